Context: an optimization exercise on an open-source flow, tuned for small area and a short achievable clock period. The choices shown serve that exercise and are no tape-out recipe. At most, simulation tests tie the RTL to the original design; equivalence was not proved. Runs are listed by start time; runs that overlapped did not see each other's results, and the first one shown may already differ from the original design. Not every run is shown, and edits may drop behaviour that the tests do not exercise. For runs 6 to 9, 11 to 13, 27 and 38, only the layout was checked, not whether the RTL still works. In runs 5 to 39 the design's own scripts or RTL, not TritonCTS, make the clock network. No driver is modelled on the clock port, so clock power and skew are understated where the tree is cut down; a real chip needs a root buffer or a tree.

===== run.sh =====
#!/bin/bash
# synth_recipe.tcl (not shown) runs the flow's synth.tcl, then flattens the netlist and writes it again
# the make line also repeats each setting of config.mk as NAME=value (left out here)
make -C /OpenROAD-flow-scripts/flow DESIGN_CONFIG=/design/flow/config.mk WORK_HOME=/design/flow/orfs CLKGATE_MAP_FILE= SYNTH_SCRIPT=/design/flow/synth_recipe.tcl finish

===== constraint.sdc =====
create_clock -name core_clock -period 12.0 [get_ports {clk}]
set_input_delay 2.4000 -clock core_clock [delete_from_list [all_inputs] [get_ports {clk}]]
set_output_delay 2.4000 -clock core_clock [all_outputs]
set_load 0.01 [all_outputs]

===== config.mk =====
export PLATFORM = sky130hd
export DESIGN_NAME = fehel_flit_rx
export DESIGN_NICKNAME = fehel_flit_rx
export VERILOG_FILES = /design/flow/design.v
export SDC_FILE = /design/flow/constraint.sdc
export NUM_CORES = 4
export LEC_CHECK = 0
export CAP_MARGIN = 20
export CORE_MARGIN = 2
export CORE_UTILIZATION = 40
export SLEW_MARGIN = 20

===== design.v =====
module fehel_flit_rx (
    input  wire        clk,
    input  wire        rst,
    input  wire        in_valid,
    input  wire [63:0] in_data,
    output reg         res_valid,
    output reg         res_crc_ok,
    output reg         res_ctrl,
    output reg  [3:0]  res_err,        
    output reg  [4:0]  res_msgs,
    output reg  [19:0] res_vc_slots,   
    output reg  [11:0] res_fseq,
    output reg  [11:0] res_fack
);
    localparam [63:0] CRC_POLY_REFL = 64'hC96C_5795_D787_0F42;
    function [63:0] crc64_step;
        input [63:0] crc_in;
        input [63:0] data;
        integer i;
        reg [63:0] c;
        begin
            c = crc_in;
            for (i = 0; i < 64; i = i + 1) begin
                if (c[0] ^ data[i])
                    c = (c >> 1) ^ CRC_POLY_REFL;
                else
                    c = c >> 1;
            end
            crc64_step = c;
        end
    endfunction
    function op_known;
        input [7:0] op;
        begin
            case (op)
                8'h00, 8'h01, 8'h02, 8'h03, 8'h04, 8'h05,
                8'h10, 8'h11, 8'h12, 8'h13, 8'h14, 8'h1F,
                8'h20, 8'h21, 8'h22, 8'h23, 8'h24, 8'h25, 8'h2F,
                8'h30, 8'h31, 8'h32, 8'h33,
                8'h40, 8'h41, 8'h4F: op_known = 1'b1;
                default:             op_known = 1'b0;
            endcase
        end
    endfunction
    function len_ok;
        input [7:0] op;
        input [4:0] len;
        begin
            case (op)
                8'h10, 8'h21, 8'h30: len_ok = (len == 5'd4);
                8'h11, 8'h40:        len_ok = (len == 5'd16);
                8'h12:               len_ok = (len >= 5'd1) && (len <= 5'd16);
                8'h22:               len_ok = (len == 5'd5);
                8'h25, 8'h33:        len_ok = (len <= 5'd16);
                8'h32:               len_ok = (len == 5'd0) || (len == 5'd4);
                default:             len_ok = (len == 5'd0);
            endcase
        end
    endfunction
    reg  [5:0]  beat;
    reg  [63:0] crc;
    reg  [3:0]  ftype;
    reg  [11:0] fseq;
    reg  [11:0] fack;
    reg         walking;       
    reg  [4:0]  rem;           
    reg         cur_counted;   
    reg  [1:0]  cur_vc;
    reg         cont_err;
    reg         opcode_err;
    reg         len_err;
    reg  [4:0]  msgs;
    reg  [4:0]  vc_cnt [0:3];
    reg  [4:0]  carry;
    reg  [1:0]  carry_vc;
    wire [63:0] crc_start = (beat == 6'd0) ? 64'hFFFF_FFFF_FFFF_FFFF : crc;
    wire [63:0] crc_next  = crc64_step(crc_start, in_data);
    wire        crc_good  = ((crc ^ 64'hFFFF_FFFF_FFFF_FFFF) == in_data);
    wire [7:0]  slot_op   = in_data[7:0];
    wire [4:0]  slot_len  = in_data[12:8];
    wire        slot_beat = beat[0] && (beat != 6'd63);
    wire        ftype_err = (ftype > 4'd1);
    wire        any_err   = ftype_err | cont_err | opcode_err | len_err;
    integer v;
    always @(posedge clk) begin
        if (rst) begin
            beat      <= 6'd0;
            carry     <= 5'd0;
            carry_vc  <= 2'd0;
            res_valid <= 1'b0;
        end else begin
            res_valid <= 1'b0;
            if (in_valid) begin
                beat <= beat + 6'd1;
                if (beat != 6'd63)
                    crc <= crc_next;
                if (beat == 6'd0) begin
                    ftype       <= in_data[63:60];
                    fseq        <= in_data[59:48];
                    fack        <= in_data[47:36];
                    msgs        <= 5'd0;
                    for (v = 0; v < 4; v = v + 1)
                        vc_cnt[v] <= 5'd0;
                    opcode_err  <= 1'b0;
                    len_err     <= 1'b0;
                    cur_vc      <= carry_vc;
                    if (in_data[63:60] == 4'h0) begin
                        walking     <= 1'b1;
                        rem         <= in_data[35:31];
                        cont_err    <= (in_data[35:31] != carry);
                        cur_counted <= (in_data[35:31] == carry);
                    end else begin
                        walking     <= 1'b0;
                        rem         <= 5'd0;
                        cont_err    <= 1'b0;
                        cur_counted <= 1'b0;
                    end
                end else if (slot_beat && walking) begin
                    if (rem != 5'd0) begin
                        rem <= rem - 5'd1;
                        if (cur_counted)
                            vc_cnt[cur_vc] <= vc_cnt[cur_vc] + 5'd1;
                    end else if (!op_known(slot_op)) begin
                        opcode_err <= 1'b1;
                        walking    <= 1'b0;
                    end else if (!len_ok(slot_op, slot_len)) begin
                        len_err    <= 1'b1;
                        walking    <= 1'b0;
                    end else begin
                        rem <= slot_len;
                        if (slot_op != 8'h00)
                            msgs <= msgs + 5'd1;
                        if (slot_op[7:4] != 4'h0) begin
                            cur_vc      <= slot_op[5:4] - 2'd1;
                            cur_counted <= 1'b1;
                            vc_cnt[slot_op[5:4] - 2'd1] <= vc_cnt[slot_op[5:4] - 2'd1] + 5'd1;
                        end else begin
                            cur_counted <= 1'b0;
                        end
                    end
                end else if (beat == 6'd63) begin
                    res_valid    <= 1'b1;
                    res_crc_ok   <= crc_good;
                    res_ctrl     <= (ftype == 4'h1);
                    res_err      <= {len_err, opcode_err, cont_err, ftype_err};
                    res_msgs     <= msgs;
                    res_vc_slots <= {vc_cnt[3], vc_cnt[2], vc_cnt[1], vc_cnt[0]};
                    res_fseq     <= fseq;
                    res_fack     <= fack;
                    if (crc_good) begin
                        if (any_err) begin
                            carry    <= 5'd0;
                            carry_vc <= 2'd0;
                        end else if (ftype == 4'h0) begin
                            carry    <= rem;
                            carry_vc <= cur_vc;
                        end
                    end
                end
            end
        end
    end
endmodule

==> results of run 1 <==
## stage by stage
stage / area [µm²] / util / hold slack [ns] / instances / setup TNS, ns
after floorplan: 24900 / - / 0.400 / 2059 / 0
after global placement: 27900 / 0.453 / 0.400 / 3090 / 0
after detailed placement: 27900 / 0.453 / 0.405 / 3090 / -0.0537
after CTS: 28600 / 0.464 / 0.424 / 3122 / 0
after global routing: 28600 / 0.464 / 0.431 / 3124 / 0
final: 28600 / 0.464 / 0.423 / 3125 / 0
## worst max-delay path, stage by stage
cell and delay, ns:
clkdlybuf4s50_1 0.63, xnor2_4 0.49, xnor3_1 0.53, xnor2_4 0.21
xnor2_2 0.51, xnor2_4 0.25, xnor3_1 0.43, xnor2_1 0.48
xnor3_1 0.49, xnor3_2 0.50, xnor3_1 0.53, xnor3_2 0.54
xnor3_2 0.52, xor2_4 0.47, xnor3_2 0.53, xnor3_1 0.47
xnor2_4 0.53, xnor3_4 0.70, xor2_4 0.25, xnor3_1 0.35
## worst max path at each step
stage | startpoint | end | slack [ns] | depth (start not counted)
2_1_floorplan | in_data[1] | crc[25] | 1.22 | 22
3_3_place_gp | in_data[1] | crc[25] | 0.13 | 20
3_5_place_dp | in_data[1] | crc[25] | -0.05 | 20
4_1_cts | in_data[1] | crc[25] | 0.43 | 20
5_1_grt | in_data[1] | crc[25] | 0.18 | 20
6_report | in_data[1] | crc[25] | 0.37 | 20
## cells by family after synthesis
logic type | synth area share
AND/OR/NAND/NOR | 0.0444
adder cells (fa/ha/maj) | 0.00502
flip-flops | 0.235
XOR/XNOR | 0.673
buffers and inverters | 0.0188
multiplexers | 0.0107
AO/OA/AOI/OAI | 0.0130
## flip-flops by register name, indices dropped and copies added (netlist names), 2 cells and up, named ones only
register,flops
vc_cnt,20
carry_vc,2
carry,5
res_fseq,12
res_vc_slots,20
cur_vc,2
res_err,4
rem,5
msgs,5
ftype,4
fack,12
res_fack,12
beat,6
crc,64
fseq,12
res_msgs,5
## routing by layer
layer | part of all wire | up-vias | track usage
li1 | - | 7203 | -
met3 | 0.064 | 138 | 0.0405
met2 | 0.46 | 694 | 0.454
met4 | 0.046 | 0 | 0.119
met1 | 0.43 | 8020 | 0.380
met5 | 0 | - | 0
## Yosys cell counts (4+ instances only)
cell / number
o22ai_1: 4
xnor3_1: 194
ha_1: 10
buf_4: 16
xnor2_4: 15
dfxtp_1: 16
a21oi_1: 25
nor2b_1: 4
mux4_2: 10
and3_1: 4
xor2_1: 231
xnor2_1: 917
nand4_1: 8
edfxtp_1: 184
clkbuf_1: 19
xnor2_2: 34
nor2_1: 90
nand2b_1: 10
buf_6: 4
buf_2: 26
or3_1: 6
o21ai_0: 12
xor3_1: 24
xor2_4: 9
nand3_1: 20
nor4_1: 21
xnor3_2: 14
xor2_2: 13
buf_1: 10
inv_1: 15
nand2_1: 55
## cell type report
class	instances	area, µm²	share of cell area
tap	837	1050	0.0367
clock buffer	17	425	0.0149
timing repair buffer	269	2320	0.0814
clock inverter	15	210	0.00736
sequential	200	5850	0.205
multi-input combinational	1767	18600	0.653
antenna	3	7.51	0.000263
inverter	17	63.8	0.00223
==> run summary, run 1 <==
- Status: timing/DRC/antenna clean
- Max-Cap Viols: 0
- Drt pass-1 iters: 5
- FF-to-FF End: crc[25]
- Total Routing Usage GR: 0.282
- Port bufs: around 120
- Drt initial violations: about 1,800
- Vias: roughly 16,000
- Cells after Synth: between 2,000 and 2,500
- Crit Path Max Fanout: 8
- Vias per std cell: a little over 5
- Area growth syn-to-layout: 14.7%
- Place WS: -0.0537 ns
- Gr ovfl total: 0
- Initial antenna violation count: 3
- R2R depth: 23
- Fill cells: ~5,600
- FFs w/ async S/R, synth: 0
- Synthesis Warnings: 1
- CP arrival: about 12 ns
- Hold Path Class: reg2reg
- Vias in the first global route: 16,433
- Remaining antenna violation count: 0
- CTS Buf Count: 17
- Total wire length: approximately 90,000 µm
- Flop and latch count out of synthesis: 200
- HP Start: fack[7]
- Core area: between 60,000 and 70,000 µm²
- First-pass GRT wire length: between 100,000 and 150,000 µm
- Netlist cell types: between 50 and 60
- Post-synthesis sequential area ratio: 0.235
- WHS Path Cells: 0
- Critical path capture point type: flop
- Tmin final: ~12 ns
- DRC: 0
- Tcrit/Tclk final: 0.970
- Unrepaired setup endpoints after global routing: no
- Reg2reg setup slack: approximately 1.8 ns
- Root buffer cell: clkbuf_16
- Post-route clock skew: 0.0161 ns
- CTS sink count: 200
- Io pins: ~120
- Post-Syn Area per Cell: roughly 12 µm²
- Setup Fix Bufs, Post-CTS: 0
- Top cells by area, synth: xnor2_1, edfxtp_1, xnor3_1
- Max-Slew Margin vs Limit: 0.326
- Setup Crit Path Kind: in2reg
- Clock transition at the registers of the reported paths: roughly 0.080 ns
- Post-synth EDFFs: between 150 and 200
- Leading area contributor after synthesis: xnor2_1
- R2R Path Start: beat[0]
- Final setup viols: 0
- Area share of the largest cell type after synthesis: 0.322
- Most common cell after layout, fill and taps aside: xnor2_1
- WP data required: 12.20 ns
- Share of cells above drive strength 1: 0.125
- Fmax: around 0.086 GHz
- CTS Hold Bufs: 0
- Largest net degree at the start of global routing: 67
- Clk buf depth: 2
- Final worst slack: approximately 0.37 ns
- Drt wl/cell: 28.8 µm
- Most frequent cells in the layout: xnor2_1, xor2_1, xnor3_1, edfxtp_1, buf_4
- Routability Congestion: 0.994
- Row count: 91
- Final hold violations: 0
- CTS tree: done
- Die height: approximately 250 µm
- Worst Tran Pin Value: about 1 ns
- Worst skew pair latency: 0.46 ns
- Number of H-tree levels: 4
- Synthesized area: between 20,000 and 25,000 µm²
- Worst hold endpoint: res_fack[7]
- Post-CTS sizing: 0
- Die ar.: about 64,000 µm²
- Fin nets: approximately 2,300
- Initial Util: 0.404
- Die Width: ~250 µm
- Dpl hpwl: 75,100 µm
- Final Max Slew Viols: 0
- Critical Path Start Type: input port
- Synth Flop Type: edfxtp_1
Power of run 1 is not shown: default switching activity piles up to over one toggle a cycle in this logic, so the estimate is an artifact.
==> run 2: changes to the inputs <==
==> design.v (replaced) <==
module fehel_flit_rx (
    input  wire        clk,
    input  wire        rst,
    input  wire        in_valid,
    input  wire [63:0] in_data,
    output reg         res_valid,
    output reg         res_crc_ok,
    output wire        res_ctrl,
    output wire [3:0]  res_err,        
    output wire [4:0]  res_msgs,
    output wire [19:0] res_vc_slots,   
    output wire [11:0] res_fseq,
    output wire [11:0] res_fack
);
    reg  [63:0] u;
    wire [63:0] m_u;
    wire x64 = u[39] ^ u[59];
    wire x65 = u[0] ^ u[56];
    wire x66 = u[46] ^ u[51];
    wire x67 = u[47] ^ u[52];
    wire x68 = u[4] ^ u[58];
    wire x69 = u[8] ^ u[43];
    wire x70 = u[9] ^ u[44];
    wire x71 = u[21] ^ u[26];
    wire x72 = u[15] ^ u[45];
    wire x73 = u[22] ^ u[27];
    wire x74 = u[40] ^ u[60];
    wire x75 = u[41] ^ u[61];
    wire x76 = u[18] ^ u[32];
    wire x77 = u[19] ^ u[33];
    wire x78 = u[20] ^ u[34];
    wire x79 = u[50] ^ u[54];
    wire x80 = u[5] ^ u[12];
    wire x81 = u[48] ^ u[55];
    wire x82 = u[35] ^ u[63];
    wire x83 = u[16] ^ u[53];
    wire x84 = u[6] ^ u[29];
    wire x85 = u[7] ^ u[28];
    wire x86 = u[13] ^ u[49];
    wire x87 = u[10] ^ u[62];
    wire x88 = u[17] ^ u[42];
    wire x89 = u[23] ^ u[30];
    wire x90 = u[24] ^ u[31];
    wire x91 = u[25] ^ x76;
    wire x92 = u[11] ^ x66;
    wire x93 = u[14] ^ u[57];
    wire x94 = u[36] ^ x73;
    wire x95 = x67 ^ x72;
    wire x96 = x64 ^ x68;
    wire x97 = x71 ^ x82;
    wire x98 = u[1] ^ x69;
    wire x99 = u[2] ^ x70;
    wire x100 = u[38] ^ x65;
    wire x101 = x74 ^ x80;
    wire x102 = x77 ^ x79;
    wire x103 = x81 ^ x83;
    wire x104 = u[3] ^ x75;
    wire x105 = u[37] ^ x90;
    wire x106 = u[29] ^ x85;
    wire x107 = u[43] ^ x84;
    wire x108 = u[50] ^ x81;
    wire x109 = u[62] ^ x89;
    wire x110 = u[58] ^ x86;
    wire x111 = u[26] ^ x88;
    wire x112 = u[24] ^ x91;
    wire x113 = u[45] ^ x70;
    wire x114 = u[55] ^ x78;
    wire x115 = u[25] ^ u[42];
    wire x116 = x65 ^ x92;
    wire x117 = u[12] ^ u[37];
    wire x118 = u[10] ^ x100;
    wire x119 = u[7] ^ u[30];
    wire x120 = u[57] ^ x77;
    wire x121 = u[14] ^ x87;
    wire x122 = u[31] ^ x72;
    wire x123 = u[17] ^ x75;
    wire x124 = u[22] ^ u[36];
    wire x125 = x67 ^ x74;
    wire x126 = u[11] ^ u[46];
    wire x127 = u[6] ^ x69;
    wire x128 = u[51] ^ x94;
    wire x129 = u[19] ^ u[63];
    wire x130 = u[27] ^ u[56];
    wire x131 = u[44] ^ x64;
    wire x132 = u[20] ^ x90;
    wire x133 = u[4] ^ u[28];
    wire x134 = u[23] ^ x105;
    wire x135 = u[48] ^ x99;
    wire x136 = x71 ^ x88;
    wire x137 = u[5] ^ u[38];
    wire x138 = u[53] ^ x93;
    wire x139 = x84 ^ x96;
    wire x140 = u[16] ^ u[59];
    wire x141 = u[32] ^ x101;
    wire x142 = u[34] ^ x87;
    wire x143 = u[54] ^ x83;
    wire x144 = u[5] ^ x82;
    wire x145 = u[49] ^ x68;
    wire x146 = u[13] ^ x78;
    wire x147 = u[28] ^ u[45];
    wire x148 = u[0] ^ u[47];
    wire x149 = u[1] ^ u[11];
    wire x150 = u[6] ^ x85;
    wire x151 = u[16] ^ x93;
    wire x152 = u[40] ^ x80;
    wire x153 = u[3] ^ x103;
    wire x154 = x86 ^ x91;
    wire x155 = x73 ^ x104;
    wire x156 = u[35] ^ x71;
    wire x157 = u[9] ^ x97;
    wire x158 = u[30] ^ x116;
    wire x159 = x94 ^ x95;
    wire x160 = u[31] ^ u[33];
    wire x161 = u[60] ^ x102;
    wire x162 = x66 ^ x78;
    wire x163 = u[12] ^ u[53];
    wire x164 = u[3] ^ u[61];
    wire x165 = u[47] ^ x118;
    wire x166 = u[18] ^ u[25];
    wire x167 = u[42] ^ x65;
    wire x168 = u[26] ^ x107;
    wire x169 = u[39] ^ x108;
    wire x170 = u[56] ^ x68;
    wire x171 = u[52] ^ x66;
    wire x172 = x89 ^ x130;
    wire x173 = u[4] ^ x64;
    wire x174 = u[41] ^ x89;
    wire x175 = x67 ^ x98;
    wire x176 = x85 ^ x114;
    wire x177 = u[57] ^ x69;
    wire x178 = u[37] ^ x133;
    wire x179 = x83 ^ x121;
    wire x180 = u[41] ^ x76;
    wire x181 = u[48] ^ x70;
    wire x182 = u[63] ^ x92;
    wire x183 = x77 ^ x111;
    wire x184 = u[15] ^ x67;
    wire x185 = x145 ^ x161;
    wire x186 = u[8] ^ u[22];
    wire x187 = u[14] ^ x97;
    wire x188 = x65 ^ x125;
    wire x189 = u[40] ^ x79;
    wire x190 = u[23] ^ x95;
    wire x191 = x79 ^ x96;
    wire x192 = u[24] ^ u[47];
    wire x193 = u[1] ^ x86;
    wire x194 = x104 ^ x113;
    wire x195 = u[28] ^ u[46];
    wire x196 = x73 ^ x113;
    wire x197 = x102 ^ x119;
    wire x198 = u[10] ^ u[23];
    wire x199 = u[21] ^ u[35];
    wire x200 = x87 ^ x124;
    wire x201 = u[13] ^ x106;
    wire x202 = u[0] ^ x147;
    wire x203 = u[19] ^ u[21];
    wire x204 = u[10] ^ x82;
    wire x205 = x98 ^ x120;
    wire x206 = u[17] ^ x78;
    wire x207 = u[13] ^ x128;
    wire x208 = u[18] ^ x101;
    wire x209 = u[38] ^ x72;
    wire x210 = x109 ^ x149;
    wire x211 = u[2] ^ x75;
    wire x212 = u[15] ^ x129;
    wire x213 = x131 ^ x211;
    wire x214 = x151 ^ x152;
    wire x215 = u[11] ^ x80;
    wire x216 = u[56] ^ x91;
    wire x217 = x85 ^ x132;
    wire x218 = x128 ^ x216;
    wire x219 = u[52] ^ u[53];
    wire x220 = u[54] ^ x84;
    wire x221 = x101 ^ x134;
    wire x222 = x133 ^ x135;
    wire x223 = u[30] ^ x112;
    wire x224 = x102 ^ x176;
    wire x225 = x110 ^ x138;
    wire x226 = u[8] ^ x115;
    wire x227 = x92 ^ x156;
    wire x228 = x121 ^ x139;
    wire x229 = x106 ^ x114;
    wire x230 = x140 ^ x141;
    wire x231 = u[39] ^ x95;
    wire x232 = u[40] ^ x137;
    wire x233 = u[55] ^ x123;
    wire x234 = x70 ^ x178;
    wire x235 = u[39] ^ x84;
    wire x236 = x100 ^ x183;
    wire x237 = x142 ^ x181;
    wire x238 = x143 ^ x182;
    wire x239 = u[37] ^ x144;
    wire x240 = u[41] ^ x162;
    wire x241 = u[45] ^ x117;
    wire x242 = u[59] ^ u[62];
    wire x243 = u[61] ^ x88;
    wire x244 = x68 ^ x186;
    wire x245 = x143 ^ x146;
    wire x246 = u[7] ^ u[31];
    wire x247 = u[14] ^ x126;
    wire x248 = u[15] ^ u[27];
    wire x249 = u[42] ^ u[49];
    wire x250 = u[57] ^ x98;
    wire x251 = u[12] ^ x147;
    wire x252 = u[16] ^ x110;
    wire x253 = u[25] ^ x79;
    wire x254 = x127 ^ x160;
    wire x255 = u[29] ^ x111;
    wire x256 = u[59] ^ x76;
    wire x257 = u[2] ^ x69;
    wire x258 = u[27] ^ x95;
    wire x259 = u[26] ^ x146;
    wire x260 = u[31] ^ x83;
    wire x261 = x125 ^ x196;
    wire x262 = u[13] ^ u[58];
    wire x263 = u[19] ^ u[43];
    wire x264 = u[20] ^ x115;
    wire x265 = u[44] ^ x95;
    wire x266 = u[7] ^ x64;
    wire x267 = u[60] ^ x103;
    wire x268 = u[8] ^ u[32];
    wire x269 = u[34] ^ u[39];
    wire x270 = u[46] ^ u[54];
    wire x271 = u[49] ^ x150;
    wire x272 = x198 ^ x269;
    wire x273 = u[9] ^ u[18];
    wire x274 = u[35] ^ u[53];
    wire x275 = x75 ^ x126;
    wire x276 = x108 ^ x200;
    wire x277 = u[36] ^ x116;
    wire x278 = u[58] ^ x117;
    wire x279 = u[20] ^ x88;
    wire x280 = u[63] ^ x163;
    wire x281 = x81 ^ x166;
    wire x282 = x96 ^ x279;
    wire x283 = x171 ^ x202;
    wire x284 = u[38] ^ x117;
    wire x285 = x109 ^ x159;
    wire x286 = u[47] ^ x204;
    wire x287 = x64 ^ x79;
    wire x288 = x103 ^ x110;
    wire x289 = u[9] ^ x80;
    wire x290 = u[62] ^ x140;
    wire x291 = x112 ^ x123;
    wire x292 = u[6] ^ x166;
    wire x293 = u[50] ^ x87;
    wire x294 = u[63] ^ x73;
    wire x295 = u[17] ^ u[57];
    wire x296 = u[38] ^ x86;
    wire x297 = u[0] ^ x122;
    wire x298 = x80 ^ x118;
    wire x299 = u[44] ^ x184;
    wire x300 = u[60] ^ x76;
    wire x301 = u[61] ^ x99;
    wire x302 = x193 ^ x301;
    wire x303 = x72 ^ x81;
    wire x304 = x99 ^ x109;
    wire x305 = u[58] ^ x78;
    wire x306 = x105 ^ x173;
    wire x307 = x115 ^ x205;
    wire x308 = u[62] ^ x135;
    wire x309 = u[37] ^ x157;
    wire x310 = x74 ^ x154;
    wire x311 = u[22] ^ x98;
    wire x312 = u[7] ^ x155;
    wire x313 = u[51] ^ x167;
    wire x314 = u[33] ^ x74;
    wire x315 = u[2] ^ u[29];
    wire x316 = u[34] ^ x74;
    wire x317 = x64 ^ x94;
    wire x318 = x93 ^ x131;
    wire x319 = x93 ^ x170;
    wire x320 = x209 ^ x168;
    wire x321 = x169 ^ x208;
    wire x322 = x210 ^ x319;
    wire x323 = x207 ^ x320;
    wire x324 = x321 ^ x322;
    wire x325 = x323 ^ x324;
    wire x326 = x105 ^ x110;
    wire x327 = x150 ^ x171;
    wire x328 = x172 ^ x212;
    wire x329 = x213 ^ x214;
    wire x330 = x326 ^ x327;
    wire x331 = x328 ^ x329;
    wire x332 = x330 ^ x331;
    wire x333 = x111 ^ x173;
    wire x334 = x174 ^ x215;
    wire x335 = x153 ^ x175;
    wire x336 = x217 ^ x333;
    wire x337 = x334 ^ x218;
    wire x338 = x335 ^ x336;
    wire x339 = x337 ^ x338;
    wire x340 = x69 ^ x130;
    wire x341 = x219 ^ x120;
    wire x342 = x136 ^ x220;
    wire x343 = x340 ^ x154;
    wire x344 = x341 ^ x342;
    wire x345 = x221 ^ x222;
    wire x346 = x343 ^ x344;
    wire x347 = x345 ^ x346;
    wire x348 = u[10] ^ x137;
    wire x349 = x113 ^ x348;
    wire x350 = x155 ^ x168;
    wire x351 = x225 ^ x349;
    wire x352 = x223 ^ x224;
    wire x353 = x350 ^ x351;
    wire x354 = x352 ^ x353;
    wire x355 = u[44] ^ x122;
    wire x356 = x172 ^ x226;
    wire x357 = x227 ^ x355;
    wire x358 = x356 ^ x224;
    wire x359 = x228 ^ x357;
    wire x360 = x358 ^ x359;
    wire x361 = x90 ^ x177;
    wire x362 = x157 ^ x159;
    wire x363 = x229 ^ x361;
    wire x364 = x158 ^ x230;
    wire x365 = x362 ^ x363;
    wire x366 = x364 ^ x365;
    wire x367 = u[50] ^ x69;
    wire x368 = x160 ^ x91;
    wire x369 = x232 ^ x367;
    wire x370 = x179 ^ x227;
    wire x371 = x231 ^ x233;
    wire x372 = x234 ^ x368;
    wire x373 = x369 ^ x370;
    wire x374 = x371 ^ x372;
    wire x375 = x373 ^ x374;
    wire x376 = x152 ^ x180;
    wire x377 = x235 ^ x159;
    wire x378 = x237 ^ x376;
    wire x379 = x236 ^ x238;
    wire x380 = x377 ^ x378;
    wire x381 = x379 ^ x380;
    wire x382 = x124 ^ x100;
    wire x383 = x106 ^ x111;
    wire x384 = x184 ^ x179;
    wire x385 = x239 ^ x240;
    wire x386 = x382 ^ x383;
    wire x387 = x185 ^ x384;
    wire x388 = x385 ^ x386;
    wire x389 = x387 ^ x388;
    wire x390 = x242 ^ x241;
    wire x391 = x243 ^ x244;
    wire x392 = x187 ^ x188;
    wire x393 = x245 ^ x390;
    wire x394 = x391 ^ x392;
    wire x395 = x393 ^ x394;
    wire x396 = u[45] ^ x163;
    wire x397 = x123 ^ x189;
    wire x398 = x396 ^ x139;
    wire x399 = x157 ^ x397;
    wire x400 = x158 ^ x398;
    wire x401 = x399 ^ x400;
    wire x402 = u[41] ^ u[42];
    wire x403 = u[48] ^ x246;
    wire x404 = x402 ^ x247;
    wire x405 = x403 ^ x118;
    wire x406 = x168 ^ x190;
    wire x407 = x191 ^ x404;
    wire x408 = x405 ^ x406;
    wire x409 = x407 ^ x408;
    wire x410 = x119 ^ x192;
    wire x411 = x248 ^ x249;
    wire x412 = x92 ^ x103;
    wire x413 = x131 ^ x410;
    wire x414 = x411 ^ x141;
    wire x415 = x250 ^ x412;
    wire x416 = x413 ^ x414;
    wire x417 = x415 ^ x416;
    wire x418 = x123 ^ x251;
    wire x419 = x253 ^ x135;
    wire x420 = x188 ^ x252;
    wire x421 = x254 ^ x418;
    wire x422 = x419 ^ x420;
    wire x423 = x421 ^ x422;
    wire x424 = u[7] ^ x66;
    wire x425 = x108 ^ x138;
    wire x426 = x142 ^ x193;
    wire x427 = x256 ^ x424;
    wire x428 = x194 ^ x255;
    wire x429 = x425 ^ x426;
    wire x430 = x427 ^ x428;
    wire x431 = x429 ^ x430;
    wire x432 = u[18] ^ u[42];
    wire x433 = x82 ^ x432;
    wire x434 = x121 ^ x257;
    wire x435 = x433 ^ x258;
    wire x436 = x434 ^ x158;
    wire x437 = x185 ^ x435;
    wire x438 = x436 ^ x437;
    wire x439 = u[14] ^ u[18];
    wire x440 = x129 ^ x164;
    wire x441 = x195 ^ x439;
    wire x442 = x100 ^ x109;
    wire x443 = x260 ^ x440;
    wire x444 = x441 ^ x139;
    wire x445 = x259 ^ x442;
    wire x446 = x443 ^ x261;
    wire x447 = x444 ^ x445;
    wire x448 = x446 ^ x447;
    wire x449 = x79 ^ x124;
    wire x450 = x163 ^ x262;
    wire x451 = x263 ^ x92;
    wire x452 = x97 ^ x132;
    wire x453 = x150 ^ x256;
    wire x454 = x449 ^ x450;
    wire x455 = x233 ^ x451;
    wire x456 = x452 ^ x453;
    wire x457 = x454 ^ x165;
    wire x458 = x455 ^ x456;
    wire x459 = x457 ^ x458;
    wire x460 = u[32] ^ u[37];
    wire x461 = u[59] ^ x68;
    wire x462 = x71 ^ x460;
    wire x463 = x127 ^ x232;
    wire x464 = x264 ^ x461;
    wire x465 = x462 ^ x197;
    wire x466 = x265 ^ x463;
    wire x467 = x464 ^ x465;
    wire x468 = x466 ^ x467;
    wire x469 = x71 ^ x137;
    wire x470 = x266 ^ x469;
    wire x471 = x196 ^ x240;
    wire x472 = x254 ^ x267;
    wire x473 = x470 ^ x471;
    wire x474 = x472 ^ x473;
    wire x475 = u[56] ^ x199;
    wire x476 = x268 ^ x270;
    wire x477 = x243 ^ x272;
    wire x478 = x475 ^ x476;
    wire x479 = x271 ^ x477;
    wire x480 = x478 ^ x261;
    wire x481 = x479 ^ x480;
    wire x482 = u[23] ^ u[33];
    wire x483 = u[40] ^ u[45];
    wire x484 = x192 ^ x273;
    wire x485 = x274 ^ x482;
    wire x486 = x483 ^ x106;
    wire x487 = x177 ^ x275;
    wire x488 = x484 ^ x485;
    wire x489 = x276 ^ x486;
    wire x490 = x487 ^ x488;
    wire x491 = x489 ^ x490;
    wire x492 = u[29] ^ u[49];
    wire x493 = u[54] ^ x129;
    wire x494 = x192 ^ x492;
    wire x495 = x174 ^ x226;
    wire x496 = x278 ^ x493;
    wire x497 = x494 ^ x237;
    wire x498 = x495 ^ x496;
    wire x499 = x277 ^ x497;
    wire x500 = x498 ^ x499;
    wire x501 = u[15] ^ u[49];
    wire x502 = x273 ^ x501;
    wire x503 = x144 ^ x264;
    wire x504 = x502 ^ x128;
    wire x505 = x134 ^ x188;
    wire x506 = x503 ^ x228;
    wire x507 = x504 ^ x505;
    wire x508 = x506 ^ x507;
    wire x509 = u[21] ^ u[51];
    wire x510 = u[52] ^ u[55];
    wire x511 = x65 ^ x73;
    wire x512 = x75 ^ x129;
    wire x513 = x509 ^ x510;
    wire x514 = x96 ^ x241;
    wire x515 = x511 ^ x512;
    wire x516 = x513 ^ x112;
    wire x517 = x179 ^ x201;
    wire x518 = x514 ^ x515;
    wire x519 = x516 ^ x517;
    wire x520 = x518 ^ x519;
    wire x521 = u[27] ^ u[36];
    wire x522 = x521 ^ x102;
    wire x523 = x127 ^ x280;
    wire x524 = x281 ^ x282;
    wire x525 = x283 ^ x522;
    wire x526 = x523 ^ x524;
    wire x527 = x525 ^ x526;
    wire x528 = x78 ^ x126;
    wire x529 = x203 ^ x138;
    wire x530 = x181 ^ x284;
    wire x531 = x528 ^ x191;
    wire x532 = x271 ^ x529;
    wire x533 = x530 ^ x285;
    wire x534 = x531 ^ x532;
    wire x535 = x533 ^ x534;
    wire x536 = u[20] ^ u[21];
    wire x537 = x66 ^ x186;
    wire x538 = x536 ^ x106;
    wire x539 = x209 ^ x287;
    wire x540 = x537 ^ x286;
    wire x541 = x288 ^ x538;
    wire x542 = x539 ^ x221;
    wire x543 = x540 ^ x541;
    wire x544 = x542 ^ x543;
    wire x545 = x71 ^ x270;
    wire x546 = x145 ^ x289;
    wire x547 = x290 ^ x545;
    wire x548 = x250 ^ x258;
    wire x549 = x546 ^ x547;
    wire x550 = x291 ^ x548;
    wire x551 = x549 ^ x550;
    wire x552 = u[5] ^ u[59];
    wire x553 = x148 ^ x195;
    wire x554 = x262 ^ x552;
    wire x555 = x99 ^ x292;
    wire x556 = x293 ^ x294;
    wire x557 = x553 ^ x554;
    wire x558 = x183 ^ x267;
    wire x559 = x555 ^ x556;
    wire x560 = x557 ^ x558;
    wire x561 = x559 ^ x560;
    wire x562 = u[30] ^ x148;
    wire x563 = x164 ^ x295;
    wire x564 = x152 ^ x200;
    wire x565 = x212 ^ x296;
    wire x566 = x562 ^ x563;
    wire x567 = x176 ^ x191;
    wire x568 = x564 ^ x565;
    wire x569 = x566 ^ x567;
    wire x570 = x568 ^ x569;
    wire x571 = u[20] ^ u[30];
    wire x572 = u[41] ^ x140;
    wire x573 = x571 ^ x94;
    wire x574 = x97 ^ x177;
    wire x575 = x284 ^ x572;
    wire x576 = x297 ^ x573;
    wire x577 = x574 ^ x575;
    wire x578 = x576 ^ x577;
    wire x579 = u[62] ^ x76;
    wire x580 = x107 ^ x108;
    wire x581 = x122 ^ x136;
    wire x582 = x579 ^ x214;
    wire x583 = x234 ^ x580;
    wire x584 = x581 ^ x158;
    wire x585 = x582 ^ x583;
    wire x586 = x584 ^ x585;
    wire x587 = u[1] ^ u[17];
    wire x588 = u[31] ^ x66;
    wire x589 = x119 ^ x587;
    wire x590 = x107 ^ x120;
    wire x591 = x180 ^ x294;
    wire x592 = x588 ^ x589;
    wire x593 = x252 ^ x265;
    wire x594 = x590 ^ x591;
    wire x595 = x592 ^ x298;
    wire x596 = x593 ^ x594;
    wire x597 = x595 ^ x596;
    wire x598 = u[4] ^ x66;
    wire x599 = x242 ^ x94;
    wire x600 = x257 ^ x260;
    wire x601 = x598 ^ x141;
    wire x602 = x229 ^ x299;
    wire x603 = x599 ^ x600;
    wire x604 = x236 ^ x601;
    wire x605 = x602 ^ x603;
    wire x606 = x604 ^ x605;
    wire x607 = u[21] ^ u[28];
    wire x608 = u[33] ^ u[48];
    wire x609 = x295 ^ x607;
    wire x610 = x608 ^ x172;
    wire x611 = x235 ^ x300;
    wire x612 = x609 ^ x175;
    wire x613 = x194 ^ x239;
    wire x614 = x245 ^ x610;
    wire x615 = x611 ^ x612;
    wire x616 = x613 ^ x614;
    wire x617 = x615 ^ x616;
    wire x618 = u[43] ^ x80;
    wire x619 = x85 ^ x90;
    wire x620 = x248 ^ x274;
    wire x621 = x136 ^ x272;
    wire x622 = x618 ^ x619;
    wire x623 = x620 ^ x116;
    wire x624 = x161 ^ x621;
    wire x625 = x622 ^ x302;
    wire x626 = x623 ^ x624;
    wire x627 = x625 ^ x626;
    wire x628 = u[2] ^ u[11];
    wire x629 = u[35] ^ u[44];
    wire x630 = x84 ^ x87;
    wire x631 = x164 ^ x628;
    wire x632 = x629 ^ x114;
    wire x633 = x151 ^ x189;
    wire x634 = x251 ^ x630;
    wire x635 = x631 ^ x112;
    wire x636 = x175 ^ x632;
    wire x637 = x633 ^ x634;
    wire x638 = x207 ^ x635;
    wire x639 = x636 ^ x637;
    wire x640 = x638 ^ x639;
    wire x641 = u[3] ^ u[17];
    wire x642 = u[25] ^ u[41];
    wire x643 = x68 ^ x77;
    wire x644 = x117 ^ x219;
    wire x645 = x641 ^ x642;
    wire x646 = x303 ^ x643;
    wire x647 = x644 ^ x645;
    wire x648 = x187 ^ x201;
    wire x649 = x304 ^ x646;
    wire x650 = x647 ^ x277;
    wire x651 = x648 ^ x649;
    wire x652 = x650 ^ x651;
    wire x653 = u[0] ^ x87;
    wire x654 = x249 ^ x125;
    wire x655 = x127 ^ x287;
    wire x656 = x305 ^ x653;
    wire x657 = x134 ^ x153;
    wire x658 = x182 ^ x654;
    wire x659 = x655 ^ x656;
    wire x660 = x657 ^ x658;
    wire x661 = x659 ^ x660;
    wire x662 = u[5] ^ x70;
    wire x663 = x97 ^ x220;
    wire x664 = x266 ^ x662;
    wire x665 = x225 ^ x663;
    wire x666 = x664 ^ x285;
    wire x667 = x291 ^ x665;
    wire x668 = x666 ^ x667;
    wire x669 = x201 ^ x306;
    wire x670 = x238 ^ x298;
    wire x671 = x307 ^ x669;
    wire x672 = x670 ^ x671;
    wire x673 = u[4] ^ u[8];
    wire x674 = x79 ^ x673;
    wire x675 = x206 ^ x674;
    wire x676 = x190 ^ x675;
    wire x677 = x218 ^ x308;
    wire x678 = x676 ^ x677;
    wire x679 = u[5] ^ u[18];
    wire x680 = u[24] ^ u[49];
    wire x681 = x198 ^ x679;
    wire x682 = x680 ^ x120;
    wire x683 = x681 ^ x153;
    wire x684 = x283 ^ x682;
    wire x685 = x309 ^ x683;
    wire x686 = x684 ^ x685;
    wire x687 = u[17] ^ u[24];
    wire x688 = u[26] ^ u[54];
    wire x689 = x86 ^ x87;
    wire x690 = x89 ^ x263;
    wire x691 = x687 ^ x688;
    wire x692 = x101 ^ x138;
    wire x693 = x162 ^ x281;
    wire x694 = x689 ^ x690;
    wire x695 = x691 ^ x231;
    wire x696 = x692 ^ x693;
    wire x697 = x694 ^ x695;
    wire x698 = x696 ^ x697;
    wire x699 = u[19] ^ x130;
    wire x700 = x132 ^ x189;
    wire x701 = x275 ^ x292;
    wire x702 = x699 ^ x187;
    wire x703 = x288 ^ x299;
    wire x704 = x700 ^ x701;
    wire x705 = x702 ^ x703;
    wire x706 = x704 ^ x705;
    wire x707 = x85 ^ x137;
    wire x708 = x148 ^ x149;
    wire x709 = x203 ^ x107;
    wire x710 = x143 ^ x174;
    wire x711 = x707 ^ x708;
    wire x712 = x282 ^ x709;
    wire x713 = x710 ^ x711;
    wire x714 = x310 ^ x712;
    wire x715 = x713 ^ x714;
    wire x716 = u[14] ^ x81;
    wire x717 = x84 ^ x132;
    wire x718 = x136 ^ x716;
    wire x719 = x197 ^ x208;
    wire x720 = x213 ^ x311;
    wire x721 = x717 ^ x718;
    wire x722 = x719 ^ x720;
    wire x723 = x721 ^ x722;
    wire x724 = x203 ^ x114;
    wire x725 = x122 ^ x127;
    wire x726 = x304 ^ x313;
    wire x727 = x724 ^ x725;
    wire x728 = x310 ^ x312;
    wire x729 = x726 ^ x727;
    wire x730 = x728 ^ x729;
    wire x731 = u[4] ^ u[23];
    wire x732 = u[32] ^ u[46];
    wire x733 = u[52] ^ x77;
    wire x734 = x731 ^ x732;
    wire x735 = x97 ^ x151;
    wire x736 = x167 ^ x293;
    wire x737 = x733 ^ x734;
    wire x738 = x194 ^ x217;
    wire x739 = x311 ^ x735;
    wire x740 = x736 ^ x737;
    wire x741 = x738 ^ x739;
    wire x742 = x740 ^ x741;
    wire x743 = u[6] ^ u[8];
    wire x744 = u[14] ^ u[46];
    wire x745 = x743 ^ x744;
    wire x746 = x99 ^ x136;
    wire x747 = x146 ^ x280;
    wire x748 = x314 ^ x745;
    wire x749 = x169 ^ x746;
    wire x750 = x747 ^ x748;
    wire x751 = x165 ^ x223;
    wire x752 = x749 ^ x750;
    wire x753 = x751 ^ x752;
    wire x754 = u[25] ^ u[36];
    wire x755 = u[38] ^ u[55];
    wire x756 = x84 ^ x89;
    wire x757 = x148 ^ x199;
    wire x758 = x246 ^ x754;
    wire x759 = x755 ^ x104;
    wire x760 = x142 ^ x289;
    wire x761 = x756 ^ x757;
    wire x762 = x758 ^ x759;
    wire x763 = x760 ^ x761;
    wire x764 = x185 ^ x762;
    wire x765 = x763 ^ x764;
    wire x766 = u[6] ^ u[61];
    wire x767 = x119 ^ x149;
    wire x768 = x268 ^ x766;
    wire x769 = x144 ^ x767;
    wire x770 = x768 ^ x259;
    wire x771 = x276 ^ x306;
    wire x772 = x313 ^ x769;
    wire x773 = x770 ^ x771;
    wire x774 = x772 ^ x773;
    wire x775 = u[33] ^ u[52];
    wire x776 = x119 ^ x315;
    wire x777 = x775 ^ x122;
    wire x778 = x244 ^ x776;
    wire x779 = x154 ^ x169;
    wire x780 = x777 ^ x778;
    wire x781 = x309 ^ x779;
    wire x782 = x780 ^ x781;
    wire x783 = u[9] ^ u[12];
    wire x784 = x86 ^ x126;
    wire x785 = x783 ^ x142;
    wire x786 = x300 ^ x784;
    wire x787 = x139 ^ x153;
    wire x788 = x205 ^ x297;
    wire x789 = x785 ^ x786;
    wire x790 = x787 ^ x788;
    wire x791 = x789 ^ x790;
    wire x792 = x170 ^ x206;
    wire x793 = x247 ^ x197;
    wire x794 = x286 ^ x792;
    wire x795 = x230 ^ x302;
    wire x796 = x793 ^ x794;
    wire x797 = x795 ^ x796;
    wire x798 = u[40] ^ x89;
    wire x799 = x160 ^ x315;
    wire x800 = x96 ^ x98;
    wire x801 = x156 ^ x206;
    wire x802 = x798 ^ x799;
    wire x803 = x155 ^ x800;
    wire x804 = x801 ^ x802;
    wire x805 = x165 ^ x803;
    wire x806 = x804 ^ x805;
    wire x807 = u[3] ^ u[5];
    wire x808 = u[42] ^ u[57];
    wire x809 = x90 ^ x199;
    wire x810 = x807 ^ x808;
    wire x811 = x180 ^ x316;
    wire x812 = x809 ^ x810;
    wire x813 = x210 ^ x317;
    wire x814 = x811 ^ x812;
    wire x815 = x222 ^ x813;
    wire x816 = x814 ^ x815;
    wire x817 = u[2] ^ x77;
    wire x818 = x115 ^ x124;
    wire x819 = x104 ^ x107;
    wire x820 = x145 ^ x202;
    wire x821 = x204 ^ x817;
    wire x822 = x818 ^ x134;
    wire x823 = x141 ^ x819;
    wire x824 = x820 ^ x821;
    wire x825 = x822 ^ x823;
    wire x826 = x824 ^ x825;
    wire x827 = x162 ^ x167;
    wire x828 = x278 ^ x303;
    wire x829 = x314 ^ x112;
    wire x830 = x318 ^ x827;
    wire x831 = x828 ^ x312;
    wire x832 = x829 ^ x830;
    wire x833 = x831 ^ x832;
    wire x834 = x75 ^ x195;
    wire x835 = x156 ^ x170;
    wire x836 = x290 ^ x296;
    wire x837 = x316 ^ x834;
    wire x838 = x190 ^ x835;
    wire x839 = x836 ^ x837;
    wire x840 = x307 ^ x838;
    wire x841 = x839 ^ x840;
    wire x842 = u[24] ^ u[43];
    wire x843 = u[46] ^ u[50];
    wire x844 = u[60] ^ x75;
    wire x845 = x83 ^ x93;
    wire x846 = x148 ^ x842;
    wire x847 = x843 ^ x144;
    wire x848 = x305 ^ x844;
    wire x849 = x845 ^ x846;
    wire x850 = x255 ^ x317;
    wire x851 = x847 ^ x848;
    wire x852 = x849 ^ x308;
    wire x853 = x850 ^ x851;
    wire x854 = x852 ^ x853;
    wire x855 = u[22] ^ u[29];
    wire x856 = u[55] ^ x86;
    wire x857 = x88 ^ x164;
    wire x858 = x855 ^ x97;
    wire x859 = x178 ^ x215;
    wire x860 = x253 ^ x856;
    wire x861 = x857 ^ x318;
    wire x862 = x858 ^ x859;
    wire x863 = x860 ^ x165;
    wire x864 = x861 ^ x862;
    wire x865 = x863 ^ x864;
    assign m_u[0] = x325;
    assign m_u[1] = x332;
    assign m_u[2] = x339;
    assign m_u[3] = x347;
    assign m_u[4] = x354;
    assign m_u[5] = x360;
    assign m_u[6] = x366;
    assign m_u[7] = x375;
    assign m_u[8] = x381;
    assign m_u[9] = x389;
    assign m_u[10] = x395;
    assign m_u[11] = x401;
    assign m_u[12] = x409;
    assign m_u[13] = x417;
    assign m_u[14] = x423;
    assign m_u[15] = x431;
    assign m_u[16] = x438;
    assign m_u[17] = x448;
    assign m_u[18] = x459;
    assign m_u[19] = x468;
    assign m_u[20] = x474;
    assign m_u[21] = x481;
    assign m_u[22] = x491;
    assign m_u[23] = x500;
    assign m_u[24] = x508;
    assign m_u[25] = x520;
    assign m_u[26] = x527;
    assign m_u[27] = x535;
    assign m_u[28] = x544;
    assign m_u[29] = x551;
    assign m_u[30] = x561;
    assign m_u[31] = x570;
    assign m_u[32] = x578;
    assign m_u[33] = x586;
    assign m_u[34] = x597;
    assign m_u[35] = x606;
    assign m_u[36] = x617;
    assign m_u[37] = x627;
    assign m_u[38] = x640;
    assign m_u[39] = x652;
    assign m_u[40] = x661;
    assign m_u[41] = x668;
    assign m_u[42] = x672;
    assign m_u[43] = x678;
    assign m_u[44] = x686;
    assign m_u[45] = x698;
    assign m_u[46] = x706;
    assign m_u[47] = x715;
    assign m_u[48] = x723;
    assign m_u[49] = x730;
    assign m_u[50] = x742;
    assign m_u[51] = x753;
    assign m_u[52] = x765;
    assign m_u[53] = x774;
    assign m_u[54] = x782;
    assign m_u[55] = x791;
    assign m_u[56] = x797;
    assign m_u[57] = x806;
    assign m_u[58] = x816;
    assign m_u[59] = x826;
    assign m_u[60] = x833;
    assign m_u[61] = x841;
    assign m_u[62] = x854;
    assign m_u[63] = x865;
    reg  [5:0]  beat;
    wire        first = (beat == 6'd0);
    always @(posedge clk) begin
        if (in_valid)
            u <= (m_u | {64{first}}) ^ in_data;
    end
    wire crc_good = &u;
    reg        hdr_ev;     
    reg        slot_ev;    
    reg        last_ev;    
    reg  [7:0] op_r;
    reg  [4:0] len_r;
    always @(posedge clk) begin
        op_r  <= in_data[7:0];
        len_r <= in_data[12:8];
        if (rst) begin
            beat    <= 6'd0;
            hdr_ev  <= 1'b0;
            slot_ev <= 1'b0;
            last_ev <= 1'b0;
        end else begin
            hdr_ev  <= in_valid && first;
            slot_ev <= in_valid && beat[0] && (beat != 6'd63);
            last_ev <= in_valid && (beat == 6'd63);
            if (in_valid)
                beat <= beat + 6'd1;
        end
    end
    reg  [11:0] fseq;
    reg  [11:0] fack;
    reg         ctrl;
    reg         ftype_err;
    wire [3:0]  h_ftype = ~u[63:60];
    wire [4:0]  h_cont  = ~u[35:31];
    wire        h_data  = (h_ftype == 4'h0);
    always @(posedge clk) begin
        if (hdr_ev) begin
            fseq      <= ~u[59:48];
            fack      <= ~u[47:36];
            ctrl      <= (h_ftype == 4'h1);
            ftype_err <= (h_ftype > 4'h1);
        end
    end
    function op_known;
        input [7:0] op;
        begin
            case (op)
                8'h00, 8'h01, 8'h02, 8'h03, 8'h04, 8'h05,
                8'h10, 8'h11, 8'h12, 8'h13, 8'h14, 8'h1F,
                8'h20, 8'h21, 8'h22, 8'h23, 8'h24, 8'h25, 8'h2F,
                8'h30, 8'h31, 8'h32, 8'h33,
                8'h40, 8'h41, 8'h4F: op_known = 1'b1;
                default:             op_known = 1'b0;
            endcase
        end
    endfunction
    function len_ok;
        input [7:0] op;
        input [4:0] len;
        begin
            case (op)
                8'h10, 8'h21, 8'h30: len_ok = (len == 5'd4);
                8'h11, 8'h40:        len_ok = (len == 5'd16);
                8'h12:               len_ok = (len >= 5'd1) && (len <= 5'd16);
                8'h22:               len_ok = (len == 5'd5);
                8'h25, 8'h33:        len_ok = (len <= 5'd16);
                8'h32:               len_ok = (len == 5'd0) || (len == 5'd4);
                default:             len_ok = (len == 5'd0);
            endcase
        end
    endfunction
    reg         walking;
    reg  [4:0]  rem;
    reg         counted;
    reg  [1:0]  cur_vc;
    reg         cont_err;
    reg         opcode_err;
    reg         len_err;
    reg  [4:0]  msgs;
    reg  [4:0]  vc0, vc1, vc2, vc3;
    reg  [4:0]  carry;
    reg  [1:0]  carry_vc;
    wire        rem_nz  = (rem != 5'd0);
    wire        known   = op_known(op_r);
    wire        lok     = len_ok(op_r, len_r);
    wire        has_vc  = (op_r[7:4] != 4'h0);
    wire [1:0]  op_vc   = op_r[5:4] - 2'd1;
    wire        step    = slot_ev && walking;
    wire        s_cont  = step && rem_nz;
    wire        s_msg   = step && !rem_nz && known && lok;
    wire        inc     = (s_cont && counted) || (s_msg && has_vc);
    wire [1:0]  inc_vc  = rem_nz ? cur_vc : op_vc;
    always @(posedge clk) begin
        if (hdr_ev) begin
            walking    <= h_data;
            rem        <= h_data ? h_cont : 5'd0;
            cont_err   <= h_data && (h_cont != carry);
            counted    <= h_data && (h_cont == carry);
            cur_vc     <= carry_vc;
            opcode_err <= 1'b0;
            len_err    <= 1'b0;
            msgs       <= 5'd0;
            vc0        <= 5'd0;
            vc1        <= 5'd0;
            vc2        <= 5'd0;
            vc3        <= 5'd0;
        end else if (step) begin
            if (rem_nz) begin
                rem <= rem - 5'd1;
            end else if (!known) begin
                opcode_err <= 1'b1;
                walking    <= 1'b0;
            end else if (!lok) begin
                len_err    <= 1'b1;
                walking    <= 1'b0;
            end else begin
                rem <= len_r;
                if (op_r != 8'h00)
                    msgs <= msgs + 5'd1;
                counted <= has_vc;
                if (has_vc)
                    cur_vc <= op_vc;
            end
            if (inc && inc_vc == 2'd0) vc0 <= vc0 + 5'd1;
            if (inc && inc_vc == 2'd1) vc1 <= vc1 + 5'd1;
            if (inc && inc_vc == 2'd2) vc2 <= vc2 + 5'd1;
            if (inc && inc_vc == 2'd3) vc3 <= vc3 + 5'd1;
        end
    end
    wire any_err = ftype_err | cont_err | opcode_err | len_err;
    always @(posedge clk) begin
        res_crc_ok <= crc_good;
        if (rst) begin
            res_valid <= 1'b0;
            carry     <= 5'd0;
            carry_vc  <= 2'd0;
        end else begin
            res_valid <= last_ev;
            if (last_ev && crc_good) begin
                if (any_err) begin
                    carry    <= 5'd0;
                    carry_vc <= 2'd0;
                end else if (!ctrl) begin
                    carry    <= rem;
                    carry_vc <= cur_vc;
                end
            end
        end
    end
    assign res_ctrl     = ctrl;
    assign res_err      = {len_err, opcode_err, cont_err, ftype_err};
    assign res_msgs     = msgs;
    assign res_vc_slots = {vc3, vc2, vc1, vc0};
    assign res_fseq     = fseq;
    assign res_fack     = fack;
endmodule
==> run summary, run 2 <==
- WP data required: 9.60 ns (-2.60 ns)
- Final hold violations: 0 (unchanged)
- Setup Crit Path Kind: reg2out
- R2R Path Start: u[13]
- Clock transition at the registers of the reported paths: 0.07 ns (about the same)
- Drt pass-1 iters: 5 (unchanged)
- Total wire length: 62,500 µm (-31%)
- HP Start: last_ev
- Sum of negative setup slack: 0 ns (unchanged)
- Share of cells above drive strength 1: 0.0897 (-0.0350)
- Vias in the first global route: 10,953 (-33%)
- Worst hold endpoint: res_valid
- Initial antenna violation count: 0 (-3)
- Max-Cap Viols: 0 (unchanged)
- Root buffer cell: clkbuf_16
- Crit path depth: 1 (-95%)
- Synthesis Warnings: 1 (unchanged)
- Worst path bufs/invs: 1 (unchanged)
- Post-route clock skew: 0.0158 ns (-0.000284 ns)
- First-pass GRT wire length: 86,000 µm (-31%)
- Status: timing/DRC/antenna clean
- Row count: 71 (-22%)
- Commonest cells post-synth: xnor2_1, xor2_1, edfxtp_1, nor2_1, dfxtp_1
- Worst Tran Pin Value: 1.18 ns (+0.169 ns)
- Setup Fix Bufs, Post-CTS: 0 (unchanged)
- Total Routing Usage GR: 0.322 (+0.0399)
- Synth Flop Type: edfxtp_1
- Drt initial violations: 1,045 (-42%)
- Dpl hpwl: 48,900 µm (-35%)
- Reg2reg setup slack: 8.27 ns (+6.50 ns)
- Tmin final: 3.85 ns (-7.79 ns)
- Most common cell after layout, fill and taps aside: xnor2_1
- Post-synthesis sequential area ratio: 0.274 (+0.0398)
- Area share of the largest cell type after synthesis: 0.385 (+0.0626)
- CTS Hold Bufs: 0 (unchanged)
- Critical path capture point type: output port
- R2R depth: 8 (-65%)
- Vias: 10,975 (-32%)
- Biggest register: u
- Tcrit/Tclk final: 0.320 (-0.649)
- Die height: 199 µm (-21%)
- Critical Path Start Type: flop
- Number of H-tree levels: 4 (unchanged)
- Fmax: 0.260 GHz (+200%)
- Post-CTS sizing: 0 (unchanged)
- Post-synth EDFFs: 100 (-46%)
- Post-Syn Area per Cell: 10.3 µm² (-15%)
- Clk buf depth: 2 (unchanged)
- Netlist cell types: 65 (+14%)
- Largest registers: u: 64 flops, fack: 12 flops, fseq: 12 flops
- Gr ovfl total: 0 (unchanged)
- Max-Slew Margin vs Limit: 0.207 (-0.118)
- Critical Path, Cell by Cell: clkdlybuf4s50_1
- Flop and latch count out of synthesis: 159 (-21%)
- Fin Hold WS: 0.467 ns (+0.0445 ns)
- Max incr delay on CP: 0.57 ns (-0.13 ns)
- Routability Congestion: 1.03 (+3.3%)
- WHS Path Cells: 1 (+1)
- Worst skew pair latency: 0.47 ns (about the same)
- Hold Path Class: reg2reg
- N_diodes: 0 (-3)
- Final setup viols: 0 (unchanged)
- CTS tree: done
- Crit Path Max Fanout: 4 (-4)
- Most frequent cells in the layout: xnor2_1, xor2_1, clkdlybuf4s50_1, edfxtp_1, nor2_1
- FFs w/ async S/R, synth: 0 (unchanged)
- CTS sink count: 159 (-21%)
- Final Max Slew Viols: 0 (unchanged)
- Unrepaired setup endpoints after global routing: no
- Largest net degree at the start of global routing: 66 (-1.5%)
- CP arrival: 1.45 ns (-10.38 ns)
- Remaining antenna violation count: 0 (unchanged)
- Initial Util: 0.406 (+0.00119)
- FF-to-FF End: u[1]
- Fin nets: 1,651 (-30%)
- Die ar.: 39,700 µm² (-38%)
- Area growth syn-to-layout: 14.6% (about the same)
- Io pins: 123 (unchanged)
- Synthesized area: 15,200 µm² (-39%)
- Top delay family on crit path: buffers and inverters
- Cells after Synth: 1,482 (-28%)
- DRC: 0 (unchanged)
- Port bufs: 122 (unchanged)
- Number of flip-flops under the largest register name: 64 (unchanged)
- Die Width: 199 µm (-21%)
- CTS Buf Count: 17 (unchanged)
- Vias per std cell: 5.24 (+2.0%)
- Critical Path Slowest Stage Cell: clkdlybuf4s50_1
- Top cells by area, synth: xnor2_1, edfxtp_1, xor2_1
- Final Util: 0.465 (+0.00130)
- Core area: 37,600 µm² (-39%)
- Most frequent cell after synthesis: xnor2_1
- Drt wl/cell: 29.8 µm (+3.5%)
- Leading area contributor after synthesis: xnor2_1
-- run 2: cell types whose count changed after synthesis, sizes merged, moves of 12 or more --
cell    change
xor3       -22
xor2       -96
o21ai      +12
xnor2     -263
buf        +18
nor4       -15
nand4      +13
xnor3     -200
inv        +17
nand2      -36
edfxtp     -84
dfxtp      +43
-- run 2: cell families (layout without fill, tap and decap cells) --
logic type | Yosys count | count (layout) | synth area share
multiplexers | 7 | 7 | 0.00468
adder cells (fa/ha/maj) | 14 | 14 | 0.0115
AO/OA/AOI/OAI | 80 | 80 | 0.0366
buffers and inverters | 119 | 220 | 0.0406
XOR/XNOR | 871 | 871 | 0.555
AND/OR/NAND/NOR | 232 | 232 | 0.0767
flip-flops | 159 | 159 | 0.274
-- run 2: worst max-delay path by stage --
| stage | startpoint | endpoint |
|---|---|---|
| 5_1_grt | ftype_err | res_err[0] |
| 4_1_cts | ftype_err | res_err[0] |
| 6_report | msgs[2] | res_msgs[2] |
| 3_3_place_gp | in_valid | beat[4] |
| 2_1_floorplan | in_valid | beat[5] |
| 3_5_place_dp | in_valid | beat[4] |
-- run 2: metal layers --
layer | GRT usage | wire length (µm)
met1 | 0.400 | 25300
met2 | 0.524 | 28800
met3 | 0.0479 | 3950
met4 | 0.203 | 4440
met5 | 0 | 0
-- run 2: cell type report --
type / count / area [µm²]
clock buffers: 19 / 454
clock inverters: 13 / 165
fillers: 3566 / 20100
inverters: 34 / 128
multi-input cells: 1204 / 10400
flip-flops and latches: 159 / 4190
well taps: 511 / 639
repair buffers: 154 / 1460
-- run 2: metrics by stage --
stage                     setup WS, ns  area (µm²)  cells
after global routing              8.10       17500   2094
after detailed placement          7.81       16900   2062
after floorplan                   8.65       15200   1482
final                             8.15       17500   2094
after global placement            7.82       16800   2062
after CTS                         8.11       17500   2094
Power of run 2 is left out for the same reason.
==> run 3: changes to the inputs <==
==> flow/run.sh (new file) <==
#!/bin/bash
# Standard layout, with a plain buffer (buf_1) on every port, and timing
# repair aiming for a setup slack margin.
set -euo pipefail
bash standard.sh "BUFFER_PORTS_ARGS=-buffer_cell sky130_fd_sc_hd__buf_1" SETUP_SLACK_MARGIN=8.8 finish > make_finish.log 2>&1
==> standard.sh (new file) <==
#!/bin/bash
# synth_recipe.tcl (not shown) runs the flow's synth.tcl, then flattens the netlist and writes it again
# the make line also repeats each setting of config.mk as NAME=value (left out here)
make -C /OpenROAD-flow-scripts/flow DESIGN_CONFIG=/design/flow/config.mk WORK_HOME=/design/flow/orfs CLKGATE_MAP_FILE= SYNTH_SCRIPT=/design/flow/synth_recipe.tcl "${@:-finish}"
removed: run.sh
==> run summary, run 3 <==
- Largest registers: u: 64 flops, fack: 12 flops, fseq: 12 flops
- Total wire length: 61,700 µm (-1.2%)
- Worst skew pair latency: 0.47 ns (about the same)
- Fmax: 0.291 GHz (+12%)
- FF-to-FF End: u[48]
- Area share of the largest cell type after synthesis: 0.385 (unchanged)
- Cells after Synth: 1,482 (unchanged)
- FFs w/ async S/R, synth: 0 (unchanged)
- Reg2reg setup slack: 8.77 ns (+0.50 ns)
- Synthesized area: 15,200 µm² (unchanged)
- Worst Tran Pin Value: 0.968 ns (-0.213 ns)
- Max-Cap Viols: 0 (unchanged)
- Post-synth EDFFs: 100 (unchanged)
- Multi-input logic area: 10,700 µm² (+2.5%)
- Top delay family on crit path: flip-flops
- Fill cells: 3,628 (+1.7%)
- WP data required: 9.60 ns (about the same)
- CTS Buf Count: 17 (unchanged)
- Biggest register: u
- Post-Syn Area per Cell: 10.3 µm² (unchanged)
- Final Max Slew Viols: 0 (unchanged)
- Drt initial violations: 1,156 (+11%)
- Flop and latch count out of synthesis: 159 (unchanged)
- Clock transition at the registers of the reported paths: 0.07 ns (about the same)
- Synth Flop Type: edfxtp_1
- Cell Count, Final, Fillers Out: 2,211 (+5.6%)
- CTS Hold Bufs: 0 (unchanged)
- HP Start: last_ev
- Gr ovfl total: 0 (unchanged)
- Leading area contributor after synthesis: xnor2_1
- Setup Crit Path Kind: reg2out
- Core area: 37,600 µm² (unchanged)
- Top cells by area, synth: xnor2_1, edfxtp_1, xor2_1
- CTS sink count: 159 (unchanged)
- Commonest cells post-synth: xnor2_1, xor2_1, edfxtp_1, nor2_1, dfxtp_1
- Placed cells: 2,055 (-0.34%)
- Vias per std cell: 5.22 (-0.36%)
- Register area: 4220 µm² (+0.87%)
- Status: timing/DRC/antenna clean
- WHS Path Cells: 1 (unchanged)
- DRC: 0 (unchanged)
- Fin Hold WS: 0.469 ns (+0.00150 ns)
- Post-synthesis sequential area ratio: 0.274 (unchanged)
- Number of flip-flops under the largest register name: 64 (unchanged)
- Final Util: 0.487 (+0.0215)
- Dpl hpwl: 46,200 µm (-5.5%)
- First-pass GRT wire length: 85,100 µm (-1.1%)
- Most frequent cell after synthesis: xnor2_1
- Vias in the first global route: 11,334 (+3.5%)
- CTS tree: done
- Vias: 11,547 (+5.2%)
- Die height: 199 µm (unchanged)
- Fin nets: 1,767 (+7.0%)
- Root buffer cell: clkbuf_16
- Worst hold endpoint: res_valid
- Worst path bufs/invs: 1 (unchanged)
- Routability Congestion: 1.06 (+3.3%)
- Most common cell after layout, fill and taps aside: xnor2_1
- Synthesis Warnings: 1 (unchanged)
- Critical Path Start Type: flop
- Port bufs: 122 (unchanged)
- Tcrit/Tclk final: 0.286 (-0.0343)
- CP arrival: 1.03 ns (-0.42 ns)
- Drt pass-1 iters: 5 (unchanged)
- Most frequent cells in the layout: xnor2_1, buf_4, xor2_1, edfxtp_1, nor2_1
- Number of H-tree levels: 4 (unchanged)
- Clk buf depth: 2 (unchanged)
- Post-route clock skew: 0.0226 ns (+0.00681 ns)
- Hold Path Class: reg2reg
- Final setup viols: 0 (unchanged)
- Area growth syn-to-layout: 19.9%
- Tmin final: 3.43 ns (-0.412 ns)
- Die Width: 199 µm (unchanged)
- Share of cells above drive strength 1: 0.214 (+0.125)
- Critical Path, Cell by Cell: clkbuf_2
- Initial antenna violation count: 0 (unchanged)
- Max-Slew Margin vs Limit: 0.355 (+0.147)
- Critical path capture point type: output port
- Remaining antenna violation count: 0 (unchanged)
- R2R Path Start: u[43]
- Row count: 71 (unchanged)
- Max incr delay on CP: 0.42 ns (-0.15 ns)
- R2R depth: 8 (unchanged)
- Die ar.: 39,700 µm² (unchanged)
- Largest net degree at the start of global routing: 66 (unchanged)
- Final hold violations: 0 (unchanged)
- Netlist cell types: 65 (unchanged)
- Initial Util: 0.406 (unchanged)
- Total Routing Usage GR: 0.316 (-0.00558)
- Crit Path Max Fanout: 2 (-2)
- Drt wl/cell: 27.9 µm (-6.4%)
- Critical Path Slowest Stage Cell: edfxtp_1
- Unrepaired setup endpoints after global routing: yes
- Sum of negative setup slack: 0 ns (unchanged)
- Io pins: 123 (unchanged)
==> run 3: cell counts after synthesis <==
No cell type changed its count.
==> run 3: area by class of cell <==
type	count	area share
clock inverter	14	0.00691
tap	511	0.0350
sequential	159	0.231
inverter	34	0.00698
timing repair buffer	270	0.111
multi-input combinational	1204	0.586
antenna	1	0.000137
clock buffer	18	0.0235
==> run 3: through the flow <==
stage | setup WS, ns | cell area [µm²]
after floorplan | 8.83 | 15200
after global placement | 8.02 | 16000
after detailed placement | 8.00 | 16000
after CTS | 8.52 | 17600
after global routing | 8.53 | 18300
final | 8.57 | 18300
==> run 3: cell families (layout without fill, tap and decap cells) <==
logic type | Yosys count | after routing | share of synthesized area
AND/OR/NAND/NOR | 232 | 232 | 0.0767
XOR/XNOR | 871 | 871 | 0.555
buffers and inverters | 119 | 336 | 0.0406
adder cells (fa/ha/maj) | 14 | 14 | 0.0115
other | 0 | 1 | 0
multiplexers | 7 | 7 | 0.00468
AO/OA/AOI/OAI | 80 | 80 | 0.0366
flip-flops | 159 | 159 | 0.274
==> run 3: worst max-delay path by stage <==
stage / cells after the start / to / startpoint
2_1_floorplan: 4 / beat[5] / in_valid
3_3_place_gp: 5 / beat[5] / in_valid
3_5_place_dp: 5 / beat[5] / in_valid
5_1_grt: 1 / res_err[0] / ftype_err
4_1_cts: 1 / res_err[0] / ftype_err
6_report: 1 / res_err[0] / ftype_err
==> run 3: routing by layer <==
metal	wire length [µm]	track usage	vias up
met1	24400	0.403	5578
met5	0	0	-
li1	-	-	5152
met2	27900	0.497	651
met4	4150	0.199	0
met3	5320	0.0554	166
==> run 3: what timing repair did <==
action                     in CTS  in global routing
setup endpoints to repair     129                109
setup buffers                  70                 51
pin swaps                       5                  5
gates cloned                    0                  2
gates resized for setup       105                 43
Power of run 3 is left out for the same reason.
==> run 4: changes to the inputs <==
==> flow/run.sh (replaced) <==
#!/bin/bash
# Standard layout, with a plain buffer (buf_1) on every port instead of the
# default port buffer cell.
set -euo pipefail
bash standard.sh "BUFFER_PORTS_ARGS=-buffer_cell sky130_fd_sc_hd__buf_1" finish > make_finish.log 2>&1
==> run summary, run 4 <==
- Status: timing/DRC/antenna clean
- Worst path bufs/invs: 2 (+1)
- First-pass GRT wire length: 80,500 µm (-5.4%)
- Worst skew pair latency: 0.47 ns (about the same)
- FF-to-FF End: u[10]
- Post-CTS sizing: 0 (-100%)
- Area growth syn-to-layout: 8.54%
- N_diodes: 0 (-1)
- Root buffer cell: clkbuf_16
- Fin nets: 1,637 (-7.4%)
- Remaining antenna violation count: 0 (unchanged)
- Port bufs: 122 (unchanged)
- Top delay family on crit path: buffers and inverters
- Critical Path Start Type: input port
- Die Width: 199 µm (unchanged)
- Crit Path Max Fanout: 37 (+35)
- Vias in the first global route: 10,774 (-4.9%)
- Placed Area: 16,000 µm² (-0.31%)
- Cell Count, Final, Fillers Out: 2,079 (-6.0%)
- Synthesis Warnings: 1 (unchanged)
- HP Start: last_ev
- Io pins: 123 (unchanged)
- Die ar.: 39,700 µm² (unchanged)
- Final setup viols: 0 (unchanged)
- Critical Path, Cell by Cell: clkbuf_4 -> buf_4 -> nand4_1 -> or3_1 -> a21oi_1
- Gr ovfl total: 0 (unchanged)
- Vias per std cell: 5.28 (+1.1%)
- Initial Util: 0.406 (unchanged)
- CP arrival: 4.25 ns (+3.22 ns)
- Clk buf depth: 2 (unchanged)
- Worst hold endpoint: res_valid
- Leading area contributor after synthesis: xnor2_1
- Most common cell after layout, fill and taps aside: xnor2_1
- Setup Crit Path Kind: in2reg
- Vias: 10,978 (-4.9%)
- Die height: 199 µm (unchanged)
- DRC: 0 (unchanged)
- Biggest register: u
- Post-synthesis sequential area ratio: 0.274 (unchanged)
- Area share of the largest cell type after synthesis: 0.385 (unchanged)
- R2R Path Start: u[53]
- Top cells by area, synth: xnor2_1, edfxtp_1, xor2_1
- CTS tree: done
- CTS Buf Count: 17 (unchanged)
- Post-Syn Area per Cell: 10.3 µm² (unchanged)
- Total wire length: 57,900 µm (-6.2%)
- Synth Flop Type: edfxtp_1
- Setup Fix Bufs, Post-CTS: 0 (-100%)
- Commonest cells post-synth: xnor2_1, xor2_1, edfxtp_1, nor2_1, dfxtp_1
- Max-Slew Margin vs Limit: 0.216 (-0.139)
- Share of cells above drive strength 1: 0.0804 (-0.134)
- Max-Cap Viols: 0 (unchanged)
- Flop and latch count out of synthesis: 159 (unchanged)
- Synthesized area: 15,200 µm² (unchanged)
- Cells after Synth: 1,482 (unchanged)
- CTS Hold Bufs: 0 (unchanged)
- Drt initial violations: 1,059 (-8.4%)
- Sum of negative setup slack: 0 ns (unchanged)
- Tcrit/Tclk final: 0.322 (+0.0359)
- Tmin final: 3.86 ns (+0.430 ns)
- Final Max Slew Viols: 0 (unchanged)
- Initial antenna violation count: 0 (unchanged)
- Routability Congestion: 1.11 (+5.0%)
- Post-synth EDFFs: 100 (unchanged)
- Netlist cell types: 65 (unchanged)
- Most frequent cell after synthesis: xnor2_1
- Total Routing Usage GR: 0.299 (-0.0176)
- Number of flip-flops under the largest register name: 64 (unchanged)
- Post-route clock skew: 0.0152 ns (-0.00747 ns)
- Worst Tran Pin Value: 1.17 ns (+0.200 ns)
- Most frequent cells in the layout: xnor2_1, xor2_1, buf_1, edfxtp_1, nor2_1
- Core area: 37,600 µm² (unchanged)
- Dpl hpwl: 44,800 µm (-3.1%)
- Final hold violations: 0 (unchanged)
- Fmax: 0.259 GHz (-11%)
- WP data required: 12.39 ns (+2.79 ns)
- Unrepaired setup endpoints after global routing: no
- Drt wl/cell: 27.8 µm (-0.28%)
- WHS Path Cells: 1 (unchanged)
- FFs w/ async S/R, synth: 0 (unchanged)
- Hold Path Class: reg2reg
- Max incr delay on CP: 0.54 ns (+0.12 ns)
- Drt pass-1 iters: 5 (unchanged)
- Reg2reg setup slack: 8.27 ns (-0.50 ns)
- Critical Path Slowest Stage Cell: buf_4
- Largest net degree at the start of global routing: 66 (unchanged)
- CTS sink count: 159 (unchanged)
- R2R depth: 8 (unchanged)
- Final Cell Area: 16,500 µm² (-9.5%)
- Row count: 71 (unchanged)
- Number of H-tree levels: 4 (unchanged)
- Critical path capture point type: flop
- Largest registers: u: 64 flops, fack: 12 flops, fseq: 12 flops
- Clock transition at the registers of the reported paths: 0.07 ns (about the same)
- Placed cells: 2,048 (-0.34%)
-- run 4: routing by layer --
metal | share of wire | wire length, µm | track usage | vias to the layer above
met5 | 0 | 0 | 0 | -
met4 | 0.066 | 3810 | 0.177 | 0
met3 | 0.084 | 4840 | 0.0587 | 176
met2 | 0.44 | 25700 | 0.465 | 594
met1 | 0.41 | 23500 | 0.384 | 5324
li1 | - | - | - | 4884
-- run 4: how the worst max path moves through the flow --
stage / endpoint / from / cells after the start
after floorplan: beat[5] / in_valid / 4
after global placement: beat[5] / in_valid / 5
after detailed placement: beat[5] / in_valid / 5
after CTS: beat[5] / in_valid / 5
after global routing: beat[5] / in_valid / 5
final: beat[5] / in_valid / 5
-- run 4: cells by family after synthesis --
| group | Yosys count | synth area share |
|---|---|---|
| xor gates and xnor gates | 871 | 0.555 |
| buffers and inverters | 119 | 0.0406 |
| DFF | 159 | 0.274 |
| AOI/OAI and AO/OA | 80 | 0.0366 |
| muxes | 7 | 0.00468 |
| adders and majority gates | 14 | 0.0115 |
| and+or+nand+nor | 232 | 0.0767 |
-- run 4: worst register-to-register path: stages, from the launching register on --
cell      delay (ns)
edfxtp_1        0.89
xor2_4          0.28
xnor2_1         0.78
xnor2_1         0.28
xnor2_1         0.38
xnor2_1         0.24
xor2_1          0.36
nor2_1          0.11
xnor2_1         0.16
-- run 4: final cells by class --
| cell class | instances | area, µm² |
|---|---|---|
| Clock inverter | 14 | 129 |
| Clock buffer | 17 | 425 |
| Tap cell | 511 | 639 |
| Fill cell | 3686 | 21000 |
| Timing Repair Buffer | 140 | 597 |
| Multi-Input combinational cell | 1204 | 10400 |
| Inverter | 34 | 128 |
| Sequential cell | 159 | 4190 |
-- run 4: metrics by stage --
stage / hold slack (ns) / util / setup WS [ns]
after detailed placement: 0.468 / 0.426 / 7.66
after CTS: 0.477 / 0.440 / 8.15
after global routing: 0.498 / 0.440 / 8.00
after floorplan: 0.438 / - / 8.65
after global placement: 0.459 / 0.426 / 7.69
final: 0.475 / 0.440 / 8.14
Power of run 4 is left out for the same reason.
==> run 5: changes to the inputs <==
--- a/design.v
+++ b/design.v
@@ -893,19 +893,15 @@
     reg  [7:0] op_r;
     reg  [4:0] len_r;
+    wire [5:0] beat_inc   = beat + 6'd1;
+    wire       slot_beat  = beat[0] && (beat != 6'd63);
+    wire       last_beat  = (beat == 6'd63);
     always @(posedge clk) begin
-        op_r  <= in_data[7:0];
-        len_r <= in_data[12:8];
-        if (rst) begin
-            beat    <= 6'd0;
-            hdr_ev  <= 1'b0;
-            slot_ev <= 1'b0;
-            last_ev <= 1'b0;
-        end else begin
-            hdr_ev  <= in_valid && first;
-            slot_ev <= in_valid && beat[0] && (beat != 6'd63);
-            last_ev <= in_valid && (beat == 6'd63);
-            if (in_valid)
-                beat <= beat + 6'd1;
-        end
+        op_r    <= in_data[7:0];
+        len_r   <= in_data[12:8];
+        hdr_ev  <= !rst && in_valid && first;
+        slot_ev <= !rst && in_valid && slot_beat;
+        last_ev <= !rst && in_valid && last_beat;
+        if (rst || in_valid)
+            beat <= beat_inc & {6{!rst}};
     end
     reg  [11:0] fseq;
@@ -1011,21 +1007,11 @@
     end
     wire any_err = ftype_err | cont_err | opcode_err | len_err;
+    wire carry_ld = last_ev && crc_good && (any_err || !ctrl);
     always @(posedge clk) begin
         res_crc_ok <= crc_good;
-        if (rst) begin
-            res_valid <= 1'b0;
-            carry     <= 5'd0;
-            carry_vc  <= 2'd0;
-        end else begin
-            res_valid <= last_ev;
-            if (last_ev && crc_good) begin
-                if (any_err) begin
-                    carry    <= 5'd0;
-                    carry_vc <= 2'd0;
-                end else if (!ctrl) begin
-                    carry    <= rem;
-                    carry_vc <= cur_vc;
-                end
-            end
+        res_valid  <= !rst && last_ev;
+        if (rst || carry_ld) begin
+            carry    <= (any_err || rst) ? 5'd0 : rem;
+            carry_vc <= (any_err || rst) ? 2'd0 : cur_vc;
         end
     end
==> flow/run.sh (replaced) <==
#!/bin/bash
# Layout: the standard ORFS flow (standard.sh), with three changes:
#  - every port gets a plain buf_1 as its port buffer;
#  - clock tree: two short levels of clock buffers (flow/cts_manual.tcl);
#  - the timing repair after CTS and after global routing aims for a setup
#    slack margin of 8.5 ns.
# Each make call's output goes to its own make_*.log; ORFS keeps each tool's
# log under orfs/logs/.
set -euo pipefail
H=$PWD
B="BUFFER_PORTS_ARGS=-buffer_cell sky130_fd_sc_hd__buf_1"
C="PRE_CTS_TCL=$H/flow/cts_manual.tcl"
bash standard.sh "$B" "$C" synth > make_synth.log 2>&1
bash standard.sh "$B" "$C" floorplan place > make_place.log 2>&1
bash standard.sh "$B" "$C" SETUP_SLACK_MARGIN=8.5 cts > make_cts.log 2>&1
bash standard.sh "$B" "$C" SETUP_SLACK_MARGIN=8.5 finish > make_finish.log 2>&1
==> flow/cts_manual.tcl (new file) <==
# Sourced by ORFS's cts.tcl as PRE_CTS_TCL. Replaces clock_tree_synthesis
# with a short two-level clock tree: the registers are split by location
# into NLEAF groups of equal size (halving by x, then by y, ...), each driven
# by a leaf clock buffer at the group's centre; the leaf buffers are split
# the same way into NROOT groups, each driven by a root clock buffer at its
# centre. The clock port feeds only the NROOT root buffers, and every
# register sees exactly one root and one leaf buffer.

proc mcts_split { items n } {
  set groups [list $items]
  set axis 0
  while { [llength $groups] < $n } {
    set ng {}
    foreach g $groups {
      set s [lsort -integer -index $axis $g]
      set h [expr { [llength $s] / 2 }]
      lappend ng [lrange $s 0 [expr { $h - 1 }]] [lrange $s $h end]
    }
    set groups $ng
    set axis [expr { 1 - $axis }]
  }
  return $groups
}

proc mcts_drive { block master name in_net group } {
  # group: list of {x y iterm}; returns {cx cy A-iterm}
  set sx 0; set sy 0
  foreach s $group { incr sx [lindex $s 0]; incr sy [lindex $s 1] }
  set n [llength $group]
  set cx [expr { $sx / $n }]
  set cy [expr { $sy / $n }]
  set inst [odb::dbInst_create $block $master $name]
  set net [odb::dbNet_create $block "${name}_net"]
  $net setSigType CLOCK
  [$inst findITerm X] connect $net
  foreach s $group {
    set it [lindex $s 2]
    $it disconnect
    $it connect $net
  }
  $inst setLocation [expr { $cx - [$master getWidth] / 2 }] [expr { $cy - [$master getHeight] / 2 }]
  $inst setPlacementStatus PLACED
  set a [$inst findITerm A]
  $a connect $in_net
  puts "manual_cts: $name drives $n pins at ($cx, $cy)"
  return [list $cx $cy $a]
}

proc manual_cts { } {
  set nleaf 8
  set nroot 2
  if { [info exists ::env(MCTS_NLEAF)] } { set nleaf $::env(MCTS_NLEAF) }
  if { [info exists ::env(MCTS_NROOT)] } { set nroot $::env(MCTS_NROOT) }
  set block [ord::get_db_block]
  set db [ord::get_db]
  set master [$db findMaster sky130_fd_sc_hd__clkbuf_16]
  set clk_net [$block findNet clk]
  set sinks {}
  foreach it [$clk_net getITerms] {
    set bb [[$it getInst] getBBox]
    lappend sinks [list [expr { ([$bb xMin] + [$bb xMax]) / 2 }] \
                        [expr { ([$bb yMin] + [$bb yMax]) / 2 }] $it]
  }
  set leaves {}
  set k 0
  foreach g [mcts_split $sinks $nleaf] {
    lappend leaves [mcts_drive $block $master "clkbuf_leaf_$k" $clk_net $g]
    incr k
  }
  set k 0
  foreach g [mcts_split $leaves $nroot] {
    mcts_drive $block $master "clkbuf_root_$k" $clk_net $g
    incr k
  }
  $clk_net setSigType CLOCK
  set_propagated_clock [all_clocks]
}

rename clock_tree_synthesis orig_clock_tree_synthesis
proc clock_tree_synthesis { args } {
  manual_cts
}
--- a/config.mk
+++ b/config.mk
@@ -8,4 +8,4 @@
 export CAP_MARGIN = 20
 export CORE_MARGIN = 2
-export CORE_UTILIZATION = 40
+export CORE_UTILIZATION = 55
 export SLEW_MARGIN = 20
==> run summary, run 5 <==
- Flop and latch count out of synthesis: 159 (unchanged)
- Top cells by area, synth: xnor2_1, edfxtp_1, xor2_1
- Netlist cell types: 62 (-4.6%)
- Post-synthesis sequential area ratio: 0.293 (+0.0185)
- HP Start: last_ev
- Tmin final: 3.55 ns (-0.309 ns)
- Initial antenna violation count: 0 (unchanged)
- Total Routing Usage GR: 0.374 (+0.0752)
- Register area: 4320 µm² (+3.1%)
- Final Max Slew Viols: 0 (unchanged)
- Synth Flop Type: edfxtp_1
- Multi-input logic area: 9970 µm² (-4.5%)
- Port bufs: 122 (unchanged)
- WP data required: 12.12 ns (-0.27 ns)
- Share of cells above drive strength 1: 0.0710 (-0.00939)
- Dpl hpwl: 41,600 µm (-7.2%)
- R2R Path Start: u[41]
- Routability Congestion: 1.13 (+1.5%)
- Max-Cap Viols: 0 (unchanged)
- N_diodes: 0 (unchanged)
- Remaining antenna violation count: 0 (unchanged)
- Cell Count, Final, Fillers Out: 1,885 (-9.3%)
- Drt pass-1 iters: 7 (+2)
- First-pass GRT wire length: 75,000 µm (-6.8%)
- Total wire length: 53,200 µm (-8.0%)
- Final hold violations: 0 (unchanged)
- Synthesized area: 14,700 µm² (-3.4%)
- Area share of the largest cell type after synthesis: 0.386 (+0.00112)
- DRT met1 WL: 20,000 µm (-15%)
- Largest registers: u: 64 flops, fack: 12 flops, fseq: 12 flops
- Fmax: 0.281 GHz (+8.7%)
- Worst Tran Pin Value: 1.13 ns (-0.0417 ns)
- Die Width: 168 µm (-16%)
- Post-route clock skew: 0.0605 ns (+0.0454 ns)
- Largest net degree at the start of global routing: 63 (-4.5%)
- Initial Util: 0.562 (+0.156)
- Most frequent cells in the layout: xnor2_1, xor2_1, buf_1, edfxtp_1, nor2_1
- Fill cells: 2,322 (-37%)
- Crit Path Max Fanout: 9 (-76%)
- Sum of negative setup slack: 0 ns (unchanged)
- Most common cell after layout, fill and taps aside: xnor2_1
- Clock transition at the registers of the reported paths: 0.09 ns (+0.02 ns)
- Post-Syn Area per Cell: 10.1 µm² (-2.1%)
- Final setup viols: 0 (unchanged)
- Leading area contributor after synthesis: xnor2_1
- Status: timing/DRC/antenna clean
- Metal3 WL: 5010 µm (+3.6%)
- Number of flip-flops under the largest register name: 64 (unchanged)
- Drt wl/cell: 28.2 µm (+1.4%)
- Synthesis Warnings: 1 (unchanged)
- Setup Crit Path Kind: reg2reg
- Die ar.: 28,100 µm² (-29%)
- Uppermost layer routed: met4
- Max-Slew Margin vs Limit: 0.247 (+0.0308)
- Drt initial violations: 1,198 (+13%)
- Reg2reg setup slack: 8.45 ns (+0.18 ns)
- Die height: 168 µm (-16%)
- Commonest cells post-synth: xnor2_1, xor2_1, edfxtp_1, nor2_1, dfxtp_1
- Crit path from: u[41]
- FFs w/ async S/R, synth: 0 (unchanged)
- Gr ovfl total: 0 (unchanged)
- Vias in the first global route: 10,734 (-0.37%)
- Met2 WL post-DR: 23,700 µm (-7.9%)
- Io pins: 123 (unchanged)
- Tcrit/Tclk final: 0.296 (-0.0257)
- CP arrival: 3.68 ns (-0.57 ns)
- Vias per std cell: 5.77 (+9.2%)
- Hold Path Class: reg2reg
- Biggest register: u
- Cells after Synth: 1,462 (-1.3%)
- Critical Path Start Type: flop
- Row count: 59 (-17%)
- Placed cells: 1,859 (-9.2%)
- Most frequent cell after synthesis: xnor2_1
- Unrepaired setup endpoints after global routing: yes
- Core area: 26,200 µm² (-30%)
- Worst skew pair latency: 0.36 ns (-0.11 ns)
- Post-synth EDFFs: 113 (+13%)
- Fin nets: 1,633 (-0.24%)
- Critical path capture point type: flop
- Area growth syn-to-layout: 8.06%
- Vias: 10,873 (-0.96%)
- DRC: 0 (unchanged)
==> run 5: cell types whose count changed after synthesis, sizes merged, moves of 10 or more <==
cell and change:
xnor2 -40, xor2 +37, buf -24, clkbuf +24
o21ai -16, dfxtp -13, edfxtp +13, a21oi -12
or3 -11, nand3 -10
==> run 5: cell families (layout without fill, tap and decap cells) <==
logic type	Yosys count	count (layout)	share of synthesized area
XOR/XNOR	867	867	0.543
AND/OR/NAND/NOR	222	222	0.0734
flip-flops	159	159	0.293
buffers and inverters	126	214	0.0375
AO/OA/AOI/OAI	65	65	0.0347
adder cells (fa/ha/maj)	14	14	0.0119
multiplexers	9	9	0.00646
==> run 5: final cells by class <==
class,instances,share of cell area
sequential,159,0.271
multi-input combinational,1177,0.627
tap,335,0.0263
timing repair buffer,162,0.0499
inverter,42,0.00991
buffer,10,0.0157
==> run 5: final timing paths <==
kind / end / depth (start not counted)
worst min register to register: res_valid / 1
worst min-delay path: res_valid / 1
worst max register to register: u[36] / 7
worst max-delay path: u[36] / 7
==> run 5: through the flow <==
stage	instance area [µm²]	hold slack, ns	setup WS [ns]	util
6_report	15900	0.479	8.45	0.607
5_1_grt	15900	0.508	8.49	0.607
4_1_cts	15700	0.486	8.51	0.600
3_5_place_dp	15400	0.475	7.78	0.588
3_3_place_gp	15400	0.454	7.83	0.587
2_1_floorplan	14700	0.439	8.81	-
==> run 5: layer usage <==
metal | GRT usage | vias up
li1 | - | 4835
met1 | 0.466 | 5138
met2 | 0.603 | 697
met3 | 0.0593 | 203
met4 | 0.247 | 0
met5 | 0 | -
==> run 5: timing repair <==
| action | 4_1_cts | 5_1_grt |
|---|---|---|
| pin swaps | 1 | 1 |
| resized for setup | 7 | 10 |
| setup buffers | 3 | 13 |
| setup endpoints to repair | 57 | 23 |
| hold buffers | 0 | 0 |
| cloned | 0 | 0 |
==> run 5: worst max-delay path, cell delays in order, from the launching register on <==
cell	delay [ns]
edfxtp_1	0.97
xnor3_1	0.63
xnor2_1	0.72
xor2_1	0.25
xnor2_1	0.36
xnor2_1	0.16
nor2_1	0.06
xnor2_1	0.15
Power of run 5 is left out for the same reason.
==> run 6: changes to the inputs <==
==> design.v (replaced) <==
module fehel_flit_rx (
    input  wire        clk,
    input  wire        rst,
    input  wire        in_valid,
    input  wire [63:0] in_data,
    output reg         res_valid,
    output reg         res_crc_ok,
    output wire        res_ctrl,
    output wire [3:0]  res_err,        
    output wire [4:0]  res_msgs,
    output wire [19:0] res_vc_slots,   
    output wire [11:0] res_fseq,
    output wire [11:0] res_fack
);
    reg  [63:0] u;
    wire [63:0] m_u;
    wire x64 = u[0] ^ u[63];
    wire x65 = u[39] ^ u[59];
    wire x66 = u[46] ^ u[53];
    wire x67 = u[47] ^ u[54];
    wire x68 = u[45] ^ u[52];
    wire x69 = u[4] ^ u[58];
    wire x70 = u[21] ^ u[26];
    wire x71 = u[9] ^ u[44];
    wire x72 = u[8] ^ u[43];
    wire x73 = u[22] ^ u[27];
    wire x74 = u[51] ^ u[56];
    wire x75 = u[41] ^ u[61];
    wire x76 = u[18] ^ u[32];
    wire x77 = u[20] ^ u[34];
    wire x78 = u[40] ^ u[60];
    wire x79 = u[19] ^ u[33];
    wire x80 = u[50] ^ u[55];
    wire x81 = u[5] ^ u[12];
    wire x82 = u[13] ^ u[49];
    wire x83 = u[10] ^ u[35];
    wire x84 = u[16] ^ u[28];
    wire x85 = u[6] ^ u[31];
    wire x86 = u[15] ^ u[62];
    wire x87 = u[7] ^ u[30];
    wire x88 = u[48] ^ x66;
    wire x89 = u[17] ^ u[42];
    wire x90 = u[14] ^ u[29];
    wire x91 = u[24] ^ u[57];
    wire x92 = u[23] ^ u[25];
    wire x93 = u[11] ^ x74;
    wire x94 = x67 ^ x68;
    wire x95 = u[36] ^ x73;
    wire x96 = u[37] ^ x64;
    wire x97 = x65 ^ x69;
    wire x98 = x71 ^ x76;
    wire x99 = u[1] ^ x72;
    wire x100 = x77 ^ x78;
    wire x101 = x79 ^ x81;
    wire x102 = x70 ^ x75;
    wire x103 = x80 ^ x83;
    wire x104 = x82 ^ x87;
    wire x105 = u[51] ^ x88;
    wire x106 = x86 ^ x92;
    wire x107 = u[38] ^ x84;
    wire x108 = u[26] ^ x90;
    wire x109 = u[3] ^ u[23];
    wire x110 = u[24] ^ x85;
    wire x111 = x65 ^ x91;
    wire x112 = u[42] ^ u[46];
    wire x113 = u[2] ^ x89;
    wire x114 = u[29] ^ x101;
    wire x115 = u[6] ^ x94;
    wire x116 = u[3] ^ u[45];
    wire x117 = u[0] ^ x85;
    wire x118 = u[17] ^ x102;
    wire x119 = u[22] ^ u[36];
    wire x120 = u[15] ^ u[44];
    wire x121 = u[47] ^ x64;
    wire x122 = u[5] ^ x77;
    wire x123 = u[13] ^ u[62];
    wire x124 = u[49] ^ x83;
    wire x125 = u[12] ^ u[25];
    wire x126 = u[10] ^ x80;
    wire x127 = u[38] ^ u[57];
    wire x128 = u[4] ^ u[31];
    wire x129 = u[50] ^ x71;
    wire x130 = u[48] ^ x78;
    wire x131 = u[56] ^ x82;
    wire x132 = x70 ^ x72;
    wire x133 = u[11] ^ u[16];
    wire x134 = u[28] ^ u[54];
    wire x135 = u[7] ^ x66;
    wire x136 = u[2] ^ x69;
    wire x137 = x75 ^ x116;
    wire x138 = u[35] ^ x95;
    wire x139 = u[15] ^ u[31];
    wire x140 = u[19] ^ x97;
    wire x141 = x68 ^ x79;
    wire x142 = u[9] ^ u[29];
    wire x143 = u[42] ^ x96;
    wire x144 = u[14] ^ x100;
    wire x145 = x87 ^ x93;
    wire x146 = u[30] ^ x93;
    wire x147 = u[58] ^ x67;
    wire x148 = u[12] ^ x96;
    wire x149 = u[16] ^ u[41];
    wire x150 = u[32] ^ u[59];
    wire x151 = u[56] ^ u[61];
    wire x152 = u[43] ^ x108;
    wire x153 = u[8] ^ x70;
    wire x154 = u[55] ^ x81;
    wire x155 = u[63] ^ x104;
    wire x156 = u[37] ^ u[48];
    wire x157 = x73 ^ x74;
    wire x158 = u[34] ^ u[62];
    wire x159 = u[33] ^ u[39];
    wire x160 = u[28] ^ x119;
    wire x161 = u[44] ^ x90;
    wire x162 = u[20] ^ x110;
    wire x163 = x81 ^ x86;
    wire x164 = u[60] ^ x122;
    wire x165 = u[58] ^ x111;
    wire x166 = u[7] ^ u[23];
    wire x167 = x75 ^ x84;
    wire x168 = u[52] ^ x74;
    wire x169 = u[47] ^ x99;
    wire x170 = u[27] ^ x134;
    wire x171 = u[53] ^ x98;
    wire x172 = x71 ^ x73;
    wire x173 = u[18] ^ x80;
    wire x174 = x84 ^ x91;
    wire x175 = u[11] ^ x103;
    wire x176 = u[30] ^ x109;
    wire x177 = u[41] ^ u[48];
    wire x178 = x72 ^ x86;
    wire x179 = x110 ^ x143;
    wire x180 = u[37] ^ u[40];
    wire x181 = x83 ^ x129;
    wire x182 = u[11] ^ u[21];
    wire x183 = u[6] ^ x126;
    wire x184 = u[43] ^ x76;
    wire x185 = x88 ^ x121;
    wire x186 = x89 ^ x98;
    wire x187 = u[34] ^ u[39];
    wire x188 = u[40] ^ x64;
    wire x189 = u[50] ^ x79;
    wire x190 = u[3] ^ x67;
    wire x191 = u[5] ^ u[18];
    wire x192 = x93 ^ x135;
    wire x193 = x107 ^ x128;
    wire x194 = x78 ^ x124;
    wire x195 = x76 ^ x125;
    wire x196 = u[38] ^ u[56];
    wire x197 = u[7] ^ u[55];
    wire x198 = u[45] ^ x146;
    wire x199 = x82 ^ x105;
    wire x200 = u[59] ^ x69;
    wire x201 = x86 ^ x88;
    wire x202 = u[17] ^ x94;
    wire x203 = x113 ^ x185;
    wire x204 = u[10] ^ x114;
    wire x205 = u[19] ^ x147;
    wire x206 = u[53] ^ x89;
    wire x207 = x77 ^ x95;
    wire x208 = x92 ^ x114;
    wire x209 = u[26] ^ x95;
    wire x210 = x78 ^ x107;
    wire x211 = u[14] ^ u[27];
    wire x212 = x90 ^ x106;
    wire x213 = u[22] ^ x65;
    wire x214 = u[2] ^ x98;
    wire x215 = u[49] ^ x87;
    wire x216 = x68 ^ x121;
    wire x217 = u[8] ^ x166;
    wire x218 = u[1] ^ u[61];
    wire x219 = u[17] ^ u[46];
    wire x220 = x65 ^ x179;
    wire x221 = x102 ^ x141;
    wire x222 = x99 ^ x174;
    wire x223 = x72 ^ x125;
    wire x224 = x92 ^ x206;
    wire x225 = u[60] ^ x82;
    wire x226 = x137 ^ x157;
    wire x227 = u[20] ^ x132;
    wire x228 = u[6] ^ u[20];
    wire x229 = u[47] ^ x175;
    wire x230 = x97 ^ x170;
    wire x231 = u[35] ^ u[63];
    wire x232 = x102 ^ x162;
    wire x233 = u[21] ^ u[24];
    wire x234 = x151 ^ x172;
    wire x235 = u[4] ^ x70;
    wire x236 = u[40] ^ x88;
    wire x237 = x155 ^ x165;
    wire x238 = x136 ^ x155;
    wire x239 = u[62] ^ x109;
    wire x240 = u[57] ^ x156;
    wire x241 = u[50] ^ x97;
    wire x242 = u[24] ^ x177;
    wire x243 = x154 ^ x169;
    wire x244 = u[1] ^ u[41];
    wire x245 = u[45] ^ x103;
    wire x246 = u[36] ^ x141;
    wire x247 = x71 ^ x148;
    wire x248 = u[61] ^ x190;
    wire x249 = x100 ^ x216;
    wire x250 = u[16] ^ x94;
    wire x251 = u[25] ^ x99;
    wire x252 = u[28] ^ x115;
    wire x253 = u[38] ^ x69;
    wire x254 = u[30] ^ x144;
    wire x255 = x140 ^ x182;
    wire x256 = x98 ^ x159;
    wire x257 = x130 ^ x173;
    wire x258 = x163 ^ x198;
    wire x259 = u[2] ^ u[40];
    wire x260 = x195 ^ x197;
    wire x261 = u[22] ^ x153;
    wire x262 = u[18] ^ x91;
    wire x263 = u[62] ^ x75;
    wire x264 = x178 ^ x193;
    wire x265 = u[25] ^ x68;
    wire x266 = x120 ^ x180;
    wire x267 = u[58] ^ x183;
    wire x268 = x115 ^ x171;
    wire x269 = u[35] ^ x200;
    wire x270 = u[33] ^ u[45];
    wire x271 = x144 ^ x151;
    wire x272 = x127 ^ x248;
    wire x273 = u[42] ^ x214;
    wire x274 = x107 ^ x108;
    wire x275 = u[25] ^ x79;
    wire x276 = u[35] ^ x142;
    wire x277 = x106 ^ x112;
    wire x278 = u[3] ^ x145;
    wire x279 = x85 ^ x132;
    wire x280 = u[55] ^ x100;
    wire x281 = x135 ^ x168;
    wire x282 = x161 ^ x213;
    wire x283 = u[10] ^ x112;
    wire x284 = x89 ^ x96;
    wire x285 = u[2] ^ x167;
    wire x286 = u[5] ^ x138;
    wire x287 = u[0] ^ u[33];
    wire x288 = x101 ^ x113;
    wire x289 = x64 ^ x112;
    wire x290 = u[23] ^ x127;
    wire x291 = u[29] ^ x210;
    wire x292 = u[12] ^ x118;
    wire x293 = u[32] ^ x194;
    wire x294 = u[9] ^ x191;
    wire x295 = u[29] ^ x176;
    wire x296 = u[19] ^ x106;
    wire x297 = x120 ^ x133;
    wire x298 = u[8] ^ u[48];
    wire x299 = x104 ^ x184;
    wire x300 = u[13] ^ u[17];
    wire x301 = x124 ^ x189;
    wire x302 = u[20] ^ x128;
    wire x303 = u[34] ^ u[57];
    wire x304 = x123 ^ x140;
    wire x305 = u[25] ^ x131;
    wire x306 = u[26] ^ x123;
    wire x307 = u[36] ^ x158;
    wire x308 = u[4] ^ x298;
    wire x309 = x130 ^ x131;
    wire x310 = x91 ^ x171;
    wire x311 = u[38] ^ x149;
    wire x312 = u[21] ^ x117;
    wire x313 = u[13] ^ x192;
    wire x314 = x127 ^ x149;
    wire x315 = x138 ^ x139;
    wire x316 = u[1] ^ x219;
    wire x317 = u[1] ^ u[6];
    wire x318 = u[13] ^ u[39];
    wire x319 = x69 ^ x317;
    wire x320 = x318 ^ x95;
    wire x321 = x290 ^ x319;
    wire x322 = x152 ^ x257;
    wire x323 = x320 ^ x321;
    wire x324 = x322 ^ x323;
    wire x325 = x258 ^ x324;
    wire x326 = u[19] ^ u[23];
    wire x327 = u[46] ^ x81;
    wire x328 = x85 ^ x211;
    wire x329 = x326 ^ x168;
    wire x330 = x266 ^ x327;
    wire x331 = x328 ^ x285;
    wire x332 = x329 ^ x330;
    wire x333 = x237 ^ x331;
    wire x334 = x332 ^ x333;
    wire x335 = u[52] ^ x65;
    wire x336 = x76 ^ x84;
    wire x337 = x242 ^ x302;
    wire x338 = x335 ^ x336;
    wire x339 = x209 ^ x224;
    wire x340 = x337 ^ x338;
    wire x341 = x243 ^ x278;
    wire x342 = x339 ^ x340;
    wire x343 = x341 ^ x342;
    wire x344 = u[4] ^ u[37];
    wire x345 = u[52] ^ x344;
    wire x346 = x113 ^ x170;
    wire x347 = x345 ^ x279;
    wire x348 = x309 ^ x346;
    wire x349 = x208 ^ x310;
    wire x350 = x347 ^ x348;
    wire x351 = x349 ^ x350;
    wire x352 = u[38] ^ x73;
    wire x353 = x134 ^ x104;
    wire x354 = x122 ^ x137;
    wire x355 = x275 ^ x352;
    wire x356 = x152 ^ x353;
    wire x357 = x354 ^ x355;
    wire x358 = x267 ^ x310;
    wire x359 = x356 ^ x357;
    wire x360 = x358 ^ x359;
    wire x361 = x77 ^ x79;
    wire x362 = x85 ^ x153;
    wire x363 = x161 ^ x361;
    wire x364 = x145 ^ x230;
    wire x365 = x245 ^ x277;
    wire x366 = x362 ^ x363;
    wire x367 = x364 ^ x365;
    wire x368 = x366 ^ x367;
    wire x369 = u[46] ^ x142;
    wire x370 = x150 ^ x132;
    wire x371 = x154 ^ x174;
    wire x372 = x369 ^ x145;
    wire x373 = x370 ^ x371;
    wire x374 = x249 ^ x315;
    wire x375 = x372 ^ x373;
    wire x376 = x374 ^ x375;
    wire x377 = u[5] ^ u[14];
    wire x378 = u[51] ^ x66;
    wire x379 = x180 ^ x377;
    wire x380 = x265 ^ x378;
    wire x381 = x379 ^ x118;
    wire x382 = x256 ^ x380;
    wire x383 = x229 ^ x264;
    wire x384 = x381 ^ x382;
    wire x385 = x383 ^ x384;
    wire x386 = x187 ^ x93;
    wire x387 = x188 ^ x311;
    wire x388 = x115 ^ x186;
    wire x389 = x201 ^ x209;
    wire x390 = x386 ^ x387;
    wire x391 = x204 ^ x388;
    wire x392 = x389 ^ x390;
    wire x393 = x391 ^ x392;
    wire x394 = u[41] ^ x67;
    wire x395 = x69 ^ x86;
    wire x396 = x119 ^ x394;
    wire x397 = x395 ^ x164;
    wire x398 = x274 ^ x281;
    wire x399 = x284 ^ x301;
    wire x400 = x396 ^ x397;
    wire x401 = x398 ^ x399;
    wire x402 = x400 ^ x401;
    wire x403 = x123 ^ x206;
    wire x404 = x148 ^ x250;
    wire x405 = x261 ^ x269;
    wire x406 = x403 ^ x271;
    wire x407 = x404 ^ x405;
    wire x408 = x406 ^ x407;
    wire x409 = u[6] ^ u[54];
    wire x410 = x66 ^ x409;
    wire x411 = x188 ^ x276;
    wire x412 = x410 ^ x241;
    wire x413 = x411 ^ x198;
    wire x414 = x292 ^ x412;
    wire x415 = x413 ^ x414;
    wire x416 = u[11] ^ u[15];
    wire x417 = x166 ^ x177;
    wire x418 = x196 ^ x416;
    wire x419 = x94 ^ x117;
    wire x420 = x283 ^ x417;
    wire x421 = x418 ^ x152;
    wire x422 = x241 ^ x419;
    wire x423 = x420 ^ x421;
    wire x424 = x422 ^ x423;
    wire x425 = u[27] ^ u[32];
    wire x426 = u[42] ^ x78;
    wire x427 = x425 ^ x111;
    wire x428 = x215 ^ x297;
    wire x429 = x426 ^ x105;
    wire x430 = x427 ^ x428;
    wire x431 = x243 ^ x429;
    wire x432 = x430 ^ x431;
    wire x433 = u[33] ^ u[58];
    wire x434 = x433 ^ x117;
    wire x435 = x129 ^ x223;
    wire x436 = x202 ^ x285;
    wire x437 = x309 ^ x434;
    wire x438 = x435 ^ x436;
    wire x439 = x437 ^ x438;
    wire x440 = u[1] ^ u[7];
    wire x441 = u[57] ^ u[59];
    wire x442 = x158 ^ x440;
    wire x443 = x441 ^ x108;
    wire x444 = x126 ^ x137;
    wire x445 = x442 ^ x186;
    wire x446 = x443 ^ x444;
    wire x447 = x199 ^ x445;
    wire x448 = x446 ^ x447;
    wire x449 = u[18] ^ u[60];
    wire x450 = x211 ^ x449;
    wire x451 = x94 ^ x136;
    wire x452 = x178 ^ x289;
    wire x453 = x450 ^ x146;
    wire x454 = x301 ^ x451;
    wire x455 = x452 ^ x453;
    wire x456 = x454 ^ x455;
    wire x457 = u[18] ^ x66;
    wire x458 = x85 ^ x176;
    wire x459 = x457 ^ x234;
    wire x460 = x274 ^ x458;
    wire x461 = x249 ^ x304;
    wire x462 = x459 ^ x460;
    wire x463 = x461 ^ x462;
    wire x464 = u[38] ^ u[59];
    wire x465 = x64 ^ x464;
    wire x466 = x103 ^ x160;
    wire x467 = x184 ^ x465;
    wire x468 = x162 ^ x205;
    wire x469 = x466 ^ x467;
    wire x470 = x292 ^ x313;
    wire x471 = x468 ^ x469;
    wire x472 = x470 ^ x471;
    wire x473 = u[5] ^ u[25];
    wire x474 = u[42] ^ x87;
    wire x475 = x150 ^ x473;
    wire x476 = x189 ^ x253;
    wire x477 = x266 ^ x474;
    wire x478 = x475 ^ x115;
    wire x479 = x227 ^ x476;
    wire x480 = x477 ^ x478;
    wire x481 = x479 ^ x480;
    wire x482 = x65 ^ x197;
    wire x483 = x270 ^ x172;
    wire x484 = x311 ^ x482;
    wire x485 = x105 ^ x164;
    wire x486 = x279 ^ x483;
    wire x487 = x484 ^ x485;
    wire x488 = x486 ^ x487;
    wire x489 = u[21] ^ u[46];
    wire x490 = x89 ^ x187;
    wire x491 = x489 ^ x217;
    wire x492 = x490 ^ x234;
    wire x493 = x491 ^ x252;
    wire x494 = x293 ^ x492;
    wire x495 = x493 ^ x494;
    wire x496 = x72 ^ x142;
    wire x497 = x166 ^ x270;
    wire x498 = x160 ^ x262;
    wire x499 = x263 ^ x496;
    wire x500 = x497 ^ x236;
    wire x501 = x498 ^ x499;
    wire x502 = x229 ^ x500;
    wire x503 = x501 ^ x502;
    wire x504 = u[8] ^ u[29];
    wire x505 = u[49] ^ x92;
    wire x506 = x504 ^ x242;
    wire x507 = x283 ^ x307;
    wire x508 = x505 ^ x146;
    wire x509 = x205 ^ x506;
    wire x510 = x507 ^ x247;
    wire x511 = x508 ^ x509;
    wire x512 = x510 ^ x511;
    wire x513 = u[47] ^ x95;
    wire x514 = x97 ^ x168;
    wire x515 = x294 ^ x143;
    wire x516 = x162 ^ x194;
    wire x517 = x212 ^ x513;
    wire x518 = x514 ^ x515;
    wire x519 = x516 ^ x517;
    wire x520 = x518 ^ x519;
    wire x521 = u[10] ^ u[53];
    wire x522 = x68 ^ x90;
    wire x523 = x233 ^ x521;
    wire x524 = x96 ^ x157;
    wire x525 = x167 ^ x522;
    wire x526 = x523 ^ x260;
    wire x527 = x524 ^ x525;
    wire x528 = x304 ^ x526;
    wire x529 = x527 ^ x528;
    wire x530 = x64 ^ x89;
    wire x531 = x228 ^ x173;
    wire x532 = x223 ^ x530;
    wire x533 = x105 ^ x230;
    wire x534 = x246 ^ x531;
    wire x535 = x532 ^ x533;
    wire x536 = x534 ^ x535;
    wire x537 = u[12] ^ u[14];
    wire x538 = u[37] ^ x537;
    wire x539 = x129 ^ x215;
    wire x540 = x290 ^ x538;
    wire x541 = x201 ^ x207;
    wire x542 = x539 ^ x540;
    wire x543 = x252 ^ x255;
    wire x544 = x541 ^ x542;
    wire x545 = x543 ^ x544;
    wire x546 = u[20] ^ u[37];
    wire x547 = u[63] ^ x81;
    wire x548 = x139 ^ x233;
    wire x549 = x546 ^ x147;
    wire x550 = x213 ^ x217;
    wire x551 = x547 ^ x548;
    wire x552 = x245 ^ x549;
    wire x553 = x550 ^ x551;
    wire x554 = x199 ^ x291;
    wire x555 = x552 ^ x553;
    wire x556 = x554 ^ x555;
    wire x557 = u[9] ^ u[27];
    wire x558 = u[46] ^ u[49];
    wire x559 = x76 ^ x91;
    wire x560 = x557 ^ x558;
    wire x561 = x163 ^ x200;
    wire x562 = x559 ^ x560;
    wire x563 = x118 ^ x250;
    wire x564 = x251 ^ x561;
    wire x565 = x562 ^ x563;
    wire x566 = x564 ^ x565;
    wire x567 = u[59] ^ u[60];
    wire x568 = x84 ^ x191;
    wire x569 = x567 ^ x172;
    wire x570 = x275 ^ x306;
    wire x571 = x568 ^ x569;
    wire x572 = x570 ^ x203;
    wire x573 = x267 ^ x571;
    wire x574 = x572 ^ x573;
    wire x575 = u[17] ^ x77;
    wire x576 = x104 ^ x126;
    wire x577 = x160 ^ x163;
    wire x578 = x188 ^ x575;
    wire x579 = x140 ^ x576;
    wire x580 = x577 ^ x578;
    wire x581 = x272 ^ x579;
    wire x582 = x580 ^ x581;
    wire x583 = u[30] ^ u[45];
    wire x584 = u[59] ^ x583;
    wire x585 = x314 ^ x584;
    wire x586 = x148 ^ x227;
    wire x587 = x585 ^ x315;
    wire x588 = x586 ^ x587;
    wire x589 = u[40] ^ u[43];
    wire x590 = u[46] ^ x80;
    wire x591 = x84 ^ x90;
    wire x592 = x589 ^ x117;
    wire x593 = x235 ^ x240;
    wire x594 = x590 ^ x591;
    wire x595 = x186 ^ x592;
    wire x596 = x593 ^ x594;
    wire x597 = x595 ^ x596;
    wire x598 = x258 ^ x597;
    wire x599 = u[58] ^ x85;
    wire x600 = x120 ^ x157;
    wire x601 = x314 ^ x316;
    wire x602 = x599 ^ x216;
    wire x603 = x299 ^ x600;
    wire x604 = x601 ^ x204;
    wire x605 = x602 ^ x603;
    wire x606 = x604 ^ x605;
    wire x607 = u[0] ^ u[44];
    wire x608 = u[47] ^ x150;
    wire x609 = x607 ^ x113;
    wire x610 = x608 ^ x114;
    wire x611 = x209 ^ x280;
    wire x612 = x281 ^ x609;
    wire x613 = x264 ^ x610;
    wire x614 = x611 ^ x612;
    wire x615 = x613 ^ x614;
    wire x616 = u[21] ^ u[27];
    wire x617 = u[56] ^ x159;
    wire x618 = x231 ^ x300;
    wire x619 = x616 ^ x99;
    wire x620 = x167 ^ x240;
    wire x621 = x617 ^ x618;
    wire x622 = x164 ^ x295;
    wire x623 = x619 ^ x620;
    wire x624 = x621 ^ x268;
    wire x625 = x622 ^ x623;
    wire x626 = x624 ^ x625;
    wire x627 = u[0] ^ u[23];
    wire x628 = u[24] ^ u[43];
    wire x629 = x70 ^ x139;
    wire x630 = x187 ^ x218;
    wire x631 = x627 ^ x628;
    wire x632 = x170 ^ x225;
    wire x633 = x629 ^ x630;
    wire x634 = x631 ^ x181;
    wire x635 = x192 ^ x288;
    wire x636 = x632 ^ x633;
    wire x637 = x634 ^ x635;
    wire x638 = x636 ^ x637;
    wire x639 = u[3] ^ u[51];
    wire x640 = u[61] ^ x123;
    wire x641 = x259 ^ x639;
    wire x642 = x161 ^ x195;
    wire x643 = x640 ^ x641;
    wire x644 = x115 ^ x175;
    wire x645 = x207 ^ x222;
    wire x646 = x642 ^ x643;
    wire x647 = x644 ^ x645;
    wire x648 = x646 ^ x647;
    wire x649 = u[28] ^ u[35];
    wire x650 = u[41] ^ u[55];
    wire x651 = x70 ^ x300;
    wire x652 = x649 ^ x650;
    wire x653 = x88 ^ x136;
    wire x654 = x651 ^ x652;
    wire x655 = x212 ^ x246;
    wire x656 = x653 ^ x654;
    wire x657 = x247 ^ x278;
    wire x658 = x655 ^ x656;
    wire x659 = x657 ^ x658;
    wire x660 = u[49] ^ u[52];
    wire x661 = x72 ^ x133;
    wire x662 = x660 ^ x100;
    wire x663 = x126 ^ x147;
    wire x664 = x239 ^ x661;
    wire x665 = x105 ^ x662;
    wire x666 = x663 ^ x664;
    wire x667 = x665 ^ x666;
    wire x668 = x220 ^ x667;
    wire x669 = x118 ^ x212;
    wire x670 = x237 ^ x268;
    wire x671 = x286 ^ x669;
    wire x672 = x670 ^ x671;
    wire x673 = u[54] ^ x111;
    wire x674 = x143 ^ x193;
    wire x675 = x251 ^ x673;
    wire x676 = x204 ^ x313;
    wire x677 = x674 ^ x675;
    wire x678 = x676 ^ x677;
    wire x679 = u[50] ^ x74;
    wire x680 = x106 ^ x308;
    wire x681 = x679 ^ x202;
    wire x682 = x207 ^ x214;
    wire x683 = x680 ^ x681;
    wire x684 = x682 ^ x683;
    wire x685 = u[55] ^ x70;
    wire x686 = x109 ^ x96;
    wire x687 = x124 ^ x141;
    wire x688 = x174 ^ x294;
    wire x689 = x685 ^ x105;
    wire x690 = x686 ^ x687;
    wire x691 = x688 ^ x689;
    wire x692 = x690 ^ x691;
    wire x693 = u[10] ^ u[26];
    wire x694 = u[39] ^ u[43];
    wire x695 = x693 ^ x694;
    wire x696 = x154 ^ x262;
    wire x697 = x695 ^ x202;
    wire x698 = x296 ^ x696;
    wire x699 = x199 ^ x254;
    wire x700 = x697 ^ x698;
    wire x701 = x699 ^ x700;
    wire x702 = u[52] ^ x211;
    wire x703 = x231 ^ x173;
    wire x704 = x297 ^ x702;
    wire x705 = x205 ^ x236;
    wire x706 = x305 ^ x703;
    wire x707 = x704 ^ x232;
    wire x708 = x705 ^ x706;
    wire x709 = x707 ^ x708;
    wire x710 = u[0] ^ u[5];
    wire x711 = x67 ^ x228;
    wire x712 = x244 ^ x710;
    wire x713 = x711 ^ x712;
    wire x714 = x224 ^ x299;
    wire x715 = x713 ^ x255;
    wire x716 = x291 ^ x714;
    wire x717 = x715 ^ x716;
    wire x718 = u[54] ^ x87;
    wire x719 = x99 ^ x718;
    wire x720 = x257 ^ x282;
    wire x721 = x288 ^ x719;
    wire x722 = x232 ^ x720;
    wire x723 = x721 ^ x722;
    wire x724 = x72 ^ x104;
    wire x725 = x226 ^ x280;
    wire x726 = x296 ^ x312;
    wire x727 = x724 ^ x273;
    wire x728 = x725 ^ x726;
    wire x729 = x727 ^ x728;
    wire x730 = u[7] ^ u[14];
    wire x731 = u[22] ^ u[32];
    wire x732 = u[56] ^ x730;
    wire x733 = x731 ^ x239;
    wire x734 = x289 ^ x302;
    wire x735 = x732 ^ x181;
    wire x736 = x221 ^ x222;
    wire x737 = x733 ^ x734;
    wire x738 = x735 ^ x736;
    wire x739 = x737 ^ x738;
    wire x740 = u[13] ^ u[24];
    wire x741 = x125 ^ x196;
    wire x742 = x740 ^ x153;
    wire x743 = x741 ^ x183;
    wire x744 = x256 ^ x742;
    wire x745 = x203 ^ x254;
    wire x746 = x743 ^ x744;
    wire x747 = x745 ^ x746;
    wire x748 = u[9] ^ u[60];
    wire x749 = x75 ^ x748;
    wire x750 = x103 ^ x190;
    wire x751 = x215 ^ x253;
    wire x752 = x307 ^ x749;
    wire x753 = x312 ^ x750;
    wire x754 = x751 ^ x752;
    wire x755 = x208 ^ x753;
    wire x756 = x754 ^ x755;
    wire x757 = u[32] ^ x119;
    wire x758 = x218 ^ x103;
    wire x759 = x122 ^ x306;
    wire x760 = x308 ^ x757;
    wire x761 = x145 ^ x758;
    wire x762 = x759 ^ x760;
    wire x763 = x761 ^ x762;
    wire x764 = x220 ^ x763;
    wire x765 = x76 ^ x80;
    wire x766 = x139 ^ x156;
    wire x767 = x159 ^ x265;
    wire x768 = x276 ^ x765;
    wire x769 = x766 ^ x261;
    wire x770 = x767 ^ x768;
    wire x771 = x238 ^ x769;
    wire x772 = x770 ^ x771;
    wire x773 = u[10] ^ u[12];
    wire x774 = u[55] ^ x76;
    wire x775 = x79 ^ x116;
    wire x776 = x133 ^ x142;
    wire x777 = x303 ^ x773;
    wire x778 = x97 ^ x99;
    wire x779 = x117 ^ x225;
    wire x780 = x774 ^ x775;
    wire x781 = x776 ^ x777;
    wire x782 = x201 ^ x778;
    wire x783 = x779 ^ x780;
    wire x784 = x781 ^ x782;
    wire x785 = x783 ^ x784;
    wire x786 = x67 ^ x133;
    wire x787 = x150 ^ x101;
    wire x788 = x316 ^ x786;
    wire x789 = x181 ^ x787;
    wire x790 = x788 ^ x238;
    wire x791 = x271 ^ x789;
    wire x792 = x790 ^ x791;
    wire x793 = u[31] ^ x73;
    wire x794 = x77 ^ x83;
    wire x795 = x196 ^ x259;
    wire x796 = x287 ^ x97;
    wire x797 = x793 ^ x794;
    wire x798 = x795 ^ x118;
    wire x799 = x169 ^ x295;
    wire x800 = x796 ^ x797;
    wire x801 = x798 ^ x799;
    wire x802 = x800 ^ x801;
    wire x803 = u[28] ^ x128;
    wire x804 = x158 ^ x182;
    wire x805 = x244 ^ x111;
    wire x806 = x130 ^ x176;
    wire x807 = x803 ^ x804;
    wire x808 = x805 ^ x806;
    wire x809 = x807 ^ x273;
    wire x810 = x286 ^ x808;
    wire x811 = x809 ^ x810;
    wire x812 = u[43] ^ x136;
    wire x813 = x137 ^ x160;
    wire x814 = x812 ^ x813;
    wire x815 = x179 ^ x208;
    wire x816 = x293 ^ x814;
    wire x817 = x815 ^ x816;
    wire x818 = x112 ^ x120;
    wire x819 = x156 ^ x287;
    wire x820 = x818 ^ x819;
    wire x821 = x144 ^ x165;
    wire x822 = x226 ^ x260;
    wire x823 = x820 ^ x821;
    wire x824 = x822 ^ x823;
    wire x825 = x303 ^ x131;
    wire x826 = x169 ^ x210;
    wire x827 = x221 ^ x269;
    wire x828 = x277 ^ x825;
    wire x829 = x826 ^ x827;
    wire x830 = x828 ^ x829;
    wire x831 = u[16] ^ x129;
    wire x832 = x263 ^ x138;
    wire x833 = x152 ^ x164;
    wire x834 = x165 ^ x831;
    wire x835 = x203 ^ x832;
    wire x836 = x833 ^ x834;
    wire x837 = x835 ^ x836;
    wire x838 = u[28] ^ x81;
    wire x839 = x235 ^ x838;
    wire x840 = x175 ^ x282;
    wire x841 = x284 ^ x305;
    wire x842 = x839 ^ x272;
    wire x843 = x840 ^ x841;
    wire x844 = x842 ^ x843;
    assign m_u[0] = x325;
    assign m_u[1] = x334;
    assign m_u[2] = x343;
    assign m_u[3] = x351;
    assign m_u[4] = x360;
    assign m_u[5] = x368;
    assign m_u[6] = x376;
    assign m_u[7] = x385;
    assign m_u[8] = x393;
    assign m_u[9] = x402;
    assign m_u[10] = x408;
    assign m_u[11] = x415;
    assign m_u[12] = x424;
    assign m_u[13] = x432;
    assign m_u[14] = x439;
    assign m_u[15] = x448;
    assign m_u[16] = x456;
    assign m_u[17] = x463;
    assign m_u[18] = x472;
    assign m_u[19] = x481;
    assign m_u[20] = x488;
    assign m_u[21] = x495;
    assign m_u[22] = x503;
    assign m_u[23] = x512;
    assign m_u[24] = x520;
    assign m_u[25] = x529;
    assign m_u[26] = x536;
    assign m_u[27] = x545;
    assign m_u[28] = x556;
    assign m_u[29] = x566;
    assign m_u[30] = x574;
    assign m_u[31] = x582;
    assign m_u[32] = x588;
    assign m_u[33] = x598;
    assign m_u[34] = x606;
    assign m_u[35] = x615;
    assign m_u[36] = x626;
    assign m_u[37] = x638;
    assign m_u[38] = x648;
    assign m_u[39] = x659;
    assign m_u[40] = x668;
    assign m_u[41] = x672;
    assign m_u[42] = x678;
    assign m_u[43] = x684;
    assign m_u[44] = x692;
    assign m_u[45] = x701;
    assign m_u[46] = x709;
    assign m_u[47] = x717;
    assign m_u[48] = x723;
    assign m_u[49] = x729;
    assign m_u[50] = x739;
    assign m_u[51] = x747;
    assign m_u[52] = x756;
    assign m_u[53] = x764;
    assign m_u[54] = x772;
    assign m_u[55] = x785;
    assign m_u[56] = x792;
    assign m_u[57] = x802;
    assign m_u[58] = x811;
    assign m_u[59] = x817;
    assign m_u[60] = x824;
    assign m_u[61] = x830;
    assign m_u[62] = x837;
    assign m_u[63] = x844;
    reg  [5:0]  beat;
    wire        first = (beat == 6'd0);
    always @(posedge clk) begin
        if (in_valid)
            u <= (m_u | {64{first}}) ^ in_data;
    end
    wire crc_good = &u;
    reg        hdr_ev;     
    reg        slot_ev;    
    reg        last_ev;    
    reg  [7:0] op_r;
    reg  [4:0] len_r;
    wire [5:0] beat_inc   = beat + 6'd1;
    wire       slot_beat  = beat[0] && (beat != 6'd63);
    wire       last_beat  = (beat == 6'd63);
    always @(posedge clk) begin
        op_r    <= in_data[7:0];
        len_r   <= in_data[12:8];
        hdr_ev  <= !rst && in_valid && first;
        slot_ev <= !rst && in_valid && slot_beat;
        last_ev <= !rst && in_valid && last_beat;
        if (rst || in_valid)
            beat <= beat_inc & {6{!rst}};
    end
    reg  [11:0] fseq;
    reg  [11:0] fack;
    reg         ctrl;
    reg         ftype_err;
    wire [3:0]  h_ftype = ~u[63:60];
    wire [4:0]  h_cont  = ~u[35:31];
    wire        h_data  = (h_ftype == 4'h0);
    always @(posedge clk) begin
        if (hdr_ev) begin
            fseq      <= ~u[59:48];
            fack      <= ~u[47:36];
            ctrl      <= (h_ftype == 4'h1);
            ftype_err <= (h_ftype > 4'h1);
        end
    end
    function op_known;
        input [7:0] op;
        begin
            case (op)
                8'h00, 8'h01, 8'h02, 8'h03, 8'h04, 8'h05,
                8'h10, 8'h11, 8'h12, 8'h13, 8'h14, 8'h1F,
                8'h20, 8'h21, 8'h22, 8'h23, 8'h24, 8'h25, 8'h2F,
                8'h30, 8'h31, 8'h32, 8'h33,
                8'h40, 8'h41, 8'h4F: op_known = 1'b1;
                default:             op_known = 1'b0;
            endcase
        end
    endfunction
    function len_ok;
        input [7:0] op;
        input [4:0] len;
        begin
            case (op)
                8'h10, 8'h21, 8'h30: len_ok = (len == 5'd4);
                8'h11, 8'h40:        len_ok = (len == 5'd16);
                8'h12:               len_ok = (len >= 5'd1) && (len <= 5'd16);
                8'h22:               len_ok = (len == 5'd5);
                8'h25, 8'h33:        len_ok = (len <= 5'd16);
                8'h32:               len_ok = (len == 5'd0) || (len == 5'd4);
                default:             len_ok = (len == 5'd0);
            endcase
        end
    endfunction
    reg         walking;
    reg  [4:0]  rem;
    reg         counted;
    reg  [1:0]  cur_vc;
    reg         cont_err;
    reg         opcode_err;
    reg         len_err;
    reg  [4:0]  msgs;
    reg  [4:0]  vc0, vc1, vc2, vc3;
    reg  [4:0]  carry;
    reg  [1:0]  carry_vc;
    wire        rem_nz  = (rem != 5'd0);
    wire        known   = op_known(op_r);
    wire        lok     = len_ok(op_r, len_r);
    wire        has_vc  = (op_r[7:4] != 4'h0);
    wire [1:0]  op_vc   = op_r[5:4] - 2'd1;
    wire        step    = slot_ev && walking;
    wire        s_cont  = step && rem_nz;
    wire        s_msg   = step && !rem_nz && known && lok;
    wire        inc     = (s_cont && counted) || (s_msg && has_vc);
    wire [1:0]  inc_vc  = rem_nz ? cur_vc : op_vc;
    always @(posedge clk) begin
        if (hdr_ev) begin
            walking    <= h_data;
            rem        <= h_data ? h_cont : 5'd0;
            cont_err   <= h_data && (h_cont != carry);
            counted    <= h_data && (h_cont == carry);
            cur_vc     <= carry_vc;
            opcode_err <= 1'b0;
            len_err    <= 1'b0;
            msgs       <= 5'd0;
            vc0        <= 5'd0;
            vc1        <= 5'd0;
            vc2        <= 5'd0;
            vc3        <= 5'd0;
        end else if (step) begin
            if (rem_nz) begin
                rem <= rem - 5'd1;
            end else if (!known) begin
                opcode_err <= 1'b1;
                walking    <= 1'b0;
            end else if (!lok) begin
                len_err    <= 1'b1;
                walking    <= 1'b0;
            end else begin
                rem <= len_r;
                if (op_r != 8'h00)
                    msgs <= msgs + 5'd1;
                counted <= has_vc;
                if (has_vc)
                    cur_vc <= op_vc;
            end
            if (inc && inc_vc == 2'd0) vc0 <= vc0 + 5'd1;
            if (inc && inc_vc == 2'd1) vc1 <= vc1 + 5'd1;
            if (inc && inc_vc == 2'd2) vc2 <= vc2 + 5'd1;
            if (inc && inc_vc == 2'd3) vc3 <= vc3 + 5'd1;
        end
    end
    wire any_err = ftype_err | cont_err | opcode_err | len_err;
    wire carry_ld = last_ev && crc_good && (any_err || !ctrl);
    always @(posedge clk) begin
        res_crc_ok <= crc_good;
        res_valid  <= !rst && last_ev;
        if (rst || carry_ld) begin
            carry    <= (any_err || rst) ? 5'd0 : rem;
            carry_vc <= (any_err || rst) ? 2'd0 : cur_vc;
        end
    end
    assign res_ctrl     = ctrl;
    assign res_err      = {len_err, opcode_err, cont_err, ftype_err};
    assign res_msgs     = msgs;
    assign res_vc_slots = {vc3, vc2, vc1, vc0};
    assign res_fseq     = fseq;
    assign res_fack     = fack;
endmodule
==> flow/run.sh (replaced) <==
#!/bin/bash
# Layout: the standard ORFS flow (standard.sh), with these changes:
#  - every port gets a plain buf_1 as its port buffer;
#  - clock tree: two short levels of clock buffers (flow/cts_manual.tcl);
#  - the timing repair after CTS and after global routing aims for a setup
#    slack margin of 8.8 ns; extra settings: "SETUP_MOVE_SEQUENCE=unbuffer,sizeup,swap" RECOVER_POWER=100
# Each make call's output goes to its own make_*.log; ORFS keeps each tool's
# log under orfs/logs/.
set -euo pipefail
H=$PWD
B="BUFFER_PORTS_ARGS=-buffer_cell sky130_fd_sc_hd__buf_1"
C="PRE_CTS_TCL=$H/flow/cts_manual.tcl"
bash standard.sh "$B" "$C" synth > make_synth.log 2>&1
bash standard.sh "$B" "$C" floorplan place > make_place.log 2>&1
bash standard.sh "$B" "$C" SETUP_SLACK_MARGIN=8.8 "SETUP_MOVE_SEQUENCE=unbuffer,sizeup,swap" RECOVER_POWER=100 cts > make_cts.log 2>&1
bash standard.sh "$B" "$C" SETUP_SLACK_MARGIN=8.8 "SETUP_MOVE_SEQUENCE=unbuffer,sizeup,swap" RECOVER_POWER=100 finish > make_finish.log 2>&1
==> run summary, run 6 <==
- Status: failed layout checks
- Failing Checks: max-capacitance violations, max-slew violations
- Leading area contributor after synthesis: xnor2_1
- Flop and latch count out of synthesis: 159 (unchanged)
- Synthesis Warnings: 1 (unchanged)
- First-pass GRT wire length: 78,300 µm (+4.4%)
- Fin nets: 1,552 (-5.0%)
- Drt initial violations: 1,390 (+16%)
- Top cells by area, synth: xnor2_1, edfxtp_1, xnor3_1
- Fmax: 0.164 GHz (-42%)
- Critical Path Start Type: input port
- Hold Path Class: reg2reg
- Io pins: 123 (unchanged)
- Post-synth EDFFs: 113 (unchanged)
- R2R Path Start: u[35]
- Tcrit/Tclk final: 0.508 (+0.212)
- Multi-input logic area: 11,100 µm² (+11%)
- Final Max Slew Viols: 150 (+150)
- Max-Cap Viols: 5 (+5)
- Dpl hpwl: 43,300 µm (+4.2%)
- Routability Congestion: 1.10 (-2.3%)
- Largest registers: u: 64 flops, fack: 12 flops, fseq: 12 flops
- Initial antenna violation count: 0 (unchanged)
- Total Routing Usage GR: 0.388 (+0.0138)
- FFs w/ async S/R, synth: 0 (unchanged)
- Tmin final: 6.10 ns (+2.54 ns)
- Netlist cell types: 53 (-15%)
- Synthesized area: 15,400 µm² (+4.5%)
- Post-synthesis sequential area ratio: 0.280 (-0.0125)
- Fill cells: 2,378 (+2.4%)
- N_diodes: 0 (unchanged)
- CP arrival: 6.08 ns (+2.40 ns)
- Commonest cells post-synth: xnor2_1, xor2_1, edfxtp_1, nor2_1, xnor3_1
- Vias: 11,014 (+1.3%)
- Remaining antenna violation count: 0 (unchanged)
- Most frequent cells in the layout: xnor2_1, edfxtp_1, xor2_1, nor2_1, xnor3_1
- Cells after Synth: 1,396 (-4.5%)
- Die height: 171 µm (+2.2%)
- Post-Syn Area per Cell: 11.0 µm² (+9.4%)
- Core area: 27,600 µm² (+5.4%)
- Post-route clock skew: 0.0430 ns (-0.0176 ns)
- Drt wl/cell: 30.7 µm (+8.8%)
- Vias per std cell: 5.96 (+3.3%)
- Clock transition at the registers of the reported paths: 0.08 ns (about the same)
- DRC: 0 (unchanged)
- Setup Crit Path Kind: in2reg
- Die Width: 171 µm (+2.2%)
- Unrepaired setup endpoints after global routing: yes
- Drt pass-1 iters: 7 (unchanged)
- Worst Tran Pin Value: 4.48 ns (+3.35 ns)
- Place WS: 8.09 ns (+0.306 ns)
- Area growth syn-to-layout: 11.1%
- Final hold violations: 0 (unchanged)
- Setup Fix Bufs, Post-CTS: 0 (-3)
- Synth Flop Type: edfxtp_1
- Gr ovfl total: 0 (unchanged)
- Critical path capture point type: flop
- Row count: 61 (+3.4%)
- Area share of the largest cell type after synthesis: 0.304 (-0.0826)
- Crit Path Max Fanout: 66 (+57)
- Worst skew pair latency: 0.35 ns (about the same)
- Crit path from: in_valid
- Final worst slack: 5.90 ns (-2.54 ns)
- Most common cell after layout, fill and taps aside: xnor2_1
- Biggest register: u
- WP data required: 11.99 ns (-0.13 ns)
- HP Start: last_ev
- Register area: 4310 µm² (about the same)
- R2R depth: 8 (+1)
- Final setup viols: 0 (unchanged)
- Most frequent cell after synthesis: xnor2_1
- Final Util: 0.619 (+0.0115)
- Number of flip-flops under the largest register name: 64 (unchanged)
- Port bufs: 122 (unchanged)
- Share of cells above drive strength 1: 0.102 (+0.0310)
- Vias in the first global route: 10,547 (-1.7%)
- Total wire length: 56,800 µm (+6.7%)
- Fin Hold WS: 0.501 ns (+0.0221 ns)
- Die ar.: 29,300 µm² (+4.4%)
- CTS Hold Bufs: 0 (unchanged)
- WHS Path Cells: 1 (unchanged)
- Sum of negative setup slack: 0 ns (unchanged)
- Max-Slew Margin vs Limit: -1.98 (-2.23)
- Initial Util: 0.557 (-0.00511)
- Largest net degree at the start of global routing: 67 (+6.3%)
run 6: cell count changes after synthesis, moves of 14 or more:
| cell | delta |
|---|---|
| xor2_1 | -64 |
| nor2b_1 | +14 |
| mux2_2 | +17 |
| xnor3_1 | +92 |
| xnor2_1 | -116 |
run 6: per-stage QoR:
| step | cells | area, µm² |
|---|---|---|
| 2_1_floorplan | 1396 | 15400 |
| 3_3_place_gp | 1839 | 16200 |
| 3_5_place_dp | 1839 | 16200 |
| 4_1_cts | 1849 | 17000 |
| 5_1_grt | 1849 | 17100 |
| 6_report | 1849 | 17100 |
run 6: final timing paths:
check / to / slack [ns]
worst min-delay path: res_valid / 0.50
worst max-delay path: beat[0] / 5.90
worst min register to register: res_valid / 0.50
worst max register to register: u[18] / 7.58
run 6: kinds of logic (layout without fill, tap and decap cells):
| family | Yosys count | in the layout | synth area share |
|---|---|---|---|
| xor gates and xnor gates | 783 | 783 | 0.557 |
| and+or+nand+nor | 234 | 234 | 0.0749 |
| DFF | 159 | 159 | 0.280 |
| buffers and inverters | 121 | 196 | 0.0339 |
| AOI/OAI and AO/OA | 65 | 65 | 0.0284 |
| muxes | 22 | 22 | 0.0158 |
| adders and majority gates | 12 | 12 | 0.00976 |
run 6: timing repair:
action | in CTS | in global routing
pin swaps | 5 | 22
setup endpoints to repair | 183 | 98
resized for setup | 130 | 97
run 6: worst max-delay path, stage by stage:
cell and delay (ns):
buf_2 0.08, clkbuf_1 3.11, or2_0 0.50
run 6: layer usage:
layer  wire [µm]  vias to the layer above  global-route usage
met1       22500                     5323               0.542
met5           0                        -                   0
met4        3460                        0               0.167
li1            -                     4705                   -
met2       23000                      794               0.560
met3        7790                      192               0.114
run 6: layout make-up:
type                    instances  share of cell area
multi-input cells            1116               0.648
flip-flops and latches        159               0.252
inverters                      35             0.00769
plain buffers                  10              0.0146
repair buffers                151              0.0493
well taps                     378              0.0277
Power of run 6 is left out for the same reason.
==> run 7: changes to the inputs <==
==> flow/run.sh (replaced) <==
#!/bin/bash
# Layout: the standard ORFS flow (standard.sh), with these changes:
#  - every port gets a plain buf_1 as its port buffer;
#  - clock tree: two short levels of clock buffers (flow/cts_manual.tcl);
#  - the timing repair after CTS and after global routing aims for a setup
#    slack margin of 8.7 ns; extra settings: RECOVER_POWER=100
# Each make call's output goes to its own make_*.log; ORFS keeps each tool's
# log under orfs/logs/.
set -euo pipefail
H=$PWD
B="BUFFER_PORTS_ARGS=-buffer_cell sky130_fd_sc_hd__buf_1"
C="PRE_CTS_TCL=$H/flow/cts_manual.tcl"
bash standard.sh "$B" "$C" synth > make_synth.log 2>&1
bash standard.sh "$B" "$C" floorplan place > make_place.log 2>&1
bash standard.sh "$B" "$C" SETUP_SLACK_MARGIN=8.7 RECOVER_POWER=100 cts > make_cts.log 2>&1
bash standard.sh "$B" "$C" SETUP_SLACK_MARGIN=8.7 RECOVER_POWER=100 finish > make_finish.log 2>&1
==> run summary, run 7 <==
- Drt initial violations: 1,430 (+2.9%)
- Remaining antenna violation count: 0 (unchanged)
- Initial antenna violation count: 0 (unchanged)
- CP arrival: 5.98 ns (-0.10 ns)
- Row count: 61 (unchanged)
- WP data required: 11.98 ns (about the same)
- Gr ovfl total: 0 (unchanged)
- Top delay family on crit path: buffers and inverters
- Top cells by area, synth: xnor2_1, edfxtp_1, xnor3_1
- Critical Path Start Type: input port
- Die height: 171 µm (unchanged)
- Critical Path, Cell by Cell: buf_2 -> clkbuf_1 -> or2_0
- Setup Crit Path Kind: in2reg
- Max-Cap Viols: 4 (-1)
- Uppermost layer routed: met4
- Most frequent cells in the layout: xnor2_1, xor2_1, edfxtp_1, nor2_1, xnor3_1
- Metal3 WL: 7860 µm (+0.83%)
- Vias in the first global route: 10,578 (+0.29%)
- Sum of negative setup slack: 0 ns (unchanged)
- Fin Hold WS: 0.493 ns (-0.00773 ns)
- Commonest cells post-synth: xnor2_1, xor2_1, edfxtp_1, nor2_1, xnor3_1
- Drt wl/cell: 30.3 µm (-1.5%)
- Post-Syn Area per Cell: 11.0 µm² (unchanged)
- Synthesis Warnings: 1 (unchanged)
- Area growth syn-to-layout: 9.17%
- CTS Hold Bufs: 0 (unchanged)
- Vias: 11,193 (+1.6%)
- Worst path bufs/invs: 2 (unchanged)
- Routability Congestion: 1.10 (unchanged)
- Total wire length: 57,200 µm (+0.76%)
- Netlist cell types: 53 (unchanged)
- Dpl hpwl: 43,300 µm (unchanged)
- Io pins: 123 (unchanged)
- Failing Checks: max-capacitance violations, max-slew violations
- Leading area contributor after synthesis: xnor2_1
- Max incr delay on CP: 3.01 ns (-0.10 ns)
- FFs w/ async S/R, synth: 0 (unchanged)
- Biggest register: u
- Status: failed layout checks
- Tmin final: 5.99 ns (-0.104 ns)
- Fmax: 0.167 GHz (+1.7%)
- Largest registers: u: 64 flops, fack: 12 flops, fseq: 12 flops
- Share of cells above drive strength 1: 0.0806 (-0.0213)
- Final worst slack: 6.01 ns (+0.104 ns)
- Die ar.: 29,300 µm² (unchanged)
- N_diodes: 0 (unchanged)
- Final setup viols: 0 (unchanged)
- Most common cell after layout, fill and taps aside: xnor2_1
- Unrepaired setup endpoints after global routing: yes
- Fin nets: 1,594 (+2.7%)
- Max-Slew Margin vs Limit: -1.89 (+0.0975)
- Post-synth EDFFs: 113 (unchanged)
- First-pass GRT wire length: 78,700 µm (+0.53%)
- DRC: 0 (unchanged)
- Number of flip-flops under the largest register name: 64 (unchanged)
- Initial Util: 0.557 (unchanged)
- DRT met1 WL: 22,800 µm (+1.3%)
- Cells after Synth: 1,396 (unchanged)
- Critical path capture point type: flop
- Place WS: 8.09 ns (unchanged)
- Worst Tran Pin Value: 4.33 ns (-0.146 ns)
- Post-route clock skew: 0.0426 ns (-0.000374 ns)
- Synthesized area: 15,400 µm² (unchanged)
- Drt pass-1 iters: 7 (unchanged)
- Core area: 27,600 µm² (unchanged)
- Final Max Slew Viols: 158 (+5.3%)
- Die Width: 171 µm (unchanged)
- Final hold violations: 0 (unchanged)
- Crit Path Max Fanout: 66 (unchanged)
- Clock transition at the registers of the reported paths: 0.08 ns (about the same)
- Final Util: 0.608 (-0.0108)
- Tcrit/Tclk final: 0.500 (-0.00866)
- Most frequent cell after synthesis: xnor2_1
- Largest net degree at the start of global routing: 67 (unchanged)
- Met2 WL post-DR: 23,300 µm (+1.0%)
- Flop and latch count out of synthesis: 159 (unchanged)
- Post-synthesis sequential area ratio: 0.280 (unchanged)
- Critical Path Slowest Stage Cell: clkbuf_1
- Area share of the largest cell type after synthesis: 0.304 (unchanged)
- Total Routing Usage GR: 0.389 (+0.00166)
- Hold Path Class: reg2reg
- Synth Flop Type: edfxtp_1
- Vias per std cell: 5.92 (-0.63%)
- Port bufs: 122 (unchanged)
- Worst skew pair latency: 0.35 ns (about the same)
==> run 7: cell counts after synthesis <==
No cell type changed its count.
==> run 7: final timing paths <==
| path | cells past startpoint | endpoint | slack, ns | from |
|---|---|---|---|---|
| worst max register to register | 7 | u[49] | 7.82 | u[15] |
| worst min-delay path | 2 | len_err | 0.49 | len_err |
| worst min register to register | 2 | len_err | 0.49 | len_err |
| worst max-delay path | 3 | beat[0] | 6.01 | in_valid |
==> run 7: layout make-up <==
class,instances,area (µm²)
Buffer,10,250
Fill cell,2411,10800
Inverter,35,131
Multi-Input combinational cell,1116,10600
Sequential cell,159,4310
Tap cell,378,473
Timing Repair Buffer,193,1010
==> run 7: cell families after synthesis <==
| logic type | after synthesis | synth area share |
|---|---|---|
| xor gates and xnor gates | 783 | 0.557 |
| and+or+nand+nor | 234 | 0.0749 |
| DFF | 159 | 0.280 |
| buffers and inverters | 121 | 0.0339 |
| AOI/OAI and AO/OA | 65 | 0.0284 |
| muxes | 22 | 0.0158 |
| adders and majority gates | 12 | 0.00976 |
==> run 7: tightest hold or removal path, stage by stage (launching register included) <==
cell and delay [ns]:
dfxtp_1 0.34, inv_1 0.06, a21oi_1 0.05
==> run 7: timing repair <==
action / 4_1_cts / 5_1_grt
gates cloned: 0 / 0
pin swaps: 0 / 1
resized for setup: 22 / 43
endpoints found under the setup margin: 105 / 61
setup buffers: 15 / 27
hold endpoints to repair: 0 / 0
==> run 7: routing by layer <==
layer | GRT usage | up-vias
met2 | 0.556 | 790
met1 | 0.546 | 5427
met5 | 0 | -
met3 | 0.111 | 176
met4 | 0.180 | 0
li1 | - | 4800
==> run 7: per-stage QoR <==
step,instance area (µm²),std cells
2_1_floorplan,15400,1396
3_3_place_gp,16200,1839
3_5_place_dp,16200,1839
4_1_cts,16700,1864
5_1_grt,16800,1891
6_report,16800,1891
Power of run 7 is left out for the same reason.
==> run 8: changes to the inputs <==
==> flow/run.sh (replaced) <==
#!/bin/bash
# Layout: the standard ORFS flow (standard.sh), with these changes:
#  - every port gets a plain buf_1 as its port buffer;
#  - clock tree: two short levels of clock buffers (flow/cts_manual.tcl);
#  - the timing repair after CTS and after global routing aims for a setup
#    slack margin of 8.7 ns. Extra settings: 
# Each make call's output goes to its own make_*.log; ORFS keeps each tool's
# log under orfs/logs/.
set -euo pipefail
H=$PWD
B="BUFFER_PORTS_ARGS=-buffer_cell sky130_fd_sc_hd__buf_1"
C="PRE_CTS_TCL=$H/flow/cts_manual.tcl"
bash standard.sh "$B" "$C" synth > make_synth.log 2>&1
bash standard.sh "$B" "$C" floorplan place > make_place.log 2>&1
bash standard.sh "$B" "$C" SETUP_SLACK_MARGIN=8.7  cts > make_cts.log 2>&1
bash standard.sh "$B" "$C" SETUP_SLACK_MARGIN=8.7  finish > make_finish.log 2>&1
--- a/flow/cts_manual.tcl
+++ b/flow/cts_manual.tcl
@@ -49,5 +49,5 @@
 proc manual_cts { } {
   set nleaf 8
-  set nroot 2
+  set nroot 4
   if { [info exists ::env(MCTS_NLEAF)] } { set nleaf $::env(MCTS_NLEAF) }
   if { [info exists ::env(MCTS_NROOT)] } { set nroot $::env(MCTS_NROOT) }
==> run summary, run 8 <==
- Post-route clock skew: 0.0455 ns (+0.00293 ns)
- Die height: 171 µm (unchanged)
- Vias in the first global route: 10,587 (+0.085%)
- Fmax: 0.299 GHz (+79%)
- Max-Cap Viols: 0 (-4)
- Routability Congestion: 1.10 (unchanged)
- Core area: 27,600 µm² (unchanged)
- Max-Slew Margin vs Limit: 0.244 (+2.13)
- Crit Path Max Fanout: 8 (-88%)
- DRT met1 WL: 22,400 µm (-1.8%)
- Final Util: 0.619 (+0.0111)
- N_diodes: 0 (unchanged)
- Most frequent cells in the layout: xnor2_1, buf_1, xor2_1, edfxtp_1, nor2_1
- Initial Util: 0.557 (unchanged)
- Top cells by area, synth: xnor2_1, edfxtp_1, xnor3_1
- Critical Path Start Type: flop
- Leading area contributor after synthesis: xnor2_1
- Drt pass-1 iters: 8 (+1)
- Tcrit/Tclk final: 0.279 (-0.221)
- Synthesized area: 15,400 µm² (unchanged)
- Drt wl/cell: 30.2 µm (-0.31%)
- Sum of negative setup slack: 0 ns (unchanged)
- Place WS: 8.09 ns (unchanged)
- Netlist cell types: 53 (unchanged)
- CTS Hold Bufs: 0 (unchanged)
- Largest net degree at the start of global routing: 67 (unchanged)
- Fin nets: 1,596 (+0.13%)
- Final Max Slew Viols: 0 (-100%)
- Largest registers: u: 64 flops, fack: 12 flops, fseq: 12 flops
- Final setup viols: 0 (unchanged)
- Post-Syn Area per Cell: 11.0 µm² (unchanged)
- FFs w/ async S/R, synth: 0 (unchanged)
- Post-synth EDFFs: 113 (unchanged)
- Gr ovfl total: 0 (unchanged)
- Post-synthesis sequential area ratio: 0.280 (unchanged)
- Worst skew pair latency: 0.31 ns (-0.04 ns)
- Remaining antenna violation count: 0 (unchanged)
- Area share of the largest cell type after synthesis: 0.304 (unchanged)
- Die ar.: 29,300 µm² (unchanged)
- DRC: 0 (unchanged)
- Most frequent cell after synthesis: xnor2_1
- Biggest register: u
- Metal3 WL: 8060 µm (+2.6%)
- Synthesis Warnings: 1 (unchanged)
- Total wire length: 57,100 µm (-0.20%)
- Share of cells above drive strength 1: 0.109 (+0.0283)
- Number of flip-flops under the largest register name: 64 (unchanged)
- Io pins: 123 (unchanged)
- Setup Crit Path Kind: reg2reg
- Clock transition at the registers of the reported paths: 0.11 ns (+0.03 ns)
- Unrepaired setup endpoints after global routing: no
- Status: timing/DRC/antenna clean
- Hold Path Class: reg2reg
- Port bufs: 122 (unchanged)
- Synth Flop Type: edfxtp_1
- Worst Tran Pin Value: 1.13 ns (-3.20 ns)
- Cells after Synth: 1,396 (unchanged)
- Final worst slack: 8.66 ns (+2.65 ns)
- Drt initial violations: 1,584 (+11%)
- CP arrival: 3.37 ns (-2.61 ns)
- WP data required: 12.02 ns (+0.04 ns)
- Most common cell after layout, fill and taps aside: xnor2_1
- Row count: 61 (unchanged)
- Dpl hpwl: 43,300 µm (unchanged)
- Initial antenna violation count: 0 (unchanged)
- Vias: 11,239 (+0.41%)
- Fin Hold WS: 0.490 ns (-0.00286 ns)
- Uppermost layer routed: met4
- Tmin final: 3.34 ns (-2.65 ns)
- Commonest cells post-synth: xnor2_1, xor2_1, edfxtp_1, nor2_1, xnor3_1
- Total Routing Usage GR: 0.389 (-0.000818)
- Final hold violations: 0 (unchanged)
- Flop and latch count out of synthesis: 159 (unchanged)
- Vias per std cell: 5.94 (+0.30%)
- Met2 WL post-DR: 23,200 µm (-0.26%)
- First-pass GRT wire length: 78,600 µm (-0.15%)
- Area growth syn-to-layout: 11.2%
- Die Width: 171 µm (unchanged)
- Critical path capture point type: flop
[run 8: cells by family (layout without fill, tap and decap cells)]
group | Yosys count | in the layout | synth area share
buf+inv | 121 | 240 | 0.0339
mux | 22 | 22 | 0.0158
simple gates | 234 | 234 | 0.0749
xor+xnor | 783 | 783 | 0.557
compound gates | 65 | 65 | 0.0284
flops | 159 | 159 | 0.280
fa+ha+maj | 12 | 12 | 0.00976
[run 8: per-layer routing]
layer	vias up	global-route usage
met5	-	0
met4	0	0.167
met3	208	0.116
met2	871	0.563
met1	5369	0.540
li1	4791	-
[run 8: layout make-up]
class	count	area, µm²
fillers	2367	10500
inverters	35	131
repair buffers	193	1050
flip-flops and latches	159	4330
well taps	378	473
plain buffers	12	300
multi-input cells	1116	10800
[run 8: critical path: stages, from the launching register on]
cell and delay [ns]:
edfxtp_1 0.56, xnor2_2 0.71, xor2_1 0.32, xnor2_1 0.50, xnor2_1 0.25, xnor2_1 0.44
nor2_1 0.12, xnor2_1 0.16
[run 8: final timing paths]
check | from | end | slack (ns) | depth (start not counted)
worst max register to register | u[5] | u[0] | 8.66 | 7
worst min-delay path | len_err | len_err | 0.49 | 2
worst max-delay path | u[5] | u[0] | 8.66 | 7
worst min register to register | len_err | len_err | 0.49 | 2
[run 8: metrics by stage]
stage | cells | cell area [µm²]
after floorplan | 1396 | 15400
after global placement | 1839 | 16200
after detailed placement | 1839 | 16200
after CTS | 1866 | 16700
after global routing | 1893 | 17100
final | 1893 | 17100
[run 8: what timing repair did]
| item | 4_1_cts | 5_1_grt |
|---|---|---|
| pin swaps | 0 | 1 |
| setup endpoints to repair | 104 | 54 |
| setup buffers | 15 | 27 |
| gates resized for setup | 16 | 25 |
Power of run 8 is left out for the same reason.
==> run 9: changes to the inputs <==
==> flow/run.sh (replaced) <==
#!/bin/bash
# Layout: the standard ORFS flow (standard.sh), with these changes:
#  - every port gets a plain buf_1 as its port buffer;
#  - clock tree: two short levels of clock buffers (flow/cts_manual.tcl);
#  - the timing repair after CTS and after global routing aims for a setup
#    slack margin of 8.8 ns. Extra settings: "SETUP_MOVE_SEQUENCE=unbuffer,sizeup,swap"
# Each make call's output goes to its own make_*.log; ORFS keeps each tool's
# log under orfs/logs/.
set -euo pipefail
H=$PWD
B="BUFFER_PORTS_ARGS=-buffer_cell sky130_fd_sc_hd__buf_1"
C="PRE_CTS_TCL=$H/flow/cts_manual.tcl"
bash standard.sh "$B" "$C" synth > make_synth.log 2>&1
bash standard.sh "$B" "$C" floorplan place > make_place.log 2>&1
bash standard.sh "$B" "$C" SETUP_SLACK_MARGIN=8.8 "SETUP_MOVE_SEQUENCE=unbuffer,sizeup,swap" cts > make_cts.log 2>&1
bash standard.sh "$B" "$C" SETUP_SLACK_MARGIN=8.8 "SETUP_MOVE_SEQUENCE=unbuffer,sizeup,swap" finish > make_finish.log 2>&1
==> run summary, run 9 <==
- Status: timing/DRC/antenna clean
- Synth Flop Type: edfxtp_1
- Clock transition at the registers of the reported paths: 0.12 ns (about the same)
- Vias: 11,016 (-2.0%)
- Reg2reg setup slack: 8.67 ns (about the same)
- Final Max Slew Viols: 0 (unchanged)
- Max-Cap Viols: 0 (unchanged)
- Vias in the first global route: 10,513 (-0.70%)
- Netlist cell types: 53 (unchanged)
- FFs w/ async S/R, synth: 0 (unchanged)
- Critical Path Start Type: flop
- Leading area contributor after synthesis: xnor2_1
- Most frequent cells in the layout: xnor2_1, edfxtp_1, xor2_1, nor2_1, xnor3_1
- Largest net degree at the start of global routing: 67 (unchanged)
- Core area: 27,600 µm² (unchanged)
- Remaining antenna violation count: 0 (unchanged)
- Critical Path, Cell by Cell: xor3_2 -> xnor2_2 -> xnor2_1 -> xnor3_1 -> xnor2_1 -> nor2_1 -> xnor2_1
- Synthesized area: 15,400 µm² (unchanged)
- Most common cell after layout, fill and taps aside: xnor2_1
- Top cells by area, synth: xnor2_1, edfxtp_1, xnor3_1
- Most frequent cell after synthesis: xnor2_1
- Drt wl/cell: 30.5 µm (+1.1%)
- Fin nets: 1,554 (-2.6%)
- Critical Path Slowest Stage Cell: edfxtp_1
- HP Start: len_err
- Routability Congestion: 1.10 (unchanged)
- Top delay family on crit path: XOR/XNOR gates
- Worst path bufs/invs: 0 (unchanged)
- Critical Path Most Common Cell: xnor2_1
- Total Routing Usage GR: 0.386 (-0.00244)
- Unrepaired setup endpoints after global routing: yes
- Setup Crit Path Kind: reg2reg
- Vias per std cell: 5.95 (+0.24%)
- Post-synth EDFFs: 113 (unchanged)
- Worst Tran Pin Value: 1.20 ns (+0.0764 ns)
- Drt pass-1 iters: 5 (-3)
- Tmin final: 3.33 ns (-0.0122 ns)
- Die Width: 171 µm (unchanged)
- FF-to-FF End: u[0]
- Hold Path Class: reg2reg
- Critical path capture point type: flop
- N_diodes: 0 (unchanged)
- CTS Hold Bufs: 0 (unchanged)
- Gr ovfl total: 0 (unchanged)
- Drt initial violations: 1,282 (-19%)
- Post-synthesis sequential area ratio: 0.280 (unchanged)
- Max-Slew Margin vs Limit: 0.199 (-0.0456)
- Max incr delay on CP: 0.95 ns (+0.24 ns)
- Commonest cells post-synth: xnor2_1, xor2_1, edfxtp_1, nor2_1, xnor3_1
- Sum of negative setup slack: 0 ns (unchanged)
- Number of flip-flops under the largest register name: 64 (unchanged)
- Post-route clock skew: 0.0482 ns (+0.00267 ns)
- WP data required: 12.02 ns (about the same)
- Die height: 171 µm (unchanged)
- Biggest register: u
- WHS Path Cells: 2 (unchanged)
- Area growth syn-to-layout: 13.2%
- R2R depth: 7 (unchanged)
- Final setup viols: 0 (unchanged)
- Initial Util: 0.557 (unchanged)
- Final hold violations: 0 (unchanged)
- Worst skew pair latency: 0.31 ns (about the same)
- Area share of the largest cell type after synthesis: 0.304 (unchanged)
- Crit Path Max Fanout: 9 (+1)
- R2R Path Start: u[40]
- DRC: 0 (unchanged)
- CP arrival: 3.35 ns (-0.02 ns)
- Largest registers: u: 64 flops, fack: 12 flops, fseq: 12 flops
- Synthesis Warnings: 1 (unchanged)
- Dpl hpwl: 43,300 µm (unchanged)
- Port bufs: 122 (unchanged)
- Cells after Synth: 1,396 (unchanged)
- Tcrit/Tclk final: 0.278 (-0.00102)
- Initial antenna violation count: 0 (unchanged)
- Die ar.: 29,300 µm² (unchanged)
- Row count: 61 (unchanged)
- Flop and latch count out of synthesis: 159 (unchanged)
- First-pass GRT wire length: 78,000 µm (-0.71%)
- Share of cells above drive strength 1: 0.166 (+0.0567)
- Worst hold endpoint: len_err
- Post-Syn Area per Cell: 11.0 µm² (unchanged)
- Total wire length: 56,500 µm (-1.1%)
- Fmax: 0.300 GHz (+0.37%)
- Io pins: 123 (unchanged)
==> run 9: worst max path at each step <==
stage,end,slack (ns),startpoint,depth (start not counted)
after floorplan,beat[0],8.80,rst,2
after global placement,beat[1],8.14,in_valid,3
after CTS,u[61],8.66,u[46],7
final,u[0],8.67,u[40],7
after global routing,u[56],8.70,u[13],8
after detailed placement,beat[1],8.09,in_valid,3
==> run 9: area by class of cell <==
class	count	area [µm²]
tap	378	473
timing repair buffer	151	861
multi-input combinational	1116	11300
sequential	159	4370
fill	2273	10200
inverter	35	131
buffer	12	300
==> run 9: repair_timing <==
| action | 4_1_cts | 5_1_grt |
|---|---|---|
| endpoints found under the setup margin | 164 | 106 |
| pin swaps | 4 | 17 |
| setup buffers | 0 | 0 |
| gates resized for setup | 93 | 114 |
==> run 9: metal layers <==
layer,global-route usage,wire length [µm]
met4,0.165,3300
met5,0,0
met3,0.108,7640
met2,0.560,23100
met1,0.541,22500
==> run 9: per-stage QoR <==
stage / setup WS, ns / hold WS, ns / util / area (µm²) / instances
3_3_place_gp: 8.14 / 0.473 / 0.585 / 16200 / 1839
3_5_place_dp: 8.09 / 0.481 / 0.585 / 16200 / 1839
2_1_floorplan: 8.80 / 0.439 / - / 15400 / 1396
5_1_grt: 8.70 / 0.497 / 0.630 / 17400 / 1851
6_report: 8.67 / 0.468 / 0.630 / 17400 / 1851
4_1_cts: 8.66 / 0.474 / 0.611 / 16900 / 1851
==> run 9: cell families (layout without fill, tap and decap cells) <==
family,after synthesis,in the layout,synth area share
buffers and inverters,121,198,0.0339
AO/OA/AOI/OAI,65,65,0.0284
flip-flops,159,159,0.280
AND/OR/NAND/NOR,234,234,0.0749
adder cells (fa/ha/maj),12,12,0.00976
multiplexers,22,22,0.0158
XOR/XNOR,783,783,0.557
==> run 9: worst min-delay path, cell delays in order (launching register included) <==
cell,delay [ns]
dfxtp_2,0.34
inv_1,0.05
a21oi_1,0.05
Power of run 9 is left out for the same reason.
==> run 10: changes to the inputs <==
==> design.v: back to that of run 5 <==
==> flow/run.sh (replaced) <==
#!/bin/bash
# Layout: the standard ORFS flow (standard.sh), with three changes:
#  - every port gets a plain buf_1 as its port buffer;
#  - clock tree: two short levels of clock buffers (flow/cts_manual.tcl);
#  - the timing repair after CTS and after global routing aims for a setup
#    slack margin of 8.7 ns.
# Each make call's output goes to its own make_*.log; ORFS keeps each tool's
# log under orfs/logs/.
set -euo pipefail
H=$PWD
B="BUFFER_PORTS_ARGS=-buffer_cell sky130_fd_sc_hd__buf_1"
C="PRE_CTS_TCL=$H/flow/cts_manual.tcl"
bash standard.sh "$B" "$C" synth > make_synth.log 2>&1
bash standard.sh "$B" "$C" floorplan place > make_place.log 2>&1
bash standard.sh "$B" "$C" SETUP_SLACK_MARGIN=8.7 cts > make_cts.log 2>&1
bash standard.sh "$B" "$C" SETUP_SLACK_MARGIN=8.7 finish > make_finish.log 2>&1
--- a/flow/cts_manual.tcl
+++ b/flow/cts_manual.tcl
@@ -49,5 +49,5 @@
 proc manual_cts { } {
   set nleaf 8
-  set nroot 4
+  set nroot 2
   if { [info exists ::env(MCTS_NLEAF)] } { set nleaf $::env(MCTS_NLEAF) }
   if { [info exists ::env(MCTS_NROOT)] } { set nroot $::env(MCTS_NROOT) }
==> run summary, run 10 <==
- Initial Util: 0.562 (+0.00511)
- Simple-gate portion of the synthesized area: 0.0734 (-0.00150)
- R2R depth: 8 (+1)
- Port bufs: 122 (unchanged)
- R2R Path Start: u[22]
- DRC: 0 (unchanged)
- Fin nets: 1,681 (+8.2%)
- Synth Flop Type: edfxtp_1
- Leading area contributor after synthesis: xnor2_1
- Max-Slew Margin vs Limit: 0.203 (+0.00409)
- Met2 WL post-DR: 24,300 µm (+5.5%)
- Cells after Synth: 1,462 (+4.7%)
- Most frequent cells in the layout: xnor2_1, xor2_1, edfxtp_1, buf_1, nor2_1
- Clock transition at the registers of the reported paths: 0.10 ns (-0.02 ns)
- Metal3 WL: 5220 µm (-32%)
- Drt wl/cell: 28.0 µm (-8.2%)
- Vias in the first global route: 10,816 (+2.9%)
- HP Start: last_ev
- Xor-xnor portion of the synthesized cell area: 0.543 (-0.0137)
- Drt pass-1 iters: 6 (+1)
- Drt initial violations: 1,135 (-11%)
- CP arrival: 3.50 ns (+0.15 ns)
- Unrepaired setup endpoints after global routing: yes
- Sum of negative setup slack: 0 ns (unchanged)
- Post-synthesis compound-gate area fraction: 0.0347 (+0.00628)
- Area share of the largest cell type after synthesis: 0.386 (+0.0826)
- Adder-cell share of the synthesized area: 0.0119 (+0.00214)
- WP data required: 12.12 ns (+0.10 ns)
- Total Routing Usage GR: 0.378 (-0.00823)
- FFs w/ async S/R, synth: 0 (unchanged)
- Post-synthesis mux area share: 0.00646 (-0.00932)
- Biggest register: u
- Worst Tran Pin Value: 1.19 ns (-0.0147 ns)
- Largest net degree at the start of global routing: 63 (-6.0%)
- Die Width: 168 µm (-2.1%)
- Remaining antenna violation count: 0 (unchanged)
- Synthesis Warnings: 1 (unchanged)
- Netlist cell types: 62 (+17%)
- Fmax: 0.296 GHz (-1.5%)
- Final Util: 0.628 (-0.00244)
- Share of cells above drive strength 1: 0.121 (-0.0449)
- Synthesized area: 14,700 µm² (-4.3%)
- FF-to-FF End: u[53]
- DRT met1 WL: 20,200 µm (-10%)
- Number of flip-flops under the largest register name: 64 (unchanged)
- Worst hold endpoint: res_valid
- Top cells by area, synth: xnor2_1, edfxtp_1, xor2_1
- Setup Crit Path Kind: reg2reg
- Die height: 168 µm (-2.1%)
- Io pins: 123 (unchanged)
- WHS Path Cells: 1 (-1)
- Initial antenna violation count: 0 (unchanged)
- Post-Syn Area per Cell: 10.1 µm² (-8.6%)
- Post-synthesis sequential area ratio: 0.293 (+0.0125)
- Gr ovfl total: 0 (unchanged)
- Dpl hpwl: 41,600 µm (-4.0%)
- Crit Path Max Fanout: 8 (-1)
- Placed cells: 1,859 (+1.1%)
- Most frequent cell after synthesis: xnor2_1
- CTS Hold Bufs: 0 (unchanged)
- Final setup viols: 0 (unchanged)
- Critical path capture point type: flop
- Multi-input logic area: 10,100 µm² (-10%)
- Reg2reg setup slack: 8.62 ns (-0.05 ns)
- Tcrit/Tclk final: 0.282 (+0.00412)
- Post-route clock skew: 0.0649 ns (+0.0167 ns)
- Register area: 4330 µm² (-0.86%)
- Most common cell after layout, fill and taps aside: xnor2_1
- Tmin final: 3.38 ns (+0.0494 ns)
- Hold Path Class: reg2reg
- Final hold violations: 0 (unchanged)
- Vias: 11,058 (+0.38%)
- Max-Cap Viols: 0 (unchanged)
- Largest registers: u: 64 flops, fack: 12 flops, fseq: 12 flops
- Critical Path Start Type: flop
- Final Max Slew Viols: 0 (unchanged)
- Core area: 26,200 µm² (-5.1%)
- Commonest cells post-synth: xnor2_1, xor2_1, edfxtp_1, nor2_1, dfxtp_1
- Main combinational cell family by area after synthesis: XOR/XNOR gates
- Total wire length: 54,200 µm (-4.1%)
- First-pass GRT wire length: 75,700 µm (-2.9%)
- Fill cells: 2,285 (+0.53%)
- Flop and latch count out of synthesis: 159 (unchanged)
- Cell Count, Final, Fillers Out: 1,934 (+4.5%)
- Routability Congestion: 1.13 (+2.4%)
- Die ar.: 28,100 µm² (-4.2%)
- Vias per std cell: 5.72 (-3.9%)
- Status: timing/DRC/antenna clean
- Uppermost layer routed: met4
- Row count: 59 (-3.3%)
- Post-synth EDFFs: 113 (unchanged)
- Area growth syn-to-layout: 11.8%
- Worst skew pair latency: 0.37 ns (+0.06 ns)
==> run 10: changes by cell type in the layout (fill, tap and decap cells not counted), sizes merged, moves of 19 or more <==
cell    before  now
xnor3      101    9
xnor2      549  663
xor2       122  194
clkbuf      40   21
buf        123  199
==> run 10: worst max-delay path by stage <==
stage,depth (start not counted),slack [ns],start,endpoint
floorplan,2,8.81,rst,carry[0]
global placement,3,7.83,in_valid,beat[3]
detailed placement,3,7.78,in_valid,beat[3]
CTS,7,8.69,u[9],u[21]
global route,9,8.59,u[22],u[2]
finish,8,8.62,u[22],u[53]
==> run 10: cells by family (layout without fill, tap and decap cells) <==
group | count (synthesis) | in the layout
buf+inv | 126 | 262
mux | 9 | 9
flops | 159 | 159
compound gates | 65 | 65
other cells | 0 | 1
xor+xnor | 867 | 867
simple gates | 222 | 222
fa+ha+maj | 14 | 14
==> run 10: critical path, cell delays in order, from the launching register on <==
cell and delay (ns):
edfxtp_1 0.68, xnor2_1 0.93, xnor2_1 0.19, xnor2_1 0.43, xnor2_1 0.15, xnor2_1 0.27
xnor2_1 0.21, nor2_1 0.10, xnor2_1 0.16
==> run 10: layer usage <==
| metal | up-vias | track usage |
|---|---|---|
| li1 | 4921 | - |
| met1 | 5243 | 0.463 |
| met2 | 681 | 0.612 |
| met3 | 213 | 0.0702 |
| met4 | 0 | 0.248 |
| met5 | - | 0 |
==> run 10: cell type report <==
cell class,count,share of cell area
Antenna cell,1,0.000152
Buffer,10,0.0152
Inverter,42,0.00958
Multi-Input combinational cell,1177,0.614
Sequential cell,159,0.263
Tap cell,335,0.0255
Timing Repair Buffer,210,0.0724
==> run 10: what timing repair did <==
item / 4_1_cts / 5_1_grt
pin swaps: 3 / 3
cloned: 0 / 0
setup buffers: 17 / 47
resized for setup: 25 / 34
endpoints found under the setup margin: 85 / 72
==> run 10: per-stage QoR <==
step           cell area, µm²  worst slack (ns)  hold WS (ns)
2_1_floorplan           14700              8.81         0.439
3_3_place_gp            15400              7.83         0.454
6_report                16500              8.62         0.479
4_1_cts                 16000              8.69         0.486
3_5_place_dp            15400              7.78         0.475
5_1_grt                 16500              8.59         0.508
Power of run 10 is left out for the same reason.
==> run 11: changes to the inputs <==
==> design.v: back to that of run 6 <==
==> flow/run.sh (replaced) <==
#!/bin/bash
# Layout: the standard ORFS flow (standard.sh), with these changes:
#  - every port gets a plain buf_1 as its port buffer;
#  - clock tree: two short levels of clock buffers (flow/cts_manual.tcl);
#  - the timing repair after CTS and after global routing aims for a setup
#    slack margin of 8.7 ns. Extra settings: 
# Each make call's output goes to its own make_*.log; ORFS keeps each tool's
# log under orfs/logs/.
set -euo pipefail
H=$PWD
B="BUFFER_PORTS_ARGS=-buffer_cell sky130_fd_sc_hd__buf_1"
C="PRE_CTS_TCL=$H/flow/cts_manual.tcl"
bash standard.sh "$B" "$C" synth > make_synth.log 2>&1
bash standard.sh "$B" "$C" floorplan place > make_place.log 2>&1
bash standard.sh "$B" "$C" SETUP_SLACK_MARGIN=8.7  cts > make_cts.log 2>&1
bash standard.sh "$B" "$C" SETUP_SLACK_MARGIN=8.7  finish > make_finish.log 2>&1
--- a/config.mk
+++ b/config.mk
@@ -8,4 +8,4 @@
 export CAP_MARGIN = 20
 export CORE_MARGIN = 2
-export CORE_UTILIZATION = 55
+export CORE_UTILIZATION = 65
 export SLEW_MARGIN = 20
==> run summary, run 11 <==
- Status: timing/DRC/antenna clean
- Area growth syn-to-layout: 10.7%
- Vias in the first global route: 10,481 (-3.1%)
- Commonest cells post-synth: xnor2_1, xor2_1, edfxtp_1, nor2_1, xnor3_1
- Critical path capture point type: flop
- Synthesized area: 15,400 µm² (+4.5%)
- Port bufs: 122 (unchanged)
- Most common cell after layout, fill and taps aside: xnor2_1
- Die height: 158 µm (-5.8%)
- Worst skew pair latency: 0.34 ns (-0.03 ns)
- Row count: 56 (-5.1%)
- Final Util: 0.730 (+0.102)
- Dpl hpwl: 39,900 µm (-4.0%)
- Share of cells above drive strength 1: 0.117 (-0.00383)
- Post-route clock skew: 0.0282 ns (-0.0367 ns)
- FFs w/ async S/R, synth: 0 (unchanged)
- CTS Hold Bufs: 0 (unchanged)
- Max incr delay on CP: 0.72 ns (-0.21 ns)
- Synthesis Warnings: 1 (unchanged)
- Cells after Synth: 1,396 (-4.5%)
- Max-Slew Margin vs Limit: 0.235 (+0.0320)
- Largest net degree at the start of global routing: 75 (+19%)
- Critical Path, Cell by Cell: xnor2_1 -> xnor3_1 -> xnor2_1 -> xnor2_1 -> xnor2_1 -> nand2_1 -> xor2_1
- Fin nets: 1,586 (-5.7%)
- Flop and latch count out of synthesis: 159 (unchanged)
- Die ar.: 24,900 µm² (-11%)
- Initial antenna violation count: 1 (+1)
- Leading area contributor after synthesis: xnor2_1
- Vias: 11,293 (+2.1%)
- Drt initial violations: 1,718 (+51%)
- Sum of negative setup slack: 0 ns (unchanged)
- Gr ovfl total: 0 (unchanged)
- Tmin final: 3.35 ns (-0.0289 ns)
- CP arrival: 3.43 ns (-0.07 ns)
- Vias per std cell: 6.19 (+8.3%)
- Worst Tran Pin Value: 1.14 ns (-0.0434 ns)
- Die Width: 158 µm (-5.8%)
- Post-Syn Area per Cell: 11.0 µm² (+9.4%)
- N_diodes: 0 (-1)
- Number of flip-flops under the largest register name: 64 (unchanged)
- Netlist cell types: 53 (-15%)
- Routability Congestion: 1.20 (+5.9%)
- Hold Path Class: reg2reg
- Area share of the largest cell type after synthesis: 0.304 (-0.0826)
- Critical Path Start Type: flop
- Most frequent cell after synthesis: xnor2_1
- WP data required: 12.08 ns (-0.04 ns)
- Io pins: 123 (unchanged)
- Core area: 23,300 µm² (-11%)
- Most frequent cells in the layout: xnor2_1, xor2_1, edfxtp_1, buf_1, nor2_1
- Total wire length: 53,300 µm (-1.7%)
- Post-synth EDFFs: 113 (unchanged)
- Critical Path Most Common Cell: xnor2_1
- Largest registers: u: 64 flops, fack: 12 flops, fseq: 12 flops
- Critical Path Slowest Stage Cell: xnor2_1
- DRC: 0 (unchanged)
- Unrepaired setup endpoints after global routing: yes
- Drt wl/cell: 29.2 µm (+4.2%)
- Fmax: 0.298 GHz (+0.86%)
- Tcrit/Tclk final: 0.279 (-0.00241)
- Initial Util: 0.659 (+0.0974)
- Crit Path Max Fanout: 8 (unchanged)
- Synth Flop Type: edfxtp_1
- Total Routing Usage GR: 0.428 (+0.0502)
- First-pass GRT wire length: 74,300 µm (-1.9%)
- Final setup viols: 0 (unchanged)
- Final hold violations: 0 (unchanged)
- Post-synthesis sequential area ratio: 0.280 (-0.0125)
- Remaining antenna violation count: 0 (unchanged)
- Drt pass-1 iters: 6 (unchanged)
- Max-Cap Viols: 0 (unchanged)
- Clock transition at the registers of the reported paths: 0.11 ns (about the same)
- Top cells by area, synth: xnor2_1, edfxtp_1, xnor3_1
- Setup Crit Path Kind: reg2reg
- Biggest register: u
- Final Max Slew Viols: 0 (unchanged)
## run 11: changes by cell type after synthesis, moves of 5 or more
cell,change
a21oi_1,+10
nand4_1,+6
xor2_1,-64
a21boi_0,+5
nor2b_1,+14
buf_2,-7
nand3_1,-6
xnor2_1,-116
xor3_1,+10
xnor3_1,+92
inv_1,-6
clkbuf_1,+10
mux2_2,+17
## run 11: worst max-delay path, delay by kind of cell (launching register included)
kind          cells  cell delay [ns]
xor+xnor          6             2.30
simple gates      1             0.08
flops             1             0.70
## run 11: metrics by stage
stage / hold slack, ns / worst slack [ns] / cells / cell area (µm²)
3_5_place_dp: 0.469 / 8.14 / 1773 / 16000
3_3_place_gp: 0.467 / 8.18 / 1773 / 16000
4_1_cts: 0.480 / 8.61 / 1793 / 16500
5_1_grt: 0.502 / 8.69 / 1824 / 17000
2_1_floorplan: 0.439 / 8.80 / 1396 / 15400
6_report: 0.487 / 8.65 / 1824 / 17000
## run 11: cells by family after synthesis
logic type | Yosys count | synth area share
AO/OA/AOI/OAI | 65 | 0.0284
buffers and inverters | 121 | 0.0339
XOR/XNOR | 783 | 0.557
AND/OR/NAND/NOR | 234 | 0.0749
adder cells (fa/ha/maj) | 12 | 0.00976
flip-flops | 159 | 0.280
multiplexers | 22 | 0.0158
## run 11: final timing paths
path              startpoint       to  slack, ns  depth (start not counted)
setup / recovery       u[53]    u[18]       8.65                          7
hold / removal       len_err  len_err       0.49                          2
setup reg to reg       u[53]    u[18]       8.65                          7
hold reg to reg      len_err  len_err       0.49                          2
## run 11: area by class of cell
class	count	area [µm²]
Multi-Input combinational cell	1116	10900
Inverter	35	131
Fill cell	1725	6310
Tap cell	319	399
Buffer	10	250
Sequential cell	159	4330
Timing Repair Buffer	185	1040
## run 11: metal layers
layer  vias to the layer above  track usage  part of all wire
li1                       4789            -                 -
met5                         -            0           0.00026
met3                       232        0.150              0.16
met4                         2        0.227             0.066
met2                       906        0.600              0.40
met1                      5364        0.581              0.37
## run 11: repair_timing
action,CTS,global route
pin swaps,1,1
setup endpoints to repair,45,64
gates resized for setup,23,43
endpoints found under the hold margin,0,0
setup buffers,10,31
Power of run 11 is left out for the same reason.
==> run 12: changes to the inputs <==
==> flow/run.sh (replaced) <==
#!/bin/bash
# Layout: the standard ORFS flow (standard.sh), with these changes:
#  - every port gets a plain buf_1 as its port buffer;
#  - clock tree: two short levels of clock buffers (flow/cts_manual.tcl);
#  - the timing repair after CTS and after global routing aims for a setup
#    slack margin of 8.7 ns. Extra settings: REMOVE_ABC_BUFFERS=1
#  - after floorplan, ABC's buffers are removed and upsized cells set back
#    to drive strength 1 (flow/downsize.tcl).
# Each make call's output goes to its own make_*.log; ORFS keeps each tool's
# log under orfs/logs/.
set -euo pipefail
H=$PWD
B="BUFFER_PORTS_ARGS=-buffer_cell sky130_fd_sc_hd__buf_1"
C="PRE_CTS_TCL=$H/flow/cts_manual.tcl"
D="POST_FLOORPLAN_TCL=$H/flow/downsize.tcl"
bash standard.sh "$B" "$C" "$D" synth > make_synth.log 2>&1
bash standard.sh "$B" "$C" "$D" REMOVE_ABC_BUFFERS=1 floorplan place > make_place.log 2>&1
bash standard.sh "$B" "$C" "$D" SETUP_SLACK_MARGIN=8.7 REMOVE_ABC_BUFFERS=1 cts > make_cts.log 2>&1
bash standard.sh "$B" "$C" "$D" SETUP_SLACK_MARGIN=8.7 REMOVE_ABC_BUFFERS=1 finish > make_finish.log 2>&1
==> flow/downsize.tcl (new file) <==
# Sourced as POST_FLOORPLAN_TCL: put every combinational cell that synthesis
# upsized back to its smallest drive strength (_1), so that the later timing
# repair sizes up only the cells on paths that need it. Registers, clock
# cells and physical cells are left as they are.
set n 0
foreach inst [get_cells *] {
  set m [get_property $inst ref_name]
  if { ![regexp {^sky130_fd_sc_hd__([a-z0-9]+)_([0-9]+)$} $m -> base drive] } { continue }
  if { $drive == 1 || [string match "*df*" $base] || [string match "clk*" $base] \
       || [string match "tap*" $base] || [string match "*fill*" $base] \
       || [string match "*decap*" $base] || [string match "conb" $base] } { continue }
  set target [get_lib_cells -quiet */sky130_fd_sc_hd__${base}_1]
  if { [llength $target] == 0 } { continue }
  replace_cell $inst [lindex $target 0]
  incr n
}
puts "downsize: $n cells set to drive strength 1"
--- a/config.mk
+++ b/config.mk
@@ -8,4 +8,4 @@
 export CAP_MARGIN = 20
 export CORE_MARGIN = 2
-export CORE_UTILIZATION = 65
+export CORE_UTILIZATION = 55
 export SLEW_MARGIN = 20
==> run summary, run 12 <==
- Status: timing/DRC/antenna clean
- Initial antenna violation count: 0 (-1)
- Vias per std cell: 5.85 (-5.5%)
- Sum of negative setup slack: 0 ns (unchanged)
- First-pass GRT wire length: 79,400 µm (+6.9%)
- Register area: 4330 µm² (+0.12%)
- Drt pass-1 iters: 5 (-1)
- Clock transition at the registers of the reported paths: 0.12 ns (about the same)
- Max-Slew Margin vs Limit: 0.374 (+0.139)
- Total wire length: 58,100 µm (+9.0%)
- Area share of the largest cell type after synthesis: 0.304 (unchanged)
- Die ar.: 29,300 µm² (+18%)
- Netlist cell types: 53 (unchanged)
- GRT met3 Usage: 0.102 (-0.0481)
- Largest net degree at the start of global routing: 75 (unchanged)
- Top cells by area, synth: xnor2_1, edfxtp_1, xnor3_1
- Share of cells above drive strength 1: 0.112 (-0.00475)
- Grt met1 use: 0.545 (-0.0360)
- DRC: 0 (unchanged)
- Post-route clock skew: 0.0418 ns (+0.0136 ns)
- FF-to-FF End: u[39]
- WHS Path Cells: 2 (unchanged)
- R2R depth: 7 (unchanged)
- R2R Path Start: u[37]
- Crit Path Max Fanout: 9 (+1)
- Port bufs: 122 (unchanged)
- Worst Tran Pin Value: 0.932 ns (-0.212 ns)
- Worst hold endpoint: vc0[1]
- Cells after Synth: 1,396 (unchanged)
- Commonest cells post-synth: xnor2_1, xor2_1, edfxtp_1, nor2_1, xnor3_1
- Die height: 171 µm (+8.5%)
- Post-Syn Area per Cell: 11.0 µm² (unchanged)
- Critical path capture point type: flop
- Final Max Slew Viols: 0 (unchanged)
- Placed cells: 1,851 (+4.4%)
- Worst skew pair latency: 0.35 ns (about the same)
- Reg2reg setup slack: 8.61 ns (-0.04 ns)
- Fin nets: 1,614 (+1.8%)
- Tcrit/Tclk final: 0.283 (+0.00348)
- Drt wl/cell: 30.4 µm (+4.1%)
- Cell Count, Final, Fillers Out: 1,911 (+4.8%)
- CP arrival: 3.49 ns (+0.06 ns)
- Gr ovfl total: 0 (unchanged)
- Fill cells: 2,412 (+40%)
- Routability Congestion: 1.09 (-9.2%)
- Core area: 27,600 µm² (+18%)
- Final hold violations: 0 (unchanged)
- Setup Crit Path Kind: reg2reg
- Remaining antenna violation count: 0 (unchanged)
- Post-synth EDFFs: 113 (unchanged)
- Flop and latch count out of synthesis: 159 (unchanged)
- Multi-input logic area: 10,700 µm² (-1.8%)
- Biggest register: u
- Dpl hpwl: 43,200 µm (+8.4%)
- Vias in the first global route: 10,640 (+1.5%)
- Post-synthesis sequential area ratio: 0.280 (unchanged)
- Final setup viols: 0 (unchanged)
- N_diodes: 0 (unchanged)
- GR peak layer: met2
- Initial Util: 0.557 (-0.103)
- Tmin final: 3.39 ns (+0.0418 ns)
- Most common cell after layout, fill and taps aside: xnor2_1
- Max-Cap Viols: 0 (unchanged)
- Die Width: 171 µm (+8.5%)
- HP Start: vc0[1]
- Most frequent cells in the layout: xnor2_1, edfxtp_1, xor2_1, buf_1, nor2_1
- Hold Path Class: reg2reg
- Synthesized area: 15,400 µm² (unchanged)
- Synthesis Warnings: 1 (unchanged)
- Number of flip-flops under the largest register name: 64 (unchanged)
- Largest registers: u: 64 flops, fack: 12 flops, fseq: 12 flops
- FFs w/ async S/R, synth: 0 (unchanged)
- WP data required: 12.10 ns (+0.02 ns)
- Leading area contributor after synthesis: xnor2_1
- Critical Path Start Type: flop
- Drt initial violations: 1,465 (-15%)
- Io pins: 123 (unchanged)
- Fmax: 0.295 GHz (-1.2%)
- Met2 GRT Util: 0.571 (-0.0284)
- Most frequent cell after synthesis: xnor2_1
- Row count: 61 (+8.9%)
- Vias: 11,181 (-0.99%)
- CTS Hold Bufs: 0 (unchanged)
- Area growth syn-to-layout: 11.1%
- Synth Flop Type: edfxtp_1
- Total Routing Usage GR: 0.395 (-0.0331)
- Unrepaired setup endpoints after global routing: yes
## run 12: cell counts after synthesis
No cell type changed its count.
## run 12: cells by family after synthesis
kind of cell             Yosys count  share of synthesized area
XOR/XNOR                         783                      0.557
AND/OR/NAND/NOR                  234                     0.0749
flip-flops                       159                      0.280
buffers and inverters            121                     0.0339
AO/OA/AOI/OAI                     65                     0.0284
multiplexers                      22                     0.0158
adder cells (fa/ha/maj)           12                    0.00976
## run 12: layout make-up
| type | instances | share of cell area |
|---|---|---|
| multi-input cells | 1116 | 0.625 |
| flip-flops and latches | 159 | 0.254 |
| repair buffers | 213 | 0.0709 |
| well taps | 378 | 0.0277 |
| plain buffers | 10 | 0.0146 |
| inverters | 35 | 0.00769 |
## run 12: metal layers
metal,vias up,wire [µm]
li1,4848,-
met1,5399,23300
met2,723,23900
met3,211,7050
met4,0,3760
met5,-,0
## run 12: how the worst max path moves through the flow
stage          depth (start not counted)       to      from
3_5_place_dp                           3  beat[1]  in_valid
5_1_grt                                7    u[39]     u[37]
2_1_floorplan                          6     u[0]   beat[0]
3_3_place_gp                           7    u[59]     u[12]
4_1_cts                                7    u[59]     u[12]
6_report                               7    u[39]     u[37]
## run 12: worst max-delay path: stages (launching register included)
cell	delay (ns)
edfxtp_1	0.66
xnor3_1	0.65
xor2_2	0.28
xnor2_1	0.63
xnor3_1	0.53
xnor2_1	0.16
nor2_1	0.07
xnor2_1	0.16
## run 12: timing repair
| item | in CTS | in global routing |
|---|---|---|
| gates cloned | 0 | 0 |
| pin swaps | 0 | 1 |
| setup buffers | 30 | 20 |
| gates resized for setup | 28 | 40 |
| endpoints found under the setup margin | 103 | 48 |
## run 12: per-stage QoR
stage                     hold slack, ns   util  worst slack, ns  cell area, µm²
after floorplan                    0.439      -             6.39           15000
after global placement             0.473  0.583             8.11           16100
after detailed placement           0.476  0.583             8.06           16100
after CTS                          0.489  0.607             8.59           16800
after global routing               0.511  0.618             8.59           17100
final                              0.489  0.618             8.61           17100
Power of run 12 is left out for the same reason.
==> run 13: changes to the inputs <==
==> flow/run.sh (replaced) <==
#!/bin/bash
# Layout: the standard ORFS flow (standard.sh), with these changes:
#  - every port gets a plain buf_1 as its port buffer;
#  - clock tree: two short levels of clock buffers (flow/cts_manual.tcl);
#  - the timing repair after CTS and after global routing aims for a setup
#    slack margin of 8.75 ns. Extra settings: 
# Each make call's output goes to its own make_*.log; ORFS keeps each tool's
# log under orfs/logs/.
set -euo pipefail
H=$PWD
B="BUFFER_PORTS_ARGS=-buffer_cell sky130_fd_sc_hd__buf_1"
C="PRE_CTS_TCL=$H/flow/cts_manual.tcl"
bash standard.sh "$B" "$C" synth > make_synth.log 2>&1
bash standard.sh "$B" "$C" floorplan place > make_place.log 2>&1
bash standard.sh "$B" "$C" SETUP_SLACK_MARGIN=8.75  cts > make_cts.log 2>&1
bash standard.sh "$B" "$C" SETUP_SLACK_MARGIN=8.75  finish > make_finish.log 2>&1
--- a/flow/cts_manual.tcl
+++ b/flow/cts_manual.tcl
@@ -48,11 +48,16 @@
 
 proc manual_cts { } {
-  set nleaf 8
-  set nroot 2
+  set nleaf 16
+  set nroot 4
   if { [info exists ::env(MCTS_NLEAF)] } { set nleaf $::env(MCTS_NLEAF) }
   if { [info exists ::env(MCTS_NROOT)] } { set nroot $::env(MCTS_NROOT) }
   set block [ord::get_db_block]
   set db [ord::get_db]
-  set master [$db findMaster sky130_fd_sc_hd__clkbuf_16]
+  set leafcell sky130_fd_sc_hd__clkbuf_8
+  set rootcell sky130_fd_sc_hd__clkbuf_16
+  if { [info exists ::env(MCTS_LEAF)] } { set leafcell $::env(MCTS_LEAF) }
+  if { [info exists ::env(MCTS_ROOT)] } { set rootcell $::env(MCTS_ROOT) }
+  set leafm [$db findMaster $leafcell]
+  set rootm [$db findMaster $rootcell]
   set clk_net [$block findNet clk]
   set sinks {}
@@ -65,10 +70,10 @@
   set k 0
   foreach g [mcts_split $sinks $nleaf] {
-    lappend leaves [mcts_drive $block $master "clkbuf_leaf_$k" $clk_net $g]
+    lappend leaves [mcts_drive $block $leafm "clkbuf_leaf_$k" $clk_net $g]
     incr k
   }
   set k 0
   foreach g [mcts_split $leaves $nroot] {
-    mcts_drive $block $master "clkbuf_root_$k" $clk_net $g
+    mcts_drive $block $rootm "clkbuf_root_$k" $clk_net $g
     incr k
   }
removed: flow/downsize.tcl
==> run summary, run 13 <==
- Tmin final: 3.35 ns (-0.0405 ns)
- Core area: 27,600 µm² (unchanged)
- Fmax: 0.298 GHz (+1.2%)
- Netlist cell types: 53 (unchanged)
- Status: timing/DRC/antenna clean
- Max-Slew Margin vs Limit: 0.229 (-0.145)
- Unrepaired setup endpoints after global routing: yes
- Share of cells above drive strength 1: 0.145 (+0.0327)
- N_diodes: 0 (unchanged)
- Critical Path Start Type: flop
- Cells after Synth: 1,396 (unchanged)
- CP arrival: 3.41 ns (-0.08 ns)
- Flop and latch count out of synthesis: 159 (unchanged)
- Final Util: 0.628 (+0.00996)
- Worst Tran Pin Value: 1.15 ns (+0.216 ns)
- WHS Path Cells: 2 (unchanged)
- Vias in the first global route: 10,676 (+0.34%)
- DRC: 0 (unchanged)
- Initial Util: 0.557 (unchanged)
- Remaining antenna violation count: 0 (unchanged)
- Most frequent cells in the layout: xnor2_1, xor2_1, edfxtp_1, nor2_1, xnor3_1
- Total wire length: 57,500 µm (-1.1%)
- Total Routing Usage GR: 0.391 (-0.00395)
- FFs w/ async S/R, synth: 0 (unchanged)
- Die ar.: 29,300 µm² (unchanged)
- Initial antenna violation count: 0 (unchanged)
- Port bufs: 122 (unchanged)
- Fill cells: 2,334 (-3.2%)
- Synthesis Warnings: 1 (unchanged)
- Area share of the largest cell type after synthesis: 0.304 (unchanged)
- CTS Hold Bufs: 0 (unchanged)
- Post-synthesis sequential area ratio: 0.280 (unchanged)
- Biggest register: u
- Crit Path Max Fanout: 8 (-1)
- Top cells by area, synth: xnor2_1, edfxtp_1, xnor3_1
- Critical path capture point type: flop
- Largest registers: u: 64 flops, fack: 12 flops, fseq: 12 flops
- Io pins: 123 (unchanged)
- Vias per std cell: 5.87 (+0.38%)
- Post-Syn Area per Cell: 11.0 µm² (unchanged)
- Area growth syn-to-layout: 12.9%
- Synth Flop Type: edfxtp_1
- Drt pass-1 iters: 5 (unchanged)
- Gr ovfl total: 0 (unchanged)
- Tcrit/Tclk final: 0.279 (-0.00338)
- Drt wl/cell: 30.0 µm (-1.4%)
- Hold Path Class: reg2reg
- Final setup viols: 0 (unchanged)
- Sum of negative setup slack: 0 ns (unchanged)
- Largest net degree at the start of global routing: 67 (-11%)
- Vias: 11,259 (+0.70%)
- R2R depth: 7 (unchanged)
- WP data required: 12.06 ns (-0.04 ns)
- Most frequent cell after synthesis: xnor2_1
- First-pass GRT wire length: 78,800 µm (-0.70%)
- Die height: 171 µm (unchanged)
- Dpl hpwl: 43,300 µm (+0.13%)
- Commonest cells post-synth: xnor2_1, xor2_1, edfxtp_1, nor2_1, xnor3_1
- Row count: 61 (unchanged)
- Drt initial violations: 1,429 (-2.5%)
- Synthesized area: 15,400 µm² (unchanged)
- Final hold violations: 0 (unchanged)
- Post-route clock skew: 0.0603 ns (+0.0185 ns)
- Fin nets: 1,620 (+0.37%)
- Worst skew pair latency: 0.33 ns (-0.02 ns)
- Post-synth EDFFs: 113 (unchanged)
- Number of flip-flops under the largest register name: 64 (unchanged)
- Final Max Slew Viols: 0 (unchanged)
- Most common cell after layout, fill and taps aside: xnor2_1
- Routability Congestion: 1.10 (+1.6%)
- Max-Cap Viols: 0 (unchanged)
- Clock transition at the registers of the reported paths: 0.08 ns (-0.04 ns)
- Die Width: 171 µm (unchanged)
- Setup Crit Path Kind: reg2reg
- Leading area contributor after synthesis: xnor2_1
-- run 13: cell count changes in the layout (fill, tap and decap cells not counted), moves of 6 or more --
cell       delta
buf_1         -9
clkbuf_16     -6
clkbuf_2      +8
clkbuf_8     +16
mux2_1       -18
mux2_2       +18
o21ai_0      +11
o21ai_1      -11
xnor2_1      -11
xnor2_4       +9
-- run 13: layout make-up --
type | count | area (µm²) | area share
timing repair buffer | 209 | 1200 | 0.0694
multi-input combinational | 1116 | 10900 | 0.628
sequential | 159 | 4340 | 0.250
tap | 378 | 473 | 0.0272
inverter | 35 | 131 | 0.00757
buffer | 20 | 320 | 0.0185
-- run 13: critical path, stage by stage (launching register included) --
cell      delay [ns]
edfxtp_1        0.71
xnor2_1         0.63
xnor3_1         0.69
xor2_1          0.26
xnor2_1         0.17
xnor2_1         0.39
nor2_1          0.11
xnor2_1         0.16
-- run 13: cell families (layout without fill, tap and decap cells) --
logic type	count (synthesis)	count (layout)	share of synthesized area
and+or+nand+nor	234	234	0.0749
adders and majority gates	12	12	0.00976
xor gates and xnor gates	783	783	0.557
muxes	22	22	0.0158
DFF	159	159	0.280
AOI/OAI and AO/OA	65	65	0.0284
buffers and inverters	121	264	0.0339
-- run 13: per-layer routing --
layer	up-vias	global-route usage	wire, µm
met5	-	0	0
met4	0	0.188	3640
met3	190	0.120	7960
met2	847	0.558	23300
met1	5375	0.541	22600
li1	4847	-	-
-- run 13: worst paths after layout --
| kind | start | endpoint | slack [ns] |
|---|---|---|---|
| hold reg to reg | vc2[1] | vc2[1] | 0.49 |
| setup reg to reg | u[9] | u[7] | 8.65 |
| hold / removal | vc2[1] | vc2[1] | 0.49 |
| setup / recovery | u[9] | u[7] | 8.65 |
-- run 13: per-stage QoR --
| step | hold slack, ns | worst slack [ns] | instance area [µm²] | cells |
|---|---|---|---|---|
| 2_1_floorplan | 0.439 | 8.80 | 15400 | 1396 |
| 3_3_place_gp | 0.473 | 8.14 | 16200 | 1839 |
| 3_5_place_dp | 0.481 | 8.09 | 16200 | 1839 |
| 4_1_cts | 0.491 | 8.68 | 16800 | 1879 |
| 5_1_grt | 0.499 | 8.72 | 17400 | 1917 |
| 6_report | 0.485 | 8.65 | 17400 | 1917 |
-- run 13: what timing repair did --
| item | CTS | global route |
|---|---|---|
| pin swaps | 0 | 1 |
| setup endpoints to repair | 116 | 84 |
| setup buffers | 20 | 38 |
| hold endpoints to repair | 0 | 0 |
| resized for setup | 28 | 52 |
Power of run 13 is left out for the same reason.
==> run 14: changes to the inputs <==
==> design.v: back to that of run 5 <==
==> flow/run.sh (replaced) <==
#!/bin/bash
# Layout: the standard ORFS flow (standard.sh), with these changes:
#  - every port gets a plain buf_1 as its port buffer;
#  - clock tree: two short levels of clock buffers (flow/cts_manual.tcl);
#  - the timing repair after CTS and after global routing aims for a setup
#    slack margin of 8.7 ns. Extra settings: PLACE_DENSITY=0.75
# Each make call's output goes to its own make_*.log; ORFS keeps each tool's
# log under orfs/logs/.
set -euo pipefail
H=$PWD
B="BUFFER_PORTS_ARGS=-buffer_cell sky130_fd_sc_hd__buf_1"
C="PRE_CTS_TCL=$H/flow/cts_manual.tcl"
bash standard.sh "$B" "$C" synth > make_synth.log 2>&1
bash standard.sh "$B" "$C" floorplan place > make_place.log 2>&1
bash standard.sh "$B" "$C" SETUP_SLACK_MARGIN=8.7 PLACE_DENSITY=0.75 cts > make_cts.log 2>&1
bash standard.sh "$B" "$C" SETUP_SLACK_MARGIN=8.7 PLACE_DENSITY=0.75 finish > make_finish.log 2>&1
--- a/flow/cts_manual.tcl
+++ b/flow/cts_manual.tcl
@@ -48,11 +48,11 @@
 
 proc manual_cts { } {
-  set nleaf 16
-  set nroot 4
+  set nleaf 8
+  set nroot 2
   if { [info exists ::env(MCTS_NLEAF)] } { set nleaf $::env(MCTS_NLEAF) }
   if { [info exists ::env(MCTS_NROOT)] } { set nroot $::env(MCTS_NROOT) }
   set block [ord::get_db_block]
   set db [ord::get_db]
-  set leafcell sky130_fd_sc_hd__clkbuf_8
+  set leafcell sky130_fd_sc_hd__clkbuf_16
   set rootcell sky130_fd_sc_hd__clkbuf_16
   if { [info exists ::env(MCTS_LEAF)] } { set leafcell $::env(MCTS_LEAF) }
==> run summary, run 14 <==
- Io pins: 123 (unchanged)
- Xor-xnor portion of the synthesized cell area: 0.543 (-0.0137)
- Top cells by area, synth: xnor2_1, edfxtp_1, xor2_1
- Fin Hold WS: 0.479 ns (-0.00628 ns)
- Most common cell after layout, fill and taps aside: xnor2_1
- Critical Path Most Common Cell: xnor2_1
- Unrepaired setup endpoints after global routing: yes
- Worst skew pair latency: 0.37 ns (+0.04 ns)
- Max-Cap Viols: 0 (unchanged)
- Post-synthesis mux area share: 0.00646 (-0.00932)
- FF-to-FF End: u[53]
- Adder-cell share of the synthesized area: 0.0119 (+0.00214)
- Post-route clock skew: 0.0649 ns (+0.00464 ns)
- Post-synthesis sequential area ratio: 0.293 (+0.0125)
- Row count: 59 (-3.3%)
- Initial antenna violation count: 0 (unchanged)
- Drt wl/cell: 28.0 µm (-6.6%)
- Core area: 26,200 µm² (-5.1%)
- Total Routing Usage GR: 0.378 (-0.0132)
- Vias per std cell: 5.72 (-2.6%)
- Leading area contributor after synthesis: xnor2_1
- Synth Flop Type: edfxtp_1
- DRT met1 WL: 20,200 µm (-11%)
- First-pass GRT wire length: 75,700 µm (-4.0%)
- CP arrival: 3.50 ns (+0.09 ns)
- Area share of the largest cell type after synthesis: 0.386 (+0.0826)
- Drt initial violations: 1,135 (-21%)
- Vias in the first global route: 10,816 (+1.3%)
- Status: timing/DRC/antenna clean
- Biggest register: u
- Final Max Slew Viols: 0 (unchanged)
- Critical Path End: u[53]
- Flop and latch count out of synthesis: 159 (unchanged)
- Netlist cell types: 62 (+17%)
- Final Util: 0.628 (about the same)
- Die ar.: 28,100 µm² (-4.2%)
- WP data required: 12.12 ns (+0.06 ns)
- Post-synth EDFFs: 113 (unchanged)
- Critical Path Start Type: flop
- Commonest cells post-synth: xnor2_1, xor2_1, edfxtp_1, nor2_1, dfxtp_1
- Routability Congestion: 1.13 (+2.4%)
- Port bufs: 122 (unchanged)
- Total wire length: 54,200 µm (-5.7%)
- Reg2reg setup slack: 8.62 ns (-0.03 ns)
- Worst Tran Pin Value: 1.19 ns (+0.0387 ns)
- Critical Path, Cell by Cell: xnor2_1 -> xnor2_1 -> xnor2_1 -> xnor2_1 -> xnor2_1 -> xnor2_1 -> nor2_1 -> xnor2_1
- Synthesis Warnings: 1 (unchanged)
- Area growth syn-to-layout: 11.8%
- Clock transition at the registers of the reported paths: 0.10 ns (+0.02 ns)
- Die Width: 168 µm (-2.1%)
- Hold Path Class: reg2reg
- Remaining antenna violation count: 0 (unchanged)
- Final setup viols: 0 (unchanged)
- Max incr delay on CP: 0.93 ns (+0.22 ns)
- Most frequent cell after synthesis: xnor2_1
- Tmin final: 3.38 ns (+0.0276 ns)
- Vias: 11,058 (-1.8%)
- Gr ovfl total: 0 (unchanged)
- Metal3 WL: 5220 µm (-34%)
- Final Cell Area: 16,500 µm² (-5.2%)
- R2R depth: 8 (+1)
- Fmax: 0.296 GHz (-0.82%)
- Dpl hpwl: 41,600 µm (-4.0%)
- Share of cells above drive strength 1: 0.121 (-0.0241)
- Placed Area: 15,400 µm² (-4.7%)
- Uppermost layer routed: met4
- DRC: 0 (unchanged)
- Met2 WL post-DR: 24,300 µm (+4.6%)
- Crit Path Max Fanout: 8 (unchanged)
- Tcrit/Tclk final: 0.282 (+0.00230)
- Simple-gate portion of the synthesized area: 0.0734 (-0.00150)
- Drt pass-1 iters: 6 (+1)
- Sum of negative setup slack: 0 ns (unchanged)
- Synthesized area: 14,700 µm² (-4.3%)
- Main combinational cell family by area after synthesis: XOR/XNOR gates
- Post-Syn Area per Cell: 10.1 µm² (-8.6%)
- Final hold violations: 0 (unchanged)
- Critical path capture point type: flop
- Max-Slew Margin vs Limit: 0.203 (-0.0260)
- Setup Crit Path Kind: reg2reg
- R2R Path Start: u[22]
- Fin nets: 1,681 (+3.8%)
- Number of flip-flops under the largest register name: 64 (unchanged)
- Crit path from: u[22]
- Initial Util: 0.562 (+0.00511)
- Post-synthesis compound-gate area fraction: 0.0347 (+0.00628)
- CTS Hold Bufs: 0 (unchanged)
- Die height: 168 µm (-2.1%)
- Cells after Synth: 1,462 (+4.7%)
- Critical Path Slowest Stage Cell: xnor2_1
- Largest registers: u: 64 flops, fack: 12 flops, fseq: 12 flops
- Largest net degree at the start of global routing: 63 (-6.0%)
- Most frequent cells in the layout: xnor2_1, xor2_1, edfxtp_1, buf_1, nor2_1
- FFs w/ async S/R, synth: 0 (unchanged)
## run 14: cell count changes after synthesis, sizes merged, moves of 5 or more
| cell | delta |
|---|---|
| nand4 | -6 |
| mux2 | -14 |
| a21oi | -9 |
| xnor2 | +114 |
| xor2 | +72 |
| nand3 | +6 |
| buf | +6 |
| xor3 | -10 |
| inv | +6 |
| xnor3 | -92 |
| nor2b | -14 |
| clkbuf | -8 |
| a21boi | -5 |
## run 14: cell families after synthesis
| logic type | Yosys count |
|---|---|
| AND/OR/NAND/NOR | 222 |
| AO/OA/AOI/OAI | 65 |
| multiplexers | 9 |
| XOR/XNOR | 867 |
| adder cells (fa/ha/maj) | 14 |
| buffers and inverters | 126 |
| flip-flops | 159 |
## run 14: worst max-delay path: cells and delay by family (launching register included)
family           cells  cell delay [ns]
AND/OR/NAND/NOR      1             0.10
flip-flops           1             0.68
XOR/XNOR             7             2.34
## run 14: layout make-up
type,instances,area (µm²)
Inverter,42,158
Timing Repair Buffer,210,1190
Antenna cell,1,2.50
Buffer,10,250
Fill cell,2285,9750
Multi-Input combinational cell,1177,10100
Tap cell,335,419
Sequential cell,159,4330
## run 14: layer usage
metal / vias up / GRT usage
met3: 213 / 0.0702
met2: 681 / 0.612
met1: 5243 / 0.463
li1: 4921 / -
met5: - / 0
met4: 0 / 0.248
## run 14: repair_timing
| action | in CTS | in global routing |
|---|---|---|
| setup buffers | 17 | 47 |
| pin swaps | 3 | 3 |
| resized for setup | 25 | 34 |
| endpoints found under the setup margin | 85 | 72 |
## run 14: how the worst min path moves through the flow
stage	start	end	slack, ns	depth (start not counted)
floorplan	last_ev	res_valid	0.44	1
global placement	last_ev	res_valid	0.45	1
detailed placement	last_ev	res_valid	0.47	1
CTS	last_ev	res_valid	0.49	1
global route	last_ev	res_valid	0.51	1
finish	last_ev	res_valid	0.48	1
## run 14: stage by stage
step / cells / worst slack [ns]
after global placement: 1859 / 7.83
after detailed placement: 1859 / 7.78
after global routing: 1933 / 8.59
after CTS: 1886 / 8.69
after floorplan: 1462 / 8.81
final: 1934 / 8.62
Power of run 14 is left out for the same reason.
==> run 15: changes to the inputs <==
==> flow/run.sh (replaced) <==
#!/bin/bash
# Layout: the standard ORFS flow (standard.sh), with these changes:
#  - every port gets a plain buf_1 as its port buffer;
#  - clock tree: two short levels of clock buffers (flow/cts_manual.tcl,
#    8 leaf buffers under 2 root buffers);
#  - the timing repair after CTS and after global routing aims for a setup
#    slack margin of 8.6 ns.
#  Placement settings: none. Repair settings: none.
# Each make call's output goes to its own make_*.log; ORFS keeps each tool's
# log under orfs/logs/.
set -euo pipefail
H=$PWD
B="BUFFER_PORTS_ARGS=-buffer_cell sky130_fd_sc_hd__buf_1"
C="PRE_CTS_TCL=$H/flow/cts_manual.tcl"
bash standard.sh "$B" "$C" synth > make_synth.log 2>&1
bash standard.sh "$B" "$C"  floorplan place > make_place.log 2>&1
bash standard.sh "$B" "$C"  SETUP_SLACK_MARGIN=8.6  cts > make_cts.log 2>&1
bash standard.sh "$B" "$C"  SETUP_SLACK_MARGIN=8.6  finish > make_finish.log 2>&1
==> run summary, run 15 <==
- Setup Crit Path Kind: reg2reg
- Total wire length: 53,400 µm (-1.4%)
- Multi-input logic area: 10,000 µm² (-0.67%)
- Number of flip-flops under the largest register name: 64 (unchanged)
- Vias in the first global route: 10,777 (-0.36%)
- First-pass GRT wire length: 75,300 µm (-0.46%)
- Final setup viols: 0 (unchanged)
- Area growth syn-to-layout: 9.25%
- Tcrit/Tclk final: 0.290 (+0.00791)
- Drt pass-1 iters: 6 (unchanged)
- Synthesized area: 14,700 µm² (unchanged)
- Die ar.: 28,100 µm² (unchanged)
- Largest net degree at the start of global routing: 63 (unchanged)
- Leading area contributor after synthesis: xnor2_1
- FFs w/ async S/R, synth: 0 (unchanged)
- Port bufs: 122 (unchanged)
- Fmax: 0.288 GHz (-2.7%)
- Total Routing Usage GR: 0.376 (-0.00221)
- DRC: 0 (unchanged)
- CP arrival: 3.60 ns (+0.10 ns)
- CTS Hold Bufs: 0 (unchanged)
- Hold Path Class: reg2reg
- Share of cells above drive strength 1: 0.0844 (-0.0364)
- Fill cells: 2,314 (+1.3%)
- Remaining antenna violation count: 0 (unchanged)
- Synthesis Warnings: 1 (unchanged)
- Area share of the largest cell type after synthesis: 0.386 (unchanged)
- Core area: 26,200 µm² (unchanged)
- Initial antenna violation count: 0 (unchanged)
- Final hold violations: 0 (unchanged)
- Post-synth EDFFs: 113 (unchanged)
- Worst skew pair latency: 0.36 ns (about the same)
- Max-Slew Margin vs Limit: 0.174 (-0.0284)
- Max-Cap Viols: 0 (unchanged)
- Vias per std cell: 5.72 (about the same)
- Commonest cells post-synth: xnor2_1, xor2_1, edfxtp_1, nor2_1, dfxtp_1
- Worst Tran Pin Value: 1.23 ns (+0.0424 ns)
- Die Width: 168 µm (unchanged)
- Crit Path Max Fanout: 8 (unchanged)
- Io pins: 123 (unchanged)
- Most frequent cell after synthesis: xnor2_1
- Flop and latch count out of synthesis: 159 (unchanged)
- Status: timing/DRC/antenna clean
- Reg2reg setup slack: 8.52 ns (-0.09 ns)
- Register area: 4320 µm² (-0.35%)
- Initial Util: 0.562 (unchanged)
- Gr ovfl total: 0 (unchanged)
- Routability Congestion: 1.13 (unchanged)
- Final Max Slew Viols: 0 (unchanged)
- Netlist cell types: 62 (unchanged)
- Clock transition at the registers of the reported paths: 0.09 ns (about the same)
- N_diodes: 0 (-1)
- WP data required: 12.12 ns (about the same)
- Top cells by area, synth: xnor2_1, edfxtp_1, xor2_1
- Post-route clock skew: 0.0576 ns (-0.00733 ns)
- Post-synthesis sequential area ratio: 0.293 (unchanged)
- Post-Syn Area per Cell: 10.1 µm² (unchanged)
- Dpl hpwl: 41,600 µm (unchanged)
- Drt wl/cell: 28.1 µm (+0.45%)
- Row count: 59 (unchanged)
- Unrepaired setup endpoints after global routing: yes
- Sum of negative setup slack: 0 ns (unchanged)
- Vias: 10,866 (-1.7%)
- Drt initial violations: 1,126 (-0.79%)
- Critical Path Start Type: flop
- Die height: 168 µm (unchanged)
- Cells after Synth: 1,462 (unchanged)
- Tmin final: 3.48 ns (+0.0949 ns)
- Synth Flop Type: edfxtp_1
- Largest registers: u: 64 flops, fack: 12 flops, fseq: 12 flops
- Most common cell after layout, fill and taps aside: xnor2_1
- Biggest register: u
- Most frequent cells in the layout: xnor2_1, xor2_1, buf_1, edfxtp_1, nor2_1
- Critical path capture point type: flop
- Fin nets: 1,647 (-2.0%)
==> run 15: cell counts after synthesis <==
No cell type changed its count.
==> run 15: per-layer routing <==
layer  track usage  part of all wire  up-vias
met3        0.0681             0.093      187
met1         0.464              0.38     5184
li1              -                 -     4852
met2         0.606              0.45      643
met4         0.243             0.081        0
met5             0                 0        -
==> run 15: cell type report <==
cell class	instances	area share
tap	335	0.0261
multi-input combinational	1177	0.624
buffer	10	0.0156
sequential	159	0.268
timing repair buffer	176	0.0562
inverter	42	0.00980
==> run 15: stage by stage <==
stage | utilization | area (µm²) | setup WS (ns) | hold WS (ns) | cells
3_3_place_gp | 0.587 | 15400 | 7.83 | 0.454 | 1859
4_1_cts | 0.605 | 15900 | 8.61 | 0.486 | 1880
6_report | 0.614 | 16100 | 8.52 | 0.478 | 1899
2_1_floorplan | - | 14700 | 8.81 | 0.439 | 1462
5_1_grt | 0.614 | 16100 | 8.53 | 0.508 | 1899
3_5_place_dp | 0.588 | 15400 | 7.78 | 0.475 | 1859
==> run 15: worst paths after layout <==
check           from  cells after the start        end
min          last_ev                      1  res_valid
min reg2reg  last_ev                      1  res_valid
max             u[9]                      8      u[36]
max reg2reg     u[9]                      8      u[36]
==> run 15: kinds of logic (layout without fill, tap and decap cells) <==
kind of cell | Yosys count | after routing | synth area share
compound gates | 65 | 65 | 0.0347
xor+xnor | 867 | 867 | 0.543
fa+ha+maj | 14 | 14 | 0.0119
buf+inv | 126 | 228 | 0.0375
flops | 159 | 159 | 0.293
mux | 9 | 9 | 0.00646
simple gates | 222 | 222 | 0.0734
==> run 15: critical path: stages (launching register included) <==
cell and delay, ns:
edfxtp_1 0.70, xor2_1 0.40, xnor2_1 0.34, xnor2_1 0.78, xor2_1 0.25, xnor2_1 0.38
xnor2_1 0.16, nor2_1 0.06, xnor2_1 0.15
==> run 15: timing repair <==
| action | 4_1_cts | 5_1_grt |
|---|---|---|
| setup buffers | 11 | 19 |
| endpoints found under the setup margin | 66 | 24 |
| resized for setup | 16 | 10 |
| pin swaps | 2 | 1 |
Power of run 15 is left out for the same reason.
==> run 16: changes to the inputs <==
--- a/flow/run.sh
+++ b/flow/run.sh
@@ -5,5 +5,5 @@
 #    8 leaf buffers under 2 root buffers);
 #  - the timing repair after CTS and after global routing aims for a setup
-#    slack margin of 8.6 ns.
+#    slack margin of 8.8 ns.
 #  Placement settings: none. Repair settings: none.
 # Each make call's output goes to its own make_*.log; ORFS keeps each tool's
@@ -15,4 +15,4 @@
 bash standard.sh "$B" "$C" synth > make_synth.log 2>&1
 bash standard.sh "$B" "$C"  floorplan place > make_place.log 2>&1
-bash standard.sh "$B" "$C"  SETUP_SLACK_MARGIN=8.6  cts > make_cts.log 2>&1
-bash standard.sh "$B" "$C"  SETUP_SLACK_MARGIN=8.6  finish > make_finish.log 2>&1
+bash standard.sh "$B" "$C"  SETUP_SLACK_MARGIN=8.8  cts > make_cts.log 2>&1
+bash standard.sh "$B" "$C"  SETUP_SLACK_MARGIN=8.8  finish > make_finish.log 2>&1
==> run summary, run 16 <==
- Total wire length: 55,500 µm (+4.0%)
- Most common cell after layout, fill and taps aside: xnor2_1
- Final Util: 0.651 (+0.0377)
- Post-Syn Area per Cell: 10.1 µm² (unchanged)
- Uppermost layer routed: met4
- Most frequent cell after synthesis: xnor2_1
- Initial Util: 0.562 (unchanged)
- Crit Path Max Fanout: 1 (-7)
- Gr ovfl total: 0 (unchanged)
- Post-route clock skew: 0.0612 ns (+0.00359 ns)
- Post-synthesis sequential area ratio: 0.293 (unchanged)
- Port bufs: 122 (unchanged)
- Most frequent cells in the layout: xnor2_1, xor2_1, buf_4, edfxtp_1, nor2_1
- Top cells by area, synth: xnor2_1, edfxtp_1, xor2_1
- Status: timing/DRC/antenna clean
- Synthesis Warnings: 1 (unchanged)
- WHS Path Cells: 1 (unchanged)
- Crit path depth: 1 (-7)
- Area growth syn-to-layout: 16.0%
- Largest registers: u: 64 flops, fack: 12 flops, fseq: 12 flops
- Commonest cells post-synth: xnor2_1, xor2_1, edfxtp_1, nor2_1, dfxtp_1
- Tmin final: 3.29 ns (-0.190 ns)
- Die ar.: 28,100 µm² (unchanged)
- Final Max Slew Viols: 0 (unchanged)
- Clock transition at the registers of the reported paths: 0.10 ns (about the same)
- Total Routing Usage GR: 0.389 (+0.0132)
- Io pins: 123 (unchanged)
- Vias per std cell: 5.69 (-0.59%)
- Max-Cap Viols: 0 (unchanged)
- N_diodes: 0 (unchanged)
- Synth Flop Type: edfxtp_1
- WP data required: 9.60 ns (-2.52 ns)
- Vias in the first global route: 11,162 (+3.6%)
- Critical Path Start Type: flop
- FFs w/ async S/R, synth: 0 (unchanged)
- Critical path capture point type: output port
- CP arrival: 0.89 ns (-2.71 ns)
- Unrepaired setup endpoints after global routing: yes
- Number of flip-flops under the largest register name: 64 (unchanged)
- Area share of the largest cell type after synthesis: 0.386 (unchanged)
- Tcrit/Tclk final: 0.274 (-0.0158)
- DRT met1 WL: 20,300 µm (+1.0%)
- Netlist cell types: 62 (unchanged)
- Final hold violations: 0 (unchanged)
- Max incr delay on CP: 0.38 ns (-0.40 ns)
- Worst Tran Pin Value: 1.00 ns (-0.230 ns)
- Critical Path Slowest Stage Cell: edfxtp_1
- Initial antenna violation count: 0 (unchanged)
- Leading area contributor after synthesis: xnor2_1
- Post-synth EDFFs: 113 (unchanged)
- Flop and latch count out of synthesis: 159 (unchanged)
- Max-Slew Margin vs Limit: 0.329 (+0.154)
- Critical Path, Cell by Cell: buf_1
- Cells after Synth: 1,462 (unchanged)
- Sum of negative setup slack: 0 ns (unchanged)
- Final setup viols: 0 (unchanged)
- Vias: 11,217 (+3.2%)
- Die Width: 168 µm (unchanged)
- Share of cells above drive strength 1: 0.187 (+0.103)
- First-pass GRT wire length: 77,900 µm (+3.4%)
- R2R depth: 8 (unchanged)
- Drt initial violations: 1,289 (+14%)
- Drt wl/cell: 28.2 µm (+0.11%)
- Synthesized area: 14,700 µm² (unchanged)
- Die height: 168 µm (unchanged)
- Remaining antenna violation count: 0 (unchanged)
- Fin nets: 1,720 (+4.4%)
- Dpl hpwl: 41,600 µm (unchanged)
- Biggest register: u
- Worst skew pair latency: 0.37 ns (about the same)
- Setup Crit Path Kind: reg2out
- Worst path bufs/invs: 1 (+1)
- Core area: 26,200 µm² (unchanged)
- Met2 WL post-DR: 25,200 µm (+4.7%)
- DRC: 0 (unchanged)
- Row count: 59 (unchanged)
- Top delay family on crit path: flip-flops
- Routability Congestion: 1.13 (unchanged)
- Drt pass-1 iters: 5 (-1)
- Largest net degree at the start of global routing: 63 (unchanged)
- Hold Path Class: reg2reg
- Fmax: 0.304 GHz (+5.8%)
- Metal3 WL: 5460 µm (+9.4%)
run 16: cell count changes in the layout (fill, tap and decap cells not counted), sizes merged:
cell	delta
buf	+47
clkbuf	+26
run 16: path summary, 6_finish.rpt:
kind                  from           end  slack [ns]
hold reg to reg    last_ev     res_valid        0.48
setup reg to reg      u[9]         u[14]        8.78
setup / recovery  fseq[11]  res_fseq[11]        8.71
hold / removal     last_ev     res_valid        0.48
run 16: layout make-up:
cell class	count	area [µm²]
Timing Repair Buffer	249	1620
Buffer	10	250
Multi-Input combinational cell	1177	10300
Sequential cell	159	4350
Inverter	42	158
Tap cell	335	419
Fill cell	2230	9140
run 16: cells by family after synthesis:
group	Yosys count	synth area share
DFF	159	0.293
xor gates and xnor gates	867	0.543
muxes	9	0.00646
buffers and inverters	126	0.0375
and+or+nand+nor	222	0.0734
AOI/OAI and AO/OA	65	0.0347
adders and majority gates	14	0.0119
run 16: metal layers:
layer,vias to the layer above,GRT usage
li1,4992,-
met1,5349,0.469
met2,668,0.629
met3,208,0.0820
met4,0,0.260
met5,-,0
run 16: repair_timing:
item                       in CTS  in global routing
hold buffers                    0                  0
resized for setup             101                 48
setup endpoints to repair     143                106
pin swaps                       4                  5
setup buffers                  54                 49
run 16: through the flow:
step	cells	hold WS [ns]	area, µm²	worst slack, ns
finish	1972	0.479	17100	8.71
global route	1972	0.508	17100	8.69
CTS	1923	0.486	16500	8.70
detailed placement	1859	0.475	15400	7.78
global placement	1859	0.454	15400	7.83
floorplan	1462	0.439	14700	8.81
run 16: worst register-to-register path: cells and delay by family (launching register included):
family / cells / cell delay (ns)
simple gates: 1 / 0.08
xor+xnor: 7 / 2.16
flops: 1 / 0.75
Power of run 16 is left out for the same reason.
==> run 17: changes to the inputs <==
==> flow/run.sh (replaced) <==
#!/bin/bash
# Layout: the standard ORFS flow (standard.sh), with these changes:
#  - every port gets a plain buf_1 as its port buffer;
#  - clock tree: two short levels of clock buffers (flow/cts_manual.tcl,
#    8 leaf buffers under 4 root buffers);
#  - the timing repair after CTS and after global routing aims for a setup
#    slack margin of 8.7 ns.
#  Placement settings: none. Repair settings: none.
# Each make call's output goes to its own make_*.log; ORFS keeps each tool's
# log under orfs/logs/.
set -euo pipefail
H=$PWD
B="BUFFER_PORTS_ARGS=-buffer_cell sky130_fd_sc_hd__buf_1"
C="PRE_CTS_TCL=$H/flow/cts_manual.tcl"
bash standard.sh "$B" "$C" synth > make_synth.log 2>&1
bash standard.sh "$B" "$C"  floorplan place > make_place.log 2>&1
bash standard.sh "$B" "$C"  SETUP_SLACK_MARGIN=8.7  cts > make_cts.log 2>&1
bash standard.sh "$B" "$C"  SETUP_SLACK_MARGIN=8.7  finish > make_finish.log 2>&1
--- a/flow/cts_manual.tcl
+++ b/flow/cts_manual.tcl
@@ -49,5 +49,5 @@
 proc manual_cts { } {
   set nleaf 8
-  set nroot 2
+  set nroot 4
   if { [info exists ::env(MCTS_NLEAF)] } { set nleaf $::env(MCTS_NLEAF) }
   if { [info exists ::env(MCTS_NROOT)] } { set nroot $::env(MCTS_NROOT) }
==> run summary, run 17 <==
- Clock transition at the registers of the reported paths: 0.09 ns (about the same)
- WP data required: 12.06 ns (+2.46 ns)
- FF-to-FF End: u[59]
- Biggest register: u
- Die height: 168 µm (unchanged)
- Xor-xnor portion of the synthesized cell area: 0.543 (unchanged)
- Crit path from: u[5]
- Vias in the first global route: 10,856 (-2.7%)
- Leading area contributor after synthesis: xnor2_1
- Final setup viols: 0 (unchanged)
- Initial Util: 0.562 (unchanged)
- Most common cell after layout, fill and taps aside: xnor2_1
- Fmax: 0.300 GHz (-1.4%)
- Place WS: 7.78 ns (unchanged)
- Vias per std cell: 5.73 (+0.69%)
- Final hold violations: 0 (unchanged)
- N_diodes: 0 (unchanged)
- Critical path capture point type: flop
- Final worst slack: 8.67 ns (-0.0452 ns)
- FFs w/ async S/R, synth: 0 (unchanged)
- Synthesis Warnings: 1 (unchanged)
- Critical Path, Cell by Cell: xnor2_2 -> xor2_2 -> xnor2_1 -> xor2_1 -> xnor2_1 -> xnor2_1 -> nor2_1 -> xnor2_1
- Worst Tran Pin Value: 1.22 ns (+0.215 ns)
- Max-Slew Margin vs Limit: 0.184 (-0.145)
- Tcrit/Tclk final: 0.278 (+0.00377)
- Critical Path Start Type: flop
- Synthesized area: 14,700 µm² (unchanged)
- Status: timing/DRC/antenna clean
- Share of cells above drive strength 1: 0.110 (-0.0768)
- Main combinational cell family by area after synthesis: XOR/XNOR gates
- Simple-gate portion of the synthesized area: 0.0734 (unchanged)
- Post-synthesis compound-gate area fraction: 0.0347 (unchanged)
- Max-Cap Viols: 0 (unchanged)
- Post-synth EDFFs: 113 (unchanged)
- Total Routing Usage GR: 0.378 (-0.0107)
- Vias: 11,071 (-1.3%)
- Total wire length: 54,100 µm (-2.7%)
- First-pass GRT wire length: 75,900 µm (-2.5%)
- R2R Path Start: u[5]
- Drt pass-1 iters: 7 (+2)
- Netlist cell types: 62 (unchanged)
- Max incr delay on CP: 0.95 ns (+0.57 ns)
- Top delay family on crit path: XOR/XNOR gates
- Worst skew pair latency: 0.30 ns (-0.07 ns)
- Setup Crit Path Kind: reg2reg
- Largest net degree at the start of global routing: 63 (unchanged)
- Reg2reg setup slack: 8.67 ns (-0.11 ns)
- Io pins: 123 (unchanged)
- Fin nets: 1,681 (-2.3%)
- Cells after Synth: 1,462 (unchanged)
- Unrepaired setup endpoints after global routing: yes
- Synth Flop Type: edfxtp_1
- Adder-cell share of the synthesized area: 0.0119 (unchanged)
- Dpl hpwl: 41,600 µm (unchanged)
- Core area: 26,200 µm² (unchanged)
- Area share of the largest cell type after synthesis: 0.386 (unchanged)
- Critical Path Most Common Cell: xnor2_1
- Drt initial violations: 1,175 (-8.8%)
- Area growth syn-to-layout: 12.1%
- Port bufs: 122 (unchanged)
- Remaining antenna violation count: 0 (unchanged)
- Post-Syn Area per Cell: 10.1 µm² (unchanged)
- DRC: 0 (unchanged)
- Hold Path Class: reg2reg
- Routability Congestion: 1.13 (unchanged)
- Commonest cells post-synth: xnor2_1, xor2_1, edfxtp_1, nor2_1, dfxtp_1
- R2R depth: 8 (unchanged)
- WHS Path Cells: 1 (unchanged)
- Number of flip-flops under the largest register name: 64 (unchanged)
- Crit Path Max Fanout: 8 (+7)
- Gr ovfl total: 0 (unchanged)
- Final Max Slew Viols: 0 (unchanged)
- Tmin final: 3.33 ns (+0.0452 ns)
- Sum of negative setup slack: 0 ns (unchanged)
- Initial antenna violation count: 0 (unchanged)
- Post-synthesis mux area share: 0.00646 (unchanged)
- Post-route clock skew: 0.0348 ns (-0.0264 ns)
- CTS Hold Bufs: 0 (unchanged)
- Drt wl/cell: 28.0 µm (-0.73%)
- Largest registers: u: 64 flops, fack: 12 flops, fseq: 12 flops
- Die Width: 168 µm (unchanged)
- Post-synthesis sequential area ratio: 0.293 (unchanged)
- Worst hold endpoint: res_valid
- Row count: 59 (unchanged)
- Critical Path Slowest Stage Cell: edfxtp_1
- Most frequent cells in the layout: xnor2_1, xor2_1, buf_1, edfxtp_1, nor2_1
- Flop and latch count out of synthesis: 159 (unchanged)
- CP arrival: 3.39 ns (+2.50 ns)
- Top cells by area, synth: xnor2_1, edfxtp_1, xor2_1
- HP Start: last_ev
- Die ar.: 28,100 µm² (unchanged)
- Most frequent cell after synthesis: xnor2_1
- Worst path bufs/invs: 0 (-1)
-- run 17: cell count changes in the layout (fill, tap and decap cells not counted), moves of 6 or more --
cell      before  now
buf_6          9    0
clkbuf_2      26    1
xnor2_1      625  632
xor2_1       168  176
xor2_2        16   10
buf_4        122   81
dfxtp_2       25    4
buf_2         18    0
buf_1         68  120
dfxtp_1       19   42
xnor2_2       31   25
-- run 17: cell type report --
cell class | count | area, µm²
flip-flops and latches | 159 | 4320
fillers | 2286 | 9700
plain buffers | 12 | 300
repair buffers | 208 | 1180
well taps | 335 | 419
inverters | 42 | 158
multi-input cells | 1177 | 10100
-- run 17: per-stage QoR --
step / util / std cells / hold slack (ns) / area (µm²)
2_1_floorplan: - / 1462 / 0.439 / 14700
3_3_place_gp: 0.587 / 1859 / 0.454 / 15400
3_5_place_dp: 0.588 / 1859 / 0.475 / 15400
4_1_cts: 0.612 / 1890 / 0.486 / 16000
5_1_grt: 0.630 / 1933 / 0.508 / 16500
6_report: 0.630 / 1933 / 0.483 / 16500
-- run 17: worst max path at each step --
stage                          end  slack (ns)  cells after the start
final                        u[59]        8.67                      8
after global routing          u[2]        8.59                      9
after CTS                    u[21]        8.69                      7
after detailed placement   beat[3]        7.78                      3
after global placement     beat[3]        7.83                      3
after floorplan           carry[0]        8.81                      2
-- run 17: routing by layer --
layer,vias to the layer above,share of wire,track usage
met2,685,0.44,0.605
li1,4926,-,-
met5,-,0,0
met4,0,0.083,0.249
met3,203,0.097,0.0730
met1,5257,0.38,0.468
-- run 17: kinds of logic after synthesis --
group,after synthesis
flops,159
fa+ha+maj,14
simple gates,222
mux,9
buf+inv,126
compound gates,65
xor+xnor,867
-- run 17: what timing repair did --
item                       CTS  global route
cloned                       0             0
gates resized for setup     23            20
setup buffers               19            43
setup endpoints to repair   81            58
pin swaps                    3             4
-- run 17: worst reg2reg max path: stages, from the launching register on --
cell and delay, ns:
edfxtp_1 0.95, xnor2_2 0.23, xor2_2 0.44, xnor2_1 0.33, xor2_1 0.45, xnor2_1 0.16
xnor2_1 0.29, nor2_1 0.10, xnor2_1 0.17
Power of run 17 is left out for the same reason.
==> run 18: changes to the inputs <==
==> flow/run.sh (replaced) <==
#!/bin/bash
# Layout: the standard ORFS flow (standard.sh), with these changes:
#  - every port gets a plain buf_1 as its port buffer;
#  - clock tree: two short levels of clock buffers (flow/cts_manual.tcl,
#    8 leaf buffers under 2 root buffers);
#  - the timing repair after CTS and after global routing aims for a setup
#    slack margin of 8.7 ns.
#  Placement settings: PLACE_DENSITY=0.7. Repair settings: none.
# Each make call's output goes to its own make_*.log; ORFS keeps each tool's
# log under orfs/logs/.
set -euo pipefail
H=$PWD
B="BUFFER_PORTS_ARGS=-buffer_cell sky130_fd_sc_hd__buf_1"
C="PRE_CTS_TCL=$H/flow/cts_manual.tcl"
bash standard.sh "$B" "$C" synth > make_synth.log 2>&1
bash standard.sh "$B" "$C" PLACE_DENSITY=0.7 floorplan place > make_place.log 2>&1
bash standard.sh "$B" "$C" PLACE_DENSITY=0.7 SETUP_SLACK_MARGIN=8.7  cts > make_cts.log 2>&1
bash standard.sh "$B" "$C" PLACE_DENSITY=0.7 SETUP_SLACK_MARGIN=8.7  finish > make_finish.log 2>&1
--- a/flow/cts_manual.tcl
+++ b/flow/cts_manual.tcl
@@ -49,5 +49,5 @@
 proc manual_cts { } {
   set nleaf 8
-  set nroot 4
+  set nroot 2
   if { [info exists ::env(MCTS_NLEAF)] } { set nleaf $::env(MCTS_NLEAF) }
   if { [info exists ::env(MCTS_NROOT)] } { set nroot $::env(MCTS_NROOT) }
==> run summary, run 18 <==
- Critical Path Slowest Stage Cell: edfxtp_1
- Leading area contributor after synthesis: xnor2_1
- Post-route clock skew: 0.0653 ns (+0.0305 ns)
- Final hold violations: 0 (unchanged)
- Sum of negative setup slack: 0 ns (unchanged)
- Total wire length: 56,000 µm (+3.6%)
- Hold Path Class: reg2reg
- Tmin final: 3.30 ns (-0.0265 ns)
- Reg2reg setup slack: 8.70 ns (+0.03 ns)
- FFs w/ async S/R, synth: 0 (unchanged)
- Vias per std cell: 5.75 (+0.47%)
- CP arrival: 3.41 ns (+0.02 ns)
- Final worst slack: 8.70 ns (+0.0265 ns)
- Number of flip-flops under the largest register name: 64 (unchanged)
- Critical path capture point type: flop
- Register area: 4330 µm² (+0.26%)
- HP Start: msgs[3]
- Max-Cap Viols: 0 (unchanged)
- Biggest register: u
- Worst hold endpoint: msgs[3]
- Crit Path Max Fanout: 6 (-2)
- Netlist cell types: 62 (unchanged)
- Worst Tran Pin Value: 1.05 ns (-0.161 ns)
- Unrepaired setup endpoints after global routing: yes
- Setup Crit Path Kind: reg2reg
- Io pins: 123 (unchanged)
- Die Width: 168 µm (unchanged)
- Top cells by area, synth: xnor2_1, edfxtp_1, xor2_1
- Port bufs: 122 (unchanged)
- Drt wl/cell: 29.3 µm (+4.6%)
- R2R Path Start: u[4]
- Gr ovfl total: 0 (unchanged)
- Post-Syn Area per Cell: 10.1 µm² (unchanged)
- Final setup viols: 0 (unchanged)
- Vias in the first global route: 10,693 (-1.5%)
- DRC: 0 (unchanged)
- Multi-input logic area: 10,200 µm² (+0.64%)
- Total Routing Usage GR: 0.396 (+0.0179)
- Core area: 26,200 µm² (unchanged)
- Cells after Synth: 1,462 (unchanged)
- Critical Path Start Type: flop
- Post-synthesis sequential area ratio: 0.293 (unchanged)
- Area growth syn-to-layout: 11.6%
- Die ar.: 28,100 µm² (unchanged)
- Most common cell after layout, fill and taps aside: xnor2_1
- WP data required: 12.11 ns (+0.05 ns)
- Most frequent cells in the layout: xnor2_1, xor2_1, edfxtp_1, buf_1, nor2_1
- Initial Util: 0.562 (unchanged)
- Drt initial violations: 1,383 (+18%)
- Final Max Slew Viols: 0 (unchanged)
- Max-Slew Margin vs Limit: 0.295 (+0.111)
- Synth Flop Type: edfxtp_1
- Critical Path, Cell by Cell: xor2_4 -> xnor2_4 -> xor2_1 -> xnor2_1 -> xnor2_1 -> xor2_1 -> nor2_1 -> xnor2_1
- Row count: 59 (unchanged)
- Clock transition at the registers of the reported paths: 0.09 ns (about the same)
- Synthesis Warnings: 1 (unchanged)
- Share of cells above drive strength 1: 0.115 (+0.00527)
- Dpl hpwl: 43,400 µm (+4.5%)
- Placed cells: 1,858 (-0.054%)
- Routability Congestion: 1.08 (-4.4%)
- FF-to-FF End: u[17]
- WHS Path Cells: 2 (+1)
- Remaining antenna violation count: 0 (unchanged)
- Tcrit/Tclk final: 0.275 (-0.00221)
- Most frequent cell after synthesis: xnor2_1
- Fin nets: 1,660 (-1.2%)
- CTS Hold Bufs: 0 (unchanged)
- Critical Path Most Common Cell: xnor2_1
- Fill cells: 2,270 (-0.70%)
- Synthesized area: 14,700 µm² (unchanged)
- Place WS: 7.65 ns (-0.135 ns)
- Flop and latch count out of synthesis: 159 (unchanged)
- R2R depth: 8 (unchanged)
- Status: timing/DRC/antenna clean
- Max incr delay on CP: 0.78 ns (-0.17 ns)
- Commonest cells post-synth: xnor2_1, xor2_1, edfxtp_1, nor2_1, dfxtp_1
- Drt pass-1 iters: 5 (-2)
- Fmax: 0.303 GHz (+0.80%)
- Worst skew pair latency: 0.37 ns (+0.07 ns)
- Initial antenna violation count: 1 (+1)
- First-pass GRT wire length: 78,300 µm (+3.2%)
- Die height: 168 µm (unchanged)
- Vias: 11,008 (-0.57%)
- Area share of the largest cell type after synthesis: 0.386 (unchanged)
- Fin Hold WS: 0.502 ns (+0.0193 ns)
- Post-synth EDFFs: 113 (unchanged)
- Largest net degree at the start of global routing: 63 (unchanged)
- Largest registers: u: 64 flops, fack: 12 flops, fseq: 12 flops
- Cell Count, Final, Fillers Out: 1,913 (-1.0%)
## run 18: cells by family (layout without fill, tap and decap cells)
logic type,after synthesis,in the layout,synth area share
AO/OA/AOI/OAI,65,65,0.0347
AND/OR/NAND/NOR,222,222,0.0734
other,0,1,0
adder cells (fa/ha/maj),14,14,0.0119
buffers and inverters,126,241,0.0375
XOR/XNOR,867,867,0.543
flip-flops,159,159,0.293
multiplexers,9,9,0.00646
## run 18: repair_timing
item | in CTS | in global routing
setup buffers | 17 | 27
resized for setup | 35 | 38
setup endpoints to repair | 87 | 65
pin swaps | 4 | 2
cloned | 0 | 0
## run 18: worst max path at each step
stage | start | end | slack [ns] | cells past startpoint
floorplan | rst | carry[0] | 8.81 | 2
global placement | in_valid | beat[1] | 7.67 | 3
detailed placement | in_valid | beat[0] | 7.65 | 3
CTS | u[18] | u[38] | 8.68 | 8
global route | u[4] | u[17] | 8.64 | 8
finish | u[4] | u[17] | 8.70 | 8
## run 18: metrics by stage
| stage | area (µm²) | utilization |
|---|---|---|
| 2_1_floorplan | 14700 | - |
| 3_3_place_gp | 15400 | 0.587 |
| 3_5_place_dp | 15400 | 0.587 |
| 4_1_cts | 16000 | 0.612 |
| 5_1_grt | 16400 | 0.627 |
| 6_report | 16400 | 0.627 |
## run 18: layer usage
metal / up-vias / part of all wire / global-route usage
met5: - / 0 / 0
met4: 0 / 0.071 / 0.227
met3: 169 / 0.10 / 0.0789
met2: 665 / 0.43 / 0.606
met1: 5290 / 0.39 / 0.525
li1: 4884 / - / -
## run 18: critical path: cells and delay by family, from the launching register on
kind / cells / cell delay [ns]
XOR/XNOR: 7 / 2.21
flip-flops: 1 / 0.78
AND/OR/NAND/NOR: 1 / 0.08
## run 18: layout make-up
| class | instances | area share |
|---|---|---|
| Buffer | 10 | 0.0152 |
| Sequential cell | 159 | 0.264 |
| Multi-Input combinational cell | 1177 | 0.620 |
| Antenna cell | 1 | 0.000152 |
| Inverter | 42 | 0.00960 |
| Timing Repair Buffer | 189 | 0.0655 |
| Tap cell | 335 | 0.0255 |
Power of run 18 is left out for the same reason.
==> run 19: changes to the inputs <==
==> flow/run.sh (replaced) <==
#!/bin/bash
# Layout: the standard ORFS flow (standard.sh), with these changes:
#  - every port gets a plain buf_1 as its port buffer;
#  - clock tree: two short levels of clock buffers (flow/cts_manual.tcl,
#    8 leaf buffers under 2 root buffers);
#  - the timing repair after CTS and after global routing aims for a setup
#    slack margin of 8.7 ns.
#  Placement settings: none. Repair settings: none.
# Each make call's output goes to its own make_*.log; ORFS keeps each tool's
# log under orfs/logs/.
set -euo pipefail
H=$PWD
B="BUFFER_PORTS_ARGS=-buffer_cell sky130_fd_sc_hd__buf_1"
C="PRE_CTS_TCL=$H/flow/cts_manual.tcl"
bash standard.sh "$B" "$C" synth > make_synth.log 2>&1
bash standard.sh "$B" "$C"  floorplan place > make_place.log 2>&1
bash standard.sh "$B" "$C"  SETUP_SLACK_MARGIN=8.7  cts > make_cts.log 2>&1
bash standard.sh "$B" "$C"  SETUP_SLACK_MARGIN=8.7  finish > make_finish.log 2>&1
--- a/config.mk
+++ b/config.mk
@@ -8,4 +8,4 @@
 export CAP_MARGIN = 20
 export CORE_MARGIN = 2
-export CORE_UTILIZATION = 55
+export CORE_UTILIZATION = 50
 export SLEW_MARGIN = 20
==> run summary, run 19 <==
- Status: timing/DRC/antenna clean
- Final setup viols: 0 (unchanged)
- Initial Util: 0.510 (-0.0516)
- HP Start: last_ev
- Number of flip-flops under the largest register name: 64 (unchanged)
- Die height: 176 µm (+4.8%)
- Tcrit/Tclk final: 0.277 (+0.00120)
- Drt wl/cell: 29.2 µm (-0.28%)
- Setup Crit Path Kind: reg2out
- Routability Congestion: 1.06 (-1.6%)
- Worst skew pair latency: 0.37 ns (about the same)
- Reg2reg setup slack: 8.70 ns (about the same)
- Clock transition at the registers of the reported paths: 0.11 ns (+0.02 ns)
- Max-Slew Margin vs Limit: 0.354 (+0.0588)
- Row count: 62 (+5.1%)
- Worst Tran Pin Value: 0.963 ns (-0.0915 ns)
- Largest net degree at the start of global routing: 69 (+9.5%)
- Post-synthesis sequential area ratio: 0.293 (unchanged)
- Unrepaired setup endpoints after global routing: yes
- Hold Path Class: reg2reg
- Final Max Slew Viols: 0 (unchanged)
- Crit Path Max Fanout: 1 (-5)
- Total wire length: 57,500 µm (+2.7%)
- FFs w/ async S/R, synth: 0 (unchanged)
- Drt pass-1 iters: 5 (unchanged)
- DRC: 0 (unchanged)
- R2R Path Start: u[13]
- CTS Hold Bufs: 0 (unchanged)
- Io pins: 123 (unchanged)
- Post-Syn Area per Cell: 10.1 µm² (unchanged)
- Gr ovfl total: 0 (unchanged)
- Commonest cells post-synth: xnor2_1, xor2_1, edfxtp_1, nor2_1, dfxtp_1
- N_diodes: 0 (-1)
- Leading area contributor after synthesis: xnor2_1
- Most common cell after layout, fill and taps aside: xnor2_1
- Dpl hpwl: 44,000 µm (+1.3%)
- Drt initial violations: 1,182 (-15%)
- Vias in the first global route: 10,641 (-0.49%)
- Top delay family on crit path: flip-flops
- Critical Path Slowest Stage Cell: edfxtp_1
- Most frequent cell after synthesis: xnor2_1
- Sum of negative setup slack: 0 ns (unchanged)
- Die ar.: 30,800 µm² (+9.8%)
- Synthesized area: 14,700 µm² (unchanged)
- Vias per std cell: 5.57 (-3.3%)
- Cells after Synth: 1,462 (unchanged)
- Max incr delay on CP: 0.41 ns (-0.37 ns)
- Remaining antenna violation count: 0 (unchanged)
- Fmax: 0.301 GHz (-0.43%)
- Flop and latch count out of synthesis: 159 (unchanged)
- Share of cells above drive strength 1: 0.129 (+0.0138)
- Initial antenna violation count: 0 (-1)
- Final hold violations: 0 (unchanged)
- Netlist cell types: 62 (unchanged)
- Fin nets: 1,670 (+0.60%)
- Area growth syn-to-layout: 12.7%
- Critical Path, Cell by Cell: clkbuf_2
- First-pass GRT wire length: 79,300 µm (+1.2%)
- Largest registers: u: 64 flops, fack: 12 flops, fseq: 12 flops
- CP arrival: 0.92 ns (-2.49 ns)
- Post-route clock skew: 0.0601 ns (-0.00519 ns)
- Die Width: 176 µm (+4.8%)
- Port bufs: 122 (unchanged)
- Most frequent cells in the layout: xnor2_1, xor2_1, edfxtp_1, buf_1, nor2_1
- WP data required: 9.60 ns (-2.51 ns)
- Top cells by area, synth: xnor2_1, edfxtp_1, xor2_1
- Worst path bufs/invs: 1 (+1)
- Tmin final: 3.32 ns (+0.0144 ns)
- Total Routing Usage GR: 0.368 (-0.0284)
- Critical path capture point type: output port
- Area share of the largest cell type after synthesis: 0.386 (unchanged)
- Vias: 10,969 (-0.35%)
- Biggest register: u
- Core area: 28,900 µm² (+10%)
- Critical Path Start Type: flop
- Post-synth EDFFs: 113 (unchanged)
- Synthesis Warnings: 1 (unchanged)
- Max-Cap Viols: 0 (unchanged)
- Crit path from: fseq[2]
- Synth Flop Type: edfxtp_1
==> run 19: metal layers <==
metal  GRT usage  part of all wire
met1       0.464              0.39
met3      0.0675             0.086
met4       0.248             0.086
met5           0                 0
met2       0.574              0.44
==> run 19: layout make-up <==
type,instances,area [µm²]
multi-input combinational,1177,10200
inverter,42,158
timing repair buffer,199,1140
buffer,10,250
fill,2701,12300
tap,384,480
sequential,159,4330
==> run 19: stage by stage <==
stage | instance area [µm²] | utilization | setup WS [ns] | hold WS, ns | instances
6_report | 16600 | 0.575 | 8.68 | 0.478 | 1971
5_1_grt | 16600 | 0.575 | 8.66 | 0.493 | 1971
4_1_cts | 16200 | 0.561 | 8.63 | 0.479 | 1943
3_5_place_dp | 15500 | 0.537 | 8.07 | 0.468 | 1913
3_3_place_gp | 15500 | 0.537 | 8.10 | 0.465 | 1913
2_1_floorplan | 14700 | - | 8.81 | 0.439 | 1462
==> run 19: worst paths after layout <==
| check | end | depth (start not counted) |
|---|---|---|
| setup reg to reg | u[15] | 8 |
| hold / removal | res_valid | 1 |
| hold reg to reg | res_valid | 1 |
| setup / recovery | res_fseq[2] | 1 |
==> run 19: logic make-up (layout without fill, tap and decap cells) <==
family | count (synthesis) | count (layout) | share of synthesized area
buf+inv | 126 | 251 | 0.0375
simple gates | 222 | 222 | 0.0734
fa+ha+maj | 14 | 14 | 0.0119
mux | 9 | 9 | 0.00646
compound gates | 65 | 65 | 0.0347
flops | 159 | 159 | 0.293
xor+xnor | 867 | 867 | 0.543
==> run 19: worst register-to-register path, cell delays in order (launching register included) <==
cell      delay, ns
edfxtp_1       0.71
xor2_2         0.42
xor2_1         0.61
xnor2_1        0.25
xnor2_1        0.47
xnor2_1        0.19
xnor2_1        0.14
nor2_1         0.07
xnor2_1        0.17
==> run 19: what timing repair did <==
item,4_1_cts,5_1_grt
resized for setup,40,38
pin swaps,1,3
setup endpoints to repair,76,66
setup buffers,20,28
Power of run 19 is left out for the same reason.
==> run 20: changes to the inputs <==
==> flow/run.sh (replaced) <==
#!/bin/bash
# Layout: the standard ORFS flow (standard.sh), with these changes:
#  - every port gets a plain buf_1 as its port buffer;
#  - clock tree: two short levels of clock buffers (flow/cts_manual.tcl,
#    8 leaf buffers under 4 root buffers);
#  - the timing repair after CTS and after global routing aims for a setup
#    slack margin of 8.9 ns.
#  Placement settings: none. Repair settings: none.
# Each make call's output goes to its own make_*.log; ORFS keeps each tool's
# log under orfs/logs/.
set -euo pipefail
H=$PWD
B="BUFFER_PORTS_ARGS=-buffer_cell sky130_fd_sc_hd__buf_1"
C="PRE_CTS_TCL=$H/flow/cts_manual.tcl"
bash standard.sh "$B" "$C" synth > make_synth.log 2>&1
bash standard.sh "$B" "$C"  floorplan place > make_place.log 2>&1
bash standard.sh "$B" "$C"  SETUP_SLACK_MARGIN=8.9  cts > make_cts.log 2>&1
bash standard.sh "$B" "$C"  SETUP_SLACK_MARGIN=8.9  finish > make_finish.log 2>&1
--- a/flow/cts_manual.tcl
+++ b/flow/cts_manual.tcl
@@ -49,5 +49,5 @@
 proc manual_cts { } {
   set nleaf 8
-  set nroot 2
+  set nroot 4
   if { [info exists ::env(MCTS_NLEAF)] } { set nleaf $::env(MCTS_NLEAF) }
   if { [info exists ::env(MCTS_NROOT)] } { set nroot $::env(MCTS_NROOT) }
--- a/config.mk
+++ b/config.mk
@@ -8,4 +8,4 @@
 export CAP_MARGIN = 20
 export CORE_MARGIN = 2
-export CORE_UTILIZATION = 50
+export CORE_UTILIZATION = 55
 export SLEW_MARGIN = 20
==> run summary, run 20 <==
- Status: timing/DRC/antenna clean
- Clock transition at the registers of the reported paths: 0.08 ns (-0.03 ns)
- WP data required: 9.60 ns (about the same)
- Drt initial violations: 1,173 (-0.76%)
- Die Width: 168 µm (-4.5%)
- GRT met3 Usage: 0.0827 (+0.0152)
- Top delay family on crit path: flip-flops
- Initial antenna violation count: 2 (+2)
- FFs w/ async S/R, synth: 0 (unchanged)
- Top cells by area, synth: xnor2_1, edfxtp_1, xor2_1
- Worst skew pair latency: 0.31 ns (-0.06 ns)
- Leading area contributor after synthesis: xnor2_1
- Met2 GRT Util: 0.635 (+0.0604)
- Hold Path Class: reg2reg
- Worst path bufs/invs: 1 (unchanged)
- Largest net degree at the start of global routing: 63 (-8.7%)
- WHS Path Cells: 1 (unchanged)
- Final Util: 0.672 (+0.0977)
- Critical Path Start Type: flop
- Total wire length: 56,600 µm (-1.5%)
- First-pass GRT wire length: 78,900 µm (-0.40%)
- CP arrival: 0.85 ns (-0.07 ns)
- Most frequent cells in the layout: xnor2_1, xor2_1, buf_4, edfxtp_1, nor2_1
- Post-synthesis sequential area ratio: 0.293 (unchanged)
- Worst hold endpoint: res_valid
- Total Routing Usage GR: 0.396 (+0.0279)
- Post-route clock skew: 0.0365 ns (-0.0236 ns)
- Core area: 26,200 µm² (-9.2%)
- Max-Slew Margin vs Limit: 0.345 (-0.00867)
- Reg2reg setup slack: 8.86 ns (+0.16 ns)
- Drt pass-1 iters: 5 (unchanged)
- Vias in the first global route: 11,274 (+5.9%)
- Post-synth EDFFs: 113 (unchanged)
- Port bufs: 122 (unchanged)
- Synthesized area: 14,700 µm² (unchanged)
- Final setup viols: 0 (unchanged)
- Final Max Slew Viols: 0 (unchanged)
- Grt met1 use: 0.482 (+0.0176)
- Unrepaired setup endpoints after global routing: yes
- Die ar.: 28,100 µm² (-8.9%)
- FF-to-FF End: u[61]
- Gr ovfl total: 0 (unchanged)
- Flop and latch count out of synthesis: 159 (unchanged)
- Io pins: 123 (unchanged)
- Critical Path Slowest Stage Cell: edfxtp_1
- Initial Util: 0.562 (+0.0516)
- Fill cells: 2,160 (-20%)
- Crit Path Max Fanout: 2 (+1)
- Biggest register: u
- Most frequent cell after synthesis: xnor2_1
- Remaining antenna violation count: 0 (unchanged)
- Sum of negative setup slack: 0 ns (unchanged)
- R2R depth: 9 (+1)
- GR peak layer: met2
- Dpl hpwl: 41,600 µm (-5.6%)
- Number of flip-flops under the largest register name: 64 (unchanged)
- Die height: 168 µm (-4.5%)
- Routability Congestion: 1.13 (+6.2%)
- Vias per std cell: 5.73 (+2.9%)
- Max incr delay on CP: 0.43 ns (+0.02 ns)
- Largest registers: u: 64 flops, fack: 12 flops, fseq: 12 flops
- Max-Cap Viols: 0 (unchanged)
- Area share of the largest cell type after synthesis: 0.386 (unchanged)
- Setup Crit Path Kind: reg2out
- Tmin final: 3.25 ns (-0.0640 ns)
- Most common cell after layout, fill and taps aside: xnor2_1
- Fin nets: 1,739 (+4.1%)
- Area growth syn-to-layout: 19.7%
- Share of cells above drive strength 1: 0.207 (+0.0773)
- HP Start: last_ev
- Vias: 11,412 (+4.0%)
- Critical Path, Cell by Cell: clkbuf_2
- Worst Tran Pin Value: 0.975 ns (+0.0129 ns)
- Netlist cell types: 62 (unchanged)
- Synthesis Warnings: 1 (unchanged)
- Fmax: 0.307 GHz (+2.0%)
- CTS Hold Bufs: 0 (unchanged)
- Row count: 59 (-4.8%)
- Critical path capture point type: output port
- DRC: 0 (unchanged)
- R2R Path Start: u[13]
- Final hold violations: 0 (unchanged)
- Tcrit/Tclk final: 0.271 (-0.00534)
- Cells after Synth: 1,462 (unchanged)
- Drt wl/cell: 28.4 µm (-2.6%)
- Synth Flop Type: edfxtp_1
- Post-Syn Area per Cell: 10.1 µm² (unchanged)
- Commonest cells post-synth: xnor2_1, xor2_1, edfxtp_1, nor2_1, dfxtp_1
-- run 20: kinds of logic (layout without fill, tap and decap cells) --
group,after synthesis,after routing,share of synthesized area
other,0,1,0
AO/OA/AOI/OAI,65,65,0.0347
buffers and inverters,126,320,0.0375
multiplexers,9,9,0.00646
XOR/XNOR,867,867,0.543
AND/OR/NAND/NOR,222,222,0.0734
adder cells (fa/ha/maj),14,14,0.0119
flip-flops,159,159,0.293
-- run 20: layout make-up --
cell class              instances  area (µm²)  share of cell area
flip-flops and latches        159        4360               0.247
repair buffers                266        1950               0.111
well taps                     335         419              0.0238
inverters                      42         158             0.00895
multi-input cells            1177       10400               0.592
plain buffers                  12         300              0.0170
diodes                          1        2.50            0.000142
-- run 20: per-stage QoR --
stage | hold WS, ns | instances | instance area (µm²) | worst slack (ns)
4_1_cts | 0.486 | 1950 | 17000 | 8.74
2_1_floorplan | 0.439 | 1462 | 14700 | 8.81
6_report | 0.483 | 1992 | 17600 | 8.75
5_1_grt | 0.508 | 1991 | 17600 | 8.73
3_5_place_dp | 0.475 | 1859 | 15400 | 7.78
3_3_place_gp | 0.454 | 1859 | 15400 | 7.83
-- run 20: repair_timing --
item	CTS	global route
pin swaps	6	7
gates resized for setup	141	53
endpoints found under the setup margin	190	108
cloned	1	0
setup buffers	78	41
-- run 20: routing by layer --
layer | part of all wire | vias up
li1 | - | 5037
met1 | 0.37 | 5430
met2 | 0.45 | 719
met3 | 0.10 | 226
met4 | 0.086 | 0
met5 | 0 | -
-- run 20: worst max path at each step --
stage                         start         end  slack, ns  cells after the start
final                     ftype_err  res_err[0]       8.75                      1
after detailed placement   in_valid     beat[3]       7.78                      3
after global routing      ftype_err  res_err[0]       8.73                      1
after CTS                 ftype_err  res_err[0]       8.74                      1
after global placement     in_valid     beat[3]       7.83                      3
after floorplan                 rst    carry[0]       8.81                      2
Power of run 20 is left out for the same reason.
==> run 21: changes to the inputs <==
==> flow/run.sh (replaced) <==
#!/bin/bash
# Layout: the standard ORFS flow (standard.sh), with these changes:
#  - every port gets a plain buf_1 as its port buffer;
#  - clock tree: two short levels of clock buffers (flow/cts_manual.tcl,
#    8 leaf buffers under 2 root buffers);
#  - the timing repair after CTS and after global routing aims for a setup
#    slack margin of 8.7 ns.
#  Placement settings: none. Repair settings: TNS_END_PERCENT=30.
# Each make call's output goes to its own make_*.log; ORFS keeps each tool's
# log under orfs/logs/.
set -euo pipefail
H=$PWD
B="BUFFER_PORTS_ARGS=-buffer_cell sky130_fd_sc_hd__buf_1"
C="PRE_CTS_TCL=$H/flow/cts_manual.tcl"
bash standard.sh "$B" "$C" synth > make_synth.log 2>&1
bash standard.sh "$B" "$C"  floorplan place > make_place.log 2>&1
bash standard.sh "$B" "$C"  SETUP_SLACK_MARGIN=8.7 TNS_END_PERCENT=30 cts > make_cts.log 2>&1
bash standard.sh "$B" "$C"  SETUP_SLACK_MARGIN=8.7 TNS_END_PERCENT=30 finish > make_finish.log 2>&1
--- a/flow/cts_manual.tcl
+++ b/flow/cts_manual.tcl
@@ -49,5 +49,5 @@
 proc manual_cts { } {
   set nleaf 8
-  set nroot 4
+  set nroot 2
   if { [info exists ::env(MCTS_NLEAF)] } { set nleaf $::env(MCTS_NLEAF) }
   if { [info exists ::env(MCTS_NROOT)] } { set nroot $::env(MCTS_NROOT) }
==> run summary, run 21 <==
- Status: timing/DRC/antenna clean
- Total wire length: 53,600 µm (-5.4%)
- Post-synthesis sequential area ratio: 0.293 (unchanged)
- Initial antenna violation count: 0 (-2)
- Port bufs: 122 (unchanged)
- Flop and latch count out of synthesis: 159 (unchanged)
- Most frequent cells in the layout: xnor2_1, xor2_1, buf_1, edfxtp_1, nor2_1
- Main combinational cell family by area after synthesis: XOR/XNOR gates
- Io pins: 123 (unchanged)
- Post-synthesis compound-gate area fraction: 0.0347 (unchanged)
- Area growth syn-to-layout: 10.9%
- Synth Flop Type: edfxtp_1
- Worst hold endpoint: res_valid
- Tcrit/Tclk final: 0.289 (+0.0177)
- Worst Tran Pin Value: 1.15 ns (+0.178 ns)
- HP Start: last_ev
- Post-synthesis mux area share: 0.00646 (unchanged)
- Row count: 59 (unchanged)
- Sum of negative setup slack: 0 ns (unchanged)
- Area share of the largest cell type after synthesis: 0.386 (unchanged)
- Most common cell after layout, fill and taps aside: xnor2_1
- Xor-xnor portion of the synthesized cell area: 0.543 (unchanged)
- Crit path from: u[9]
- Remaining antenna violation count: 0 (unchanged)
- WHS Path Cells: 1 (unchanged)
- Clock transition at the registers of the reported paths: 0.09 ns (about the same)
- Most frequent cell after synthesis: xnor2_1
- Top cells by area, synth: xnor2_1, edfxtp_1, xor2_1
- WP data required: 12.13 ns (+2.53 ns)
- Fill cells: 2,288 (+5.9%)
- CP arrival: 3.59 ns (+2.74 ns)
- Hold Path Class: reg2reg
- Drt pass-1 iters: 5 (unchanged)
- Share of cells above drive strength 1: 0.0967 (-0.110)
- Max-Cap Viols: 0 (unchanged)
- Final hold violations: 0 (unchanged)
- Vias in the first global route: 10,776 (-4.4%)
- Post-Syn Area per Cell: 10.1 µm² (unchanged)
- Die ar.: 28,100 µm² (unchanged)
- Netlist cell types: 62 (unchanged)
- Commonest cells post-synth: xnor2_1, xor2_1, edfxtp_1, nor2_1, dfxtp_1
- Biggest register: u
- Die Width: 168 µm (unchanged)
- R2R Path Start: u[9]
- Crit Path Max Fanout: 8 (+6)
- Die height: 168 µm (unchanged)
- Unrepaired setup endpoints after global routing: yes
- Synthesis Warnings: 1 (unchanged)
- Drt wl/cell: 27.9 µm (-1.7%)
- Worst skew pair latency: 0.37 ns (+0.06 ns)
- Drt initial violations: 1,247 (+6.3%)
- Number of flip-flops under the largest register name: 64 (unchanged)
- Setup Crit Path Kind: reg2reg
- Largest net degree at the start of global routing: 63 (unchanged)
- Largest registers: u: 64 flops, fack: 12 flops, fseq: 12 flops
- FFs w/ async S/R, synth: 0 (unchanged)
- R2R depth: 8 (-1)
- Cells after Synth: 1,462 (unchanged)
- Total Routing Usage GR: 0.375 (-0.0204)
- Initial Util: 0.562 (unchanged)
- Reg2reg setup slack: 8.53 ns (-0.33 ns)
- Synthesized area: 14,700 µm² (unchanged)
- Leading area contributor after synthesis: xnor2_1
- Simple-gate portion of the synthesized area: 0.0734 (unchanged)
- N_diodes: 0 (-1)
- Fin nets: 1,665 (-4.3%)
- Post-route clock skew: 0.0639 ns (+0.0274 ns)
- Fmax: 0.288 GHz (-6.1%)
- Max-Slew Margin vs Limit: 0.226 (-0.119)
- Final Max Slew Viols: 0 (unchanged)
- Post-synth EDFFs: 113 (unchanged)
- Gr ovfl total: 0 (unchanged)
- Vias: 10,978 (-3.8%)
- Routability Congestion: 1.13 (unchanged)
- First-pass GRT wire length: 75,300 µm (-4.6%)
- Critical Path Start Type: flop
- Adder-cell share of the synthesized area: 0.0119 (unchanged)
- Tmin final: 3.47 ns (+0.213 ns)
- Dpl hpwl: 41,600 µm (unchanged)
- Core area: 26,200 µm² (unchanged)
- Final setup viols: 0 (unchanged)
- Critical path capture point type: flop
- DRC: 0 (unchanged)
- FF-to-FF End: u[36]
- Vias per std cell: 5.73 (about the same)
[run 21: cell types whose count changed in the layout (fill, tap and decap cells not counted), sizes merged]
cell and change:
buf -45, clkbuf -28, bufbuf -1, diode -1
[run 21: final cells by class]
| class | instances | area [µm²] | area share |
|---|---|---|---|
| tap | 335 | 419 | 0.0257 |
| multi-input combinational | 1177 | 10100 | 0.620 |
| timing repair buffer | 194 | 1060 | 0.0652 |
| inverter | 42 | 158 | 0.00966 |
| sequential | 159 | 4320 | 0.264 |
| buffer | 10 | 250 | 0.0153 |
[run 21: how the worst max path moves through the flow]
stage and end:
5_1_grt u[36], 3_5_place_dp beat[3], 4_1_cts u[54], 6_report u[36]
3_3_place_gp beat[3], 2_1_floorplan carry[0]
[run 21: repair_timing]
item,4_1_cts,5_1_grt
gates cloned,0,0
hold buffers,0,0
setup buffers,7,41
gates resized for setup,13,21
pin swaps,2,1
setup endpoints to repair,85,88
endpoints found under the hold margin,0,0
[run 21: through the flow]
| stage | setup WS [ns] | std cells | instance area, µm² | util | hold WS [ns] |
|---|---|---|---|---|---|
| final | 8.53 | 1917 | 16300 | 0.623 | 0.479 |
| after global routing | 8.56 | 1917 | 16300 | 0.623 | 0.508 |
| after CTS | 8.57 | 1876 | 15800 | 0.603 | 0.486 |
| after detailed placement | 7.78 | 1859 | 15400 | 0.588 | 0.475 |
| after global placement | 7.83 | 1859 | 15400 | 0.587 | 0.454 |
| after floorplan | 8.81 | 1462 | 14700 | - | 0.439 |
[run 21: layer usage]
| metal | global-route usage | vias up | part of all wire |
|---|---|---|---|
| li1 | - | 4900 | - |
| met2 | 0.609 | 684 | 0.45 |
| met4 | 0.232 | 0 | 0.080 |
| met3 | 0.0626 | 194 | 0.098 |
| met5 | 0 | - | 0 |
| met1 | 0.469 | 5200 | 0.37 |
[run 21: logic make-up after synthesis]
group	after synthesis
xor+xnor	867
simple gates	222
flops	159
buf+inv	126
compound gates	65
fa+ha+maj	14
mux	9
[run 21: worst max-delay path, stage by stage, from the launching register on]
cell and delay [ns]:
edfxtp_1 0.70, xor2_1 0.41, xnor2_1 0.35, xnor2_1 0.78, xor2_1 0.24, xnor2_1 0.36, xnor2_1 0.16, nor2_1 0.06
xnor2_1 0.15
Power of run 21 is left out for the same reason.
==> run 22: changes to the inputs <==
==> flow/run.sh (replaced) <==
#!/bin/bash
# Layout: the standard ORFS flow (standard.sh), with these changes:
#  - every port gets a plain buf_1 as its port buffer;
#  - clock tree: two short levels of clock buffers (flow/cts_manual.tcl,
#    8 leaf buffers under 4 root buffers);
#  - the timing repair after CTS and after global routing aims for a setup
#    slack margin of 9.0 ns.
#  Placement settings: none. Repair settings: none.
# Each make call's output goes to its own make_*.log; ORFS keeps each tool's
# log under orfs/logs/.
set -euo pipefail
H=$PWD
B="BUFFER_PORTS_ARGS=-buffer_cell sky130_fd_sc_hd__buf_1"
C="PRE_CTS_TCL=$H/flow/cts_manual.tcl"
bash standard.sh "$B" "$C" synth > make_synth.log 2>&1
bash standard.sh "$B" "$C"  floorplan place > make_place.log 2>&1
bash standard.sh "$B" "$C"  SETUP_SLACK_MARGIN=9.0  cts > make_cts.log 2>&1
bash standard.sh "$B" "$C"  SETUP_SLACK_MARGIN=9.0  finish > make_finish.log 2>&1
--- a/flow/cts_manual.tcl
+++ b/flow/cts_manual.tcl
@@ -49,5 +49,5 @@
 proc manual_cts { } {
   set nleaf 8
-  set nroot 2
+  set nroot 4
   if { [info exists ::env(MCTS_NLEAF)] } { set nleaf $::env(MCTS_NLEAF) }
   if { [info exists ::env(MCTS_NROOT)] } { set nroot $::env(MCTS_NROOT) }
==> run summary, run 22 <==
- Total Routing Usage GR: 0.400 (+0.0243)
- Most common cell after layout, fill and taps aside: xnor2_1
- Core area: 26,200 µm² (unchanged)
- WHS Path Cells: 1 (unchanged)
- Clock transition at the registers of the reported paths: 0.08 ns (about the same)
- Unrepaired setup endpoints after global routing: yes
- Vias per std cell: 5.79 (+1.1%)
- Max incr delay on CP: 0.42 ns (-0.36 ns)
- Hold Path Class: reg2reg
- Post-route clock skew: 0.0379 ns (-0.0260 ns)
- R2R depth: 8 (unchanged)
- Fill cells: 2,094 (-8.5%)
- FFs w/ async S/R, synth: 0 (unchanged)
- WP data required: 9.60 ns (-2.53 ns)
- Max-Slew Margin vs Limit: 0.408 (+0.183)
- Vias: 11,649 (+6.1%)
- Row count: 59 (unchanged)
- Synth Flop Type: edfxtp_1
- Fin nets: 1,760 (+5.7%)
- Initial antenna violation count: 1 (+1)
- Remaining antenna violation count: 0 (unchanged)
- Critical path capture point type: output port
- Die Width: 168 µm (unchanged)
- Most frequent cells in the layout: xnor2_1, xor2_1, buf_4, edfxtp_1, nor2_1
- Cells after Synth: 1,462 (unchanged)
- Worst path bufs/invs: 1 (+1)
- Fmax: 0.308 GHz (+6.8%)
- Worst Tran Pin Value: 0.888 ns (-0.266 ns)
- Area growth syn-to-layout: 22.3%
- Port bufs: 122 (unchanged)
- Post-synthesis sequential area ratio: 0.293 (unchanged)
- CTS Hold Bufs: 0 (unchanged)
- Final worst slack: 8.75 ns (+0.221 ns)
- Tmin final: 3.25 ns (-0.221 ns)
- Synthesized area: 14,700 µm² (unchanged)
- DRC: 0 (unchanged)
- Critical Path, Cell by Cell: clkbuf_2
- Flop and latch count out of synthesis: 159 (unchanged)
- Biggest register: u
- Status: timing/DRC/antenna clean
- Synthesis Warnings: 1 (unchanged)
- Sum of negative setup slack: 0 ns (unchanged)
- Tcrit/Tclk final: 0.270 (-0.0184)
- Vias in the first global route: 11,397 (+5.8%)
- Max-Cap Viols: 0 (unchanged)
- Area share of the largest cell type after synthesis: 0.386 (unchanged)
- Drt wl/cell: 28.5 µm (+1.8%)
- Critical Path Start Type: flop
- Die ar.: 28,100 µm² (unchanged)
- Most frequent cell after synthesis: xnor2_1
- First-pass GRT wire length: 79,700 µm (+5.9%)
- Worst skew pair latency: 0.31 ns (-0.06 ns)
- Largest net degree at the start of global routing: 63 (unchanged)
- Crit path depth: 1 (-7)
- Final setup viols: 0 (unchanged)
- Total wire length: 57,300 µm (+6.9%)
- Largest registers: u: 64 flops, fack: 12 flops, fseq: 12 flops
- Netlist cell types: 62 (unchanged)
- Top delay family on crit path: flip-flops
- Setup Crit Path Kind: reg2out
- Top cells by area, synth: xnor2_1, edfxtp_1, xor2_1
- Leading area contributor after synthesis: xnor2_1
- Commonest cells post-synth: xnor2_1, xor2_1, edfxtp_1, nor2_1, dfxtp_1
- Final Max Slew Viols: 0 (unchanged)
- Place WS: 7.78 ns (unchanged)
- Number of flip-flops under the largest register name: 64 (unchanged)
- Post-synth EDFFs: 113 (unchanged)
- Final hold violations: 0 (unchanged)
- Routability Congestion: 1.13 (unchanged)
- Gr ovfl total: 0 (unchanged)
- Post-Syn Area per Cell: 10.1 µm² (unchanged)
- Initial Util: 0.562 (unchanged)
- Drt pass-1 iters: 6 (+1)
- Critical Path Slowest Stage Cell: edfxtp_1
- Dpl hpwl: 41,600 µm (unchanged)
- Die height: 168 µm (unchanged)
- Io pins: 123 (unchanged)
- N_diodes: 0 (unchanged)
- Share of cells above drive strength 1: 0.233 (+0.136)
- Drt initial violations: 1,502 (+20%)
- Crit Path Max Fanout: 2 (-6)
- CP arrival: 0.85 ns (-2.74 ns)
[run 22: cell types whose count changed in the layout (fill, tap and decap cells not counted), moves of 28 or more]
cell	change
dfxtp_1	-28
xnor2_1	-28
clkbuf_2	+28
buf_4	+87
buf_1	-60
[run 22: worst paths after layout]
kind,startpoint,slack (ns),end
worst min-delay path,last_ev,0.48,res_valid
worst max-delay path,ftype_err,8.75,res_err[0]
worst max register to register,u[0],8.95,u[17]
worst min register to register,last_ev,0.48,res_valid
[run 22: repair_timing]
action | 4_1_cts | 5_1_grt
endpoints found under the setup margin | 224 | 118
cloned | 1 | 0
setup buffers | 99 | 41
resized for setup | 158 | 71
pin swaps | 11 | 9
[run 22: area by class of cell]
cell class	count	area [µm²]	area share
multi-input combinational	1177	10600	0.591
timing repair buffer	287	2120	0.118
tap	335	419	0.0233
inverter	42	160	0.00889
buffer	12	300	0.0167
sequential	159	4360	0.242
[run 22: metal layers]
layer | track usage | vias up | wire length [µm]
met4 | 0.273 | 0 | 4950
li1 | - | 5064 | -
met1 | 0.494 | 5569 | 20900
met5 | 0 | - | 0
met2 | 0.638 | 777 | 25600
met3 | 0.0719 | 239 | 5830
[run 22: metrics by stage]
stage	cells	instance area, µm²	hold slack (ns)	util
after floorplan	1462	14700	0.439	-
after global placement	1859	15400	0.454	0.587
after detailed placement	1859	15400	0.475	0.588
after CTS	1971	17300	0.486	0.661
after global routing	2012	18000	0.508	0.687
final	2012	18000	0.484	0.687
[run 22: logic make-up (layout without fill, tap and decap cells)]
family	after synthesis	after routing	synth area share
AO/OA/AOI/OAI	65	65	0.0347
AND/OR/NAND/NOR	222	222	0.0734
multiplexers	9	9	0.00646
buffers and inverters	126	341	0.0375
XOR/XNOR	867	867	0.543
flip-flops	159	159	0.293
adder cells (fa/ha/maj)	14	14	0.0119
Power of run 22 is left out for the same reason.
==> run 23: changes to the inputs <==
==> flow/run.sh (replaced) <==
#!/bin/bash
# Layout: the standard ORFS flow (standard.sh), with these changes:
#  - every port gets a plain buf_1 as its port buffer;
#  - clock tree: two short levels of clock buffers (flow/cts_manual.tcl,
#    8 leaf buffers under 2 root buffers);
#  - the timing repair after CTS and after global routing aims for a setup
#    slack margin of 8.8 ns.
#  Placement settings: none. Repair settings: TNS_END_PERCENT=10.
# Each make call's output goes to its own make_*.log; ORFS keeps each tool's
# log under orfs/logs/.
set -euo pipefail
H=$PWD
B="BUFFER_PORTS_ARGS=-buffer_cell sky130_fd_sc_hd__buf_1"
C="PRE_CTS_TCL=$H/flow/cts_manual.tcl"
bash standard.sh "$B" "$C" synth > make_synth.log 2>&1
bash standard.sh "$B" "$C"  floorplan place > make_place.log 2>&1
bash standard.sh "$B" "$C"  SETUP_SLACK_MARGIN=8.8 TNS_END_PERCENT=10 cts > make_cts.log 2>&1
bash standard.sh "$B" "$C"  SETUP_SLACK_MARGIN=8.8 TNS_END_PERCENT=10 finish > make_finish.log 2>&1
--- a/flow/cts_manual.tcl
+++ b/flow/cts_manual.tcl
@@ -49,5 +49,5 @@
 proc manual_cts { } {
   set nleaf 8
-  set nroot 4
+  set nroot 2
   if { [info exists ::env(MCTS_NLEAF)] } { set nleaf $::env(MCTS_NLEAF) }
   if { [info exists ::env(MCTS_NROOT)] } { set nroot $::env(MCTS_NROOT) }
==> run summary, run 23 <==
- CTS Hold Bufs: 0 (unchanged)
- Io pins: 123 (unchanged)
- Commonest cells post-synth: xnor2_1, xor2_1, edfxtp_1, nor2_1, dfxtp_1
- Max-Cap Viols: 0 (unchanged)
- Synth Flop Type: edfxtp_1
- Fin nets: 1,676 (-4.8%)
- Synthesis Warnings: 1 (unchanged)
- CP arrival: 3.51 ns (+2.66 ns)
- Drt wl/cell: 27.7 µm (-2.5%)
- Remaining antenna violation count: 0 (unchanged)
- Leading area contributor after synthesis: xnor2_1
- N_diodes: 0 (unchanged)
- Critical path capture point type: flop
- Most frequent cells in the layout: xnor2_1, xor2_1, buf_1, edfxtp_1, nor2_1
- Core area: 26,200 µm² (unchanged)
- Placed cells: 1,859 (unchanged)
- Max-Slew Margin vs Limit: 0.246 (-0.163)
- Post-synth EDFFs: 113 (unchanged)
- Final hold violations: 0 (unchanged)
- Total Routing Usage GR: 0.376 (-0.0239)
- Post-synthesis sequential area ratio: 0.293 (unchanged)
- Fmax: 0.296 GHz (-4.0%)
- Worst Tran Pin Value: 1.12 ns (+0.236 ns)
- Drt pass-1 iters: 7 (+1)
- Fill cells: 2,280 (+8.9%)
- Crit Path Max Fanout: 9 (+7)
- Number of flip-flops under the largest register name: 64 (unchanged)
- Post-route clock skew: 0.0614 ns (+0.0235 ns)
- Sum of negative setup slack: 0 ns (unchanged)
- Initial antenna violation count: 0 (-1)
- Tmin final: 3.38 ns (+0.136 ns)
- Initial Util: 0.562 (unchanged)
- Row count: 59 (unchanged)
- Cell Count, Final, Fillers Out: 1,928 (-4.2%)
- Total wire length: 53,500 µm (-6.6%)
- Biggest register: u
- DRC: 0 (unchanged)
- Flop and latch count out of synthesis: 159 (unchanged)
- Final Cell Area: 16,500 µm² (-8.6%)
- Dpl hpwl: 41,600 µm (unchanged)
- Netlist cell types: 62 (unchanged)
- Final Max Slew Viols: 0 (unchanged)
- Vias in the first global route: 10,795 (-5.3%)
- Clock transition at the registers of the reported paths: 0.09 ns (about the same)
- Tcrit/Tclk final: 0.282 (+0.0113)
- Status: timing/DRC/antenna clean
- Critical Path Start Type: flop
- WP data required: 12.13 ns (+2.53 ns)
- Largest registers: u: 64 flops, fack: 12 flops, fseq: 12 flops
- Final setup viols: 0 (unchanged)
- Die height: 168 µm (unchanged)
- Port bufs: 122 (unchanged)
- Most frequent cell after synthesis: xnor2_1
- FFs w/ async S/R, synth: 0 (unchanged)
- Placed Area: 15,400 µm² (unchanged)
- Most common cell after layout, fill and taps aside: xnor2_1
- Cells after Synth: 1,462 (unchanged)
- Share of cells above drive strength 1: 0.107 (-0.126)
- Top cells by area, synth: xnor2_1, edfxtp_1, xor2_1
- Worst skew pair latency: 0.36 ns (+0.05 ns)
- Die ar.: 28,100 µm² (unchanged)
- Unrepaired setup endpoints after global routing: yes
- Post-Syn Area per Cell: 10.1 µm² (unchanged)
- Vias per std cell: 5.65 (-2.4%)
- Largest net degree at the start of global routing: 63 (unchanged)
- Area growth syn-to-layout: 11.8%
- Synthesized area: 14,700 µm² (unchanged)
- Area share of the largest cell type after synthesis: 0.386 (unchanged)
- Die Width: 168 µm (unchanged)
- Routability Congestion: 1.13 (unchanged)
- Drt initial violations: 1,067 (-29%)
- Gr ovfl total: 0 (unchanged)
- Vias: 10,895 (-6.5%)
- Hold Path Class: reg2reg
- Setup Crit Path Kind: reg2reg
- First-pass GRT wire length: 75,300 µm (-5.5%)
## run 23: layout make-up
type	instances	area (µm²)	share of cell area
Multi-Input combinational cell	1177	10200	0.618
Timing Repair Buffer	205	1140	0.0694
Tap cell	335	419	0.0255
Sequential cell	159	4320	0.262
Inverter	42	158	0.00958
Buffer	10	250	0.0152
## run 23: worst paths after layout
check | from | endpoint | slack [ns] | cells after the start
setup / recovery | u[56] | u[17] | 8.62 | 8
hold / removal | last_ev | res_valid | 0.48 | 1
setup reg to reg | u[56] | u[17] | 8.62 | 8
hold reg to reg | last_ev | res_valid | 0.48 | 1
## run 23: critical path: stages, from the launching register on
cell	delay [ns]
edfxtp_1	0.96
xor2_2	0.60
xnor2_1	0.29
xnor2_1	0.32
xnor2_1	0.14
xnor2_1	0.41
xor2_1	0.20
nor2_1	0.07
xnor2_1	0.15
## run 23: logic make-up (layout without fill, tap and decap cells)
family | after synthesis | in the layout | share of synthesized area
compound gates | 65 | 65 | 0.0347
buf+inv | 126 | 257 | 0.0375
simple gates | 222 | 222 | 0.0734
mux | 9 | 9 | 0.00646
xor+xnor | 867 | 867 | 0.543
flops | 159 | 159 | 0.293
fa+ha+maj | 14 | 14 | 0.0119
## run 23: through the flow
stage	util	hold WS, ns	worst slack, ns
2_1_floorplan	-	0.439	8.81
6_report	0.628	0.479	8.62
3_5_place_dp	0.588	0.475	7.78
5_1_grt	0.628	0.508	8.62
4_1_cts	0.606	0.486	8.61
3_3_place_gp	0.587	0.454	7.83
## run 23: repair_timing
item,in CTS,in global routing
pin swaps,2,3
cloned,0,0
setup endpoints to repair,143,148
gates resized for setup,19,24
setup buffers,11,48
## run 23: per-layer routing
metal | global-route usage | vias to the layer above | wire (µm)
li1 | - | 4920 | -
met1 | 0.468 | 5151 | 20100
met2 | 0.608 | 635 | 24000
met3 | 0.0633 | 189 | 5030
met4 | 0.240 | 0 | 4410
met5 | 0 | - | 0
Power of run 23 is left out for the same reason.
==> run 24: changes to the inputs <==
==> flow/run.sh (replaced) <==
#!/bin/bash
# Layout: the standard ORFS flow (standard.sh), with these changes:
#  - every port gets a plain buf_1 as its port buffer;
#  - clock tree: two short levels of clock buffers (flow/cts_manual.tcl,
#    8 leaf buffers under 4 root buffers);
#  - the timing repair after CTS and after global routing aims for a setup
#    slack margin of 8.85 ns.
#  Placement settings: none. Repair settings: none.
# Each make call's output goes to its own make_*.log; ORFS keeps each tool's
# log under orfs/logs/.
set -euo pipefail
H=$PWD
B="BUFFER_PORTS_ARGS=-buffer_cell sky130_fd_sc_hd__buf_1"
C="PRE_CTS_TCL=$H/flow/cts_manual.tcl"
bash standard.sh "$B" "$C" synth > make_synth.log 2>&1
bash standard.sh "$B" "$C"  floorplan place > make_place.log 2>&1
bash standard.sh "$B" "$C"  SETUP_SLACK_MARGIN=8.85  cts > make_cts.log 2>&1
bash standard.sh "$B" "$C"  SETUP_SLACK_MARGIN=8.85  finish > make_finish.log 2>&1
--- a/flow/cts_manual.tcl
+++ b/flow/cts_manual.tcl
@@ -49,5 +49,5 @@
 proc manual_cts { } {
   set nleaf 8
-  set nroot 2
+  set nroot 4
   if { [info exists ::env(MCTS_NLEAF)] } { set nleaf $::env(MCTS_NLEAF) }
   if { [info exists ::env(MCTS_NROOT)] } { set nroot $::env(MCTS_NROOT) }
==> run summary, run 24 <==
- Vias in the first global route: 11,196 (+3.7%)
- Setup Crit Path Kind: reg2out
- Crit Path Max Fanout: 2 (-7)
- Die ar.: 28,100 µm² (unchanged)
- Worst Tran Pin Value: 0.996 ns (-0.128 ns)
- Clock transition at the registers of the reported paths: 0.08 ns (about the same)
- Most frequent cell after synthesis: xnor2_1
- Largest net degree at the start of global routing: 63 (unchanged)
- Cells after Synth: 1,462 (unchanged)
- WP data required: 9.60 ns (-2.53 ns)
- Total Routing Usage GR: 0.392 (+0.0164)
- Row count: 59 (unchanged)
- Crit path depth: 1 (-7)
- GRT met3 Usage: 0.0711 (+0.00780)
- DRC: 0 (unchanged)
- Critical path capture point type: output port
- Number of flip-flops under the largest register name: 64 (unchanged)
- Area growth syn-to-layout: 17.7%
- Sum of negative setup slack: 0 ns (unchanged)
- Initial antenna violation count: 1 (+1)
- First-pass GRT wire length: 78,400 µm (+4.2%)
- Post-synthesis sequential area ratio: 0.293 (unchanged)
- Area share of the largest cell type after synthesis: 0.386 (unchanged)
- Unrepaired setup endpoints after global routing: yes
- Drt pass-1 iters: 6 (-1)
- Vias: 11,434 (+4.9%)
- Dpl hpwl: 41,600 µm (unchanged)
- Most frequent cells in the layout: xnor2_1, xor2_1, buf_4, edfxtp_1, nor2_1
- Synthesis Warnings: 1 (unchanged)
- Critical Path, Cell by Cell: clkbuf_2
- Post-Syn Area per Cell: 10.1 µm² (unchanged)
- Largest registers: u: 64 flops, fack: 12 flops, fseq: 12 flops
- Die height: 168 µm (unchanged)
- Gr ovfl total: 0 (unchanged)
- WHS Path Cells: 1 (unchanged)
- R2R depth: 7 (-1)
- Port bufs: 122 (unchanged)
- Share of cells above drive strength 1: 0.194 (+0.0877)
- Met2 GRT Util: 0.628 (+0.0206)
- Final Cell Area: 17,300 µm² (+5.3%)
- Die Width: 168 µm (unchanged)
- Total wire length: 56,300 µm (+5.3%)
- Drt wl/cell: 28.4 µm (+2.5%)
- Tcrit/Tclk final: 0.271 (-0.0111)
- Max-Cap Viols: 0 (unchanged)
- Biggest register: u
- N_diodes: 0 (unchanged)
- Netlist cell types: 62 (unchanged)
- Max incr delay on CP: 0.42 ns (-0.54 ns)
- Top cells by area, synth: xnor2_1, edfxtp_1, xor2_1
- Fin nets: 1,729 (+3.2%)
- FFs w/ async S/R, synth: 0 (unchanged)
- Post-route clock skew: 0.0367 ns (-0.0246 ns)
- Synthesized area: 14,700 µm² (unchanged)
- Synth Flop Type: edfxtp_1
- Drt initial violations: 1,321 (+24%)
- Worst path bufs/invs: 1 (+1)
- Initial Util: 0.562 (unchanged)
- Fin Hold WS: 0.485 ns (+0.00554 ns)
- Post-synth EDFFs: 113 (unchanged)
- Io pins: 123 (unchanged)
- Placed Area: 15,400 µm² (unchanged)
- Vias per std cell: 5.77 (+2.1%)
- Fmax: 0.308 GHz (+4.1%)
- Max-Slew Margin vs Limit: 0.331 (+0.0858)
- Most common cell after layout, fill and taps aside: xnor2_1
- Cell Count, Final, Fillers Out: 1,981 (+2.7%)
- GR peak layer: met2
- Final setup viols: 0 (unchanged)
- Placed cells: 1,859 (unchanged)
- Status: timing/DRC/antenna clean
- CTS Hold Bufs: 0 (unchanged)
- Final Max Slew Viols: 0 (unchanged)
- Hold Path Class: reg2reg
- Routability Congestion: 1.13 (unchanged)
- Flop and latch count out of synthesis: 159 (unchanged)
- Commonest cells post-synth: xnor2_1, xor2_1, edfxtp_1, nor2_1, dfxtp_1
- Critical Path Start Type: flop
- Grt met1 use: 0.486 (+0.0180)
- Tmin final: 3.25 ns (-0.133 ns)
- Core area: 26,200 µm² (unchanged)
- Final hold violations: 0 (unchanged)
- CP arrival: 0.85 ns (-2.66 ns)
- Remaining antenna violation count: 0 (unchanged)
- Top delay family on crit path: flip-flops
- Critical Path Slowest Stage Cell: edfxtp_1
- Leading area contributor after synthesis: xnor2_1
- Worst skew pair latency: 0.31 ns (-0.05 ns)
[run 24: cells by family (layout without fill, tap and decap cells)]
kind of cell,Yosys count,count (layout),synth area share
multiplexers,9,9,0.00646
AO/OA/AOI/OAI,65,65,0.0347
flip-flops,159,159,0.293
XOR/XNOR,867,867,0.543
adder cells (fa/ha/maj),14,14,0.0119
AND/OR/NAND/NOR,222,222,0.0734
buffers and inverters,126,310,0.0375
[run 24: what timing repair did]
action / CTS / global route
setup buffers: 61 / 48
cloned: 1 / 0
resized for setup: 109 / 57
pin swaps: 5 / 6
setup endpoints to repair: 164 / 92
[run 24: path summary, 6_finish.rpt]
kind | startpoint | to | slack (ns)
setup / recovery | ftype_err | res_err[0] | 8.75
hold / removal | last_ev | res_valid | 0.48
setup reg to reg | u[23] | u[58] | 8.84
hold reg to reg | last_ev | res_valid | 0.48
[run 24: final cells by class]
class | instances | area, µm²
timing repair buffer | 256 | 1770
tap | 335 | 419
multi-input combinational | 1177 | 10300
fill | 2181 | 8880
buffer | 12 | 300
inverter | 42 | 158
sequential | 159 | 4360
[run 24: stage by stage]
stage | setup slack [ns] | util
6_report | 8.75 | 0.661
3_3_place_gp | 7.83 | 0.587
2_1_floorplan | 8.81 | -
5_1_grt | 8.73 | 0.661
3_5_place_dp | 7.78 | 0.588
4_1_cts | 8.71 | 0.638
[run 24: layer usage]
layer | wire (µm) | part of all wire | up-vias
met4 | 4930 | 0.088 | 0
li1 | - | - | 5016
met5 | 0 | 0 | -
met1 | 20700 | 0.37 | 5429
met3 | 5700 | 0.10 | 238
met2 | 25000 | 0.44 | 751
Power of run 24 is left out for the same reason.
==> run 25: changes to the inputs <==
==> flow/run.sh (replaced) <==
#!/bin/bash
# Layout: the standard ORFS flow (standard.sh), with these changes:
#  - every port gets a plain buf_1 as its port buffer;
#  - clock tree: two short levels of clock buffers (flow/cts_manual.tcl,
#    8 leaf buffers under 2 root buffers);
#  - the timing repair after CTS and after global routing aims for a setup
#    slack margin of 8.7 ns.
#  Placement settings: none. Repair settings: none.
# Each make call's output goes to its own make_*.log; ORFS keeps each tool's
# log under orfs/logs/.
set -euo pipefail
H=$PWD
B="BUFFER_PORTS_ARGS=-buffer_cell sky130_fd_sc_hd__buf_1"
C="PRE_CTS_TCL=$H/flow/cts_manual.tcl"
bash standard.sh "$B" "$C" synth > make_synth.log 2>&1
bash standard.sh "$B" "$C"  floorplan place > make_place.log 2>&1
bash standard.sh "$B" "$C"  SETUP_SLACK_MARGIN=8.7  cts > make_cts.log 2>&1
bash standard.sh "$B" "$C"  SETUP_SLACK_MARGIN=8.7  finish > make_finish.log 2>&1
--- a/flow/cts_manual.tcl
+++ b/flow/cts_manual.tcl
@@ -49,5 +49,5 @@
 proc manual_cts { } {
   set nleaf 8
-  set nroot 4
+  set nroot 2
   if { [info exists ::env(MCTS_NLEAF)] } { set nleaf $::env(MCTS_NLEAF) }
   if { [info exists ::env(MCTS_NROOT)] } { set nroot $::env(MCTS_NROOT) }
--- a/config.mk
+++ b/config.mk
@@ -8,4 +8,4 @@
 export CAP_MARGIN = 20
 export CORE_MARGIN = 2
-export CORE_UTILIZATION = 55
+export CORE_UTILIZATION = 60
 export SLEW_MARGIN = 20
==> run summary, run 25 <==
- Area growth syn-to-layout: 11.1%
- Unrepaired setup endpoints after global routing: yes
- Gr ovfl total: 0 (unchanged)
- Die height: 161 µm (-4.2%)
- Initial Util: 0.609 (+0.0472)
- Remaining antenna violation count: 0 (unchanged)
- Netlist cell types: 62 (unchanged)
- Critical path capture point type: flop
- Place WS: 8.13 ns (+0.343 ns)
- Final setup viols: 0 (unchanged)
- Final Util: 0.677 (+0.0155)
- N_diodes: 0 (unchanged)
- Post-Syn Area per Cell: 10.1 µm² (unchanged)
- Max incr delay on CP: 0.72 ns (+0.30 ns)
- Vias: 11,199 (-2.1%)
- Biggest register: u
- Area share of the largest cell type after synthesis: 0.386 (unchanged)
- Crit Path Max Fanout: 7 (+5)
- Number of flip-flops under the largest register name: 64 (unchanged)
- Tmin final: 3.41 ns (+0.166 ns)
- Core area: 24,200 µm² (-7.7%)
- Vias in the first global route: 10,657 (-4.8%)
- Critical Path, Cell by Cell: xor2_2 -> xnor2_1 -> xor2_1 -> xnor2_1 -> xnor2_1 -> xnor2_1 -> nor2_1 -> xnor2_1
- Die Width: 161 µm (-4.2%)
- FFs w/ async S/R, synth: 0 (unchanged)
- Fin nets: 1,665 (-3.7%)
- Cells after Synth: 1,462 (unchanged)
- WP data required: 12.12 ns (+2.52 ns)
- Routability Congestion: 1.14 (+0.79%)
- Most common cell after layout, fill and taps aside: xnor2_1
- Synthesized area: 14,700 µm² (unchanged)
- Hold Path Class: reg2reg
- Setup Crit Path Kind: reg2reg
- First-pass GRT wire length: 74,900 µm (-4.5%)
- Post-synth EDFFs: 113 (unchanged)
- Critical Path Slowest Stage Cell: edfxtp_1
- Dpl hpwl: 41,200 µm (-0.91%)
- Tcrit/Tclk final: 0.285 (+0.0138)
- Worst skew pair latency: 0.37 ns (+0.06 ns)
- Status: timing/DRC/antenna clean
- Worst Tran Pin Value: 1.20 ns (+0.207 ns)
- Commonest cells post-synth: xnor2_1, xor2_1, edfxtp_1, nor2_1, dfxtp_1
- Largest net degree at the start of global routing: 69 (+9.5%)
- Flop and latch count out of synthesis: 159 (unchanged)
- Worst path bufs/invs: 0 (-1)
- Fmax: 0.293 GHz (-4.9%)
- Final worst slack: 8.59 ns (-0.166 ns)
- Most frequent cells in the layout: xnor2_1, xor2_1, edfxtp_1, buf_1, nor2_1
- Max-Cap Viols: 0 (unchanged)
- Synth Flop Type: edfxtp_1
- Post-synthesis sequential area ratio: 0.293 (unchanged)
- Top cells by area, synth: xnor2_1, edfxtp_1, xor2_1
- Die ar.: 25,800 µm² (-8.1%)
- Post-route clock skew: 0.0534 ns (+0.0166 ns)
- Share of cells above drive strength 1: 0.114 (-0.0800)
- Vias per std cell: 5.88 (+1.8%)
- CP arrival: 3.53 ns (+2.68 ns)
- Fin Hold WS: 0.488 ns (+0.00292 ns)
- Clock transition at the registers of the reported paths: 0.08 ns (about the same)
- Io pins: 123 (unchanged)
- Critical Path Most Common Cell: xnor2_1
- Drt initial violations: 1,571 (+19%)
- Total wire length: 54,000 µm (-4.2%)
- Row count: 57 (-3.4%)
- Initial antenna violation count: 0 (-1)
- Final hold violations: 0 (unchanged)
- Synthesis Warnings: 1 (unchanged)
- Max-Slew Margin vs Limit: 0.196 (-0.136)
- Drt pass-1 iters: 6 (unchanged)
- Total Routing Usage GR: 0.408 (+0.0159)
- Port bufs: 122 (unchanged)
- Top delay family on crit path: XOR/XNOR gates
- Leading area contributor after synthesis: xnor2_1
- Critical Path Start Type: flop
- Final Max Slew Viols: 0 (unchanged)
- DRC: 0 (unchanged)
- Largest registers: u: 64 flops, fack: 12 flops, fseq: 12 flops
- Sum of negative setup slack: 0 ns (unchanged)
- Drt wl/cell: 28.3 µm (-0.39%)
- Most frequent cell after synthesis: xnor2_1
run 25: final cells by class:
| type | count | area [µm²] |
|---|---|---|
| buffer | 10 | 250 |
| fill | 2013 | 7820 |
| inverter | 42 | 158 |
| multi-input combinational | 1177 | 10100 |
| sequential | 159 | 4330 |
| tap | 324 | 405 |
| timing repair buffer | 194 | 1080 |
run 25: final timing paths:
kind / slack [ns] / cells past startpoint / endpoint / startpoint
worst max-delay path: 8.59 / 8 / u[52] / u[58]
worst min-delay path: 0.49 / 1 / res_valid / last_ev
worst max register to register: 8.59 / 8 / u[52] / u[58]
worst min register to register: 0.49 / 1 / res_valid / last_ev
run 25: timing repair:
| item | 4_1_cts | 5_1_grt |
|---|---|---|
| hold buffers | 0 | 0 |
| pin swaps | 1 | 4 |
| setup endpoints to repair | 41 | 74 |
| endpoints found under the hold margin | 0 | 0 |
| resized for setup | 22 | 40 |
| setup buffers | 9 | 43 |
run 25: kinds of logic (layout without fill, tap and decap cells):
family          count (synthesis)  after routing  synth area share
flops                         159            159             0.293
xor+xnor                      867            867             0.543
mux                             9              9           0.00646
fa+ha+maj                      14             14            0.0119
simple gates                  222            222            0.0734
buf+inv                       126            246            0.0375
compound gates                 65             65            0.0347
run 25: per-layer routing:
layer	GRT usage	routed length [µm]
met5	0	0
met4	0.274	4830
met3	0.0803	5800
met2	0.647	24000
met1	0.506	19300
run 25: worst register-to-register path, cell delays in order (launching register included):
cell	delay (ns)
edfxtp_1	0.72
xor2_2	0.34
xnor2_1	0.66
xor2_1	0.31
xnor2_1	0.55
xnor2_1	0.20
xnor2_1	0.15
nor2_1	0.07
xnor2_1	0.16
run 25: metrics by stage:
| stage | instances | instance area, µm² |
|---|---|---|
| finish | 1906 | 16400 |
| global route | 1906 | 16400 |
| CTS | 1863 | 15800 |
| detailed placement | 1844 | 15400 |
| global placement | 1844 | 15400 |
| floorplan | 1462 | 14700 |
Power of run 25 is left out for the same reason.
==> run 26: changes to the inputs <==
==> flow/run.sh (replaced) <==
#!/bin/bash
# Layout: the standard ORFS flow (standard.sh), with these changes:
#  - every port gets a plain buf_1 as its port buffer;
#  - clock tree: two short levels of clock buffers (flow/cts_manual.tcl,
#    8 leaf buffers under 2 root buffers);
#  - the timing repair after CTS and after global routing aims for a setup
#    slack margin of 8.75 ns.
#  Placement settings: PLACE_DENSITY=0.7. Repair settings: none.
# Each make call's output goes to its own make_*.log; ORFS keeps each tool's
# log under orfs/logs/.
set -euo pipefail
H=$PWD
B="BUFFER_PORTS_ARGS=-buffer_cell sky130_fd_sc_hd__buf_1"
C="PRE_CTS_TCL=$H/flow/cts_manual.tcl"
bash standard.sh "$B" "$C" synth > make_synth.log 2>&1
bash standard.sh "$B" "$C" PLACE_DENSITY=0.7 floorplan place > make_place.log 2>&1
bash standard.sh "$B" "$C" PLACE_DENSITY=0.7 SETUP_SLACK_MARGIN=8.75  cts > make_cts.log 2>&1
bash standard.sh "$B" "$C" PLACE_DENSITY=0.7 SETUP_SLACK_MARGIN=8.75  finish > make_finish.log 2>&1
--- a/config.mk
+++ b/config.mk
@@ -8,4 +8,4 @@
 export CAP_MARGIN = 20
 export CORE_MARGIN = 2
-export CORE_UTILIZATION = 60
+export CORE_UTILIZATION = 50
 export SLEW_MARGIN = 20
==> run summary, run 26 <==
- Final setup viols: 0 (unchanged)
- Max incr delay on CP: 0.39 ns (-0.33 ns)
- FFs w/ async S/R, synth: 0 (unchanged)
- Status: timing/DRC/antenna clean
- Met2 WL post-DR: 25,500 µm (+6.3%)
- Max-Cap Viols: 0 (unchanged)
- DRC: 0 (unchanged)
- Die ar.: 30,800 µm² (+19%)
- Vias: 11,209 (+0.089%)
- Critical Path, Cell by Cell: clkbuf_2
- Area growth syn-to-layout: 14.2%
- Remaining antenna violation count: 0 (unchanged)
- Critical Path Slowest Stage Cell: edfxtp_1
- Drt pass-1 iters: 6 (unchanged)
- Cells after Synth: 1,462 (unchanged)
- Fin nets: 1,683 (+1.1%)
- Routability Congestion: 1.12 (-1.9%)
- Biggest register: u
- Total wire length: 59,200 µm (+9.7%)
- Leading area contributor after synthesis: xnor2_1
- Share of cells above drive strength 1: 0.161 (+0.0468)
- Post-route clock skew: 0.0669 ns (+0.0135 ns)
- Reg2reg setup slack: 8.72 ns (+0.13 ns)
- Metal3 WL: 5520 µm (-4.9%)
- Synthesis Warnings: 1 (unchanged)
- Final hold violations: 0 (unchanged)
- N_diodes: 0 (unchanged)
- Crit Path Max Fanout: 1 (-6)
- Largest net degree at the start of global routing: 63 (-8.7%)
- First-pass GRT wire length: 82,800 µm (+11%)
- Sum of negative setup slack: 0 ns (unchanged)
- Drt initial violations: 1,350 (-14%)
- Row count: 62 (+8.8%)
- Max-Slew Margin vs Limit: 0.384 (+0.188)
- Setup Crit Path Kind: reg2out
- Io pins: 123 (unchanged)
- Worst skew pair latency: 0.37 ns (about the same)
- FF-to-FF End: u[48]
- Die height: 176 µm (+9.3%)
- Tcrit/Tclk final: 0.275 (-0.00999)
- Flop and latch count out of synthesis: 159 (unchanged)
- Post-synth EDFFs: 113 (unchanged)
- Unrepaired setup endpoints after global routing: yes
- Netlist cell types: 62 (unchanged)
- Synth Flop Type: edfxtp_1
- Post-Syn Area per Cell: 10.1 µm² (unchanged)
- Final Max Slew Viols: 0 (unchanged)
- Vias in the first global route: 11,176 (+4.9%)
- Die Width: 176 µm (+9.3%)
- Worst path bufs/invs: 1 (+1)
- CTS Hold Bufs: 0 (unchanged)
- R2R depth: 8 (unchanged)
- Cell Count, Final, Fillers Out: 1,984 (+4.1%)
- Critical Path Start Type: flop
- Fill cells: 2,639 (+31%)
- Largest registers: u: 64 flops, fack: 12 flops, fseq: 12 flops
- Initial antenna violation count: 0 (unchanged)
- Top cells by area, synth: xnor2_1, edfxtp_1, xor2_1
- Placed cells: 1,918 (+4.0%)
- Uppermost layer routed: met4
- Area share of the largest cell type after synthesis: 0.386 (unchanged)
- Top delay family on crit path: flip-flops
- Core area: 28,900 µm² (+19%)
- Most frequent cell after synthesis: xnor2_1
- Most common cell after layout, fill and taps aside: xnor2_1
- Most frequent cells in the layout: xnor2_1, xor2_1, edfxtp_1, nor2_1, buf_4
- Tmin final: 3.29 ns (-0.120 ns)
- Number of flip-flops under the largest register name: 64 (unchanged)
- WHS Path Cells: 2 (+1)
- WP data required: 9.60 ns (-2.52 ns)
- HP Start: msgs[4]
- Dpl hpwl: 45,200 µm (+9.7%)
- R2R Path Start: u[43]
- Worst Tran Pin Value: 0.916 ns (-0.287 ns)
- Port bufs: 122 (unchanged)
- Initial Util: 0.510 (-0.0988)
- Fmax: 0.303 GHz (+3.6%)
- Hold Path Class: reg2reg
- Gr ovfl total: 0 (unchanged)
- Commonest cells post-synth: xnor2_1, xor2_1, edfxtp_1, nor2_1, dfxtp_1
- Worst hold endpoint: msgs[4]
- Critical path capture point type: output port
- Drt wl/cell: 29.8 µm (+5.4%)
- DRT met1 WL: 23,300 µm (+21%)
- Clock transition at the registers of the reported paths: 0.12 ns (+0.04 ns)
- Vias per std cell: 5.65 (-3.8%)
- Synthesized area: 14,700 µm² (unchanged)
- CP arrival: 0.89 ns (-2.64 ns)
- Post-synthesis sequential area ratio: 0.293 (unchanged)
- Total Routing Usage GR: 0.383 (-0.0249)
==> run 26: cell counts after synthesis <==
No cell type changed its count.
==> run 26: cell families (layout without fill, tap and decap cells) <==
logic type	Yosys count	in the layout	share of synthesized area
fa+ha+maj	14	14	0.0119
simple gates	222	222	0.0734
buf+inv	126	264	0.0375
compound gates	65	65	0.0347
xor+xnor	867	867	0.543
flops	159	159	0.293
mux	9	9	0.00646
==> run 26: worst max path at each step <==
stage                        start  slack (ns)  cells past startpoint     endpoint
after floorplan                rst        8.81                      2     carry[0]
after detailed placement  in_valid        7.62                      3      beat[1]
after global placement    in_valid        7.64                      3      beat[0]
after global routing       fseq[6]        8.69                      1  res_fseq[6]
final                      fseq[6]        8.71                      1  res_fseq[6]
after CTS                  fseq[6]        8.71                      1  res_fseq[6]
==> run 26: stage by stage <==
step	hold WS [ns]	instance area [µm²]	util	worst slack, ns
after global routing	0.520	16800	0.583	8.69
after CTS	0.490	16400	0.569	8.71
after detailed placement	0.480	15500	0.538	7.62
after global placement	0.469	15500	0.538	7.64
final	0.479	16800	0.583	8.71
after floorplan	0.439	14700	-	8.81
==> run 26: area by class of cell <==
cell class	instances	area, µm²	share of cell area
buffer	10	250	0.0149
inverter	42	158	0.00937
multi-input combinational	1177	10300	0.612
sequential	159	4350	0.259
tap	384	480	0.0286
timing repair buffer	212	1290	0.0767
==> run 26: timing repair <==
action,in CTS,in global routing
resized for setup,75,59
endpoints found under the setup margin,131,90
pin swaps,4,3
setup buffers,31,25
==> run 26: routing by layer <==
layer / up-vias / global-route usage
met3: 190 / 0.0643
met1: 5474 / 0.499
met2: 615 / 0.594
met5: - / 0
met4: 0 / 0.241
li1: 4930 / -
Power of run 26 is left out for the same reason.
==> run 27: changes to the inputs <==
==> design.v: back to that of run 6 <==
--- a/config.mk
+++ b/config.mk
@@ -8,4 +8,4 @@
 export CAP_MARGIN = 20
 export CORE_MARGIN = 2
-export CORE_UTILIZATION = 50
+export CORE_UTILIZATION = 55
 export SLEW_MARGIN = 20
==> run summary, run 27 <==
- Flop and latch count out of synthesis: 159 (unchanged)
- Port bufs: 122 (unchanged)
- Final Max Slew Viols: 0 (unchanged)
- Crit path from: ftype_err
- Critical Path Slowest Stage Cell: edfxtp_1
- Initial Util: 0.557 (+0.0465)
- Post-Syn Area per Cell: 11.0 µm² (+9.4%)
- Vias: 11,506 (+2.6%)
- Area share of the largest cell type after synthesis: 0.304 (-0.0826)
- Biggest register: u
- Fmax: 0.301 GHz (-0.95%)
- N_diodes: 0 (unchanged)
- Max-Cap Viols: 0 (unchanged)
- Largest net degree at the start of global routing: 67 (+6.3%)
- Initial antenna violation count: 0 (unchanged)
- Largest registers: u: 64 flops, fack: 12 flops, fseq: 12 flops
- Die height: 171 µm (-2.5%)
- Gr ovfl total: 0 (unchanged)
- Synth Flop Type: edfxtp_1
- Most frequent cell after synthesis: xnor2_1
- Post-synthesis compound-gate area fraction: 0.0284 (-0.00628)
- First-pass GRT wire length: 79,300 µm (-4.2%)
- Dpl hpwl: 43,000 µm (-4.7%)
- Synthesized area: 15,400 µm² (+4.5%)
- Main combinational cell family by area after synthesis: XOR/XNOR gates
- HP Start: len_err
- Place WS: 8.10 ns (+0.476 ns)
- Sum of negative setup slack: 0 ns (unchanged)
- Post-synth EDFFs: 113 (unchanged)
- CP arrival: 0.93 ns (+0.04 ns)
- Xor-xnor portion of the synthesized cell area: 0.557 (+0.0137)
- Post-synthesis mux area share: 0.0158 (+0.00932)
- Synthesis Warnings: 1 (unchanged)
- Setup Crit Path Kind: reg2out
- R2R Path Start: u[42]
- Most frequent cells in the layout: xnor2_1, xor2_1, edfxtp_1, nor2_1, xnor3_1
- DRC: 0 (unchanged)
- Clock transition at the registers of the reported paths: 0.08 ns (-0.04 ns)
- Crit Path Max Fanout: 3 (+2)
- Top delay family on crit path: flip-flops
- Post-route clock skew: 0.0402 ns (-0.0266 ns)
- Drt wl/cell: 30.0 µm (+0.43%)
- Unrepaired setup endpoints after global routing: yes
- Share of cells above drive strength 1: 0.171 (+0.0100)
- Top cells by area, synth: xnor2_1, edfxtp_1, xnor3_1
- Simple-gate portion of the synthesized area: 0.0749 (+0.00150)
- Multi-input logic area: 10,800 µm² (+5.4%)
- Area growth syn-to-layout: 13.6%
- Io pins: 123 (unchanged)
- Routability Congestion: 1.11 (-0.91%)
- FFs w/ async S/R, synth: 0 (unchanged)
- Vias in the first global route: 10,811 (-3.3%)
- Cells after Synth: 1,396 (-4.5%)
- Register area: 4360 µm² (+0.17%)
- Vias per std cell: 5.98 (+5.8%)
- Final hold violations: 0 (unchanged)
- Number of flip-flops under the largest register name: 64 (unchanged)
- Adder-cell share of the synthesized area: 0.00976 (-0.00214)
- Die ar.: 29,300 µm² (-4.9%)
- Critical Path Start Type: flop
- Netlist cell types: 53 (-15%)
- CTS Hold Bufs: 0 (unchanged)
- Tmin final: 3.33 ns (+0.0317 ns)
- Worst Tran Pin Value: 1.19 ns (+0.273 ns)
- Row count: 61 (-1.6%)
- Post-synthesis sequential area ratio: 0.280 (-0.0125)
- Drt pass-1 iters: 5 (-1)
- Fin nets: 1,628 (-3.3%)
- Hold Path Class: reg2reg
- Max-Slew Margin vs Limit: 0.202 (-0.182)
- Critical Path, Cell by Cell: clkbuf_2
- Total wire length: 57,700 µm (-2.6%)
- Cell Count, Final, Fillers Out: 1,925 (-3.0%)
- Remaining antenna violation count: 0 (unchanged)
- WP data required: 9.60 ns (about the same)
- Leading area contributor after synthesis: xnor2_1
- Final setup viols: 0 (unchanged)
- Placed cells: 1,839 (-4.1%)
- Max incr delay on CP: 0.43 ns (+0.04 ns)
- Drt initial violations: 1,625 (+20%)
- Status: timing/DRC/antenna clean
- Worst path bufs/invs: 1 (unchanged)
- Fill cells: 2,369 (-10%)
- Most common cell after layout, fill and taps aside: xnor2_1
- Core area: 27,600 µm² (-4.3%)
- Tcrit/Tclk final: 0.277 (+0.00264)
- Worst skew pair latency: 0.36 ns (about the same)
- Commonest cells post-synth: xnor2_1, xor2_1, edfxtp_1, nor2_1, xnor3_1
- Final worst slack: 8.67 ns (-0.0317 ns)
- Total Routing Usage GR: 0.391 (+0.00779)
- Critical path capture point type: output port
- Die Width: 171 µm (-2.5%)
## run 27: timing repair
item | 4_1_cts | 5_1_grt
setup endpoints to repair | 142 | 102
setup buffers | 19 | 57
gates resized for setup | 60 | 61
pin swaps | 3 | 2
cloned | 0 | 0
## run 27: through the flow
stage                      util  hold WS, ns  area (µm²)
final                     0.632        0.476       17500
after global routing      0.632        0.488       17500
after CTS                 0.607        0.477       16800
after detailed placement  0.585        0.486       16200
after global placement    0.585        0.472       16200
after floorplan               -        0.439       15400
## run 27: cell type report
cell class / count / share of cell area
multi-input combinational: 1116 / 0.621
sequential: 159 / 0.249
timing repair buffer: 227 / 0.0809
tap: 378 / 0.0271
buffer: 10 / 0.0143
inverter: 35 / 0.00752
## run 27: per-layer routing
layer / track usage / vias up / part of all wire
met5: 0 / - / 0
met4: 0.201 / 0 / 0.068
met3: 0.118 / 219 / 0.15
met2: 0.551 / 909 / 0.40
met1: 0.542 / 5519 / 0.39
li1: - / 4859 / -
## run 27: cells by family (layout without fill, tap and decap cells)
group / count (synthesis) / after routing
XOR/XNOR: 783 / 783
buffers and inverters: 121 / 272
AND/OR/NAND/NOR: 234 / 234
adder cells (fa/ha/maj): 12 / 12
AO/OA/AOI/OAI: 65 / 65
multiplexers: 22 / 22
flip-flops: 159 / 159
## run 27: worst paths after layout
path / end / slack [ns] / depth (start not counted)
hold reg to reg: len_err / 0.48 / 2
hold / removal: len_err / 0.48 / 2
setup / recovery: res_err[0] / 8.67 / 1
setup reg to reg: u[26] / 8.70 / 7
Power of run 27 is left out for the same reason.
==> run 28: changes to the inputs <==
==> design.v: back to that of run 5 <==
--- a/flow/run.sh
+++ b/flow/run.sh
@@ -3,5 +3,5 @@
 #  - every port gets a plain buf_1 as its port buffer;
 #  - clock tree: two short levels of clock buffers (flow/cts_manual.tcl,
-#    8 leaf buffers under 2 root buffers);
+#    8 leaf buffers under 4 root buffers);
 #  - the timing repair after CTS and after global routing aims for a setup
 #    slack margin of 8.75 ns.
--- a/flow/cts_manual.tcl
+++ b/flow/cts_manual.tcl
@@ -49,5 +49,5 @@
 proc manual_cts { } {
   set nleaf 8
-  set nroot 2
+  set nroot 4
   if { [info exists ::env(MCTS_NLEAF)] } { set nleaf $::env(MCTS_NLEAF) }
   if { [info exists ::env(MCTS_NROOT)] } { set nroot $::env(MCTS_NROOT) }
==> run summary, run 28 <==
- Netlist cell types: 62 (+17%)
- Fin nets: 1,666 (+2.3%)
- Share of cells above drive strength 1: 0.123 (-0.0487)
- Core area: 26,200 µm² (-5.1%)
- Clock transition at the registers of the reported paths: 0.12 ns (+0.04 ns)
- Largest registers: u: 64 flops, fack: 12 flops, fseq: 12 flops
- CTS Hold Bufs: 0 (unchanged)
- Post-synthesis sequential area ratio: 0.293 (+0.0125)
- Remaining antenna violation count: 0 (unchanged)
- Top cells by area, synth: xnor2_1, edfxtp_1, xor2_1
- Vias: 11,074 (-3.8%)
- Tcrit/Tclk final: 0.274 (-0.00306)
- Place WS: 7.65 ns (-0.448 ns)
- Flop and latch count out of synthesis: 159 (unchanged)
- Cells after Synth: 1,462 (+4.7%)
- Adder-cell share of the synthesized area: 0.0119 (+0.00214)
- Initial Util: 0.562 (+0.00511)
- Setup Crit Path Kind: reg2reg
- Unrepaired setup endpoints after global routing: yes
- WP data required: 12.04 ns (+2.44 ns)
- Synthesis Warnings: 1 (unchanged)
- Post-route clock skew: 0.0458 ns (+0.00562 ns)
- Die height: 168 µm (-2.1%)
- Synthesized area: 14,700 µm² (-4.3%)
- Io pins: 123 (unchanged)
- Die Width: 168 µm (-2.1%)
- Final worst slack: 8.71 ns (+0.0367 ns)
- Fill cells: 2,246 (-5.2%)
- Worst skew pair latency: 0.32 ns (-0.04 ns)
- Main combinational cell family by area after synthesis: XOR/XNOR gates
- Cell Count, Final, Fillers Out: 1,918 (-0.36%)
- N_diodes: 0 (unchanged)
- Largest net degree at the start of global routing: 63 (-6.0%)
- Final hold violations: 0 (unchanged)
- Final Max Slew Viols: 0 (unchanged)
- Simple-gate portion of the synthesized area: 0.0734 (-0.00150)
- Dpl hpwl: 43,400 µm (+0.98%)
- Multi-input logic area: 10,200 µm² (-5.6%)
- Gr ovfl total: 0 (unchanged)
- Hold Path Class: reg2reg
- Vias per std cell: 5.77 (-3.4%)
- Max-Slew Margin vs Limit: 0.318 (+0.116)
- Total Routing Usage GR: 0.398 (+0.00690)
- Biggest register: u
- Reg2reg setup slack: 8.71 ns (about the same)
- DRC: 0 (unchanged)
- Fmax: 0.304 GHz (+1.1%)
- Critical Path Start Type: flop
- Synth Flop Type: edfxtp_1
- Die ar.: 28,100 µm² (-4.2%)
- Most common cell after layout, fill and taps aside: xnor2_1
- Sum of negative setup slack: 0 ns (unchanged)
- First-pass GRT wire length: 78,600 µm (-0.93%)
- Most frequent cells in the layout: xnor2_1, xor2_1, edfxtp_1, buf_1, nor2_1
- Final setup viols: 0 (unchanged)
- Most frequent cell after synthesis: xnor2_1
- Critical path capture point type: flop
- Tmin final: 3.29 ns (-0.0367 ns)
- Post-synthesis mux area share: 0.00646 (-0.00932)
- CP arrival: 3.33 ns (+2.40 ns)
- Crit Path Max Fanout: 6 (+3)
- Status: timing/DRC/antenna clean
- Leading area contributor after synthesis: xnor2_1
- Post-synth EDFFs: 113 (unchanged)
- Area share of the largest cell type after synthesis: 0.386 (+0.0826)
- Drt wl/cell: 29.4 µm (-1.9%)
- Commonest cells post-synth: xnor2_1, xor2_1, edfxtp_1, nor2_1, dfxtp_1
- Register area: 4330 µm² (-0.57%)
- Initial antenna violation count: 0 (unchanged)
- Post-Syn Area per Cell: 10.1 µm² (-8.6%)
- Row count: 59 (-3.3%)
- Final Util: 0.632 (about the same)
- Max-Cap Viols: 0 (unchanged)
- Total wire length: 56,400 µm (-2.2%)
- Routability Congestion: 1.08 (-2.4%)
- Placed cells: 1,858 (+1.0%)
- Port bufs: 122 (unchanged)
- Post-synthesis compound-gate area fraction: 0.0347 (+0.00628)
- Vias in the first global route: 10,694 (-1.1%)
- Worst Tran Pin Value: 1.02 ns (-0.173 ns)
- Xor-xnor portion of the synthesized cell area: 0.543 (-0.0137)
- Drt pass-1 iters: 5 (unchanged)
- Number of flip-flops under the largest register name: 64 (unchanged)
- Area growth syn-to-layout: 12.6%
- Drt initial violations: 1,349 (-17%)
- FFs w/ async S/R, synth: 0 (unchanged)
run 28: cell families after synthesis:
logic type / Yosys count
xor+xnor: 867
simple gates: 222
flops: 159
buf+inv: 126
compound gates: 65
fa+ha+maj: 14
mux: 9
run 28: final timing paths:
kind | from | to | cells after the start
worst max register to register | u[43] | u[19] | 8
worst max-delay path | u[43] | u[19] | 8
worst min-delay path | msgs[3] | msgs[3] | 2
worst min register to register | msgs[3] | msgs[3] | 2
run 28: worst max-delay path, stage by stage (launching register included):
cell      delay [ns]
edfxtp_1        0.78
xor2_4          0.26
xnor2_2         0.57
xnor2_1         0.30
xnor2_1         0.22
xnor2_1         0.36
xnor2_1         0.25
nor2_1          0.12
xnor2_1         0.16
run 28: layout make-up:
cell class,instances,share of cell area
plain buffers,12,0.0181
well taps,335,0.0253
multi-input cells,1177,0.618
inverters,42,0.00951
flip-flops and latches,159,0.261
repair buffers,193,0.0677
run 28: what timing repair did:
| action | CTS | global route |
|---|---|---|
| pin swaps | 4 | 2 |
| endpoints found under the setup margin | 101 | 74 |
| setup buffers | 24 | 24 |
| resized for setup | 37 | 47 |
run 28: through the flow:
| step | instance area, µm² | hold WS (ns) |
|---|---|---|
| 3_5_place_dp | 15400 | 0.495 |
| 2_1_floorplan | 14700 | 0.439 |
| 3_3_place_gp | 15400 | 0.471 |
| 4_1_cts | 16200 | 0.508 |
| 6_report | 16600 | 0.504 |
| 5_1_grt | 16600 | 0.517 |
run 28: layer usage:
layer,vias to the layer above,part of all wire,GRT usage
met5,-,0,0
met4,0,0.071,0.226
met3,164,0.11,0.0726
met2,708,0.43,0.609
met1,5303,0.39,0.531
li1,4899,-,-
Power of run 28 is left out for the same reason.
==> run 29: changes to the inputs <==
--- a/flow/run.sh
+++ b/flow/run.sh
@@ -5,5 +5,5 @@
 #    8 leaf buffers under 4 root buffers);
 #  - the timing repair after CTS and after global routing aims for a setup
-#    slack margin of 8.75 ns.
+#    slack margin of 8.8 ns.
 #  Placement settings: PLACE_DENSITY=0.7. Repair settings: none.
 # Each make call's output goes to its own make_*.log; ORFS keeps each tool's
@@ -15,4 +15,4 @@
 bash standard.sh "$B" "$C" synth > make_synth.log 2>&1
 bash standard.sh "$B" "$C" PLACE_DENSITY=0.7 floorplan place > make_place.log 2>&1
-bash standard.sh "$B" "$C" PLACE_DENSITY=0.7 SETUP_SLACK_MARGIN=8.75  cts > make_cts.log 2>&1
-bash standard.sh "$B" "$C" PLACE_DENSITY=0.7 SETUP_SLACK_MARGIN=8.75  finish > make_finish.log 2>&1
+bash standard.sh "$B" "$C" PLACE_DENSITY=0.7 SETUP_SLACK_MARGIN=8.8  cts > make_cts.log 2>&1
+bash standard.sh "$B" "$C" PLACE_DENSITY=0.7 SETUP_SLACK_MARGIN=8.8  finish > make_finish.log 2>&1
==> run summary, run 29 <==
- Status: timing/DRC/antenna clean
- Critical Path Slowest Stage Cell: edfxtp_1
- Area share of the largest cell type after synthesis: 0.386 (unchanged)
- CP arrival: 0.84 ns (-2.49 ns)
- Worst path bufs/invs: 1 (+1)
- Grt met1 use: 0.529 (-0.00208)
- Initial antenna violation count: 1 (+1)
- Most frequent cells in the layout: xnor2_1, xor2_1, edfxtp_1, nor2_1, buf_4
- CTS Hold Bufs: 0 (unchanged)
- First-pass GRT wire length: 79,100 µm (+0.69%)
- Sum of negative setup slack: 0 ns (unchanged)
- Most common cell after layout, fill and taps aside: xnor2_1
- Met2 GRT Util: 0.615 (+0.00595)
- Post-synth EDFFs: 113 (unchanged)
- WP data required: 9.60 ns (-2.44 ns)
- Worst Tran Pin Value: 1.04 ns (+0.0255 ns)
- Critical Path Start Type: flop
- Simple-gate portion of the synthesized area: 0.0734 (unchanged)
- Total Routing Usage GR: 0.401 (+0.00353)
- Largest net degree at the start of global routing: 63 (unchanged)
- Final setup viols: 0 (unchanged)
- Critical path capture point type: output port
- Placed cells: 1,858 (unchanged)
- Synthesized area: 14,700 µm² (unchanged)
- Drt pass-1 iters: 6 (+1)
- Crit Path Max Fanout: 1 (-5)
- Top cells by area, synth: xnor2_1, edfxtp_1, xor2_1
- Post-Syn Area per Cell: 10.1 µm² (unchanged)
- Most frequent cell after synthesis: xnor2_1
- FFs w/ async S/R, synth: 0 (unchanged)
- Die ar.: 28,100 µm² (unchanged)
- Critical Path, Cell by Cell: clkbuf_2
- Cells after Synth: 1,462 (unchanged)
- Synthesis Warnings: 1 (unchanged)
- Final Max Slew Viols: 0 (unchanged)
- Share of cells above drive strength 1: 0.169 (+0.0463)
- Area growth syn-to-layout: 15.2%
- Fmax: 0.309 GHz (+1.5%)
- Fill cells: 2,210 (-1.6%)
- Adder-cell share of the synthesized area: 0.0119 (unchanged)
- Dpl hpwl: 43,400 µm (unchanged)
- Drt initial violations: 1,327 (-1.6%)
- Max incr delay on CP: 0.39 ns (-0.39 ns)
- Flop and latch count out of synthesis: 159 (unchanged)
- Netlist cell types: 62 (unchanged)
- Cell Count, Final, Fillers Out: 1,946 (+1.5%)
- DRC: 0 (unchanged)
- Post-synthesis sequential area ratio: 0.293 (unchanged)
- Total wire length: 57,100 µm (+1.3%)
- Post-synthesis mux area share: 0.00646 (unchanged)
- Die height: 168 µm (unchanged)
- Remaining antenna violation count: 0 (unchanged)
- Vias: 11,149 (+0.68%)
- Setup Crit Path Kind: reg2out
- Commonest cells post-synth: xnor2_1, xor2_1, edfxtp_1, nor2_1, dfxtp_1
- Hold Path Class: reg2reg
- Initial Util: 0.562 (unchanged)
- Final Util: 0.647 (+0.0146)
- Gr ovfl total: 0 (unchanged)
- Tcrit/Tclk final: 0.270 (-0.00405)
- Fin nets: 1,694 (+1.7%)
- GRT met3 Usage: 0.0858 (+0.0132)
- Worst skew pair latency: 0.32 ns (about the same)
- Routability Congestion: 1.08 (unchanged)
- Tmin final: 3.24 ns (-0.0486 ns)
- N_diodes: 0 (unchanged)
- Clock transition at the registers of the reported paths: 0.12 ns (about the same)
- Port bufs: 122 (unchanged)
- Die Width: 168 µm (unchanged)
- Max-Slew Margin vs Limit: 0.301 (-0.0171)
- Synth Flop Type: edfxtp_1
- Fin Hold WS: 0.489 ns (-0.0147 ns)
- Biggest register: u
- Final hold violations: 0 (unchanged)
- Top delay family on crit path: flip-flops
- Number of flip-flops under the largest register name: 64 (unchanged)
- Vias per std cell: 5.73 (-0.77%)
- Drt wl/cell: 29.4 µm (-0.18%)
- Core area: 26,200 µm² (unchanged)
- GR peak layer: met2
- Post-synthesis compound-gate area fraction: 0.0347 (unchanged)
- Largest registers: u: 64 flops, fack: 12 flops, fseq: 12 flops
- Io pins: 123 (unchanged)
- Row count: 59 (unchanged)
- Main combinational cell family by area after synthesis: XOR/XNOR gates
- Max-Cap Viols: 0 (unchanged)
- Leading area contributor after synthesis: xnor2_1
- Unrepaired setup endpoints after global routing: yes
- Xor-xnor portion of the synthesized cell area: 0.543 (unchanged)
- Post-route clock skew: 0.0447 ns (-0.00113 ns)
- Vias in the first global route: 10,818 (+1.2%)
## run 29: logic make-up (layout without fill, tap and decap cells)
group | after synthesis | count (layout)
flip-flops | 159 | 159
AND/OR/NAND/NOR | 222 | 222
multiplexers | 9 | 9
XOR/XNOR | 867 | 867
buffers and inverters | 126 | 275
AO/OA/AOI/OAI | 65 | 65
adder cells (fa/ha/maj) | 14 | 14
## run 29: metal layers
layer | vias to the layer above | wire length [µm] | part of all wire
li1 | 4941 | - | -
met1 | 5336 | 22300 | 0.39
met2 | 692 | 24600 | 0.43
met3 | 178 | 6180 | 0.11
met4 | 2 | 4060 | 0.071
met5 | - | 13 | 0.00023
## run 29: worst paths after layout
path | start | end | slack (ns) | cells after the start
hold reg to reg | msgs[4] | msgs[4] | 0.49 | 2
setup reg to reg | u[44] | u[21] | 8.79 | 7
setup / recovery | fack[4] | res_fack[4] | 8.76 | 1
hold / removal | msgs[4] | msgs[4] | 0.49 | 2
## run 29: cell type report
| cell class | count | area [µm²] | share of cell area |
|---|---|---|---|
| inverter | 42 | 158 | 0.00930 |
| sequential | 159 | 4350 | 0.257 |
| timing repair buffer | 221 | 1410 | 0.0829 |
| multi-input combinational | 1177 | 10300 | 0.609 |
| tap | 335 | 419 | 0.0247 |
| buffer | 12 | 300 | 0.0177 |
## run 29: what timing repair did
action | in CTS | in global routing
hold endpoints to repair | 0 | 0
gates resized for setup | 80 | 62
pin swaps | 5 | 5
setup endpoints to repair | 165 | 91
setup buffers | 34 | 42
## run 29: through the flow
stage	setup slack [ns]	instance area (µm²)
6_report	8.76	17000
5_1_grt	8.73	17000
4_1_cts	8.76	16400
3_5_place_dp	7.65	15400
3_3_place_gp	7.67	15400
2_1_floorplan	8.81	14700
## run 29: worst register-to-register path, stage by stage, from the launching register on
cell and delay (ns):
edfxtp_1 0.65, xor2_1 0.31, xnor2_1 0.58, xor2_1 0.37, xor2_1 0.42, xnor3_1 0.40
nor2_1 0.12, xnor2_1 0.07
Power of run 29 is left out for the same reason.
==> run 30: changes to the inputs <==
==> flow/run.sh (replaced) <==
#!/bin/bash
# Layout: the standard ORFS flow (standard.sh), with these changes:
#  - every port gets a plain buf_1 as its port buffer;
#  - clock tree: two short levels of clock buffers (flow/cts_manual.tcl,
#    8 leaf buffers under 4 root buffers);
#  - the timing repair after CTS and after global routing aims for a setup
#    slack margin of 8.75 ns.
#  Placement settings: PLACE_DENSITY=0.75. Repair settings: none.
# Each make call's output goes to its own make_*.log; ORFS keeps each tool's
# log under orfs/logs/.
set -euo pipefail
H=$PWD
B="BUFFER_PORTS_ARGS=-buffer_cell sky130_fd_sc_hd__buf_1"
C="PRE_CTS_TCL=$H/flow/cts_manual.tcl"
bash standard.sh "$B" "$C" synth > make_synth.log 2>&1
bash standard.sh "$B" "$C" PLACE_DENSITY=0.75 floorplan place > make_place.log 2>&1
bash standard.sh "$B" "$C" PLACE_DENSITY=0.75 SETUP_SLACK_MARGIN=8.75  cts > make_cts.log 2>&1
bash standard.sh "$B" "$C" PLACE_DENSITY=0.75 SETUP_SLACK_MARGIN=8.75  finish > make_finish.log 2>&1
==> run summary, run 30 <==
- Most common cell after layout, fill and taps aside: xnor2_1
- Final setup viols: 0 (unchanged)
- Drt pass-1 iters: 5 (-1)
- Leading area contributor after synthesis: xnor2_1
- Most frequent cell after synthesis: xnor2_1
- Initial antenna violation count: 0 (-1)
- Final Cell Area: 16,600 µm² (-2.0%)
- Fin nets: 1,677 (-1.0%)
- Largest net degree at the start of global routing: 62 (-1.6%)
- Most frequent cells in the layout: xnor2_1, xor2_1, edfxtp_1, buf_1, nor2_1
- Area share of the largest cell type after synthesis: 0.386 (unchanged)
- Gr ovfl total: 0 (unchanged)
- Initial Util: 0.562 (unchanged)
- Fmax: 0.303 GHz (-1.9%)
- Clock transition at the registers of the reported paths: 0.08 ns (-0.04 ns)
- Share of cells above drive strength 1: 0.129 (-0.0402)
- Vias: 11,218 (+0.62%)
- Place WS: 7.71 ns (+0.0645 ns)
- Register area: 4330 µm² (-0.40%)
- Critical path capture point type: flop
- CP arrival: 3.33 ns (+2.49 ns)
- Final Max Slew Viols: 0 (unchanged)
- Max-Slew Margin vs Limit: 0.349 (+0.0478)
- Post-route clock skew: 0.0510 ns (+0.00626 ns)
- Worst skew pair latency: 0.32 ns (about the same)
- Sum of negative setup slack: 0 ns (unchanged)
- Crit Path Max Fanout: 6 (+5)
- Max incr delay on CP: 0.84 ns (+0.45 ns)
- Final worst slack: 8.69 ns (-0.0639 ns)
- Total wire length: 56,200 µm (-1.7%)
- Cells after Synth: 1,462 (unchanged)
- Drt wl/cell: 29.1 µm (-0.87%)
- Status: timing/DRC/antenna clean
- Post-Syn Area per Cell: 10.1 µm² (unchanged)
- First-pass GRT wire length: 79,000 µm (-0.23%)
- Flop and latch count out of synthesis: 159 (unchanged)
- Max-Cap Viols: 0 (unchanged)
- Tcrit/Tclk final: 0.275 (+0.00532)
- Tmin final: 3.31 ns (+0.0639 ns)
- Setup Crit Path Kind: reg2reg
- Post-synth EDFFs: 113 (unchanged)
- Number of flip-flops under the largest register name: 64 (unchanged)
- Final hold violations: 0 (unchanged)
- Commonest cells post-synth: xnor2_1, xor2_1, edfxtp_1, nor2_1, dfxtp_1
- Die Width: 168 µm (unchanged)
- Routability Congestion: 1.10 (+2.1%)
- Area growth syn-to-layout: 12.8%
- WP data required: 12.03 ns (+2.43 ns)
- Synthesized area: 14,700 µm² (unchanged)
- Top cells by area, synth: xnor2_1, edfxtp_1, xor2_1
- Critical Path Slowest Stage Cell: xnor2_1
- Critical Path, Cell by Cell: xor2_2 -> xnor2_1 -> xor2_1 -> xnor2_1 -> xnor2_1 -> nor2_1 -> xnor2_1
- Synthesis Warnings: 1 (unchanged)
- Placed Area: 15,500 µm² (+0.54%)
- Critical Path Most Common Cell: xnor2_1
- Vias in the first global route: 10,975 (+1.5%)
- Largest registers: u: 64 flops, fack: 12 flops, fseq: 12 flops
- Row count: 59 (unchanged)
- Unrepaired setup endpoints after global routing: yes
- Port bufs: 122 (unchanged)
- Total Routing Usage GR: 0.396 (-0.00560)
- Core area: 26,200 µm² (unchanged)
- FFs w/ async S/R, synth: 0 (unchanged)
- Worst Tran Pin Value: 0.970 ns (-0.0712 ns)
- Die height: 168 µm (unchanged)
- Vias per std cell: 5.81 (+1.5%)
- Critical Path Start Type: flop
- Remaining antenna violation count: 0 (unchanged)
- Fill cells: 2,257 (+2.1%)
- Multi-input logic area: 10,200 µm² (-1.2%)
- Netlist cell types: 62 (unchanged)
- Biggest register: u
- Hold Path Class: reg2reg
- Synth Flop Type: edfxtp_1
- Drt initial violations: 1,289 (-2.9%)
- Die ar.: 28,100 µm² (unchanged)
- Post-synthesis sequential area ratio: 0.293 (unchanged)
- DRC: 0 (unchanged)
- Io pins: 123 (unchanged)
- Final Util: 0.634 (-0.0132)
- Dpl hpwl: 43,300 µm (-0.39%)
## run 30: changes by cell type in the layout (fill, tap and decap cells not counted), sizes merged
cell	previous run	this run
buf	190	193
diode	0	1
clkbuf	43	23
## run 30: area by class of cell
| class | instances | share of cell area |
|---|---|---|
| Buffer | 12 | 0.0181 |
| Inverter | 42 | 0.00949 |
| Multi-Input combinational cell | 1177 | 0.614 |
| Sequential cell | 159 | 0.261 |
| Antenna cell | 1 | 0.000151 |
| Timing Repair Buffer | 204 | 0.0720 |
| Tap cell | 335 | 0.0252 |
## run 30: worst max-delay path, delay by kind of cell (launching register included)
kind             cells  cell delay [ns]
AND/OR/NAND/NOR      1             0.10
XOR/XNOR             6             2.20
flip-flops           1             0.74
## run 30: cells by family after synthesis
logic type      count (synthesis)  synth area share
mux                             9           0.00646
fa+ha+maj                      14            0.0119
simple gates                  222            0.0734
compound gates                 65            0.0347
xor+xnor                      867             0.543
buf+inv                       126            0.0375
flops                         159             0.293
## run 30: path summary, 6_finish.rpt
| check | start | end | slack [ns] | cells after the start |
|---|---|---|---|---|
| setup reg to reg | u[16] | u[10] | 8.69 | 7 |
| hold / removal | last_ev | res_valid | 0.48 | 1 |
| setup / recovery | u[16] | u[10] | 8.69 | 7 |
| hold reg to reg | last_ev | res_valid | 0.48 | 1 |
## run 30: metal layers
metal,vias up,track usage,wire [µm],part of all wire
li1,4909,-,-,-
met1,5359,0.519,21800,0.39
met2,747,0.603,24000,0.43
met3,203,0.0839,6080,0.11
met4,0,0.237,4240,0.075
met5,-,0,0,0
## run 30: metrics by stage
step	cells	hold WS, ns
floorplan	1462	0.439
global placement	1869	0.453
detailed placement	1869	0.466
CTS	1902	0.477
global route	1929	0.516
finish	1930	0.477
## run 30: what timing repair did
item | in CTS | in global routing
setup buffers | 21 | 27
gates resized for setup | 39 | 38
pin swaps | 2 | 5
hold buffers | 0 | 0
gates cloned | 0 | 0
endpoints found under the setup margin | 93 | 70
Power of run 30 is left out for the same reason.
==> run 31: changes to the inputs <==
==> flow/run.sh (replaced) <==
#!/bin/bash
# Layout: the standard ORFS flow (standard.sh), with these changes:
#  - every port gets a plain buf_1 as its port buffer;
#  - clock tree: two short levels of clock buffers (flow/cts_manual.tcl,
#    8 leaf buffers under 4 root buffers);
#  - the timing repair after CTS and after global routing aims for a setup
#    slack margin of 8.75 ns.
#  Placement settings: PLACE_DENSITY=0.7. Repair settings: none.
# Each make call's output goes to its own make_*.log; ORFS keeps each tool's
# log under orfs/logs/.
set -euo pipefail
H=$PWD
B="BUFFER_PORTS_ARGS=-buffer_cell sky130_fd_sc_hd__buf_1"
C="PRE_CTS_TCL=$H/flow/cts_manual.tcl"
bash standard.sh "$B" "$C" synth > make_synth.log 2>&1
bash standard.sh "$B" "$C" PLACE_DENSITY=0.7 floorplan place > make_place.log 2>&1
bash standard.sh "$B" "$C" PLACE_DENSITY=0.7 SETUP_SLACK_MARGIN=8.75  cts > make_cts.log 2>&1
bash standard.sh "$B" "$C" PLACE_DENSITY=0.7 SETUP_SLACK_MARGIN=8.75  finish > make_finish.log 2>&1
--- a/config.mk
+++ b/config.mk
@@ -8,4 +8,4 @@
 export CAP_MARGIN = 20
 export CORE_MARGIN = 2
-export CORE_UTILIZATION = 55
+export CORE_UTILIZATION = 45
 export SLEW_MARGIN = 20
==> run summary, run 31 <==
- Largest net degree at the start of global routing: 62 (unchanged)
- Commonest cells post-synth: xnor2_1, xor2_1, edfxtp_1, nor2_1, dfxtp_1
- Tcrit/Tclk final: 0.273 (-0.00236)
- Gr ovfl total: 0 (unchanged)
- Critical Path Most Common Cell: xnor2_1
- Max-Cap Viols: 0 (unchanged)
- Sum of negative setup slack: 0 ns (unchanged)
- Final Max Slew Viols: 0 (unchanged)
- Hold Path Class: reg2reg
- Vias in the first global route: 10,717 (-2.4%)
- Worst Tran Pin Value: 1.14 ns (+0.171 ns)
- Flop and latch count out of synthesis: 159 (unchanged)
- Drt initial violations: 1,145 (-11%)
- CP arrival: 3.33 ns (about the same)
- Share of cells above drive strength 1: 0.142 (+0.0139)
- CTS Hold Bufs: 0 (unchanged)
- Die ar.: 34,200 µm² (+22%)
- Final setup viols: 0 (unchanged)
- Remaining antenna violation count: 0 (unchanged)
- Critical path capture point type: flop
- Tmin final: 3.28 ns (-0.0283 ns)
- HP Start: last_ev
- Leading area contributor after synthesis: xnor2_1
- FFs w/ async S/R, synth: 0 (unchanged)
- Total wire length: 58,700 µm (+4.6%)
- Post-route clock skew: 0.0493 ns (-0.00169 ns)
- Post-Syn Area per Cell: 10.1 µm² (unchanged)
- WP data required: 12.05 ns (+0.02 ns)
- Initial antenna violation count: 0 (unchanged)
- Unrepaired setup endpoints after global routing: yes
- Dpl hpwl: 44,900 µm (+3.7%)
- Vias: 11,246 (+0.25%)
- Synthesis Warnings: 1 (unchanged)
- Most frequent cell after synthesis: xnor2_1
- Fin nets: 1,676 (-0.060%)
- Max incr delay on CP: 0.62 ns (-0.22 ns)
- Vias per std cell: 5.53 (-4.9%)
- Drt pass-1 iters: 5 (unchanged)
- Setup Crit Path Kind: reg2reg
- Core area: 32,400 µm² (+24%)
- Row count: 66 (+12%)
- Worst skew pair latency: 0.32 ns (about the same)
- Synthesized area: 14,700 µm² (unchanged)
- Crit path from: u[42]
- Cells after Synth: 1,462 (unchanged)
- Crit Path Max Fanout: 7 (+1)
- N_diodes: 0 (-1)
- Critical Path Slowest Stage Cell: edfxtp_1
- Number of flip-flops under the largest register name: 64 (unchanged)
- Clock transition at the registers of the reported paths: 0.09 ns (about the same)
- Fmax: 0.305 GHz (+0.86%)
- Area share of the largest cell type after synthesis: 0.386 (unchanged)
- Largest registers: u: 64 flops, fack: 12 flops, fseq: 12 flops
- Status: timing/DRC/antenna clean
- Post-synth EDFFs: 113 (unchanged)
- Most common cell after layout, fill and taps aside: xnor2_1
- Drt wl/cell: 28.9 µm (-0.79%)
- Post-synthesis sequential area ratio: 0.293 (unchanged)
- Final hold violations: 0 (unchanged)
- Critical Path Start Type: flop
- Total Routing Usage GR: 0.342 (-0.0541)
- Die height: 185 µm (+10%)
- First-pass GRT wire length: 80,600 µm (+2.1%)
- Netlist cell types: 62 (unchanged)
- Critical Path, Cell by Cell: xor2_1 -> buf_4 -> xnor2_2 -> xnor2_1 -> xnor2_1 -> xnor2_1 -> xnor2_1 -> nor2_1 -> xnor2_1
- Routability Congestion: 1.06 (-3.6%)
- Biggest register: u
- Initial Util: 0.455 (-0.107)
- Synth Flop Type: edfxtp_1
- Port bufs: 122 (unchanged)
- Area growth syn-to-layout: 14.8%
- Fin Hold WS: 0.469 ns (-0.00762 ns)
- DRC: 0 (unchanged)
- Max-Slew Margin vs Limit: 0.232 (-0.116)
- Die Width: 185 µm (+10%)
- R2R Path Start: u[42]
- Top cells by area, synth: xnor2_1, edfxtp_1, xor2_1
- Io pins: 123 (unchanged)
- Most frequent cells in the layout: xnor2_1, xor2_1, edfxtp_1, nor2_1, buf_1
-- run 31: cell counts after synthesis --
Identical to the previous run, type by type.
-- run 31: layer usage --
| metal | up-vias | global-route usage | part of all wire |
|---|---|---|---|
| met5 | - | 0 | 0 |
| met2 | 716 | 0.541 | 0.44 |
| li1 | 4917 | - | - |
| met4 | 0 | 0.182 | 0.070 |
| met3 | 184 | 0.0527 | 0.092 |
| met1 | 5429 | 0.450 | 0.40 |
-- run 31: what timing repair did --
item	in CTS	in global routing
pin swaps	2	3
setup buffers	21	30
gates resized for setup	44	65
endpoints found under the setup margin	97	96
-- run 31: per-stage QoR --
stage	util	cell area, µm²	worst slack (ns)	instances
6_report	0.522	16900	8.72	2035
5_1_grt	0.522	16900	8.61	2035
4_1_cts	0.505	16400	8.61	2005
3_5_place_dp	0.481	15600	7.64	1972
3_3_place_gp	0.481	15600	7.68	1972
2_1_floorplan	-	14700	8.81	1462
-- run 31: area by class of cell --
type                    instances  area [µm²]
well taps                     442         553
inverters                      42         158
plain buffers                  12         300
multi-input cells            1177       10300
fillers                      3013       15500
flip-flops and latches        159        4330
repair buffers                203        1200
-- run 31: worst paths after layout --
kind,endpoint,slack (ns),cells past startpoint
worst max-delay path,u[15],8.72,9
worst min-delay path,res_valid,0.47,1
worst max register to register,u[15],8.72,9
worst min register to register,res_valid,0.47,1
-- run 31: critical path: cells and delay by family (launching register included) --
| family | cells | cell delay (ns) |
|---|---|---|
| AND/OR/NAND/NOR | 1 | 0.08 |
| XOR/XNOR | 7 | 2.10 |
| flip-flops | 1 | 0.62 |
| buffers and inverters | 1 | 0.23 |
-- run 31: cells by family after synthesis --
family / Yosys count / share of synthesized area
DFF: 159 / 0.293
AOI/OAI and AO/OA: 65 / 0.0347
muxes: 9 / 0.00646
xor gates and xnor gates: 867 / 0.543
buffers and inverters: 126 / 0.0375
and+or+nand+nor: 222 / 0.0734
adders and majority gates: 14 / 0.0119
Power of run 31 is left out for the same reason.
==> run 32: changes to the inputs <==
==> flow/run.sh (replaced) <==
#!/bin/bash
# Layout: the standard ORFS flow (standard.sh), with these changes:
#  - every port gets a plain buf_1 as its port buffer;
#  - clock tree: two short levels of clock buffers (flow/cts_manual.tcl,
#    8 leaf buffers under 4 root buffers);
#  - the timing repair after CTS and after global routing aims for a setup
#    slack margin of 8.75 ns.
#  Placement settings: PLACE_DENSITY=0.7 GPL_ROUTABILITY_DRIVEN=0. Repair settings: none.
# Each make call's output goes to its own make_*.log; ORFS keeps each tool's
# log under orfs/logs/.
set -euo pipefail
H=$PWD
B="BUFFER_PORTS_ARGS=-buffer_cell sky130_fd_sc_hd__buf_1"
C="PRE_CTS_TCL=$H/flow/cts_manual.tcl"
bash standard.sh "$B" "$C" synth > make_synth.log 2>&1
bash standard.sh "$B" "$C" PLACE_DENSITY=0.7 GPL_ROUTABILITY_DRIVEN=0 floorplan place > make_place.log 2>&1
bash standard.sh "$B" "$C" PLACE_DENSITY=0.7 GPL_ROUTABILITY_DRIVEN=0 SETUP_SLACK_MARGIN=8.75  cts > make_cts.log 2>&1
bash standard.sh "$B" "$C" PLACE_DENSITY=0.7 GPL_ROUTABILITY_DRIVEN=0 SETUP_SLACK_MARGIN=8.75  finish > make_finish.log 2>&1
--- a/config.mk
+++ b/config.mk
@@ -8,4 +8,4 @@
 export CAP_MARGIN = 20
 export CORE_MARGIN = 2
-export CORE_UTILIZATION = 45
+export CORE_UTILIZATION = 55
 export SLEW_MARGIN = 20
==> run summary, run 32 <==
- Dpl hpwl: 37,700 µm (-16%)
- Flop and latch count out of synthesis: 159 (unchanged)
- Critical Path Start Type: flop
- Vias: 11,296 (+0.44%)
- Critical Path Slowest Stage Cell: xnor2_1
- Area share of the largest cell type after synthesis: 0.386 (unchanged)
- Die height: 168 µm (-9.3%)
- Most common cell after layout, fill and taps aside: xnor2_1
- Die ar.: 28,100 µm² (-18%)
- Cells after Synth: 1,462 (unchanged)
- Crit path depth: 8 (-1)
- Status: timing/DRC/antenna clean
- Total wire length: 49,900 µm (-15%)
- Synthesis Warnings: 1 (unchanged)
- Final setup viols: 0 (unchanged)
- Vias per std cell: 5.88 (+6.4%)
- WP data required: 12.04 ns (about the same)
- Drt pass-1 iters: 8 (+3)
- Largest registers: u: 64 flops, fack: 12 flops, fseq: 12 flops
- Drt initial violations: 1,776 (+55%)
- Max-Cap Viols: 0 (unchanged)
- Gr ovfl total: 0 (unchanged)
- Tmin final: 3.34 ns (+0.0654 ns)
- Max incr delay on CP: 1.05 ns (+0.43 ns)
- Fin nets: 1,670 (-0.36%)
- Row count: 59 (-11%)
- Sum of negative setup slack: 0 ns (unchanged)
- Fmax: 0.299 GHz (-2.0%)
- Post-Syn Area per Cell: 10.1 µm² (unchanged)
- Fill cells: 2,197 (-27%)
- Number of flip-flops under the largest register name: 64 (unchanged)
- Final Max Slew Viols: 0 (unchanged)
- Io pins: 123 (unchanged)
- Remaining antenna violation count: 0 (unchanged)
- Initial antenna violation count: 1 (+1)
- Initial Util: 0.562 (+0.107)
- Drt wl/cell: 26.0 µm (-10%)
- Most frequent cells in the layout: xnor2_1, xor2_1, edfxtp_1, buf_1, nor2_1
- CP arrival: 3.39 ns (+0.06 ns)
- Worst skew pair latency: 0.33 ns (about the same)
- Worst path bufs/invs: 0 (-1)
- Synth Flop Type: edfxtp_1
- Unrepaired setup endpoints after global routing: yes
- Commonest cells post-synth: xnor2_1, xor2_1, edfxtp_1, nor2_1, dfxtp_1
- Tcrit/Tclk final: 0.279 (+0.00545)
- Multi-input logic area: 10,200 µm² (-1.9%)
- First-pass GRT wire length: 71,000 µm (-12%)
- Most frequent cell after synthesis: xnor2_1
- Critical Path, Cell by Cell: xnor2_1 -> xnor2_1 -> xnor2_1 -> xnor2_1 -> xnor2_1 -> xnor2_1 -> nor2_1 -> xnor2_1
- Core area: 26,200 µm² (-19%)
- Clock transition at the registers of the reported paths: 0.08 ns (about the same)
- Netlist cell types: 62 (unchanged)
- Port bufs: 122 (unchanged)
- Total Routing Usage GR: 0.347 (+0.00529)
- Vias in the first global route: 10,720 (+0.028%)
- Largest net degree at the start of global routing: 69 (+11%)
- FFs w/ async S/R, synth: 0 (unchanged)
- Critical path capture point type: flop
- Post-synthesis sequential area ratio: 0.293 (unchanged)
- R2R depth: 8 (-1)
- Post-route clock skew: 0.0576 ns (+0.00829 ns)
- Top cells by area, synth: xnor2_1, edfxtp_1, xor2_1
- Worst Tran Pin Value: 1.19 ns (+0.0444 ns)
- Reg2reg setup slack: 8.66 ns (-0.07 ns)
- Top delay family on crit path: XOR/XNOR gates
- Critical Path Most Common Cell: xnor2_1
- Share of cells above drive strength 1: 0.120 (-0.0228)
- Final hold violations: 0 (unchanged)
- Hold Path Class: reg2reg
- Register area: 4330 µm² (-0.12%)
- Max-Slew Margin vs Limit: 0.204 (-0.0283)
- WHS Path Cells: 1 (unchanged)
- DRC: 0 (unchanged)
- Setup Crit Path Kind: reg2reg
- Area growth syn-to-layout: 11.7%
- Die Width: 168 µm (-9.3%)
- Synthesized area: 14,700 µm² (unchanged)
- Post-synth EDFFs: 113 (unchanged)
- Crit Path Max Fanout: 8 (+1)
- N_diodes: 0 (unchanged)
- Biggest register: u
- Final Util: 0.627 (+0.105)
- Leading area contributor after synthesis: xnor2_1
==> run 32: cell counts after synthesis <==
Identical to the previous run, type by type.
==> run 32: final cells by class <==
type / instances / share of cell area
Timing Repair Buffer: 197 / 0.0658
Inverter: 42 / 0.00959
Sequential cell: 159 / 0.263
Tap cell: 335 / 0.0255
Multi-Input combinational cell: 1177 / 0.618
Buffer: 12 / 0.0183
==> run 32: per-stage QoR <==
stage          instances  area, µm²  hold slack, ns  worst slack, ns
3_5_place_dp        1851      15300           0.474             8.08
6_report            1922      16400           0.481             8.66
4_1_cts             1872      15900           0.485             8.68
2_1_floorplan       1462      14700           0.439             8.81
5_1_grt             1922      16400           0.505             8.62
3_3_place_gp        1851      15300           0.466             8.10
==> run 32: routing by layer <==
| metal | part of all wire | GRT usage |
|---|---|---|
| met1 | 0.37 | 0.446 |
| met2 | 0.41 | 0.512 |
| met3 | 0.13 | 0.0969 |
| met4 | 0.086 | 0.226 |
| met5 | 0 | 0 |
==> run 32: cell families (layout without fill, tap and decap cells) <==
logic type	count (synthesis)	count (layout)	share of synthesized area
multiplexers	9	9	0.00646
buffers and inverters	126	251	0.0375
AND/OR/NAND/NOR	222	222	0.0734
AO/OA/AOI/OAI	65	65	0.0347
flip-flops	159	159	0.293
adder cells (fa/ha/maj)	14	14	0.0119
XOR/XNOR	867	867	0.543
==> run 32: repair_timing <==
item | CTS | global route
resized for setup | 26 | 41
setup buffers | 9 | 50
hold buffers | 0 | 0
pin swaps | 2 | 5
setup endpoints to repair | 102 | 92
gates cloned | 0 | 0
==> run 32: path summary, 6_finish.rpt <==
kind              startpoint   endpoint
setup reg to reg       u[27]      u[46]
setup / recovery       u[27]      u[46]
hold / removal       last_ev  res_valid
hold reg to reg      last_ev  res_valid
Power of run 32 is left out for the same reason.
==> run 33: changes to the inputs <==
==> flow/run.sh (replaced) <==
#!/bin/bash
# Layout: the standard ORFS flow (standard.sh), with these changes:
#  - every port gets a plain buf_1 as its port buffer;
#  - clock tree: two short levels of clock buffers (flow/cts_manual.tcl,
#    8 leaf buffers under 4 root buffers);
#  - the timing repair after CTS and after global routing aims for a setup
#    slack margin of 8.75 ns.
#  Placement settings: PLACE_DENSITY=0.65. Repair settings: none.
# Each make call's output goes to its own make_*.log; ORFS keeps each tool's
# log under orfs/logs/.
set -euo pipefail
H=$PWD
B="BUFFER_PORTS_ARGS=-buffer_cell sky130_fd_sc_hd__buf_1"
C="PRE_CTS_TCL=$H/flow/cts_manual.tcl"
bash standard.sh "$B" "$C" synth > make_synth.log 2>&1
bash standard.sh "$B" "$C" PLACE_DENSITY=0.65 floorplan place > make_place.log 2>&1
bash standard.sh "$B" "$C" PLACE_DENSITY=0.65 SETUP_SLACK_MARGIN=8.75  cts > make_cts.log 2>&1
bash standard.sh "$B" "$C" PLACE_DENSITY=0.65 SETUP_SLACK_MARGIN=8.75  finish > make_finish.log 2>&1
==> run summary, run 33 <==
- Status: timing/DRC/antenna clean
- Post-synth EDFFs: 113 (unchanged)
- Max-Slew Margin vs Limit: 0.313 (+0.109)
- Share of cells above drive strength 1: 0.134 (+0.0143)
- Flop and latch count out of synthesis: 159 (unchanged)
- Port bufs: 122 (unchanged)
- Critical Path Start Type: flop
- Final Util: 0.638 (+0.0103)
- Core area: 26,200 µm² (unchanged)
- Post-Syn Area per Cell: 10.1 µm² (unchanged)
- CTS Hold Bufs: 0 (unchanged)
- WP data required: 12.05 ns (about the same)
- Sum of negative setup slack: 0 ns (unchanged)
- Largest registers: u: 64 flops, fack: 12 flops, fseq: 12 flops
- Final hold violations: 0 (unchanged)
- Drt wl/cell: 29.9 µm (+15%)
- Die Width: 168 µm (unchanged)
- FF-to-FF End: u[45]
- Io pins: 123 (unchanged)
- Vias in the first global route: 11,056 (+3.1%)
- Most common cell after layout, fill and taps aside: xnor2_1
- Top delay family on crit path: XOR/XNOR gates
- Most frequent cells in the layout: xnor2_1, xor2_1, edfxtp_1, buf_1, nor2_1
- Commonest cells post-synth: xnor2_1, xor2_1, edfxtp_1, nor2_1, dfxtp_1
- Die ar.: 28,100 µm² (unchanged)
- CP arrival: 3.33 ns (-0.06 ns)
- Initial antenna violation count: 0 (-1)
- Top cells by area, synth: xnor2_1, edfxtp_1, xor2_1
- Post-route clock skew: 0.0473 ns (-0.0103 ns)
- Max-Cap Viols: 0 (unchanged)
- Final setup viols: 0 (unchanged)
- Worst hold endpoint: res_valid
- HP Start: last_ev
- Tcrit/Tclk final: 0.274 (-0.00495)
- FFs w/ async S/R, synth: 0 (unchanged)
- Post-synthesis sequential area ratio: 0.293 (unchanged)
- Reg2reg setup slack: 8.72 ns (+0.06 ns)
- Worst skew pair latency: 0.32 ns (about the same)
- Remaining antenna violation count: 0 (unchanged)
- Synthesis Warnings: 1 (unchanged)
- Synthesized area: 14,700 µm² (unchanged)
- Critical path capture point type: flop
- Biggest register: u
- Critical Path Slowest Stage Cell: edfxtp_1
- Netlist cell types: 62 (unchanged)
- Initial Util: 0.562 (unchanged)
- Routability Congestion: 1.08
- Fin nets: 1,680 (+0.60%)
- Gr ovfl total: 0 (unchanged)
- Worst Tran Pin Value: 1.03 ns (-0.158 ns)
- Area growth syn-to-layout: 13.5%
- DRC: 0 (unchanged)
- Critical Path Most Common Cell: xnor2_1
- Number of flip-flops under the largest register name: 64 (unchanged)
- Final Max Slew Viols: 0 (unchanged)
- Fin Hold WS: 0.487 ns (+0.00602 ns)
- Vias: 11,325 (+0.26%)
- Area share of the largest cell type after synthesis: 0.386 (unchanged)
- Total wire length: 57,800 µm (+16%)
- Row count: 59 (unchanged)
- Setup Crit Path Kind: reg2reg
- Total Routing Usage GR: 0.408 (+0.0608)
- R2R Path Start: u[12]
- Unrepaired setup endpoints after global routing: yes
- WHS Path Cells: 1 (unchanged)
- Drt initial violations: 1,443 (-19%)
- Leading area contributor after synthesis: xnor2_1
- Tmin final: 3.28 ns (-0.0594 ns)
- Clock transition at the registers of the reported paths: 0.09 ns (about the same)
- Critical Path, Cell by Cell: xnor2_4 -> xor2_2 -> xnor2_2 -> xor2_1 -> xnor2_1 -> xnor2_1 -> nor2_1 -> xnor2_1
- N_diodes: 0 (unchanged)
- Fmax: 0.305 GHz (+1.8%)
- Max incr delay on CP: 0.71 ns (-0.34 ns)
- Largest net degree at the start of global routing: 63 (-8.7%)
- Dpl hpwl: 44,600 µm (+18%)
- Most frequent cell after synthesis: xnor2_1
- Worst path bufs/invs: 0 (unchanged)
- R2R depth: 8 (unchanged)
- Drt pass-1 iters: 6 (-2)
- Hold Path Class: reg2reg
- Cells after Synth: 1,462 (unchanged)
- Crit Path Max Fanout: 8 (unchanged)
- Vias per std cell: 5.86 (-0.26%)
- Synth Flop Type: edfxtp_1
- First-pass GRT wire length: 80,900 µm (+14%)
- Die height: 168 µm (unchanged)
-- run 33: cell count changes in the layout (fill, tap and decap cells not counted), sizes merged --
cell	delta
buf	+12
clkbuf	-2
-- run 33: layer usage --
| metal | vias up | track usage | share of wire |
|---|---|---|---|
| met2 | 755 | 0.647 | 0.44 |
| met5 | - | 0 | 0 |
| met1 | 5441 | 0.522 | 0.38 |
| met4 | 0 | 0.252 | 0.081 |
| li1 | 4913 | - | - |
| met3 | 216 | 0.0681 | 0.098 |
-- run 33: metrics by stage --
step	instances	cell area, µm²	worst slack [ns]
after global routing	1932	16700	8.71
after CTS	1905	16300	8.75
after detailed placement	1864	15400	7.64
after global placement	1864	15400	7.68
final	1932	16700	8.72
after floorplan	1462	14700	8.81
-- run 33: layout make-up --
| cell class | instances | area, µm² |
|---|---|---|
| well taps | 335 | 419 |
| fillers | 2234 | 9500 |
| multi-input cells | 1177 | 10300 |
| repair buffers | 207 | 1210 |
| flip-flops and latches | 159 | 4340 |
| inverters | 42 | 158 |
| plain buffers | 12 | 300 |
-- run 33: repair_timing --
action                                  in CTS  in global routing
setup buffers                               29                 27
gates resized for setup                     44                 46
pin swaps                                    3                  4
endpoints found under the setup margin     101                 83
-- run 33: kinds of logic (layout without fill, tap and decap cells) --
kind of cell / Yosys count / in the layout / share of synthesized area
compound gates: 65 / 65 / 0.0347
xor+xnor: 867 / 867 / 0.543
fa+ha+maj: 14 / 14 / 0.0119
buf+inv: 126 / 261 / 0.0375
flops: 159 / 159 / 0.293
mux: 9 / 9 / 0.00646
simple gates: 222 / 222 / 0.0734
-- run 33: worst max path at each step --
stage | endpoint | depth (start not counted) | start
2_1_floorplan | carry[0] | 2 | rst
3_3_place_gp | beat[1] | 3 | in_valid
3_5_place_dp | beat[5] | 3 | in_valid
4_1_cts | u[17] | 8 | u[9]
5_1_grt | u[25] | 7 | u[7]
6_report | u[45] | 8 | u[12]
Power of run 33 is left out for the same reason.
==> run 34: changes to the inputs <==
==> flow/run.sh (replaced) <==
#!/bin/bash
# Layout: the standard ORFS flow (standard.sh), with these changes:
#  - every port gets a plain buf_1 as its port buffer;
#  - clock tree: two short levels of clock buffers (flow/cts_manual.tcl,
#    8 leaf buffers under 4 root buffers);
#  - the timing repair after CTS and after global routing aims for a setup
#    slack margin of 8.78 ns.
#  Placement settings: PLACE_DENSITY=0.7. Repair settings: none.
# Each make call's output goes to its own make_*.log; ORFS keeps each tool's
# log under orfs/logs/.
set -euo pipefail
H=$PWD
B="BUFFER_PORTS_ARGS=-buffer_cell sky130_fd_sc_hd__buf_1"
C="PRE_CTS_TCL=$H/flow/cts_manual.tcl"
bash standard.sh "$B" "$C" synth > make_synth.log 2>&1
bash standard.sh "$B" "$C" PLACE_DENSITY=0.7 floorplan place > make_place.log 2>&1
bash standard.sh "$B" "$C" PLACE_DENSITY=0.7 SETUP_SLACK_MARGIN=8.78  cts > make_cts.log 2>&1
bash standard.sh "$B" "$C" PLACE_DENSITY=0.7 SETUP_SLACK_MARGIN=8.78  finish > make_finish.log 2>&1
==> run summary, run 34 <==
- Status: timing/DRC/antenna clean
- Dpl hpwl: 43,400 µm (-2.6%)
- Max-Slew Margin vs Limit: 0.299 (-0.0132)
- Most common cell after layout, fill and taps aside: xnor2_1
- First-pass GRT wire length: 79,400 µm (-1.9%)
- Largest registers: u: 64 flops, fack: 12 flops, fseq: 12 flops
- Critical Path Start Type: flop
- Gr ovfl total: 0 (unchanged)
- Met2 GRT Util: 0.619 (-0.0278)
- Tmin final: 3.24 ns (-0.0406 ns)
- Row count: 59 (unchanged)
- Number of flip-flops under the largest register name: 64 (unchanged)
- Core area: 26,200 µm² (unchanged)
- Routability Congestion: 1.08 (+0.43%)
- CTS Hold Bufs: 0 (unchanged)
- Post-route clock skew: 0.0407 ns (-0.00657 ns)
- Fmax: 0.308 GHz (+1.3%)
- Port bufs: 122 (unchanged)
- Final hold violations: 0 (unchanged)
- Share of cells above drive strength 1: 0.149 (+0.0146)
- Critical Path Most Common Cell: xnor2_1
- Most frequent cell after synthesis: xnor2_1
- CP arrival: 3.30 ns (-0.03 ns)
- Largest net degree at the start of global routing: 63 (unchanged)
- Netlist cell types: 62 (unchanged)
- Grt met1 use: 0.538 (+0.0164)
- Synthesis Warnings: 1 (unchanged)
- Critical path capture point type: flop
- Total Routing Usage GR: 0.401 (-0.00685)
- Die Width: 168 µm (unchanged)
- Synth Flop Type: edfxtp_1
- Worst Tran Pin Value: 1.05 ns (+0.0181 ns)
- Die height: 168 µm (unchanged)
- Clock transition at the registers of the reported paths: 0.12 ns (+0.03 ns)
- Crit Path Max Fanout: 5 (-3)
- Hold Path Class: reg2reg
- GR peak layer: met2
- Leading area contributor after synthesis: xnor2_1
- Vias in the first global route: 10,803 (-2.3%)
- Tcrit/Tclk final: 0.270 (-0.00338)
- Max-Cap Viols: 0 (unchanged)
- Cells after Synth: 1,462 (unchanged)
- Vias per std cell: 5.74 (-2.1%)
- Initial antenna violation count: 0 (unchanged)
- N_diodes: 0 (unchanged)
- Initial Util: 0.562 (unchanged)
- Post-synthesis sequential area ratio: 0.293 (unchanged)
- Fin nets: 1,678 (-0.12%)
- Commonest cells post-synth: xnor2_1, xor2_1, edfxtp_1, nor2_1, dfxtp_1
- DRC: 0 (unchanged)
- Drt initial violations: 1,306 (-9.5%)
- Io pins: 123 (unchanged)
- Unrepaired setup endpoints after global routing: yes
- Post-synth EDFFs: 113 (unchanged)
- Vias: 11,073 (-2.2%)
- Total wire length: 56,700 µm (-2.0%)
- Biggest register: u
- Die ar.: 28,100 µm² (unchanged)
- Area share of the largest cell type after synthesis: 0.386 (unchanged)
- Worst skew pair latency: 0.31 ns (about the same)
- Sum of negative setup slack: 0 ns (unchanged)
- Flop and latch count out of synthesis: 159 (unchanged)
- Drt pass-1 iters: 5 (-1)
- Synthesized area: 14,700 µm² (unchanged)
- WP data required: 12.06 ns (about the same)
- FFs w/ async S/R, synth: 0 (unchanged)
- Critical Path Slowest Stage Cell: xnor2_1
- Final Max Slew Viols: 0 (unchanged)
- GRT met3 Usage: 0.0645 (-0.00355)
- Critical Path, Cell by Cell: xor2_1 -> xnor2_1 -> xnor2_1 -> xnor2_1 -> xnor2_1 -> xnor2_1 -> nor2_1 -> xnor2_1
- Max incr delay on CP: 0.67 ns (-0.04 ns)
- Most frequent cells in the layout: xnor2_1, xor2_1, edfxtp_1, nor2_1, buf_1
- Post-Syn Area per Cell: 10.1 µm² (unchanged)
- Top cells by area, synth: xnor2_1, edfxtp_1, xor2_1
- Area growth syn-to-layout: 13.6%
- Fill cells: 2,225 (-0.40%)
- Remaining antenna violation count: 0 (unchanged)
- Drt wl/cell: 29.4 µm (-1.9%)
- Setup Crit Path Kind: reg2reg
- Final setup viols: 0 (unchanged)
==> run 34: changes by cell type in the layout (fill, tap and decap cells not counted), sizes merged <==
cell,delta
buf,-12
clkbuf,+10
==> run 34: final timing paths <==
kind,cells past startpoint,slack [ns],endpoint,startpoint
hold / removal,2,0.49,msgs[4],msgs[4]
hold reg to reg,2,0.49,msgs[4],msgs[4]
setup / recovery,8,8.76,u[15],u[44]
setup reg to reg,8,8.76,u[15],u[44]
==> run 34: cells by family after synthesis <==
logic type,after synthesis,synth area share
adders and majority gates,14,0.0119
buffers and inverters,126,0.0375
xor gates and xnor gates,867,0.543
and+or+nand+nor,222,0.0734
DFF,159,0.293
muxes,9,0.00646
AOI/OAI and AO/OA,65,0.0347
==> run 34: timing repair <==
item / in CTS / in global routing
gates resized for setup: 63 / 53
pin swaps: 5 / 2
setup endpoints to repair: 139 / 78
setup buffers: 33 / 27
==> run 34: stage by stage <==
stage | instances | setup WS, ns | hold WS [ns] | area, µm² | util
after floorplan | 1462 | 8.81 | 0.439 | 14700 | -
after global placement | 1858 | 7.67 | 0.471 | 15400 | 0.587
after detailed placement | 1858 | 7.65 | 0.495 | 15400 | 0.587
after CTS | 1903 | 8.76 | 0.503 | 16300 | 0.623
after global routing | 1930 | 8.73 | 0.503 | 16700 | 0.638
final | 1930 | 8.76 | 0.490 | 16700 | 0.638
==> run 34: area by class of cell <==
class	instances	area [µm²]	area share
timing repair buffer	205	1240	0.0740
multi-input combinational	1177	10300	0.614
inverter	42	158	0.00942
buffer	12	300	0.0180
sequential	159	4350	0.260
tap	335	419	0.0251
==> run 34: critical path: cells and delay by family, from the launching register on <==
family | cells | cell delay [ns]
DFF | 1 | 0.63
and+or+nand+nor | 1 | 0.07
xor gates and xnor gates | 7 | 2.26
==> run 34: metal layers <==
| metal | wire length (µm) | share of wire | up-vias |
|---|---|---|---|
| met3 | 6330 | 0.11 | 165 |
| met4 | 4130 | 0.073 | 0 |
| met5 | 0 | 0 | - |
| li1 | - | - | 4904 |
| met1 | 21900 | 0.39 | 5279 |
| met2 | 24300 | 0.43 | 725 |
Power of run 34 is left out for the same reason.
==> run 35: changes to the inputs <==
--- a/flow/run.sh
+++ b/flow/run.sh
@@ -5,5 +5,5 @@
 #    8 leaf buffers under 4 root buffers);
 #  - the timing repair after CTS and after global routing aims for a setup
-#    slack margin of 8.78 ns.
+#    slack margin of 8.72 ns.
 #  Placement settings: PLACE_DENSITY=0.7. Repair settings: none.
 # Each make call's output goes to its own make_*.log; ORFS keeps each tool's
@@ -15,4 +15,4 @@
 bash standard.sh "$B" "$C" synth > make_synth.log 2>&1
 bash standard.sh "$B" "$C" PLACE_DENSITY=0.7 floorplan place > make_place.log 2>&1
-bash standard.sh "$B" "$C" PLACE_DENSITY=0.7 SETUP_SLACK_MARGIN=8.78  cts > make_cts.log 2>&1
-bash standard.sh "$B" "$C" PLACE_DENSITY=0.7 SETUP_SLACK_MARGIN=8.78  finish > make_finish.log 2>&1
+bash standard.sh "$B" "$C" PLACE_DENSITY=0.7 SETUP_SLACK_MARGIN=8.72  cts > make_cts.log 2>&1
+bash standard.sh "$B" "$C" PLACE_DENSITY=0.7 SETUP_SLACK_MARGIN=8.72  finish > make_finish.log 2>&1
==> run summary, run 35 <==
- Status: timing/DRC/antenna clean
- Fmax: 0.297 GHz (-3.6%)
- Total Routing Usage GR: 0.396 (-0.00502)
- Vias: 11,087 (+0.13%)
- Crit Path Max Fanout: 9 (+4)
- WHS Path Cells: 2 (unchanged)
- Most frequent cells in the layout: xnor2_1, xor2_1, buf_1, edfxtp_1, nor2_1
- Remaining antenna violation count: 0 (unchanged)
- Synthesis Warnings: 1 (unchanged)
- FFs w/ async S/R, synth: 0 (unchanged)
- Post-synthesis sequential area ratio: 0.293 (unchanged)
- Commonest cells post-synth: xnor2_1, xor2_1, edfxtp_1, nor2_1, dfxtp_1
- Reg2reg setup slack: 8.64 ns (-0.12 ns)
- Multi-input logic area: 10,200 µm² (-0.73%)
- Max-Cap Viols: 0 (unchanged)
- Drt wl/cell: 29.3 µm (-0.14%)
- Critical path capture point type: flop
- FF-to-FF End: u[17]
- Setup Crit Path Kind: reg2reg
- Worst Tran Pin Value: 1.05 ns (+0.00744 ns)
- Critical Path Most Common Cell: xnor2_1
- Final setup viols: 0 (unchanged)
- Total wire length: 56,200 µm (-0.86%)
- R2R depth: 8 (unchanged)
- Final Max Slew Viols: 0 (unchanged)
- Register area: 4330 µm² (-0.40%)
- Hold Path Class: reg2reg
- Io pins: 123 (unchanged)
- Critical Path Slowest Stage Cell: edfxtp_1
- Unrepaired setup endpoints after global routing: yes
- Max incr delay on CP: 0.87 ns (+0.20 ns)
- Leading area contributor after synthesis: xnor2_1
- Port bufs: 122 (unchanged)
- WP data required: 12.05 ns (about the same)
- Initial antenna violation count: 1 (+1)
- Flop and latch count out of synthesis: 159 (unchanged)
- Share of cells above drive strength 1: 0.108 (-0.0404)
- Clock transition at the registers of the reported paths: 0.12 ns (about the same)
- Max-Slew Margin vs Limit: 0.295 (-0.00391)
- Synth Flop Type: edfxtp_1
- Initial Util: 0.562 (unchanged)
- Area growth syn-to-layout: 12.0%
- Largest net degree at the start of global routing: 63 (unchanged)
- DRC: 0 (unchanged)
- Routability Congestion: 1.08 (unchanged)
- Core area: 26,200 µm² (unchanged)
- Drt pass-1 iters: 5 (unchanged)
- Die height: 168 µm (unchanged)
- Number of flip-flops under the largest register name: 64 (unchanged)
- Tcrit/Tclk final: 0.280 (+0.00998)
- Fill cells: 2,255 (+1.3%)
- Die ar.: 28,100 µm² (unchanged)
- Worst path bufs/invs: 0 (unchanged)
- Top delay family on crit path: XOR/XNOR gates
- Tmin final: 3.36 ns (+0.120 ns)
- CTS Hold Bufs: 0 (unchanged)
- Biggest register: u
- Drt initial violations: 1,232 (-5.7%)
- Post-route clock skew: 0.0490 ns (+0.00827 ns)
- Post-Syn Area per Cell: 10.1 µm² (unchanged)
- CP arrival: 3.42 ns (+0.12 ns)
- Synthesized area: 14,700 µm² (unchanged)
- Dpl hpwl: 43,400 µm (unchanged)
- Most frequent cell after synthesis: xnor2_1
- Gr ovfl total: 0 (unchanged)
- Crit path depth: 8 (unchanged)
- Top cells by area, synth: xnor2_1, edfxtp_1, xor2_1
- Row count: 59 (unchanged)
- Netlist cell types: 62 (unchanged)
- Critical Path Start Type: flop
- Critical Path, Cell by Cell: xor2_2 -> xnor2_1 -> xnor2_1 -> xnor2_1 -> xnor2_1 -> xor2_1 -> nor2_1 -> xnor2_1
- First-pass GRT wire length: 78,300 µm (-1.4%)
- Final hold violations: 0 (unchanged)
- Fin nets: 1,663 (-0.89%)
- Most common cell after layout, fill and taps aside: xnor2_1
- Sum of negative setup slack: 0 ns (unchanged)
- Vias per std cell: 5.79 (+0.86%)
- Worst skew pair latency: 0.32 ns (about the same)
- Cells after Synth: 1,462 (unchanged)
- Vias in the first global route: 10,697 (-0.98%)
- Die Width: 168 µm (unchanged)
- R2R Path Start: u[56]
- Largest registers: u: 64 flops, fack: 12 flops, fseq: 12 flops
- Area share of the largest cell type after synthesis: 0.386 (unchanged)
- Crit path from: u[56]
- Post-synth EDFFs: 113 (unchanged)
- Critical Path End: u[17]
## run 35: cell counts after synthesis
Identical to the previous run, type by type.
## run 35: kinds of logic after synthesis
logic type / after synthesis / synth area share
flops: 159 / 0.293
fa+ha+maj: 14 / 0.0119
xor+xnor: 867 / 0.543
mux: 9 / 0.00646
simple gates: 222 / 0.0734
buf+inv: 126 / 0.0375
compound gates: 65 / 0.0347
## run 35: metal layers
layer	vias to the layer above	wire [µm]	global-route usage
met5	-	0	0
li1	4883	-	-
met1	5328	22000	0.523
met3	173	6050	0.0818
met2	703	24100	0.606
met4	0	4020	0.225
## run 35: area by class of cell
cell class                 count  area share
buffer                        12      0.0182
antenna                        1    0.000152
tap                          335      0.0254
inverter                      42     0.00956
timing repair buffer         190      0.0657
multi-input combinational   1177       0.618
sequential                   159       0.263
## run 35: worst min-delay path by stage
| stage | start | end | slack (ns) |
|---|---|---|---|
| finish | msgs[4] | msgs[4] | 0.50 |
| global route | msgs[2] | msgs[2] | 0.52 |
| CTS | msgs[4] | msgs[4] | 0.51 |
| detailed placement | msgs[4] | msgs[4] | 0.50 |
| global placement | msgs[4] | msgs[4] | 0.47 |
| floorplan | last_ev | res_valid | 0.44 |
## run 35: what timing repair did
item                                    CTS  global route
gates resized for setup                  31            28
setup buffers                            14            31
cloned                                    0             0
endpoints found under the setup margin   87            52
pin swaps                                 3             3
## run 35: metrics by stage
step                area (µm²)  std cells  hold WS [ns]   util  setup slack (ns)
floorplan                14700       1462         0.439      -              8.81
global placement         15400       1858         0.471  0.587              7.67
detailed placement       15400       1858         0.495  0.587              7.65
CTS                      16100       1884         0.508  0.613              8.69
global route             16500       1915         0.516  0.629              8.58
finish                   16500       1916         0.502  0.629              8.64
## run 35: worst register-to-register path, stage by stage, from the launching register on
cell and delay [ns]:
edfxtp_1 0.87, xor2_2 0.59, xnor2_1 0.26, xnor2_1 0.37, xnor2_1 0.13, xnor2_1 0.45
xor2_1 0.21, nor2_1 0.08, xnor2_1 0.16
Power of run 35 is left out for the same reason.
==> run 36: changes to the inputs <==
==> flow/run.sh (replaced) <==
#!/bin/bash
# Layout: the standard ORFS flow (standard.sh), with these changes:
#  - every port gets a plain buf_1 as its port buffer;
#  - clock tree: two short levels of clock buffers (flow/cts_manual.tcl,
#    8 leaf buffers under 4 root buffers);
#  - the timing repair after CTS and after global routing aims for a setup
#    slack margin of 8.75 ns.
#  Placement settings: PLACE_DENSITY=0.7. Repair settings: SKIP_CTS_REPAIR_TIMING=1.
# Each make call's output goes to its own make_*.log; ORFS keeps each tool's
# log under orfs/logs/.
set -euo pipefail
H=$PWD
B="BUFFER_PORTS_ARGS=-buffer_cell sky130_fd_sc_hd__buf_1"
C="PRE_CTS_TCL=$H/flow/cts_manual.tcl"
bash standard.sh "$B" "$C" synth > make_synth.log 2>&1
bash standard.sh "$B" "$C" PLACE_DENSITY=0.7 floorplan place > make_place.log 2>&1
bash standard.sh "$B" "$C" PLACE_DENSITY=0.7 SETUP_SLACK_MARGIN=8.75 SKIP_CTS_REPAIR_TIMING=1 cts > make_cts.log 2>&1
bash standard.sh "$B" "$C" PLACE_DENSITY=0.7 SETUP_SLACK_MARGIN=8.75 SKIP_CTS_REPAIR_TIMING=1 finish > make_finish.log 2>&1
==> run summary, run 36 <==
- Most frequent cells in the layout: xnor2_1, xor2_1, edfxtp_1, buf_1, nor2_1
- Final Max Slew Viols: 0 (unchanged)
- Setup Crit Path Kind: reg2reg
- Synthesis Warnings: 1 (unchanged)
- Area growth syn-to-layout: 13.6%
- Multi-input logic area: 10,200 µm² (+0.52%)
- Flop and latch count out of synthesis: 159 (unchanged)
- Row count: 59 (unchanged)
- Vias in the first global route: 10,613 (-0.79%)
- Post-synth EDFFs: 113 (unchanged)
- Largest net degree at the start of global routing: 63 (unchanged)
- Number of flip-flops under the largest register name: 64 (unchanged)
- Hold Path Class: reg2reg
- Port bufs: 122 (unchanged)
- Final hold violations: 0 (unchanged)
- Cells after Synth: 1,462 (unchanged)
- Post-Syn Area per Cell: 10.1 µm² (unchanged)
- Tcrit/Tclk final: 0.274 (-0.00601)
- N_diodes: 0 (-1)
- Critical Path Start Type: flop
- Die Width: 168 µm (unchanged)
- Drt wl/cell: 28.9 µm (-1.3%)
- Total wire length: 56,000 µm (-0.36%)
- Biggest register: u
- Unrepaired setup endpoints after global routing: yes
- Top cells by area, synth: xnor2_1, edfxtp_1, xor2_1
- Fill cells: 2,231 (-1.1%)
- Place WS: 7.65 ns (unchanged)
- Fmax: 0.304 GHz (+2.2%)
- Largest registers: u: 64 flops, fack: 12 flops, fseq: 12 flops
- Status: timing/DRC/antenna clean
- Max-Slew Margin vs Limit: 0.274 (-0.0217)
- Post-synthesis sequential area ratio: 0.293 (unchanged)
- Vias: 11,105 (+0.16%)
- Netlist cell types: 62 (unchanged)
- Area share of the largest cell type after synthesis: 0.386 (unchanged)
- Remaining antenna violation count: 0 (unchanged)
- Routability Congestion: 1.08 (unchanged)
- Worst Tran Pin Value: 1.08 ns (+0.0284 ns)
- Io pins: 123 (unchanged)
- Initial antenna violation count: 0 (-1)
- Register area: 4330 µm² (+0.12%)
- Dpl hpwl: 43,400 µm (unchanged)
- Total Routing Usage GR: 0.391 (-0.00444)
- Gr ovfl total: 0 (unchanged)
- Vias per std cell: 5.74 (-0.82%)
- Crit Path Max Fanout: 6 (-3)
- Most common cell after layout, fill and taps aside: xnor2_1
- Sum of negative setup slack: 0 ns (unchanged)
- Max-Cap Viols: 0 (unchanged)
- Tmin final: 3.29 ns (-0.0721 ns)
- Clock transition at the registers of the reported paths: 0.12 ns (about the same)
- Synthesized area: 14,700 µm² (unchanged)
- Worst skew pair latency: 0.32 ns (about the same)
- Post-route clock skew: 0.0473 ns (-0.00169 ns)
- Initial Util: 0.562 (unchanged)
- Die height: 168 µm (unchanged)
- DRC: 0 (unchanged)
- Leading area contributor after synthesis: xnor2_1
- Commonest cells post-synth: xnor2_1, xor2_1, edfxtp_1, nor2_1, dfxtp_1
- Most frequent cell after synthesis: xnor2_1
- Fin nets: 1,683 (+1.2%)
- CP arrival: 3.33 ns (-0.09 ns)
- Critical path capture point type: flop
- Core area: 26,200 µm² (unchanged)
- Share of cells above drive strength 1: 0.133 (+0.0249)
- Final worst slack: 8.71 ns (+0.0721 ns)
- First-pass GRT wire length: 77,700 µm (-0.69%)
- WP data required: 12.04 ns (about the same)
- Final setup viols: 0 (unchanged)
- Die ar.: 28,100 µm² (unchanged)
- Synth Flop Type: edfxtp_1
- FFs w/ async S/R, synth: 0 (unchanged)
- Drt initial violations: 1,362 (+11%)
- Drt pass-1 iters: 5 (unchanged)
==> run 36: cell counts after synthesis <==
Identical to the previous run, type by type.
==> run 36: final cells by class <==
type,count,share of cell area
Buffer,12,0.0180
Inverter,42,0.00943
Tap cell,335,0.0251
Multi-Input combinational cell,1177,0.613
Timing Repair Buffer,210,0.0755
Sequential cell,159,0.259
==> run 36: kinds of logic (layout without fill, tap and decap cells) <==
| logic type | Yosys count | count (layout) | share of synthesized area |
|---|---|---|---|
| buffers and inverters | 126 | 264 | 0.0375 |
| flip-flops | 159 | 159 | 0.293 |
| adder cells (fa/ha/maj) | 14 | 14 | 0.0119 |
| AND/OR/NAND/NOR | 222 | 222 | 0.0734 |
| XOR/XNOR | 867 | 867 | 0.543 |
| AO/OA/AOI/OAI | 65 | 65 | 0.0347 |
| multiplexers | 9 | 9 | 0.00646 |
==> run 36: worst paths after layout <==
kind         startpoint  endpoint  slack [ns]  cells after the start
max               u[43]     u[19]        8.71                      8
min             msgs[4]   msgs[4]        0.50                      2
max reg2reg       u[43]     u[19]        8.71                      8
min reg2reg     msgs[4]   msgs[4]        0.50                      2
==> run 36: routing by layer <==
layer / track usage / part of all wire / wire (µm)
met2: 0.607 / 0.44 / 24400
met5: 0 / 0 / 0
met4: 0.214 / 0.065 / 3660
met1: 0.527 / 0.39 / 22100
met3: 0.0610 / 0.10 / 5810
==> run 36: per-stage QoR <==
stage,utilization,area (µm²),instances,hold slack [ns]
floorplan,-,14700,1462,0.439
global placement,0.587,15400,1858,0.471
detailed placement,0.587,15400,1858,0.495
CTS,0.599,15700,1870,0.508
global route,0.638,16700,1935,0.517
finish,0.638,16700,1935,0.503
==> run 36: critical path, stage by stage (launching register included) <==
cell,delay (ns)
edfxtp_1,0.77
xor2_4,0.26
xnor2_2,0.58
xnor2_1,0.27
xnor2_1,0.21
xnor2_1,0.38
xnor2_1,0.25
nor2_1,0.11
xnor2_1,0.16
Power of run 36 is left out for the same reason.
==> run 37: changes to the inputs <==
==> flow/run.sh (replaced) <==
#!/bin/bash
# Layout: the standard ORFS flow (standard.sh), with these changes:
#  - every port gets a plain buf_1 as its port buffer;
#  - clock tree: two short levels of clock buffers (flow/cts_manual.tcl,
#    8 leaf buffers under 4 root buffers);
#  - the timing repair after CTS and after global routing aims for a setup
#    slack margin of 8.8 ns.
#  Placement settings: PLACE_DENSITY=0.7. Repair settings: SKIP_CTS_REPAIR_TIMING=1.
# Each make call's output goes to its own make_*.log; ORFS keeps each tool's
# log under orfs/logs/.
set -euo pipefail
H=$PWD
B="BUFFER_PORTS_ARGS=-buffer_cell sky130_fd_sc_hd__buf_1"
C="PRE_CTS_TCL=$H/flow/cts_manual.tcl"
bash standard.sh "$B" "$C" synth > make_synth.log 2>&1
bash standard.sh "$B" "$C" PLACE_DENSITY=0.7 floorplan place > make_place.log 2>&1
bash standard.sh "$B" "$C" PLACE_DENSITY=0.7 SETUP_SLACK_MARGIN=8.8 SKIP_CTS_REPAIR_TIMING=1 cts > make_cts.log 2>&1
bash standard.sh "$B" "$C" PLACE_DENSITY=0.7 SETUP_SLACK_MARGIN=8.8 SKIP_CTS_REPAIR_TIMING=1 finish > make_finish.log 2>&1
==> run summary, run 37 <==
- R2R depth: 9 (+1)
- Post-Syn Area per Cell: 10.1 µm² (unchanged)
- Critical Path Start Type: flop
- FF-to-FF End: u[53]
- Row count: 59 (unchanged)
- Die height: 168 µm (unchanged)
- Worst Tran Pin Value: 1.02 ns (-0.0583 ns)
- Placed Area: 15,400 µm² (unchanged)
- Status: timing/DRC/antenna clean
- Initial antenna violation count: 0 (unchanged)
- Worst path bufs/invs: 1 (+1)
- CP arrival: 0.85 ns (-2.48 ns)
- Cells after Synth: 1,462 (unchanged)
- Port bufs: 122 (unchanged)
- Total wire length: 56,400 µm (+0.70%)
- Final Cell Area: 17,100 µm² (+2.4%)
- Biggest register: u
- R2R Path Start: u[8]
- Final worst slack: 8.75 ns (+0.0418 ns)
- Most frequent cell after synthesis: xnor2_1
- Fmax: 0.308 GHz (+1.3%)
- Io pins: 123 (unchanged)
- Area share of the largest cell type after synthesis: 0.386 (unchanged)
- Worst skew pair latency: 0.32 ns (about the same)
- Final setup viols: 0 (unchanged)
- Critical path capture point type: output port
- Critical Path Slowest Stage Cell: edfxtp_1
- Crit Path Max Fanout: 1 (-5)
- FFs w/ async S/R, synth: 0 (unchanged)
- Die Width: 168 µm (unchanged)
- Initial Util: 0.562 (unchanged)
- Fin nets: 1,720 (+2.2%)
- Share of cells above drive strength 1: 0.181 (+0.0477)
- Largest net degree at the start of global routing: 63 (unchanged)
- Place WS: 7.65 ns (unchanged)
- Max-Slew Margin vs Limit: 0.313 (+0.0392)
- Leading area contributor after synthesis: xnor2_1
- Flop and latch count out of synthesis: 159 (unchanged)
- Unrepaired setup endpoints after global routing: yes
- Post-synthesis sequential area ratio: 0.293 (unchanged)
- WP data required: 9.60 ns (-2.44 ns)
- Synth Flop Type: edfxtp_1
- Tcrit/Tclk final: 0.271 (-0.00348)
- HP Start: msgs[4]
- Most common cell after layout, fill and taps aside: xnor2_1
- Netlist cell types: 62 (unchanged)
- Area growth syn-to-layout: 16.3%
- Number of flip-flops under the largest register name: 64 (unchanged)
- Largest registers: u: 64 flops, fack: 12 flops, fseq: 12 flops
- Post-synth EDFFs: 113 (unchanged)
- Dpl hpwl: 43,400 µm (unchanged)
- Total Routing Usage GR: 0.391 (unchanged)
- Hold Path Class: reg2reg
- Worst hold endpoint: msgs[4]
- Gr ovfl total: 0 (unchanged)
- Setup Crit Path Kind: reg2out
- Core area: 26,200 µm² (unchanged)
- Tmin final: 3.25 ns (-0.0418 ns)
- First-pass GRT wire length: 77,700 µm (unchanged)
- Max-Cap Viols: 0 (unchanged)
- Sum of negative setup slack: 0 ns (unchanged)
- WHS Path Cells: 2 (unchanged)
- Final Util: 0.654 (+0.0156)
- Top delay family on crit path: flip-flops
- Drt wl/cell: 28.6 µm (-1.2%)
- Die ar.: 28,100 µm² (unchanged)
- DRC: 0 (unchanged)
- Clock transition at the registers of the reported paths: 0.12 ns (about the same)
- Drt initial violations: 1,412 (+3.7%)
- Commonest cells post-synth: xnor2_1, xor2_1, edfxtp_1, nor2_1, dfxtp_1
- Vias in the first global route: 10,613 (unchanged)
- Post-route clock skew: 0.0498 ns (+0.00245 ns)
- Vias per std cell: 5.76 (+0.31%)
- Reg2reg setup slack: 8.76 ns (+0.05 ns)
- Vias: 11,352 (+2.2%)
- Max incr delay on CP: 0.39 ns (-0.38 ns)
- Routability Congestion: 1.08 (unchanged)
- Final hold violations: 0 (unchanged)
- Drt pass-1 iters: 6 (+1)
- Critical Path, Cell by Cell: clkbuf_2
- Top cells by area, synth: xnor2_1, edfxtp_1, xor2_1
- Most frequent cells in the layout: xnor2_1, xor2_1, buf_4, edfxtp_1, nor2_1
- Remaining antenna violation count: 0 (unchanged)
- Synthesis Warnings: 1 (unchanged)
- Synthesized area: 14,700 µm² (unchanged)
- N_diodes: 0 (unchanged)
- Final Max Slew Viols: 0 (unchanged)
run 37: cell count changes in the layout (fill, tap and decap cells not counted), sizes merged:
| cell | delta |
|---|---|
| clkbuf | +29 |
| buf | +8 |
run 37: worst max-delay path by stage:
stage,start,endpoint,slack [ns],cells past startpoint
2_1_floorplan,rst,carry[0],8.81,2
3_3_place_gp,in_valid,beat[1],7.67,3
3_5_place_dp,in_valid,beat[0],7.65,3
4_1_cts,in_valid,beat[5],7.95,3
5_1_grt,ftype_err,res_err[0],8.73,1
6_report,fack[4],res_fack[4],8.75,1
run 37: area by class of cell:
cell class	instances	area, µm²
sequential	159	4350
fill	2193	9080
tap	335	419
inverter	42	158
buffer	12	300
timing repair buffer	247	1600
multi-input combinational	1177	10300
run 37: kinds of logic after synthesis:
family | Yosys count | share of synthesized area
DFF | 159 | 0.293
and+or+nand+nor | 222 | 0.0734
adders and majority gates | 14 | 0.0119
xor gates and xnor gates | 867 | 0.543
AOI/OAI and AO/OA | 65 | 0.0347
muxes | 9 | 0.00646
buffers and inverters | 126 | 0.0375
run 37: through the flow:
| stage | cells | hold slack (ns) |
|---|---|---|
| global placement | 1858 | 0.471 |
| floorplan | 1462 | 0.439 |
| global route | 1972 | 0.505 |
| detailed placement | 1858 | 0.495 |
| CTS | 1870 | 0.508 |
| finish | 1972 | 0.497 |
run 37: routing by layer:
| layer | wire length [µm] | GRT usage |
|---|---|---|
| met1 | 22000 | 0.527 |
| met2 | 24900 | 0.607 |
| met3 | 5860 | 0.0610 |
| met4 | 3570 | 0.214 |
| met5 | 0 | 0 |
run 37: worst register-to-register path: stages (launching register included):
cell      delay [ns]
edfxtp_1        0.57
buf_4           0.22
xor2_1          0.16
xnor2_1         0.59
xnor2_1         0.17
xnor2_1         0.65
xnor2_1         0.23
xnor2_1         0.19
nor2_1          0.07
xnor2_1         0.16
Power of run 37 is left out for the same reason.
==> run 38: changes to the inputs <==
==> design.v (replaced) <==
module fehel_flit_rx (
    input  wire        clk,
    input  wire        rst,
    input  wire        in_valid,
    input  wire [63:0] in_data,
    output reg         res_valid,
    output reg         res_crc_ok,
    output wire        res_ctrl,
    output wire [3:0]  res_err,        
    output wire [4:0]  res_msgs,
    output wire [19:0] res_vc_slots,   
    output wire [11:0] res_fseq,
    output wire [11:0] res_fack
);
    reg  [63:0] u;
    wire [63:0] m_u;
    wire x64 = u[39] ^ u[59];
    wire x65 = u[0] ^ u[56];
    wire x66 = u[46] ^ u[51];
    wire x67 = u[47] ^ u[52];
    wire x68 = u[4] ^ u[58];
    wire x69 = u[8] ^ u[43];
    wire x70 = u[9] ^ u[44];
    wire x71 = u[21] ^ u[26];
    wire x72 = u[15] ^ u[45];
    wire x73 = u[22] ^ u[27];
    wire x74 = u[40] ^ u[60];
    wire x75 = u[41] ^ u[61];
    wire x76 = u[18] ^ u[32];
    wire x77 = u[19] ^ u[33];
    wire x78 = u[20] ^ u[34];
    wire x79 = u[50] ^ u[54];
    wire x80 = u[5] ^ u[12];
    wire x81 = u[48] ^ u[55];
    wire x82 = u[35] ^ u[63];
    wire x83 = u[16] ^ u[53];
    wire x84 = u[6] ^ u[29];
    wire x85 = u[7] ^ u[28];
    wire x86 = u[13] ^ u[49];
    wire x87 = u[10] ^ u[62];
    wire x88 = u[17] ^ u[42];
    wire x89 = u[23] ^ u[30];
    wire x90 = u[24] ^ u[31];
    wire x91 = u[25] ^ x76;
    wire x92 = u[11] ^ x66;
    wire x93 = u[14] ^ u[57];
    wire x94 = u[36] ^ x73;
    wire x95 = x67 ^ x72;
    wire x96 = x64 ^ x68;
    wire x97 = x71 ^ x82;
    wire x98 = u[1] ^ x69;
    wire x99 = u[2] ^ x70;
    wire x100 = u[38] ^ x65;
    wire x101 = x74 ^ x80;
    wire x102 = x77 ^ x79;
    wire x103 = x81 ^ x83;
    wire x104 = u[3] ^ x75;
    wire x105 = u[29] ^ u[37];
    wire x106 = x64 ^ x90;
    wire x107 = u[25] ^ u[42];
    wire x108 = u[7] ^ u[30];
    wire x109 = u[28] ^ u[45];
    wire x110 = u[43] ^ x84;
    wire x111 = u[50] ^ x81;
    wire x112 = u[62] ^ x89;
    wire x113 = u[58] ^ x86;
    wire x114 = u[26] ^ x88;
    wire x115 = u[55] ^ x78;
    wire x116 = u[12] ^ x65;
    wire x117 = u[24] ^ x91;
    wire x118 = u[10] ^ x100;
    wire x119 = u[5] ^ u[37];
    wire x120 = u[22] ^ u[36];
    wire x121 = u[11] ^ u[46];
    wire x122 = u[19] ^ x85;
    wire x123 = u[57] ^ x77;
    wire x124 = x70 ^ x93;
    wire x125 = u[14] ^ x87;
    wire x126 = u[31] ^ x72;
    wire x127 = u[17] ^ x75;
    wire x128 = x67 ^ x74;
    wire x129 = u[6] ^ x69;
    wire x130 = u[27] ^ u[56];
    wire x131 = u[4] ^ u[28];
    wire x132 = u[16] ^ u[59];
    wire x133 = u[13] ^ u[63];
    wire x134 = u[10] ^ u[23];
    wire x135 = u[34] ^ u[35];
    wire x136 = u[0] ^ u[47];
    wire x137 = x71 ^ x88;
    wire x138 = u[54] ^ x83;
    wire x139 = u[49] ^ x68;
    wire x140 = x78 ^ x82;
    wire x141 = u[51] ^ x94;
    wire x142 = u[48] ^ x99;
    wire x143 = x84 ^ x96;
    wire x144 = x85 ^ x92;
    wire x145 = u[32] ^ x101;
    wire x146 = u[1] ^ u[11];
    wire x147 = u[2] ^ u[44];
    wire x148 = u[45] ^ u[53];
    wire x149 = u[31] ^ u[33];
    wire x150 = u[35] ^ u[40];
    wire x151 = u[5] ^ u[41];
    wire x152 = u[3] ^ u[61];
    wire x153 = u[12] ^ u[53];
    wire x154 = u[20] ^ u[38];
    wire x155 = u[18] ^ u[20];
    wire x156 = u[40] ^ x80;
    wire x157 = x65 ^ x90;
    wire x158 = u[39] ^ x70;
    wire x159 = u[34] ^ x87;
    wire x160 = u[37] ^ x78;
    wire x161 = u[3] ^ x103;
    wire x162 = x86 ^ x91;
    wire x163 = x73 ^ x104;
    wire x164 = u[9] ^ x97;
    wire x165 = x94 ^ x95;
    wire x166 = x71 ^ x95;
    wire x167 = u[60] ^ x102;
    wire x168 = x96 ^ x122;
    wire x169 = u[47] ^ x118;
    wire x170 = u[18] ^ u[26];
    wire x171 = u[53] ^ u[54];
    wire x172 = u[30] ^ u[57];
    wire x173 = u[41] ^ u[48];
    wire x174 = u[8] ^ u[22];
    wire x175 = u[7] ^ u[42];
    wire x176 = u[24] ^ u[47];
    wire x177 = u[6] ^ u[8];
    wire x178 = u[25] ^ u[36];
    wire x179 = u[46] ^ u[62];
    wire x180 = u[13] ^ x68;
    wire x181 = u[15] ^ x66;
    wire x182 = x89 ^ x130;
    wire x183 = u[4] ^ x85;
    wire x184 = u[29] ^ x69;
    wire x185 = u[14] ^ x121;
    wire x186 = u[23] ^ x79;
    wire x187 = u[44] ^ x64;
    wire x188 = u[25] ^ x79;
    wire x189 = u[1] ^ x86;
    wire x190 = u[46] ^ x73;
    wire x191 = x68 ^ x108;
    wire x192 = u[21] ^ x135;
    wire x193 = x87 ^ x120;
    wire x194 = u[52] ^ x105;
    wire x195 = u[0] ^ x109;
    wire x196 = x66 ^ x81;
    wire x197 = u[17] ^ x78;
    wire x198 = u[39] ^ x111;
    wire x199 = u[16] ^ x113;
    wire x200 = u[63] ^ x156;
    wire x201 = x67 ^ x98;
    wire x202 = x83 ^ x125;
    wire x203 = x92 ^ x127;
    wire x204 = x76 ^ x159;
    wire x205 = x77 ^ x114;
    wire x206 = u[42] ^ x92;
    wire x207 = u[49] ^ x128;
    wire x208 = x98 ^ x123;
    wire x209 = u[56] ^ x141;
    wire x210 = x139 ^ x167;
    wire x211 = u[21] ^ x168;
    wire x212 = u[37] ^ u[52];
    wire x213 = u[38] ^ u[55];
    wire x214 = u[45] ^ u[61];
    wire x215 = u[59] ^ u[62];
    wire x216 = u[15] ^ u[27];
    wire x217 = u[6] ^ u[58];
    wire x218 = u[40] ^ u[44];
    wire x219 = u[9] ^ u[23];
    wire x220 = u[33] ^ u[57];
    wire x221 = u[58] ^ u[63];
    wire x222 = u[5] ^ u[50];
    wire x223 = u[0] ^ u[12];
    wire x224 = u[17] ^ u[41];
    wire x225 = u[39] ^ u[43];
    wire x226 = u[32] ^ u[42];
    wire x227 = x72 ^ x93;
    wire x228 = u[6] ^ x75;
    wire x229 = x93 ^ x147;
    wire x230 = u[11] ^ x80;
    wire x231 = x69 ^ x131;
    wire x232 = x84 ^ x171;
    wire x233 = x90 ^ x130;
    wire x234 = u[30] ^ x148;
    wire x235 = u[8] ^ x107;
    wire x236 = x132 ^ x172;
    wire x237 = x149 ^ x150;
    wire x238 = x85 ^ x105;
    wire x239 = x88 ^ x214;
    wire x240 = u[49] ^ x176;
    wire x241 = u[7] ^ x66;
    wire x242 = u[2] ^ x82;
    wire x243 = u[30] ^ x65;
    wire x244 = u[14] ^ x78;
    wire x245 = u[19] ^ x70;
    wire x246 = u[31] ^ x83;
    wire x247 = x109 ^ x152;
    wire x248 = u[13] ^ x76;
    wire x249 = u[59] ^ x217;
    wire x250 = x79 ^ x153;
    wire x251 = x90 ^ x120;
    wire x252 = x107 ^ x119;
    wire x253 = u[45] ^ x73;
    wire x254 = u[60] ^ x64;
    wire x255 = u[15] ^ x155;
    wire x256 = x66 ^ x134;
    wire x257 = u[9] ^ x80;
    wire x258 = x132 ^ x179;
    wire x259 = u[25] ^ x87;
    wire x260 = x136 ^ x222;
    wire x261 = u[38] ^ x86;
    wire x262 = x76 ^ x131;
    wire x263 = u[16] ^ x87;
    wire x264 = u[14] ^ x81;
    wire x265 = u[24] ^ x93;
    wire x266 = x74 ^ x146;
    wire x267 = x89 ^ x136;
    wire x268 = u[51] ^ x65;
    wire x269 = x74 ^ x175;
    wire x270 = u[38] ^ x110;
    wire x271 = x101 ^ x170;
    wire x272 = x112 ^ x180;
    wire x273 = u[20] ^ x183;
    wire x274 = x101 ^ x137;
    wire x275 = u[5] ^ x113;
    wire x276 = u[10] ^ x102;
    wire x277 = x115 ^ x126;
    wire x278 = x115 ^ x184;
    wire x279 = x119 ^ x158;
    wire x280 = x84 ^ x138;
    wire x281 = x92 ^ x173;
    wire x282 = x67 ^ x100;
    wire x283 = x114 ^ x140;
    wire x284 = x97 ^ x116;
    wire x285 = u[31] ^ x95;
    wire x286 = u[57] ^ x98;
    wire x287 = x129 ^ x149;
    wire x288 = x104 ^ x124;
    wire x289 = x111 ^ x148;
    wire x290 = x133 ^ x190;
    wire x291 = u[55] ^ x97;
    wire x292 = x102 ^ x129;
    wire x293 = u[52] ^ x195;
    wire x294 = x112 ^ x124;
    wire x295 = x103 ^ x113;
    wire x296 = x79 ^ x115;
    wire x297 = u[37] ^ x126;
    wire x298 = u[17] ^ x140;
    wire x299 = u[53] ^ x99;
    wire x300 = u[61] ^ x189;
    wire x301 = u[4] ^ x106;
    wire x302 = x95 ^ x197;
    wire x303 = x151 ^ x266;
    wire x304 = u[22] ^ x98;
    wire x305 = x106 ^ x161;
    wire x306 = x117 ^ x163;
    wire x307 = x125 ^ x143;
    wire x308 = x144 ^ x157;
    wire x309 = x145 ^ x278;
    wire x310 = x181 ^ x282;
    wire x311 = x110 ^ x118;
    wire x312 = x117 ^ x133;
    wire x313 = x165 ^ x294;
    wire x314 = x117 ^ x127;
    wire x315 = x166 ^ x258;
    wire x316 = x107 ^ x208;
    wire x317 = x94 ^ x142;
    wire x318 = x285 ^ x311;
    wire x319 = x169 ^ x291;
    wire x320 = x146 ^ x227;
    wire x321 = x198 ^ x270;
    wire x322 = x271 ^ x272;
    wire x323 = x320 ^ x209;
    wire x324 = x321 ^ x322;
    wire x325 = x323 ^ x324;
    wire x326 = x212 ^ x106;
    wire x327 = x122 ^ x181;
    wire x328 = x182 ^ x228;
    wire x329 = x229 ^ x199;
    wire x330 = x200 ^ x326;
    wire x331 = x327 ^ x328;
    wire x332 = x329 ^ x330;
    wire x333 = x331 ^ x332;
    wire x334 = u[41] ^ x89;
    wire x335 = x91 ^ x114;
    wire x336 = x230 ^ x334;
    wire x337 = x201 ^ x273;
    wire x338 = x335 ^ x336;
    wire x339 = x209 ^ x305;
    wire x340 = x337 ^ x338;
    wire x341 = x339 ^ x340;
    wire x342 = u[23] ^ x212;
    wire x343 = x123 ^ x231;
    wire x344 = x232 ^ x233;
    wire x345 = x342 ^ x142;
    wire x346 = x162 ^ x274;
    wire x347 = x343 ^ x344;
    wire x348 = x345 ^ x346;
    wire x349 = x347 ^ x348;
    wire x350 = u[26] ^ x85;
    wire x351 = x115 ^ x124;
    wire x352 = x234 ^ x350;
    wire x353 = x270 ^ x275;
    wire x354 = x276 ^ x351;
    wire x355 = x352 ^ x306;
    wire x356 = x353 ^ x354;
    wire x357 = x355 ^ x356;
    wire x358 = u[35] ^ u[44];
    wire x359 = x71 ^ x358;
    wire x360 = x102 ^ x182;
    wire x361 = x235 ^ x359;
    wire x362 = x144 ^ x277;
    wire x363 = x360 ^ x361;
    wire x364 = x307 ^ x362;
    wire x365 = x363 ^ x364;
    wire x366 = x236 ^ x164;
    wire x367 = x165 ^ x308;
    wire x368 = x309 ^ x366;
    wire x369 = x367 ^ x368;
    wire x370 = u[50] ^ x213;
    wire x371 = x91 ^ x231;
    wire x372 = x237 ^ x370;
    wire x373 = x166 ^ x202;
    wire x374 = x203 ^ x279;
    wire x375 = x371 ^ x372;
    wire x376 = x373 ^ x374;
    wire x377 = x375 ^ x376;
    wire x378 = x100 ^ x158;
    wire x379 = x165 ^ x200;
    wire x380 = x204 ^ x205;
    wire x381 = x280 ^ x281;
    wire x382 = x378 ^ x379;
    wire x383 = x380 ^ x381;
    wire x384 = x382 ^ x383;
    wire x385 = x120 ^ x151;
    wire x386 = x238 ^ x385;
    wire x387 = x202 ^ x283;
    wire x388 = x386 ^ x210;
    wire x389 = x310 ^ x387;
    wire x390 = x388 ^ x389;
    wire x391 = u[14] ^ x174;
    wire x392 = x215 ^ x128;
    wire x393 = x138 ^ x160;
    wire x394 = x180 ^ x239;
    wire x395 = x391 ^ x284;
    wire x396 = x392 ^ x393;
    wire x397 = x394 ^ x395;
    wire x398 = x396 ^ x397;
    wire x399 = u[40] ^ x79;
    wire x400 = x116 ^ x234;
    wire x401 = x399 ^ x143;
    wire x402 = x164 ^ x203;
    wire x403 = x400 ^ x401;
    wire x404 = x402 ^ x403;
    wire x405 = u[26] ^ x173;
    wire x406 = x175 ^ x96;
    wire x407 = x185 ^ x186;
    wire x408 = x405 ^ x406;
    wire x409 = x407 ^ x408;
    wire x410 = x318 ^ x409;
    wire x411 = x108 ^ x216;
    wire x412 = x103 ^ x187;
    wire x413 = x240 ^ x411;
    wire x414 = x145 ^ x206;
    wire x415 = x286 ^ x412;
    wire x416 = x413 ^ x414;
    wire x417 = x415 ^ x416;
    wire x418 = x109 ^ x116;
    wire x419 = x127 ^ x128;
    wire x420 = x188 ^ x142;
    wire x421 = x199 ^ x287;
    wire x422 = x418 ^ x419;
    wire x423 = x420 ^ x421;
    wire x424 = x422 ^ x423;
    wire x425 = u[29] ^ u[59];
    wire x426 = x425 ^ x114;
    wire x427 = x189 ^ x241;
    wire x428 = x204 ^ x288;
    wire x429 = x289 ^ x426;
    wire x430 = x427 ^ x428;
    wire x431 = x429 ^ x430;
    wire x432 = u[18] ^ u[27];
    wire x433 = x69 ^ x432;
    wire x434 = x95 ^ x125;
    wire x435 = x242 ^ x243;
    wire x436 = x433 ^ x206;
    wire x437 = x434 ^ x435;
    wire x438 = x210 ^ x436;
    wire x439 = x437 ^ x438;
    wire x440 = x170 ^ x100;
    wire x441 = x112 ^ x128;
    wire x442 = x244 ^ x245;
    wire x443 = x246 ^ x247;
    wire x444 = x143 ^ x290;
    wire x445 = x440 ^ x441;
    wire x446 = x442 ^ x443;
    wire x447 = x444 ^ x445;
    wire x448 = x446 ^ x447;
    wire x449 = u[20] ^ u[43];
    wire x450 = x449 ^ x122;
    wire x451 = x248 ^ x249;
    wire x452 = x250 ^ x251;
    wire x453 = x203 ^ x450;
    wire x454 = x451 ^ x452;
    wire x455 = x453 ^ x454;
    wire x456 = x319 ^ x455;
    wire x457 = u[32] ^ u[59];
    wire x458 = x154 ^ x218;
    wire x459 = x457 ^ x191;
    wire x460 = x252 ^ x458;
    wire x461 = x166 ^ x292;
    wire x462 = x459 ^ x460;
    wire x463 = x461 ^ x462;
    wire x464 = u[38] ^ x70;
    wire x465 = x71 ^ x78;
    wire x466 = x151 ^ x103;
    wire x467 = x241 ^ x253;
    wire x468 = x254 ^ x464;
    wire x469 = x465 ^ x287;
    wire x470 = x466 ^ x467;
    wire x471 = x468 ^ x469;
    wire x472 = x470 ^ x471;
    wire x473 = u[32] ^ u[54];
    wire x474 = u[56] ^ x85;
    wire x475 = x134 ^ x177;
    wire x476 = x473 ^ x158;
    wire x477 = x190 ^ x192;
    wire x478 = x239 ^ x474;
    wire x479 = x475 ^ x207;
    wire x480 = x476 ^ x477;
    wire x481 = x478 ^ x479;
    wire x482 = x480 ^ x481;
    wire x483 = u[18] ^ x75;
    wire x484 = x85 ^ x121;
    wire x485 = x150 ^ x176;
    wire x486 = x219 ^ x220;
    wire x487 = x184 ^ x193;
    wire x488 = x483 ^ x484;
    wire x489 = x485 ^ x486;
    wire x490 = x289 ^ x487;
    wire x491 = x488 ^ x489;
    wire x492 = x490 ^ x491;
    wire x493 = u[36] ^ u[54];
    wire x494 = x89 ^ x105;
    wire x495 = x221 ^ x493;
    wire x496 = x116 ^ x159;
    wire x497 = x235 ^ x240;
    wire x498 = x245 ^ x494;
    wire x499 = x495 ^ x281;
    wire x500 = x496 ^ x497;
    wire x501 = x498 ^ x499;
    wire x502 = x500 ^ x501;
    wire x503 = x82 ^ x219;
    wire x504 = x157 ^ x252;
    wire x505 = x255 ^ x503;
    wire x506 = x141 ^ x207;
    wire x507 = x504 ^ x505;
    wire x508 = x307 ^ x506;
    wire x509 = x507 ^ x508;
    wire x510 = u[51] ^ u[55];
    wire x511 = x75 ^ x510;
    wire x512 = x116 ^ x194;
    wire x513 = x253 ^ x511;
    wire x514 = x202 ^ x512;
    wire x515 = x513 ^ x211;
    wire x516 = x312 ^ x514;
    wire x517 = x515 ^ x516;
    wire x518 = u[27] ^ u[63];
    wire x519 = x88 ^ x153;
    wire x520 = x155 ^ x178;
    wire x521 = x518 ^ x96;
    wire x522 = x196 ^ x519;
    wire x523 = x520 ^ x292;
    wire x524 = x293 ^ x521;
    wire x525 = x522 ^ x523;
    wire x526 = x524 ^ x525;
    wire x527 = u[6] ^ u[38];
    wire x528 = u[48] ^ u[49];
    wire x529 = x121 ^ x527;
    wire x530 = x528 ^ x160;
    wire x531 = x250 ^ x529;
    wire x532 = x530 ^ x531;
    wire x533 = x211 ^ x313;
    wire x534 = x532 ^ x533;
    wire x535 = u[21] ^ u[47];
    wire x536 = x72 ^ x79;
    wire x537 = x82 ^ x154;
    wire x538 = x174 ^ x535;
    wire x539 = x101 ^ x106;
    wire x540 = x238 ^ x256;
    wire x541 = x536 ^ x537;
    wire x542 = x538 ^ x295;
    wire x543 = x539 ^ x540;
    wire x544 = x541 ^ x542;
    wire x545 = x543 ^ x544;
    wire x546 = u[27] ^ u[54];
    wire x547 = x546 ^ x139;
    wire x548 = x257 ^ x286;
    wire x549 = x547 ^ x314;
    wire x550 = x315 ^ x548;
    wire x551 = x549 ^ x550;
    wire x552 = u[18] ^ u[28];
    wire x553 = u[60] ^ x552;
    wire x554 = x99 ^ x103;
    wire x555 = x249 ^ x259;
    wire x556 = x260 ^ x553;
    wire x557 = x205 ^ x290;
    wire x558 = x554 ^ x555;
    wire x559 = x556 ^ x557;
    wire x560 = x558 ^ x559;
    wire x561 = u[15] ^ u[17];
    wire x562 = x136 ^ x152;
    wire x563 = x172 ^ x561;
    wire x564 = x193 ^ x261;
    wire x565 = x562 ^ x563;
    wire x566 = x168 ^ x200;
    wire x567 = x296 ^ x564;
    wire x568 = x565 ^ x566;
    wire x569 = x567 ^ x568;
    wire x570 = u[41] ^ x69;
    wire x571 = x154 ^ x223;
    wire x572 = x94 ^ x97;
    wire x573 = x236 ^ x570;
    wire x574 = x571 ^ x297;
    wire x575 = x572 ^ x573;
    wire x576 = x574 ^ x575;
    wire x577 = u[16] ^ u[62];
    wire x578 = x577 ^ x92;
    wire x579 = x110 ^ x111;
    wire x580 = x124 ^ x137;
    wire x581 = x156 ^ x243;
    wire x582 = x262 ^ x297;
    wire x583 = x578 ^ x579;
    wire x584 = x580 ^ x581;
    wire x585 = x582 ^ x583;
    wire x586 = x584 ^ x585;
    wire x587 = u[1] ^ u[44];
    wire x588 = u[63] ^ x66;
    wire x589 = x73 ^ x76;
    wire x590 = x80 ^ x108;
    wire x591 = x224 ^ x587;
    wire x592 = x123 ^ x588;
    wire x593 = x589 ^ x590;
    wire x594 = x591 ^ x199;
    wire x595 = x592 ^ x593;
    wire x596 = x594 ^ x595;
    wire x597 = x318 ^ x596;
    wire x598 = x147 ^ x215;
    wire x599 = x94 ^ x183;
    wire x600 = x246 ^ x598;
    wire x601 = x205 ^ x599;
    wire x602 = x600 ^ x309;
    wire x603 = x310 ^ x601;
    wire x604 = x602 ^ x603;
    wire x605 = u[21] ^ u[48];
    wire x606 = u[60] ^ x109;
    wire x607 = x220 ^ x605;
    wire x608 = x104 ^ x182;
    wire x609 = x248 ^ x606;
    wire x610 = x607 ^ x201;
    wire x611 = x279 ^ x280;
    wire x612 = x298 ^ x608;
    wire x613 = x609 ^ x610;
    wire x614 = x611 ^ x612;
    wire x615 = x613 ^ x614;
    wire x616 = x80 ^ x134;
    wire x617 = x135 ^ x216;
    wire x618 = x225 ^ x137;
    wire x619 = x616 ^ x617;
    wire x620 = x167 ^ x299;
    wire x621 = x300 ^ x618;
    wire x622 = x619 ^ x308;
    wire x623 = x620 ^ x621;
    wire x624 = x622 ^ x623;
    wire x625 = u[11] ^ u[12];
    wire x626 = u[13] ^ x84;
    wire x627 = x150 ^ x625;
    wire x628 = x229 ^ x247;
    wire x629 = x263 ^ x626;
    wire x630 = x627 ^ x117;
    wire x631 = x141 ^ x201;
    wire x632 = x296 ^ x628;
    wire x633 = x629 ^ x630;
    wire x634 = x631 ^ x632;
    wire x635 = x633 ^ x634;
    wire x636 = u[3] ^ x72;
    wire x637 = x77 ^ x178;
    wire x638 = x224 ^ x194;
    wire x639 = x264 ^ x636;
    wire x640 = x637 ^ x144;
    wire x641 = x272 ^ x284;
    wire x642 = x299 ^ x638;
    wire x643 = x639 ^ x640;
    wire x644 = x641 ^ x642;
    wire x645 = x643 ^ x644;
    wire x646 = u[0] ^ x87;
    wire x647 = x221 ^ x129;
    wire x648 = x160 ^ x186;
    wire x649 = x646 ^ x206;
    wire x650 = x207 ^ x647;
    wire x651 = x648 ^ x305;
    wire x652 = x649 ^ x650;
    wire x653 = x651 ^ x652;
    wire x654 = u[7] ^ x64;
    wire x655 = x97 ^ x232;
    wire x656 = x654 ^ x275;
    wire x657 = x655 ^ x313;
    wire x658 = x314 ^ x656;
    wire x659 = x657 ^ x658;
    wire x660 = x80 ^ x105;
    wire x661 = x133 ^ x138;
    wire x662 = x660 ^ x118;
    wire x663 = x144 ^ x301;
    wire x664 = x661 ^ x316;
    wire x665 = x662 ^ x663;
    wire x666 = x664 ^ x665;
    wire x667 = u[4] ^ u[8];
    wire x668 = u[62] ^ x667;
    wire x669 = x91 ^ x186;
    wire x670 = x668 ^ x142;
    wire x671 = x302 ^ x669;
    wire x672 = x209 ^ x670;
    wire x673 = x671 ^ x672;
    wire x674 = u[18] ^ u[24];
    wire x675 = u[49] ^ x119;
    wire x676 = x674 ^ x123;
    wire x677 = x256 ^ x675;
    wire x678 = x161 ^ x164;
    wire x679 = x293 ^ x676;
    wire x680 = x677 ^ x678;
    wire x681 = x679 ^ x680;
    wire x682 = u[19] ^ x86;
    wire x683 = x89 ^ x171;
    wire x684 = x225 ^ x196;
    wire x685 = x259 ^ x265;
    wire x686 = x682 ^ x683;
    wire x687 = x271 ^ x302;
    wire x688 = x684 ^ x685;
    wire x689 = x686 ^ x687;
    wire x690 = x688 ^ x689;
    wire x691 = u[19] ^ x67;
    wire x692 = x218 ^ x97;
    wire x693 = x185 ^ x188;
    wire x694 = x228 ^ x233;
    wire x695 = x255 ^ x691;
    wire x696 = x295 ^ x692;
    wire x697 = x693 ^ x694;
    wire x698 = x695 ^ x696;
    wire x699 = x697 ^ x698;
    wire x700 = x88 ^ x154;
    wire x701 = x110 ^ x138;
    wire x702 = x267 ^ x700;
    wire x703 = x162 ^ x303;
    wire x704 = x701 ^ x702;
    wire x705 = x211 ^ x703;
    wire x706 = x704 ^ x705;
    wire x707 = x75 ^ x84;
    wire x708 = x108 ^ x147;
    wire x709 = x155 ^ x102;
    wire x710 = x106 ^ x264;
    wire x711 = x707 ^ x708;
    wire x712 = x274 ^ x304;
    wire x713 = x709 ^ x710;
    wire x714 = x711 ^ x712;
    wire x715 = x713 ^ x714;
    wire x716 = u[19] ^ u[21];
    wire x717 = x716 ^ x99;
    wire x718 = x112 ^ x129;
    wire x719 = x268 ^ x269;
    wire x720 = x162 ^ x163;
    wire x721 = x277 ^ x717;
    wire x722 = x718 ^ x719;
    wire x723 = x720 ^ x721;
    wire x724 = x722 ^ x723;
    wire x725 = u[23] ^ u[45];
    wire x726 = u[46] ^ u[50];
    wire x727 = u[52] ^ x77;
    wire x728 = x226 ^ x725;
    wire x729 = x726 ^ x97;
    wire x730 = x157 ^ x263;
    wire x731 = x727 ^ x728;
    wire x732 = x273 ^ x288;
    wire x733 = x304 ^ x729;
    wire x734 = x730 ^ x731;
    wire x735 = x732 ^ x733;
    wire x736 = x734 ^ x735;
    wire x737 = u[30] ^ u[33];
    wire x738 = u[46] ^ x74;
    wire x739 = x153 ^ x177;
    wire x740 = x737 ^ x99;
    wire x741 = x137 ^ x244;
    wire x742 = x738 ^ x739;
    wire x743 = x198 ^ x740;
    wire x744 = x741 ^ x742;
    wire x745 = x169 ^ x312;
    wire x746 = x743 ^ x744;
    wire x747 = x745 ^ x746;
    wire x748 = u[7] ^ u[31];
    wire x749 = x84 ^ x87;
    wire x750 = x178 ^ x213;
    wire x751 = x748 ^ x104;
    wire x752 = x192 ^ x257;
    wire x753 = x267 ^ x749;
    wire x754 = x750 ^ x751;
    wire x755 = x752 ^ x753;
    wire x756 = x210 ^ x754;
    wire x757 = x755 ^ x756;
    wire x758 = u[13] ^ u[26];
    wire x759 = u[61] ^ x108;
    wire x760 = x119 ^ x146;
    wire x761 = x177 ^ x226;
    wire x762 = x758 ^ x111;
    wire x763 = x140 ^ x193;
    wire x764 = x268 ^ x759;
    wire x765 = x760 ^ x761;
    wire x766 = x301 ^ x762;
    wire x767 = x763 ^ x764;
    wire x768 = x765 ^ x766;
    wire x769 = x767 ^ x768;
    wire x770 = u[2] ^ u[33];
    wire x771 = x174 ^ x770;
    wire x772 = x126 ^ x191;
    wire x773 = x194 ^ x771;
    wire x774 = x162 ^ x164;
    wire x775 = x198 ^ x772;
    wire x776 = x773 ^ x774;
    wire x777 = x775 ^ x776;
    wire x778 = u[9] ^ u[60];
    wire x779 = x86 ^ x121;
    wire x780 = x223 ^ x778;
    wire x781 = x126 ^ x779;
    wire x782 = x780 ^ x143;
    wire x783 = x161 ^ x204;
    wire x784 = x208 ^ x781;
    wire x785 = x782 ^ x783;
    wire x786 = x784 ^ x785;
    wire x787 = u[47] ^ u[56];
    wire x788 = x132 ^ x787;
    wire x789 = x99 ^ x185;
    wire x790 = x191 ^ x788;
    wire x791 = x145 ^ x276;
    wire x792 = x298 ^ x300;
    wire x793 = x789 ^ x790;
    wire x794 = x791 ^ x792;
    wire x795 = x793 ^ x794;
    wire x796 = u[2] ^ u[29];
    wire x797 = x71 ^ x89;
    wire x798 = x796 ^ x96;
    wire x799 = x98 ^ x197;
    wire x800 = x237 ^ x797;
    wire x801 = x163 ^ x798;
    wire x802 = x799 ^ x800;
    wire x803 = x169 ^ x801;
    wire x804 = x802 ^ x803;
    wire x805 = u[3] ^ u[42];
    wire x806 = u[57] ^ x805;
    wire x807 = x106 ^ x112;
    wire x808 = x192 ^ x262;
    wire x809 = x806 ^ x303;
    wire x810 = x807 ^ x808;
    wire x811 = x317 ^ x809;
    wire x812 = x810 ^ x811;
    wire x813 = u[37] ^ x77;
    wire x814 = x107 ^ x134;
    wire x815 = x104 ^ x110;
    wire x816 = x139 ^ x195;
    wire x817 = x242 ^ x251;
    wire x818 = x813 ^ x814;
    wire x819 = x145 ^ x815;
    wire x820 = x816 ^ x817;
    wire x821 = x818 ^ x819;
    wire x822 = x820 ^ x821;
    wire x823 = u[33] ^ u[58];
    wire x824 = x823 ^ x116;
    wire x825 = x160 ^ x187;
    wire x826 = x196 ^ x227;
    wire x827 = x269 ^ x824;
    wire x828 = x825 ^ x826;
    wire x829 = x306 ^ x827;
    wire x830 = x828 ^ x829;
    wire x831 = u[23] ^ u[28];
    wire x832 = u[56] ^ x68;
    wire x833 = x74 ^ x75;
    wire x834 = x135 ^ x831;
    wire x835 = x261 ^ x832;
    wire x836 = x833 ^ x834;
    wire x837 = x835 ^ x836;
    wire x838 = x315 ^ x316;
    wire x839 = x837 ^ x838;
    wire x840 = u[29] ^ u[43];
    wire x841 = u[58] ^ x75;
    wire x842 = x83 ^ x179;
    wire x843 = x840 ^ x254;
    wire x844 = x260 ^ x265;
    wire x845 = x841 ^ x842;
    wire x846 = x283 ^ x843;
    wire x847 = x844 ^ x845;
    wire x848 = x317 ^ x846;
    wire x849 = x847 ^ x848;
    wire x850 = u[22] ^ x86;
    wire x851 = x88 ^ x93;
    wire x852 = x105 ^ x131;
    wire x853 = x152 ^ x187;
    wire x854 = x188 ^ x230;
    wire x855 = x850 ^ x851;
    wire x856 = x852 ^ x853;
    wire x857 = x854 ^ x855;
    wire x858 = x856 ^ x857;
    wire x859 = x319 ^ x858;
    assign m_u[0] = x325;
    assign m_u[1] = x333;
    assign m_u[2] = x341;
    assign m_u[3] = x349;
    assign m_u[4] = x357;
    assign m_u[5] = x365;
    assign m_u[6] = x369;
    assign m_u[7] = x377;
    assign m_u[8] = x384;
    assign m_u[9] = x390;
    assign m_u[10] = x398;
    assign m_u[11] = x404;
    assign m_u[12] = x410;
    assign m_u[13] = x417;
    assign m_u[14] = x424;
    assign m_u[15] = x431;
    assign m_u[16] = x439;
    assign m_u[17] = x448;
    assign m_u[18] = x456;
    assign m_u[19] = x463;
    assign m_u[20] = x472;
    assign m_u[21] = x482;
    assign m_u[22] = x492;
    assign m_u[23] = x502;
    assign m_u[24] = x509;
    assign m_u[25] = x517;
    assign m_u[26] = x526;
    assign m_u[27] = x534;
    assign m_u[28] = x545;
    assign m_u[29] = x551;
    assign m_u[30] = x560;
    assign m_u[31] = x569;
    assign m_u[32] = x576;
    assign m_u[33] = x586;
    assign m_u[34] = x597;
    assign m_u[35] = x604;
    assign m_u[36] = x615;
    assign m_u[37] = x624;
    assign m_u[38] = x635;
    assign m_u[39] = x645;
    assign m_u[40] = x653;
    assign m_u[41] = x659;
    assign m_u[42] = x666;
    assign m_u[43] = x673;
    assign m_u[44] = x681;
    assign m_u[45] = x690;
    assign m_u[46] = x699;
    assign m_u[47] = x706;
    assign m_u[48] = x715;
    assign m_u[49] = x724;
    assign m_u[50] = x736;
    assign m_u[51] = x747;
    assign m_u[52] = x757;
    assign m_u[53] = x769;
    assign m_u[54] = x777;
    assign m_u[55] = x786;
    assign m_u[56] = x795;
    assign m_u[57] = x804;
    assign m_u[58] = x812;
    assign m_u[59] = x822;
    assign m_u[60] = x830;
    assign m_u[61] = x839;
    assign m_u[62] = x849;
    assign m_u[63] = x859;
    reg  [5:0]  beat;
    wire        first = (beat == 6'd0);
    always @(posedge clk) begin
        if (in_valid)
            u <= (m_u | {64{first}}) ^ in_data;
    end
    wire crc_good = &u;
    reg        hdr_ev;     
    reg        slot_ev;    
    reg        last_ev;    
    reg  [7:0] op_r;
    reg  [4:0] len_r;
    wire [5:0] beat_inc   = beat + 6'd1;
    wire       slot_beat  = beat[0] && (beat != 6'd63);
    wire       last_beat  = (beat == 6'd63);
    always @(posedge clk) begin
        op_r    <= in_data[7:0];
        len_r   <= in_data[12:8];
        hdr_ev  <= !rst && in_valid && first;
        slot_ev <= !rst && in_valid && slot_beat;
        last_ev <= !rst && in_valid && last_beat;
        if (rst || in_valid)
            beat <= beat_inc & {6{!rst}};
    end
    reg  [11:0] fseq;
    reg  [11:0] fack;
    reg         ctrl;
    reg         ftype_err;
    wire [3:0]  h_ftype = ~u[63:60];
    wire [4:0]  h_cont  = ~u[35:31];
    wire        h_data  = (h_ftype == 4'h0);
    always @(posedge clk) begin
        if (hdr_ev) begin
            fseq      <= ~u[59:48];
            fack      <= ~u[47:36];
            ctrl      <= (h_ftype == 4'h1);
            ftype_err <= (h_ftype > 4'h1);
        end
    end
    function op_known;
        input [7:0] op;
        begin
            case (op)
                8'h00, 8'h01, 8'h02, 8'h03, 8'h04, 8'h05,
                8'h10, 8'h11, 8'h12, 8'h13, 8'h14, 8'h1F,
                8'h20, 8'h21, 8'h22, 8'h23, 8'h24, 8'h25, 8'h2F,
                8'h30, 8'h31, 8'h32, 8'h33,
                8'h40, 8'h41, 8'h4F: op_known = 1'b1;
                default:             op_known = 1'b0;
            endcase
        end
    endfunction
    function len_ok;
        input [7:0] op;
        input [4:0] len;
        begin
            case (op)
                8'h10, 8'h21, 8'h30: len_ok = (len == 5'd4);
                8'h11, 8'h40:        len_ok = (len == 5'd16);
                8'h12:               len_ok = (len >= 5'd1) && (len <= 5'd16);
                8'h22:               len_ok = (len == 5'd5);
                8'h25, 8'h33:        len_ok = (len <= 5'd16);
                8'h32:               len_ok = (len == 5'd0) || (len == 5'd4);
                default:             len_ok = (len == 5'd0);
            endcase
        end
    endfunction
    reg         walking;
    reg  [4:0]  rem;
    reg         counted;
    reg  [1:0]  cur_vc;
    reg         cont_err;
    reg         opcode_err;
    reg         len_err;
    reg  [4:0]  msgs;
    reg  [4:0]  vc0, vc1, vc2, vc3;
    reg  [4:0]  carry;
    reg  [1:0]  carry_vc;
    wire        rem_nz  = (rem != 5'd0);
    wire        known   = op_known(op_r);
    wire        lok     = len_ok(op_r, len_r);
    wire        has_vc  = (op_r[7:4] != 4'h0);
    wire [1:0]  op_vc   = op_r[5:4] - 2'd1;
    wire        step    = slot_ev && walking;
    wire        s_cont  = step && rem_nz;
    wire        s_msg   = step && !rem_nz && known && lok;
    wire        inc     = (s_cont && counted) || (s_msg && has_vc);
    wire [1:0]  inc_vc  = rem_nz ? cur_vc : op_vc;
    always @(posedge clk) begin
        if (hdr_ev) begin
            walking    <= h_data;
            rem        <= h_data ? h_cont : 5'd0;
            cont_err   <= h_data && (h_cont != carry);
            counted    <= h_data && (h_cont == carry);
            cur_vc     <= carry_vc;
            opcode_err <= 1'b0;
            len_err    <= 1'b0;
            msgs       <= 5'd0;
            vc0        <= 5'd0;
            vc1        <= 5'd0;
            vc2        <= 5'd0;
            vc3        <= 5'd0;
        end else if (step) begin
            if (rem_nz) begin
                rem <= rem - 5'd1;
            end else if (!known) begin
                opcode_err <= 1'b1;
                walking    <= 1'b0;
            end else if (!lok) begin
                len_err    <= 1'b1;
                walking    <= 1'b0;
            end else begin
                rem <= len_r;
                if (op_r != 8'h00)
                    msgs <= msgs + 5'd1;
                counted <= has_vc;
                if (has_vc)
                    cur_vc <= op_vc;
            end
            if (inc && inc_vc == 2'd0) vc0 <= vc0 + 5'd1;
            if (inc && inc_vc == 2'd1) vc1 <= vc1 + 5'd1;
            if (inc && inc_vc == 2'd2) vc2 <= vc2 + 5'd1;
            if (inc && inc_vc == 2'd3) vc3 <= vc3 + 5'd1;
        end
    end
    wire any_err = ftype_err | cont_err | opcode_err | len_err;
    wire carry_ld = last_ev && crc_good && (any_err || !ctrl);
    always @(posedge clk) begin
        res_crc_ok <= crc_good;
        res_valid  <= !rst && last_ev;
        if (rst || carry_ld) begin
            carry    <= (any_err || rst) ? 5'd0 : rem;
            carry_vc <= (any_err || rst) ? 2'd0 : cur_vc;
        end
    end
    assign res_ctrl     = ctrl;
    assign res_err      = {len_err, opcode_err, cont_err, ftype_err};
    assign res_msgs     = msgs;
    assign res_vc_slots = {vc3, vc2, vc1, vc0};
    assign res_fseq     = fseq;
    assign res_fack     = fack;
endmodule
==> flow/run.sh (replaced) <==
#!/bin/bash
# Layout: the standard ORFS flow (standard.sh), with these changes:
#  - every port gets a plain buf_1 as its port buffer;
#  - clock tree: two short levels of clock buffers (flow/cts_manual.tcl,
#    8 leaf buffers under 4 root buffers);
#  - the timing repair after CTS and after global routing aims for a setup
#    slack margin of 8.75 ns.
#  Placement settings: PLACE_DENSITY=0.7. Repair settings: none.
# Each make call's output goes to its own make_*.log; ORFS keeps each tool's
# log under orfs/logs/.
set -euo pipefail
H=$PWD
B="BUFFER_PORTS_ARGS=-buffer_cell sky130_fd_sc_hd__buf_1"
C="PRE_CTS_TCL=$H/flow/cts_manual.tcl"
bash standard.sh "$B" "$C" synth > make_synth.log 2>&1
bash standard.sh "$B" "$C" PLACE_DENSITY=0.7 floorplan place > make_place.log 2>&1
bash standard.sh "$B" "$C" PLACE_DENSITY=0.7 SETUP_SLACK_MARGIN=8.75  cts > make_cts.log 2>&1
bash standard.sh "$B" "$C" PLACE_DENSITY=0.7 SETUP_SLACK_MARGIN=8.75  finish > make_finish.log 2>&1
==> run summary, run 38 <==
- Status: timing/DRC/antenna clean
- Final Max Slew Viols: 0 (unchanged)
- Sum of negative setup slack: 0 ns (unchanged)
- Place WS: 8.12 ns (+0.471 ns)
- Synthesized area: 15,300 µm² (+3.8%)
- Synth Flop Type: edfxtp_1
- Die ar.: 29,100 µm² (+3.7%)
- Final worst slack: 8.72 ns (-0.0319 ns)
- Reg2reg setup slack: 8.72 ns (-0.04 ns)
- Vias in the first global route: 10,747 (+1.3%)
- Gr ovfl total: 0 (unchanged)
- Tmin final: 3.28 ns (+0.0319 ns)
- Worst Tran Pin Value: 1.18 ns (+0.158 ns)
- First-pass GRT wire length: 79,700 µm (+2.6%)
- Port bufs: 122 (unchanged)
- Commonest cells post-synth: xnor2_1, xor2_1, edfxtp_1, nor2_1, dfxtp_1
- Row count: 61 (+3.4%)
- Critical Path Start Type: flop
- Drt pass-1 iters: 7 (+1)
- Area growth syn-to-layout: 12.6%
- FFs w/ async S/R, synth: 0 (unchanged)
- Final setup viols: 0 (unchanged)
- Netlist cell types: 62 (unchanged)
- Total Routing Usage GR: 0.394 (+0.00272)
- Initial Util: 0.554 (-0.00738)
- Leading area contributor after synthesis: xnor2_1
- Area share of the largest cell type after synthesis: 0.367 (-0.0191)
- GR peak layer: met2
- Critical path capture point type: flop
- Share of cells above drive strength 1: 0.153 (-0.0278)
- Die height: 171 µm (+1.8%)
- Remaining antenna violation count: 0 (unchanged)
- Number of flip-flops under the largest register name: 64 (unchanged)
- WP data required: 12.08 ns (+2.48 ns)
- Drt wl/cell: 29.1 µm (+1.8%)
- Flop and latch count out of synthesis: 159 (unchanged)
- Top cells by area, synth: xnor2_1, edfxtp_1, xor2_1
- Post-synthesis sequential area ratio: 0.282 (-0.0106)
- GRT met3 Usage: 0.0789 (+0.0179)
- Most frequent cells in the layout: xnor2_1, xor2_1, edfxtp_1, nor2_1, buf_1
- Setup Crit Path Kind: reg2reg
- Final Cell Area: 17,200 µm² (+0.47%)
- Fmax: 0.305 GHz (-0.97%)
- Max-Slew Margin vs Limit: 0.207 (-0.106)
- Vias: 11,441 (+0.78%)
- Met2 GRT Util: 0.576 (-0.0304)
- Grt met1 use: 0.557 (+0.0300)
- Most common cell after layout, fill and taps aside: xnor2_1
- Tcrit/Tclk final: 0.273 (+0.00266)
- Biggest register: u
- Placed Area: 16,000 µm² (+3.7%)
- CP arrival: 3.36 ns (+2.51 ns)
- Core area: 27,600 µm² (+5.1%)
- CTS Hold Bufs: 0
- Total wire length: 57,800 µm (+2.6%)
- Most frequent cell after synthesis: xnor2_1
- Largest net degree at the start of global routing: 69 (+9.5%)
- Cells after Synth: 1,456 (-0.41%)
- Routability Congestion: 1.12 (+3.8%)
- Initial antenna violation count: 1 (+1)
- Unrepaired setup endpoints after global routing: yes
- DRC: 0 (unchanged)
- Die Width: 171 µm (+1.8%)
- Worst skew pair latency: 0.33 ns (about the same)
- Final Util: 0.625 (-0.0290)
- Crit Path Max Fanout: 7 (+6)
- Fin nets: 1,691 (-1.7%)
- Largest registers: u: 64 flops, fack: 12 flops, fseq: 12 flops
- Hold Path Class: reg2reg
- Io pins: 123 (unchanged)
- Post-route clock skew: 0.0551 ns (+0.00530 ns)
- Post-Syn Area per Cell: 10.5 µm² (+4.2%)
- Fill cells: 2,334 (+6.4%)
- Vias per std cell: 5.76 (about the same)
- Clock transition at the registers of the reported paths: 0.12 ns (about the same)
- Drt initial violations: 1,520 (+7.6%)
- Dpl hpwl: 44,300 µm (+2.0%)
- Post-synth EDFFs: 113 (unchanged)
- Synthesis Warnings: 1 (unchanged)
- Max-Cap Viols: 0 (unchanged)
- Final hold violations: 0 (unchanged)
==> run 38: cell families (layout without fill, tap and decap cells) <==
group	count (synthesis)	count (layout)	synth area share
flip-flops	159	159	0.282
buffers and inverters	112	264	0.0394
other	0	1	0
AND/OR/NAND/NOR	223	223	0.0731
AO/OA/AOI/OAI	69	69	0.0286
adder cells (fa/ha/maj)	14	14	0.0115
multiplexers	6	6	0.00401
XOR/XNOR	873	873	0.561
==> run 38: area by class of cell <==
class	instances	area, µm²	area share
sequential	159	4340	0.252
antenna	1	2.50	0.000145
buffer	12	300	0.0175
inverter	32	120	0.00698
multi-input combinational	1185	10600	0.616
timing repair buffer	220	1370	0.0798
tap	378	473	0.0275
==> run 38: layer usage <==
metal  share of wire  routed length (µm)
met1            0.40               23400
met2            0.41               24000
met3            0.12                6720
met4           0.064                3720
met5               0                   0
==> run 38: critical path: stages (launching register included) <==
cell and delay, ns:
edfxtp_1 0.37, buf_4 0.22, xnor2_2 0.46, xor2_4 0.44
xor2_1 0.48, xor2_1 0.38, xnor2_1 0.18, nor2_1 0.07
xnor2_1 0.44
==> run 38: path summary, 6_finish.rpt <==
path	to	cells after the start	start
worst min-delay path	vc1[3]	2	vc1[3]
worst max-delay path	u[61]	8	u[52]
worst min register to register	vc1[3]	2	vc1[3]
worst max register to register	u[61]	8	u[52]
==> run 38: stage by stage <==
stage               hold WS [ns]  instances
floorplan                  0.439       1456
global placement           0.467       1903
detailed placement         0.484       1903
CTS                        0.496       1948
global route               0.516       1986
finish                     0.493       1987
==> run 38: what timing repair did <==
item                                    in CTS  in global routing
resized for setup                           17                 52
setup buffers                               33                 38
endpoints found under the setup margin     129                 63
pin swaps                                    1                  4
Power of run 38 is left out for the same reason.
==> run 39: changes to the inputs <==
==> design.v: back to that of run 5 <==
==> flow/run.sh (replaced) <==
#!/bin/bash
# Layout: the standard ORFS flow (standard.sh), with these changes:
#  - every port gets a plain buf_1 as its port buffer;
#  - clock tree: two short levels of clock buffers (flow/cts_manual.tcl,
#    8 leaf buffers under 4 root buffers);
#  - the timing repair after CTS and after global routing aims for a setup
#    slack margin of 8.75 ns.
#  Placement settings: PLACE_DENSITY=0.7 CELL_PAD_IN_SITES_GLOBAL_PLACEMENT=2 CELL_PAD_IN_SITES_DETAIL_PLACEMENT=1. Repair settings: none.
# Each make call's output goes to its own make_*.log; ORFS keeps each tool's
# log under orfs/logs/.
set -euo pipefail
H=$PWD
B="BUFFER_PORTS_ARGS=-buffer_cell sky130_fd_sc_hd__buf_1"
C="PRE_CTS_TCL=$H/flow/cts_manual.tcl"
bash standard.sh "$B" "$C" synth > make_synth.log 2>&1
bash standard.sh "$B" "$C" PLACE_DENSITY=0.7 CELL_PAD_IN_SITES_GLOBAL_PLACEMENT=2 CELL_PAD_IN_SITES_DETAIL_PLACEMENT=1 floorplan place > make_place.log 2>&1
bash standard.sh "$B" "$C" PLACE_DENSITY=0.7 CELL_PAD_IN_SITES_GLOBAL_PLACEMENT=2 CELL_PAD_IN_SITES_DETAIL_PLACEMENT=1 SETUP_SLACK_MARGIN=8.75  cts > make_cts.log 2>&1
bash standard.sh "$B" "$C" PLACE_DENSITY=0.7 CELL_PAD_IN_SITES_GLOBAL_PLACEMENT=2 CELL_PAD_IN_SITES_DETAIL_PLACEMENT=1 SETUP_SLACK_MARGIN=8.75  finish > make_finish.log 2>&1
==> run summary, run 39 <==
- Status: timing/DRC/antenna clean
- Top cells by area, synth: xnor2_1, edfxtp_1, xor2_1
- Most frequent cells in the layout: xnor2_1, xor2_1, edfxtp_1, buf_1, nor2_1
- Drt wl/cell: 30.0 µm (+3.1%)
- Crit path depth: 7 (-1)
- Area growth syn-to-layout: 13.0%
- Tmin final: 3.36 ns (+0.0786 ns)
- Io pins: 123 (unchanged)
- N_diodes: 0 (-1)
- Hold Path Class: reg2reg
- R2R depth: 7 (-1)
- Final Util: 0.635 (+0.0106)
- FFs w/ async S/R, synth: 0 (unchanged)
- First-pass GRT wire length: 80,100 µm (+0.53%)
- R2R Path Start: u[7]
- Fmax: 0.298 GHz (-2.3%)
- Max-Cap Viols: 0 (unchanged)
- Crit Path Max Fanout: 7 (unchanged)
- Biggest register: u
- Post-synth EDFFs: 113 (unchanged)
- CTS Hold Bufs: 0 (unchanged)
- Gr ovfl total: 0 (unchanged)
- Synthesis Warnings: 1 (unchanged)
- Area share of the largest cell type after synthesis: 0.386 (+0.0191)
- Crit path from: u[7]
- Post-route clock skew: 0.0195 ns (-0.0356 ns)
- Die height: 168 µm (-1.8%)
- Critical Path, Cell by Cell: xnor2_4 -> xor2_1 -> xor2_1 -> xnor3_1 -> xnor2_1 -> nor2_1 -> xnor2_1
- Most common cell after layout, fill and taps aside: xnor2_1
- Leading area contributor after synthesis: xnor2_1
- Routability Congestion: 1.11 (-0.72%)
- Final Max Slew Viols: 0 (unchanged)
- Critical Path Start Type: flop
- Remaining antenna violation count: 0 (unchanged)
- Final setup viols: 0 (unchanged)
- Total Routing Usage GR: 0.398 (+0.00409)
- Setup Crit Path Kind: reg2reg
- Largest registers: u: 64 flops, fack: 12 flops, fseq: 12 flops
- Unrepaired setup endpoints after global routing: yes
- WP data required: 12.05 ns (-0.03 ns)
- Share of cells above drive strength 1: 0.128 (-0.0252)
- CP arrival: 3.41 ns (+0.05 ns)
- Clock transition at the registers of the reported paths: 0.09 ns (-0.03 ns)
- Total wire length: 58,000 µm (+0.29%)
- Largest net degree at the start of global routing: 63 (-8.7%)
- Number of flip-flops under the largest register name: 64 (unchanged)
- DRC: 0 (unchanged)
- Drt initial violations: 1,164 (-23%)
- Fin nets: 1,680 (-0.65%)
- Tcrit/Tclk final: 0.280 (+0.00655)
- Max-Slew Margin vs Limit: 0.195 (-0.0119)
- Drt pass-1 iters: 5 (-2)
- Worst skew pair latency: 0.29 ns (-0.04 ns)
- Vias: 11,540 (+0.87%)
- Core area: 26,200 µm² (-4.9%)
- Commonest cells post-synth: xnor2_1, xor2_1, edfxtp_1, nor2_1, dfxtp_1
- Max incr delay on CP: 0.65 ns (+0.17 ns)
- Synth Flop Type: edfxtp_1
- Top delay family on crit path: XOR/XNOR gates
- Initial antenna violation count: 0 (-1)
- Most frequent cell after synthesis: xnor2_1
- Final hold violations: 0 (unchanged)
- Vias per std cell: 5.97 (+3.7%)
- FF-to-FF End: u[25]
- Initial Util: 0.562 (+0.00738)
- Row count: 59 (-3.3%)
- Die ar.: 28,100 µm² (-3.5%)
- Critical Path Slowest Stage Cell: edfxtp_1
- Worst path bufs/invs: 0 (-1)
- Post-Syn Area per Cell: 10.1 µm² (-4.0%)
- Sum of negative setup slack: 0 ns (unchanged)
- Netlist cell types: 62 (unchanged)
- Port bufs: 122 (unchanged)
- Post-synthesis sequential area ratio: 0.293 (+0.0106)
- Die Width: 168 µm (-1.8%)
- Reg2reg setup slack: 8.64 ns (-0.08 ns)
- Synthesized area: 14,700 µm² (-3.6%)
- Cells after Synth: 1,462 (+0.41%)
- Critical path capture point type: flop
- Vias in the first global route: 11,751 (+9.3%)
- Dpl hpwl: 42,900 µm (-3.2%)
- Worst Tran Pin Value: 1.20 ns (+0.0177 ns)
- Flop and latch count out of synthesis: 159 (unchanged)
- Critical Path End: u[25]
## run 39: cell families (layout without fill, tap and decap cells)
kind of cell / count (synthesis) / in the layout / share of synthesized area
and+or+nand+nor: 222 / 222 / 0.0734
muxes: 9 / 9 / 0.00646
AOI/OAI and AO/OA: 65 / 65 / 0.0347
DFF: 159 / 159 / 0.293
xor gates and xnor gates: 867 / 867 / 0.543
buffers and inverters: 126 / 261 / 0.0375
adders and majority gates: 14 / 14 / 0.0119
## run 39: worst min-delay path by stage
stage	startpoint	endpoint	slack, ns	cells past startpoint
floorplan	last_ev	res_valid	0.44	1
global placement	last_ev	res_valid	0.46	1
detailed placement	last_ev	res_valid	0.47	1
CTS	last_ev	res_valid	0.48	1
global route	last_ev	res_valid	0.50	1
finish	last_ev	res_valid	0.48	1
## run 39: metrics by stage
stage / hold slack, ns / area [µm²] / std cells / setup slack [ns]
floorplan: 0.439 / 14700 / 1462 / 8.81
global placement: 0.458 / 15400 / 1854 / 7.83
detailed placement: 0.472 / 15400 / 1854 / 7.77
CTS: 0.482 / 16200 / 1896 / 8.61
global route: 0.502 / 16600 / 1932 / 8.61
finish: 0.483 / 16600 / 1932 / 8.64
## run 39: final cells by class
cell class | count | area [µm²]
multi-input combinational | 1177 | 10200
fill | 2848 | 9560
sequential | 159 | 4340
timing repair buffer | 207 | 1210
tap | 335 | 419
buffer | 12 | 300
inverter | 42 | 158
## run 39: worst reg2reg max path: stages, from the launching register on
cell and delay, ns:
edfxtp_1 0.65, xnor2_4 0.52, xor2_1 0.47, xor2_1 0.54
xnor3_1 0.54, xnor2_1 0.18, nor2_1 0.07, xnor2_1 0.15
## run 39: repair_timing
action | 4_1_cts | 5_1_grt
pin swaps | 3 | 4
setup buffers | 30 | 36
setup endpoints to repair | 96 | 81
gates resized for setup | 47 | 33
endpoints found under the hold margin | 0 | 0
## run 39: metal layers
metal  share of wire  routed length (µm)  up-vias  track usage
li1                -                   -     4917            -
met1            0.35               20600     5605        0.475
met2            0.46               26700      746        0.653
met3           0.098                5660      272       0.0688
met4           0.088                5080        0        0.286
met5               0                   0        -            0
Power of run 39 is left out for the same reason.

## port drivers added, routing unchanged
In the flow no input, the clock included, has a driving cell. The finished layouts below were timed again as built, in two steps. Step 1 assumes that a clkbuf_16 drives the clock port and a buf_2 every other input. Step 2 also shifts input and output timing later by t, the mid clock arrival at the registers, as if the neighbouring blocks saw the same clock. Slacks: ideal ports / drivers / drivers and shift; pairs: ideal ports / drivers.
| run | shift t [ns] | slack for setup (ns) | worst register clock-pin slew, ns | worst data-port slew with drivers (ns) |
|---|---|---|---|---|
| run 1 | 0.501 | 0.366 / 0.385 / -0.116 | 0.09 / 0.09 | 0.11 |
| run 2 | 0.522 | 8.155 / 8.097 / 7.875 | 0.08 / 0.08 | 0.06 |
| run 3 | 0.518 | 8.567 / 8.512 / 8.402 | 0.08 / 0.08 | 0.04 |
| run 4 | 0.514 | 8.136 / 8.168 / 7.654 | 0.07 / 0.07 | 0.04 |
| run 5 | 0.408 | 8.445 / 8.445 / 8.226 | 0.10 / 0.10 | 0.05 |
| run 6 | 0.398 | 5.901 / 5.947 / 5.548 | 0.12 / 0.12 | 0.04 |
| run 7 | 0.398 | 6.005 / 6.052 / 5.654 | 0.12 / 0.12 | 0.04 |
| run 8 | 0.399 | 8.657 / 8.637 / 8.460 | 0.12 / 0.12 | 0.04 |
| run 9 | 0.401 | 8.669 / 8.635 / 8.572 | 0.12 / 0.12 | 0.04 |
| run 10 | 0.410 | 8.619 / 8.619 / 8.399 | 0.10 / 0.10 | 0.05 |
| run 11 | 0.391 | 8.648 / 8.637 / 8.458 | 0.11 / 0.11 | 0.04 |
| run 12 | 0.402 | 8.607 / 8.606 / 8.386 | 0.12 / 0.12 | 0.05 |
| run 13 | 0.412 | 8.647 / 8.646 / 8.591 | 0.12 / 0.12 | 0.04 |
| run 14 | 0.410 | 8.619 / 8.619 / 8.399 | 0.10 / 0.10 | 0.05 |
| run 15 | 0.408 | 8.525 / 8.525 / 8.335 | 0.10 / 0.10 | 0.05 |
| run 16 | 0.410 | 8.714 / 8.640 / 8.450 | 0.10 / 0.10 | 0.05 |
| run 17 | 0.405 | 8.669 / 8.627 / 8.456 | 0.09 / 0.09 | 0.05 |
| run 18 | 0.412 | 8.696 / 8.628 / 8.353 | 0.12 / 0.12 | 0.04 |
| run 19 | 0.417 | 8.681 / 8.605 / 8.485 | 0.11 / 0.11 | 0.06 |
| run 20 | 0.406 | 8.745 / 8.628 / 8.616 | 0.10 / 0.10 | 0.06 |
| run 21 | 0.408 | 8.533 / 8.533 / 8.334 | 0.10 / 0.10 | 0.05 |
| run 22 | 0.409 | 8.754 / 8.632 / 8.655 | 0.09 / 0.09 | 0.08 |
| run 23 | 0.407 | 8.618 / 8.613 / 8.435 | 0.09 / 0.09 | 0.05 |
| run 24 | 0.403 | 8.751 / 8.634 / 8.557 | 0.10 / 0.10 | 0.05 |
| run 25 | 0.412 | 8.585 / 8.585 / 8.467 | 0.10 / 0.10 | 0.04 |
| run 26 | 0.416 | 8.705 / 8.630 / 8.448 | 0.12 / 0.12 | 0.06 |
| run 27 | 0.405 | 8.673 / 8.603 / 8.551 | 0.12 / 0.12 | 0.05 |
| run 28 | 0.412 | 8.710 / 8.639 / 8.492 | 0.12 / 0.12 | 0.06 |
| run 29 | 0.413 | 8.759 / 8.638 / 8.486 | 0.12 / 0.12 | 0.06 |
| run 30 | 0.407 | 8.695 / 8.640 / 8.450 | 0.12 / 0.12 | 0.05 |
| run 31 | 0.408 | 8.723 / 8.632 / 8.478 | 0.11 / 0.11 | 0.06 |
| run 32 | 0.411 | 8.658 / 8.639 / 8.492 | 0.12 / 0.12 | 0.06 |
| run 33 | 0.416 | 8.717 / 8.639 / 8.490 | 0.11 / 0.11 | 0.06 |
| run 34 | 0.409 | 8.758 / 8.642 / 8.486 | 0.12 / 0.12 | 0.06 |
| run 35 | 0.412 | 8.638 / 8.638 / 8.420 | 0.12 / 0.12 | 0.05 |
| run 36 | 0.412 | 8.710 / 8.639 / 8.485 | 0.12 / 0.12 | 0.06 |
| run 37 | 0.416 | 8.752 / 8.632 / 8.482 | 0.12 / 0.12 | 0.06 |
| run 38 | 0.415 | 8.720 / 8.621 / 8.525 | 0.12 / 0.12 | 0.05 |
| run 39 | 0.402 | 8.641 / 8.614 / 8.459 | 0.09 / 0.09 | 0.07 |
With both steps, setup timing fails in run 1, where it was met with ideal ports.
